Background: an optimization exercise with open tools, aiming at small area, a short achievable clock period and few clock cycles per item. Do not read the settings as production practice. Where RTL was checked, it was by simulation tests only, not by an equivalence proof against the original. The runs stand in the order in which they began. Some may have run side by side, so a run need not build on the results above it, and the first need not be the original design. Not every run is shown, and edits may drop behaviour that the tests do not exercise. Only the layout flow was run in runs 2, 4, 5, 13 to 16, 23, 24, 30 and 31; the RTL was not checked for function there.

**flow/design.v**
```verilog
module contone_block_dec (
    input  wire       clk,
    input  wire       rst,           
    input  wire       in_valid,      
    output wire       in_ready,
    input  wire [7:0] in_data,
    input  wire       n_valid,       
    output wire       n_ready,
    input  wire [7:0] n_data,
    input  wire       n_sol,         
    output reg        out_valid,     
    input  wire       out_ready,
    output reg  [7:0] out_data,
    output reg        out_last       
);
    function [7:0] predict;
        input [1:0] p;
        input [7:0] w, n, nw;
        reg   [7:0] lo, hi;
        reg   [8:0] sum;
        begin
            lo  = (w < n) ? w : n;
            hi  = (w < n) ? n : w;
            sum = {1'b0, w} + {1'b0, n};
            case (p)
                2'd0: predict = w;
                2'd1: predict = n;
                2'd2: predict = sum[8:1];
                default: begin
                    if (nw >= hi)      predict = lo;
                    else if (nw <= lo) predict = hi;
                    else               predict = w + n - nw;
                end
            endcase
        end
    endfunction
    reg  [63:0] bb;           
    reg  [6:0]  bn;           
    reg  [6:0]  used;         
    assign in_ready = (bn <= 7'd56);
    wire   in_fire  = in_valid & in_ready;
    reg         active;       
    reg  [1:0]  kind;
    reg  [1:0]  sel_p;
    reg  [2:0]  sel_k;
    reg  [6:0]  idx;          
    reg  [7:0]  last_cur, last_n;
    reg  [4:0]  q;
    integer     qi;
    always @(*) begin
        q = 5'd24;
        for (qi = 23; qi >= 0; qi = qi - 1)
            if (!bb[63-qi]) q = qi[4:0];
    end
    wire [63:0] after_q = bb << (q + 5'd1);                   
    wire [7:0]  rem_k   = (sel_k == 3'd0) ? 8'd0 : (after_q[63:56] >> (4'd8 - {1'b0, sel_k}));
    wire [7:0]  z_rice  = (q == 5'd24) ? bb[39:32] : (({3'd0, q} << sel_k) | rem_k);
    wire [6:0]  len_rice = (q == 5'd24) ? 7'd32 : ({2'd0, q} + 7'd1 + {4'd0, sel_k});
    reg         avail;
    reg  [7:0]  z;
    reg  [6:0]  code_len;
    always @(*) begin
        case (kind)
            2'd1:    begin avail = 1'b1;              z = 8'd0;      code_len = 7'd0; end
            2'd3:    begin avail = (bn >= 7'd8);      z = 8'd0;      code_len = 7'd8; end
            default: begin avail = (bn >= len_rice);  z = z_rice;    code_len = len_rice; end
        endcase
    end
    wire        samp_go = active && !idx[6];
    assign n_ready = samp_go && avail && (!out_valid || out_ready);
    wire        n_fire  = n_ready & n_valid;
    wire [7:0]  s_w   = (idx == 7'd0 && n_sol) ? n_data : last_cur;
    wire [7:0]  s_nw  = (idx == 7'd0 && n_sol) ? n_data : last_n;
    wire [7:0]  pred  = predict(sel_p, s_w, n_data, s_nw);
    wire [7:0]  e     = z[0] ? ~{1'b0, z[7:1]} : {1'b0, z[7:1]};
    wire [7:0]  cur   = (kind == 2'd3) ? bb[63:56] : pred + e;
    wire        take_hdr = !active && (bn >= 7'd8);
    wire        align    = active && idx[6];
    always @(*) begin
        if (take_hdr)   used = 7'd8;
        else if (align) used = {4'd0, bn[2:0]};
        else if (n_fire) used = code_len;
        else            used = 7'd0;
    end
    wire [63:0] bb_c = bb << used;
    wire [6:0]  bn_c = bn - used;
    always @(posedge clk) begin
        if (rst) begin
            bn        <= 7'd0;
            bb        <= 64'd0;
            active    <= 1'b0;
            out_valid <= 1'b0;
        end else begin
            bb <= in_fire ? (bb_c | ({in_data, 56'd0} >> bn_c)) : bb_c;
            bn <= bn_c + (in_fire ? 7'd8 : 7'd0);
            if (take_hdr) begin
                active <= 1'b1;
                kind   <= bb[63:62];
                sel_p  <= bb[61:60];
                sel_k  <= bb[58:56];
                idx    <= 7'd0;
            end else if (align) begin
                active <= 1'b0;
            end
            if (n_fire) begin
                idx       <= idx + 7'd1;
                last_cur  <= cur;
                last_n    <= n_data;
                out_data  <= cur;
                out_last  <= (idx == 7'd63);
                out_valid <= 1'b1;
            end else if (out_ready) begin
                out_valid <= 1'b0;
            end
        end
    end
endmodule
```
**flow/run.sh**
```bash
#!/bin/bash
# synth_recipe.tcl (not shown) runs the flow's synth.tcl, then flattens the netlist and writes it again
# the make line also repeats each setting of config.mk as NAME=value (left out here)
make -C /OpenROAD-flow-scripts/flow DESIGN_CONFIG=/design/flow/config.mk WORK_HOME=/design/flow/orfs CLKGATE_MAP_FILE= SYNTH_SCRIPT=/design/flow/synth_recipe.tcl finish
```
**flow/config.mk**
```make
export PLATFORM = sky130hd
export DESIGN_NAME = contone_block_dec
export DESIGN_NICKNAME = contone_block_dec
export VERILOG_FILES = /design/flow/design.v
export SDC_FILE = /design/flow/constraint.sdc
export NUM_CORES = 4
export LEC_CHECK = 0
export CAP_MARGIN = 20
export CORE_MARGIN = 2
export CORE_UTILIZATION = 40
export SLEW_MARGIN = 20
```
**flow/constraint.sdc**
```tcl
create_clock -name core_clock -period 12.0 [get_ports {clk}]
set_input_delay 2.4000 -clock core_clock [delete_from_list [all_inputs] [get_ports {clk}]]
set_output_delay 2.4000 -clock core_clock [all_outputs]
set_load 0.01 [all_outputs]
```
==> results of run 1 <==
==> worst reg2reg max path: cells and delay by family, from the launching register on <==
family,cells,cell delay (ns)
fa+ha+maj,4,1.58
flops,1,0.73
compound gates,14,3.69
buf+inv,5,1.75
simple gates,11,2.34
==> worst paths after layout <==
kind / from / slack, ns / to / cells after the start
worst max register to register: bb[40] / 1.82 / bb[60] / 34
worst min-delay path: out_valid / 0.52 / out_valid / 2
worst min register to register: out_valid / 0.52 / out_valid / 2
worst max-delay path: n_sol / 1.54 / out_data[7] / 34
==> registers in the layout, indices dropped and copies added (netlist names) <==
register / cells
bb: 64
last_n: 8
out_data: 8
bn: 7
idx: 7
sel_k: 3
kind: 2
sel_p: 2
active: 1
out_last: 1
out_valid: 1
==> cells by family (layout without fill, tap and decap cells) <==
group	Yosys count	after routing	synth area share (%)
AO/OA/AOI/OAI	616	616	28.0
multiplexers	240	240	18.4
buffers and inverters	238	167	7.18
flip-flops	104	104	16.2
XOR/XNOR	45	45	2.67
adder cells (fa/ha/maj)	80	80	7.34
AND/OR/NAND/NOR	652	652	20.2
==> Yosys cell counts, types with 6 or more instances <==
| cell type | count |
|---|---|
| or3_1 | 13 |
| a21oi_1 | 150 |
| mux2_2 | 21 |
| nand3_1 | 44 |
| buf_6 | 8 |
| nor2b_1 | 14 |
| buf_1 | 18 |
| xnor2_1 | 25 |
| buf_2 | 25 |
| clkbuf_1 | 93 |
| nor3_1 | 44 |
| o21a_1 | 10 |
| o221ai_1 | 7 |
| a211o_1 | 6 |
| inv_1 | 74 |
| o22ai_1 | 33 |
| and3_1 | 18 |
| edfxtp_1 | 31 |
| dfxtp_1 | 73 |
| a311oi_1 | 7 |
| nand2b_1 | 22 |
| o21ai_0 | 93 |
| buf_4 | 7 |
| a21o_1 | 16 |
| mux2i_1 | 197 |
| o311ai_0 | 8 |
| a31oi_1 | 20 |
| ha_1 | 69 |
| xor2_1 | 20 |
| or2_2 | 6 |
| o211ai_1 | 58 |
| o21bai_1 | 8 |
| o2bb2ai_1 | 6 |
| a22oi_1 | 64 |
| mux4_2 | 20 |
| nor2_1 | 221 |
| o31ai_1 | 8 |
| nand2_1 | 205 |
| a221oi_1 | 8 |
| and2_1 | 23 |
| fa_1 | 11 |
| nand4_1 | 12 |
| a211oi_1 | 48 |
| o32ai_1 | 6 |
==> cell type report <==
class | instances | area [µm²]
tap | 468 | 586
fill | 3772 | 20900
clock inverter | 5 | 47.5
clock buffer | 11 | 243
inverter | 82 | 313
multi-input combinational | 1633 | 11400
sequential | 104 | 2390
timing repair buffer | 69 | 599
==> routing by layer <==
metal,GRT usage (%),vias to the layer above,part of all wire (%)
met5,0,-,0
met4,18.7,0,6.8
met3,4.97,210,8.8
met2,46.7,916,43
met1,40.9,7402,42
li1,-,7200,-
==> through the flow <==
stage	utilization [%]	cell area [µm²]	instances	hold slack [ns]	setup slack, ns
2_1_floorplan	-	14800	1975	0.403	3.25
3_3_place_gp	41.8	15200	2355	0.503	1.44
3_5_place_dp	41.8	15200	2355	0.512	1.23
4_1_cts	42.6	15500	2371	0.528	1.61
5_1_grt	42.7	15500	2372	0.552	0.652
6_report	42.7	15500	2372	0.523	1.54
==> flow_summary.toml, run 1 <==
[cts]
clk_latency_ns = 0.39
post_cts_resized = 0
cts_buffers = 9
hold_buffers = 0
path_clk_slew_ns = 0.08
cts_sinks = 104
root_buffer = "clkbuf_16"
htreeDepth = 3
clockBufferDepth = 2
cts_tree = "done"
cts_setup_buffers = 0

[yosys]
yosysUniqueCellTypes = 99
netlist.area_leader.share_pct = 13.4
ys.flop_type = "dfxtp_1"
synthArstFlopShare_pct = 0
yosys_warnings = 1
synth_seq_area_share_pct = 16.2
ys_ff_latch = 104
synth_top_area_cell = "mux2i_1"
synth_area_leaders = "mux2i_1 (13%), dfxtp_1 (9.9%), edfxtp_1 (6.3%)"
synth_edf_count = 31
syn_nets = 2077
syn-cell-area_um2 = 14800
netlist_instances = 1975
avgSynthCellArea_um2 = 7.47

[setup_path]
end_kind = "flop"
critPathBufInv = 4
cp_slowest_cell = "o21ai_0"
worstPathArrival_ns = 10.59
path_class = "primary input to flop"
startpoint_type = "primary input"
slowest_delay_ns = 0.80
critical_path.top_delay_family = "compound AO/OA/AOI/OAI gates"
worstPathMaxFanout = 20
crit_path_frequent_cell = "a21oi_1"
worstPathRequired_ns = 12.13

[global_route]
grt_pass1_vias = 14800
grt_pass1_wl_um = 91600
grtUsageTotal_pct = 30.8
grt_max_degree = 58
grt_overflow = 0
antenna_found_initial = 0

[sta]
setup_tns_ns = 0
rsz0062_at_grt = "false"
fin_crit_sh_pct = 87.2
setup_viol = 0
hold_viol_final = 0
post-route-min-period_ns = 10.46
fin_skew_ns = 0.0155
tightest_slew_ns = 1.15
max_freq_mhz = 95.6
drv_slew = 0
slew_headroom_pct = 22.9

[floorplan]
dieArea_um2 = 38500
num_rows = 70
fp.coreArea_um2 = 36400
die_w_um = 196
start_util_pct = 40.5
fp.dieH_um = 196
ioPinCount = 34

[layout]
mostFrequentLayoutCells = "nor2_1 (220), nand2_1 (205), mux2i_1 (197), a21oi_1 (147), o21ai_0 (91)"
diodes = 0
nNetsFinal = 2001
areaGrowthSynthToFinish_pct = 5.30
drive_gt1_share_pct = 7.04
final_common_cell = "nor2_1"

[routing]
avgRoutedWirePerCell_um = 25.3
dr_total_vias = 15700
avgViaCountPerCell = 6.63
ant_nets = 0
post-route-drc-count = 0
routed_wl_um = 60100
firstDrtPassIters = 6
first_iter_violations = 2093

[place]
hpwlAfterDp_um = 44200
gp_congestion = 0.959
port_buffers = 33

[hold_path]
min_path_type = "flop to flop"

[status]
status = "finished clean"

[job]
drv_cap = 0
Testbench counts, summed over its fixed seeds: cycles 169,361, blocks 2,560.
Power of run 1 is not shown: the default activity estimate is doubtful for this run.
==> run 2, diff against run 1 <==
==> flow/design.v (replaced) <==
module contone_block_dec (
    input  wire       clk,
    input  wire       rst,           
    input  wire       in_valid,      
    output wire       in_ready,
    input  wire [7:0] in_data,
    input  wire       n_valid,       
    output wire       n_ready,
    input  wire [7:0] n_data,
    input  wire       n_sol,         
    output reg        out_valid,     
    input  wire       out_ready,
    output reg  [7:0] out_data,
    output reg        out_last       
);
    localparam B = 24;               
    reg         ibv;
    reg  [7:0]  ib;
    reg  [4:0]  bn;                  
    reg  [B-1:0] bb;                 
    reg         room;                
    wire        ins     = ibv & room;
    assign in_ready = ~ibv | room;
    wire        in_fire = in_valid & in_ready;
    reg  [B-1:0] bbi;
    integer      j;
    always @(*) begin
        bbi = bb;
        for (j = 0; j < B; j = j + 1)
            if (ins && (B - 1 - j) >= bn && (B - 1 - j) < bn + 5'd8)
                bbi[j] = ib[7 - (B - 1 - j - bn)];
    end
    wire [4:0]  bni = bn + (ins ? 5'd8 : 5'd0);
    reg         active;              
    reg  [1:0]  kind;                
    reg  [1:0]  sel_p;
    reg  [2:0]  sel_k;
    reg  [5:0]  cnt;                 
    reg  [1:0]  qa;                  
    reg         tv;
    reg  [7:0]  tz;
    reg  [1:0]  tp;
    reg         traw, tlast;
    reg         nv;
    reg  [7:0]  nr;
    reg         nsol;
    reg  [7:0]  nwp;                 
    reg         sv;                  
    reg  [7:0]  sd;
    reg         sl;
    wire        fire = tv & nv & ~sv;
    wire        tadv = ~tv | fire;
    assign n_ready = ~nv | fire;
    wire        n_fire = n_valid & n_ready;
    wire [2:0]  pad = bn[2:0];
    wire [7:0]  top8 = bb[B-1 -: 8];
    wire        ones8 = &top8;
    reg  [2:0]  q;
    integer     qi;
    always @(*) begin
        q = 3'd7;
        for (qi = 6; qi >= 0; qi = qi - 1)
            if (!bb[B-1-qi]) q = qi[2:0];
    end
    wire [B-1:0] hdr_w = bb << pad;
    wire [7:0]  hdr   = hdr_w[B-1 -: 8];
    wire [B-1:0] aq   = bb << q;
    wire [6:0]  tail  = aq[B-2 -: 7];
    wire [6:0]  rem_k = tail >> (3'd7 - sel_k);
    wire [7:0]  z_code = ({3'd0, qa, q} << sel_k) | {1'b0, rem_k};
    wire [4:0]  len_code = {2'd0, q} + 5'd1 + {2'd0, sel_k};
    wire        bn8 = (bn >= 5'd8);
    reg         emit;                
    reg  [7:0]  z;
    reg         raw;
    reg  [4:0]  used;
    reg         go_hdr, go_chunk;
    always @(*) begin
        emit = 1'b0; z = 8'd0; raw = 1'b0; used = 5'd0;
        go_hdr = 1'b0; go_chunk = 1'b0;
        if (!active) begin
            if (bn8) begin
                go_hdr = 1'b1;
                used   = {2'd0, pad} + 5'd8;
            end
        end else if (kind == 2'd1) begin
            emit = tadv;
        end else if (kind == 2'd3 || qa == 2'd3) begin
            if (bn8 && tadv) begin
                emit = 1'b1; raw = (kind == 2'd3); z = top8; used = 5'd8;
            end
        end else if (ones8) begin
            if (bn8) begin
                go_chunk = 1'b1; used = 5'd8;
            end
        end else begin
            if (len_code <= bn && tadv) begin
                emit = 1'b1; z = z_code; used = len_code;
            end
        end
    end
    wire [B-1:0] bb_n = bbi << used;
    wire [4:0]   bn_n = bni - used;
    wire [7:0]  w  = out_data;
    wire [7:0]  nn = nr;
    wire [7:0]  nw = nwp;
    wire [7:0]  e  = tz[0] ? ~{1'b0, tz[7:1]} : {1'b0, tz[7:1]};
    wire [7:0]  lo = (w < nn) ? w : nn;
    wire [7:0]  hi = (w < nn) ? nn : w;
    wire [8:0]  s2 = {1'b0, w} + {1'b0, nn} + {e, 1'b0};
    reg  [7:0]  cur;
    always @(*) begin
        if (traw)
            cur = tz;
        else if (nsol)
            cur = nn + e;
        else case (tp)
            2'd0: cur = w + e;
            2'd1: cur = nn + e;
            2'd2: cur = s2[8:1];
            default: begin
                if (nw >= hi)      cur = lo + e;
                else if (nw <= lo) cur = hi + e;
                else               cur = w + nn - nw + e;
            end
        endcase
    end
    always @(posedge clk) begin
        if (rst) begin
            ibv    <= 1'b0;
            bn     <= 5'd0;
            room   <= 1'b1;
            active <= 1'b0;
            qa     <= 2'd0;
            tv     <= 1'b0;
            nv     <= 1'b0;
            sv     <= 1'b0;
            out_valid <= 1'b0;
        end else begin
            if (in_fire) begin
                ibv <= 1'b1;
                ib  <= in_data;
            end else if (ins) begin
                ibv <= 1'b0;
            end
            bb   <= bb_n;
            bn   <= bn_n;
            room <= (bn_n <= B - 8);
            if (go_hdr) begin
                active <= 1'b1;
                kind   <= bb_hdr_kind(hdr);
                sel_p  <= hdr[5:4];
                sel_k  <= hdr[2:0];
                cnt    <= 6'd0;
                qa     <= 2'd0;
            end
            if (go_chunk)
                qa <= qa + 2'd1;
            if (emit) begin
                qa  <= 2'd0;
                cnt <= cnt + 6'd1;
                if (cnt == 6'd63)
                    active <= 1'b0;
            end
            if (emit) begin
                tv    <= 1'b1;
                tz    <= z;
                tp    <= sel_p;
                traw  <= raw;
                tlast <= (cnt == 6'd63);
            end else if (fire) begin
                tv <= 1'b0;
            end
            if (n_fire) begin
                nv   <= 1'b1;
                nr   <= n_data;
                nsol <= n_sol;
            end else if (fire) begin
                nv <= 1'b0;
            end
            if (fire)
                nwp <= nr;
            if (sv) begin
                if (!out_valid || out_ready) begin
                    out_data  <= sd;
                    out_last  <= sl;
                    out_valid <= 1'b1;
                    sv        <= 1'b0;
                end
            end else if (fire) begin
                if (!out_valid || out_ready) begin
                    out_data  <= cur;
                    out_last  <= tlast;
                    out_valid <= 1'b1;
                end else begin
                    sd <= cur;
                    sl <= tlast;
                    sv <= 1'b1;
                end
            end else if (out_ready) begin
                out_valid <= 1'b0;
            end
        end
    end
    function [1:0] bb_hdr_kind;
        input [7:0] h;
        bb_hdr_kind = h[7:6];
    endfunction
endmodule
==> flow_summary.toml, run 2 <==
[hold_path]
hold_depth = 0
min_path_type = "flop to flop"

[yosys]
synth_top_area_cell = "edfxtp_1"
synth.most_common_cell = "nand2_1"
avgSynthCellArea_um2 = 8.89
synth_seq_area_share_pct = 26.0
netlist.area_leader.share_pct = 23.6
ys_ff_latch = 106
netlist_instances = 1317
yosys_warnings = 1
yosysUniqueCellTypes = 89
synth_edf_count = 92
syn_nets = 1474
synth_area_leaders = "edfxtp_1 (24%), ha_1 (11%), mux2i_1 (7.8%)"
ys.flop_type = "edfxtp_1"
synthArstFlopShare_pct = 0
syn-cell-area_um2 = 11700
synth_common_cells = "nand2_1 (119), ha_1 (106), inv_1 (105)"

[routing]
avgViaCountPerCell = 5.84
dr_total_vias = 9927
routed_wl_um = 33700
avgRoutedWirePerCell_um = 19.8
ant_nets = 0
firstDrtPassIters = 6
post-route-drc-count = 0
first_iter_violations = 959

[sta]
tightest_slew_ns = 0.998
setup_viol = 0
max_freq_mhz = 165
fin_skew_ns = 0.0106
fin_crit_sh_pct = 50.5
rsz0062_at_grt = "false"
post-route-min-period_ns = 6.06
slew_headroom_pct = 32.9
hold_viol_final = 0
drv_slew = 0
setup_tns_ns = 0
finalWorstSetupSlack_ns = 5.94

[global_route]
grtUsageTotal_pct = 22.1
grt_overflow = 0
grt_pass1_vias = 9679
grt_max_degree = 42
grt_pass1_wl_um = 53100
antenna_found_initial = 0

[floorplan]
start_util_pct = 40.7
num_rows = 62
fp.coreArea_um2 = 28800
dieArea_um2 = 30600
fp.dieH_um = 175
ioPinCount = 34
die_w_um = 175

[layout]
largest_register_ffs = 24
nNetsFinal = 1469
top_register = "bb"
mostFrequentLayoutCells = "nand2_1 (119), ha_1 (106), inv_1 (105), nor2_1 (93), edfxtp_1 (92)"
diodes = 0
areaGrowthSynthToFinish_pct = 7.77
final_common_cell = "nand2_1"
drive_gt1_share_pct = 6.61

[setup_path]
startpoint_type = "flop"
slowest_delay_ns = 0.81
worstPathRequired_ns = 12.30
worstPathArrival_ns = 6.36
critical_path.top_delay_family = "adder cells"
path_class = "flop to flop"
worstPathMaxFanout = 26
end_kind = "flop"
cp.depth = 21
critPathBufInv = 5
reg2regPathDepth = 21
crit_path_frequent_cell = "ha_1"
cp_slowest_cell = "a22o_1"
path_cells = "nand2_1 -> o21ai_4 -> inv_4 -> ha_1 -> inv_1 -> fa_1 -> ha_1 -> nor2b_1 -> o211ai_1 -> a21oi_1 -> nor3_1 -> buf_4 -> a22o_1 -> clkinv_2 -> ha_1 -> ha_1 -> inv_1 -> fa_1 -> xor2_1 -> nand4b_1 -> nand2_1"

[cts]
clk_latency_ns = 0.36
post_cts_resized = 0
path_clk_slew_ns = 0.07
cts_sinks = 106
cts_tree = "done"
root_buffer = "clkbuf_16"
htreeDepth = 3
cts_setup_buffers = 0
cts_buffers = 9
hold_buffers = 0
clockBufferDepth = 2

[place]
port_buffers = 33
dp_slack_ns = 6.09
gp_congestion = 0.933
hpwlAfterDp_um = 26400

[job]
drv_cap = 0

[status]
status = "finished clean"
==> run 2: cell count changes in the layout (fill, tap and decap cells not counted), moves of 32 or more <==
cell and delta:
a211oi_1 -36, a21oi_1 -73, a22oi_1 -59, dfxtp_1 -60, edfxtp_1 +61, ha_1 +37, inv_1 +32, mux2i_1 -106
nand2_1 -86, nor2_1 -127, o211ai_1 -42
==> run 2: worst paths after layout <==
check        startpoint    end  slack [ns]
min            sel_p[0]  tp[0]        0.42
max reg2reg      bb[23]   room        5.94
max              bb[23]   room        5.94
min reg2reg    sel_p[0]  tp[0]        0.42
==> run 2: worst reg2reg max path, stage by stage, from the launching register on <==
cell and delay [ns]:
edfxtp_1 0.68, nand2_1 0.23, o21ai_4 0.37, inv_4 0.09, ha_1 0.19, inv_1 0.08, fa_1 0.44, ha_1 0.31
nor2b_1 0.13, o211ai_1 0.16, a21oi_1 0.13, nor3_1 0.20, buf_4 0.21, a22o_1 0.82, clkinv_2 0.54, ha_1 0.45
ha_1 0.17, inv_1 0.06, fa_1 0.37, xor2_1 0.18, nand4b_1 0.11, nand2_1 0.07
==> run 2: layer usage <==
metal	global-route usage (%)	vias to the layer above	routed length, µm
li1	-	4784	-
met1	28.9	4726	14700
met2	37.2	349	15900
met3	2.20	68	1710
met4	9.48	0	1370
met5	0	-	0
==> run 2: area by class of cell <==
cell class                 instances  area (µm²)
fill                            2743       16200
multi-input combinational       1029        7920
sequential                       106        3040
tap                              384         480
inverter                         119         453
timing repair buffer              47         435
clock buffer                       9         225
clock inverter                     6        52.6
==> run 2: cell families (layout without fill, tap and decap cells) <==
| family | count (synthesis) | in the layout | synth area share [%] |
|---|---|---|---|
| adders and majority gates | 135 | 135 | 16.3 |
| buffers and inverters | 182 | 181 | 6.48 |
| and+or+nand+nor | 393 | 393 | 16.3 |
| muxes | 124 | 124 | 12.5 |
| AOI/OAI and AO/OA | 320 | 320 | 18.2 |
| xor gates and xnor gates | 57 | 57 | 4.27 |
| DFF | 106 | 106 | 26.0 |
==> run 2: per-stage QoR <==
stage / hold WS, ns / util (%) / std cells / instance area, µm²
floorplan: 0.400 / - / 1317 / 11700
global placement: 0.401 / 42.8 / 1685 / 12300
detailed placement: 0.407 / 42.9 / 1685 / 12300
CTS: 0.423 / 43.8 / 1700 / 12600
global route: 0.434 / 43.8 / 1700 / 12600
finish: 0.423 / 43.8 / 1700 / 12600
Power of run 2 is not shown: the default activity estimate is doubtful for this run.
==> run 3, diff against run 2 <==
==> flow/design.v (replaced) <==
module contone_block_dec (
    input  wire       clk,
    input  wire       rst,           
    input  wire       in_valid,      
    output reg        in_ready,
    input  wire [7:0] in_data,
    input  wire       n_valid,       
    output reg        n_ready,
    input  wire [7:0] n_data,
    input  wire       n_sol,         
    output reg        out_valid,     
    input  wire       out_ready,
    output reg  [7:0] out_data,
    output reg        out_last       
);
    reg  [23:0] bb;                  
    reg  [4:0]  bn;
    wire        in_fire = in_valid & in_ready;
    wire [38:0] ext = {bb, 15'd0};
    wire [14:0] win = ext[bn +: 15];     
    wire [1:0]  bm  = bn[4:3];
    wire [7:0]  hdr = (bm == 2'd3) ? bb[23:16] : (bm == 2'd2) ? bb[15:8] : bb[7:0];
    reg         active;              
    reg         kzero, kesc;         
    reg  [1:0]  sel_p;
    reg  [2:0]  sel_k;
    reg  [5:0]  cnt;                 
    reg  [1:0]  qa;                  
    reg         tv;
    reg  [7:0]  tz;
    reg  [1:0]  tp;
    reg         traw, tlast;
    reg         nv;
    reg  [7:0]  nr;
    reg         nsol;
    reg  [7:0]  nwp;                 
    reg         sv;                  
    reg  [7:0]  sd;
    reg         sl;
    wire        fire = tv & nv & ~sv;
    wire        tadv = ~tv | fire;
    wire        n_fire = n_valid & n_ready;
    wire        ones8 = &win[14:7];
    reg  [7:0]  oh;                  
    reg  [2:0]  q;
    integer     qi;
    always @(*) begin
        oh = 8'd0;
        q  = 3'd0;
        for (qi = 7; qi >= 0; qi = qi - 1)
            if (!win[14-qi]) begin
                oh = 8'd1 << qi;
                q  = qi[2:0];
            end
    end
    reg  [6:0]  tail;                
    integer     ti;
    always @(*) begin
        tail = 7'd0;
        for (ti = 0; ti < 8; ti = ti + 1)
            if (oh[ti]) tail = tail | ((win << (ti + 1)) >> 8);
    end
    wire [11:0] zq     = {qa, q, tail} >> (3'd7 - sel_k);
    wire [5:0]  lim    = {1'b0, bn} - 6'd1 - {3'd0, sel_k};      
    wire        fits   = !lim[5] && (lim[4:0] >= {2'd0, q});
    wire        bn8    = (bn >= 5'd8);
    reg         emit, take_hdr, chunk;
    reg  [7:0]  z;
    reg         raw;
    reg  [4:0]  bna;                 
    always @(*) begin
        emit = 1'b0; take_hdr = 1'b0; chunk = 1'b0;
        z = zq[7:0]; raw = 1'b0; bna = bn;
        if (!active) begin
            if (bn8) begin
                take_hdr = 1'b1;
                bna = {bm - 2'd1, 3'd0};
            end
        end else if (kzero) begin
            z    = 8'd0;
            emit = tadv;
        end else if (kesc || qa == 2'd3) begin
            z   = win[14:7];
            raw = kesc;
            if (bn8 && tadv) begin
                emit = 1'b1;
                bna  = bn - 5'd8;
            end
        end else if (ones8) begin
            chunk = 1'b1;
            bna   = bn - 5'd8;
        end else if (fits && tadv) begin
            emit = 1'b1;
            bna  = lim[4:0] - {2'd0, q};
        end
    end
    wire [4:0]  bn_n = in_fire ? bna + 5'd8 : bna;
    wire [7:0]  w  = out_data;
    wire [7:0]  nn = nr;
    wire [7:0]  nw = nwp;
    wire        a   = w < nn;            
    wire        wlt = w < nw;            
    wire        wgt = w > nw;            
    wire        d   = nw >= nn;
    wire        f   = nw <= nn;
    wire        case1 = !wgt & d;        
    wire        case2 = !wlt & f & !case1;  
    wire        pz  = !traw & !nsol;
    wire        p0  = pz & (tp == 2'd0);
    wire        p1  = pz & (tp == 2'd1);
    wire        p2  = pz & (tp == 2'd2);
    wire        p3  = pz & (tp == 2'd3);
    wire        p3e = p3 & !case1 & !case2;
    wire        useW = p0 | p2 | (p3 & (!(case1 | case2) | (case1 & a) | (case2 & !a)));
    wire        useN = (!traw & nsol) | p1 | p2 | (p3 & (!(case1 | case2) | (case1 & !a) | (case2 & a)));
    wire [7:0]  e   = tz[0] ? ~{1'b0, tz[7:1]} : {1'b0, tz[7:1]};
    wire [8:0]  ev  = traw ? {1'b0, tz} : p2 ? {e, 1'b0} : {e[7], e};
    wire [8:0]  opw = useW ? {1'b0, w} : 9'd0;
    wire [8:0]  opn = useN ? {1'b0, nn} : 9'd0;
    wire [8:0]  opm = p3e ? {1'b1, ~nw} : 9'd0;
    wire [8:0]  sum = opw + opn + opm + ev + {8'd0, p3e};
    wire [7:0]  cur = p2 ? sum[8:1] : sum[7:0];
    wire        tv_n = emit | (tv & ~fire);
    wire        nv_n = n_fire | (nv & ~fire);
    reg         sv_n;
    always @(*) begin
        sv_n = sv;
        if (sv) begin
            if (!out_valid || out_ready) sv_n = 1'b0;
        end else if (fire && out_valid && !out_ready)
            sv_n = 1'b1;
    end
    always @(posedge clk) begin
        if (in_fire)
            bb <= {bb[15:0], in_data};
        if (take_hdr) begin
            kzero <= hdr[6] & ~hdr[7];
            kesc  <= hdr[7];
            sel_p <= hdr[5:4];
            sel_k <= hdr[2:0];
        end
        if (take_hdr || emit)
            qa <= 2'd0;
        else if (chunk)
            qa <= qa + 2'd1;
        if (take_hdr)
            cnt <= 6'd0;
        else if (emit)
            cnt <= cnt + 6'd1;
        if (emit) begin
            tz    <= z;
            tp    <= sel_p;
            traw  <= raw;
            tlast <= (cnt == 6'd63);
        end
        if (n_fire) begin
            nr   <= n_data;
            nsol <= n_sol;
        end
        if (fire)
            nwp <= nr;
        if (sv) begin
            if (!out_valid || out_ready) begin
                out_data <= sd;
                out_last <= sl;
            end
        end else if (fire) begin
            if (!out_valid || out_ready) begin
                out_data <= cur;
                out_last <= tlast;
            end else begin
                sd <= cur;
                sl <= tlast;
            end
        end
        if (rst) begin
            bn        <= 5'd0;
            in_ready  <= 1'b1;
            active    <= 1'b0;
            tv        <= 1'b0;
            nv        <= 1'b0;
            n_ready   <= 1'b1;
            sv        <= 1'b0;
            out_valid <= 1'b0;
        end else begin
            bn       <= bn_n;
            in_ready <= (bn_n <= 5'd16);
            if (take_hdr)
                active <= 1'b1;
            else if (emit && cnt == 6'd63)
                active <= 1'b0;
            tv      <= tv_n;
            nv      <= nv_n;
            n_ready <= ~nv_n | (tv_n & ~sv_n);
            sv      <= sv_n;
            if (sv || fire)
                out_valid <= 1'b1;
            else if (out_ready)
                out_valid <= 1'b0;
        end
    end
endmodule
==> flow_summary.toml, run 3 <==
[status]
status = "finished clean"

[setup_path]
worstPathArrival_ns = 6.41
worstPathMaxFanout = 54
reg2regPathDepth = 19
r2r_setup_slack_ns = 5.89
r2r-end = "n_ready"
end_kind = "flop"
startpoint_type = "flop"
r2r_start = "bn[0]"
worstPathRequired_ns = 12.30
path_class = "flop to flop"

[layout]
top_register = "bb"
nNetsFinal = 1007
final_common_cell = "edfxtp_1"
drive_gt1_share_pct = 11.4
diodes = 0
post-route-util_pct = 44.3
mostFrequentLayoutCells = "edfxtp_1 (78), nand2_1 (76), nor2_1 (69), inv_1 (57), a21oi_1 (54)"
nFillCells = 2090
areaGrowthSynthToFinish_pct = 8.83
largest_register_ffs = 24

[global_route]
grt_pass1_wl_um = 38600
grtUsageTotal_pct = 20.4
grt_max_degree = 55
grt_pass1_vias = 6970
grt_overflow = 0
antenna_found_initial = 0

[place]
gp_congestion = 0.932
hpwlAfterDp_um = 17900
port_buffers = 33

[job]
drv_cap = 0

[yosys]
ys.flop_type = "edfxtp_1"
syn_nets = 1006
synth.most_common_cell = "edfxtp_1"
netlist.area_leader.share_pct = 26.4
synth_edf_count = 78
synth_area_leaders = "edfxtp_1 (26%), mux4_2 (7.4%), ha_1 (6.1%)"
avgSynthCellArea_um2 = 9.61
netlist_instances = 922
synth_common_cells = "edfxtp_1 (78), nand2_1 (76), nor2_1 (69)"
yosys_warnings = 1
synthArstFlopShare_pct = 0
syn-cell-area_um2 = 8860
synth_seq_area_share_pct = 31.0
yosysUniqueCellTypes = 91
synth_top_area_cell = "edfxtp_1"
ys_ff_latch = 98

[sta]
hold_viol_final = 0
setup_tns_ns = 0
max_freq_mhz = 164
drv_slew = 0
tightest_slew_ns = 0.950
post-route-min-period_ns = 6.11
setup_viol = 0
rsz0062_at_grt = "false"
slew_headroom_pct = 36.3
fin_crit_sh_pct = 50.9
timing.hold.ws_ns = 0.450
fin_skew_ns = 0.00889

[routing]
avgRoutedWirePerCell_um = 19.9
ant_nets = 0
firstDrtPassIters = 5
first_iter_violations = 586
routed_wl_um = 24000
avgViaCountPerCell = 6.10
dr_total_vias = 7367
post-route-drc-count = 0

[cts]
cts_sinks = 98
hold_buffers = 0
post_cts_resized = 0
htreeDepth = 3
cts_setup_buffers = 0
cts_tree = "done"
cts_buffers = 9
root_buffer = "clkbuf_16"
path_clk_slew_ns = 0.07
clockBufferDepth = 2
clk_latency_ns = 0.35

[hold_path]
hold_end = "nwp[1]"
min_path_type = "flop to flop"
hold_depth = 0
hp-start = "nr[1]"

[floorplan]
dieArea_um2 = 23300
ioPinCount = 34
fp.dieH_um = 153
start_util_pct = 40.7
num_rows = 54
fp.coreArea_um2 = 21800
die_w_um = 153
[run 3: cell families (layout without fill, tap and decap cells)]
| kind of cell | count (synthesis) | count (layout) | synth area share (%) |
|---|---|---|---|
| flops | 98 | 98 | 31.0 |
| mux | 88 | 88 | 14.4 |
| simple gates | 286 | 286 | 16.3 |
| xor+xnor | 17 | 17 | 1.84 |
| fa+ha+maj | 62 | 62 | 10.4 |
| buf+inv | 117 | 123 | 5.84 |
| compound gates | 254 | 254 | 20.4 |
[run 3: area by class of cell]
cell class | instances | area, µm² | area share [%]
sequential | 98 | 2740 | 28.5
tap | 280 | 350 | 3.63
timing repair buffer | 43 | 405 | 4.21
clock buffer | 9 | 225 | 2.34
multi-input combinational | 707 | 5600 | 58.1
inverter | 64 | 240 | 2.49
clock inverter | 7 | 70.1 | 0.727
[run 3: layer usage]
layer / up-vias / global-route usage, % / wire length, µm
li1: 3493 / - / -
met1: 3527 / 26.3 / 10200
met2: 276 / 34.1 / 11700
met3: 71 / 2.82 / 1220
met4: 0 / 9.13 / 891
met5: - / 0 / 0
[run 3: worst max-delay path, stage by stage, from the launching register on]
cell and delay, ns:
dfxtp_2 0.31, buf_4 0.60, mux2i_1 0.46, o22ai_1 0.21, a2111oi_4 0.40, o22ai_2 0.34
a221o_2 0.57, o41ai_4 0.52, inv_2 0.09, ha_1 0.30, nor2b_1 0.12, o21a_1 0.15
nor2_1 0.05, a31oi_1 0.23, nand2_1 0.09, a31oi_1 0.25, o21a_1 0.78, o21ai_0 0.16
a221o_1 0.31, nand2_1 0.06
[run 3: worst max-delay path by stage]
stage	endpoint	slack [ns]	start
after floorplan	out_data[7]	6.82	out_data[5]
after global placement	n_ready	6.07	bn[0]
after detailed placement	n_ready	5.88	bn[0]
after CTS	n_ready	5.88	bn[0]
after global routing	cnt[5]	5.24	bn[0]
final	n_ready	5.89	bn[0]
[run 3: through the flow]
step                worst slack, ns  cells  cell area (µm²)
floorplan                      6.82    922             8860
detailed placement             5.88   1192             9340
global placement               6.07   1192             9340
finish                         5.89   1208             9640
CTS                            5.88   1208             9640
global route                   5.24   1208             9640
Testbench counts for the RTL of run 3, summed over its fixed seeds: cycles 169,781, blocks 2,560.
Power of run 3 is not shown: the default activity estimate is doubtful for this run.
==> run 4, diff against run 3 <==
--- a/flow/design.v
+++ b/flow/design.v
@@ -13,13 +13,17 @@
     output reg  [7:0] out_data,
     output reg        out_last       
 );
+    reg         ibv;
+    reg  [7:0]  ib;
     reg  [23:0] bb;                  
     reg  [4:0]  bn;
     wire        in_fire = in_valid & in_ready;
-    wire [38:0] ext = {bb, 15'd0};
-    wire [14:0] win = ext[bn +: 15];     
-    wire [1:0]  bm  = bn[4:3];
-    wire [7:0]  hdr = (bm == 2'd3) ? bb[23:16] : (bm == 2'd2) ? bb[15:8] : bb[7:0];
+    wire        ins     = ibv & (bn <= 5'd16);
+    wire [23:0] bbi     = ins ? (bb | ({ib, 16'd0} >> bn)) : bb;
+    wire [14:0] win     = bb[23:9];
+    wire [2:0]  pad     = bn[2:0];
+    wire [23:0] hdr_w   = bb << pad;
+    wire [7:0]  hdr     = hdr_w[23:16];
     reg         active;              
     reg         kzero, kesc;         
     reg  [1:0]  sel_p;
@@ -61,20 +65,32 @@
             if (oh[ti]) tail = tail | ((win << (ti + 1)) >> 8);
     end
     wire [11:0] zq     = {qa, q, tail} >> (3'd7 - sel_k);
-    wire [5:0]  lim    = {1'b0, bn} - 6'd1 - {3'd0, sel_k};      
-    wire        fits   = !lim[5] && (lim[4:0] >= {2'd0, q});
     wire        bn8    = (bn >= 5'd8);
+    wire        bn16   = (bn >= 5'd16);
+    wire        ones16 = &bb[23:8];
+    wire [4:0]  bni    = bn + (ins ? 5'd8 : 5'd0);
+    wire [3:0]  kp1    = {1'b0, sel_k} + 4'd1;
+    wire [5:0]  lim    = {1'b0, bn} - {2'd0, kp1};       
+    wire [5:0]  lcode  = {1'b0, bni} - {2'd0, kp1};      
+    reg  [7:0]  fq;
+    integer     fi;
+    always @(*)
+        for (fi = 0; fi < 8; fi = fi + 1)
+            fq[fi] = !lim[5] && (lim[4:0] >= fi);
+    wire        fits   = |(oh & fq);
     reg         emit, take_hdr, chunk;
     reg  [7:0]  z;
     reg         raw;
-    reg  [4:0]  bna;                 
+    reg  [4:0]  used;                
+    reg  [4:0]  bn_n;
     always @(*) begin
         emit = 1'b0; take_hdr = 1'b0; chunk = 1'b0;
-        z = zq[7:0]; raw = 1'b0; bna = bn;
+        z = zq[7:0]; raw = 1'b0; used = 5'd0; bn_n = bni;
         if (!active) begin
             if (bn8) begin
                 take_hdr = 1'b1;
-                bna = {bm - 2'd1, 3'd0};
+                used = {2'd0, pad} + 5'd8;
+                bn_n = {bni[4:3] - 2'd1, 3'd0};
             end
         end else if (kzero) begin
             z    = 8'd0;
@@ -84,17 +100,34 @@
             raw = kesc;
             if (bn8 && tadv) begin
                 emit = 1'b1;
-                bna  = bn - 5'd8;
+                used = 5'd8;
+                bn_n = bni - 5'd8;
+            end
+        end else if (ones16 && bn16 && !qa[0]) begin
+            if (qa == 2'd0) begin
+                chunk = 1'b1;
+                used  = 5'd16;
+                bn_n  = bni - 5'd16;
+            end else if (tadv) begin
+                z    = bb[15:8];
+                emit = 1'b1;
+                used = 5'd16;
+                bn_n = bni - 5'd16;
             end
         end else if (ones8) begin
-            chunk = 1'b1;
-            bna   = bn - 5'd8;
+            chunk = bn8;
+            if (bn8) begin
+                used = 5'd8;
+                bn_n = bni - 5'd8;
+            end
         end else if (fits && tadv) begin
             emit = 1'b1;
-            bna  = lim[4:0] - {2'd0, q};
-        end
-    end
-    wire [4:0]  bn_n = in_fire ? bna + 5'd8 : bna;
+            used = {2'd0, q} + {1'b0, kp1};
+            bn_n = lcode[4:0] - {2'd0, q};
+        end
+    end
+    wire [23:0] bb_n = bbi << used;
+    wire        ibv_n = in_fire | (ibv & ~ins);
     wire [7:0]  w  = out_data;
     wire [7:0]  nn = nr;
     wire [7:0]  nw = nwp;
@@ -105,21 +138,32 @@
     wire        f   = nw <= nn;
     wire        case1 = !wgt & d;        
     wire        case2 = !wlt & f & !case1;  
-    wire        pz  = !traw & !nsol;
-    wire        p0  = pz & (tp == 2'd0);
-    wire        p1  = pz & (tp == 2'd1);
-    wire        p2  = pz & (tp == 2'd2);
-    wire        p3  = pz & (tp == 2'd3);
-    wire        p3e = p3 & !case1 & !case2;
-    wire        useW = p0 | p2 | (p3 & (!(case1 | case2) | (case1 & a) | (case2 & !a)));
-    wire        useN = (!traw & nsol) | p1 | p2 | (p3 & (!(case1 | case2) | (case1 & !a) | (case2 & a)));
     wire [7:0]  e   = tz[0] ? ~{1'b0, tz[7:1]} : {1'b0, tz[7:1]};
-    wire [8:0]  ev  = traw ? {1'b0, tz} : p2 ? {e, 1'b0} : {e[7], e};
-    wire [8:0]  opw = useW ? {1'b0, w} : 9'd0;
-    wire [8:0]  opn = useN ? {1'b0, nn} : 9'd0;
-    wire [8:0]  opm = p3e ? {1'b1, ~nw} : 9'd0;
-    wire [8:0]  sum = opw + opn + opm + ev + {8'd0, p3e};
-    wire [7:0]  cur = p2 ? sum[8:1] : sum[7:0];
+    wire [7:0]  ra  = w + e;             
+    wire [7:0]  rk  = nn + e;            
+    wire        p2  = (tp == 2'd2);
+    wire [8:0]  x1 = {1'b0, nn};
+    wire [8:0]  x2 = p2 ? 9'd0 : {1'b1, ~nw};
+    wire [8:0]  x3 = p2 ? {e, 1'b0} : {e[7], e};
+    wire [8:0]  s1 = x1 ^ x2 ^ x3;
+    wire [8:0]  c1 = {(x1[7:0] & x2[7:0]) | (x1[7:0] & x3[7:0]) | (x2[7:0] & x3[7:0]), !p2};
+    wire [8:0]  x4 = {1'b0, w};
+    wire [8:0]  s2 = s1 ^ c1 ^ x4;
+    wire [8:0]  c2 = {(s1[7:0] & c1[7:0]) | (s1[7:0] & x4[7:0]) | (c1[7:0] & x4[7:0]), 1'b0};
+    wire [8:0]  rc = s2 + c2;
+    reg  [7:0]  cur;
+    always @(*) begin
+        if (traw)
+            cur = tz;
+        else if (nsol)
+            cur = rk;
+        else case (tp)
+            2'd0: cur = ra;
+            2'd1: cur = rk;
+            2'd2: cur = rc[8:1];
+            default: cur = case1 ? (a ? ra : rk) : case2 ? (a ? rk : ra) : rc[7:0];
+        endcase
+    end
     wire        tv_n = emit | (tv & ~fire);
     wire        nv_n = n_fire | (nv & ~fire);
     reg         sv_n;
@@ -132,7 +176,7 @@
     end
     always @(posedge clk) begin
         if (in_fire)
-            bb <= {bb[15:0], in_data};
+            ib <= in_data;
         if (take_hdr) begin
             kzero <= hdr[6] & ~hdr[7];
             kesc  <= hdr[7];
@@ -142,7 +186,7 @@
         if (take_hdr || emit)
             qa <= 2'd0;
         else if (chunk)
-            qa <= qa + 2'd1;
+            qa <= (used == 5'd16) ? 2'd2 : qa + 2'd1;
         if (take_hdr)
             cnt <= 6'd0;
         else if (emit)
@@ -175,6 +219,8 @@
         end
         if (rst) begin
             bn        <= 5'd0;
+            bb        <= 24'd0;
+            ibv       <= 1'b0;
             in_ready  <= 1'b1;
             active    <= 1'b0;
             tv        <= 1'b0;
@@ -184,7 +230,9 @@
             out_valid <= 1'b0;
         end else begin
             bn       <= bn_n;
-            in_ready <= (bn_n <= 5'd16);
+            bb       <= bb_n;
+            ibv      <= ibv_n;
+            in_ready <= ~ibv_n | (bn_n <= 5'd16);
             if (take_hdr)
                 active <= 1'b1;
             else if (emit && cnt == 6'd63)
==> flow_summary.toml, run 4 <==
[status]
status = "finished clean"

[layout]
seqCellArea_um2 = 2760
nFillCells = 2426
mostFrequentLayoutCells = "nand2_1 (114), a21oi_1 (82), nor2_1 (82), inv_1 (72), mux2i_1 (69)"
top_register = "bb"
areaGrowthSynthToFinish_pct = 7.99
nNetsFinal = 1250
final_common_cell = "nand2_1"
design_area_um2 = 10900
diodes = 0
multi_input_area_um2 = 6750
largest_register_ffs = 24
drive_gt1_share_pct = 7.29

[sta]
hold_viol_final = 0
fin_skew_ns = 0.0172
post-route-min-period_ns = 5.57
timing.hold.ws_ns = 0.426
setup_tns_ns = 0
rsz0062_at_grt = "false"
tightest_slew_ns = 1.10
drv_slew = 0
fin_crit_sh_pct = 46.4
max_freq_mhz = 179
slew_headroom_pct = 26.7
setup_viol = 0

[setup_path]
end_kind = "flop"
r2r_start = "tp[0]"
path_cells = "nand2b_1 -> inv_1 -> o21ai_0 -> fa_1 -> inv_1 -> fa_1 -> ha_1 -> fa_1 -> a21o_1 -> a21oi_1 -> o21bai_1 -> a21oi_1 -> xnor2_1 -> and2_1 -> a221o_1 -> a211oi_1 -> o41ai_1 -> mux2_2"
crit_path_frequent_cell = "fa_1"
critPathBufInv = 2
critical_path.top_delay_family = "compound AO/OA/AOI/OAI gates"
worstPathRequired_ns = 12.12
worstPathArrival_ns = 5.69
slowest_delay_ns = 0.62
path_class = "flop to flop"
worstPathMaxFanout = 15
startpoint_type = "flop"
startpoint = "tp[0]"
cp_slowest_cell = "edfxtp_1"

[global_route]
grt_max_degree = 35
grt_overflow = 0
grt_pass1_vias = 8617
grt_pass1_wl_um = 47300
antenna_found_initial = 0
grtUsageTotal_pct = 22.7

[floorplan]
fp.coreArea_um2 = 25000
ioPinCount = 34
start_util_pct = 40.4
dieArea_um2 = 26500
num_rows = 58
die_w_um = 163
fp.dieH_um = 163

[routing]
first_iter_violations = 914
post-route-drc-count = 0
firstDrtPassIters = 5
routed_wl_um = 29400
wl_met3_um = 1430
wl_met2_um = 14300
avgRoutedWirePerCell_um = 19.8
ant_nets = 0
dr_total_vias = 8809
highest_layer = "met4"
avgViaCountPerCell = 5.94
met1Wirelength_um = 12800

[cts]
cts_tree = "done"
cts_setup_buffers = 0
hold_buffers = 0
clockBufferDepth = 2
post_cts_resized = 0
cts_sinks = 107
cts_buffers = 9
htreeDepth = 3
root_buffer = "clkbuf_16"
clk_latency_ns = 0.37
path_clk_slew_ns = 0.08

[yosys]
synth_seq_area_share_pct = 27.4
ys.flop_type = "edfxtp_1"
avgSynthCellArea_um2 = 8.69
netlist_instances = 1162
synth_common_cells = "nand2_1 (114), nor2_1 (83), a21oi_1 (82)"
ys_ff_latch = 107
synthArstFlopShare_pct = 0
syn-cell-area_um2 = 10100
netlist.area_leader.share_pct = 18.4
synth.most_common_cell = "nand2_1"
synth_edf_count = 62
yosys_warnings = 1
synth_top_area_cell = "edfxtp_1"
syn_nets = 1265
yosysUniqueCellTypes = 83
synth_area_leaders = "edfxtp_1 (18%), dfxtp_1 (8.9%), ha_1 (7.4%)"

[place]
hpwlAfterDp_um = 22400
port_buffers = 33
gp_congestion = 0.947
dpl_cell_area_um2 = 10600

[hold_path]
min_path_type = "flop to flop"
hp-start = "sel_p[0]"

[job]
drv_cap = 0
[run 4: cell types whose count changed after synthesis, sizes merged, moves of 16 or more]
cell	before	now
edfxtp	78	62
xnor2	9	27
ha	43	60
clkbuf	30	50
nand2	76	114
mux2i	40	69
o21ai	45	71
a21oi	55	83
mux4	29	11
dfxtp	20	45
[run 4: layout make-up]
class                           instances  area share (%)
Multi-Input combinational cell        912            61.9
Sequential cell                       107            25.3
Tap cell                              330            3.79
Timing Repair Buffer                   43            3.72
Inverter                               74            2.55
Clock buffer                           10            2.10
Clock inverter                          6           0.562
[run 4: final timing paths]
path | to | cells past startpoint | slack [ns]
worst max-delay path | out_data[6] | 18 | 6.43
worst min-delay path | tp[0] | 0 | 0.43
worst max register to register | out_data[6] | 18 | 6.43
worst min register to register | tp[0] | 0 | 0.43
[run 4: kinds of logic after synthesis]
logic type	share of synthesized area [%]
and+or+nand+nor	16.3
buffers and inverters	5.76
adders and majority gates	11.7
muxes	12.9
AOI/OAI and AO/OA	21.6
DFF	27.4
xor gates and xnor gates	4.35
[run 4: layer usage]
metal	GRT usage [%]	up-vias
li1	-	4242
met1	29.3	4208
met2	39.3	309
met3	2.75	50
met4	7.80	0
met5	0	-
[run 4: through the flow]
step	std cells	setup slack, ns	util [%]
finish	1482	6.43	43.7
global route	1482	5.98	43.7
CTS	1482	6.44	43.7
detailed placement	1466	6.46	42.5
global placement	1466	6.60	42.5
floorplan	1162	7.18	-
Power of run 4 is not shown: the default activity estimate is doubtful for this run.
==> run 5, diff against run 4 <==
--- a/flow/design.v
+++ b/flow/design.v
@@ -131,39 +131,28 @@
     wire [7:0]  w  = out_data;
     wire [7:0]  nn = nr;
     wire [7:0]  nw = nwp;
+    wire [8:0]  nd  = {1'b0, nn} - {1'b0, nw};      
+    wire        d   = nd[8] | (nd == 9'd0);          
+    wire        f   = !nd[8];                        
     wire        a   = w < nn;            
     wire        wlt = w < nw;            
     wire        wgt = w > nw;            
-    wire        d   = nw >= nn;
-    wire        f   = nw <= nn;
     wire        case1 = !wgt & d;        
     wire        case2 = !wlt & f & !case1;  
+    wire        pz  = !traw & !nsol;
+    wire        p0  = pz & (tp == 2'd0);
+    wire        p1  = pz & (tp == 2'd1);
+    wire        p2  = pz & (tp == 2'd2);
+    wire        p3  = pz & (tp == 2'd3);
+    wire        p3e = p3 & !case1 & !case2;
+    wire        useW = p0 | p2 | (p3 & (p3e | (case1 & a) | (case2 & !a)));
+    wire        useN = (!traw & nsol) | p1 | p2 | (p3 & ((case1 & !a) | (case2 & a)));
     wire [7:0]  e   = tz[0] ? ~{1'b0, tz[7:1]} : {1'b0, tz[7:1]};
-    wire [7:0]  ra  = w + e;             
-    wire [7:0]  rk  = nn + e;            
-    wire        p2  = (tp == 2'd2);
-    wire [8:0]  x1 = {1'b0, nn};
-    wire [8:0]  x2 = p2 ? 9'd0 : {1'b1, ~nw};
-    wire [8:0]  x3 = p2 ? {e, 1'b0} : {e[7], e};
-    wire [8:0]  s1 = x1 ^ x2 ^ x3;
-    wire [8:0]  c1 = {(x1[7:0] & x2[7:0]) | (x1[7:0] & x3[7:0]) | (x2[7:0] & x3[7:0]), !p2};
-    wire [8:0]  x4 = {1'b0, w};
-    wire [8:0]  s2 = s1 ^ c1 ^ x4;
-    wire [8:0]  c2 = {(s1[7:0] & c1[7:0]) | (s1[7:0] & x4[7:0]) | (c1[7:0] & x4[7:0]), 1'b0};
-    wire [8:0]  rc = s2 + c2;
-    reg  [7:0]  cur;
-    always @(*) begin
-        if (traw)
-            cur = tz;
-        else if (nsol)
-            cur = rk;
-        else case (tp)
-            2'd0: cur = ra;
-            2'd1: cur = rk;
-            2'd2: cur = rc[8:1];
-            default: cur = case1 ? (a ? ra : rk) : case2 ? (a ? rk : ra) : rc[7:0];
-        endcase
-    end
+    wire [8:0]  ev  = traw ? {1'b0, tz} : p2 ? {e, 1'b0} : {e[7], e};
+    wire [8:0]  opw = useW ? {1'b0, w} : 9'd0;
+    wire [8:0]  opx = useN ? {1'b0, nn} : p3e ? nd : 9'd0;
+    wire [8:0]  sum = opw + opx + ev;
+    wire [7:0]  cur = p2 ? sum[8:1] : sum[7:0];
     wire        tv_n = emit | (tv & ~fire);
     wire        nv_n = n_fire | (nv & ~fire);
     reg         sv_n;
==> flow_summary.toml, run 5 <==
[status]
status = "finished clean"

[cts]
post_cts_resized = 0
root_buffer = "clkbuf_16"
hold_buffers = 0
cts_sinks = 107
path_clk_slew_ns = 0.08
cts_buffers = 9
cts_setup_buffers = 0
cts_tree = "done"
clockBufferDepth = 2
htreeDepth = 3
clk_latency_ns = 0.36

[floorplan]
ioPinCount = 34
fp.dieH_um = 158
fp.coreArea_um2 = 23300
num_rows = 56
die_w_um = 158
dieArea_um2 = 24900
start_util_pct = 40.6

[routing]
post-route-drc-count = 0
first_iter_violations = 656
routed_wl_um = 27000
dr_total_vias = 8477
avgViaCountPerCell = 5.89
firstDrtPassIters = 6
avgRoutedWirePerCell_um = 18.7
ant_nets = 0

[yosys]
avgSynthCellArea_um2 = 8.38
synth_common_cells = "nand2_1 (130), nor2_1 (102), a21oi_1 (89)"
ys.flop_type = "edfxtp_1"
synth_edf_count = 62
muxShareOfSynthArea_pct = 11.1
yosysUniqueCellTypes = 86
synthArstFlopShare_pct = 0
synth_top_area_cell = "edfxtp_1"
synth_simple_gate_area_share_pct = 18.8
synth_fa_ha_area_share_pct = 9.25
synth_xor_area_share_pct = 3.30
synth_comb_area_leader = "compound AO/OA/AOI/OAI gates"
synth_compound_area_share_pct = 22.1
synth_area_leaders = "edfxtp_1 (20%), dfxtp_1 (9.5%), mux2i_1 (7.2%)"
synth.most_common_cell = "nand2_1"
syn_nets = 1211
netlist.area_leader.share_pct = 19.7
netlist_instances = 1129
syn-cell-area_um2 = 9470
yosys_warnings = 1
ys_ff_latch = 107
synth_seq_area_share_pct = 29.2

[layout]
top_register = "bb"
diodes = 0
drive_gt1_share_pct = 7.59
areaGrowthSynthToFinish_pct = 8.25
mostFrequentLayoutCells = "nand2_1 (130), nor2_1 (102), a21oi_1 (88), mux2i_1 (68), edfxtp_1 (62)"
nNetsFinal = 1197
final_common_cell = "nand2_1"
largest_register_ffs = 24

[sta]
hold_viol_final = 0
drv_slew = 0
fin_skew_ns = 0.0108
setup_tns_ns = 0
max_freq_mhz = 169
fin_crit_sh_pct = 49.2
setup_viol = 0
post-route-min-period_ns = 5.91
tightest_slew_ns = 1.02
slew_headroom_pct = 31.5
rsz0062_at_grt = "false"

[setup_path]
startpoint_type = "flop"
path_class = "flop to flop"
worstPathArrival_ns = 6.03
worstPathMaxFanout = 8
end_kind = "flop"
worstPathRequired_ns = 12.12

[hold_path]
min_path_type = "flop to flop"

[global_route]
antenna_found_initial = 0
grt_max_degree = 33
grt_pass1_vias = 7956
grt_pass1_wl_um = 42900
grtUsageTotal_pct = 22.0
grt_overflow = 0

[place]
gp_congestion = 0.934
port_buffers = 33
hpwlAfterDp_um = 19700

[job]
drv_cap = 0
run 5: path summary, 6_finish.rpt:
kind	slack, ns	start	cells past startpoint	end
max	6.09	nr[0]	26	out_data[7]
max reg2reg	6.09	nr[0]	26	out_data[7]
min reg2reg	0.42	sel_p[1]	0	tp[1]
min	0.42	sel_p[1]	0	tp[1]
run 5: worst max-delay path: stages (launching register included):
cell and delay (ns):
edfxtp_1 0.43, inv_1 0.10, ha_1 0.17, inv_1 0.05, fa_1 0.39, a21o_1 0.17, a21oi_1 0.21, o21bai_1 0.09
a21oi_1 0.22, xor2_1 0.21, and4b_1 0.25, nand3_1 0.13, a31oi_1 0.57, nor2_1 0.08, a221oi_1 0.30, fa_1 0.47
inv_1 0.11, ha_1 0.23, a21o_1 0.17, a21oi_1 0.21, o21bai_1 0.09, a21oi_1 0.23, o21bai_1 0.09, a21oi_1 0.17
xnor2_1 0.13, o21ai_0 0.11, mux2_2 0.29
run 5: kinds of logic after synthesis:
logic type                 after synthesis
AOI/OAI and AO/OA                      314
xor gates and xnor gates                32
adders and majority gates               62
buffers and inverters                  137
DFF                                    107
muxes                                   97
and+or+nand+nor                        380
run 5: layer usage:
metal / vias to the layer above / GRT usage [%] / share of wire [%]
li1: 4095 / - / -
met1: 4042 / 28.6 / 45
met2: 289 / 36.9 / 47
met3: 51 / 2.63 / 5.0
met4: 0 / 8.87 / 2.8
met5: - / 0 / 0
run 5: layout make-up:
| type | count | area, µm² |
|---|---|---|
| fillers | 2326 | 13100 |
| flip-flops and latches | 107 | 2760 |
| repair buffers | 47 | 435 |
| well taps | 319 | 399 |
| clock buffers | 9 | 225 |
| clock inverters | 7 | 61.3 |
| multi-input cells | 885 | 6120 |
| inverters | 65 | 244 |
run 5: through the flow:
step                cell area [µm²]  worst slack [ns]  hold WS, ns  utilization, %  instances
floorplan                      9470              6.65        0.400               -       1129
global placement               9960              6.22        0.403            42.7       1423
detailed placement             9960              6.07        0.406            42.7       1423
CTS                           10200              6.06        0.413            43.9       1439
global route                  10200              5.49        0.431            43.9       1439
finish                        10200              6.09        0.417            43.9       1439
Power of run 5 is not shown: the default activity estimate is doubtful for this run.
==> run 6, diff against run 5 <==
==> flow/design.v (replaced) <==
module contone_block_dec (
    input  wire       clk,
    input  wire       rst,           
    input  wire       in_valid,      
    output reg        in_ready,
    input  wire [7:0] in_data,
    input  wire       n_valid,       
    output reg        n_ready,
    input  wire [7:0] n_data,
    input  wire       n_sol,         
    output reg        out_valid,     
    input  wire       out_ready,
    output reg  [7:0] out_data,
    output reg        out_last       
);
    reg  [23:0] bb;                  
    reg  [4:0]  bn;
    wire        in_fire = in_valid & in_ready;
    wire [1:0]  bm  = bn[4:3];
    wire [2:0]  pad = bn[2:0];
    reg  [21:0] bw;                      
    always @(*) begin
        case (bm)
            2'd0:    bw = {bb[6:0], 15'd0};
            2'd1:    bw = {bb[14:0], 7'd0};
            2'd2:    bw = bb[22:1];
            default: bw = {7'd0, bb[23:9]};
        endcase
    end
    wire [21:0] bws = bw >> pad;
    wire [14:0] win = bws[14:0];         
    wire [7:0]  hdr = (bm == 2'd3) ? bb[23:16] : (bm == 2'd2) ? bb[15:8] : bb[7:0];
    reg         active;              
    reg         kzero, kesc;         
    reg  [1:0]  sel_p;
    reg  [2:0]  sel_k;
    reg  [5:0]  cnt;                 
    reg  [1:0]  qa;                  
    reg         tv;
    reg  [7:0]  tz;
    reg  [3:0]  tp;                  
    reg         traw, tlast;
    reg         nv;
    reg  [7:0]  nr;
    reg         nsol;
    reg  [7:0]  nwp;                 
    reg  [8:0]  nd;                  
    reg         ndz;                 
    reg         sv;                  
    reg  [7:0]  sd;
    reg         sl;
    wire        fire = tv & nv & ~sv;
    wire        tadv = ~tv | fire;
    wire        n_fire = n_valid & n_ready;
    wire        ones8 = &win[14:7];
    reg  [7:0]  oh;                  
    reg  [2:0]  q;
    integer     qi;
    always @(*) begin
        oh = 8'd0;
        q  = 3'd0;
        for (qi = 7; qi >= 0; qi = qi - 1)
            if (!win[14-qi]) begin
                oh = 8'd1 << qi;
                q  = qi[2:0];
            end
    end
    reg  [6:0]  tail;                
    integer     ti;
    always @(*) begin
        tail = 7'd0;
        for (ti = 0; ti < 8; ti = ti + 1)
            if (oh[ti]) tail = tail | ((win << (ti + 1)) >> 8);
    end
    wire [11:0] zq     = {qa, q, tail} >> (3'd7 - sel_k);
    wire [5:0]  lim    = {1'b0, bn} - 6'd1 - {3'd0, sel_k};      
    reg  [7:0]  fq;                      
    integer     fi;
    always @(*)
        for (fi = 0; fi < 8; fi = fi + 1)
            fq[fi] = !lim[5] && (lim[4:0] >= fi);
    wire        fits   = |(oh & fq);
    wire        bn8    = (bn >= 5'd8);
    reg  [3:0]  lq;                  
    always @(*) begin
        case ({lim[2:0], q})
            6'd0: lq = 4'd0;
            6'd1: lq = 4'd15;
            6'd2: lq = 4'd14;
            6'd3: lq = 4'd13;
            6'd4: lq = 4'd12;
            6'd5: lq = 4'd11;
            6'd6: lq = 4'd10;
            6'd7: lq = 4'd9;
            6'd8: lq = 4'd1;
            6'd9: lq = 4'd0;
            6'd10: lq = 4'd15;
            6'd11: lq = 4'd14;
            6'd12: lq = 4'd13;
            6'd13: lq = 4'd12;
            6'd14: lq = 4'd11;
            6'd15: lq = 4'd10;
            6'd16: lq = 4'd2;
            6'd17: lq = 4'd1;
            6'd18: lq = 4'd0;
            6'd19: lq = 4'd15;
            6'd20: lq = 4'd14;
            6'd21: lq = 4'd13;
            6'd22: lq = 4'd12;
            6'd23: lq = 4'd11;
            6'd24: lq = 4'd3;
            6'd25: lq = 4'd2;
            6'd26: lq = 4'd1;
            6'd27: lq = 4'd0;
            6'd28: lq = 4'd15;
            6'd29: lq = 4'd14;
            6'd30: lq = 4'd13;
            6'd31: lq = 4'd12;
            6'd32: lq = 4'd4;
            6'd33: lq = 4'd3;
            6'd34: lq = 4'd2;
            6'd35: lq = 4'd1;
            6'd36: lq = 4'd0;
            6'd37: lq = 4'd15;
            6'd38: lq = 4'd14;
            6'd39: lq = 4'd13;
            6'd40: lq = 4'd5;
            6'd41: lq = 4'd4;
            6'd42: lq = 4'd3;
            6'd43: lq = 4'd2;
            6'd44: lq = 4'd1;
            6'd45: lq = 4'd0;
            6'd46: lq = 4'd15;
            6'd47: lq = 4'd14;
            6'd48: lq = 4'd6;
            6'd49: lq = 4'd5;
            6'd50: lq = 4'd4;
            6'd51: lq = 4'd3;
            6'd52: lq = 4'd2;
            6'd53: lq = 4'd1;
            6'd54: lq = 4'd0;
            6'd55: lq = 4'd15;
            6'd56: lq = 4'd7;
            6'd57: lq = 4'd6;
            6'd58: lq = 4'd5;
            6'd59: lq = 4'd4;
            6'd60: lq = 4'd3;
            6'd61: lq = 4'd2;
            6'd62: lq = 4'd1;
            6'd63: lq = 4'd0;
            default: lq = 4'd0;
        endcase
    end
    wire [4:0]  bn_code = {lim[4:3] - {1'b0, lq[3]}, lq[2:0]};
    reg         emit, take_hdr, chunk;
    reg  [7:0]  z;
    reg         raw;
    reg  [4:0]  bna;                 
    reg         code_go;             
    reg  [4:0]  bnx;                 
    always @(*) begin
        emit = 1'b0; take_hdr = 1'b0; chunk = 1'b0;
        z = zq[7:0]; raw = 1'b0; bna = bn; code_go = 1'b0; bnx = bn;
        if (!active) begin
            if (bn8) begin
                take_hdr = 1'b1;
                bna = {bm - 2'd1, 3'd0};
                bnx = {bm - 2'd1, 3'd0};
            end
        end else if (kzero) begin
            z    = 8'd0;
            emit = tadv;
        end else if (kesc || qa == 2'd3) begin
            z   = win[14:7];
            raw = kesc;
            if (bn8 && tadv) begin
                emit = 1'b1;
                bna  = bn - 5'd8;
                bnx  = bn - 5'd8;
            end
        end else if (ones8) begin
            chunk = 1'b1;
            bna   = bn - 5'd8;
            bnx   = bn - 5'd8;
        end else if (fits && tadv) begin
            emit = 1'b1;
            code_go = 1'b1;
            bna  = bn_code;
        end
    end
    wire [1:0]  hif  = lim[4:3] + {1'b0, in_fire};
    wire [1:0]  hif1 = hif - 2'd1;
    wire [4:0]  bnx8 = in_fire ? bnx + 5'd8 : bnx;
    wire [4:0]  bn_n = code_go ? {lq[3] ? hif1 : hif, lq[2:0]} : bnx8;
    reg  [7:0]  rq0, rq1;                
    integer     ri;
    always @(*)
        for (ri = 0; ri < 8; ri = ri + 1) begin
            rq0[ri] = ({1'b0, lim[4:0]} <= 6'd16 + ri);
            rq1[ri] = ({1'b0, lim[4:0]} <= 6'd8 + ri);
        end
    reg         room;
    always @(*) begin
        if (code_go)
            room = |(oh & (in_fire ? rq1 : rq0));
        else
            room = in_fire ? (bnx <= 5'd8) : (bnx <= 5'd16);
    end
    wire [7:0]  w  = out_data;
    wire [7:0]  nn = nr;
    wire [7:0]  nw = nwp;
    wire        a   = w < nn;            
    wire        wlt = w < nw;            
    wire        wgt = w > nw;            
    wire        d   = nd[8] | ndz;       
    wire        f   = !nd[8];            
    wire        case1 = !wgt & d;        
    wire        case2 = !wlt & f & !case1;  
    wire [7:0]  e   = tz[0] ? ~{1'b0, tz[7:1]} : {1'b0, tz[7:1]};
    wire [7:0]  ra  = w + e;             
    wire [7:0]  rk  = nn + e;            
    wire        p2  = tp[2];
    wire [8:0]  x1 = p2 ? {1'b0, nn} : nd;
    wire [8:0]  x3 = p2 ? {e, 1'b0} : {e[7], e};
    wire [8:0]  x4 = {1'b0, w};
    wire [8:0]  s2 = x1 ^ x3 ^ x4;
    wire [8:0]  c2 = {(x1[7:0] & x3[7:0]) | (x1[7:0] & x4[7:0]) | (x3[7:0] & x4[7:0]), 1'b0};
    wire [8:0]  rc = s2 + c2;
    reg  [7:0]  cur;
    always @(*) begin
        if (traw)
            cur = tz;
        else if (nsol)
            cur = rk;
        else if (tp[0])
            cur = ra;
        else if (tp[1])
            cur = rk;
        else if (tp[2])
            cur = rc[8:1];
        else
            cur = case1 ? (a ? ra : rk) : case2 ? (a ? rk : ra) : rc[7:0];
    end
    wire        tv_n = emit | (tv & ~fire);
    wire        nv_n = n_fire | (nv & ~fire);
    reg         sv_n;
    always @(*) begin
        sv_n = sv;
        if (sv) begin
            if (!out_valid || out_ready) sv_n = 1'b0;
        end else if (fire && out_valid && !out_ready)
            sv_n = 1'b1;
    end
    always @(posedge clk) begin
        if (in_fire)
            bb <= {bb[15:0], in_data};
        if (take_hdr) begin
            kzero <= hdr[6] & ~hdr[7];
            kesc  <= hdr[7];
            sel_p <= hdr[5:4];
            sel_k <= hdr[2:0];
        end
        if (take_hdr || emit)
            qa <= 2'd0;
        else if (chunk)
            qa <= qa + 2'd1;
        if (take_hdr)
            cnt <= 6'd0;
        else if (emit)
            cnt <= cnt + 6'd1;
        if (emit) begin
            tz    <= z;
            tp    <= 4'd1 << sel_p;
            traw  <= raw;
            tlast <= (cnt == 6'd63);
        end
        if (n_fire) begin
            nr   <= n_data;
            nsol <= n_sol;
            nd   <= {1'b0, n_data} - {1'b0, nr};
            ndz  <= (n_data == nr);
        end
        if (fire)
            nwp <= nr;
        if (sv) begin
            if (!out_valid || out_ready) begin
                out_data <= sd;
                out_last <= sl;
            end
        end else if (fire) begin
            if (!out_valid || out_ready) begin
                out_data <= cur;
                out_last <= tlast;
            end else begin
                sd <= cur;
                sl <= tlast;
            end
        end
        if (rst) begin
            bn        <= 5'd0;
            in_ready  <= 1'b1;
            active    <= 1'b0;
            tv        <= 1'b0;
            nv        <= 1'b0;
            n_ready   <= 1'b1;
            sv        <= 1'b0;
            out_valid <= 1'b0;
        end else begin
            bn       <= bn_n;
            in_ready <= room;
            if (take_hdr)
                active <= 1'b1;
            else if (emit && cnt == 6'd63)
                active <= 1'b0;
            tv      <= tv_n;
            nv      <= nv_n;
            n_ready <= ~nv_n | (tv_n & ~sv_n);
            sv      <= sv_n;
            if (sv || fire)
                out_valid <= 1'b1;
            else if (out_ready)
                out_valid <= 1'b0;
        end
    end
endmodule
==> flow_summary.toml, run 6 <==
[status]
status = "finished clean"

[routing]
avgViaCountPerCell = 5.93
routed_wl_um = 26200
avgRoutedWirePerCell_um = 19.5
first_iter_violations = 714
ant_nets = 0
firstDrtPassIters = 5
dr_total_vias = 7975
post-route-drc-count = 0

[yosys]
synth.most_common_cell = "edfxtp_1"
yosysUniqueCellTypes = 88
synth_seq_area_share_pct = 32.0
avgSynthCellArea_um2 = 9.40
syn-cell-area_um2 = 9600
ys.flop_type = "edfxtp_1"
netlist.area_leader.share_pct = 27.8
synth_area_leaders = "edfxtp_1 (28%), ha_1 (8.2%), a21oi_1 (4.2%)"
synth_edf_count = 89
ys_ff_latch = 109
synth_top_area_cell = "edfxtp_1"
synthArstFlopShare_pct = 0
synth_common_cells = "edfxtp_1 (89), a21oi_1 (81), inv_1 (74)"
syn_nets = 1120
netlist_instances = 1022
yosys_warnings = 1

[global_route]
antenna_found_initial = 0
grtUsageTotal_pct = 20.8
grt_overflow = 0
grt_max_degree = 38
grt_pass1_vias = 7758
grt_pass1_wl_um = 42200

[cts]
cts_tree = "done"
htreeDepth = 3
cts_buffers = 9
root_buffer = "clkbuf_16"
path_clk_slew_ns = 0.09
hold_buffers = 0
cts_sinks = 109
clk_latency_ns = 0.37
cts_setup_buffers = 0
clockBufferDepth = 2
post_cts_resized = 0

[setup_path]
critPathBufInv = 1
crit_path_frequent_cell = "ha_1"
slowest_delay_ns = 0.85
worstPathMaxFanout = 29
worstPathArrival_ns = 5.82
cp_slowest_cell = "ha_1"
worstPathRequired_ns = 12.27
critical_path.top_delay_family = "compound AO/OA/AOI/OAI gates"
path_cells = "ha_1 -> a221oi_1 -> or2_0 -> mux4_2 -> o22ai_1 -> or3b_1 -> nor3_2 -> a31oi_1 -> xnor2_1 -> inv_1 -> ha_1 -> a21oi_1 -> o211ai_1 -> o22a_1"
startpoint_type = "flop"
path_class = "flop to flop"
end_kind = "flop"

[job]
drv_cap = 0

[sta]
rsz0062_at_grt = "false"
setup_viol = 0
drv_slew = 0
hold_viol_final = 0
post-route-min-period_ns = 5.55
slew_headroom_pct = 27.8
fin_skew_ns = 0.0142
max_freq_mhz = 180
timing.hold.ws_ns = 0.484
setup_tns_ns = 0
fin_crit_sh_pct = 46.2
tightest_slew_ns = 1.08

[place]
gp_congestion = 0.958
port_buffers = 33
hpwlAfterDp_um = 19600

[floorplan]
fp.coreArea_um2 = 23500
die_w_um = 159
start_util_pct = 40.8
num_rows = 56
ioPinCount = 34
fp.dieH_um = 159
dieArea_um2 = 25300

[hold_path]
min_path_type = "flop to flop"

[layout]
post-route-util_pct = 44.4
drive_gt1_share_pct = 7.89
areaGrowthSynthToFinish_pct = 8.92
nNetsFinal = 1119
nFillCells = 2346
mostFrequentLayoutCells = "edfxtp_1 (89), a21oi_1 (81), inv_1 (74), nor2_1 (68), ha_1 (63)"
final_common_cell = "edfxtp_1"
top_register = "bb"
largest_register_ffs = 24
diodes = 0
top_regs = "bb x24, nd x9"
## run 6: cell types whose count changed in the layout (fill, tap and decap cells not counted), sizes merged, moves of 8 or more
cell,before,now
nor3,30,22
xor2,11,20
ha,46,63
inv,64,82
nor2,103,68
nand2b,12,26
mux4,3,16
dfxtp,45,20
edfxtp,62,89
a21oi,90,82
o22ai,21,13
mux2i,69,32
xnor2,20,33
nand2,130,48
## run 6: stage by stage
stage	instance area (µm²)	setup WS, ns	instances
4_1_cts	10500	6.61	1345
6_report	10500	6.45	1345
3_3_place_gp	10100	6.89	1329
5_1_grt	10500	6.16	1345
3_5_place_dp	10100	6.68	1329
2_1_floorplan	9600	7.75	1022
## run 6: per-layer routing
layer  track usage [%]  share of wire, %  vias to the layer above  wire length (µm)
li1                  -                 -                     3848                 -
met1              27.3                44                     3821             11500
met2              35.3                48                      264             12600
met3              3.23               5.7                       42              1490
met4              6.45               2.1                        0               558
met5                 0                 0                        -                 0
## run 6: final timing paths
path,cells past startpoint,start,slack [ns],to
setup / recovery,14,bn[3],6.45,in_ready
hold reg to reg,0,tlast,0.48,sl
hold / removal,0,tlast,0.48,sl
setup reg to reg,14,bn[3],6.45,in_ready
## run 6: final cells by class
| cell class | instances | area, µm² | share of cell area (%) |
|---|---|---|---|
| clock buffers | 9 | 225 | 2.15 |
| inverters | 83 | 312 | 2.98 |
| flip-flops and latches | 109 | 3070 | 29.4 |
| well taps | 319 | 399 | 3.82 |
| clock inverters | 7 | 78.8 | 0.754 |
| multi-input cells | 777 | 5980 | 57.2 |
| repair buffers | 41 | 390 | 3.73 |
## run 6: worst reg2reg max path: cells and delay by family (launching register included)
| kind | cells | cell delay (ns) |
|---|---|---|
| compound gates | 6 | 1.73 |
| simple gates | 3 | 1.23 |
| fa+ha+maj | 2 | 1.06 |
| flops | 1 | 0.49 |
| mux | 1 | 0.49 |
| xor+xnor | 1 | 0.34 |
| buf+inv | 1 | 0.11 |
## run 6: cell families after synthesis
logic type / after synthesis / share of synthesized area (%)
buffers and inverters: 136 / 5.85
adders and majority gates: 77 / 11.0
DFF: 109 / 32.0
muxes: 67 / 9.78
and+or+nand+nor: 261 / 13.7
AOI/OAI and AO/OA: 319 / 22.8
xor gates and xnor gates: 53 / 4.83
Testbench counts for the RTL of run 6, summed over its fixed seeds: cycles 169,781, blocks 2,560.
Power of run 6 is not shown: the default activity estimate is doubtful for this run.
==> run 7, diff against run 6 <==
==> flow/design.v (replaced) <==
module contone_block_dec (
    input  wire       clk,
    input  wire       rst,           
    input  wire       in_valid,      
    output reg        in_ready,
    input  wire [7:0] in_data,
    input  wire       n_valid,       
    output reg        n_ready,
    input  wire [7:0] n_data,
    input  wire       n_sol,         
    output reg        out_valid,     
    input  wire       out_ready,
    output reg  [7:0] out_data,
    output reg        out_last       
);
    reg  [23:0] bb;                  
    reg  [4:0]  bn;
    wire        in_fire = in_valid & in_ready;
    wire [1:0]  bm  = bn[4:3];
    wire [2:0]  pad = bn[2:0];
    reg  [21:0] bw;                      
    always @(*) begin
        case (bm)
            2'd0:    bw = {bb[6:0], 15'd0};
            2'd1:    bw = {bb[14:0], 7'd0};
            2'd2:    bw = bb[22:1];
            default: bw = {7'd0, bb[23:9]};
        endcase
    end
    wire [21:0] bws = bw >> pad;
    wire [14:0] win = bws[14:0];         
    wire [7:0]  hdr = (bm == 2'd3) ? bb[23:16] : (bm == 2'd2) ? bb[15:8] : bb[7:0];
    reg         active;              
    reg         kzero, kesc;         
    reg  [1:0]  sel_p;
    reg  [2:0]  sel_k;
    reg  [5:0]  cnt;                 
    reg  [1:0]  qa;                  
    reg         tv;
    reg  [7:0]  tz;
    reg  [1:0]  tp;
    reg         traw, tlast;
    reg         nv;
    reg  [7:0]  nr;
    reg         nsol;
    reg  [7:0]  nwp;                 
    reg         sv;                  
    reg  [7:0]  sd;
    reg         sl;
    wire        fire = tv & nv & ~sv;
    wire        tadv = ~tv | fire;
    wire        n_fire = n_valid & n_ready;
    wire        ones8 = &win[14:7];
    reg  [7:0]  oh;                  
    reg  [2:0]  q;
    integer     qi;
    always @(*) begin
        oh = 8'd0;
        q  = 3'd0;
        for (qi = 7; qi >= 0; qi = qi - 1)
            if (!win[14-qi]) begin
                oh = 8'd1 << qi;
                q  = qi[2:0];
            end
    end
    reg  [6:0]  tail;                
    integer     ti;
    always @(*) begin
        tail = 7'd0;
        for (ti = 0; ti < 8; ti = ti + 1)
            if (oh[ti]) tail = tail | ((win << (ti + 1)) >> 8);
    end
    wire [11:0] zq     = {qa, q, tail} >> (3'd7 - sel_k);
    wire [5:0]  lim    = {1'b0, bn} - 6'd1 - {3'd0, sel_k};      
    reg  [7:0]  fq;                      
    integer     fi;
    always @(*)
        for (fi = 0; fi < 8; fi = fi + 1)
            fq[fi] = !lim[5] && (lim[4:0] >= fi);
    wire        fits   = |(oh & fq);
    wire        bn8    = (bn >= 5'd8);
    reg         emit, take_hdr, chunk;
    reg  [7:0]  z;
    reg         raw;
    reg  [4:0]  bna;                 
    always @(*) begin
        emit = 1'b0; take_hdr = 1'b0; chunk = 1'b0;
        z = zq[7:0]; raw = 1'b0; bna = bn;
        if (!active) begin
            if (bn8) begin
                take_hdr = 1'b1;
                bna = {bm - 2'd1, 3'd0};
            end
        end else if (kzero) begin
            z    = 8'd0;
            emit = tadv;
        end else if (kesc || qa == 2'd3) begin
            z   = win[14:7];
            raw = kesc;
            if (bn8 && tadv) begin
                emit = 1'b1;
                bna  = bn - 5'd8;
            end
        end else if (ones8) begin
            chunk = 1'b1;
            bna   = bn - 5'd8;
        end else if (fits && tadv) begin
            emit = 1'b1;
            bna  = lim[4:0] - {2'd0, q};
        end
    end
    wire [4:0]  bn_n = in_fire ? bna + 5'd8 : bna;
    wire [7:0]  w  = out_data;
    wire [7:0]  nn = nr;
    wire [7:0]  nw = nwp;
    wire        a   = w < nn;            
    wire        wlt = w < nw;            
    wire        wgt = w > nw;            
    wire        d   = nw >= nn;
    wire        f   = nw <= nn;
    wire        case1 = !wgt & d;        
    wire        case2 = !wlt & f & !case1;  
    wire        pz  = !traw & !nsol;
    wire        p0  = pz & (tp == 2'd0);
    wire        p1  = pz & (tp == 2'd1);
    wire        p2  = pz & (tp == 2'd2);
    wire        p3  = pz & (tp == 2'd3);
    wire        p3e = p3 & !case1 & !case2;
    wire        useW = p0 | p2 | (p3 & (!(case1 | case2) | (case1 & a) | (case2 & !a)));
    wire        useN = (!traw & nsol) | p1 | p2 | (p3 & (!(case1 | case2) | (case1 & !a) | (case2 & a)));
    wire [7:0]  e   = tz[0] ? ~{1'b0, tz[7:1]} : {1'b0, tz[7:1]};
    wire [8:0]  ev  = traw ? {1'b0, tz} : p2 ? {e, 1'b0} : {e[7], e};
    wire [8:0]  opw = useW ? {1'b0, w} : 9'd0;
    wire [8:0]  opn = useN ? {1'b0, nn} : 9'd0;
    wire [8:0]  opm = p3e ? {1'b1, ~nw} : 9'd0;
    wire [8:0]  sum = opw + opn + opm + ev + {8'd0, p3e};
    wire [7:0]  cur = p2 ? sum[8:1] : sum[7:0];
    wire        tv_n = emit | (tv & ~fire);
    wire        nv_n = n_fire | (nv & ~fire);
    reg         sv_n;
    always @(*) begin
        sv_n = sv;
        if (sv) begin
            if (!out_valid || out_ready) sv_n = 1'b0;
        end else if (fire && out_valid && !out_ready)
            sv_n = 1'b1;
    end
    always @(posedge clk) begin
        if (in_fire)
            bb <= {bb[15:0], in_data};
        if (take_hdr) begin
            kzero <= hdr[6] & ~hdr[7];
            kesc  <= hdr[7];
            sel_p <= hdr[5:4];
            sel_k <= hdr[2:0];
        end
        if (take_hdr || emit)
            qa <= 2'd0;
        else if (chunk)
            qa <= qa + 2'd1;
        if (take_hdr)
            cnt <= 6'd0;
        else if (emit)
            cnt <= cnt + 6'd1;
        if (emit) begin
            tz    <= z;
            tp    <= sel_p;
            traw  <= raw;
            tlast <= (cnt == 6'd63);
        end
        if (n_fire) begin
            nr   <= n_data;
            nsol <= n_sol;
        end
        if (fire)
            nwp <= nr;
        if (sv) begin
            if (!out_valid || out_ready) begin
                out_data <= sd;
                out_last <= sl;
            end
        end else if (fire) begin
            if (!out_valid || out_ready) begin
                out_data <= cur;
                out_last <= tlast;
            end else begin
                sd <= cur;
                sl <= tlast;
            end
        end
        if (rst) begin
            bn        <= 5'd0;
            in_ready  <= 1'b1;
            active    <= 1'b0;
            tv        <= 1'b0;
            nv        <= 1'b0;
            n_ready   <= 1'b1;
            sv        <= 1'b0;
            out_valid <= 1'b0;
        end else begin
            bn       <= bn_n;
            in_ready <= (bn_n <= 5'd16);
            if (take_hdr)
                active <= 1'b1;
            else if (emit && cnt == 6'd63)
                active <= 1'b0;
            tv      <= tv_n;
            nv      <= nv_n;
            n_ready <= ~nv_n | (tv_n & ~sv_n);
            sv      <= sv_n;
            if (sv || fire)
                out_valid <= 1'b1;
            else if (out_ready)
                out_valid <= 1'b0;
        end
    end
endmodule
--- a/flow/config.mk
+++ b/flow/config.mk
@@ -5,7 +5,7 @@
 export SDC_FILE = /design/flow/constraint.sdc
 export NUM_CORES = 4
 export LEC_CHECK = 0
-export CAP_MARGIN = 20
+export CAP_MARGIN = 50
 export CORE_MARGIN = 2
 export CORE_UTILIZATION = 40
-export SLEW_MARGIN = 20
+export SLEW_MARGIN = 80
==> flow_summary.toml, run 7 <==
[status]
status = "finished clean"

[place]
gp_congestion = 0.898
hpwlAfterDp_um = 16400
dpl_cell_area_um2 = 9500
port_buffers = 33

[routing]
ant_nets = 0
routed_wl_um = 21600
dr_total_vias = 7081
firstDrtPassIters = 5
avgViaCountPerCell = 5.77
avgRoutedWirePerCell_um = 17.6
first_iter_violations = 519
post-route-drc-count = 0

[setup_path]
crit_path_frequent_cell = "clkdlybuf4s50_1"
critPathBufInv = 12
critical_path.top_delay_family = "buffers and inverters"
worstPathMaxFanout = 31
worstPathRequired_ns = 12.26
slowest_delay_ns = 0.57
startpoint_type = "flop"
path_class = "flop to flop"
cp_slowest_cell = "clkdlybuf4s50_1"
end_kind = "flop"
worstPathArrival_ns = 8.12

[yosys]
synth_edf_count = 78
yosysUniqueCellTypes = 81
syn_nets = 955
yosys_warnings = 1
synth.most_common_cell = "nand2_1"
ys.flop_type = "edfxtp_1"
synth_top_area_cell = "edfxtp_1"
synth_seq_area_share_pct = 34.1
synth_common_cells = "nand2_1 (90), edfxtp_1 (78), inv_1 (69)"
ys_ff_latch = 98
netlist_instances = 871
synth_area_leaders = "edfxtp_1 (29%), ha_1 (6.7%), dfxtp_1 (5.0%)"
syn-cell-area_um2 = 8050
netlist.area_leader.share_pct = 29.1
avgSynthCellArea_um2 = 9.24
synthArstFlopShare_pct = 0

[cts]
clk_latency_ns = 0.37
htreeDepth = 3
root_buffer = "clkbuf_16"
post_cts_resized = 0
hold_buffers = 0
path_clk_slew_ns = 0.07
cts_sinks = 98
cts_setup_buffers = 0
cts_tree = "done"
clockBufferDepth = 2
cts_buffers = 9

[global_route]
grtUsageTotal_pct = 20.1
grt_max_degree = 45
grt_overflow = 0
grt_pass1_vias = 6555
grt_pass1_wl_um = 34900
antenna_found_initial = 0

[layout]
top_register = "bb"
largest_register_ffs = 24
nNetsFinal = 1042
diodes = 0
mostFrequentLayoutCells = "nand2_1 (89), edfxtp_1 (78), inv_1 (65), a21oi_1 (57), clkdlybuf4s50_1 (55)"
final_common_cell = "nand2_1"
design_area_um2 = 10100
areaGrowthSynthToFinish_pct = 25.8
drive_gt1_share_pct = 21.2

[sta]
fin_crit_sh_pct = 65.6
slew_headroom_pct = 78.2
fin_skew_ns = 0.0170
drv_slew = 0
rsz0062_at_grt = "false"
hold_viol_final = 0
setup_viol = 0
max_freq_mhz = 127
post-route-min-period_ns = 7.87
tightest_slew_ns = 0.326
setup_tns_ns = 0

[floorplan]
dieArea_um2 = 21300
fp.coreArea_um2 = 19600
num_rows = 51
start_util_pct = 41.1
die_w_um = 146
fp.dieH_um = 146
ioPinCount = 34

[job]
drv_cap = 0

[hold_path]
min_path_type = "flop to flop"
[run 7: cell count changes in the layout (fill, tap and decap cells not counted), moves of 20 or more]
cell             delta
a21oi_1            -24
buf_2              +20
clkdlybuf4s50_1    +22
ha_1               -23
nand2_1            +41
xnor2_1            -22
[run 7: routing by layer]
metal,vias up,GRT usage (%),routed length (µm)
met5,-,0,0
met2,185,32.1,10200
li1,3430,-,-
met1,3444,29.2,10300
met4,0,5.15,278
met3,22,2.10,865
[run 7: area by class of cell]
| class | count | area, µm² |
|---|---|---|
| Fill cell | 1795 | 9470 |
| Multi-Input combinational cell | 658 | 5500 |
| Sequential cell | 98 | 2760 |
| Timing Repair Buffer | 116 | 933 |
| Tap cell | 265 | 332 |
| Inverter | 75 | 295 |
| Clock buffer | 9 | 225 |
| Clock inverter | 7 | 81.3 |
[run 7: final timing paths]
check                               from  endpoint  slack [ns]  cells past startpoint
worst max-delay path               bn[3]  in_ready        4.13                     29
worst min-delay path            sel_p[1]     tp[1]        0.45                      0
worst min register to register  sel_p[1]     tp[1]        0.45                      0
worst max register to register     bn[3]  in_ready        4.13                     29
[run 7: per-stage QoR]
| stage | worst slack [ns] | hold WS [ns] | std cells | util (%) |
|---|---|---|---|---|
| floorplan | 6.56 | 0.400 | 871 | - |
| global route | 3.84 | 0.471 | 1228 | 51.7 |
| CTS | 4.29 | 0.451 | 1212 | 50.0 |
| global placement | 6.22 | 0.417 | 1137 | 43.7 |
| finish | 4.13 | 0.451 | 1228 | 51.7 |
| detailed placement | 4.33 | 0.415 | 1196 | 48.5 |
[run 7: cell families after synthesis]
group | Yosys count | share of synthesized area [%]
flops | 98 | 34.1
buf+inv | 115 | 6.03
mux | 43 | 7.50
xor+xnor | 21 | 2.29
fa+ha+maj | 62 | 11.4
simple gates | 277 | 16.5
compound gates | 255 | 22.2
Testbench counts for the RTL of run 7, summed over its fixed seeds: cycles 169,781, blocks 2,560.
Power of run 7 is not shown: the default activity estimate is doubtful for this run.
==> run 8, diff against run 7 <==
==> flow/design.v: back to that of run 6 <==
==> flow_summary.toml, run 8 <==
[yosys]
avgSynthCellArea_um2 = 9.40
syn-cell-area_um2 = 9600
synthArstFlopShare_pct = 0
synth.most_common_cell = "edfxtp_1"
netlist_instances = 1022
syn_nets = 1120
ys.flop_type = "edfxtp_1"
netlist.area_leader.share_pct = 27.8
synth_common_cells = "edfxtp_1 (89), a21oi_1 (81), inv_1 (74)"
synth_top_area_cell = "edfxtp_1"
yosys_warnings = 1
ys_ff_latch = 109
yosysUniqueCellTypes = 88
synth_area_leaders = "edfxtp_1 (28%), ha_1 (8.2%), a21oi_1 (4.2%)"
synth_seq_area_share_pct = 32.0
synth_edf_count = 89

[layout]
mostFrequentLayoutCells = "edfxtp_1 (89), a21oi_1 (71), inv_1 (67), ha_1 (59), nor2_1 (55)"
largest_register_ffs = 24
diodes = 0
design_area_um2 = 12000
areaGrowthSynthToFinish_pct = 25.4
layoutNonFillerInstCount = 1433
top_regs = "bb x24, nd x9"
nFillCells = 2174
top_register = "bb"
final_common_cell = "edfxtp_1"
nNetsFinal = 1207
drive_gt1_share_pct = 24.8

[sta]
fin_crit_sh_pct = 54.0
setup_viol = 0
setup_tns_ns = 0
hold_viol_final = 0
max_freq_mhz = 154
slew_headroom_pct = 78.2
timing.hold.ws_ns = 0.477
post-route-min-period_ns = 6.48
tightest_slew_ns = 0.328
drv_slew = 0
fin_skew_ns = 0.0160
rsz0062_at_grt = "false"

[floorplan]
num_rows = 56
ioPinCount = 34
die_w_um = 159
fp.dieH_um = 159
start_util_pct = 40.8
fp.coreArea_um2 = 23500
dieArea_um2 = 25300

[place]
dpl_cell_area_um2 = 11400
port_buffers = 33
hpwlAfterDp_um = 21100
dp.cells = 1406
gp_congestion = 0.958

[cts]
path_clk_slew_ns = 0.08
htreeDepth = 3
cts_tree = "done"
post_cts_resized = 0
cts_sinks = 109
clockBufferDepth = 2
cts_buffers = 9
cts_setup_buffers = 0
clk_latency_ns = 0.37
root_buffer = "clkbuf_16"
hold_buffers = 0

[routing]
ant_nets = 0
routed_wl_um = 27900
avgViaCountPerCell = 5.92
first_iter_violations = 792
wl_met2_um = 13500
dr_total_vias = 8482
highest_layer = "met4"
avgRoutedWirePerCell_um = 19.4
post-route-drc-count = 0
met1Wirelength_um = 12100
wl_met3_um = 1300
firstDrtPassIters = 5

[setup_path]
cp-endpoint = "bn[4]"
r2r_start = "bn[3]"
worstPathMaxFanout = 37
reg2regPathDepth = 24
cp_slowest_cell = "clkdlybuf4s50_1"
path_class = "flop to flop"
startpoint = "bn[3]"
r2r_setup_slack_ns = 5.52
path_cells = "inv_1 -> ha_1 -> clkbuf_8 -> a222oi_1 -> clkdlybuf4s50_1 -> clkdlybuf4s50_1 -> clkdlybuf4s50_1 -> clkdlybuf4s50_1 -> a221oi_2 -> or3_1 -> mux2i_4 -> buf_2 -> nor2_4 -> a21oi_1 -> nand2b_1 -> inv_1 -> ha_1 -> inv_1 -> a22oi_1 -> o211ai_1 -> o21ai_2 -> nand2b_1 -> xor2_1 -> a211oi_1"
worstPathArrival_ns = 6.75
end_kind = "flop"
startpoint_type = "flop"
worstPathRequired_ns = 12.27
r2r-end = "bn[4]"
slowest_delay_ns = 0.57
crit_path_frequent_cell = "clkdlybuf4s50_1"

[hold_path]
min_path_type = "flop to flop"

[global_route]
grt_max_degree = 38
grt_overflow = 0
antenna_found_initial = 0
grtUsageTotal_pct = 21.8
grt_pass1_wl_um = 44500
grt_pass1_vias = 8358

[job]
drv_cap = 0

[status]
status = "finished clean"
==> run 8: worst min-delay path by stage <==
stage,cells after the start,to,start
after floorplan,0,sl,tlast
after global placement,0,sl,tlast
after detailed placement,0,sl,tlast
after CTS,0,sl,tlast
after global routing,0,sl,tlast
final,0,sl,tlast
==> run 8: worst max-delay path, delay by kind of cell, from the launching register on <==
family,cells,cell delay (ns)
simple gates,4,0.79
xor+xnor,1,0.07
buf+inv,9,3.01
fa+ha+maj,2,0.48
mux,1,0.26
flops,1,0.47
compound gates,7,1.29
==> run 8: metal layers <==
layer,vias to the layer above,global-route usage (%)
met1,4091,28.6
met3,60,3.02
met2,298,36.6
met4,0,8.31
li1,4033,-
met5,-,0
==> run 8: cell families after synthesis <==
| kind of cell | count (synthesis) | share of synthesized area [%] |
|---|---|---|
| adders and majority gates | 77 | 11.0 |
| AOI/OAI and AO/OA | 319 | 22.8 |
| muxes | 67 | 9.78 |
| xor gates and xnor gates | 53 | 4.83 |
| DFF | 109 | 32.0 |
| buffers and inverters | 136 | 5.85 |
| and+or+nand+nor | 261 | 13.7 |
==> run 8: cell type report <==
cell class	instances	area (µm²)	area share (%)
clock buffers	10	250	2.08
clock inverters	6	83.8	0.696
inverters	83	335	2.78
multi-input cells	777	6870	57.0
flip-flops and latches	109	3090	25.7
well taps	319	399	3.31
repair buffers	129	1020	8.45
==> run 8: stage by stage <==
| step | setup WS, ns | util (%) |
|---|---|---|
| finish | 5.52 | 51.2 |
| global route | 5.14 | 51.2 |
| CTS | 5.69 | 49.8 |
| detailed placement | 5.76 | 48.4 |
| global placement | 6.89 | 43.1 |
| floorplan | 7.75 | - |
Testbench counts for the RTL of run 8, summed over its fixed seeds: cycles 169,781, blocks 2,560.
Power of run 8 is not shown: the default activity estimate is doubtful for this run.
==> run 9, diff against run 8 <==
==> flow/design.v: back to that of run 7 <==
--- a/flow/config.mk
+++ b/flow/config.mk
@@ -5,7 +5,7 @@
 export SDC_FILE = /design/flow/constraint.sdc
 export NUM_CORES = 4
 export LEC_CHECK = 0
-export CAP_MARGIN = 50
+export CAP_MARGIN = 20
 export CORE_MARGIN = 2
 export CORE_UTILIZATION = 40
-export SLEW_MARGIN = 80
+export SLEW_MARGIN = 20
==> flow_summary.toml, run 9 <==
[status]
status = "finished clean"

[layout]
top_register = "bb"
nFillCells = 1929
seqCellArea_um2 = 2740
areaGrowthSynthToFinish_pct = 10.5
final_common_cell = "nand2_1"
largest_register_ffs = 24
multi_input_area_um2 = 4830
mostFrequentLayoutCells = "nand2_1 (90), edfxtp_1 (78), inv_1 (69), nor2_1 (64), a21oi_1 (61)"
post-route-util_pct = 45.4
drive_gt1_share_pct = 8.44
nNetsFinal = 968
diodes = 0

[yosys]
yosysUniqueCellTypes = 81
synth_common_cells = "nand2_1 (90), edfxtp_1 (78), inv_1 (69)"
netlist.area_leader.share_pct = 29.1
avgSynthCellArea_um2 = 9.24
netlist_instances = 871
synth_area_leaders = "edfxtp_1 (29%), ha_1 (6.7%), dfxtp_1 (5.0%)"
syn-cell-area_um2 = 8050
synth_seq_area_share_pct = 34.1
ys.flop_type = "edfxtp_1"
synth.most_common_cell = "nand2_1"
synth_edf_count = 78
ys_ff_latch = 98
synthArstFlopShare_pct = 0
yosys_warnings = 1
syn_nets = 955
synth_top_area_cell = "edfxtp_1"

[routing]
firstDrtPassIters = 6
ant_nets = 0
dr_total_vias = 6672
first_iter_violations = 443
avgViaCountPerCell = 5.78
avgRoutedWirePerCell_um = 17.6
post-route-drc-count = 0
routed_wl_um = 20300

[sta]
hold_viol_final = 0
post-route-min-period_ns = 5.96
drv_slew = 0
fin_crit_sh_pct = 49.7
setup_viol = 0
max_freq_mhz = 168
slew_headroom_pct = 37.6
fin_skew_ns = 0.0174
tightest_slew_ns = 0.910
rsz0062_at_grt = "false"
setup_tns_ns = 0
timing.hold.ws_ns = 0.432

[cts]
clockBufferDepth = 2
htreeDepth = 3
cts_tree = "done"
cts_sinks = 98
cts_setup_buffers = 0
root_buffer = "clkbuf_16"
hold_buffers = 0
cts_buffers = 9
path_clk_slew_ns = 0.08
post_cts_resized = 0
clk_latency_ns = 0.36

[global_route]
grtUsageTotal_pct = 19.4
grt_overflow = 0
grt_pass1_wl_um = 33700
antenna_found_initial = 0
grt_pass1_vias = 6233
grt_max_degree = 45

[setup_path]
worstPathArrival_ns = 6.07
cp_slowest_cell = "a21boi_0"
path_class = "flop to flop"
r2r_start = "out_data[1]"
worstPathRequired_ns = 12.11
startpoint = "out_data[1]"
crit_path_frequent_cell = "a21o_1"
reg2regPathDepth = 25
end_kind = "flop"
critPathBufInv = 2
startpoint_type = "flop"
slowest_delay_ns = 0.66
critical_path.top_delay_family = "compound AO/OA/AOI/OAI gates"
cp.depth = 25
worstPathMaxFanout = 8

[hold_path]
hold_depth = 0
min_path_type = "flop to flop"
hp-start = "sel_p[1]"

[job]
drv_cap = 0

[place]
port_buffers = 33
gp_congestion = 0.898
hpwlAfterDp_um = 15500

[floorplan]
num_rows = 51
fp.coreArea_um2 = 19600
dieArea_um2 = 21300
start_util_pct = 41.1
fp.dieH_um = 146
die_w_um = 146
ioPinCount = 34
## run 9: cell types whose count changed after synthesis, sizes merged, moves of 6 or more
cell | previous run | this run
nand4 | 12 | 6
a21oi | 82 | 61
buf | 24 | 12
nand2 | 48 | 90
o21bai | 9 | 3
inv | 79 | 73
o21ai | 52 | 43
fa | 13 | 19
edfxtp | 89 | 78
xnor2 | 33 | 14
nand2b | 26 | 11
xor2 | 20 | 7
ha | 63 | 43
mux2i | 32 | 16
## run 9: worst register-to-register path, stage by stage, from the launching register on
cell and delay (ns):
edfxtp_1 0.45, ha_1 0.32, a21o_1 0.15, a21o_1 0.17, a21o_1 0.16, a21o_1 0.16
a21o_1 0.17, a21oi_1 0.18, o21a_1 0.17, o211ai_1 0.10, a21boi_0 0.66, and2_1 0.25
fa_1 0.41, inv_1 0.09, fa_1 0.38, inv_1 0.11, ha_1 0.23, a21o_1 0.17
a21oi_1 0.22, o21bai_1 0.09, a21oi_1 0.24, o21bai_1 0.09, a21oi_1 0.19, xnor2_1 0.13
o21ai_0 0.11, mux2_2 0.30
## run 9: area by class of cell
class / count / share of cell area [%]
Multi-Input combinational cell: 658 / 54.3
Tap cell: 265 / 3.73
Clock inverter: 7 / 0.915
Clock buffer: 9 / 2.53
Sequential cell: 98 / 30.9
Timing Repair Buffer: 42 / 4.48
Inverter: 75 / 3.17
## run 9: kinds of logic (layout without fill, tap and decap cells)
| family | after synthesis | in the layout | synth area share [%] |
|---|---|---|---|
| multiplexers | 43 | 43 | 7.50 |
| AND/OR/NAND/NOR | 277 | 277 | 16.5 |
| flip-flops | 98 | 98 | 34.1 |
| XOR/XNOR | 21 | 21 | 2.29 |
| adder cells (fa/ha/maj) | 62 | 62 | 11.4 |
| buffers and inverters | 115 | 133 | 6.03 |
| AO/OA/AOI/OAI | 255 | 255 | 22.2 |
## run 9: through the flow
step | cell area [µm²] | instances | setup slack (ns)
6_report | 8890 | 1154 | 6.04
5_1_grt | 8890 | 1154 | 5.62
4_1_cts | 8880 | 1153 | 6.08
3_5_place_dp | 8570 | 1137 | 6.09
3_3_place_gp | 8570 | 1137 | 6.22
2_1_floorplan | 8050 | 871 | 6.56
## run 9: worst paths after layout
path | to | slack [ns]
max | out_data[7] | 6.04
min | tp[1] | 0.43
max reg2reg | out_data[7] | 6.04
min reg2reg | tp[1] | 0.43
## run 9: layer usage
metal	part of all wire, %	global-route usage [%]	vias to the layer above
met5	0	0	-
met4	1.8	5.49	0
met3	4.3	2.54	26
met2	45	29.6	185
met1	49	28.9	3195
li1	-	-	3266
Testbench counts for the RTL of run 9, summed over its fixed seeds: cycles 169,781, blocks 2,560.
Power of run 9 is not shown: the default activity estimate is doubtful for this run.
==> run 10, diff against run 9 <==
==> flow/flow/run.sh (new file) <==
#!/bin/bash
# Standard layout with two changes after the standard synthesis: the
# slow delay buffers are not used for repair and port buffers, and every
# port gets a plain buffer.
set -euo pipefail
bash standard.sh synth > synth.log 2>&1
export DONT_USE_CELLS="sky130_fd_sc_hd__clkdlybuf4s15_1 sky130_fd_sc_hd__clkdlybuf4s15_2 sky130_fd_sc_hd__clkdlybuf4s18_1 sky130_fd_sc_hd__clkdlybuf4s18_2 sky130_fd_sc_hd__clkdlybuf4s25_1 sky130_fd_sc_hd__clkdlybuf4s25_2 sky130_fd_sc_hd__clkdlybuf4s50_1 sky130_fd_sc_hd__clkdlybuf4s50_2"
export BUFFER_PORTS_ARGS="-buffer_cell sky130_fd_sc_hd__buf_4"
bash standard.sh > layout.log 2>&1
==> flow/standard.sh (new file) <==
#!/bin/bash
# synth_recipe.tcl (not shown) runs the flow's synth.tcl, then flattens the netlist and writes it again
# the make line also repeats each setting of config.mk as NAME=value (left out here)
make -C /OpenROAD-flow-scripts/flow DESIGN_CONFIG=/design/flow/config.mk WORK_HOME=/design/flow/orfs CLKGATE_MAP_FILE= SYNTH_SCRIPT=/design/flow/synth_recipe.tcl "${@:-finish}"
removed: flow/run.sh
==> flow_summary.toml, run 10 <==
[layout]
nNetsFinal = 968
largest_register_ffs = 24
nFillCells = 1901
areaGrowthSynthToFinish_pct = 9.49
drive_gt1_share_pct = 12.0
top_register = "bb"
diodes = 0
post-route-util_pct = 45.0
mostFrequentLayoutCells = "nand2_1 (90), edfxtp_1 (78), inv_1 (69), nor2_1 (64), a21oi_1 (61)"
final_common_cell = "nand2_1"

[hold_path]
hold_end = "tp[0]"
hold_depth = 0
hp-start = "sel_p[0]"
min_path_type = "flop to flop"

[routing]
routed_wl_um = 20600
avgViaCountPerCell = 5.75
dr_total_vias = 6639
first_iter_violations = 512
firstDrtPassIters = 5
ant_nets = 0
avgRoutedWirePerCell_um = 17.8
post-route-drc-count = 0

[sta]
hold_viol_final = 0
post-route-min-period_ns = 6.06
slew_headroom_pct = 32.4
setup_viol = 0
drv_slew = 0
fin_crit_sh_pct = 50.5
fin_skew_ns = 0.0168
max_freq_mhz = 165
finalWorstSetupSlack_ns = 5.94
setup_tns_ns = 0
tightest_slew_ns = 1.01
rsz0062_at_grt = "false"

[floorplan]
num_rows = 51
start_util_pct = 41.1
ioPinCount = 34
fp.dieH_um = 146
dieArea_um2 = 21300
fp.coreArea_um2 = 19600
die_w_um = 146

[cts]
root_buffer = "clkbuf_16"
post_cts_resized = 0
cts_sinks = 98
clockBufferDepth = 2
cts_setup_buffers = 0
cts_tree = "done"
hold_buffers = 0
htreeDepth = 3
clk_latency_ns = 0.37
cts_buffers = 9
path_clk_slew_ns = 0.08

[yosys]
synth_fa_ha_area_share_pct = 11.4
synth_seq_area_share_pct = 34.1
synth_top_area_cell = "edfxtp_1"
avgSynthCellArea_um2 = 9.24
syn_nets = 955
synth_compound_area_share_pct = 22.2
synth_simple_gate_area_share_pct = 16.5
synth_comb_area_leader = "compound AO/OA/AOI/OAI gates"
synth_area_leaders = "edfxtp_1 (29%), ha_1 (6.7%), dfxtp_1 (5.0%)"
yosysUniqueCellTypes = 81
synth_xor_area_share_pct = 2.29
synthArstFlopShare_pct = 0
muxShareOfSynthArea_pct = 7.50
syn-cell-area_um2 = 8050
synth_common_cells = "nand2_1 (90), edfxtp_1 (78), inv_1 (69)"
yosys_warnings = 1
synth.most_common_cell = "nand2_1"
ys_ff_latch = 98
synth_edf_count = 78
netlist_instances = 871
netlist.area_leader.share_pct = 29.1
ys.flop_type = "edfxtp_1"

[setup_path]
crit_path_frequent_cell = "a21o_1"
worstPathArrival_ns = 6.18
r2r_setup_slack_ns = 5.94
worstPathRequired_ns = 12.11
r2r-end = "out_data[7]"
cp_slowest_cell = "a21boi_0"
end_kind = "flop"
reg2regPathDepth = 25
r2r_start = "out_data[1]"
worstPathMaxFanout = 8
path_class = "flop to flop"
slowest_delay_ns = 0.71
startpoint_type = "flop"

[global_route]
grtUsageTotal_pct = 19.5
antenna_found_initial = 0
grt_max_degree = 45
grt_pass1_wl_um = 33500
use_met2_pct = 29.4
grt_use_met1_pct = 28.9
grt_overflow = 0
grt_pass1_vias = 6251
grt.busiest_layer = "met2"
grtUsageMet3_pct = 2.79

[place]
dp_slack_ns = 6.00
hpwlAfterDp_um = 15700
gp_congestion = 0.883
port_buffers = 33

[job]
drv_cap = 0

[status]
status = "finished clean"
run 10: cell counts after synthesis:
Identical to the previous run, type by type.
run 10: kinds of logic after synthesis:
group,count (synthesis)
AND/OR/NAND/NOR,277
AO/OA/AOI/OAI,255
multiplexers,43
buffers and inverters,115
flip-flops,98
adder cells (fa/ha/maj),62
XOR/XNOR,21
run 10: how the worst max path moves through the flow:
stage | startpoint | endpoint | slack [ns]
floorplan | out_data[1] | out_data[6] | 6.56
global placement | out_data[1] | out_data[7] | 6.22
detailed placement | out_data[1] | out_data[7] | 6.00
CTS | out_data[1] | out_data[7] | 5.97
global route | nr[1] | out_data[7] | 5.59
finish | out_data[1] | out_data[7] | 5.94
run 10: final cells by class:
class | instances | area [µm²] | share of cell area, %
clock buffers | 10 | 250 | 2.84
clock inverters | 6 | 62.6 | 0.710
inverters | 75 | 282 | 3.20
multi-input cells | 658 | 4820 | 54.8
flip-flops and latches | 98 | 2740 | 31.1
well taps | 265 | 332 | 3.76
repair buffers | 42 | 315 | 3.58
run 10: worst max-delay path: cells and delay by family, from the launching register on:
family / cells / cell delay (ns)
AOI/OAI and AO/OA: 16 / 3.12
and+or+nand+nor: 1 / 0.25
muxes: 1 / 0.30
xor gates and xnor gates: 1 / 0.15
DFF: 1 / 0.44
adders and majority gates: 4 / 1.34
buffers and inverters: 2 / 0.20
run 10: metal layers:
metal | up-vias | wire [µm]
met2 | 191 | 9330
met4 | 0 | 356
met1 | 3156 | 9920
met3 | 29 | 940
li1 | 3263 | -
met5 | - | 0
run 10: stage by stage:
stage	cells	area, µm²	hold WS [ns]
floorplan	871	8050	0.400
global placement	1137	8490	0.413
detailed placement	1137	8490	0.406
CTS	1153	8800	0.423
global route	1154	8810	0.442
finish	1154	8810	0.426
Power of run 10 is not shown: the default activity estimate is doubtful for this run.
==> run 11, diff against run 10 <==
--- a/flow/design.v
+++ b/flow/design.v
@@ -5,7 +5,7 @@
     output reg        in_ready,
     input  wire [7:0] in_data,
     input  wire       n_valid,       
-    output reg        n_ready,
+    output wire       n_ready,
     input  wire [7:0] n_data,
     input  wire       n_sol,         
     output reg        out_valid,     
@@ -44,10 +44,8 @@
     reg  [7:0]  nr;
     reg         nsol;
     reg  [7:0]  nwp;                 
-    reg         sv;                  
-    reg  [7:0]  sd;
-    reg         sl;
-    wire        fire = tv & nv & ~sv;
+    wire        fire = tv & nv & (~out_valid | out_ready);
+    assign      n_ready = ~nv | fire;
     wire        tadv = ~tv | fire;
     wire        n_fire = n_valid & n_ready;
     wire        ones8 = &win[14:7];
@@ -137,14 +135,6 @@
     wire [7:0]  cur = p2 ? sum[8:1] : sum[7:0];
     wire        tv_n = emit | (tv & ~fire);
     wire        nv_n = n_fire | (nv & ~fire);
-    reg         sv_n;
-    always @(*) begin
-        sv_n = sv;
-        if (sv) begin
-            if (!out_valid || out_ready) sv_n = 1'b0;
-        end else if (fire && out_valid && !out_ready)
-            sv_n = 1'b1;
-    end
     always @(posedge clk) begin
         if (in_fire)
             bb <= {bb[15:0], in_data};
@@ -174,19 +164,9 @@
         end
         if (fire)
             nwp <= nr;
-        if (sv) begin
-            if (!out_valid || out_ready) begin
-                out_data <= sd;
-                out_last <= sl;
-            end
-        end else if (fire) begin
-            if (!out_valid || out_ready) begin
-                out_data <= cur;
-                out_last <= tlast;
-            end else begin
-                sd <= cur;
-                sl <= tlast;
-            end
+        if (fire) begin
+            out_data <= cur;
+            out_last <= tlast;
         end
         if (rst) begin
             bn        <= 5'd0;
@@ -194,8 +174,6 @@
             active    <= 1'b0;
             tv        <= 1'b0;
             nv        <= 1'b0;
-            n_ready   <= 1'b1;
-            sv        <= 1'b0;
             out_valid <= 1'b0;
         end else begin
             bn       <= bn_n;
@@ -206,9 +184,7 @@
                 active <= 1'b0;
             tv      <= tv_n;
             nv      <= nv_n;
-            n_ready <= ~nv_n | (tv_n & ~sv_n);
-            sv      <= sv_n;
-            if (sv || fire)
+            if (fire)
                 out_valid <= 1'b1;
             else if (out_ready)
                 out_valid <= 1'b0;
==> flow/run.sh (new file) <==
#!/bin/bash
# synth_recipe.tcl (not shown) runs the flow's synth.tcl, then flattens the netlist and writes it again
# the make line also repeats each setting of config.mk as NAME=value (left out here)
make -C /OpenROAD-flow-scripts/flow DESIGN_CONFIG=/design/flow/config.mk WORK_HOME=/design/flow/orfs CLKGATE_MAP_FILE= SYNTH_SCRIPT=/design/flow/synth_recipe.tcl finish
removed: flow/flow/run.sh
removed: flow/standard.sh
==> flow_summary.toml, run 11 <==
[setup_path]
worstPathRequired_ns = 9.60
crit_path_frequent_cell = "clkdlybuf4s50_1"
worstPathMaxFanout = 5
critPathBufInv = 2
slowest_delay_ns = 0.53
path_cells = "clkdlybuf4s50_1 -> nand2b_1 -> nand3_1 -> nand2_1 -> clkdlybuf4s50_1"
path_class = "primary input to output pin"
critical_path.top_delay_family = "buffers and inverters"
cp_slowest_cell = "clkdlybuf4s50_1"
startpoint_type = "primary input"
worstPathArrival_ns = 3.80
end_kind = "output pin"

[floorplan]
ioPinCount = 34
die_w_um = 144
fp.dieH_um = 144
dieArea_um2 = 20600
start_util_pct = 40.5
fp.coreArea_um2 = 19300
num_rows = 51

[routing]
post-route-drc-count = 0
avgViaCountPerCell = 5.78
ant_nets = 0
first_iter_violations = 493
firstDrtPassIters = 5
avgRoutedWirePerCell_um = 17.2
routed_wl_um = 19200
dr_total_vias = 6456

[cts]
post_cts_resized = 0
clk_latency_ns = 0.36
cts_tree = "done"
root_buffer = "clkbuf_16"
cts_setup_buffers = 0
hold_buffers = 0
path_clk_slew_ns = 0.07
cts_sinks = 87
htreeDepth = 3
clockBufferDepth = 2
cts_buffers = 9

[yosys]
synth_top_area_cell = "edfxtp_1"
yosys_warnings = 1
synth_area_leaders = "edfxtp_1 (27%), ha_1 (7.1%), mux4_2 (5.5%)"
syn-cell-area_um2 = 7800
synth_edf_count = 69
netlist.area_leader.share_pct = 26.6
synth_seq_area_share_pct = 31.2
synth.most_common_cell = "nand2_1"
netlist_instances = 840
syn_nets = 925
ys.flop_type = "edfxtp_1"
yosysUniqueCellTypes = 79
synth_common_cells = "nand2_1 (75), inv_1 (72), edfxtp_1 (69)"
synthArstFlopShare_pct = 0
avgSynthCellArea_um2 = 9.29
ys_ff_latch = 87

[sta]
fin_skew_ns = 0.0128
max_freq_mhz = 161
slew_headroom_pct = 30.9
post-route-min-period_ns = 6.20
fin_crit_sh_pct = 51.6
rsz0062_at_grt = "false"
hold_viol_final = 0
setup_viol = 0
tightest_slew_ns = 1.03
setup_tns_ns = 0
timing.hold.ws_ns = 0.429
drv_slew = 0

[layout]
final_common_cell = "nand2_1"
areaGrowthSynthToFinish_pct = 10.3
largest_register_ffs = 24
mostFrequentLayoutCells = "nand2_1 (75), inv_1 (72), edfxtp_1 (69), a21oi_1 (62), nor2_1 (59)"
post-route-util_pct = 44.7
nNetsFinal = 931
diodes = 0
nFillCells = 1927
layoutNonFillerInstCount = 1116
top_register = "bb"
drive_gt1_share_pct = 8.34

[global_route]
grt_overflow = 0
antenna_found_initial = 0
grt_pass1_wl_um = 31800
grtUsageTotal_pct = 19.5
grt_max_degree = 41
grt_pass1_vias = 5925

[place]
port_buffers = 33
dp.cells = 1100
hpwlAfterDp_um = 14700
gp_congestion = 0.866

[status]
status = "finished clean"

[hold_path]
min_path_type = "flop to flop"

[job]
drv_cap = 0
-- run 11: cell count changes after synthesis, moves of 6 or more --
cell / change
a221oi_1: +8
and2_1: -8
buf_2: +8
edfxtp_1: -9
mux2_2: -6
mux4_2: +7
nand2_1: -15
nor4_1: +6
o21ai_0: -6
-- run 11: through the flow --
| stage | instance area (µm²) | worst slack, ns |
|---|---|---|
| finish | 8610 | 5.80 |
| global route | 8610 | 5.68 |
| CTS | 8610 | 5.79 |
| detailed placement | 8310 | 5.80 |
| global placement | 8310 | 5.83 |
| floorplan | 7800 | 6.80 |
-- run 11: path summary, 6_finish.rpt --
path	cells after the start	startpoint	slack, ns	end
hold / removal	0	tlast	0.43	out_last
hold reg to reg	0	tlast	0.43	out_last
setup reg to reg	18	bn[3]	6.12	in_ready
setup / recovery	5	out_ready	5.80	n_ready
-- run 11: metal layers --
layer	global-route usage, %	up-vias	routed length (µm)
li1	-	3178	-
met1	29.1	3086	9370
met2	29.5	168	8750
met3	2.73	24	831
met4	5.62	0	289
met5	0	-	0
-- run 11: kinds of logic after synthesis --
kind of cell / Yosys count / share of synthesized area [%]
compound gates: 254 / 23.7
xor+xnor: 20 / 2.24
fa+ha+maj: 63 / 11.9
buf+inv: 120 / 6.33
flops: 87 / 31.2
mux: 47 / 9.20
simple gates: 249 / 15.5
-- run 11: layout make-up --
type	count	area, µm²	share of cell area (%)
multi-input cells	633	4880	56.7
repair buffers	39	375	4.36
well taps	265	332	3.85
inverters	76	285	3.31
clock buffers	9	225	2.62
flip-flops and latches	87	2430	28.3
clock inverters	7	73.8	0.858
Testbench counts for the RTL of run 11, summed over its fixed seeds: cycles 169,781, blocks 2,560.
Power of run 11 is not shown: the default activity estimate is doubtful for this run.
==> run 12, diff against run 11 <==
--- a/flow/config.mk
+++ b/flow/config.mk
@@ -5,6 +5,7 @@
 export SDC_FILE = /design/flow/constraint.sdc
 export NUM_CORES = 4
 export LEC_CHECK = 0
+export ABC_AREA = 1
 export CAP_MARGIN = 20
 export CORE_MARGIN = 2
 export CORE_UTILIZATION = 40
==> flow_summary.toml, run 12 <==
[setup_path]
r2r_start = "out_data[6]"
startpoint = "out_ready"
worstPathMaxFanout = 18
r2r-end = "out_data[7]"
worstPathArrival_ns = 4.63
reg2regPathDepth = 24
startpoint_type = "primary input"
r2r_setup_slack_ns = 6.72
end_kind = "output pin"
cp-endpoint = "n_ready"
path_class = "primary input to output pin"
worstPathRequired_ns = 9.60

[yosys]
synth_edf_count = 69
yosys_warnings = 1
syn-cell-area_um2 = 7460
synth.most_common_cell = "nand2_1"
yosysUniqueCellTypes = 45
synth_common_cells = "nand2_1 (256), nand3_1 (134), inv_1 (128)"
synth_seq_area_share_pct = 32.6
ys_ff_latch = 87
synth_top_area_cell = "edfxtp_1"
synth_area_leaders = "edfxtp_1 (28%), nand2_1 (13%), nand3_1 (9.0%)"
netlist_instances = 1022
syn_nets = 1107
ys.flop_type = "edfxtp_1"
synthArstFlopShare_pct = 0
avgSynthCellArea_um2 = 7.30
netlist.area_leader.share_pct = 27.8

[layout]
nNetsFinal = 1122
areaGrowthSynthToFinish_pct = 10.4
largest_register_ffs = 24
multi_input_area_um2 = 4360
final_common_cell = "nand2_1"
top_register = "bb"
seqCellArea_um2 = 2430
nFillCells = 1860
diodes = 0
drive_gt1_share_pct = 5.28
mostFrequentLayoutCells = "nand2_1 (256), nand3_1 (134), inv_1 (128), nor2_1 (70), edfxtp_1 (69)"

[routing]
firstDrtPassIters = 5
ant_nets = 0
routed_wl_um = 18700
post-route-drc-count = 0
dr_total_vias = 6750
avgRoutedWirePerCell_um = 14.8
first_iter_violations = 431
avgViaCountPerCell = 5.31

[cts]
post_cts_resized = 0
clk_latency_ns = 0.35
root_buffer = "clkbuf_16"
htreeDepth = 3
cts_buffers = 9
clockBufferDepth = 2
cts_setup_buffers = 0
path_clk_slew_ns = 0.06
cts_tree = "done"
cts_sinks = 87
hold_buffers = 0

[status]
status = "finished clean"

[hold_path]
min_path_type = "flop to flop"
hold_depth = 0

[global_route]
grt_pass1_wl_um = 31200
grtUsageTotal_pct = 19.7
grtUsageMet3_pct = 3.18
grt_pass1_vias = 6448
antenna_found_initial = 0
grt_overflow = 0
grt_max_degree = 38
grt_use_met1_pct = 23.6
grt.busiest_layer = "met2"
use_met2_pct = 35.1

[sta]
finalWorstSetupSlack_ns = 4.97
drv_slew = 0
setup_tns_ns = 0
post-route-min-period_ns = 7.03
fin_skew_ns = 0.00692
rsz0062_at_grt = "false"
tightest_slew_ns = 1.09
setup_viol = 0
max_freq_mhz = 142
fin_crit_sh_pct = 58.5
slew_headroom_pct = 27.3
hold_viol_final = 0

[place]
hpwlAfterDp_um = 14600
port_buffers = 33
gp_congestion = 0.898
dp_slack_ns = 4.96

[floorplan]
fp.dieH_um = 141
fp.coreArea_um2 = 18100
dieArea_um2 = 19700
die_w_um = 141
ioPinCount = 34
start_util_pct = 41.1
num_rows = 49

[job]
drv_cap = 0
-- run 12: cell count changes after synthesis, sizes merged, moves of 15 or more --
cell / before / now
a21o: 20 / 2
a221oi: 23 / 0
nand2: 75 / 264
nor2: 61 / 78
mux2i: 20 / 0
mux4: 19 / 0
nor3: 26 / 11
a211oi: 15 / 0
nand3: 17 / 141
inv: 74 / 137
o21ai: 41 / 63
-- run 12: layout make-up --
class                           instances  share of cell area [%]
Multi-Input combinational cell        763                    52.9
Sequential cell                        87                    29.6
Inverter                              141                    6.43
Timing Repair Buffer                   35                    4.20
Tap cell                              229                    3.48
Clock buffer                            9                    2.74
Clock inverter                          7                   0.669
-- run 12: cells by family (layout without fill, tap and decap cells) --
family / Yosys count / count (layout) / synth area share, %
AND/OR/NAND/NOR: 510 / 510 / 30.2
flip-flops: 87 / 87 / 32.6
XOR/XNOR: 24 / 24 / 2.82
adder cells (fa/ha/maj): 63 / 63 / 12.5
AO/OA/AOI/OAI: 166 / 166 / 12.9
buffers and inverters: 172 / 192 / 9.03
-- run 12: worst min-delay path by stage --
stage / from / end
finish: tlast / out_last
global route: tlast / out_last
CTS: tlast / out_last
detailed placement: tlast / out_last
global placement: tlast / out_last
floorplan: tlast / out_last
-- run 12: metal layers --
metal	vias to the layer above	wire length, µm	part of all wire, %
li1	3448	-	-
met1	3110	8110	43
met2	158	9340	50
met3	34	674	3.6
met4	0	627	3.3
met5	-	0	0
-- run 12: metrics by stage --
step | utilization, % | cell area [µm²] | hold WS [ns] | instances
finish | 45.4 | 8230 | 0.420 | 1271
CTS | 45.3 | 8230 | 0.422 | 1271
global route | 45.4 | 8230 | 0.446 | 1271
global placement | 43.8 | 7950 | 0.403 | 1255
floorplan | - | 7460 | 0.400 | 1022
detailed placement | 43.8 | 7950 | 0.406 | 1255
-- run 12: critical path, cell delays in order --
cell and delay, ns:
clkdlybuf4s50_1 0.45, inv_1 0.05, a21oi_2 0.85, inv_1 0.18, nand2_1 0.14, clkdlybuf4s50_1 0.55
Power of run 12 is not shown: the default activity estimate is doubtful for this run.
==> run 13, diff against run 12 <==
--- a/flow/design.v
+++ b/flow/design.v
@@ -38,12 +38,14 @@
     reg  [1:0]  qa;                  
     reg         tv;
     reg  [7:0]  tz;
-    reg  [1:0]  tp;
+    reg  [3:0]  tp;                  
     reg         traw, tlast;
     reg         nv;
     reg  [7:0]  nr;
     reg         nsol;
     reg  [7:0]  nwp;                 
+    reg  [8:0]  nd;                  
+    reg         ndz;                 
     wire        fire = tv & nv & (~out_valid | out_ready);
     assign      n_ready = ~nv | fire;
     wire        tadv = ~tv | fire;
@@ -77,17 +79,91 @@
             fq[fi] = !lim[5] && (lim[4:0] >= fi);
     wire        fits   = |(oh & fq);
     wire        bn8    = (bn >= 5'd8);
+    reg  [3:0]  lq;                  
+    always @(*) begin
+        case ({lim[2:0], q})
+            6'd0: lq = 4'd0;
+            6'd1: lq = 4'd15;
+            6'd2: lq = 4'd14;
+            6'd3: lq = 4'd13;
+            6'd4: lq = 4'd12;
+            6'd5: lq = 4'd11;
+            6'd6: lq = 4'd10;
+            6'd7: lq = 4'd9;
+            6'd8: lq = 4'd1;
+            6'd9: lq = 4'd0;
+            6'd10: lq = 4'd15;
+            6'd11: lq = 4'd14;
+            6'd12: lq = 4'd13;
+            6'd13: lq = 4'd12;
+            6'd14: lq = 4'd11;
+            6'd15: lq = 4'd10;
+            6'd16: lq = 4'd2;
+            6'd17: lq = 4'd1;
+            6'd18: lq = 4'd0;
+            6'd19: lq = 4'd15;
+            6'd20: lq = 4'd14;
+            6'd21: lq = 4'd13;
+            6'd22: lq = 4'd12;
+            6'd23: lq = 4'd11;
+            6'd24: lq = 4'd3;
+            6'd25: lq = 4'd2;
+            6'd26: lq = 4'd1;
+            6'd27: lq = 4'd0;
+            6'd28: lq = 4'd15;
+            6'd29: lq = 4'd14;
+            6'd30: lq = 4'd13;
+            6'd31: lq = 4'd12;
+            6'd32: lq = 4'd4;
+            6'd33: lq = 4'd3;
+            6'd34: lq = 4'd2;
+            6'd35: lq = 4'd1;
+            6'd36: lq = 4'd0;
+            6'd37: lq = 4'd15;
+            6'd38: lq = 4'd14;
+            6'd39: lq = 4'd13;
+            6'd40: lq = 4'd5;
+            6'd41: lq = 4'd4;
+            6'd42: lq = 4'd3;
+            6'd43: lq = 4'd2;
+            6'd44: lq = 4'd1;
+            6'd45: lq = 4'd0;
+            6'd46: lq = 4'd15;
+            6'd47: lq = 4'd14;
+            6'd48: lq = 4'd6;
+            6'd49: lq = 4'd5;
+            6'd50: lq = 4'd4;
+            6'd51: lq = 4'd3;
+            6'd52: lq = 4'd2;
+            6'd53: lq = 4'd1;
+            6'd54: lq = 4'd0;
+            6'd55: lq = 4'd15;
+            6'd56: lq = 4'd7;
+            6'd57: lq = 4'd6;
+            6'd58: lq = 4'd5;
+            6'd59: lq = 4'd4;
+            6'd60: lq = 4'd3;
+            6'd61: lq = 4'd2;
+            6'd62: lq = 4'd1;
+            6'd63: lq = 4'd0;
+            default: lq = 4'd0;
+        endcase
+    end
+    wire [4:0]  bn_code = {lim[4:3] - {1'b0, lq[3]}, lq[2:0]};
     reg         emit, take_hdr, chunk;
     reg  [7:0]  z;
     reg         raw;
     reg  [4:0]  bna;                 
+    reg         code_go;             
+    reg  [4:0]  bnx;                 
     always @(*) begin
         emit = 1'b0; take_hdr = 1'b0; chunk = 1'b0;
-        z = zq[7:0]; raw = 1'b0; bna = bn;
+        z = zq[7:0]; raw = 1'b0; bna = bn; code_go = 1'b0; bnx = bn;
         if (!active) begin
             if (bn8) begin
                 take_hdr = 1'b1;
                 bna = {bm - 2'd1, 3'd0};
+                bnx = {bm - 2'd1, 3'd0};
             end
         end else if (kzero) begin
             z    = 8'd0;
@@ -98,41 +174,71 @@
             if (bn8 && tadv) begin
                 emit = 1'b1;
                 bna  = bn - 5'd8;
+                bnx  = bn - 5'd8;
             end
         end else if (ones8) begin
             chunk = 1'b1;
             bna   = bn - 5'd8;
+            bnx   = bn - 5'd8;
         end else if (fits && tadv) begin
             emit = 1'b1;
-            bna  = lim[4:0] - {2'd0, q};
-        end
-    end
-    wire [4:0]  bn_n = in_fire ? bna + 5'd8 : bna;
+            code_go = 1'b1;
+            bna  = bn_code;
+        end
+    end
+    wire [1:0]  hif  = lim[4:3] + {1'b0, in_fire};
+    wire [1:0]  hif1 = hif - 2'd1;
+    wire [4:0]  bnx8 = in_fire ? bnx + 5'd8 : bnx;
+    wire [4:0]  bn_n = code_go ? {lq[3] ? hif1 : hif, lq[2:0]} : bnx8;
+    reg  [7:0]  rq0, rq1;                
+    integer     ri;
+    always @(*)
+        for (ri = 0; ri < 8; ri = ri + 1) begin
+            rq0[ri] = ({1'b0, lim[4:0]} <= 6'd16 + ri);
+            rq1[ri] = ({1'b0, lim[4:0]} <= 6'd8 + ri);
+        end
+    reg         room;
+    always @(*) begin
+        if (code_go)
+            room = |(oh & (in_fire ? rq1 : rq0));
+        else
+            room = in_fire ? (bnx <= 5'd8) : (bnx <= 5'd16);
+    end
     wire [7:0]  w  = out_data;
     wire [7:0]  nn = nr;
     wire [7:0]  nw = nwp;
     wire        a   = w < nn;            
     wire        wlt = w < nw;            
     wire        wgt = w > nw;            
-    wire        d   = nw >= nn;
-    wire        f   = nw <= nn;
+    wire        d   = nd[8] | ndz;       
+    wire        f   = !nd[8];            
     wire        case1 = !wgt & d;        
     wire        case2 = !wlt & f & !case1;  
-    wire        pz  = !traw & !nsol;
-    wire        p0  = pz & (tp == 2'd0);
-    wire        p1  = pz & (tp == 2'd1);
-    wire        p2  = pz & (tp == 2'd2);
-    wire        p3  = pz & (tp == 2'd3);
-    wire        p3e = p3 & !case1 & !case2;
-    wire        useW = p0 | p2 | (p3 & (!(case1 | case2) | (case1 & a) | (case2 & !a)));
-    wire        useN = (!traw & nsol) | p1 | p2 | (p3 & (!(case1 | case2) | (case1 & !a) | (case2 & a)));
     wire [7:0]  e   = tz[0] ? ~{1'b0, tz[7:1]} : {1'b0, tz[7:1]};
-    wire [8:0]  ev  = traw ? {1'b0, tz} : p2 ? {e, 1'b0} : {e[7], e};
-    wire [8:0]  opw = useW ? {1'b0, w} : 9'd0;
-    wire [8:0]  opn = useN ? {1'b0, nn} : 9'd0;
-    wire [8:0]  opm = p3e ? {1'b1, ~nw} : 9'd0;
-    wire [8:0]  sum = opw + opn + opm + ev + {8'd0, p3e};
-    wire [7:0]  cur = p2 ? sum[8:1] : sum[7:0];
+    wire [7:0]  ra  = w + e;             
+    wire [7:0]  rk  = nn + e;            
+    wire        p2  = tp[2];
+    wire [8:0]  x1 = p2 ? {1'b0, nn} : nd;
+    wire [8:0]  x3 = p2 ? {e, 1'b0} : {e[7], e};
+    wire [8:0]  x4 = {1'b0, w};
+    wire [8:0]  s2 = x1 ^ x3 ^ x4;
+    wire [8:0]  c2 = {(x1[7:0] & x3[7:0]) | (x1[7:0] & x4[7:0]) | (x3[7:0] & x4[7:0]), 1'b0};
+    wire [8:0]  rc = s2 + c2;
+    reg  [7:0]  cur;
+    always @(*) begin
+        if (traw)
+            cur = tz;
+        else if (nsol)
+            cur = rk;
+        else if (tp[0])
+            cur = ra;
+        else if (tp[1])
+            cur = rk;
+        else if (tp[2])
+            cur = rc[8:1];
+        else
+            cur = case1 ? (a ? ra : rk) : case2 ? (a ? rk : ra) : rc[7:0];
+    end
     wire        tv_n = emit | (tv & ~fire);
     wire        nv_n = n_fire | (nv & ~fire);
     always @(posedge clk) begin
@@ -154,13 +260,15 @@
             cnt <= cnt + 6'd1;
         if (emit) begin
             tz    <= z;
-            tp    <= sel_p;
+            tp    <= 4'd1 << sel_p;
             traw  <= raw;
             tlast <= (cnt == 6'd63);
         end
         if (n_fire) begin
             nr   <= n_data;
             nsol <= n_sol;
+            nd   <= {1'b0, n_data} - {1'b0, nr};
+            ndz  <= (n_data == nr);
         end
         if (fire)
             nwp <= nr;
@@ -177,7 +285,7 @@
             out_valid <= 1'b0;
         end else begin
             bn       <= bn_n;
-            in_ready <= (bn_n <= 5'd16);
+            in_ready <= room;
             if (take_hdr)
                 active <= 1'b1;
             else if (emit && cnt == 6'd63)
==> flow/flow/run.sh (new file) <==
#!/bin/bash
# Standard layout with two changes after the standard synthesis: the
# slow delay buffers are not used for repair and port buffers, and every
# port gets a plain buffer.
set -euo pipefail
bash standard.sh synth > synth.log 2>&1
export DONT_USE_CELLS="sky130_fd_sc_hd__clkdlybuf4s15_1 sky130_fd_sc_hd__clkdlybuf4s15_2 sky130_fd_sc_hd__clkdlybuf4s18_1 sky130_fd_sc_hd__clkdlybuf4s18_2 sky130_fd_sc_hd__clkdlybuf4s25_1 sky130_fd_sc_hd__clkdlybuf4s25_2 sky130_fd_sc_hd__clkdlybuf4s50_1 sky130_fd_sc_hd__clkdlybuf4s50_2"
export BUFFER_PORTS_ARGS="-buffer_cell sky130_fd_sc_hd__buf_4"
bash standard.sh > layout.log 2>&1
==> flow/standard.sh (new file) <==
#!/bin/bash
# synth_recipe.tcl (not shown) runs the flow's synth.tcl, then flattens the netlist and writes it again
# the make line also repeats each setting of config.mk as NAME=value (left out here)
make -C /OpenROAD-flow-scripts/flow DESIGN_CONFIG=/design/flow/config.mk WORK_HOME=/design/flow/orfs CLKGATE_MAP_FILE= SYNTH_SCRIPT=/design/flow/synth_recipe.tcl "${@:-finish}"
--- a/flow/config.mk
+++ b/flow/config.mk
@@ -5,7 +5,6 @@
 export SDC_FILE = /design/flow/constraint.sdc
 export NUM_CORES = 4
 export LEC_CHECK = 0
-export ABC_AREA = 1
 export CAP_MARGIN = 20
 export CORE_MARGIN = 2
 export CORE_UTILIZATION = 40
removed: flow/run.sh
==> flow_summary.toml, run 13 <==
[status]
status = "finished clean"

[floorplan]
die_w_um = 154
ioPinCount = 34
num_rows = 54
dieArea_um2 = 23800
fp.coreArea_um2 = 22000
fp.dieH_um = 154
start_util_pct = 41.1

[cts]
hold_buffers = 0
cts_tree = "done"
post_cts_resized = 0
cts_sinks = 98
clk_latency_ns = 0.37
clockBufferDepth = 2
cts_setup_buffers = 0
cts_buffers = 9
root_buffer = "clkbuf_16"
htreeDepth = 3
path_clk_slew_ns = 0.08

[yosys]
synth_edf_count = 80
syn-cell-area_um2 = 9030
synth_common_cells = "a21oi_1 (83), edfxtp_1 (80), inv_1 (79)"
synth_area_leaders = "edfxtp_1 (27%), ha_1 (8.7%), mux2i_1 (6.2%)"
synth_seq_area_share_pct = 30.6
yosysUniqueCellTypes = 75
syn_nets = 1083
netlist_instances = 985
synth.most_common_cell = "a21oi_1"
ys.flop_type = "edfxtp_1"
avgSynthCellArea_um2 = 9.16
netlist.area_leader.share_pct = 26.6
ys_ff_latch = 98
synth_top_area_cell = "edfxtp_1"
synthArstFlopShare_pct = 0
yosys_warnings = 1

[job]
drv_cap = 0

[routing]
avgRoutedWirePerCell_um = 18.9
dr_total_vias = 7685
routed_wl_um = 24000
first_iter_violations = 683
ant_nets = 0
post-route-drc-count = 0
firstDrtPassIters = 6
avgViaCountPerCell = 6.03

[global_route]
grt_max_degree = 43
grt_pass1_wl_um = 38700
antenna_found_initial = 0
grtUsageTotal_pct = 20.3
grt_pass1_vias = 7306
grt_overflow = 0

[layout]
nFillCells = 2132
largest_register_ffs = 24
top_regs = "bb x24, nd x9"
multi_input_area_um2 = 5730
drive_gt1_share_pct = 10.5
seqCellArea_um2 = 2760
top_register = "bb"
nNetsFinal = 1087
areaGrowthSynthToFinish_pct = 8.39
final_common_cell = "a21oi_1"
mostFrequentLayoutCells = "a21oi_1 (83), edfxtp_1 (80), inv_1 (78), nor2_1 (77), nand2_1 (70)"
diodes = 0

[sta]
slew_headroom_pct = 25.4
max_freq_mhz = 178
post-route-min-period_ns = 5.62
hold_viol_final = 0
setup_viol = 0
drv_slew = 0
rsz0062_at_grt = "false"
fin_skew_ns = 0.0114
tightest_slew_ns = 1.11
fin_crit_sh_pct = 46.9
setup_tns_ns = 0

[setup_path]
reg2regPathDepth = 14
worstPathMaxFanout = 20
path_class = "flop to flop"
end_kind = "flop"
startpoint_type = "flop"
worstPathRequired_ns = 12.30
worstPathArrival_ns = 5.92

[place]
port_buffers = 33
hpwlAfterDp_um = 17700
gp_congestion = 0.930

[hold_path]
min_path_type = "flop to flop"
hold_depth = 0
run 13: path summary, 6_finish.rpt:
check	startpoint	end	slack [ns]
worst max-delay path	bn[4]	cnt[5]	6.38
worst min-delay path	tlast	out_last	0.46
worst max register to register	bn[4]	cnt[5]	6.38
worst min register to register	tlast	out_last	0.46
run 13: critical path: stages, from the launching register on:
cell	delay, ns
dfxtp_1	0.39
inv_1	0.19
ha_1	0.58
a221oi_1	0.23
o32ai_1	0.35
a22oi_2	0.17
mux2i_1	0.82
nand4_2	0.56
nor3_1	0.66
a211oi_1	0.10
buf_4	0.21
nor2_1	0.19
clkinv_1	0.55
nand4_1	0.34
mux2i_1	0.20
run 13: per-layer routing:
layer,global-route usage (%),up-vias,share of wire [%]
met5,0,-,0
met1,28.0,3634,46
li1,-,3697,-
met4,6.81,0,2.3
met3,2.91,46,5.9
met2,32.7,308,46
run 13: layout make-up:
type / instances / area share [%]
Sequential cell: 98 / 28.2
Timing Repair Buffer: 43 / 3.30
Multi-Input combinational cell: 752 / 58.5
Clock inverter: 7 / 0.780
Tap cell: 280 / 3.58
Clock buffer: 9 / 2.30
Inverter: 85 / 3.26
run 13: per-stage QoR:
step	std cells	area, µm²	utilization (%)	hold WS (ns)	worst slack, ns
floorplan	985	9030	-	0.400	6.77
detailed placement	1258	9480	43.2	0.434	6.49
finish	1274	9780	44.6	0.455	6.38
global route	1274	9780	44.6	0.457	5.96
global placement	1258	9470	43.1	0.435	6.52
CTS	1274	9780	44.5	0.453	6.47
run 13: cells by family after synthesis:
logic type | after synthesis | share of synthesized area, %
DFF | 98 | 30.6
xor gates and xnor gates | 49 | 4.75
adders and majority gates | 77 | 11.7
AOI/OAI and AO/OA | 290 | 22.0
muxes | 84 | 11.6
and+or+nand+nor | 252 | 13.2
buffers and inverters | 135 | 6.07
Power of run 13 is not shown: the default activity estimate is doubtful for this run.
==> run 14, diff against run 13 <==
--- a/flow/design.v
+++ b/flow/design.v
@@ -44,8 +44,6 @@
     reg  [7:0]  nr;
     reg         nsol;
     reg  [7:0]  nwp;                 
-    reg  [8:0]  nd;                  
-    reg         ndz;                 
     wire        fire = tv & nv & (~out_valid | out_ready);
     assign      n_ready = ~nv | fire;
     wire        tadv = ~tv | fire;
@@ -210,35 +208,25 @@
     wire        a   = w < nn;            
     wire        wlt = w < nw;            
     wire        wgt = w > nw;            
-    wire        d   = nd[8] | ndz;       
-    wire        f   = !nd[8];            
+    wire        d   = nw >= nn;
+    wire        f   = nw <= nn;
     wire        case1 = !wgt & d;        
     wire        case2 = !wlt & f & !case1;  
+    wire        pz  = !traw & !nsol;
+    wire        p0  = pz & tp[0];
+    wire        p1  = pz & tp[1];
+    wire        p2  = pz & tp[2];
+    wire        p3  = pz & tp[3];
+    wire        p3e = p3 & !case1 & !case2;
+    wire        useW = p0 | p2 | (p3 & (!(case1 | case2) | (case1 & a) | (case2 & !a)));
+    wire        useN = (!traw & nsol) | p1 | p2 | (p3 & (!(case1 | case2) | (case1 & !a) | (case2 & a)));
     wire [7:0]  e   = tz[0] ? ~{1'b0, tz[7:1]} : {1'b0, tz[7:1]};
-    wire [7:0]  ra  = w + e;             
-    wire [7:0]  rk  = nn + e;            
-    wire        p2  = tp[2];
-    wire [8:0]  x1 = p2 ? {1'b0, nn} : nd;
-    wire [8:0]  x3 = p2 ? {e, 1'b0} : {e[7], e};
-    wire [8:0]  x4 = {1'b0, w};
-    wire [8:0]  s2 = x1 ^ x3 ^ x4;
-    wire [8:0]  c2 = {(x1[7:0] & x3[7:0]) | (x1[7:0] & x4[7:0]) | (x3[7:0] & x4[7:0]), 1'b0};
-    wire [8:0]  rc = s2 + c2;
-    reg  [7:0]  cur;
-    always @(*) begin
-        if (traw)
-            cur = tz;
-        else if (nsol)
-            cur = rk;
-        else if (tp[0])
-            cur = ra;
-        else if (tp[1])
-            cur = rk;
-        else if (tp[2])
-            cur = rc[8:1];
-        else
-            cur = case1 ? (a ? ra : rk) : case2 ? (a ? rk : ra) : rc[7:0];
-    end
+    wire [8:0]  ev  = traw ? {1'b0, tz} : p2 ? {e, 1'b0} : {e[7], e};
+    wire [8:0]  opw = useW ? {1'b0, w} : 9'd0;
+    wire [8:0]  opn = useN ? {1'b0, nn} : 9'd0;
+    wire [8:0]  opm = p3e ? {1'b1, ~nw} : 9'd0;
+    wire [8:0]  sum = opw + opn + opm + ev + {8'd0, p3e};
+    wire [7:0]  cur = p2 ? sum[8:1] : sum[7:0];
     wire        tv_n = emit | (tv & ~fire);
     wire        nv_n = n_fire | (nv & ~fire);
     always @(posedge clk) begin
@@ -267,8 +255,6 @@
         if (n_fire) begin
             nr   <= n_data;
             nsol <= n_sol;
-            nd   <= {1'b0, n_data} - {1'b0, nr};
-            ndz  <= (n_data == nr);
         end
         if (fire)
             nwp <= nr;
==> flow_summary.toml, run 14 <==
[setup_path]
path_class = "flop to flop"
r2r_start = "out_data[1]"
cp.depth = 26
worstPathArrival_ns = 6.08
cp_slowest_cell = "o21ai_0"
slowest_delay_ns = 0.64
critPathBufInv = 2
critical_path.top_delay_family = "compound AO/OA/AOI/OAI gates"
worstPathMaxFanout = 8
startpoint_type = "flop"
worstPathRequired_ns = 12.08
startpoint = "out_data[1]"
crit_path_frequent_cell = "o21a_1"
r2r_setup_slack_ns = 6.00
end_kind = "flop"
reg2regPathDepth = 26

[sta]
fin_skew_ns = 0.00948
hold_viol_final = 0
slew_headroom_pct = 29.1
drv_slew = 0
tightest_slew_ns = 1.06
setup_viol = 0
rsz0062_at_grt = "false"
max_freq_mhz = 167
post-route-min-period_ns = 6.00
fin_crit_sh_pct = 50.0
setup_tns_ns = 0

[yosys]
netlist_instances = 944
avgSynthCellArea_um2 = 8.66
synth.most_common_cell = "nand2_1"
synth_top_area_cell = "edfxtp_1"
syn_nets = 1034
yosys_warnings = 1
yosysUniqueCellTypes = 78
ys.flop_type = "edfxtp_1"
synth_edf_count = 71
netlist.area_leader.share_pct = 26.1
ys_ff_latch = 89
synth_area_leaders = "edfxtp_1 (26%), ha_1 (7.7%), a21oi_1 (4.8%)"
synth_seq_area_share_pct = 30.5
syn-cell-area_um2 = 8180
synth_common_cells = "nand2_1 (101), a21oi_1 (79), edfxtp_1 (71)"
synthArstFlopShare_pct = 0

[floorplan]
fp.coreArea_um2 = 20200
start_util_pct = 40.5
fp.dieH_um = 147
num_rows = 52
die_w_um = 147
ioPinCount = 34
dieArea_um2 = 21600

[cts]
hold_buffers = 0
cts_buffers = 9
htreeDepth = 3
cts_tree = "done"
post_cts_resized = 0
cts_sinks = 89
clk_latency_ns = 0.35
clockBufferDepth = 2
cts_setup_buffers = 0
root_buffer = "clkbuf_16"
path_clk_slew_ns = 0.07

[routing]
routed_wl_um = 23000
avgViaCountPerCell = 6.01
avgRoutedWirePerCell_um = 18.8
first_iter_violations = 617
ant_nets = 0
dr_total_vias = 7340
post-route-drc-count = 0
firstDrtPassIters = 6

[global_route]
grt_overflow = 0
grt_max_degree = 54
grtUsageMet3_pct = 3.70
antenna_found_initial = 0
grt_use_met1_pct = 28.2
grtUsageTotal_pct = 21.4
grt_pass1_wl_um = 37000
grt.busiest_layer = "met2"
grt_pass1_vias = 6933
use_met2_pct = 35.9

[place]
hpwlAfterDp_um = 17200
gp_congestion = 0.939
port_buffers = 33

[hold_path]
min_path_type = "flop to flop"
hp-start = "tlast"
hold_depth = 0

[layout]
mostFrequentLayoutCells = "nand2_1 (101), a21oi_1 (79), edfxtp_1 (71), inv_1 (67), nor2_1 (60)"
nNetsFinal = 1036
diodes = 0
top_register = "bb"
nFillCells = 1988
drive_gt1_share_pct = 10.3
final_common_cell = "nand2_1"
largest_register_ffs = 24
areaGrowthSynthToFinish_pct = 9.33

[status]
status = "finished clean"

[job]
drv_cap = 0
## run 14: worst reg2reg max path, cell delays in order, from the launching register on
cell,delay [ns]
edfxtp_1,0.44
ha_1,0.34
nor2b_1,0.13
o21a_1,0.16
o21a_1,0.17
o21a_1,0.17
o21a_1,0.16
o21a_1,0.17
o21a_1,0.17
o21ai_0,0.21
o211ai_1,0.10
o21ai_0,0.64
and2_1,0.26
fa_1,0.42
inv_1,0.09
fa_1,0.40
inv_1,0.11
ha_1,0.24
a21o_1,0.16
a21oi_1,0.22
o21bai_1,0.09
a21oi_1,0.24
o21bai_1,0.09
a21oi_1,0.18
xnor2_1,0.15
xnor2_1,0.13
o21ai_0,0.08
## run 14: cell type report
| type | count | area, µm² | share of cell area, % |
|---|---|---|---|
| clock buffer | 10 | 229 | 2.56 |
| clock inverter | 6 | 91.3 | 1.02 |
| inverter | 69 | 259 | 2.90 |
| multi-input combinational | 732 | 5190 | 58.1 |
| sequential | 89 | 2490 | 27.9 |
| tap | 270 | 338 | 3.78 |
| timing repair buffer | 45 | 338 | 3.78 |
## run 14: cells by family after synthesis
kind of cell	Yosys count	synth area share [%]
AO/OA/AOI/OAI	309	26.6
XOR/XNOR	26	2.79
adder cells (fa/ha/maj)	68	12.1
buffers and inverters	123	6.01
flip-flops	89	30.5
multiplexers	26	4.04
AND/OR/NAND/NOR	303	18.0
## run 14: path summary, 6_finish.rpt
path	end
worst max register to register	out_data[7]
worst min register to register	out_last
worst max-delay path	out_data[7]
worst min-delay path	out_last
## run 14: routing by layer
| layer | part of all wire [%] | vias up |
|---|---|---|
| li1 | - | 3534 |
| met1 | 45 | 3520 |
| met2 | 48 | 248 |
| met3 | 5.3 | 38 |
| met4 | 2.4 | 0 |
| met5 | 0 | - |
## run 14: metrics by stage
step	utilization (%)	hold WS (ns)	cell area, µm²	setup WS (ns)	cells
floorplan	-	0.400	8180	6.59	944
detailed placement	42.7	0.426	8620	6.04	1205
global placement	42.7	0.404	8620	6.17	1205
CTS	44.3	0.441	8940	6.00	1221
finish	44.3	0.435	8940	6.00	1221
global route	44.3	0.447	8940	5.61	1221
Power of run 14 is not shown: the default activity estimate is doubtful for this run.
==> run 15, diff against run 14 <==
==> flow/design.v: back to that of run 13 <==
--- a/flow/config.mk
+++ b/flow/config.mk
@@ -5,7 +5,7 @@
 export SDC_FILE = /design/flow/constraint.sdc
 export NUM_CORES = 4
 export LEC_CHECK = 0
-export CAP_MARGIN = 20
+export CAP_MARGIN = 50
 export CORE_MARGIN = 2
 export CORE_UTILIZATION = 40
-export SLEW_MARGIN = 20
+export SLEW_MARGIN = 70
==> flow_summary.toml, run 15 <==
[status]
status = "finished clean"

[routing]
post-route-drc-count = 0
avgRoutedWirePerCell_um = 18.4
ant_nets = 0
dr_total_vias = 7709
avgViaCountPerCell = 5.95
routed_wl_um = 23900
firstDrtPassIters = 8
first_iter_violations = 602

[place]
port_buffers = 33
hpwlAfterDp_um = 18100
gp_congestion = 0.930

[floorplan]
dieArea_um2 = 23800
ioPinCount = 34
fp.coreArea_um2 = 22000
fp.dieH_um = 154
die_w_um = 154
num_rows = 54
start_util_pct = 41.1

[yosys]
avgSynthCellArea_um2 = 9.16
syn_nets = 1083
yosys_warnings = 1
synthArstFlopShare_pct = 0
ys_ff_latch = 98
netlist_instances = 985
yosysUniqueCellTypes = 75
ys.flop_type = "edfxtp_1"
synth_top_area_cell = "edfxtp_1"
netlist.area_leader.share_pct = 26.6
synth_seq_area_share_pct = 30.6
synth_common_cells = "a21oi_1 (83), edfxtp_1 (80), inv_1 (79)"
synth_edf_count = 80
synth.most_common_cell = "a21oi_1"
syn-cell-area_um2 = 9030
synth_area_leaders = "edfxtp_1 (27%), ha_1 (8.7%), mux2i_1 (6.2%)"

[sta]
post-route-min-period_ns = 5.64
slew_headroom_pct = 70.0
setup_viol = 0
setup_tns_ns = 0
fin_skew_ns = 0.0109
max_freq_mhz = 177
drv_slew = 0
fin_crit_sh_pct = 47.0
rsz0062_at_grt = "false"
tightest_slew_ns = 0.438
hold_viol_final = 0

[setup_path]
crit_path_frequent_cell = "buf_1"
path_class = "flop to flop"
path_cells = "inv_1 -> ha_1 -> buf_4 -> a222oi_1 -> clkdlybuf4s25_1 -> clkdlybuf4s50_1 -> nor2_1 -> mux4_2 -> mux2i_4 -> nor4_2 -> buf_1 -> buf_1 -> o211ai_1 -> or4b_4 -> o22a_1 -> mux2_4 -> a32o_1 -> a311o_1"
worstPathArrival_ns = 5.74
startpoint_type = "flop"
worstPathRequired_ns = 12.10
end_kind = "flop"
worstPathMaxFanout = 35
slowest_delay_ns = 0.51
cp_slowest_cell = "clkdlybuf4s50_1"
reg2regPathDepth = 18

[cts]
cts_setup_buffers = 0
root_buffer = "clkbuf_16"
post_cts_resized = 0
hold_buffers = 0
clockBufferDepth = 2
htreeDepth = 3
cts_sinks = 98
cts_tree = "done"
cts_buffers = 9
path_clk_slew_ns = 0.08
clk_latency_ns = 0.36

[global_route]
antenna_found_initial = 0
grtUsageTotal_pct = 20.3
grt_overflow = 0
grt_max_degree = 43
grt_pass1_vias = 7311
grt_pass1_wl_um = 38900

[layout]
drive_gt1_share_pct = 14.2
diodes = 0
top_regs = "bb x24, nd x9"
largest_register_ffs = 24
areaGrowthSynthToFinish_pct = 12.6
final_common_cell = "a21oi_1"
nNetsFinal = 1109
mostFrequentLayoutCells = "a21oi_1 (82), edfxtp_1 (80), inv_1 (77), nor2_1 (74), nand2_1 (70)"
top_register = "bb"

[job]
drv_cap = 0

[hold_path]
hold_depth = 0
min_path_type = "flop to flop"
[run 15: cell count changes after synthesis, sizes merged, moves of 13 or more]
cell,change
nand3,-18
xnor2,+16
mux2i,+42
ha,+13
nor2,+17
and2,-14
nand2,-31
inv,+14
[run 15: worst paths after layout]
check                           startpoint  endpoint  slack [ns]
worst min-delay path                 tlast  out_last        0.45
worst min register to register       tlast  out_last        0.45
worst max register to register       bn[3]     tz[1]        6.36
worst max-delay path                 bn[3]     tz[1]        6.36
[run 15: per-layer routing]
layer / global-route usage [%] / share of wire [%] / vias to the layer above
li1: - / - / 3736
met1: 27.5 / 46 / 3670
met2: 33.5 / 47 / 266
met3: 2.75 / 5.6 / 37
met4: 6.59 / 2.1 / 0
met5: 0 / 0 / -
[run 15: cell type report]
type	count	area [µm²]
Clock buffer	10	229
Fill cell	2109	11800
Clock inverter	6	63.8
Inverter	85	328
Multi-Input combinational cell	752	5950
Tap cell	280	350
Timing Repair Buffer	65	479
Sequential cell	98	2770
[run 15: cell families (layout without fill, tap and decap cells)]
| group | Yosys count | after routing | synth area share (%) |
|---|---|---|---|
| fa+ha+maj | 77 | 77 | 11.7 |
| buf+inv | 135 | 166 | 6.07 |
| simple gates | 252 | 252 | 13.2 |
| flops | 98 | 98 | 30.6 |
| mux | 84 | 84 | 11.6 |
| xor+xnor | 49 | 49 | 4.75 |
| compound gates | 290 | 290 | 22.0 |
[run 15: stage by stage]
| stage | std cells | util, % | hold slack (ns) | instance area (µm²) | setup WS (ns) |
|---|---|---|---|---|---|
| global placement | 1258 | 43.1 | 0.435 | 9470 | 6.52 |
| global route | 1296 | 46.3 | 0.454 | 10200 | 6.04 |
| detailed placement | 1275 | 44.5 | 0.434 | 9780 | 6.42 |
| floorplan | 985 | - | 0.400 | 9030 | 6.77 |
| CTS | 1291 | 45.9 | 0.451 | 10100 | 6.40 |
| finish | 1296 | 46.3 | 0.453 | 10200 | 6.36 |
[run 15: critical path, delay by kind of cell (launching register included)]
kind / cells / cell delay (ns)
flip-flops: 1 / 0.45
AO/OA/AOI/OAI: 5 / 1.37
multiplexers: 3 / 1.15
buffers and inverters: 6 / 1.55
adder cells (fa/ha/maj): 1 / 0.22
AND/OR/NAND/NOR: 3 / 0.62
Power of run 15 is not shown: the default activity estimate is doubtful for this run.
==> run 16, diff against run 15 <==
--- a/flow/config.mk
+++ b/flow/config.mk
@@ -8,4 +8,4 @@
 export CAP_MARGIN = 50
 export CORE_MARGIN = 2
 export CORE_UTILIZATION = 40
-export SLEW_MARGIN = 70
+export SLEW_MARGIN = 85
==> flow_summary.toml, run 16 <==
[status]
status = "finished clean"

[setup_path]
worstPathArrival_ns = 11.42
r2r-end = "in_ready"
slowest_delay_ns = 0.54
worstPathRequired_ns = 12.25
end_kind = "flop"
r2r_setup_slack_ns = 0.84
crit_path_frequent_cell = "clkdlybuf4s50_1"
cp_slowest_cell = "clkdlybuf4s50_1"
r2r_start = "bn[3]"
worstPathMaxFanout = 24
startpoint_type = "flop"
reg2regPathDepth = 40
path_class = "flop to flop"

[yosys]
netlist_instances = 985
syn_nets = 1083
yosys_warnings = 1
synthArstFlopShare_pct = 0
synth.most_common_cell = "a21oi_1"
yosysUniqueCellTypes = 75
synth_top_area_cell = "edfxtp_1"
syn-cell-area_um2 = 9030
avgSynthCellArea_um2 = 9.16
synth_seq_area_share_pct = 30.6
ys.flop_type = "edfxtp_1"
netlist.area_leader.share_pct = 26.6
ys_ff_latch = 98
synth_area_leaders = "edfxtp_1 (27%), ha_1 (8.7%), mux2i_1 (6.2%)"
synth_common_cells = "a21oi_1 (83), edfxtp_1 (80), inv_1 (79)"
synth_edf_count = 80

[floorplan]
fp.coreArea_um2 = 22000
start_util_pct = 41.1
fp.dieH_um = 154
ioPinCount = 34
num_rows = 54
die_w_um = 154
dieArea_um2 = 23800

[global_route]
antenna_found_initial = 0
grt_max_degree = 25
grt_pass1_vias = 8569
grt_overflow = 0
grt_pass1_wl_um = 44500
grtUsageTotal_pct = 23.3

[cts]
hold_buffers = 0
cts_buffers = 9
htreeDepth = 3
path_clk_slew_ns = 0.08
cts_tree = "done"
cts_sinks = 98
clk_latency_ns = 0.37
root_buffer = "clkbuf_16"
clockBufferDepth = 2

[hold_path]
min_path_type = "flop to flop"
hold_depth = 0
hold_end = "out_last"
hp-start = "tlast"

[routing]
highest_layer = "met4"
avgViaCountPerCell = 5.94
wl_met2_um = 14700
first_iter_violations = 857
ant_nets = 0
wl_met3_um = 1810
avgRoutedWirePerCell_um = 20.0
post-route-drc-count = 0
firstDrtPassIters = 7
routed_wl_um = 30100
met1Wirelength_um = 12200
dr_total_vias = 8930

[place]
hpwlAfterDp_um = 21600
gp_congestion = 0.930
port_buffers = 33

[layout]
final_common_cell = "edfxtp_1"
diodes = 0
mostFrequentLayoutCells = "edfxtp_1 (80), inv_1 (71), clkdlybuf4s50_1 (65), buf_1 (62), nand2_1 (59)"
drive_gt1_share_pct = 35.2
seqCellArea_um2 = 2780
top_register = "bb"
areaGrowthSynthToFinish_pct = 47.6
nFillCells = 1684
multi_input_area_um2 = 7530
nNetsFinal = 1317
largest_register_ffs = 24
top_regs = "bb x24, nd x9"

[sta]
hold_viol_final = 0
max_freq_mhz = 89.6
drv_slew = 0
tightest_slew_ns = 0.361
post-route-min-period_ns = 11.16
setup_viol = 0
fin_skew_ns = 0.0140
setup_tns_ns = 0
rsz0062_at_grt = "false"
slew_headroom_pct = 75.9
fin_crit_sh_pct = 93.0

[job]
drv_cap = 0
-- run 16: area by class of cell --
cell class | instances | share of cell area, %
Inverter | 85 | 2.71
Multi-Input combinational cell | 752 | 56.5
Tap cell | 280 | 2.63
Timing Repair Buffer | 273 | 15.0
Sequential cell | 98 | 20.9
Clock inverter | 7 | 0.610
Clock buffer | 9 | 1.69
-- run 16: what timing repair did --
action / 4_1_cts / 5_1_grt
resized for setup: 0 / 3
endpoints found under the setup margin: 0 / 37
setup buffers: 0 / 0
-- run 16: how the worst max path moves through the flow --
stage,to,slack [ns],startpoint,cells past startpoint
3_5_place_dp,in_ready,1.94,bn[3],37
6_report,in_ready,0.84,bn[3],40
4_1_cts,in_ready,1.89,bn[3],37
2_1_floorplan,n_ready,6.77,out_ready,2
5_1_grt,in_ready,0.35,bn[3],40
3_3_place_gp,n_ready,6.52,out_ready,4
-- run 16: logic make-up after synthesis --
| family | Yosys count | synth area share [%] |
|---|---|---|
| adders and majority gates | 77 | 11.7 |
| and+or+nand+nor | 252 | 13.2 |
| muxes | 84 | 11.6 |
| AOI/OAI and AO/OA | 290 | 22.0 |
| xor gates and xnor gates | 49 | 4.75 |
| buffers and inverters | 135 | 6.07 |
| DFF | 98 | 30.6 |
-- run 16: worst max-delay path, delay by kind of cell (launching register included) --
family                   cells  cell delay (ns)
flip-flops                   1             0.41
adder cells (fa/ha/maj)      2             0.44
buffers and inverters       26             8.29
XOR/XNOR                     1             0.15
AND/OR/NAND/NOR              3             0.30
AO/OA/AOI/OAI                8             1.40
-- run 16: stage by stage --
stage	util [%]	worst slack [ns]	hold slack, ns	area [µm²]	instances
CTS	56.9	1.89	0.453	12500	1472
finish	60.7	0.835	0.453	13300	1504
floorplan	-	6.77	0.400	9030	985
global route	60.7	0.349	0.457	13300	1504
global placement	43.1	6.52	0.435	9470	1258
detailed placement	55.5	1.94	0.434	12200	1456
-- run 16: layer usage --
metal	up-vias	GRT usage (%)
met1	4240	29.8
li1	4169	-
met3	110	3.19
met2	411	39.8
met4	0	9.43
met5	-	0
Power of run 16 is not shown: the default activity estimate is doubtful for this run.
==> run 17, diff against run 16 <==
==> flow/design.v: back to that of run 11 <==
--- a/flow/config.mk
+++ b/flow/config.mk
@@ -5,7 +5,7 @@
 export SDC_FILE = /design/flow/constraint.sdc
 export NUM_CORES = 4
 export LEC_CHECK = 0
-export CAP_MARGIN = 50
+export CAP_MARGIN = 20
 export CORE_MARGIN = 2
-export CORE_UTILIZATION = 40
-export SLEW_MARGIN = 85
+export CORE_UTILIZATION = 65
+export SLEW_MARGIN = 20
==> flow_summary.toml, run 17 <==
[global_route]
grt_pass1_vias = 6559
grt_overflow = 0
antenna_found_initial = 0
grt_pass1_wl_um = 33700
use_met2_pct = 59.4
grtUsageTotal_pct = 33.3
grt_use_met1_pct = 39.4
grt.busiest_layer = "met2"
grt_max_degree = 41
grtUsageMet3_pct = 4.20

[cts]
root_buffer = "clkbuf_16"
htreeDepth = 3
hold_buffers = 0
post_cts_resized = 0
clk_latency_ns = 0.34
cts_sinks = 87
cts_buffers = 9
path_clk_slew_ns = 0.07
clockBufferDepth = 2
cts_tree = "done"
cts_setup_buffers = 0

[setup_path]
end_kind = "flop"
path_cells = "ha_1 -> a222oi_1 -> a221oi_1 -> mux2i_1 -> a221o_1 -> nor4_4 -> a21boi_0 -> inv_1 -> ha_1 -> a21oi_1 -> nand2_1 -> xnor2_1 -> nor2_1 -> a22oi_1 -> mux2i_1 -> or3_1 -> o21ai_0 -> a22oi_1"
reg2regPathDepth = 18
path_class = "flop to flop"
r2r_start = "bn[3]"
cp_slowest_cell = "ha_1"
slowest_delay_ns = 0.67
worstPathMaxFanout = 16
r2r-end = "in_ready"
startpoint_type = "flop"
worstPathArrival_ns = 6.16
r2r_setup_slack_ns = 6.06
worstPathRequired_ns = 12.22
critical_path.top_delay_family = "compound AO/OA/AOI/OAI gates"
critPathBufInv = 1

[sta]
setup_tns_ns = 0
rsz0062_at_grt = "false"
fin_skew_ns = 0.0103
setup_viol = 0
slew_headroom_pct = 24.8
hold_viol_final = 0
max_freq_mhz = 168
fin_crit_sh_pct = 49.5
post-route-min-period_ns = 5.94
tightest_slew_ns = 1.13
drv_slew = 0

[routing]
dr_total_vias = 6862
first_iter_violations = 536
firstDrtPassIters = 7
avgRoutedWirePerCell_um = 20.8
ant_nets = 0
post-route-drc-count = 0
routed_wl_um = 20800
avgViaCountPerCell = 6.88

[place]
port_buffers = 33
gp_congestion = 0.993
hpwlAfterDp_um = 15900

[job]
drv_cap = 0

[layout]
drive_gt1_share_pct = 12.0
diodes = 0
mostFrequentLayoutCells = "nand2_1 (75), inv_1 (71), edfxtp_1 (69), a21oi_1 (62), nor2_1 (59)"
areaGrowthSynthToFinish_pct = 7.74
nNetsFinal = 931
top_register = "bb"
largest_register_ffs = 24
final_common_cell = "nand2_1"

[yosys]
ys.flop_type = "edfxtp_1"
yosys_warnings = 1
synth_top_area_cell = "edfxtp_1"
yosysUniqueCellTypes = 79
synthArstFlopShare_pct = 0
syn_nets = 925
synth_area_leaders = "edfxtp_1 (27%), ha_1 (7.1%), mux4_2 (5.5%)"
synth_edf_count = 69
synth.most_common_cell = "nand2_1"
ys_ff_latch = 87
netlist_instances = 840
syn-cell-area_um2 = 7800
synth_common_cells = "nand2_1 (75), inv_1 (72), edfxtp_1 (69)"
netlist.area_leader.share_pct = 26.6
avgSynthCellArea_um2 = 9.29
synth_seq_area_share_pct = 31.2

[floorplan]
fp.coreArea_um2 = 11900
fp.dieH_um = 114
dieArea_um2 = 12900
die_w_um = 114
num_rows = 40
ioPinCount = 34
start_util_pct = 65.8

[hold_path]
min_path_type = "flop to flop"
hp-start = "sel_p[1]"
hold_end = "tp[1]"
hold_depth = 0

[status]
status = "finished clean"
[run 17: changes by cell type in the layout (fill, tap and decap cells not counted), sizes merged, moves of 11 or more]
cell,change
xnor2,-20
mux2i,-37
a21oi,-21
edfxtp,-11
clkdlybuf4s50,-65
clkbuf,-38
nor2,-17
buf,-120
ha,-19
[run 17: logic make-up (layout without fill, tap and decap cells)]
| logic type | Yosys count | count (layout) | share of synthesized area [%] |
|---|---|---|---|
| AO/OA/AOI/OAI | 254 | 254 | 23.7 |
| AND/OR/NAND/NOR | 249 | 249 | 15.5 |
| buffers and inverters | 120 | 131 | 6.33 |
| flip-flops | 87 | 87 | 31.2 |
| adder cells (fa/ha/maj) | 63 | 63 | 11.9 |
| multiplexers | 47 | 47 | 9.20 |
| XOR/XNOR | 20 | 20 | 2.24 |
[run 17: final cells by class]
type / count / area, µm²
multi-input combinational: 633 / 4880
fill: 920 / 3450
sequential: 87 / 2430
timing repair buffer: 39 / 313
inverter: 76 / 285
clock buffer: 12 / 279
tap: 147 / 184
clock inverter: 4 / 37.5
[run 17: how the worst max path moves through the flow]
| stage | endpoint | slack (ns) | from | cells after the start |
|---|---|---|---|---|
| 2_1_floorplan | n_ready | 6.80 | out_ready | 3 |
| 3_3_place_gp | in_ready | 6.35 | bn[3] | 18 |
| 3_5_place_dp | in_ready | 6.20 | bn[3] | 18 |
| 4_1_cts | in_ready | 6.19 | bn[3] | 18 |
| 5_1_grt | in_ready | 5.49 | bn[3] | 18 |
| 6_report | in_ready | 6.06 | bn[3] | 18 |
[run 17: routing by layer]
layer | wire length [µm] | up-vias
met5 | 0 | -
met4 | 1090 | 0
li1 | - | 3164
met2 | 10700 | 285
met3 | 948 | 72
met1 | 8060 | 3341
[run 17: through the flow]
stage	hold WS, ns	cell area, µm²	cells	setup WS [ns]	util (%)
6_report	0.425	8410	998	6.06	70.9
5_1_grt	0.435	8410	998	5.49	70.9
4_1_cts	0.425	8380	997	6.19	70.7
3_5_place_dp	0.415	8060	981	6.20	68.0
3_3_place_gp	0.403	8060	981	6.35	68.0
2_1_floorplan	0.400	7800	840	6.80	-
Testbench counts for the RTL of run 17, summed over its fixed seeds: cycles 169,781, blocks 2,560.
Power of run 17 is not shown: the default activity estimate is doubtful for this run.
==> run 18, diff against run 17 <==
--- a/flow/config.mk
+++ b/flow/config.mk
@@ -7,5 +7,5 @@
 export LEC_CHECK = 0
 export CAP_MARGIN = 20
 export CORE_MARGIN = 2
-export CORE_UTILIZATION = 65
+export CORE_UTILIZATION = 40
 export SLEW_MARGIN = 20
==> flow_summary.toml, run 18 <==
[floorplan]
num_rows = 51
dieArea_um2 = 20600
fp.dieH_um = 144
start_util_pct = 40.5
ioPinCount = 34
die_w_um = 144
fp.coreArea_um2 = 19300

[yosys]
synth.most_common_cell = "nand2_1"
synth_common_cells = "nand2_1 (75), inv_1 (72), edfxtp_1 (69)"
synth_area_leaders = "edfxtp_1 (27%), ha_1 (7.1%), mux4_2 (5.5%)"
netlist.area_leader.share_pct = 26.6
ys.flop_type = "edfxtp_1"
yosys_warnings = 1
avgSynthCellArea_um2 = 9.29
synth_top_area_cell = "edfxtp_1"
synth_seq_area_share_pct = 31.2
syn-cell-area_um2 = 7800
synth_edf_count = 69
syn_nets = 925
netlist_instances = 840
synthArstFlopShare_pct = 0
ys_ff_latch = 87
yosysUniqueCellTypes = 79

[cts]
htreeDepth = 3
path_clk_slew_ns = 0.08
cts_buffers = 9
cts_tree = "done"
clockBufferDepth = 2
cts_setup_buffers = 0
cts_sinks = 87
root_buffer = "clkbuf_16"
clk_latency_ns = 0.36
post_cts_resized = 0
hold_buffers = 0

[place]
dp.cells = 1102
hpwlAfterDp_um = 15100
port_buffers = 33
dpl_cell_area_um2 = 8240
gp_congestion = 0.956

[setup_path]
cp_slowest_cell = "nor4_4"
startpoint_type = "flop"
slowest_delay_ns = 0.69
worstPathMaxFanout = 27
end_kind = "flop"
path_cells = "inv_1 -> ha_1 -> buf_4 -> a221oi_1 -> nor3_1 -> nor4_1 -> a221o_1 -> nor4_4 -> a21boi_0 -> inv_1 -> ha_1 -> a21oi_1 -> nand2_1 -> xnor2_1 -> nor2_1 -> a22oi_1 -> mux2i_1 -> or3_1 -> o21ai_0 -> a22oi_1"
worstPathRequired_ns = 12.24
worstPathArrival_ns = 6.14
path_class = "flop to flop"

[global_route]
grtUsageMet3_pct = 2.87
antenna_found_initial = 0
grt_use_met1_pct = 28.9
grt_pass1_wl_um = 32000
grt_max_degree = 41
grt.busiest_layer = "met2"
grtUsageTotal_pct = 19.7
use_met2_pct = 30.3
grt_overflow = 0
grt_pass1_vias = 5985

[layout]
largest_register_ffs = 24
final_common_cell = "nand2_1"
mostFrequentLayoutCells = "nand2_1 (75), inv_1 (72), edfxtp_1 (69), a21oi_1 (62), nor2_1 (59)"
areaGrowthSynthToFinish_pct = 9.44
design_area_um2 = 8540
nNetsFinal = 933
nFillCells = 1881
top_register = "bb"
layoutNonFillerInstCount = 1118
post-route-util_pct = 44.3
diodes = 0
seqCellArea_um2 = 2430
multi_input_area_um2 = 4880
drive_gt1_share_pct = 12.4

[routing]
firstDrtPassIters = 6
dr_total_vias = 6619
ant_nets = 0
avgRoutedWirePerCell_um = 17.8
routed_wl_um = 19900
first_iter_violations = 595
post-route-drc-count = 0
avgViaCountPerCell = 5.92

[sta]
tightest_slew_ns = 0.960
rsz0062_at_grt = "false"
post-route-min-period_ns = 5.90
slew_headroom_pct = 35.8
fin_crit_sh_pct = 49.2
fin_skew_ns = 0.0124
setup_viol = 0
setup_tns_ns = 0
drv_slew = 0
hold_viol_final = 0
max_freq_mhz = 170

[job]
drv_cap = 0

[status]
status = "finished clean"

[hold_path]
min_path_type = "flop to flop"
## run 18: cell counts after synthesis
No cell type changed its count.
## run 18: final cells by class
cell class              instances  share of cell area (%)
flip-flops and latches         87                    28.5
well taps                     265                    3.88
clock buffers                   9                    2.64
repair buffers                 41                    3.60
multi-input cells             633                    57.2
clock inverters                 7                   0.894
inverters                      76                    3.34
## run 18: logic make-up (layout without fill, tap and decap cells)
family                   count (synthesis)  count (layout)  share of synthesized area (%)
multiplexers                            47              47                           9.20
AND/OR/NAND/NOR                        249             249                           15.5
AO/OA/AOI/OAI                          254             254                           23.7
buffers and inverters                  120             133                           6.33
flip-flops                              87              87                           31.2
XOR/XNOR                                20              20                           2.24
adder cells (fa/ha/maj)                 63              63                           11.9
## run 18: final timing paths
| path | depth (start not counted) | endpoint | slack, ns | start |
|---|---|---|---|---|
| worst max-delay path | 20 | in_ready | 6.10 | bn[3] |
| worst min-delay path | 0 | out_last | 0.42 | tlast |
| worst max register to register | 20 | in_ready | 6.10 | bn[3] |
| worst min register to register | 0 | out_last | 0.42 | tlast |
## run 18: worst max-delay path: cells and delay by family (launching register included)
| kind | cells | cell delay [ns] |
|---|---|---|
| AO/OA/AOI/OAI | 7 | 1.70 |
| buffers and inverters | 3 | 0.63 |
| adder cells (fa/ha/maj) | 2 | 0.78 |
| XOR/XNOR | 1 | 0.21 |
| multiplexers | 1 | 0.16 |
| flip-flops | 1 | 0.41 |
| AND/OR/NAND/NOR | 6 | 1.89 |
## run 18: metrics by stage
step	hold WS [ns]	setup slack (ns)
4_1_cts	0.423	6.23
2_1_floorplan	0.400	6.80
5_1_grt	0.437	5.63
3_3_place_gp	0.405	6.36
3_5_place_dp	0.405	6.19
6_report	0.422	6.10
## run 18: layer usage
layer,vias up,wire length (µm),part of all wire [%]
met3,26,1160,5.8
met5,-,0,0
met1,3175,9340,47
li1,3163,-,-
met2,255,9080,46
met4,0,312,1.6
Power of run 18 is not shown: the default activity estimate is doubtful for this run.
==> run 19, diff against run 18 <==
==> flow/flow/run.sh (replaced) <==
#!/bin/bash
# Standard layout with three changes after the standard synthesis: the
# slow delay buffers are not used for repair and port buffers, every port
# gets a plain buffer, and timing repair aims for 6.8 ns of setup slack.
set -euo pipefail
bash standard.sh synth > synth.log 2>&1
export DONT_USE_CELLS="sky130_fd_sc_hd__clkdlybuf4s15_1 sky130_fd_sc_hd__clkdlybuf4s15_2 sky130_fd_sc_hd__clkdlybuf4s18_1 sky130_fd_sc_hd__clkdlybuf4s18_2 sky130_fd_sc_hd__clkdlybuf4s25_1 sky130_fd_sc_hd__clkdlybuf4s25_2 sky130_fd_sc_hd__clkdlybuf4s50_1 sky130_fd_sc_hd__clkdlybuf4s50_2"
export BUFFER_PORTS_ARGS="-buffer_cell sky130_fd_sc_hd__buf_4"
export SETUP_SLACK_MARGIN=6.8
bash standard.sh > layout.log 2>&1
==> flow_summary.toml, run 19 <==
[hold_path]
hold_end = "out_last"
hp-start = "tlast"
hold_depth = 0
min_path_type = "flop to flop"

[yosys]
ys.flop_type = "edfxtp_1"
synth_seq_area_share_pct = 31.2
yosys_warnings = 1
synth_common_cells = "nand2_1 (75), inv_1 (72), edfxtp_1 (69)"
netlist_instances = 840
synth_top_area_cell = "edfxtp_1"
netlist.area_leader.share_pct = 26.6
ys_ff_latch = 87
syn-cell-area_um2 = 7800
avgSynthCellArea_um2 = 9.29
synth.most_common_cell = "nand2_1"
synthArstFlopShare_pct = 0
syn_nets = 925
synth_area_leaders = "edfxtp_1 (27%), ha_1 (7.1%), mux4_2 (5.5%)"
yosysUniqueCellTypes = 79
synth_edf_count = 69

[routing]
ant_nets = 0
routed_wl_um = 20900
dr_total_vias = 6824
avgViaCountPerCell = 5.91
first_iter_violations = 551
post-route-drc-count = 0
firstDrtPassIters = 7
avgRoutedWirePerCell_um = 18.1

[cts]
clk_latency_ns = 0.36
clockBufferDepth = 2
cts_buffers = 9
path_clk_slew_ns = 0.07
cts_sinks = 87
hold_buffers = 0
root_buffer = "clkbuf_16"
cts_tree = "done"
htreeDepth = 3

[sta]
setup_tns_ns = 0
setup_viol = 0
drv_slew = 0
fin_crit_sh_pct = 44.1
tightest_slew_ns = 0.963
hold_viol_final = 0
fin_skew_ns = 0.0115
max_freq_mhz = 189
rsz0062_at_grt = "true"
post-route-min-period_ns = 5.30
timing.hold.ws_ns = 0.422
slew_headroom_pct = 35.6

[setup_path]
reg2regPathDepth = 24
r2r-end = "out_data[7]"
cp_slowest_cell = "nand2b_4"
end_kind = "output pin"
crit_path_frequent_cell = "buf_6"
worstPathArrival_ns = 2.90
r2r_start = "out_data[1]"
worstPathMaxFanout = 2
path_cells = "buf_6 -> nand2b_4 -> nand3_4 -> nand2_4 -> buf_6"
startpoint_type = "primary input"
worstPathRequired_ns = 9.60
path_class = "primary input to output pin"
slowest_delay_ns = 0.14
r2r_setup_slack_ns = 6.82

[layout]
design_area_um2 = 9130
seqCellArea_um2 = 2440
top_register = "bb"
nNetsFinal = 970
mostFrequentLayoutCells = "nand2_1 (74), buf_4 (73), inv_1 (69), edfxtp_1 (69), nor2_1 (58)"
final_common_cell = "nand2_1"
multi_input_area_um2 = 5170
largest_register_ffs = 24
areaGrowthSynthToFinish_pct = 17.0
diodes = 0
drive_gt1_share_pct = 21.3
nFillCells = 1834

[floorplan]
ioPinCount = 34
fp.dieH_um = 144
dieArea_um2 = 20600
fp.coreArea_um2 = 19300
die_w_um = 144
num_rows = 51
start_util_pct = 40.5

[global_route]
grtUsageTotal_pct = 20.1
grt_overflow = 0
grt_max_degree = 41
antenna_found_initial = 0
grt_pass1_vias = 6132
grt_pass1_wl_um = 32800

[status]
status = "finished clean"

[job]
drv_cap = 0

[place]
gp_congestion = 0.956
hpwlAfterDp_um = 15100
port_buffers = 33
dpl_cell_area_um2 = 8240
-- run 19: area by class of cell --
class                           count  area share [%]
Inverter                           76            3.12
Clock buffer                        9            2.47
Multi-Input combinational cell    633            56.6
Sequential cell                    87            26.7
Tap cell                          265            3.63
Clock inverter                      7           0.836
Timing Repair Buffer               78            6.62
-- run 19: logic make-up (layout without fill, tap and decap cells) --
| logic type | count (synthesis) | count (layout) | synth area share, % |
|---|---|---|---|
| simple gates | 249 | 249 | 15.5 |
| mux | 47 | 47 | 9.20 |
| flops | 87 | 87 | 31.2 |
| buf+inv | 120 | 170 | 6.33 |
| compound gates | 254 | 254 | 23.7 |
| fa+ha+maj | 63 | 63 | 11.9 |
| xor+xnor | 20 | 20 | 2.24 |
-- run 19: per-stage QoR --
step | util (%) | instances | setup WS (ns)
after detailed placement | 42.8 | 1102 | 6.19
after CTS | 45.3 | 1130 | 6.72
final | 47.4 | 1155 | 6.70
after global routing | 47.4 | 1155 | 6.55
after global placement | 42.8 | 1102 | 6.36
after floorplan | - | 840 | 6.80
-- run 19: worst max-delay path by stage --
stage,from,to,slack (ns),cells after the start
after floorplan,out_ready,n_ready,6.80,3
after global placement,out_data[1],out_data[7],6.36,24
after detailed placement,bn[3],in_ready,6.19,20
after CTS,out_ready,n_ready,6.72,5
after global routing,out_data[1],out_data[7],6.55,24
final,out_ready,n_ready,6.70,5
-- run 19: critical path, delay by kind of cell --
family / cells / cell delay (ns)
and+or+nand+nor: 3 / 0.29
buffers and inverters: 2 / 0.21
-- run 19: what timing repair did --
action                     CTS  global route
pin swaps                   15            32
setup endpoints to repair    9             8
resized for setup           26            41
setup buffers               12            25
gates cloned                 0             0
-- run 19: metal layers --
layer	GRT usage, %	share of wire (%)
met3	2.93	5.5
met1	29.3	47
met4	5.06	1.3
met5	0	0
met2	31.4	46
Power of run 19 is not shown: the default activity estimate is doubtful for this run.
==> run 20, diff against run 19 <==
==> flow/design.v: back to that of run 7 <==
==> flow/flow/run.sh (replaced) <==
#!/bin/bash
# Standard layout with three changes after the standard synthesis: the
# slow delay buffers are not used for repair and port buffers, every port
# gets a plain buffer, and timing repair aims for 7.5 ns of setup slack.
set -euo pipefail
bash standard.sh synth > synth.log 2>&1
export DONT_USE_CELLS="sky130_fd_sc_hd__clkdlybuf4s15_1 sky130_fd_sc_hd__clkdlybuf4s15_2 sky130_fd_sc_hd__clkdlybuf4s18_1 sky130_fd_sc_hd__clkdlybuf4s18_2 sky130_fd_sc_hd__clkdlybuf4s25_1 sky130_fd_sc_hd__clkdlybuf4s25_2 sky130_fd_sc_hd__clkdlybuf4s50_1 sky130_fd_sc_hd__clkdlybuf4s50_2"
export BUFFER_PORTS_ARGS="-buffer_cell sky130_fd_sc_hd__buf_4"
export SETUP_SLACK_MARGIN=7.5
bash standard.sh > layout.log 2>&1
==> flow_summary.toml, run 20 <==
[routing]
post-route-drc-count = 0
first_iter_violations = 620
avgRoutedWirePerCell_um = 18.4
routed_wl_um = 22300
dr_total_vias = 7127
avgViaCountPerCell = 5.89
firstDrtPassIters = 7
ant_nets = 0

[setup_path]
cp_slowest_cell = "edfxtp_1"
worstPathRequired_ns = 12.12
critPathBufInv = 2
path_class = "flop to flop"
slowest_delay_ns = 0.45
startpoint_type = "flop"
worstPathArrival_ns = 5.52
r2r_setup_slack_ns = 6.60
worstPathMaxFanout = 6
critical_path.top_delay_family = "compound AO/OA/AOI/OAI gates"
end_kind = "flop"
crit_path_frequent_cell = "a21o_1"

[sta]
fin_crit_sh_pct = 45.0
post-route-min-period_ns = 5.40
timing.hold.ws_ns = 0.442
fin_skew_ns = 0.0124
slew_headroom_pct = 32.2
setup_viol = 0
drv_slew = 0
rsz0062_at_grt = "true"
hold_viol_final = 0
finalWorstSetupSlack_ns = 6.60
tightest_slew_ns = 1.01
setup_tns_ns = 0
max_freq_mhz = 185

[floorplan]
die_w_um = 146
dieArea_um2 = 21300
fp.coreArea_um2 = 19600
num_rows = 51
fp.dieH_um = 146
ioPinCount = 34
start_util_pct = 41.1

[yosys]
yosysUniqueCellTypes = 81
synth_common_cells = "nand2_1 (90), edfxtp_1 (78), inv_1 (69)"
syn_nets = 955
synth_seq_area_share_pct = 34.1
ys.flop_type = "edfxtp_1"
ys_ff_latch = 98
avgSynthCellArea_um2 = 9.24
netlist_instances = 871
synth_area_leaders = "edfxtp_1 (29%), ha_1 (6.7%), dfxtp_1 (5.0%)"
yosys_warnings = 1
synth_top_area_cell = "edfxtp_1"
netlist.area_leader.share_pct = 29.1
synthArstFlopShare_pct = 0
synth.most_common_cell = "nand2_1"
synth_edf_count = 78
syn-cell-area_um2 = 8050

[place]
dp.cells = 1136
hpwlAfterDp_um = 15500
dp_slack_ns = 6.45
port_buffers = 33
gp_congestion = 0.886

[layout]
areaGrowthSynthToFinish_pct = 21.2
drive_gt1_share_pct = 25.1
diodes = 0
largest_register_ffs = 24
mostFrequentLayoutCells = "buf_4 (91), nand2_1 (89), edfxtp_1 (78), inv_1 (61), nor2_1 (60)"
top_register = "bb"
layoutNonFillerInstCount = 1211
nFillCells = 1824
nNetsFinal = 1025
final_common_cell = "buf_4"

[cts]
root_buffer = "clkbuf_16"
cts_sinks = 98
clockBufferDepth = 2
cts_buffers = 9
cts_tree = "done"
htreeDepth = 3
path_clk_slew_ns = 0.08
clk_latency_ns = 0.36
hold_buffers = 0

[hold_path]
min_path_type = "flop to flop"

[job]
drv_cap = 0

[global_route]
grt_max_degree = 45
grt_pass1_wl_um = 34500
antenna_found_initial = 0
grt_pass1_vias = 6392
grtUsageTotal_pct = 20.1
grt_overflow = 0

[status]
status = "finished clean"
==> run 20: cell types whose count changed in the layout (fill, tap and decap cells not counted), sizes merged, moves of 8 or more <==
cell / before / now
a221oi: 23 / 11
edfxtp: 69 / 78
and2: 9 / 17
nand2: 75 / 90
buf: 78 / 95
==> run 20: cell families after synthesis <==
family | count (synthesis) | synth area share, %
AOI/OAI and AO/OA | 255 | 22.2
xor gates and xnor gates | 21 | 2.29
adders and majority gates | 62 | 11.4
buffers and inverters | 115 | 6.03
DFF | 98 | 34.1
muxes | 43 | 7.50
and+or+nand+nor | 277 | 16.5
==> run 20: final cells by class <==
| class | count | area, µm² | area share [%] |
|---|---|---|---|
| clock buffer | 10 | 250 | 2.57 |
| clock inverter | 6 | 62.6 | 0.642 |
| inverter | 75 | 293 | 3.00 |
| multi-input combinational | 658 | 5230 | 53.7 |
| sequential | 98 | 2750 | 28.2 |
| tap | 265 | 332 | 3.40 |
| timing repair buffer | 98 | 821 | 8.42 |
| timing repair inverter | 1 | 5.00 | 0.0513 |
==> run 20: per-layer routing <==
metal  vias to the layer above  GRT usage (%)  share of wire, %
li1                       3378              -                 -
met1                      3444           29.6                47
met2                       265           30.4                46
met4                         0           6.27               2.2
met5                         -              0                 0
met3                        40           2.82               5.5
==> run 20: repair_timing <==
item,CTS,global route
gates cloned,1,3
hold endpoints to repair,0,0
setup buffers,23,32
setup endpoints to repair,46,44
resized for setup,48,46
pin swaps,15,22
==> run 20: path summary, 6_finish.rpt <==
kind / startpoint / to / cells past startpoint
max reg2reg: out_data[1] / out_data[7] / 25
max: out_data[1] / out_data[7] / 25
min: nr[5] / nwp[5] / 0
min reg2reg: nr[5] / nwp[5] / 0
==> run 20: stage by stage <==
stage | cell area (µm²) | util, %
after floorplan | 8100 | -
after global placement | 8540 | 43.6
after detailed placement | 8540 | 43.6
after CTS | 9240 | 47.2
after global routing | 9750 | 49.8
final | 9750 | 49.8
Testbench counts for the RTL of run 20, summed over its fixed seeds: cycles 169,781, blocks 2,560.
Power of run 20 is not shown: the default activity estimate is doubtful for this run.
==> run 21, diff against run 20 <==
==> flow/design.v: back to that of run 6 <==
==> flow_summary.toml, run 21 <==
[yosys]
synth_edf_count = 89
avgSynthCellArea_um2 = 9.40
muxShareOfSynthArea_pct = 9.79
netlist.area_leader.share_pct = 27.8
synth_top_area_cell = "edfxtp_1"
synth_comb_area_leader = "compound AO/OA/AOI/OAI gates"
yosys_warnings = 1
syn_nets = 1120
synth_compound_area_share_pct = 22.8
synthArstFlopShare_pct = 0
synth_area_leaders = "edfxtp_1 (28%), ha_1 (8.2%), a21oi_1 (4.2%)"
ys.flop_type = "edfxtp_1"
ys_ff_latch = 109
synth_seq_area_share_pct = 32.0
synth_xor_area_share_pct = 4.83
synth.most_common_cell = "edfxtp_1"
netlist_instances = 1022
syn-cell-area_um2 = 9600
synth_common_cells = "edfxtp_1 (89), a21oi_1 (81), inv_1 (74)"
synth_fa_ha_area_share_pct = 11.0
synth_simple_gate_area_share_pct = 13.7
yosysUniqueCellTypes = 88

[routing]
routed_wl_um = 27000
post-route-drc-count = 0
firstDrtPassIters = 7
dr_total_vias = 8311
ant_nets = 0
avgRoutedWirePerCell_um = 19.7
first_iter_violations = 872
avgViaCountPerCell = 6.07

[global_route]
use_met2_pct = 35.4
grt_overflow = 0
grt_pass1_vias = 7763
grt_pass1_wl_um = 42400
grt_use_met1_pct = 27.2
grt_max_degree = 38
antenna_found_initial = 0
grtUsageMet3_pct = 3.10
grt.busiest_layer = "met2"
grtUsageTotal_pct = 20.9

[hold_path]
hold_depth = 0
min_path_type = "flop to flop"
hp-start = "tlast"
hold_end = "sl"

[sta]
tightest_slew_ns = 1.08
setup_viol = 0
fin_skew_ns = 0.0162
max_freq_mhz = 231
timing.hold.ws_ns = 0.475
hold_viol_final = 0
rsz0062_at_grt = "false"
slew_headroom_pct = 27.8
drv_slew = 0
fin_crit_sh_pct = 36.1
setup_tns_ns = 0
post-route-min-period_ns = 4.33

[layout]
areaGrowthSynthToFinish_pct = 12.3
largest_register_ffs = 24
mostFrequentLayoutCells = "edfxtp_1 (89), a21oi_1 (80), inv_1 (73), nor2_1 (66), buf_4 (62)"
final_common_cell = "edfxtp_1"
top_register = "bb"
diodes = 0
top_regs = "bb x24, nd x9"
drive_gt1_share_pct = 15.8
nFillCells = 2319
nNetsFinal = 1143

[setup_path]
reg2regPathDepth = 14
r2r_start = "bn[3]"
worstPathMaxFanout = 37
critPathBufInv = 2
cp_slowest_cell = "nor4b_2"
worstPathArrival_ns = 4.47
startpoint_type = "flop"
path_class = "flop to flop"
r2r-end = "tz[2]"
critical_path.top_delay_family = "compound AO/OA/AOI/OAI gates"
worstPathRequired_ns = 12.14
end_kind = "flop"
r2r_setup_slack_ns = 7.67
slowest_delay_ns = 0.57
path_cells = "inv_1 -> ha_1 -> buf_12 -> a221o_1 -> and2_1 -> mux4_2 -> mux2_4 -> nor4b_2 -> a32oi_1 -> nand4_1 -> mux2i_1 -> o21ai_0 -> a21oi_1 -> o32ai_1"

[cts]
cts_sinks = 109
htreeDepth = 3
path_clk_slew_ns = 0.08
clockBufferDepth = 2
cts_buffers = 9
root_buffer = "clkbuf_16"
cts_tree = "done"
clk_latency_ns = 0.37

[floorplan]
num_rows = 56
dieArea_um2 = 25300
die_w_um = 159
start_util_pct = 40.8
fp.coreArea_um2 = 23500
fp.dieH_um = 159
ioPinCount = 34

[status]
status = "finished clean"

[job]
drv_cap = 0

[place]
port_buffers = 33
hpwlAfterDp_um = 19700
gp_congestion = 0.939
==> run 21: changes by cell type after synthesis, moves of 7 or more <==
| cell | previous run | this run |
|---|---|---|
| nand2b_1 | 11 | 26 |
| a21oi_1 | 61 | 81 |
| xnor2_1 | 14 | 33 |
| o21ai_0 | 38 | 45 |
| nand2_1 | 90 | 48 |
| buf_2 | 3 | 13 |
| ha_1 | 43 | 63 |
| edfxtp_1 | 78 | 89 |
| xor2_1 | 7 | 20 |
| mux2i_1 | 16 | 28 |
==> run 21: cells by family after synthesis <==
logic type	count (synthesis)
AO/OA/AOI/OAI	319
XOR/XNOR	53
adder cells (fa/ha/maj)	77
buffers and inverters	136
flip-flops	109
multiplexers	67
AND/OR/NAND/NOR	261
==> run 21: layout make-up <==
class | count | area [µm²] | area share [%]
clock buffer | 10 | 250 | 2.32
clock inverter | 6 | 83.8 | 0.777
inverter | 83 | 318 | 2.95
multi-input combinational | 778 | 6150 | 57.0
sequential | 109 | 3080 | 28.6
tap | 319 | 399 | 3.70
timing repair buffer | 64 | 500 | 4.64
==> run 21: metal layers <==
metal	wire (µm)	vias up
met5	0	-
met4	769	0
met3	1850	60
met2	12900	368
met1	11400	3974
li1	-	3909
==> run 21: worst max path at each step <==
stage,slack (ns),endpoint,startpoint,depth (start not counted)
2_1_floorplan,7.75,out_data[7],tp[2],20
3_3_place_gp,6.88,bn[4],bn[3],14
3_5_place_dp,6.73,bn[4],bn[3],14
4_1_cts,7.52,bn[4],bn[4],19
5_1_grt,7.48,bn[4],bn[3],17
6_report,7.67,tz[2],bn[3],14
==> run 21: per-stage QoR <==
step                      utilization [%]  area [µm²]  cells  setup slack [ns]
after global routing                 45.8       10800   1369              7.48
after floorplan                         -        9600   1022              7.75
final                                45.8       10800   1369              7.67
after detailed placement             42.8       10100   1329              6.73
after CTS                            44.8       10600   1351              7.52
after global placement               42.8       10100   1329              6.88
==> run 21: timing repair <==
| action | in CTS | in global routing |
|---|---|---|
| hold buffers | 0 | 0 |
| setup buffers | 6 | 16 |
| resized for setup | 22 | 21 |
| pin swaps | 4 | 3 |
| cloned | 0 | 1 |
| endpoints found under the setup margin | 42 | 21 |
==> run 21: worst register-to-register path, cell delays in order (launching register included) <==
cell and delay, ns:
dfxtp_4 0.43, inv_1 0.11, ha_1 0.25, buf_12 0.18
a221o_1 0.41, and2_1 0.18, mux4_2 0.55, mux2_4 0.35
nor4b_2 0.57, a32oi_1 0.13, nand4_1 0.19, mux2i_1 0.16
o21ai_0 0.20, a21oi_1 0.06, o32ai_1 0.35
Testbench counts for the RTL of run 21, summed over its fixed seeds: cycles 169,781, blocks 2,560.
Power of run 21 is not shown: the default activity estimate is doubtful for this run.
==> run 22, diff against run 21 <==
==> flow/flow/run.sh (replaced) <==
#!/bin/bash
# Standard layout with three changes after the standard synthesis: the
# slow delay buffers are not used for repair and port buffers, every port
# gets a plain buffer, and timing repair aims for 8.3 ns of setup slack.
set -euo pipefail
bash standard.sh synth > synth.log 2>&1
export DONT_USE_CELLS="sky130_fd_sc_hd__clkdlybuf4s15_1 sky130_fd_sc_hd__clkdlybuf4s15_2 sky130_fd_sc_hd__clkdlybuf4s18_1 sky130_fd_sc_hd__clkdlybuf4s18_2 sky130_fd_sc_hd__clkdlybuf4s25_1 sky130_fd_sc_hd__clkdlybuf4s25_2 sky130_fd_sc_hd__clkdlybuf4s50_1 sky130_fd_sc_hd__clkdlybuf4s50_2"
export BUFFER_PORTS_ARGS="-buffer_cell sky130_fd_sc_hd__buf_4"
export SETUP_SLACK_MARGIN=8.3
bash standard.sh > layout.log 2>&1
==> flow_summary.toml, run 22 <==
[yosys]
synth_area_leaders = "edfxtp_1 (28%), ha_1 (8.2%), a21oi_1 (4.2%)"
synth_common_cells = "edfxtp_1 (89), a21oi_1 (81), inv_1 (74)"
ys.flop_type = "edfxtp_1"
synth_edf_count = 89
netlist_instances = 1022
yosysUniqueCellTypes = 88
synth_seq_area_share_pct = 32.0
avgSynthCellArea_um2 = 9.40
netlist.area_leader.share_pct = 27.8
syn-cell-area_um2 = 9600
ys_ff_latch = 109
synth.most_common_cell = "edfxtp_1"
syn_nets = 1120
yosys_warnings = 1
synth_top_area_cell = "edfxtp_1"
synthArstFlopShare_pct = 0

[sta]
post-route-min-period_ns = 3.99
slew_headroom_pct = 29.7
setup_tns_ns = 0
fin_skew_ns = 0.0166
rsz0062_at_grt = "true"
max_freq_mhz = 250
fin_crit_sh_pct = 33.3
setup_viol = 0
tightest_slew_ns = 1.05
hold_viol_final = 0
timing.hold.ws_ns = 0.482
drv_slew = 0

[layout]
top_register = "bb"
nNetsFinal = 1235
largest_register_ffs = 24
drive_gt1_share_pct = 30.9
diodes = 0
areaGrowthSynthToFinish_pct = 28.3
top_regs = "bb x24, nd x9"
final_common_cell = "buf_4"
mostFrequentLayoutCells = "buf_4 (130), edfxtp_1 (89), inv_1 (65), a21oi_1 (65), nor2_1 (63)"

[status]
status = "finished clean"

[routing]
first_iter_violations = 845
avgRoutedWirePerCell_um = 20.2
firstDrtPassIters = 6
avgViaCountPerCell = 6.11
ant_nets = 0
routed_wl_um = 29500
dr_total_vias = 8921
post-route-drc-count = 0

[floorplan]
start_util_pct = 40.8
fp.dieH_um = 159
ioPinCount = 34
dieArea_um2 = 25300
fp.coreArea_um2 = 23500
die_w_um = 159
num_rows = 56

[job]
drv_cap = 0

[place]
hpwlAfterDp_um = 19200
port_buffers = 33
gp_congestion = 0.958

[cts]
hold_buffers = 0
clockBufferDepth = 2
cts_sinks = 109
htreeDepth = 3
path_clk_slew_ns = 0.08
root_buffer = "clkbuf_16"
clk_latency_ns = 0.37
cts_buffers = 9
cts_tree = "done"

[global_route]
grt_overflow = 0
grt_pass1_vias = 8615
grt_pass1_wl_um = 46500
antenna_found_initial = 0
grt_max_degree = 30
grtUsageTotal_pct = 22.8

[setup_path]
worstPathMaxFanout = 5
worstPathArrival_ns = 4.25
startpoint_type = "flop"
worstPathRequired_ns = 12.25
path_class = "flop to flop"
end_kind = "flop"

[hold_path]
min_path_type = "flop to flop"
## run 22: cell counts after synthesis
No cell type changed its count.
## run 22: cell type report
cell class / count / area [µm²]
timing repair buffer: 155 / 1390
inverter: 83 / 343
timing repair inverter: 1 / 5.00
clock inverter: 7 / 87.6
multi-input combinational: 778 / 6780
clock buffer: 9 / 225
fill: 2138 / 11200
tap: 319 / 399
sequential: 109 / 3080
## run 22: path summary, 6_finish.rpt
| check | start | to | slack, ns | cells past startpoint |
|---|---|---|---|---|
| max | bn[4] | in_ready | 8.01 | 18 |
| min reg2reg | tlast | sl | 0.48 | 0 |
| min | tlast | sl | 0.48 | 0 |
| max reg2reg | bn[4] | in_ready | 8.01 | 18 |
## run 22: kinds of logic (layout without fill, tap and decap cells)
group           after synthesis  after routing  synth area share, %
mux                          67             67                 9.78
buf+inv                     136            255                 5.85
xor+xnor                     53             53                 4.83
compound gates              319            320                 22.8
simple gates                261            261                 13.7
flops                       109            109                 32.0
fa+ha+maj                    77             77                 11.0
## run 22: metal layers
layer,vias to the layer above,routed length (µm),track usage (%),share of wire (%)
li1,4094,-,-,-
met1,4231,11700,28.5,40
met2,478,14300,38.9,48
met3,118,2010,3.70,6.8
met4,0,1450,10.5,4.9
met5,-,0,0,0
## run 22: what timing repair did
item                                    CTS  global route
endpoints found under the setup margin   50            49
gates resized for setup                 133            51
setup buffers                            84            25
pin swaps                                63            44
gates cloned                              7             0
## run 22: worst max-delay path, stage by stage (launching register included)
cell,delay (ns)
dfxtp_4,0.38
buf_12,0.12
ha_4,0.21
buf_12,0.13
a222oi_1,0.08
buf_4,0.16
or2_1,0.20
mux4_2,0.50
o22a_4,0.26
or3b_4,0.45
nor3_4,0.20
a22o_1,0.21
a211oi_2,0.09
nor2_2,0.21
inv_1,0.07
ha_2,0.18
a21oi_2,0.10
o211ai_1,0.11
o22a_1,0.21
## run 22: metrics by stage
stage                     setup WS [ns]  util [%]  cell area [µm²]  cells
after floorplan                    8.16         -             9770   1022
after global placement             7.15      43.4            10200   1329
after detailed placement           7.07      43.4            10200   1329
after CTS                          8.13      50.6            11900   1436
after global routing               7.88      52.3            12300   1461
final                              8.01      52.3            12300   1461
Power of run 22 is not shown: the default activity estimate is doubtful for this run.
==> run 23, diff against run 22 <==
--- a/flow/design.v
+++ b/flow/design.v
@@ -44,8 +44,6 @@
     reg  [7:0]  nr;
     reg         nsol;
     reg  [7:0]  nwp;                 
-    reg  [8:0]  nd;                  
-    reg         ndz;                 
     reg         sv;                  
     reg  [7:0]  sd;
     reg         sl;
@@ -212,35 +210,25 @@
     wire        a   = w < nn;            
     wire        wlt = w < nw;            
     wire        wgt = w > nw;            
-    wire        d   = nd[8] | ndz;       
-    wire        f   = !nd[8];            
+    wire        d   = nw >= nn;
+    wire        f   = nw <= nn;
     wire        case1 = !wgt & d;        
     wire        case2 = !wlt & f & !case1;  
+    wire        pz  = !traw & !nsol;
+    wire        p0  = pz & tp[0];
+    wire        p1  = pz & tp[1];
+    wire        p2  = pz & tp[2];
+    wire        p3  = pz & tp[3];
+    wire        p3e = p3 & !case1 & !case2;
+    wire        useW = p0 | p2 | (p3 & (!(case1 | case2) | (case1 & a) | (case2 & !a)));
+    wire        useN = (!traw & nsol) | p1 | p2 | (p3 & (!(case1 | case2) | (case1 & !a) | (case2 & a)));
     wire [7:0]  e   = tz[0] ? ~{1'b0, tz[7:1]} : {1'b0, tz[7:1]};
-    wire [7:0]  ra  = w + e;             
-    wire [7:0]  rk  = nn + e;            
-    wire        p2  = tp[2];
-    wire [8:0]  x1 = p2 ? {1'b0, nn} : nd;
-    wire [8:0]  x3 = p2 ? {e, 1'b0} : {e[7], e};
-    wire [8:0]  x4 = {1'b0, w};
-    wire [8:0]  s2 = x1 ^ x3 ^ x4;
-    wire [8:0]  c2 = {(x1[7:0] & x3[7:0]) | (x1[7:0] & x4[7:0]) | (x3[7:0] & x4[7:0]), 1'b0};
-    wire [8:0]  rc = s2 + c2;
-    reg  [7:0]  cur;
-    always @(*) begin
-        if (traw)
-            cur = tz;
-        else if (nsol)
-            cur = rk;
-        else if (tp[0])
-            cur = ra;
-        else if (tp[1])
-            cur = rk;
-        else if (tp[2])
-            cur = rc[8:1];
-        else
-            cur = case1 ? (a ? ra : rk) : case2 ? (a ? rk : ra) : rc[7:0];
-    end
+    wire [8:0]  ev  = traw ? {1'b0, tz} : p2 ? {e, 1'b0} : {e[7], e};
+    wire [8:0]  opw = useW ? {1'b0, w} : 9'd0;
+    wire [8:0]  opn = useN ? {1'b0, nn} : 9'd0;
+    wire [8:0]  opm = p3e ? {1'b1, ~nw} : 9'd0;
+    wire [8:0]  sum = opw + opn + opm + ev + {8'd0, p3e};
+    wire [7:0]  cur = p2 ? sum[8:1] : sum[7:0];
     wire        tv_n = emit | (tv & ~fire);
     wire        nv_n = n_fire | (nv & ~fire);
     reg         sv_n;
@@ -277,8 +265,6 @@
         if (n_fire) begin
             nr   <= n_data;
             nsol <= n_sol;
-            nd   <= {1'b0, n_data} - {1'b0, nr};
-            ndz  <= (n_data == nr);
         end
         if (fire)
             nwp <= nr;
==> flow/flow/run.sh (replaced) <==
#!/bin/bash
# Standard layout with three changes after the standard synthesis: the
# slow delay buffers are not used for repair and port buffers, every port
# gets a plain buffer, and timing repair aims for 7.2 ns of setup slack.
set -euo pipefail
bash standard.sh synth > synth.log 2>&1
export DONT_USE_CELLS="sky130_fd_sc_hd__clkdlybuf4s15_1 sky130_fd_sc_hd__clkdlybuf4s15_2 sky130_fd_sc_hd__clkdlybuf4s18_1 sky130_fd_sc_hd__clkdlybuf4s18_2 sky130_fd_sc_hd__clkdlybuf4s25_1 sky130_fd_sc_hd__clkdlybuf4s25_2 sky130_fd_sc_hd__clkdlybuf4s50_1 sky130_fd_sc_hd__clkdlybuf4s50_2"
export BUFFER_PORTS_ARGS="-buffer_cell sky130_fd_sc_hd__buf_4"
export SETUP_SLACK_MARGIN=7.2
bash standard.sh > layout.log 2>&1
==> flow_summary.toml, run 23 <==
[setup_path]
worstPathArrival_ns = 5.75
end_kind = "flop"
worstPathMaxFanout = 5
path_class = "flop to flop"
startpoint_type = "flop"
worstPathRequired_ns = 12.11

[routing]
avgViaCountPerCell = 5.86
avgRoutedWirePerCell_um = 18.6
dr_total_vias = 7243
routed_wl_um = 23000
ant_nets = 0
first_iter_violations = 741
firstDrtPassIters = 6
post-route-drc-count = 0

[sta]
fin_crit_sh_pct = 47.0
rsz0062_at_grt = "true"
post-route-min-period_ns = 5.64
setup_tns_ns = 0
max_freq_mhz = 177
setup_viol = 0
drv_slew = 0
tightest_slew_ns = 0.967
hold_viol_final = 0
fin_skew_ns = 0.0144
slew_headroom_pct = 35.3
finalWorstSetupSlack_ns = 6.36

[floorplan]
fp.dieH_um = 149
start_util_pct = 40.5
dieArea_um2 = 22300
fp.coreArea_um2 = 20900
die_w_um = 149
num_rows = 53
ioPinCount = 34

[yosys]
synth_top_area_cell = "edfxtp_1"
ys_ff_latch = 100
synth_seq_area_share_pct = 33.2
yosysUniqueCellTypes = 80
syn-cell-area_um2 = 8450
avgSynthCellArea_um2 = 9.24
synth_area_leaders = "edfxtp_1 (28%), ha_1 (7.3%), dfxtp_1 (4.7%)"
yosys_warnings = 1
synthArstFlopShare_pct = 0
syn_nets = 1004
synth_common_cells = "edfxtp_1 (80), nand2_1 (76), a21oi_1 (67), inv_1 (67), nor2_1 (61)"
synth.most_common_cell = "edfxtp_1"
netlist.area_leader.share_pct = 28.4
ys.flop_type = "edfxtp_1"
netlist_instances = 915
synth_edf_count = 80

[global_route]
grt_max_degree = 39
grt_use_met1_pct = 30.5
grt_overflow = 0
use_met2_pct = 33.3
grt_pass1_vias = 6856
antenna_found_initial = 0
grtUsageTotal_pct = 21.1
grtUsageMet3_pct = 2.57
grt.busiest_layer = "met2"
grt_pass1_wl_um = 37300

[place]
port_buffers = 33
hpwlAfterDp_um = 16800
dp_slack_ns = 6.20
gp_congestion = 0.918

[status]
status = "finished clean"

[cts]
root_buffer = "clkbuf_16"
cts_sinks = 100
cts_tree = "done"
path_clk_slew_ns = 0.09
htreeDepth = 3
clockBufferDepth = 2
hold_buffers = 0
clk_latency_ns = 0.36
cts_buffers = 9

[layout]
areaGrowthSynthToFinish_pct = 16.4
final_common_cell = "edfxtp_1"
mostFrequentLayoutCells = "edfxtp_1 (80), nand2_1 (76), buf_4 (75), inv_1 (63), a21oi_1 (62)"
diodes = 0
largest_register_ffs = 24
drive_gt1_share_pct = 19.8
multi_input_area_um2 = 5490
seqCellArea_um2 = 2800
top_register = "bb"
nFillCells = 1975
nNetsFinal = 1045
post-route-util_pct = 47.1

[job]
drv_cap = 0

[hold_path]
min_path_type = "flop to flop"
-- run 23: changes by cell type after synthesis, moves of 8 or more --
cell,before,now
nand2b_1,26,15
edfxtp_1,89,80
ha_1,63,49
nand2_1,48,76
a21oi_1,81,67
xnor2_1,33,18
and2_1,15,27
xor2_1,20,12
o21ai_0,45,37
-- run 23: repair_timing --
action                                 CTS  global route
pin swaps                               30            30
endpoints found under the hold margin    0             0
resized for setup                       23            26
setup endpoints to repair               29            30
setup buffers                           16            19
-- run 23: worst paths after layout --
kind	start	to	slack [ns]	cells after the start
max reg2reg	out_data[1]	out_data[6]	6.36	26
max	out_data[1]	out_data[6]	6.36	26
min reg2reg	tlast	sl	0.47	0
min	tlast	sl	0.47	0
-- run 23: cell families after synthesis --
| group | Yosys count | share of synthesized area, % |
|---|---|---|
| compound gates | 261 | 21.5 |
| xor+xnor | 30 | 3.11 |
| fa+ha+maj | 68 | 11.6 |
| buf+inv | 122 | 6.04 |
| flops | 100 | 33.2 |
| mux | 51 | 8.11 |
| simple gates | 283 | 16.4 |
-- run 23: metrics by stage --
step,area (µm²),std cells,hold WS [ns]
floorplan,8530,915,0.422
global placement,8960,1184,0.435
detailed placement,8960,1184,0.444
CTS,9540,1216,0.463
global route,9840,1236,0.478
finish,9840,1236,0.466
-- run 23: per-layer routing --
metal | part of all wire [%] | vias to the layer above
li1 | - | 3494
met1 | 47 | 3502
met2 | 46 | 213
met3 | 4.9 | 34
met4 | 1.9 | 0
met5 | 0 | -
-- run 23: worst max-delay path, cell delays in order (launching register included) --
cell and delay (ns):
edfxtp_1 0.49, ha_4 0.26, nor2b_4 0.12, o21a_1 0.16
o21a_1 0.16, o21a_1 0.16, o21a_1 0.16, o21a_1 0.20
o21ai_2 0.21, a21oi_4 0.10, nor3_2 0.21, o21ai_2 0.13
and2_4 0.17, fa_1 0.49, inv_1 0.05, fa_1 0.49
inv_2 0.05, ha_4 0.16, fa_2 0.37, a21oi_2 0.15
nor2_1 0.05, nor2_1 0.14, o21bai_1 0.08, a21oi_1 0.15
xor2_1 0.27, o21ai_1 0.13, mux2_4 0.27
-- run 23: layout make-up --
cell class,count,area share [%]
Sequential cell,100,28.5
Tap cell,275,3.50
Inverter,74,2.90
Multi-Input combinational cell,693,55.8
Clock buffer,9,2.29
Timing Repair Buffer,78,6.10
Clock inverter,7,0.928
Power of run 23 is not shown: the default activity estimate is doubtful for this run.
==> run 24, diff against run 23 <==
--- a/flow/design.v
+++ b/flow/design.v
@@ -18,18 +18,21 @@
     wire        in_fire = in_valid & in_ready;
     wire [1:0]  bm  = bn[4:3];
     wire [2:0]  pad = bn[2:0];
-    reg  [21:0] bw;                      
+    reg  [3:0]  bmo;
+    reg  [7:0]  pado;
+    wire [21:0] bw = ({bb[6:0], 15'd0}  & {22{bmo[0]}})      
+                   | ({bb[14:0], 7'd0}  & {22{bmo[1]}})
+                   | (bb[22:1]          & {22{bmo[2]}})
+                   | ({7'd0, bb[23:9]}  & {22{bmo[3]}});
+    reg  [14:0] win;                     
+    integer     wi, wp;
     always @(*) begin
-        case (bm)
-            2'd0:    bw = {bb[6:0], 15'd0};
-            2'd1:    bw = {bb[14:0], 7'd0};
-            2'd2:    bw = bb[22:1];
-            default: bw = {7'd0, bb[23:9]};
-        endcase
+        win = 15'd0;
+        for (wi = 0; wi < 15; wi = wi + 1)
+            for (wp = 0; wp < 8; wp = wp + 1)
+                win[wi] = win[wi] | (pado[wp] & bw[wi + wp]);
     end
-    wire [21:0] bws = bw >> pad;
-    wire [14:0] win = bws[14:0];         
-    wire [7:0]  hdr = (bm == 2'd3) ? bb[23:16] : (bm == 2'd2) ? bb[15:8] : bb[7:0];
+    wire [7:0]  hdr = (bb[23:16] & {8{bmo[3]}}) | (bb[15:8] & {8{bmo[2]}}) | (bb[7:0] & {8{bmo[1]}});
     reg         active;              
     reg         kzero, kesc;         
     reg  [1:0]  sel_p;
@@ -44,6 +47,8 @@
     reg  [7:0]  nr;
     reg         nsol;
     reg  [7:0]  nwp;                 
+    reg  [8:0]  nd;                  
+    reg         ndz;                 
     reg         sv;                  
     reg  [7:0]  sd;
     reg         sl;
@@ -210,25 +215,35 @@
     wire        a   = w < nn;            
     wire        wlt = w < nw;            
     wire        wgt = w > nw;            
-    wire        d   = nw >= nn;
-    wire        f   = nw <= nn;
+    wire        d   = nd[8] | ndz;       
+    wire        f   = !nd[8];            
     wire        case1 = !wgt & d;        
     wire        case2 = !wlt & f & !case1;  
-    wire        pz  = !traw & !nsol;
-    wire        p0  = pz & tp[0];
-    wire        p1  = pz & tp[1];
-    wire        p2  = pz & tp[2];
-    wire        p3  = pz & tp[3];
-    wire        p3e = p3 & !case1 & !case2;
-    wire        useW = p0 | p2 | (p3 & (!(case1 | case2) | (case1 & a) | (case2 & !a)));
-    wire        useN = (!traw & nsol) | p1 | p2 | (p3 & (!(case1 | case2) | (case1 & !a) | (case2 & a)));
     wire [7:0]  e   = tz[0] ? ~{1'b0, tz[7:1]} : {1'b0, tz[7:1]};
-    wire [8:0]  ev  = traw ? {1'b0, tz} : p2 ? {e, 1'b0} : {e[7], e};
-    wire [8:0]  opw = useW ? {1'b0, w} : 9'd0;
-    wire [8:0]  opn = useN ? {1'b0, nn} : 9'd0;
-    wire [8:0]  opm = p3e ? {1'b1, ~nw} : 9'd0;
-    wire [8:0]  sum = opw + opn + opm + ev + {8'd0, p3e};
-    wire [7:0]  cur = p2 ? sum[8:1] : sum[7:0];
+    wire [7:0]  ra  = w + e;             
+    wire [7:0]  rk  = nn + e;            
+    wire        p2  = tp[2];
+    wire [8:0]  x1 = p2 ? {1'b0, nn} : nd;
+    wire [8:0]  x3 = p2 ? {e, 1'b0} : {e[7], e};
+    wire [8:0]  x4 = {1'b0, w};
+    wire [8:0]  s2 = x1 ^ x3 ^ x4;
+    wire [8:0]  c2 = {(x1[7:0] & x3[7:0]) | (x1[7:0] & x4[7:0]) | (x3[7:0] & x4[7:0]), 1'b0};
+    wire [8:0]  rc = s2 + c2;
+    reg  [7:0]  cur;
+    always @(*) begin
+        if (traw)
+            cur = tz;
+        else if (nsol)
+            cur = rk;
+        else if (tp[0])
+            cur = ra;
+        else if (tp[1])
+            cur = rk;
+        else if (tp[2])
+            cur = rc[8:1];
+        else
+            cur = case1 ? (a ? ra : rk) : case2 ? (a ? rk : ra) : rc[7:0];
+    end
     wire        tv_n = emit | (tv & ~fire);
     wire        nv_n = n_fire | (nv & ~fire);
     reg         sv_n;
@@ -265,6 +280,8 @@
         if (n_fire) begin
             nr   <= n_data;
             nsol <= n_sol;
+            nd   <= {1'b0, n_data} - {1'b0, nr};
+            ndz  <= (n_data == nr);
         end
         if (fire)
             nwp <= nr;
@@ -284,6 +301,8 @@
         end
         if (rst) begin
             bn        <= 5'd0;
+            bmo       <= 4'd1;
+            pado      <= 8'd1;
             in_ready  <= 1'b1;
             active    <= 1'b0;
             tv        <= 1'b0;
@@ -293,6 +312,8 @@
             out_valid <= 1'b0;
         end else begin
             bn       <= bn_n;
+            bmo      <= code_go ? (lq[3] ? (4'd1 << hif1) : (4'd1 << hif)) : (4'd1 << bnx8[4:3]);
+            pado     <= code_go ? (8'd1 << lq[2:0]) : (8'd1 << bnx8[2:0]);
             in_ready <= room;
             if (take_hdr)
                 active <= 1'b1;
==> flow/flow/run.sh (replaced) <==
#!/bin/bash
# Standard layout with three changes after the standard synthesis: the
# slow delay buffers are not used for repair and port buffers, every port
# gets a plain buffer, and timing repair aims for 7.5 ns of setup slack.
set -euo pipefail
bash standard.sh synth > synth.log 2>&1
export DONT_USE_CELLS="sky130_fd_sc_hd__clkdlybuf4s15_1 sky130_fd_sc_hd__clkdlybuf4s15_2 sky130_fd_sc_hd__clkdlybuf4s18_1 sky130_fd_sc_hd__clkdlybuf4s18_2 sky130_fd_sc_hd__clkdlybuf4s25_1 sky130_fd_sc_hd__clkdlybuf4s25_2 sky130_fd_sc_hd__clkdlybuf4s50_1 sky130_fd_sc_hd__clkdlybuf4s50_2"
export BUFFER_PORTS_ARGS="-buffer_cell sky130_fd_sc_hd__buf_4"
export SETUP_SLACK_MARGIN=7.5
bash standard.sh > layout.log 2>&1
==> flow_summary.toml, run 24 <==
[place]
gp_congestion = 0.892
port_buffers = 33
hpwlAfterDp_um = 19600

[yosys]
ys_ff_latch = 121
netlist_instances = 1043
yosys_warnings = 1
synth.most_common_cell = "edfxtp_1"
syn_nets = 1136
synth_top_area_cell = "edfxtp_1"
synth_common_cells = "edfxtp_1 (89), inv_1 (85), nor2_1 (81)"
yosysUniqueCellTypes = 73
synth_area_leaders = "edfxtp_1 (28%), ha_1 (7.6%), dfxtp_1 (6.7%)"
syn-cell-area_um2 = 9530
synth_seq_area_share_pct = 34.8
synthArstFlopShare_pct = 0
synth_edf_count = 89
netlist.area_leader.share_pct = 28.1
avgSynthCellArea_um2 = 9.13
ys.flop_type = "edfxtp_1"

[setup_path]
worstPathMaxFanout = 31
end_kind = "flop"
startpoint_type = "primary input"
cp_slowest_cell = "ha_1"
crit_path_frequent_cell = "nand2_1"
path_class = "primary input to flop"
slowest_delay_ns = 0.42
path_cells = "buf_4 -> nand2_1 -> clkinv_4 -> ha_1 -> nor2_1 -> nand2_1 -> o22ai_1 -> nand2b_1 -> mux2i_1 -> or2_2 -> inv_1 -> and2_1"
worstPathRequired_ns = 12.37
worstPathArrival_ns = 4.72

[floorplan]
dieArea_um2 = 25100
die_w_um = 158
fp.dieH_um = 158
start_util_pct = 40.7
fp.coreArea_um2 = 23400
num_rows = 56
ioPinCount = 34

[global_route]
grt_max_degree = 32
grt_pass1_wl_um = 42500
antenna_found_initial = 0
grt_overflow = 0
grtUsageTotal_pct = 21.9
grt_pass1_vias = 7907

[layout]
areaGrowthSynthToFinish_pct = 16.4
top_register = "bb"
top_regs = "bb x24, nd x9"
seqCellArea_um2 = 3320
multi_input_area_um2 = 5740
drive_gt1_share_pct = 15.2
largest_register_ffs = 24
diodes = 0
final_common_cell = "buf_4"
nNetsFinal = 1196
mostFrequentLayoutCells = "buf_4 (91), edfxtp_1 (89), inv_1 (84), nor2_1 (81), nand2_1 (78)"
nFillCells = 2292

[routing]
routed_wl_um = 27100
dr_total_vias = 8550
ant_nets = 0
avgRoutedWirePerCell_um = 18.9
post-route-drc-count = 0
firstDrtPassIters = 7
avgViaCountPerCell = 5.96
first_iter_violations = 783

[sta]
setup_tns_ns = 0
rsz0062_at_grt = "true"
fin_skew_ns = 0.0123
fin_crit_sh_pct = 36.3
tightest_slew_ns = 0.963
post-route-min-period_ns = 4.35
max_freq_mhz = 230
slew_headroom_pct = 35.8
drv_slew = 0
setup_viol = 0
hold_viol_final = 0

[cts]
path_clk_slew_ns = 0.06
clockBufferDepth = 2
cts_tree = "done"
root_buffer = "clkbuf_16"
cts_buffers = 17
clk_latency_ns = 0.43
htreeDepth = 4
hold_buffers = 0
cts_sinks = 121

[hold_path]
min_path_type = "flop to flop"

[job]
drv_cap = 0

[status]
status = "finished clean"
run 24: cell count changes after synthesis, sizes merged, moves of 13 or more:
cell / before / now
o22ai: 8 / 44
inv: 69 / 85
nor2: 63 / 82
and2: 28 / 7
o21ai: 42 / 57
o221ai: 1 / 14
xnor2: 18 / 31
run 24: layout make-up:
cell class,instances,share of cell area (%)
repair buffers,91,6.16
inverters,90,3.09
clock inverters,11,0.835
multi-input cells,782,51.8
clock buffers,21,4.64
well taps,319,3.60
flip-flops and latches,121,29.9
run 24: worst paths after layout:
path / slack, ns / depth (start not counted) / from / to
setup / recovery: 7.65 / 12 / in_valid / bmo[1]
hold / removal: 0.46 / 1 / cnt[4] / cnt[4]
setup reg to reg: 7.70 / 19 / bb[4] / bmo[1]
hold reg to reg: 0.46 / 1 / cnt[4] / cnt[4]
run 24: stage by stage:
step | std cells | hold WS, ns | utilization (%) | setup WS (ns) | area (µm²)
after floorplan | 1043 | 0.422 | - | 7.69 | 9530
after global placement | 1360 | 0.443 | 43.0 | 6.79 | 10100
after detailed placement | 1360 | 0.448 | 43.0 | 6.58 | 10100
after CTS | 1417 | 0.456 | 46.6 | 7.48 | 10900
after global routing | 1435 | 0.469 | 47.4 | 7.45 | 11100
final | 1435 | 0.458 | 47.4 | 7.65 | 11100
run 24: repair_timing:
action,CTS,global route
endpoints found under the setup margin,26,32
setup buffers,25,18
resized for setup,9,15
pin swaps,10,3
hold endpoints to repair,0,0
run 24: logic make-up after synthesis:
| family | Yosys count | synth area share, % |
|---|---|---|
| flops | 121 | 34.8 |
| buf+inv | 140 | 5.94 |
| compound gates | 333 | 24.4 |
| fa+ha+maj | 71 | 10.3 |
| simple gates | 291 | 15.4 |
| xor+xnor | 45 | 4.14 |
| mux | 42 | 5.00 |
run 24: routing by layer:
metal  track usage (%)  wire, µm  vias up
li1                  -         -     4096
met1              28.4     11800     4075
met2              36.9     12900      331
met3              4.00      1760       48
met4              7.04       650        0
met5                 0         0        -
run 24: worst max-delay path, delay by kind of cell:
| kind | cells | cell delay [ns] |
|---|---|---|
| buffers and inverters | 3 | 0.53 |
| AND/OR/NAND/NOR | 6 | 1.08 |
| multiplexers | 1 | 0.08 |
| AO/OA/AOI/OAI | 1 | 0.20 |
| adder cells (fa/ha/maj) | 1 | 0.42 |
Power of run 24 is not shown: the default activity estimate is doubtful for this run.
==> run 25, diff against run 24 <==
--- a/flow/design.v
+++ b/flow/design.v
@@ -18,21 +18,18 @@
     wire        in_fire = in_valid & in_ready;
     wire [1:0]  bm  = bn[4:3];
     wire [2:0]  pad = bn[2:0];
-    reg  [3:0]  bmo;
-    reg  [7:0]  pado;
-    wire [21:0] bw = ({bb[6:0], 15'd0}  & {22{bmo[0]}})      
-                   | ({bb[14:0], 7'd0}  & {22{bmo[1]}})
-                   | (bb[22:1]          & {22{bmo[2]}})
-                   | ({7'd0, bb[23:9]}  & {22{bmo[3]}});
-    reg  [14:0] win;                     
-    integer     wi, wp;
+    reg  [21:0] bw;                      
     always @(*) begin
-        win = 15'd0;
-        for (wi = 0; wi < 15; wi = wi + 1)
-            for (wp = 0; wp < 8; wp = wp + 1)
-                win[wi] = win[wi] | (pado[wp] & bw[wi + wp]);
+        case (bm)
+            2'd0:    bw = {bb[6:0], 15'd0};
+            2'd1:    bw = {bb[14:0], 7'd0};
+            2'd2:    bw = bb[22:1];
+            default: bw = {7'd0, bb[23:9]};
+        endcase
     end
-    wire [7:0]  hdr = (bb[23:16] & {8{bmo[3]}}) | (bb[15:8] & {8{bmo[2]}}) | (bb[7:0] & {8{bmo[1]}});
+    wire [21:0] bws = bw >> pad;
+    wire [14:0] win = bws[14:0];         
+    wire [7:0]  hdr = (bm == 2'd3) ? bb[23:16] : (bm == 2'd2) ? bb[15:8] : bb[7:0];
     reg         active;              
     reg         kzero, kesc;         
     reg  [1:0]  sel_p;
@@ -301,8 +298,6 @@
         end
         if (rst) begin
             bn        <= 5'd0;
-            bmo       <= 4'd1;
-            pado      <= 8'd1;
             in_ready  <= 1'b1;
             active    <= 1'b0;
             tv        <= 1'b0;
@@ -312,8 +307,6 @@
             out_valid <= 1'b0;
         end else begin
             bn       <= bn_n;
-            bmo      <= code_go ? (lq[3] ? (4'd1 << hif1) : (4'd1 << hif)) : (4'd1 << bnx8[4:3]);
-            pado     <= code_go ? (8'd1 << lq[2:0]) : (8'd1 << bnx8[2:0]);
             in_ready <= room;
             if (take_hdr)
                 active <= 1'b1;
--- a/flow/config.mk
+++ b/flow/config.mk
@@ -5,6 +5,7 @@
 export SDC_FILE = /design/flow/constraint.sdc
 export NUM_CORES = 4
 export LEC_CHECK = 0
+export ABC_AREA = 1
 export CAP_MARGIN = 20
 export CORE_MARGIN = 2
 export CORE_UTILIZATION = 40
==> flow_summary.toml, run 25 <==
[setup_path]
critPathBufInv = 4
slowest_delay_ns = 0.45
worstPathMaxFanout = 15
cp_slowest_cell = "clkinvlp_4"
path_cells = "buf_4 -> nand2_1 -> clkinvlp_4 -> nor2_1 -> o21ai_0 -> inv_1 -> o21ai_0 -> nand2_1 -> o22ai_1 -> nor2_1 -> nand2_1 -> nand2_1 -> nand2_1 -> inv_1 -> nand2_1"
crit_path_frequent_cell = "nand2_1"
worstPathRequired_ns = 12.27
critical_path.top_delay_family = "simple AND/OR/NAND/NOR gates"
startpoint_type = "primary input"
end_kind = "flop"
path_class = "primary input to flop"
worstPathArrival_ns = 4.38

[layout]
top_regs = "bb x24, nd x9"
mostFrequentLayoutCells = "nand2_1 (430), nand3_1 (170), inv_1 (161), o21ai_0 (90), edfxtp_1 (89)"
diodes = 0
final_common_cell = "nand2_1"
top_register = "bb"
largest_register_ffs = 24
drive_gt1_share_pct = 9.97
areaGrowthSynthToFinish_pct = 8.06
nNetsFinal = 1557

[cts]
cts_tree = "done"
htreeDepth = 3
cts_sinks = 109
cts_buffers = 9
path_clk_slew_ns = 0.08
clockBufferDepth = 2
root_buffer = "clkbuf_16"
clk_latency_ns = 0.36

[yosys]
syn_nets = 1545
synth_area_leaders = "edfxtp_1 (26%), nand2_1 (16%), nand3_1 (8.3%)"
yosysUniqueCellTypes = 56
synth_common_cells = "nand2_1 (430), nand3_1 (170), inv_1 (164)"
netlist.area_leader.share_pct = 26.1
synth.most_common_cell = "nand2_1"
ys.flop_type = "edfxtp_1"
syn-cell-area_um2 = 10200
synthArstFlopShare_pct = 0
yosys_warnings = 1
netlist_instances = 1447
ys_ff_latch = 109
synth_top_area_cell = "edfxtp_1"
synth_edf_count = 89
avgSynthCellArea_um2 = 7.07
synth_seq_area_share_pct = 30.0

[floorplan]
start_util_pct = 40.6
dieArea_um2 = 26900
die_w_um = 164
num_rows = 58
ioPinCount = 34
fp.dieH_um = 164
fp.coreArea_um2 = 25200

[routing]
avgViaCountPerCell = 5.28
post-route-drc-count = 0
ant_nets = 0
avgRoutedWirePerCell_um = 15.5
firstDrtPassIters = 5
routed_wl_um = 27900
dr_total_vias = 9470
first_iter_violations = 964

[status]
status = "finished clean"

[sta]
setup_tns_ns = 0
max_freq_mhz = 243
rsz0062_at_grt = "true"
tightest_slew_ns = 1.10
post-route-min-period_ns = 4.12
hold_viol_final = 0
fin_crit_sh_pct = 34.3
slew_headroom_pct = 26.6
fin_skew_ns = 0.0125
drv_slew = 0
setup_viol = 0

[place]
gp_congestion = 0.897
hpwlAfterDp_um = 21200
port_buffers = 33

[global_route]
grtUsageTotal_pct = 21.1
grt_pass1_vias = 8619
grtUsageMet3_pct = 2.45
grt_use_met1_pct = 28.1
use_met2_pct = 36.4
antenna_found_initial = 0
grt.busiest_layer = "met2"
grt_max_degree = 34
grt_pass1_wl_um = 45000
grt_overflow = 0

[hold_path]
min_path_type = "flop to flop"

[job]
drv_cap = 0
-- run 25: changes by cell type in the layout (fill, tap and decap cells not counted), moves of 16 or more --
cell,delta
o21ai_0,+36
xnor2_1,-19
inv_1,+77
nand2_1,+352
o22ai_1,-42
nor3_1,-16
xor2_1,+17
buf_4,-43
nand3_2,+23
a222oi_1,-20
mux2i_1,-26
nand3_1,+152
-- run 25: final cells by class --
type                    instances  area, µm²
clock buffers                   9        225
flip-flops and latches        109       3070
repair inverters                2       10.0
repair buffers                 48        360
well taps                     330        413
clock inverters                 7       72.6
fillers                      2614      14100
inverters                     182        702
multi-input cells            1107       6200
-- run 25: kinds of logic (layout without fill, tap and decap cells) --
| logic type | count (synthesis) | in the layout | synth area share [%] |
|---|---|---|---|
| flops | 109 | 109 | 30.0 |
| fa+ha+maj | 76 | 76 | 10.2 |
| buf+inv | 231 | 248 | 9.60 |
| compound gates | 211 | 211 | 11.5 |
| xor+xnor | 43 | 43 | 3.86 |
| simple gates | 777 | 777 | 34.8 |
-- run 25: final timing paths --
check            from     endpoint  slack [ns]  depth (start not counted)
min reg2reg     tlast           sl        0.48                          0
min             tlast           sl        0.48                          0
max reg2reg     tz[0]  out_data[7]        7.90                         22
max          in_valid     in_ready        7.88                         15
-- run 25: through the flow --
stage	area, µm²	util [%]	setup WS (ns)	instances	hold WS [ns]
after floorplan	10200	-	7.92	1447	0.427
after global placement	10600	42.2	7.48	1765	0.450
after detailed placement	10600	42.2	7.39	1765	0.471
after CTS	10900	43.4	7.51	1781	0.483
after global routing	11100	43.9	7.44	1794	0.504
final	11100	43.9	7.88	1794	0.477
-- run 25: routing by layer --
metal | part of all wire, % | vias to the layer above
met5 | 0 | -
met4 | 2.1 | 0
met3 | 4.7 | 36
met2 | 48 | 263
met1 | 45 | 4358
li1 | - | 4813
-- run 25: timing repair --
item / CTS / global route
setup buffers: 0 / 11
hold buffers: 0 / 0
endpoints found under the setup margin: 0 / 28
resized for setup: 0 / 8
-- run 25: worst register-to-register path, cell delays in order, from the launching register on --
cell and delay [ns]:
edfxtp_1 0.60, xor2_2 0.43, o21ai_0 0.16, fa_1 0.44, inv_1 0.06, ha_1 0.17, inv_1 0.06, fa_1 0.41
o21ai_0 0.33, a21oi_1 0.12, o21ai_0 0.21, xnor2_1 0.18, o21ai_0 0.11, nand2_1 0.07, nand2_1 0.05, o21ai_0 0.08
nand2_1 0.07, nand2_1 0.06, nand2_1 0.04, nand2_1 0.05, nand2_1 0.06, nand2_1 0.06, nand2_1 0.05
Testbench counts for the RTL of run 25, summed over its fixed seeds: cycles 169,781, blocks 2,560.
Power of run 25 is not shown: the default activity estimate is doubtful for this run.
==> run 26, diff against run 25 <==
==> flow/flow/run.sh (replaced) <==
#!/bin/bash
# Standard layout with three changes after the standard synthesis: the
# slow delay buffers are not used for repair and port buffers, every port
# gets a plain buffer, and timing repair aims for 7.8 ns of setup slack.
set -euo pipefail
bash standard.sh synth > synth.log 2>&1
export DONT_USE_CELLS="sky130_fd_sc_hd__clkdlybuf4s15_1 sky130_fd_sc_hd__clkdlybuf4s15_2 sky130_fd_sc_hd__clkdlybuf4s18_1 sky130_fd_sc_hd__clkdlybuf4s18_2 sky130_fd_sc_hd__clkdlybuf4s25_1 sky130_fd_sc_hd__clkdlybuf4s25_2 sky130_fd_sc_hd__clkdlybuf4s50_1 sky130_fd_sc_hd__clkdlybuf4s50_2"
export BUFFER_PORTS_ARGS="-buffer_cell sky130_fd_sc_hd__buf_4"
export SETUP_SLACK_MARGIN=7.8
bash standard.sh > layout.log 2>&1
--- a/flow/config.mk
+++ b/flow/config.mk
@@ -5,7 +5,6 @@
 export SDC_FILE = /design/flow/constraint.sdc
 export NUM_CORES = 4
 export LEC_CHECK = 0
-export ABC_AREA = 1
 export CAP_MARGIN = 20
 export CORE_MARGIN = 2
 export CORE_UTILIZATION = 40
==> flow_summary.toml, run 26 <==
[status]
status = "finished clean"

[setup_path]
critical_path.top_delay_family = "simple AND/OR/NAND/NOR gates"
r2r_setup_slack_ns = 7.86
critPathBufInv = 4
slowest_delay_ns = 0.51
worstPathRequired_ns = 12.27
path_cells = "buf_4 -> ha_4 -> buf_4 -> a222oi_1 -> buf_4 -> or2_1 -> mux4_2 -> o22a_4 -> or3b_4 -> nor3_4 -> a22o_1 -> a211oi_1 -> nor2_1 -> inv_1 -> ha_1 -> a21oi_1 -> o211ai_1 -> o22a_1"
worstPathMaxFanout = 8
cp_slowest_cell = "mux4_2"
worstPathArrival_ns = 4.41
end_kind = "flop"
startpoint_type = "flop"
crit_path_frequent_cell = "buf_4"
path_class = "flop to flop"

[floorplan]
fp.dieH_um = 159
start_util_pct = 40.8
fp.coreArea_um2 = 23500
die_w_um = 159
num_rows = 56
dieArea_um2 = 25300
ioPinCount = 34

[yosys]
synth_edf_count = 89
synth_common_cells = "edfxtp_1 (89), a21oi_1 (81), inv_1 (74)"
synth_top_area_cell = "edfxtp_1"
ys.flop_type = "edfxtp_1"
avgSynthCellArea_um2 = 9.40
syn_nets = 1120
netlist_instances = 1022
yosys_warnings = 1
syn-cell-area_um2 = 9600
synth_seq_area_share_pct = 32.0
synthArstFlopShare_pct = 0
yosysUniqueCellTypes = 88
netlist.area_leader.share_pct = 27.8
ys_ff_latch = 109
synth_area_leaders = "edfxtp_1 (28%), ha_1 (8.2%), a21oi_1 (4.2%)"
synth.most_common_cell = "edfxtp_1"

[routing]
post-route-drc-count = 0
ant_nets = 0
firstDrtPassIters = 5
avgRoutedWirePerCell_um = 19.7
dr_total_vias = 8438
first_iter_violations = 738
routed_wl_um = 27500
avgViaCountPerCell = 6.04

[global_route]
grt_max_degree = 38
grt_pass1_wl_um = 42900
grt_overflow = 0
antenna_found_initial = 0
grtUsageTotal_pct = 21.0
grt_pass1_vias = 7889

[layout]
drive_gt1_share_pct = 19.6
top_register = "bb"
diodes = 0
final_common_cell = "edfxtp_1"
mostFrequentLayoutCells = "edfxtp_1 (89), buf_4 (87), a21oi_1 (79), inv_1 (69), nor2_1 (65)"
areaGrowthSynthToFinish_pct = 16.5
largest_register_ffs = 24
nFillCells = 2254
top_regs = "bb x24, nd x9"
nNetsFinal = 1172

[hold_path]
min_path_type = "flop to flop"

[job]
drv_cap = 0

[sta]
rsz0062_at_grt = "true"
fin_skew_ns = 0.0136
slew_headroom_pct = 29.1
post-route-min-period_ns = 4.14
tightest_slew_ns = 1.06
drv_slew = 0
fin_crit_sh_pct = 34.5
max_freq_mhz = 242
setup_tns_ns = 0
setup_viol = 0
hold_viol_final = 0

[cts]
path_clk_slew_ns = 0.09
cts_tree = "done"
htreeDepth = 3
clockBufferDepth = 2
clk_latency_ns = 0.37
cts_buffers = 9
hold_buffers = 0
root_buffer = "clkbuf_16"
cts_sinks = 109

[place]
port_buffers = 33
hpwlAfterDp_um = 19500
gp_congestion = 0.935
## run 26: cell count changes after synthesis, moves of 26 or more
| cell | change |
|---|---|
| nand3_1 | -148 |
| inv_1 | -90 |
| mux2i_1 | +28 |
| o21ai_0 | -45 |
| nand2b_1 | +26 |
| nand2_1 | -382 |
## run 26: final timing paths
path / endpoint / cells after the start / startpoint
setup / recovery: in_ready / 18 / bn[3]
hold / removal: sl / 0 / tlast
setup reg to reg: in_ready / 18 / bn[3]
hold reg to reg: sl / 0 / tlast
## run 26: per-layer routing
| metal | vias to the layer above | routed length (µm) | global-route usage [%] |
|---|---|---|---|
| li1 | 3965 | - | - |
| met1 | 4004 | 11500 | 27.7 |
| met2 | 393 | 13400 | 35.8 |
| met3 | 76 | 1720 | 2.63 |
| met4 | 0 | 930 | 7.31 |
| met5 | - | 0 | 0 |
## run 26: kinds of logic (layout without fill, tap and decap cells)
kind of cell | Yosys count | count (layout) | share of synthesized area [%]
buf+inv | 136 | 192 | 5.85
compound gates | 319 | 320 | 22.8
fa+ha+maj | 77 | 77 | 11.0
mux | 67 | 67 | 9.78
flops | 109 | 109 | 32.0
xor+xnor | 53 | 53 | 4.83
simple gates | 261 | 261 | 13.7
## run 26: repair_timing
item / CTS / global route
resized for setup: 34 / 46
setup buffers: 12 / 37
gates cloned: 1 / 2
pin swaps: 4 / 17
hold endpoints to repair: 0 / 0
setup endpoints to repair: 44 / 24
## run 26: stage by stage
| stage | setup slack (ns) | hold slack (ns) | std cells | utilization [%] | cell area [µm²] |
|---|---|---|---|---|---|
| floorplan | 7.85 | 0.422 | 1022 | - | 9610 |
| global placement | 6.96 | 0.463 | 1330 | 42.8 | 10100 |
| detailed placement | 6.77 | 0.473 | 1330 | 42.8 | 10100 |
| CTS | 7.64 | 0.492 | 1359 | 45.2 | 10600 |
| global route | 7.73 | 0.501 | 1398 | 47.5 | 11200 |
| finish | 7.86 | 0.483 | 1398 | 47.5 | 11200 |
## run 26: final cells by class
class,instances,area [µm²],area share (%)
multi-input combinational,778,6330,56.6
sequential,109,3080,27.6
timing repair buffer,92,732,6.55
tap,319,399,3.57
inverter,83,335,3.00
clock buffer,9,225,2.01
clock inverter,7,77.6,0.694
timing repair inverter,1,5.00,0.0448
Power of run 26 is not shown: the default activity estimate is doubtful for this run.
==> run 27, diff against run 26 <==
==> flow/flow/run.sh (replaced) <==
#!/bin/bash
# Standard layout with three changes after the standard synthesis: the
# slow delay buffers are not used for repair and port buffers, every port
# gets a plain buffer, and timing repair aims for 7.2 ns of setup slack.
set -euo pipefail
bash standard.sh synth > synth.log 2>&1
export DONT_USE_CELLS="sky130_fd_sc_hd__clkdlybuf4s15_1 sky130_fd_sc_hd__clkdlybuf4s15_2 sky130_fd_sc_hd__clkdlybuf4s18_1 sky130_fd_sc_hd__clkdlybuf4s18_2 sky130_fd_sc_hd__clkdlybuf4s25_1 sky130_fd_sc_hd__clkdlybuf4s25_2 sky130_fd_sc_hd__clkdlybuf4s50_1 sky130_fd_sc_hd__clkdlybuf4s50_2"
export BUFFER_PORTS_ARGS="-buffer_cell sky130_fd_sc_hd__buf_4"
export SETUP_SLACK_MARGIN=7.2
bash standard.sh > layout.log 2>&1
--- a/flow/config.mk
+++ b/flow/config.mk
@@ -5,6 +5,7 @@
 export SDC_FILE = /design/flow/constraint.sdc
 export NUM_CORES = 4
 export LEC_CHECK = 0
+export ABC_AREA = 1
 export CAP_MARGIN = 20
 export CORE_MARGIN = 2
 export CORE_UTILIZATION = 40
==> flow_summary.toml, run 27 <==
[routing]
dr_total_vias = 9438
firstDrtPassIters = 6
post-route-drc-count = 0
first_iter_violations = 958
avgRoutedWirePerCell_um = 15.5
ant_nets = 0
routed_wl_um = 27600
avgViaCountPerCell = 5.29

[sta]
max_freq_mhz = 229
slew_headroom_pct = 28.8
tightest_slew_ns = 1.06
setup_tns_ns = 0
timing.hold.ws_ns = 0.476
hold_viol_final = 0
fin_skew_ns = 0.0121
post-route-min-period_ns = 4.37
rsz0062_at_grt = "true"
setup_viol = 0
drv_slew = 0
fin_crit_sh_pct = 36.4

[floorplan]
die_w_um = 164
num_rows = 58
fp.coreArea_um2 = 25200
start_util_pct = 40.6
dieArea_um2 = 26900
fp.dieH_um = 164
ioPinCount = 34

[layout]
diodes = 0
mostFrequentLayoutCells = "nand2_1 (430), nand3_1 (170), inv_1 (162), o21ai_0 (90), edfxtp_1 (89)"
drive_gt1_share_pct = 9.02
top_register = "bb"
final_common_cell = "nand2_1"
top_regs = "bb x24, nd x9"
areaGrowthSynthToFinish_pct = 7.03
largest_register_ffs = 24
nNetsFinal = 1546

[setup_path]
end_kind = "flop"
critical_path.top_delay_family = "compound AO/OA/AOI/OAI gates"
slowest_delay_ns = 0.73
critPathBufInv = 2
path_cells = "xor2_1 -> o21ai_0 -> fa_1 -> inv_1 -> ha_1 -> inv_1 -> fa_1 -> o21ai_0 -> a21oi_1 -> o21ai_0 -> xnor2_1 -> o21ai_0 -> nand2_1 -> nand2_1 -> o21ai_0 -> nand2_1 -> nand2_1 -> nand2_1 -> nand2_1 -> nand2_1 -> nand2_1 -> nand2_1"
crit_path_frequent_cell = "nand2_1"
worstPathArrival_ns = 4.49
worstPathRequired_ns = 12.12
startpoint_type = "flop"
path_class = "flop to flop"
cp_slowest_cell = "edfxtp_1"
worstPathMaxFanout = 12

[yosys]
synthArstFlopShare_pct = 0
yosys_warnings = 1
synth_seq_area_share_pct = 30.0
netlist_instances = 1447
avgSynthCellArea_um2 = 7.07
synth_edf_count = 89
synth_top_area_cell = "edfxtp_1"
syn-cell-area_um2 = 10200
yosysUniqueCellTypes = 56
netlist.area_leader.share_pct = 26.1
ys.flop_type = "edfxtp_1"
synth_area_leaders = "edfxtp_1 (26%), nand2_1 (16%), nand3_1 (8.3%)"
syn_nets = 1545
ys_ff_latch = 109
synth_common_cells = "nand2_1 (430), nand3_1 (170), inv_1 (164)"
synth.most_common_cell = "nand2_1"

[place]
port_buffers = 33
gp_congestion = 0.897
hpwlAfterDp_um = 21200

[cts]
cts_sinks = 109
htreeDepth = 3
clockBufferDepth = 2
cts_tree = "done"
cts_buffers = 9
clk_latency_ns = 0.36
root_buffer = "clkbuf_16"
path_clk_slew_ns = 0.08

[hold_path]
min_path_type = "flop to flop"

[global_route]
grt_pass1_wl_um = 45000
grt_max_degree = 34
grtUsageTotal_pct = 21.1
grt_overflow = 0
grt_pass1_vias = 8619
antenna_found_initial = 0

[status]
status = "finished clean"

[job]
drv_cap = 0
==> run 27: cell types whose count changed after synthesis, sizes merged, moves of 23 or more <==
cell,delta
inv,+97
nand2b,-26
o21ai,+52
nand3,+172
nand2,+402
nor2,+23
mux2i,-32
==> run 27: metrics by stage <==
stage | instances | worst slack (ns) | utilization (%) | instance area [µm²]
floorplan | 1447 | 7.92 | - | 10200
global placement | 1765 | 7.48 | 42.2 | 10600
detailed placement | 1765 | 7.39 | 42.2 | 10600
CTS | 1781 | 7.51 | 43.4 | 10900
global route | 1783 | 7.12 | 43.5 | 10900
finish | 1783 | 7.63 | 43.5 | 10900
==> run 27: final timing paths <==
check	cells past startpoint	slack (ns)	start	end
setup / recovery	22	7.63	tz[0]	out_data[7]
hold / removal	0	0.48	tlast	sl
setup reg to reg	22	7.63	tz[0]	out_data[7]
hold reg to reg	0	0.48	tlast	sl
==> run 27: timing repair <==
action / 4_1_cts / 5_1_grt
setup buffers: 0 / 1
hold buffers: 0 / 0
resized for setup: 0 / 3
hold endpoints to repair: 0 / 0
endpoints found under the setup margin: 0 / 7
==> run 27: final cells by class <==
class / instances / area [µm²]
fill: 2613 / 14200
multi-input combinational: 1107 / 6180
timing repair inverter: 1 / 5.00
inverter: 182 / 698
clock buffer: 9 / 225
timing repair buffer: 38 / 285
tap: 330 / 413
sequential: 109 / 3070
clock inverter: 7 / 72.6
==> run 27: worst register-to-register path: stages, from the launching register on <==
cell and delay, ns:
edfxtp_1 0.73, xor2_1 0.52, o21ai_0 0.19, fa_1 0.45
inv_1 0.06, ha_1 0.17, inv_1 0.06, fa_1 0.41
o21ai_0 0.33, a21oi_1 0.12, o21ai_0 0.21, xnor2_1 0.18
o21ai_0 0.11, nand2_1 0.07, nand2_1 0.05, o21ai_0 0.08
nand2_1 0.07, nand2_1 0.06, nand2_1 0.04, nand2_1 0.05
nand2_1 0.06, nand2_1 0.06, nand2_1 0.05
==> run 27: cells by family after synthesis <==
logic type	after synthesis	share of synthesized area, %
fa+ha+maj	76	10.2
simple gates	777	34.8
buf+inv	231	9.60
compound gates	211	11.5
flops	109	30.0
xor+xnor	43	3.86
==> run 27: per-layer routing <==
metal	vias up	GRT usage, %	part of all wire (%)
met3	38	2.45	4.6
met5	-	0	0
met2	242	36.4	48
li1	4791	-	-
met4	0	5.34	2.2
met1	4367	28.1	45
Power of run 27 is not shown: the default activity estimate is doubtful for this run.
==> run 28, diff against run 27 <==
==> flow/flow/run.sh (replaced) <==
#!/bin/bash
# Standard layout with three changes after the standard synthesis: the
# slow delay buffers are not used for repair and port buffers, every port
# gets a plain buffer, and timing repair aims for 7.9 ns of setup slack.
set -euo pipefail
bash standard.sh synth > synth.log 2>&1
export DONT_USE_CELLS="sky130_fd_sc_hd__clkdlybuf4s15_1 sky130_fd_sc_hd__clkdlybuf4s15_2 sky130_fd_sc_hd__clkdlybuf4s18_1 sky130_fd_sc_hd__clkdlybuf4s18_2 sky130_fd_sc_hd__clkdlybuf4s25_1 sky130_fd_sc_hd__clkdlybuf4s25_2 sky130_fd_sc_hd__clkdlybuf4s50_1 sky130_fd_sc_hd__clkdlybuf4s50_2"
export BUFFER_PORTS_ARGS="-buffer_cell sky130_fd_sc_hd__buf_4"
export SETUP_SLACK_MARGIN=7.9
bash standard.sh > layout.log 2>&1
==> flow_summary.toml, run 28 <==
[layout]
layoutNonFillerInstCount = 1805
diodes = 0
top_register = "bb"
top_regs = "bb x24, nd x9"
nNetsFinal = 1568
final_common_cell = "nand2_1"
mostFrequentLayoutCells = "nand2_1 (429), nand3_1 (170), inv_1 (160), edfxtp_1 (89), o21ai_0 (86)"
largest_register_ffs = 24
areaGrowthSynthToFinish_pct = 9.52
drive_gt1_share_pct = 11.3

[global_route]
grtUsageTotal_pct = 21.3
grt_overflow = 0
antenna_found_initial = 0
grt_pass1_vias = 8662
grt_pass1_wl_um = 45400
grt_max_degree = 34

[cts]
cts_buffers = 9
clockBufferDepth = 2
root_buffer = "clkbuf_16"
htreeDepth = 3
cts_tree = "done"
hold_buffers = 0
clk_latency_ns = 0.36
path_clk_slew_ns = 0.08
cts_sinks = 109

[sta]
timing.hold.ws_ns = 0.480
fin_skew_ns = 0.0112
post-route-min-period_ns = 3.90
setup_viol = 0
tightest_slew_ns = 1.07
drv_slew = 0
hold_viol_final = 0
rsz0062_at_grt = "true"
fin_crit_sh_pct = 32.5
max_freq_mhz = 256
setup_tns_ns = 0
slew_headroom_pct = 28.5

[routing]
firstDrtPassIters = 8
post-route-drc-count = 0
dr_total_vias = 9562
first_iter_violations = 939
ant_nets = 0
avgRoutedWirePerCell_um = 15.6
routed_wl_um = 28200
avgViaCountPerCell = 5.30

[setup_path]
path_class = "primary input to flop"
startpoint = "n_data[2]"
worstPathRequired_ns = 12.10
startpoint_type = "primary input"
r2r_start = "sel_k[2]"
worstPathMaxFanout = 4
worstPathArrival_ns = 4.01
end_kind = "flop"

[yosys]
synth_top_area_cell = "edfxtp_1"
synth_simple_gate_area_share_pct = 34.8
synth_edf_count = 89
syn_nets = 1545
avgSynthCellArea_um2 = 7.07
synth_fa_ha_area_share_pct = 10.2
synth_seq_area_share_pct = 30.0
netlist_instances = 1447
synth_xor_area_share_pct = 3.86
muxShareOfSynthArea_pct = 0
synth.most_common_cell = "nand2_1"
ys_ff_latch = 109
synth_area_leaders = "edfxtp_1 (26%), nand2_1 (16%), nand3_1 (8.3%)"
synth_comb_area_leader = "simple AND/OR/NAND/NOR gates"
synthArstFlopShare_pct = 0
yosysUniqueCellTypes = 56
syn-cell-area_um2 = 10200
netlist.area_leader.share_pct = 26.1
synth_compound_area_share_pct = 11.5
ys.flop_type = "edfxtp_1"
synth_common_cells = "nand2_1 (430), nand3_1 (170), inv_1 (164)"
yosys_warnings = 1

[floorplan]
fp.coreArea_um2 = 25200
fp.dieH_um = 164
ioPinCount = 34
num_rows = 58
dieArea_um2 = 26900
die_w_um = 164
start_util_pct = 40.6

[place]
gp_congestion = 0.897
port_buffers = 33
hpwlAfterDp_um = 21200
dp.cells = 1765

[hold_path]
min_path_type = "flop to flop"
hp-start = "tlast"

[status]
status = "finished clean"

[job]
drv_cap = 0
run 28: final cells by class:
cell class / instances / area, µm²
well taps: 330 / 413
clock buffers: 9 / 225
clock inverters: 7 / 72.6
repair buffers: 58 / 439
fillers: 2604 / 14000
multi-input cells: 1108 / 6260
inverters: 182 / 709
repair inverters: 2 / 10.0
flip-flops and latches: 109 / 3080
run 28: logic make-up (layout without fill, tap and decap cells):
kind of cell    count (synthesis)  in the layout
simple gates                  777            778
compound gates                211            211
xor+xnor                       43             43
flops                         109            109
fa+ha+maj                      76             76
buf+inv                       231            258
run 28: metrics by stage:
stage          worst slack [ns]  util, %  cell area, µm²
6_report                   8.10     44.5           11200
5_1_grt                    7.89     44.5           11200
4_1_cts                    7.88     43.7           11000
3_5_place_dp               7.39     42.2           10600
3_3_place_gp               7.48     42.2           10600
2_1_floorplan              7.92        -           10200
run 28: worst paths after layout:
kind | endpoint | slack [ns] | cells after the start
worst min register to register | sl | 0.48 | 0
worst max register to register | tp[2] | 8.25 | 18
worst max-delay path | nd[7] | 8.10 | 11
worst min-delay path | sl | 0.48 | 0
run 28: critical path: stages:
cell and delay [ns]:
buf_4 0.11, ha_1 0.34, a21oi_1 0.14, o21ai_0 0.14, a21oi_1 0.21, nor2_1 0.06, nor2_1 0.16, inv_1 0.06
a21oi_1 0.13, o21ai_0 0.11, xor2_1 0.15
run 28: layer usage:
metal / track usage [%] / wire length (µm) / up-vias
met2: 36.7 / 13500 / 272
li1: - / - / 4833
met1: 28.6 / 12700 / 4411
met3: 2.40 / 1360 / 46
met5: 0 / 0 / -
met4: 5.26 / 653 / 0
run 28: repair_timing:
action,4_1_cts,5_1_grt
gates cloned,2,1
setup buffers,5,16
hold endpoints to repair,0,0
endpoints found under the setup margin,26,44
pin swaps,0,4
resized for setup,5,21
Power of run 28 is not shown: the default activity estimate is doubtful for this run.
==> run 29, diff against run 28 <==
==> flow/flow/run.sh (replaced) <==
#!/bin/bash
# Standard layout with three changes after the standard synthesis: the
# slow delay buffers are not used for repair and port buffers, every port
# gets a plain buffer, and timing repair aims for 8.6 ns of setup slack.
set -euo pipefail
bash standard.sh synth > synth.log 2>&1
export DONT_USE_CELLS="sky130_fd_sc_hd__clkdlybuf4s15_1 sky130_fd_sc_hd__clkdlybuf4s15_2 sky130_fd_sc_hd__clkdlybuf4s18_1 sky130_fd_sc_hd__clkdlybuf4s18_2 sky130_fd_sc_hd__clkdlybuf4s25_1 sky130_fd_sc_hd__clkdlybuf4s25_2 sky130_fd_sc_hd__clkdlybuf4s50_1 sky130_fd_sc_hd__clkdlybuf4s50_2"
export BUFFER_PORTS_ARGS="-buffer_cell sky130_fd_sc_hd__buf_4"
export SETUP_SLACK_MARGIN=8.6
bash standard.sh > layout.log 2>&1
==> flow_summary.toml, run 29 <==
[setup_path]
crit_path_frequent_cell = "a21oi_2"
cp-endpoint = "nd[7]"
worstPathMaxFanout = 3
cp_slowest_cell = "ha_4"
r2r_setup_slack_ns = 8.51
worstPathArrival_ns = 3.73
path_class = "primary input to flop"
r2r_start = "tz[0]"
r2r-end = "out_data[7]"
startpoint_type = "primary input"
worstPathRequired_ns = 12.11
end_kind = "flop"
startpoint = "n_data[2]"
reg2regPathDepth = 23
slowest_delay_ns = 0.23
path_cells = "buf_8 -> ha_4 -> a21oi_2 -> o21ai_4 -> a21oi_2 -> nor2_1 -> nor2_2 -> inv_1 -> a21oi_2 -> o21ai_2 -> xor2_1"

[sta]
tightest_slew_ns = 1.15
post-route-min-period_ns = 3.62
setup_tns_ns = 0
max_freq_mhz = 276
drv_slew = 0
slew_headroom_pct = 23.4
fin_crit_sh_pct = 30.2
fin_skew_ns = 0.0124
hold_viol_final = 0
rsz0062_at_grt = "true"
setup_viol = 0

[routing]
avgViaCountPerCell = 5.40
dr_total_vias = 10200
post-route-drc-count = 0
first_iter_violations = 1002
firstDrtPassIters = 6
avgRoutedWirePerCell_um = 16.4
routed_wl_um = 31200
ant_nets = 0

[yosys]
avgSynthCellArea_um2 = 7.07
netlist_instances = 1447
ys.flop_type = "edfxtp_1"
syn-cell-area_um2 = 10200
synth_common_cells = "nand2_1 (430), nand3_1 (170), inv_1 (164)"
synth_top_area_cell = "edfxtp_1"
netlist.area_leader.share_pct = 26.1
ys_ff_latch = 109
synth_area_leaders = "edfxtp_1 (26%), nand2_1 (16%), nand3_1 (8.3%)"
yosysUniqueCellTypes = 56
syn_nets = 1545
synth_edf_count = 89
synth.most_common_cell = "nand2_1"
synth_seq_area_share_pct = 30.0
synthArstFlopShare_pct = 0
yosys_warnings = 1

[layout]
seqCellArea_um2 = 3090
final_common_cell = "nand2_1"
mostFrequentLayoutCells = "nand2_1 (400), inv_1 (147), nand3_1 (145), buf_4 (126), edfxtp_1 (89)"
nFillCells = 2431
multi_input_area_um2 = 6990
top_register = "bb"
top_regs = "bb x24, nd x9"
diodes = 0
nNetsFinal = 1662
largest_register_ffs = 24
areaGrowthSynthToFinish_pct = 25.6
drive_gt1_share_pct = 24.3

[cts]
htreeDepth = 3
clk_latency_ns = 0.37
root_buffer = "clkbuf_16"
hold_buffers = 0
path_clk_slew_ns = 0.08
clockBufferDepth = 2
cts_buffers = 9
cts_tree = "done"
cts_sinks = 109

[global_route]
grtUsageTotal_pct = 22.6
grt_overflow = 0
grt_pass1_vias = 9104
antenna_found_initial = 0
grt_pass1_wl_um = 47900
grt_max_degree = 34

[floorplan]
num_rows = 58
fp.coreArea_um2 = 25200
dieArea_um2 = 26900
start_util_pct = 40.6
fp.dieH_um = 164
ioPinCount = 34
die_w_um = 164

[place]
gp_congestion = 0.942
hpwlAfterDp_um = 21400
port_buffers = 33

[hold_path]
min_path_type = "flop to flop"

[status]
status = "finished clean"

[job]
drv_cap = 0
[run 29: cell counts after synthesis]
No cell type changed its count.
[run 29: per-stage QoR]
stage | cell area (µm²) | hold slack, ns | utilization (%) | std cells | worst slack, ns
global placement | 10800 | 0.448 | 42.8 | 1765 | 7.66
detailed placement | 10800 | 0.461 | 42.8 | 1765 | 7.61
CTS | 11700 | 0.471 | 46.5 | 1827 | 8.42
finish | 12900 | 0.470 | 51.0 | 1899 | 8.38
floorplan | 10400 | 0.427 | - | 1447 | 8.11
global route | 12900 | 0.495 | 51.0 | 1899 | 8.25
[run 29: area by class of cell]
class / instances / share of cell area (%)
well taps: 330 / 3.21
multi-input cells: 1110 / 54.4
repair buffers: 149 / 9.91
clock inverters: 6 / 0.477
inverters: 182 / 5.91
clock buffers: 10 / 1.95
flip-flops and latches: 109 / 24.0
repair inverters: 3 / 0.146
[run 29: kinds of logic after synthesis]
logic type | Yosys count | synth area share (%)
compound gates | 211 | 11.5
xor+xnor | 43 | 3.86
fa+ha+maj | 76 | 10.2
buf+inv | 231 | 9.60
flops | 109 | 30.0
simple gates | 777 | 34.8
[run 29: worst max-delay path, delay by kind of cell]
family	cells	cell delay, ns
buffers and inverters	2	0.17
AOI/OAI and AO/OA	5	0.59
adders and majority gates	1	0.23
xor gates and xnor gates	1	0.14
and+or+nand+nor	2	0.21
[run 29: worst min-delay path by stage]
| stage | startpoint | slack, ns | cells past startpoint | endpoint |
|---|---|---|---|---|
| final | cnt[5] | 0.47 | 2 | cnt[5] |
| after global routing | cnt[5] | 0.49 | 2 | cnt[5] |
| after CTS | cnt[5] | 0.47 | 2 | cnt[5] |
| after detailed placement | cnt[5] | 0.46 | 2 | cnt[5] |
| after global placement | cnt[5] | 0.45 | 2 | cnt[5] |
| after floorplan | tlast | 0.43 | 0 | sl |
[run 29: timing repair]
item,in CTS,in global routing
endpoints found under the setup margin,74,64
setup buffers,43,68
gates cloned,3,4
pin swaps,18,61
gates resized for setup,68,144
[run 29: layer usage]
layer / track usage, % / up-vias / routed length (µm)
li1: - / 5027 / -
met1: 29.4 / 4752 / 13200
met2: 38.9 / 390 / 15100
met3: 2.93 / 77 / 1780
met4: 7.22 / 0 / 1100
met5: 0 / - / 0
Power of run 29 is not shown: the default activity estimate is doubtful for this run.
==> run 30, diff against run 29 <==
--- a/flow/design.v
+++ b/flow/design.v
@@ -18,18 +18,21 @@
     wire        in_fire = in_valid & in_ready;
     wire [1:0]  bm  = bn[4:3];
     wire [2:0]  pad = bn[2:0];
-    reg  [21:0] bw;                      
+    reg  [3:0]  bmo;
+    reg  [7:0]  pado;
+    wire [21:0] bw = ({bb[6:0], 15'd0}  & {22{bmo[0]}})      
+                   | ({bb[14:0], 7'd0}  & {22{bmo[1]}})
+                   | (bb[22:1]          & {22{bmo[2]}})
+                   | ({7'd0, bb[23:9]}  & {22{bmo[3]}});
+    reg  [14:0] win;                     
+    integer     wi, wp;
     always @(*) begin
-        case (bm)
-            2'd0:    bw = {bb[6:0], 15'd0};
-            2'd1:    bw = {bb[14:0], 7'd0};
-            2'd2:    bw = bb[22:1];
-            default: bw = {7'd0, bb[23:9]};
-        endcase
+        win = 15'd0;
+        for (wi = 0; wi < 15; wi = wi + 1)
+            for (wp = 0; wp < 8; wp = wp + 1)
+                win[wi] = win[wi] | (pado[wp] & bw[wi + wp]);
     end
-    wire [21:0] bws = bw >> pad;
-    wire [14:0] win = bws[14:0];         
-    wire [7:0]  hdr = (bm == 2'd3) ? bb[23:16] : (bm == 2'd2) ? bb[15:8] : bb[7:0];
+    wire [7:0]  hdr = (bb[23:16] & {8{bmo[3]}}) | (bb[15:8] & {8{bmo[2]}}) | (bb[7:0] & {8{bmo[1]}});
     reg         active;              
     reg         kzero, kesc;         
     reg  [1:0]  sel_p;
@@ -298,6 +301,8 @@
         end
         if (rst) begin
             bn        <= 5'd0;
+            bmo       <= 4'd1;
+            pado      <= 8'd1;
             in_ready  <= 1'b1;
             active    <= 1'b0;
             tv        <= 1'b0;
@@ -307,6 +312,8 @@
             out_valid <= 1'b0;
         end else begin
             bn       <= bn_n;
+            bmo      <= code_go ? (lq[3] ? (4'd1 << hif1) : (4'd1 << hif)) : (4'd1 << bnx8[4:3]);
+            pado     <= code_go ? (8'd1 << lq[2:0]) : (8'd1 << bnx8[2:0]);
             in_ready <= room;
             if (take_hdr)
                 active <= 1'b1;
==> flow/flow/run.sh (replaced) <==
#!/bin/bash
# Standard layout with three changes after the standard synthesis: the
# slow delay buffers are not used for repair and port buffers, every port
# gets a plain buffer, and timing repair aims for 8.2 ns of setup slack.
set -euo pipefail
bash standard.sh synth > synth.log 2>&1
export DONT_USE_CELLS="sky130_fd_sc_hd__clkdlybuf4s15_1 sky130_fd_sc_hd__clkdlybuf4s15_2 sky130_fd_sc_hd__clkdlybuf4s18_1 sky130_fd_sc_hd__clkdlybuf4s18_2 sky130_fd_sc_hd__clkdlybuf4s25_1 sky130_fd_sc_hd__clkdlybuf4s25_2 sky130_fd_sc_hd__clkdlybuf4s50_1 sky130_fd_sc_hd__clkdlybuf4s50_2"
export BUFFER_PORTS_ARGS="-buffer_cell sky130_fd_sc_hd__buf_4"
export SETUP_SLACK_MARGIN=8.2
bash standard.sh > layout.log 2>&1
==> flow_summary.toml, run 30 <==
[job]
drv_cap = 0

[sta]
setup_tns_ns = 0
setup_viol = 0
post-route-min-period_ns = 3.71
drv_slew = 0
fin_skew_ns = 0.0119
rsz0062_at_grt = "false"
hold_viol_final = 0
max_freq_mhz = 269
slew_headroom_pct = 32.7
tightest_slew_ns = 1.01
fin_crit_sh_pct = 31.0

[place]
port_buffers = 33
gp_congestion = 0.957
dp.cells = 1908
hpwlAfterDp_um = 23200

[yosys]
synthArstFlopShare_pct = 0
yosys_warnings = 1
synth_top_area_cell = "edfxtp_1"
synth_common_cells = "nand2_1 (588), inv_1 (187), nand3_1 (159)"
synth_edf_count = 89
yosysUniqueCellTypes = 48
netlist_instances = 1571
synth.most_common_cell = "nand2_1"
synth_seq_area_share_pct = 31.3
ys_ff_latch = 121
syn-cell-area_um2 = 10600
avgSynthCellArea_um2 = 6.74
synth_area_leaders = "edfxtp_1 (25%), nand2_1 (21%), nand3_1 (7.5%)"
netlist.area_leader.share_pct = 25.2
syn_nets = 1664
ys.flop_type = "edfxtp_1"

[layout]
diodes = 0
mostFrequentLayoutCells = "nand2_1 (586), inv_1 (183), nand3_1 (158), nor2_1 (101), edfxtp_1 (89)"
nNetsFinal = 1720
final_common_cell = "nand2_1"
largest_register_ffs = 24
drive_gt1_share_pct = 11.4
areaGrowthSynthToFinish_pct = 15.0
layoutNonFillerInstCount = 1975
top_regs = "bb x24, nd x9"
top_register = "bb"

[cts]
htreeDepth = 4
clk_latency_ns = 0.43
root_buffer = "clkbuf_16"
cts_sinks = 121
hold_buffers = 0
cts_tree = "done"
clockBufferDepth = 2
path_clk_slew_ns = 0.06
cts_buffers = 17

[floorplan]
start_util_pct = 40.7
fp.dieH_um = 167
die_w_um = 167
dieArea_um2 = 27800
fp.coreArea_um2 = 26000
ioPinCount = 34
num_rows = 59

[setup_path]
worstPathRequired_ns = 12.17
startpoint = "n_data[2]"
worstPathMaxFanout = 4
worstPathArrival_ns = 3.88
end_kind = "flop"
r2r_start = "sel_k[2]"
startpoint_type = "primary input"
path_class = "primary input to flop"

[global_route]
grt_overflow = 0
antenna_found_initial = 0
grt_pass1_vias = 9761
grt_pass1_wl_um = 51300
grtUsageTotal_pct = 23.1
grt_max_degree = 23

[hold_path]
hp-start = "cnt[5]"
min_path_type = "flop to flop"

[routing]
routed_wl_um = 32000
post-route-drc-count = 0
first_iter_violations = 964
avgViaCountPerCell = 5.30
firstDrtPassIters = 6
avgRoutedWirePerCell_um = 16.2
dr_total_vias = 10500
ant_nets = 0

[status]
status = "finished clean"
## run 30: timing repair
action	4_1_cts	5_1_grt
hold endpoints to repair	0	0
gates cloned	2	1
setup buffers	8	24
pin swaps	0	6
endpoints found under the setup margin	52	49
gates resized for setup	8	20
## run 30: layer usage
| layer | part of all wire [%] | global-route usage (%) |
|---|---|---|
| met1 | 44 | 30.3 |
| met2 | 46 | 37.1 |
| met5 | 0 | 0 |
| met4 | 4.4 | 11.4 |
| met3 | 5.4 | 3.71 |
## run 30: worst paths after layout
| path | endpoint | slack (ns) | cells after the start |
|---|---|---|---|
| max | nd[7] | 8.29 | 11 |
| min | cnt[5] | 0.46 | 2 |
| max reg2reg | tz[1] | 8.43 | 18 |
| min reg2reg | cnt[5] | 0.46 | 2 |
## run 30: cell families (layout without fill, tap and decap cells)
| group | Yosys count | count (layout) | share of synthesized area (%) |
|---|---|---|---|
| adder cells (fa/ha/maj) | 71 | 71 | 9.31 |
| AND/OR/NAND/NOR | 931 | 932 | 38.2 |
| XOR/XNOR | 40 | 40 | 3.38 |
| AO/OA/AOI/OAI | 171 | 171 | 9.07 |
| buffers and inverters | 237 | 305 | 8.76 |
| flip-flops | 121 | 121 | 31.3 |
## run 30: per-stage QoR
stage	utilization (%)	setup slack, ns	hold slack [ns]	instance area (µm²)
6_report	46.9	8.29	0.465	12200
5_1_grt	46.9	8.18	0.482	12200
4_1_cts	45.8	8.21	0.467	11900
3_5_place_dp	43.0	7.40	0.454	11200
3_3_place_gp	43.0	7.48	0.447	11200
2_1_floorplan	-	8.04	0.427	10600
## run 30: area by class of cell
type,instances,area [µm²]
clock buffer,18,429
clock inverter,14,194
fill,2675,13800
inverter,201,772
multi-input combinational,1214,6500
sequential,121,3320
tap,335,419
timing repair buffer,70,529
timing repair inverter,2,10.0
## run 30: critical path: stages
cell and delay, ns:
buf_4 0.12, ha_4 0.25, a21oi_1 0.12, o21ai_1 0.12, a21oi_1 0.19, nor2_1 0.06, nor2_1 0.14, inv_1 0.05
a21oi_1 0.14, o21ai_0 0.12, xor2_1 0.16
Power of run 30 is not shown: the default activity estimate is doubtful for this run.
==> run 31, diff against run 30 <==
--- a/flow/design.v
+++ b/flow/design.v
@@ -13,26 +13,22 @@
     output reg  [7:0] out_data,
     output reg        out_last       
 );
-    reg  [23:0] bb;                  
+    reg  [21:0] bb;                  
     reg  [4:0]  bn;
     wire        in_fire = in_valid & in_ready;
     wire [1:0]  bm  = bn[4:3];
     wire [2:0]  pad = bn[2:0];
-    reg  [3:0]  bmo;
-    reg  [7:0]  pado;
-    wire [21:0] bw = ({bb[6:0], 15'd0}  & {22{bmo[0]}})      
-                   | ({bb[14:0], 7'd0}  & {22{bmo[1]}})
-                   | (bb[22:1]          & {22{bmo[2]}})
-                   | ({7'd0, bb[23:9]}  & {22{bmo[3]}});
-    reg  [14:0] win;                     
-    integer     wi, wp;
+    reg  [21:0] bw;                      
     always @(*) begin
-        win = 15'd0;
-        for (wi = 0; wi < 15; wi = wi + 1)
-            for (wp = 0; wp < 8; wp = wp + 1)
-                win[wi] = win[wi] | (pado[wp] & bw[wi + wp]);
+        case (bm)
+            2'd0:    bw = {bb[6:0], 15'd0};
+            2'd1:    bw = {bb[14:0], 7'd0};
+            default: bw = {1'b0, bb[21:1]};
+        endcase
     end
-    wire [7:0]  hdr = (bb[23:16] & {8{bmo[3]}}) | (bb[15:8] & {8{bmo[2]}}) | (bb[7:0] & {8{bmo[1]}});
+    wire [21:0] bws = bw >> pad;
+    wire [14:0] win = bws[14:0];         
+    wire [7:0]  hdr = bm[1] ? bb[15:8] : bb[7:0];
     reg         active;              
     reg         kzero, kesc;         
     reg  [1:0]  sel_p;
@@ -199,15 +195,15 @@
     integer     ri;
     always @(*)
         for (ri = 0; ri < 8; ri = ri + 1) begin
-            rq0[ri] = ({1'b0, lim[4:0]} <= 6'd16 + ri);
-            rq1[ri] = ({1'b0, lim[4:0]} <= 6'd8 + ri);
+            rq0[ri] = ({1'b0, lim[4:0]} <= 6'd14 + ri);
+            rq1[ri] = ({1'b0, lim[4:0]} <= 6'd6 + ri);
         end
     reg         room;
     always @(*) begin
         if (code_go)
             room = |(oh & (in_fire ? rq1 : rq0));
         else
-            room = in_fire ? (bnx <= 5'd8) : (bnx <= 5'd16);
+            room = in_fire ? (bnx <= 5'd6) : (bnx <= 5'd14);
     end
     wire [7:0]  w  = out_data;
     wire [7:0]  nn = nr;
@@ -256,7 +252,7 @@
     end
     always @(posedge clk) begin
         if (in_fire)
-            bb <= {bb[15:0], in_data};
+            bb <= {bb[13:0], in_data};
         if (take_hdr) begin
             kzero <= hdr[6] & ~hdr[7];
             kesc  <= hdr[7];
@@ -301,8 +297,6 @@
         end
         if (rst) begin
             bn        <= 5'd0;
-            bmo       <= 4'd1;
-            pado      <= 8'd1;
             in_ready  <= 1'b1;
             active    <= 1'b0;
             tv        <= 1'b0;
@@ -312,8 +306,6 @@
             out_valid <= 1'b0;
         end else begin
             bn       <= bn_n;
-            bmo      <= code_go ? (lq[3] ? (4'd1 << hif1) : (4'd1 << hif)) : (4'd1 << bnx8[4:3]);
-            pado     <= code_go ? (8'd1 << lq[2:0]) : (8'd1 << bnx8[2:0]);
             in_ready <= room;
             if (take_hdr)
                 active <= 1'b1;
==> flow_summary.toml, run 31 <==
[status]
status = "finished clean"

[yosys]
synth_edf_count = 87
synth_seq_area_share_pct = 29.8
syn-cell-area_um2 = 10100
netlist_instances = 1477
synth.most_common_cell = "nand2_1"
avgSynthCellArea_um2 = 6.84
syn_nets = 1576
synth_common_cells = "nand2_1 (470), inv_1 (189), nand3_1 (167)"
synth_top_area_cell = "edfxtp_1"
ys_ff_latch = 107
netlist.area_leader.share_pct = 25.9
yosysUniqueCellTypes = 50
synthArstFlopShare_pct = 0
yosys_warnings = 1
ys.flop_type = "edfxtp_1"
synth_area_leaders = "edfxtp_1 (26%), nand2_1 (17%), nand3_1 (8.3%)"

[place]
hpwlAfterDp_um = 22400
gp_congestion = 0.933
port_buffers = 33
dp_slack_ns = 6.83

[cts]
root_buffer = "clkbuf_16"
clk_latency_ns = 0.37
cts_tree = "done"
cts_sinks = 107
path_clk_slew_ns = 0.09
cts_buffers = 9
htreeDepth = 3
clockBufferDepth = 2

[global_route]
grt_overflow = 0
grt_pass1_wl_um = 47100
grtUsageTotal_pct = 22.5
grt_max_degree = 27
antenna_found_initial = 0
grt_pass1_vias = 9103

[sta]
max_freq_mhz = 268
hold_viol_final = 0
setup_tns_ns = 0
rsz0062_at_grt = "true"
slew_headroom_pct = 33.5
timing.hold.ws_ns = 0.502
tightest_slew_ns = 0.991
fin_crit_sh_pct = 31.1
finalWorstSetupSlack_ns = 8.27
post-route-min-period_ns = 3.73
drv_slew = 0
setup_viol = 0
fin_skew_ns = 0.00734

[setup_path]
slowest_delay_ns = 0.25
worstPathArrival_ns = 3.85
critical_path.top_delay_family = "compound AO/OA/AOI/OAI gates"
worstPathMaxFanout = 4
reg2regPathDepth = 26
path_cells = "buf_4 -> ha_4 -> a21oi_1 -> o21ai_1 -> a21oi_2 -> nor2_1 -> nor2_2 -> inv_1 -> a21oi_1 -> o21ai_0 -> xor2_1"
critPathBufInv = 2
r2r_setup_slack_ns = 8.37
r2r-end = "out_data[7]"
cp.depth = 11
crit_path_frequent_cell = "a21oi_1"
cp_slowest_cell = "ha_4"
startpoint_type = "primary input"
end_kind = "flop"
r2r_start = "tz[0]"
path_class = "primary input to flop"
worstPathRequired_ns = 12.12

[floorplan]
fp.coreArea_um2 = 25000
die_w_um = 163
num_rows = 58
dieArea_um2 = 26500
fp.dieH_um = 163
ioPinCount = 34
start_util_pct = 40.5

[layout]
top_register = "bb"
diodes = 0
final_common_cell = "nand2_1"
top_regs = "bb x22, nd x9"
largest_register_ffs = 22
nNetsFinal = 1619
drive_gt1_share_pct = 13.8
areaGrowthSynthToFinish_pct = 14.5
mostFrequentLayoutCells = "nand2_1 (462), inv_1 (184), nand3_1 (167), edfxtp_1 (87), nor2_1 (78)"

[routing]
routed_wl_um = 29100
post-route-drc-count = 0
firstDrtPassIters = 5
first_iter_violations = 686
ant_nets = 0
dr_total_vias = 9635
avgViaCountPerCell = 5.19
avgRoutedWirePerCell_um = 15.7

[hold_path]
hold_end = "bb[19]"
min_path_type = "flop to flop"
hp-start = "bb[11]"
hold_depth = 0

[job]
drv_cap = 0
==> run 31: cell types whose count changed in the layout (fill, tap and decap cells not counted), moves of 7 or more <==
cell and change:
nand3_4 -7, nor2_1 -23, nand2_1 -124, a21oi_1 +8, a21oi_2 +7, dfxtp_1 -13
nand3_1 +9, o21ai_0 +11, nand3_2 +9, clkbuf_16 -7, nand2_2 +10
==> run 31: worst max-delay path by stage <==
| stage | start | endpoint | slack [ns] |
|---|---|---|---|
| 2_1_floorplan | in_valid | in_ready | 8.10 |
| 3_3_place_gp | bn[4] | bn[4] | 6.85 |
| 3_5_place_dp | bn[4] | bn[4] | 6.83 |
| 4_1_cts | bn[4] | bn[4] | 8.20 |
| 5_1_grt | tz[0] | out_data[7] | 8.08 |
| 6_report | n_data[2] | nd[7] | 8.27 |
==> run 31: final cells by class <==
cell class              count  area (µm²)
clock buffers              10         250
clock inverters             6        70.1
fillers                  2561       13400
inverters                 198         767
multi-input cells        1127        6420
flip-flops and latches    107        3020
well taps                 330         413
repair buffers             75         611
repair inverters            2        10.0
==> run 31: timing repair <==
action                     CTS  global route
hold buffers                 0             0
setup endpoints to repair   48            38
gates resized for setup     29            45
setup buffers               12            25
hold endpoints to repair     0             0
pin swaps                    4             8
cloned                       2             1
==> run 31: per-layer routing <==
layer	track usage (%)	vias up	routed length, µm
met5	0	-	0
met4	7.32	0	723
met3	2.70	44	1370
met2	39.3	260	14100
met1	28.8	4411	12900
li1	-	4920	-
==> run 31: kinds of logic after synthesis <==
logic type / synth area share [%]
AND/OR/NAND/NOR: 35.7
buffers and inverters: 9.59
AO/OA/AOI/OAI: 11.0
flip-flops: 29.8
adder cells (fa/ha/maj): 10.5
XOR/XNOR: 3.37
==> run 31: stage by stage <==
stage                     utilization [%]  instances  instance area [µm²]
after floorplan                         -       1477                10200
after global routing                 46.3       1855                11600
after CTS                            44.8       1829                11200
after global placement               42.6       1799                10600
final                                46.3       1855                11600
after detailed placement             42.6       1799                10600
Power of run 31 is not shown: the default activity estimate is doubtful for this run.
==> run 32, diff against run 31 <==
--- a/flow/design.v
+++ b/flow/design.v
@@ -13,7 +13,7 @@
     output reg  [7:0] out_data,
     output reg        out_last       
 );
-    reg  [21:0] bb;                  
+    reg  [23:0] bb;                  
     reg  [4:0]  bn;
     wire        in_fire = in_valid & in_ready;
     wire [1:0]  bm  = bn[4:3];
@@ -23,12 +23,13 @@
         case (bm)
             2'd0:    bw = {bb[6:0], 15'd0};
             2'd1:    bw = {bb[14:0], 7'd0};
-            default: bw = {1'b0, bb[21:1]};
+            2'd2:    bw = bb[22:1];
+            default: bw = {7'd0, bb[23:9]};
         endcase
     end
     wire [21:0] bws = bw >> pad;
     wire [14:0] win = bws[14:0];         
-    wire [7:0]  hdr = bm[1] ? bb[15:8] : bb[7:0];
+    wire [7:0]  hdr = (bm == 2'd3) ? bb[23:16] : (bm == 2'd2) ? bb[15:8] : bb[7:0];
     reg         active;              
     reg         kzero, kesc;         
     reg  [1:0]  sel_p;
@@ -195,15 +196,15 @@
     integer     ri;
     always @(*)
         for (ri = 0; ri < 8; ri = ri + 1) begin
-            rq0[ri] = ({1'b0, lim[4:0]} <= 6'd14 + ri);
-            rq1[ri] = ({1'b0, lim[4:0]} <= 6'd6 + ri);
+            rq0[ri] = ({1'b0, lim[4:0]} <= 6'd16 + ri);
+            rq1[ri] = ({1'b0, lim[4:0]} <= 6'd8 + ri);
         end
     reg         room;
     always @(*) begin
         if (code_go)
             room = |(oh & (in_fire ? rq1 : rq0));
         else
-            room = in_fire ? (bnx <= 5'd6) : (bnx <= 5'd14);
+            room = in_fire ? (bnx <= 5'd8) : (bnx <= 5'd16);
     end
     wire [7:0]  w  = out_data;
     wire [7:0]  nn = nr;
@@ -252,7 +253,7 @@
     end
     always @(posedge clk) begin
         if (in_fire)
-            bb <= {bb[13:0], in_data};
+            bb <= {bb[15:0], in_data};
         if (take_hdr) begin
             kzero <= hdr[6] & ~hdr[7];
             kesc  <= hdr[7];
==> flow_summary.toml, run 32 <==
[floorplan]
ioPinCount = 34
num_rows = 58
fp.dieH_um = 164
start_util_pct = 40.6
dieArea_um2 = 26900
die_w_um = 164
fp.coreArea_um2 = 25200

[routing]
routed_wl_um = 29000
dr_total_vias = 9813
avgViaCountPerCell = 5.37
post-route-drc-count = 0
ant_nets = 0
first_iter_violations = 953
avgRoutedWirePerCell_um = 15.8
firstDrtPassIters = 6

[place]
hpwlAfterDp_um = 21500
port_buffers = 33
gp_congestion = 0.948

[setup_path]
crit_path_frequent_cell = "a21oi_1"
worstPathRequired_ns = 12.10
startpoint = "n_data[2]"
slowest_delay_ns = 0.25
path_class = "primary input to flop"
worstPathMaxFanout = 4
r2r_start = "tz[0]"
startpoint_type = "primary input"
end_kind = "flop"
path_cells = "buf_4 -> ha_4 -> a21oi_1 -> o21ai_1 -> a21oi_2 -> nor2_1 -> nor2_2 -> inv_1 -> a21oi_1 -> o21ai_0 -> xor2_1"
critPathBufInv = 2
critical_path.top_delay_family = "compound AO/OA/AOI/OAI gates"
worstPathArrival_ns = 3.81
cp_slowest_cell = "ha_4"

[yosys]
netlist_instances = 1447
avgSynthCellArea_um2 = 7.07
synth_compound_area_share_pct = 11.5
ys.flop_type = "edfxtp_1"
synth_simple_gate_area_share_pct = 34.8
synth_edf_count = 89
synth_xor_area_share_pct = 3.86
synth_fa_ha_area_share_pct = 10.2
synth_common_cells = "nand2_1 (430), nand3_1 (170), inv_1 (164)"
netlist.area_leader.share_pct = 26.1
synth_area_leaders = "edfxtp_1 (26%), nand2_1 (16%), nand3_1 (8.3%)"
synth_comb_area_leader = "simple AND/OR/NAND/NOR gates"
synth_seq_area_share_pct = 30.0
synthArstFlopShare_pct = 0
synth_top_area_cell = "edfxtp_1"
syn-cell-area_um2 = 10200
syn_nets = 1545
synth.most_common_cell = "nand2_1"
muxShareOfSynthArea_pct = 0
yosys_warnings = 1
yosysUniqueCellTypes = 56
ys_ff_latch = 109

[layout]
diodes = 0
top_register = "bb"
final_common_cell = "nand2_1"
top_regs = "bb x24, nd x9"
drive_gt1_share_pct = 14.4
areaGrowthSynthToFinish_pct = 13.5
mostFrequentLayoutCells = "nand2_1 (425), nand3_1 (169), inv_1 (156), edfxtp_1 (89), nor2_1 (81)"
nNetsFinal = 1591
largest_register_ffs = 24

[cts]
clk_latency_ns = 0.37
hold_buffers = 0
root_buffer = "clkbuf_16"
clockBufferDepth = 2
path_clk_slew_ns = 0.07
cts_buffers = 9
cts_sinks = 109
cts_tree = "done"
htreeDepth = 3

[sta]
setup_viol = 0
fin_crit_sh_pct = 30.9
hold_viol_final = 0
rsz0062_at_grt = "false"
drv_slew = 0
tightest_slew_ns = 0.860
post-route-min-period_ns = 3.71
setup_tns_ns = 0
slew_headroom_pct = 42.6
max_freq_mhz = 270
fin_skew_ns = 0.0130

[job]
drv_cap = 0

[global_route]
antenna_found_initial = 0
grt_pass1_wl_um = 46500
grt_pass1_vias = 9045
grt_overflow = 0
grtUsageTotal_pct = 21.9
grt_max_degree = 34

[hold_path]
hp-start = "cnt[5]"
min_path_type = "flop to flop"

[status]
status = "finished clean"
==> run 32: cell count changes in the layout (fill, tap and decap cells not counted), moves of 5 or more <==
| cell | delta |
|---|---|
| o21ai_1 | +10 |
| nor2_4 | -7 |
| buf_4 | +10 |
| nand2_2 | -10 |
| nor3_1 | -5 |
| nand3_2 | +10 |
| nand2_1 | -37 |
| nand4_1 | +5 |
| inv_1 | -28 |
| xor2_1 | +8 |
| inv_2 | +7 |
==> run 32: kinds of logic after synthesis <==
| kind of cell | after synthesis |
|---|---|
| XOR/XNOR | 43 |
| buffers and inverters | 231 |
| AO/OA/AOI/OAI | 211 |
| adder cells (fa/ha/maj) | 76 |
| flip-flops | 109 |
| AND/OR/NAND/NOR | 777 |
==> run 32: area by class of cell <==
type,instances,area [µm²]
Clock buffer,9,225
Clock inverter,7,109
Fill cell,2546,13600
Inverter,182,718
Multi-Input combinational cell,1108,6420
Sequential cell,109,3090
Tap cell,330,413
Timing Repair Buffer,81,624
Timing Repair inverter,2,10.0
==> run 32: worst reg2reg max path, stage by stage, from the launching register on <==
cell and delay (ns):
edfxtp_1 0.36, buf_4 0.18, buf_6 0.16, xnor2_4 0.20, nand2_1 0.07, o21ai_1 0.12, fa_1 0.44, buf_4 0.16
fa_2 0.37, o21ai_2 0.19, a21oi_1 0.08, o21ai_1 0.15, xnor2_1 0.15, o21ai_0 0.10, nand2_1 0.07, nand2_1 0.05
o21ai_1 0.10, nand2_1 0.07, nand2_1 0.06, nand2_1 0.05, nand2_1 0.05, nand2_1 0.06, nand2_1 0.06, nand2_1 0.05
==> run 32: metrics by stage <==
stage	util [%]	cell area, µm²	cells	hold slack, ns	setup WS (ns)
global placement	42.5	10700	1766	0.449	7.67
floorplan	-	10300	1447	0.427	8.11
finish	46.1	11600	1828	0.463	8.29
CTS	44.3	11200	1792	0.466	8.18
global route	46.1	11600	1828	0.494	8.17
detailed placement	42.5	10700	1766	0.454	7.64
==> run 32: routing by layer <==
layer	part of all wire (%)	GRT usage, %	up-vias
met5	0	0	-
met3	5.8	3.28	48
met2	47	36.7	330
li1	-	-	4890
met4	2.9	7.42	0
met1	44	28.9	4545
==> run 32: worst paths after layout <==
kind	end	slack (ns)	cells past startpoint
setup / recovery	nd[7]	8.29	11
hold / removal	cnt[5]	0.46	2
setup reg to reg	out_data[7]	8.43	23
hold reg to reg	cnt[5]	0.46	2
==> run 32: repair_timing <==
action | 4_1_cts | 5_1_grt
endpoints found under the setup margin | 43 | 55
resized for setup | 15 | 50
gates cloned | 2 | 1
pin swaps | 2 | 8
setup buffers | 8 | 35
Testbench counts for the RTL of run 32, summed over its fixed seeds: cycles 169,781, blocks 2,560.
Power of run 32 is not shown: the default activity estimate is doubtful for this run.
==> run 33, diff against run 32 <==
--- a/flow/config.mk
+++ b/flow/config.mk
@@ -8,5 +8,5 @@
 export ABC_AREA = 1
 export CAP_MARGIN = 20
 export CORE_MARGIN = 2
-export CORE_UTILIZATION = 40
+export CORE_UTILIZATION = 55
 export SLEW_MARGIN = 20
==> flow_summary.toml, run 33 <==
[yosys]
ys.flop_type = "edfxtp_1"
synth_area_leaders = "edfxtp_1 (26%), nand2_1 (16%), nand3_1 (8.3%)"
yosys_warnings = 1
syn_nets = 1545
yosysUniqueCellTypes = 56
netlist.area_leader.share_pct = 26.1
avgSynthCellArea_um2 = 7.07
ys_ff_latch = 109
synth_common_cells = "nand2_1 (430), nand3_1 (170), inv_1 (164)"
synth_edf_count = 89
synthArstFlopShare_pct = 0
syn-cell-area_um2 = 10200
synth_seq_area_share_pct = 30.0
synth_top_area_cell = "edfxtp_1"
synth.most_common_cell = "nand2_1"
netlist_instances = 1447

[setup_path]
critical_path.top_delay_family = "compound AO/OA/AOI/OAI gates"
path_class = "primary input to flop"
slowest_delay_ns = 0.41
r2r-end = "out_data[7]"
startpoint = "n_data[0]"
critPathBufInv = 2
reg2regPathDepth = 24
end_kind = "flop"
startpoint_type = "primary input"
worstPathArrival_ns = 3.79
path_cells = "buf_4 -> inv_1 -> ha_1 -> fa_1 -> nor2_1 -> a211oi_1 -> o21ai_0 -> xor2_1"
cp.depth = 8
worstPathMaxFanout = 3
r2r_setup_slack_ns = 8.42
r2r_start = "tz[0]"
worstPathRequired_ns = 12.11
cp_slowest_cell = "a211oi_1"

[sta]
tightest_slew_ns = 0.958
setup_viol = 0
hold_viol_final = 0
slew_headroom_pct = 36.1
max_freq_mhz = 272
post-route-min-period_ns = 3.68
rsz0062_at_grt = "false"
fin_crit_sh_pct = 30.7
setup_tns_ns = 0
drv_slew = 0
fin_skew_ns = 0.0107

[floorplan]
fp.dieH_um = 140
dieArea_um2 = 19700
num_rows = 49
fp.coreArea_um2 = 18100
ioPinCount = 34
die_w_um = 140
start_util_pct = 56.6

[status]
status = "finished clean"

[place]
hpwlAfterDp_um = 21300
gp_congestion = 0.928
port_buffers = 33

[global_route]
grt_max_degree = 34
grtUsageTotal_pct = 29.6
grt_pass1_wl_um = 46400
use_met2_pct = 50.6
grt.busiest_layer = "met2"
antenna_found_initial = 0
grt_use_met1_pct = 35.9
grtUsageMet3_pct = 4.51
grt_pass1_vias = 9201
grt_overflow = 0

[layout]
nNetsFinal = 1592
drive_gt1_share_pct = 14.7
areaGrowthSynthToFinish_pct = 12.4
largest_register_ffs = 24
top_regs = "bb x24, nd x9"
final_common_cell = "nand2_1"
mostFrequentLayoutCells = "nand2_1 (426), nand3_1 (169), inv_1 (158), edfxtp_1 (89), nor2_1 (81)"
top_register = "bb"
diodes = 0
nFillCells = 1715

[routing]
firstDrtPassIters = 6
routed_wl_um = 29300
post-route-drc-count = 0
avgRoutedWirePerCell_um = 16.9
ant_nets = 0
first_iter_violations = 937
avgViaCountPerCell = 5.72
dr_total_vias = 9886

[hold_path]
hold_depth = 2
min_path_type = "flop to flop"
hold_end = "cnt[5]"
hp-start = "cnt[5]"

[cts]
path_clk_slew_ns = 0.08
htreeDepth = 3
cts_tree = "done"
hold_buffers = 0
clockBufferDepth = 2
cts_sinks = 109
root_buffer = "clkbuf_16"
cts_buffers = 9
clk_latency_ns = 0.37

[job]
drv_cap = 0
==> run 33: layout make-up <==
cell class / count / area, µm² / area share (%)
tap: 229 / 287 / 2.49
timing repair buffer: 81 / 642 / 5.58
multi-input combinational: 1108 / 6440 / 56.0
inverter: 182 / 718 / 6.24
clock inverter: 7 / 83.8 / 0.729
sequential: 109 / 3090 / 26.9
timing repair inverter: 3 / 15.0 / 0.131
clock buffer: 9 / 225 / 1.96
==> run 33: what timing repair did <==
action | CTS | global route
resized for setup | 17 | 53
setup buffers | 8 | 34
pin swaps | 2 | 9
gates cloned | 3 | 2
endpoints found under the setup margin | 44 | 48
==> run 33: metrics by stage <==
stage | worst slack, ns | util, % | hold slack [ns] | instances | cell area, µm²
2_1_floorplan | 8.11 | - | 0.427 | 1447 | 10300
3_3_place_gp | 7.60 | 58.4 | 0.452 | 1665 | 10600
3_5_place_dp | 7.57 | 58.4 | 0.460 | 1665 | 10600
4_1_cts | 8.14 | 61.0 | 0.471 | 1692 | 11000
5_1_grt | 8.19 | 63.6 | 0.487 | 1728 | 11500
6_report | 8.32 | 63.6 | 0.467 | 1728 | 11500
==> run 33: worst max path at each step <==
stage / to / slack (ns)
2_1_floorplan: in_ready / 8.11
3_3_place_gp: in_ready / 7.60
3_5_place_dp: in_ready / 7.57
4_1_cts: out_data[7] / 8.14
5_1_grt: in_ready / 8.19
6_report: nd[6] / 8.32
==> run 33: cells by family after synthesis <==
group | count (synthesis) | share of synthesized area (%)
XOR/XNOR | 43 | 3.86
adder cells (fa/ha/maj) | 76 | 10.2
buffers and inverters | 231 | 9.60
AND/OR/NAND/NOR | 777 | 34.8
AO/OA/AOI/OAI | 211 | 11.5
flip-flops | 109 | 30.0
==> run 33: layer usage <==
layer / part of all wire (%) / vias up
met5: 0 / -
met4: 5.7 / 0
met3: 6.1 / 114
met2: 48 / 391
met1: 40 / 4482
li1: - / 4899
==> run 33: worst register-to-register path: stages, from the launching register on <==
cell	delay (ns)
edfxtp_1	0.36
buf_4	0.18
buf_6	0.16
xnor2_4	0.20
inv_1	0.12
o21ai_2	0.14
fa_1	0.42
inv_1	0.07
ha_2	0.30
a21oi_2	0.16
o21ai_2	0.08
a21oi_1	0.12
o21ai_1	0.08
xnor2_1	0.23
o21ai_0	0.11
nand2_1	0.07
nand2_1	0.04
o21ai_0	0.09
nand2_1	0.07
nand2_1	0.06
nand2_1	0.05
nand2_1	0.05
nand2_1	0.07
nand2_1	0.06
nand2_1	0.05
Power of run 33 is not shown: the default activity estimate is doubtful for this run.
==> run 34, diff against run 33 <==
--- a/flow/config.mk
+++ b/flow/config.mk
@@ -8,5 +8,6 @@
 export ABC_AREA = 1
 export CAP_MARGIN = 20
 export CORE_MARGIN = 2
-export CORE_UTILIZATION = 55
+export CORE_UTILIZATION = 40
+export GPL_TIMING_DRIVEN = 1
 export SLEW_MARGIN = 20
==> flow_summary.toml, run 34 <==
[setup_path]
r2r_start = "tz[0]"
end_kind = "flop"
reg2regPathDepth = 23
r2r-end = "out_data[7]"
path_class = "primary input to flop"
startpoint_type = "primary input"
r2r_setup_slack_ns = 8.43
path_cells = "buf_4 -> ha_4 -> a21oi_1 -> o21ai_1 -> a21oi_2 -> nor2_1 -> nor2_2 -> inv_1 -> a21oi_1 -> o21ai_0 -> xor2_1"
worstPathMaxFanout = 4
worstPathArrival_ns = 3.81
critPathBufInv = 2
slowest_delay_ns = 0.25
crit_path_frequent_cell = "a21oi_1"
critical_path.top_delay_family = "compound AO/OA/AOI/OAI gates"
worstPathRequired_ns = 12.10
cp_slowest_cell = "ha_4"

[routing]
first_iter_violations = 953
post-route-drc-count = 0
ant_nets = 0
avgViaCountPerCell = 5.37
avgRoutedWirePerCell_um = 15.8
firstDrtPassIters = 6
dr_total_vias = 9813
routed_wl_um = 29000

[cts]
htreeDepth = 3
clk_latency_ns = 0.37
path_clk_slew_ns = 0.07
cts_sinks = 109
clockBufferDepth = 2
cts_buffers = 9
cts_tree = "done"
root_buffer = "clkbuf_16"

[yosys]
yosys_warnings = 1
synth_common_cells = "nand2_1 (430), nand3_1 (170), inv_1 (164)"
synth_seq_area_share_pct = 30.0
netlist.area_leader.share_pct = 26.1
syn_nets = 1545
synth_simple_gate_area_share_pct = 34.8
synth_xor_area_share_pct = 3.86
yosysUniqueCellTypes = 56
synth_fa_ha_area_share_pct = 10.2
netlist_instances = 1447
ys_ff_latch = 109
muxShareOfSynthArea_pct = 0
synth_edf_count = 89
synthArstFlopShare_pct = 0
avgSynthCellArea_um2 = 7.07
synth_top_area_cell = "edfxtp_1"
synth_comb_area_leader = "simple AND/OR/NAND/NOR gates"
syn-cell-area_um2 = 10200
ys.flop_type = "edfxtp_1"
synth.most_common_cell = "nand2_1"
synth_area_leaders = "edfxtp_1 (26%), nand2_1 (16%), nand3_1 (8.3%)"
synth_compound_area_share_pct = 11.5

[floorplan]
fp.dieH_um = 164
start_util_pct = 40.6
die_w_um = 164
dieArea_um2 = 26900
fp.coreArea_um2 = 25200
num_rows = 58
ioPinCount = 34

[sta]
tightest_slew_ns = 0.860
setup_tns_ns = 0
fin_skew_ns = 0.0130
hold_viol_final = 0
slew_headroom_pct = 42.6
max_freq_mhz = 270
rsz0062_at_grt = "false"
post-route-min-period_ns = 3.71
drv_slew = 0
fin_crit_sh_pct = 30.9
setup_viol = 0

[status]
status = "finished clean"

[job]
drv_cap = 0

[layout]
top_regs = "bb x24, nd x9"
top_register = "bb"
mostFrequentLayoutCells = "nand2_1 (425), nand3_1 (169), inv_1 (156), edfxtp_1 (89), nor2_1 (81)"
diodes = 0
drive_gt1_share_pct = 14.4
areaGrowthSynthToFinish_pct = 13.5
final_common_cell = "nand2_1"
largest_register_ffs = 24
nNetsFinal = 1591

[global_route]
grtUsageTotal_pct = 21.9
grt_overflow = 0
antenna_found_initial = 0
grt_pass1_wl_um = 46500
grt_max_degree = 34
grt_pass1_vias = 9045

[hold_path]
hold_depth = 2
hold_end = "cnt[5]"
hp-start = "cnt[5]"
min_path_type = "flop to flop"

[place]
port_buffers = 33
gp_congestion = 0.948
hpwlAfterDp_um = 21500
## run 34: cell types whose count changed in the layout (fill, tap and decap cells not counted), moves of 2 or more
cell / change
inv_1: -2
a21oi_1: +3
inv_6: -4
inv_2: +2
ha_1: +2
o21ai_1: +2
clkinv_4: +2
a21oi_2: -3
bufinv_16: +2
buf_4: +2
## run 34: final cells by class
| cell class | instances | area [µm²] |
|---|---|---|
| well taps | 330 | 413 |
| clock buffers | 9 | 225 |
| clock inverters | 7 | 109 |
| flip-flops and latches | 109 | 3090 |
| repair inverters | 2 | 10.0 |
| repair buffers | 81 | 624 |
| fillers | 2546 | 13600 |
| multi-input cells | 1108 | 6420 |
| inverters | 182 | 718 |
## run 34: what timing repair did
| item | in CTS | in global routing |
|---|---|---|
| endpoints found under the setup margin | 43 | 55 |
| hold buffers | 0 | 0 |
| cloned | 2 | 1 |
| setup buffers | 8 | 35 |
| pin swaps | 2 | 8 |
| gates resized for setup | 15 | 50 |
## run 34: kinds of logic (layout without fill, tap and decap cells)
kind of cell / Yosys count / in the layout
flops: 109 / 109
simple gates: 777 / 778
fa+ha+maj: 76 / 76
compound gates: 211 / 211
buf+inv: 231 / 281
xor+xnor: 43 / 43
## run 34: worst max-delay path by stage
stage              start           to  slack (ns)  cells past startpoint
3_5_place_dp    in_valid     in_ready        7.64                     13
3_3_place_gp    in_valid     in_ready        7.67                     13
5_1_grt            bn[4]        bn[3]        8.17                     25
6_report       n_data[2]        nd[7]        8.29                     11
4_1_cts            tz[0]  out_data[7]        8.18                     24
2_1_floorplan   in_valid     in_ready        8.11                     12
## run 34: layer usage
metal  vias to the layer above  share of wire [%]  GRT usage [%]  wire length (µm)
met4                         0                2.9           7.42               827
met2                       330                 47           36.7             13700
met3                        48                5.8           3.28              1680
li1                       4890                  -              -                 -
met1                      4545                 44           28.9             12700
met5                         -                  0              0                 0
## run 34: worst reg2reg max path: cells and delay by family, from the launching register on
family,cells,cell delay (ns)
XOR/XNOR,2,0.35
adder cells (fa/ha/maj),2,0.81
buffers and inverters,3,0.50
AO/OA/AOI/OAI,6,0.74
flip-flops,1,0.36
AND/OR/NAND/NOR,10,0.59
## run 34: per-stage QoR
| step | hold slack [ns] | worst slack (ns) | std cells | utilization (%) | instance area, µm² |
|---|---|---|---|---|---|
| global route | 0.494 | 8.17 | 1828 | 46.1 | 11600 |
| finish | 0.463 | 8.29 | 1828 | 46.1 | 11600 |
| global placement | 0.449 | 7.67 | 1766 | 42.5 | 10700 |
| detailed placement | 0.454 | 7.64 | 1766 | 42.5 | 10700 |
| floorplan | 0.427 | 8.11 | 1447 | - | 10300 |
| CTS | 0.466 | 8.18 | 1792 | 44.3 | 11200 |
Power of run 34 is not shown: the default activity estimate is doubtful for this run.
==> run 35, diff against run 34 <==
--- a/flow/design.v
+++ b/flow/design.v
@@ -38,7 +38,7 @@
     reg  [1:0]  qa;                  
     reg         tv;
     reg  [7:0]  tz;
-    reg  [3:0]  tp;                  
+    reg  [1:0]  tp;
     reg         traw, tlast;
     reg         nv;
     reg  [7:0]  nr;
@@ -219,7 +219,7 @@
     wire [7:0]  e   = tz[0] ? ~{1'b0, tz[7:1]} : {1'b0, tz[7:1]};
     wire [7:0]  ra  = w + e;             
     wire [7:0]  rk  = nn + e;            
-    wire        p2  = tp[2];
+    wire        p2  = (tp == 2'd2);
     wire [8:0]  x1 = p2 ? {1'b0, nn} : nd;
     wire [8:0]  x3 = p2 ? {e, 1'b0} : {e[7], e};
     wire [8:0]  x4 = {1'b0, w};
@@ -232,14 +232,12 @@
             cur = tz;
         else if (nsol)
             cur = rk;
-        else if (tp[0])
-            cur = ra;
-        else if (tp[1])
-            cur = rk;
-        else if (tp[2])
-            cur = rc[8:1];
-        else
-            cur = case1 ? (a ? ra : rk) : case2 ? (a ? rk : ra) : rc[7:0];
+        else case (tp)
+            2'd0:    cur = ra;
+            2'd1:    cur = rk;
+            2'd2:    cur = rc[8:1];
+            default: cur = case1 ? (a ? ra : rk) : case2 ? (a ? rk : ra) : rc[7:0];
+        endcase
     end
     wire        tv_n = emit | (tv & ~fire);
     wire        nv_n = n_fire | (nv & ~fire);
@@ -270,7 +268,7 @@
             cnt <= cnt + 6'd1;
         if (emit) begin
             tz    <= z;
-            tp    <= 4'd1 << sel_p;
+            tp    <= sel_p;
             traw  <= raw;
             tlast <= (cnt == 6'd63);
         end
--- a/flow/config.mk
+++ b/flow/config.mk
@@ -9,5 +9,4 @@
 export CAP_MARGIN = 20
 export CORE_MARGIN = 2
 export CORE_UTILIZATION = 40
-export GPL_TIMING_DRIVEN = 1
 export SLEW_MARGIN = 20
==> flow_summary.toml, run 35 <==
[status]
status = "finished clean"

[setup_path]
worstPathRequired_ns = 12.10
slowest_delay_ns = 0.25
worstPathArrival_ns = 3.82
critPathBufInv = 2
path_class = "primary input to flop"
worstPathMaxFanout = 4
path_cells = "buf_4 -> ha_4 -> a21oi_1 -> o21ai_1 -> a21oi_2 -> nor2_1 -> nor2_2 -> inv_1 -> a21oi_1 -> o21ai_0 -> xor2_1"
crit_path_frequent_cell = "a21oi_1"
cp_slowest_cell = "ha_4"
startpoint_type = "primary input"
end_kind = "flop"
critical_path.top_delay_family = "compound AO/OA/AOI/OAI gates"

[layout]
nFillCells = 2452
drive_gt1_share_pct = 14.4
final_common_cell = "nand2_1"
top_regs = "bb x24, nd x9"
areaGrowthSynthToFinish_pct = 15.1
diodes = 0
nNetsFinal = 1577
mostFrequentLayoutCells = "nand2_1 (389), nand3_1 (196), inv_1 (158), edfxtp_1 (88), nor2_1 (82)"
multi_input_area_um2 = 6290
top_register = "bb"
largest_register_ffs = 24
seqCellArea_um2 = 3050

[cts]
path_clk_slew_ns = 0.07
htreeDepth = 3
clk_latency_ns = 0.37
hold_buffers = 0
cts_buffers = 9
root_buffer = "clkbuf_16"
cts_sinks = 108
clockBufferDepth = 2
cts_tree = "done"

[sta]
setup_viol = 0
setup_tns_ns = 0
rsz0062_at_grt = "true"
slew_headroom_pct = 42.0
hold_viol_final = 0
fin_skew_ns = 0.0204
fin_crit_sh_pct = 31.0
max_freq_mhz = 269
drv_slew = 0
post-route-min-period_ns = 3.72
tightest_slew_ns = 0.870

[routing]
met1Wirelength_um = 13100
firstDrtPassIters = 6
avgRoutedWirePerCell_um = 16.9
dr_total_vias = 9852
first_iter_violations = 801
routed_wl_um = 30500
avgViaCountPerCell = 5.45
wl_met3_um = 1910
ant_nets = 0
post-route-drc-count = 0
wl_met2_um = 14100
highest_layer = "met4"

[yosys]
syn-cell-area_um2 = 9950
syn_nets = 1522
netlist.area_leader.share_pct = 26.6
synthArstFlopShare_pct = 0
synth_common_cells = "nand2_1 (400), nand3_1 (199), inv_1 (166)"
ys_ff_latch = 108
avgSynthCellArea_um2 = 6.99
synth_top_area_cell = "edfxtp_1"
synth_edf_count = 88
synth_seq_area_share_pct = 30.6
synth_area_leaders = "edfxtp_1 (27%), nand2_1 (15%), nand3_1 (10%)"
yosys_warnings = 1
ys.flop_type = "edfxtp_1"
yosysUniqueCellTypes = 51
netlist_instances = 1423
synth.most_common_cell = "nand2_1"

[floorplan]
fp.coreArea_um2 = 24400
start_util_pct = 40.8
ioPinCount = 34
dieArea_um2 = 26200
num_rows = 57
die_w_um = 162
fp.dieH_um = 162

[place]
hpwlAfterDp_um = 21900
gp_congestion = 0.935
port_buffers = 33

[global_route]
grt_overflow = 0
grtUsageTotal_pct = 23.1
antenna_found_initial = 0
grt_pass1_wl_um = 48000
grt_max_degree = 36
grt_pass1_vias = 9120

[hold_path]
min_path_type = "flop to flop"

[job]
drv_cap = 0
[run 35: path summary, 6_finish.rpt]
check            start           to  slack, ns  cells past startpoint
max          n_data[2]        nd[7]       8.28                     11
min           sel_p[1]        tp[1]       0.43                      0
max reg2reg      tp[0]  out_data[7]       8.30                     25
min reg2reg   sel_p[1]        tp[1]       0.43                      0
[run 35: cell families after synthesis]
logic type	Yosys count	synth area share, %
simple gates	769	34.5
buf+inv	222	9.22
compound gates	212	12.0
flops	108	30.6
fa+ha+maj	77	10.7
xor+xnor	35	3.08
[run 35: final cells by class]
class / count / share of cell area (%)
Clock buffer: 9 / 1.97
Timing Repair inverter: 2 / 0.0874
Inverter: 177 / 6.09
Clock inverter: 7 / 0.754
Sequential cell: 108 / 26.6
Multi-Input combinational cell: 1094 / 55.0
Tap cell: 324 / 3.54
Timing Repair Buffer: 86 / 6.00
[run 35: timing repair]
item / 4_1_cts / 5_1_grt
setup buffers: 12 / 34
setup endpoints to repair: 51 / 51
gates resized for setup: 13 / 65
gates cloned: 3 / 0
pin swaps: 3 / 19
[run 35: stage by stage]
stage	cells	worst slack, ns	instance area [µm²]	hold WS (ns)	util, %
floorplan	1423	8.12	9980	0.400	-
finish	1807	8.28	11500	0.432	47.0
global placement	1742	7.24	10400	0.416	42.8
CTS	1773	8.21	10900	0.429	44.8
detailed placement	1742	7.15	10400	0.411	42.8
global route	1807	7.96	11500	0.443	47.0
[run 35: routing by layer]
metal / global-route usage [%] / vias to the layer above
met4: 9.86 / 0
met2: 38.2 / 392
met3: 3.32 / 77
met5: 0 / -
li1: - / 4865
met1: 30.2 / 4518
Testbench counts for the RTL of run 35, summed over its fixed seeds: cycles 169,781, blocks 2,560.
Power of run 35 is not shown: the default activity estimate is doubtful for this run.

## static timing again, ports no longer ideal
In the flow no input, the clock included, has a driving cell. The finished layouts below were timed again as built, in two steps.
Step 1 (the two cells are an assumption about what drives the block):
set clk [get_ports {clk}]
set_driving_cell -lib_cell sky130_fd_sc_hd__clkbuf_16 $clk
set_driving_cell -lib_cell sky130_fd_sc_hd__buf_2 [delete_from_list [all_inputs] $clk]
Step 2 adds t to the input delays and takes it off the output delays; t is the mean of the earliest and latest rising clock arrival at the registers after step 1. Input paths then give back, and output paths get back, about the clock's delay inside the block.
Three values: ideal, step 1, step 2; two values: the first two.
| run | t, ns | slack for setup (ns) | worst register clock-pin slew, ns |
|---|---|---|---|
| run 1 | 0.429 | 1.541 / 1.569 / 1.140 | 0.09 / 0.09 |
| run 2 | 0.402 | 5.939 / 5.939 / 5.939 | 0.08 / 0.08 |
| run 3 | 0.402 | 5.892 / 5.893 / 5.893 | 0.07 / 0.07 |
| run 4 | 0.405 | 6.429 / 6.429 / 6.429 | 0.09 / 0.09 |
| run 5 | 0.406 | 6.092 / 6.092 / 6.092 | 0.08 / 0.08 |
| run 6 | 0.412 | 6.452 / 6.452 / 6.452 | 0.09 / 0.09 |
| run 7 | 0.403 | 4.134 / 4.134 / 4.134 | 0.09 / 0.09 |
| run 8 | 0.405 | 5.519 / 5.519 / 5.519 | 0.09 / 0.09 |
| run 9 | 0.397 | 6.040 / 6.040 / 6.040 | 0.08 / 0.08 |
| run 10 | 0.402 | 5.938 / 5.938 / 5.938 | 0.08 / 0.08 |
| run 11 | 0.398 | 5.803 / 5.774 / 5.774 | 0.08 / 0.08 |
| run 12 | 0.394 | 4.975 / 4.953 / 4.953 | 0.07 / 0.07 |
| run 13 | 0.411 | 6.378 / 6.378 / 6.378 | 0.08 / 0.08 |
| run 14 | 0.391 | 5.999 / 5.999 / 5.999 | 0.07 / 0.07 |
| run 15 | 0.401 | 6.363 / 6.363 / 6.363 | 0.08 / 0.08 |
| run 16 | 0.415 | 0.835 / 0.835 / 0.835 | 0.09 / 0.09 |
| run 17 | 0.381 | 6.064 / 6.064 / 6.064 | 0.07 / 0.07 |
| run 18 | 0.396 | 6.102 / 6.102 / 6.102 | 0.08 / 0.08 |
| run 19 | 0.396 | 6.702 / 6.664 / 6.664 | 0.08 / 0.08 |
| run 20 | 0.399 | 6.600 / 6.600 / 6.600 | 0.08 / 0.08 |
| run 21 | 0.409 | 7.667 / 7.667 / 7.667 | 0.09 / 0.09 |
| run 22 | 0.407 | 8.006 / 8.006 / 7.859 | 0.09 / 0.09 |
| run 23 | 0.396 | 6.358 / 6.358 / 6.358 | 0.09 / 0.09 |
| run 24 | 0.475 | 7.647 / 7.671 / 7.196 | 0.07 / 0.07 |
| run 25 | 0.408 | 7.883 / 7.904 / 7.501 | 0.09 / 0.09 |
| run 26 | 0.405 | 7.861 / 7.861 / 7.676 | 0.09 / 0.09 |
| run 27 | 0.406 | 7.631 / 7.631 / 7.350 | 0.08 / 0.08 |
| run 28 | 0.407 | 8.096 / 8.122 / 7.715 | 0.08 / 0.08 |
| run 29 | 0.408 | 8.381 / 8.391 / 7.983 | 0.09 / 0.09 |
| run 30 | 0.469 | 8.285 / 8.308 / 7.840 | 0.06 / 0.06 |
| run 31 | 0.411 | 8.268 / 8.295 / 7.884 | 0.09 / 0.09 |
| run 32 | 0.407 | 8.290 / 8.317 / 7.910 | 0.09 / 0.09 |
| run 33 | 0.407 | 8.319 / 8.342 / 7.935 | 0.09 / 0.09 |
| run 34 | 0.407 | 8.290 / 8.317 / 7.910 | 0.09 / 0.09 |
| run 35 | 0.411 | 8.282 / 8.298 / 7.900 | 0.09 / 0.09 |
After both steps every run listed still meets setup and hold. For run 24, which loses most, drivers alone change the setup slack by +0.024 ns; drivers and shift together by -0.451 ns.
